From an optimization exercise on the open Yosys and OpenROAD flow, aimed at small area and a short achievable clock period; shortcuts taken in it are not production practice.
Only simulation tests tie the RTL to the original design; equivalence was not proved.
Order is by start time. A run may have started before the one above it ended, and the first run may already hold edits.
Not every run is shown, and edits may drop behaviour that the tests do not exercise.
The clock cells of runs 8 to 32 come from the design's own scripts or RTL, not from TritonCTS.
The clock input has no modelled driver; a real chip could not lean on it and would need a root buffer or a full tree.
Power figures rest on the tool's default switching activity, not on a simulated workload.

==> flow/design.v <==
module chk_unit (
    input  wire        clk,
    input  wire        rst,         
    input  wire        in_valid,
    input  wire        in_first,    
    input  wire        in_last,     
    input  wire [2:0]  in_code,
    input  wire [63:0] in_data,
    input  wire [3:0]  in_nbytes,   
    input  wire [2:0]  in_tail,     
    output reg         out_valid,
    output reg  [31:0] out_value
);
    function [4:0] step5(input [4:0] r, input b);
        step5 = {r[3:0], 1'b0} ^ ((r[4] ^ b) ? 5'h09 : 5'h00);
    endfunction
    function [7:0] step8(input [7:0] r, input b);
        step8 = {r[6:0], 1'b0} ^ ((r[7] ^ b) ? 8'h07 : 8'h00);
    endfunction
    function [15:0] step16(input [15:0] r, input b);
        step16 = {r[14:0], 1'b0} ^ ((r[15] ^ b) ? 16'h1021 : 16'h0000);
    endfunction
    function [31:0] step32(input [31:0] r, input b);
        step32 = {r[30:0], 1'b0} ^ ((r[31] ^ b) ? 32'h04C11DB7 : 32'h00000000);
    endfunction
    function [15:0] rev16(input [15:0] v);
        integer k;
        for (k = 0; k < 16; k = k + 1) rev16[k] = v[15-k];
    endfunction
    function [31:0] rev32(input [31:0] v);
        integer k;
        for (k = 0; k < 32; k = k + 1) rev32[k] = v[31-k];
    endfunction
    reg        busy_q;    
    reg [2:0]  code_q;    
    reg [31:0] crc_q;     
    wire [2:0] code = in_first ? in_code : code_q;
    reg [31:0] start;
    always @(*) begin
        if (in_first) begin
            case (in_code)
                3'd0:    start = 32'h0000_0009;
                3'd1:    start = 32'h0000_FFFF;
                3'd2:    start = 32'h0000_C6C6;
                3'd3:    start = 32'h0000_FFFF;
                3'd4:    start = 32'h0000_0000;
                default: start = 32'hFFFF_FFFF;
            endcase
        end else begin
            start = crc_q;
        end
    end
    reg [6:0] nbits;
    always @(*) begin
        if (in_last) begin
            if (in_tail != 3'd0)
                nbits = {in_nbytes - 4'd1, 3'b000} + {4'd0, in_tail};
            else
                nbits = {in_nbytes, 3'b000};
        end else begin
            nbits = 7'd64;
        end
    end
    reg [63:0] bits_msb;   
    reg [63:0] bits_lsb;   
    integer by, bi;
    always @(*) begin
        for (by = 0; by < 8; by = by + 1) begin
            for (bi = 0; bi < 8; bi = bi + 1) begin
                bits_msb[8*by + bi] = in_data[8*by + 7 - bi];
                bits_lsb[8*by + bi] = in_data[8*by + bi];
            end
        end
    end
    reg [4:0]  c0;
    reg [15:0] c1, c2, c3;
    reg [7:0]  c4;
    reg [31:0] c5;
    integer i;
    always @(*) begin
        c0 = start[4:0];
        c1 = start[15:0];
        c2 = start[15:0];
        c3 = start[15:0];
        c4 = start[7:0];
        c5 = start;
        for (i = 0; i < 64; i = i + 1) begin
            if (i < nbits) begin
                c0 = step5 (c0, bits_msb[i]);
                c1 = step16(c1, bits_msb[i]);
                c2 = step16(c2, bits_lsb[i]);
                c3 = step16(c3, bits_lsb[i]);
                c4 = step8 (c4, bits_msb[i]);
                c5 = step32(c5, bits_lsb[i]);
            end
        end
    end
    reg [31:0] next_crc;
    always @(*) begin
        case (code)
            3'd0:    next_crc = {27'd0, c0};
            3'd1:    next_crc = {16'd0, c1};
            3'd2:    next_crc = {16'd0, c2};
            3'd3:    next_crc = {16'd0, c3};
            3'd4:    next_crc = {24'd0, c4};
            default: next_crc = c5;
        endcase
    end
    reg [31:0] final_val;
    always @(*) begin
        case (code)
            3'd0:    final_val = {27'd0, next_crc[4:0]};
            3'd1:    final_val = {16'd0, next_crc[15:0] ^ 16'hFFFF};
            3'd2:    final_val = {16'd0, rev16(next_crc[15:0])};
            3'd3:    final_val = {16'd0, rev16(next_crc[15:0]) ^ 16'hFFFF};
            3'd4:    final_val = {24'd0, next_crc[7:0]};
            default: final_val = rev32(next_crc) ^ 32'hFFFF_FFFF;
        endcase
    end
    wire take = in_valid && (in_first || busy_q);
    always @(posedge clk) begin
        if (rst) begin
            busy_q    <= 1'b0;
            code_q    <= 3'd0;
            crc_q     <= 32'd0;
            out_valid <= 1'b0;
            out_value <= 32'd0;
        end else begin
            out_valid <= 1'b0;
            if (take) begin
                code_q <= code;
                crc_q  <= next_crc;
                busy_q <= !in_last;
                if (in_last) begin
                    out_valid <= 1'b1;
                    out_value <= final_val;
                end
            end
        end
    end
endmodule
==> flow/run.sh <==
#!/bin/bash
# synth_recipe.tcl (not shown) runs the flow's synth.tcl, then flattens the netlist and writes it again
# the make line also repeats each setting of config.mk as NAME=value (left out here)
make -C /OpenROAD-flow-scripts/flow DESIGN_CONFIG=/design/flow/config.mk WORK_HOME=/design/flow/orfs CLKGATE_MAP_FILE= SYNTH_SCRIPT=/design/flow/synth_recipe.tcl finish
==> flow/config.mk <==
export PLATFORM = sky130hd
export DESIGN_NAME = chk_unit
export DESIGN_NICKNAME = chk_unit
export VERILOG_FILES = /design/flow/design.v
export SDC_FILE = /design/flow/constraint.sdc
export NUM_CORES = 8
export LEC_CHECK = 0
export CAP_MARGIN = 20
export CORE_MARGIN = 2
export CORE_UTILIZATION = 40
export SLEW_MARGIN = 20
==> flow/constraint.sdc <==
create_clock -name core_clock -period 40.0 [get_ports {clk}]
set_input_delay 8.0000 -clock core_clock [delete_from_list [all_inputs] [get_ports {clk}]]
set_output_delay 8.0000 -clock core_clock [all_outputs]
set_load 0.01 [all_outputs]
==> results_dict.tcl, run 1 <==
set metrics [dict create \
    post_cts_buffers 0 \
    min_path_type "flop to flop" \
    synth_area_um2 92200 \
    postCtsHoldBufs 0 \
    yosysUniqueCellTypes 138 \
    async_flop_share 0 \
    synthCells 14700 \
    port_buffers 111 \
    final_max_slew_viol_count 0 \
    die_area_um2 234000 \
    cp-start-kind "input pin" \
    grt_pass1_vias 111000 \
    num_rows 176 \
    start_util 0.401 \
    finalSetupTns_ns 0 \
    grtUsageTotal 0.429 \
    synth_common_cells "nor2_1 (1,579), nand2_1 (1,523), a21oi_1 (1,253)" \
    die_y_um 484 \
    post_cts_resized 0 \
    cts_tree "built" \
    end_kind "flop" \
    slew_headroom 0.126 \
    fmax_mhz 30.0 \
    synthTopCellsByArea "xnor2_1 (11%), a21oi_1 (6.8%), nor2_1 (6.4%), nand2_1 (6.2%), o21ai_0 (5.8%)" \
    m1WireLength_um 211000 \
    worst-path-stages 69 \
    path_max_fanout 64 \
    ys.warnings.count 1 \
    status "complete, no violations" \
    hold_violations 0 \
    drtPass1Iterations 10 \
    viasPerCell 7.34 \
    dpl.hpwl_um 407000 \
    num_vias 125000 \
    synth_most_common_cell "nor2_1" \
    wire_per_inst_um 31.7 \
    final-setup-viol-count 0 \
    critPathMaxStageDelay_ns 1.00 \
    fin_nets 14000 \
    synth_top_cell_by_area "xnor2_1" \
    drc 0 \
    drt_wl_total_um 538000 \
    gp_congestion 1.07 \
    grt_remaining_overflow 0 \
    grt_max_degree 95 \
    worst_pin_slew_ns 1.31 \
    ys_ff_latch 69 \
    numCtsBuffers 9 \
    clockRootBuffer "clkbuf_16" \
    r2r_cells 69 \
    slowest_stage "clkdlybuf4s50_1" \
    fin_crit_sh 0.833 \
    clock_skew_ns 0.0121 \
    cp_top_family "compound AO/OA/AOI/OAI gates" \
    cap_viol_max_count 0 \
    period_needed_ns 33.34 \
    pin_count 112 \
    die_x_um 484 \
    drtIter0Drc 22300 \
    critical_path_required_ns 40.22 \
    clk_pin_slew_ns 0.06 \
    wl_met3_um 76300 \
    synth_ff_type "dfxtp_1" \
    synthToLayoutAreaGrowth_pct 5.51 \
    synth_edf_count 0 \
    grt_first_pass_wirelength_um 776000 \
    insertion_delay_ns 0.34 \
    htree_levels 3 \
    highest_layer "met5" \
    cp.buffers_inverters 2 \
    drtAntennaViolNets 0 \
    hold_depth 2 \
    core_um2 230000 \
    synth-seq-area-share 0.0150 \
    cp.arrival_ns 33.56 \
    wl_met2_um 215000 \
    synth.avg_cell_area_um2 6.29 \
    antenna_found_initial 20 \
    grt_setup_unrepaired "no" \
    cts_sinks 69 \
    clockBufferDepth 2 \
    synth_top_area_share 0.106 \
    worstSetupPathType "input pin to flop" \
    drive_above_1_share 0.0834 \
]
cell usage in the layout (no fill, tap or decap), types with 51 or more instances in the layout:
cell type        instances
a211o_1                135
a211oi_1               416
a21o_1                 146
a21oi_1               1229
a221o_1                 74
a221oi_1               177
a22oi_1                105
a31oi_1                275
and2_1                 218
and3_1                 166
buf_4                  495
clkdlybuf4s50_1        109
dfxtp_1                 69
inv_1                   57
mux2_2                 133
mux2i_1                477
nand2_1               1487
nand2b_1                90
nand3_1                482
nand4_1                104
nor2_1                1533
nor3_1                 488
nor4_1                 114
o2111ai_1               56
o211a_1                104
o211ai_1               391
o21a_1                 137
o21ai_0               1059
o221a_2                 69
o221ai_1               169
o22ai_1                160
o31a_1                  52
o31ai_1                155
or2_2                  108
or3_1                  181
or4_1                   51
xnor2_1               1104
xnor3_1                125
xor2_1                 272
worst reg2reg max path, delay by kind of cell (launching register included):
| family | cells | cell delay (ns) |
|---|---|---|
| AO/OA/AOI/OAI | 34 | 12.05 |
| XOR/XNOR | 12 | 3.73 |
| buffers and inverters | 1 | 0.20 |
| flip-flops | 1 | 0.46 |
| multiplexers | 7 | 2.91 |
| AND/OR/NAND/NOR | 15 | 4.28 |
stage by stage:
step	hold WS, ns	setup slack (ns)	std cells	instance area, um^2	utilization
4_1_cts	0.463	7.34	17000	97200	0.423
5_1_grt	0.480	5.72	17000	97300	0.423
3_5_place_dp	0.449	7.08	17000	96800	0.422
2_1_floorplan	0.443	13.45	14700	92200	-
6_report	0.463	6.66	17000	97300	0.424
3_3_place_gp	0.443	7.35	17000	96800	0.422
registers in the layout (all words and copies together) (netlist names):
signal and count:
busy_q 1, out_value 32, out_valid 1, crc_q 32
code_q 3
cell families (layout without fill, tap and decap cells):
group / Yosys count / in the layout / share of synthesized area
AND/OR/NAND/NOR: 5324 / 5324 / 0.269
multiplexers: 620 / 620 / 0.0695
other: 0 / 17 / 0
flip-flops: 69 / 69 / 0.0150
buffers and inverters: 1428 / 710 / 0.0595
XOR/XNOR: 1526 / 1526 / 0.165
adder cells (fa/ha/maj): 1 / 1 / 0.000136
AO/OA/AOI/OAI: 5694 / 5694 / 0.422
metal layers:
metal / vias to the layer above / track usage
li1: 54100 / -
met2: 10100 / 0.610
met5: - / 0.00367
met3: 2030 / 0.123
met1: 58500 / 0.574
met4: 10 / 0.238
final timing paths:
kind	startpoint	endpoint	slack, ns
setup reg to reg	crc_q[0]$_SDFFE_PP0P_	out_value[15]$_SDFFE_PP0P_	16.25
hold / removal	out_value[11]$_SDFFE_PP0P_	out_value[11]$_SDFFE_PP0P_	0.46
setup / recovery	in_tail[1]	out_value[15]$_SDFFE_PP0P_	6.66
hold reg to reg	out_value[11]$_SDFFE_PP0P_	out_value[11]$_SDFFE_PP0P_	0.46
layout make-up:
class	count	area, um^2
antenna	17	42.5
clock buffer	10	239
clock inverter	6	110
fill	24800	132000
inverter	81	304
multi-input combinational	13200	86500
sequential	69	1380
tap	3026	3790
timing repair buffer	613	4920
Power of run 1 is left out: the tool's default activity adds up to more than one toggle a clock period on the data nets, which glitch-free logic cannot reach.
==> run 2, diff against run 1 <==
==> flow/design.v (replaced) <==
module chk_unit (
    input  wire        clk,
    input  wire        rst,
    input  wire        in_valid,
    input  wire        in_first,
    input  wire        in_last,
    input  wire [2:0]  in_code,
    input  wire [63:0] in_data,
    input  wire [3:0]  in_nbytes,
    input  wire [2:0]  in_tail,
    output reg         out_valid,
    output reg  [31:0] out_value
);
    reg [63:0] d_r;
    reg        v_r, f_r, l_r;
    reg [2:0]  nb_r, t_r;
    reg [2:0]  code_q;      
    reg        busy_q;      
    always @(posedge clk) begin
        d_r  <= in_data;
        f_r  <= in_first & in_valid;
        l_r  <= in_last;
        nb_r <= in_nbytes[2:0];
        t_r  <= in_tail;
        v_r  <= in_valid & ~rst;
        if (in_valid & in_first) code_q <= in_code;
    end
    wire take = v_r & (f_r | busy_q);
    wire last = take & l_r;
    wire refl = (code_q == 3'd2) | (code_q == 3'd3) | (code_q == 3'd5);
    reg [63:0] mo;
    integer by, bi;
    always @(*)
        for (by = 0; by < 8; by = by + 1)
            for (bi = 0; bi < 8; bi = bi + 1)
                mo[8*by+bi] = refl ? d_r[8*by+bi] : d_r[8*by+7-bi];
    reg  [31:0] s_q;
    reg  [31:0] preset;
    always @(*)
        case (code_q)
            3'd0: preset = 32'h4800_0000;
            3'd1: preset = 32'hFFFF_0000;
            3'd2: preset = 32'hC6C6_0000;
            3'd3: preset = 32'hFFFF_0000;
            3'd4: preset = 32'h0000_0000;
            default: preset = 32'hFFFF_FFFF;
        endcase
    wire [31:0] s_in = f_r ? preset : s_q;
    reg [63:0] u0;
    integer q;
    always @(*) begin
        u0 = mo;
        for (q = 0; q < 32; q = q + 1) u0[q] = mo[q] ^ s_in[31-q];
    end
    wire [2:0] pb = last ? (3'd0 - nb_r) : 3'd0;
    wire [2:0] pt = last ? (3'd0 - t_r)  : 3'd0;
    wire [5:0] p  = {pb, pt};
    wire [63:0] u = take ? (u0 << p) : 64'd0;    
    wire [5:0] nneg = 6'd0 - p;                   
    wire ov_on = ~take | (last & (p > 6'd32));
    wire [4:0] nsh = take ? nneg[4:0] : 5'd0;
    wire [31:0] ov = ov_on ? (s_in << nsh) : 32'd0;
    wire t0 = u[11] ^ u[12];
    wire t1 = u[13] ^ u[3];
    wire t2 = u[10] ^ u[39];
    wire t3 = u[16] ^ u[38];
    wire t4 = u[34] ^ u[5];
    wire t5 = u[37] ^ u[8];
    wire t6 = u[35] ^ u[6];
    wire t7 = u[32] ^ u[9];
    wire t8 = u[4] ^ u[48];
    wire t9 = u[0] ^ u[15];
    wire t10 = u[47] ^ u[54];
    wire t11 = u[14] ^ u[36];
    wire t12 = u[19] ^ u[57];
    wire t13 = u[46] ^ u[7];
    wire t14 = u[18] ^ u[49];
    wire t15 = u[55] ^ u[59];
    wire t16 = u[50] ^ u[58];
    wire t17 = u[2] ^ u[40];
    wire t18 = u[26] ^ u[53];
    wire t19 = u[17] ^ u[51];
    wire t20 = u[25] ^ u[52];
    wire t21 = u[56] ^ u[60];
    wire t22 = u[21] ^ u[41];
    wire t23 = u[1] ^ u[45];
    wire t24 = u[24] ^ u[31];
    wire t25 = u[22] ^ u[42];
    wire t26 = u[29] ^ t1;
    wire t27 = u[33] ^ t2;
    wire t28 = u[30] ^ u[61];
    wire t29 = u[23] ^ u[43];
    wire t30 = u[20] ^ u[62];
    wire t31 = u[28] ^ u[63];
    wire t32 = u[27] ^ t10;
    wire t33 = u[44] ^ t5;
    wire t34 = t0 ^ t15;
    wire t35 = t17 ^ t4;
    wire t36 = t3 ^ t7;
    wire t37 = u[30] ^ t11;
    wire t38 = u[50] ^ t12;
    wire t39 = u[11] ^ t14;
    wire t40 = t13 ^ t8;
    wire t41 = u[33] ^ t9;
    wire t42 = t22 ^ t6;
    wire t43 = u[1] ^ t19;
    wire t44 = u[26] ^ t31;
    wire t45 = u[39] ^ u[63];
    wire t46 = u[14] ^ u[44];
    wire t47 = u[8] ^ t21;
    wire t48 = u[9] ^ t18;
    wire t49 = u[31] ^ t9;
    wire t50 = u[0] ^ u[12];
    wire t51 = u[35] ^ u[56];
    wire t52 = u[27] ^ u[54];
    wire t53 = u[13] ^ u[2];
    wire t54 = t0 ^ t25;
    wire t55 = t24 ^ t30;
    wire t56 = u[10] ^ t16;
    wire t57 = u[15] ^ u[57];
    wire t58 = u[53] ^ t23;
    wire t59 = u[52] ^ t33;
    wire t60 = u[41] ^ t6;
    wire t61 = u[18] ^ t26;
    wire t62 = u[5] ^ u[62];
    wire t63 = u[49] ^ u[61];
    wire t64 = u[22] ^ t20;
    wire t65 = u[24] ^ t12;
    wire t66 = u[32] ^ u[60];
    wire t67 = u[45] ^ t41;
    wire t68 = u[21] ^ u[59];
    wire t69 = u[58] ^ u[7];
    wire t70 = t1 ^ t29;
    wire t71 = u[17] ^ u[40];
    wire t72 = u[20] ^ u[55];
    wire t73 = t21 ^ t3;
    wire t74 = u[19] ^ u[28];
    wire t75 = u[6] ^ t16;
    wire t76 = t36 ^ t58;
    wire t77 = u[43] ^ t37;
    wire t78 = u[3] ^ t17;
    wire t79 = u[51] ^ t5;
    wire t80 = t10 ^ t27;
    wire t81 = u[16] ^ t44;
    wire t82 = t26 ^ t38;
    wire t83 = u[25] ^ u[45];
    wire t84 = u[46] ^ t32;
    wire t85 = t62 ^ t83;
    wire t86 = u[23] ^ t18;
    wire t87 = u[38] ^ t7;
    wire t88 = u[44] ^ t15;
    wire t89 = t28 ^ t29;
    wire t90 = t16 ^ t2;
    wire t91 = u[1] ^ u[34];
    wire t92 = t4 ^ t48;
    wire t93 = u[11] ^ u[4];
    wire t94 = u[15] ^ u[19];
    wire t95 = t23 ^ t8;
    wire t96 = u[33] ^ u[41];
    wire t97 = u[29] ^ u[34];
    wire t98 = u[25] ^ u[43];
    wire t99 = t14 ^ t35;
    wire t100 = u[51] ^ u[7];
    wire t101 = u[4] ^ t20;
    wire t102 = u[32] ^ t24;
    wire t103 = u[4] ^ t27;
    wire t104 = u[10] ^ t28;
    wire t105 = u[3] ^ u[36];
    wire t106 = t104 ^ t40;
    wire t107 = t105 ^ t39;
    wire t108 = t19 ^ t88;
    wire t109 = t4 ^ t66;
    wire t110 = u[17] ^ u[62];
    wire t111 = t50 ^ t53;
    wire t112 = u[33] ^ t25;
    wire t113 = u[56] ^ u[8];
    wire t114 = u[9] ^ t69;
    wire t115 = t22 ^ t34;
    wire t116 = u[47] ^ u[48];
    wire t117 = t42 ^ t45;
    wire t118 = u[31] ^ u[46];
    wire t119 = t31 ^ t7;
    wire t120 = u[29] ^ t74;
    wire t121 = t35 ^ t55;
    wire t122 = u[23] ^ t28;
    wire t123 = t32 ^ t33;
    wire t124 = u[12] ^ u[36];
    wire t125 = u[0] ^ u[54];
    wire t126 = u[16] ^ u[57];
    wire t127 = t11 ^ t126;
    wire t128 = u[47] ^ t57;
    wire t129 = t0 ^ t47;
    wire t130 = u[20] ^ u[49];
    wire t131 = t49 ^ t59;
    wire t132 = u[34] ^ u[39];
    wire t133 = u[37] ^ u[42];
    wire t134 = t46 ^ t51;
    wire t135 = u[15] ^ t34;
    wire t136 = u[24] ^ t26;
    wire t137 = u[2] ^ t13;
    wire t138 = u[32] ^ t23;
    wire t139 = u[37] ^ t11;
    wire t140 = u[18] ^ t9;
    wire t141 = u[2] ^ t36;
    wire t142 = u[35] ^ u[63];
    wire t143 = t12 ^ t18;
    wire t144 = t4 ^ t61;
    wire t145 = t10 ^ t101;
    wire t146 = t13 ^ t81;
    wire t147 = t43 ^ t82;
    wire t148 = u[55] ^ t85;
    wire t149 = u[56] ^ t38;
    wire t150 = t102 ^ t5;
    wire t151 = u[44] ^ t87;
    wire t152 = t106 ^ t21;
    wire t153 = u[13] ^ u[6];
    wire t154 = u[18] ^ t3;
    wire t155 = t45 ^ t67;
    wire t156 = t65 ^ t89;
    wire t157 = u[4] ^ t111;
    wire t158 = t110 ^ t46;
    wire t159 = t25 ^ t47;
    wire t160 = t29 ^ t90;
    wire t161 = u[61] ^ t30;
    wire t162 = t112 ^ t114;
    wire t163 = t113 ^ t20;
    wire t164 = u[61] ^ t54;
    wire t165 = t116 ^ t72;
    wire t166 = t117 ^ t92;
    wire t167 = u[0] ^ u[30];
    wire t168 = u[40] ^ t119;
    wire t169 = u[60] ^ t30;
    wire t170 = u[16] ^ u[59];
    wire t171 = u[3] ^ t52;
    wire t172 = u[45] ^ t19;
    wire t173 = t0 ^ t90;
    wire t174 = u[21] ^ t123;
    wire t175 = u[35] ^ t31;
    wire t176 = u[49] ^ u[7];
    wire t177 = t1 ^ t122;
    wire t178 = t176 ^ t177;
    wire t179 = u[13] ^ u[5];
    wire t180 = u[22] ^ u[59];
    wire t181 = u[30] ^ t79;
    wire t182 = t124 ^ t6;
    wire t183 = t14 ^ t32;
    wire t184 = t125 ^ t27;
    wire t185 = t127 ^ t40;
    wire t186 = t184 ^ t53;
    wire t187 = t7 ^ t75;
    wire t188 = u[31] ^ t56;
    wire t189 = u[44] ^ t128;
    wire t190 = u[5] ^ t42;
    wire t191 = u[43] ^ t34;
    wire t192 = t191 ^ t35;
    wire t193 = u[11] ^ u[19];
    wire t194 = u[42] ^ t47;
    wire t195 = u[51] ^ u[6];
    wire t196 = t77 ^ t95;
    wire t197 = u[12] ^ u[31];
    wire t198 = t108 ^ t96;
    wire t199 = t132 ^ t197;
    wire t200 = u[32] ^ u[40];
    wire t201 = t39 ^ t85;
    wire t202 = t52 ^ t57;
    wire t203 = u[29] ^ t2;
    wire t204 = t133 ^ t71;
    wire t205 = t18 ^ t63;
    wire t206 = u[28] ^ u[47];
    wire t207 = u[55] ^ t20;
    wire t208 = t206 ^ t70;
    wire t209 = t37 ^ t8;
    wire t210 = t135 ^ t84;
    wire t211 = u[28] ^ t22;
    wire t212 = u[20] ^ t107;
    wire t213 = u[27] ^ t137;
    wire t214 = u[42] ^ t67;
    wire t215 = u[26] ^ u[48];
    wire t216 = t54 ^ t60;
    wire t217 = u[14] ^ t33;
    wire t218 = t93 ^ t98;
    wire t219 = u[38] ^ t11;
    wire t220 = u[42] ^ t59;
    wire t221 = t121 ^ t219;
    wire t222 = t68 ^ t70;
    wire t223 = u[39] ^ t139;
    wire t224 = t223 ^ t43;
    wire t225 = t5 ^ t73;
    wire t226 = u[17] ^ u[37];
    wire t227 = u[28] ^ t99;
    wire t228 = u[52] ^ t6;
    wire t229 = u[58] ^ t91;
    wire t230 = t100 ^ t77;
    wire t231 = u[13] ^ t56;
    wire t232 = u[27] ^ t8;
    wire t233 = t20 ^ t44;
    wire t234 = u[24] ^ t48;
    wire t235 = t11 ^ t50;
    wire t236 = t24 ^ t80;
    wire t237 = t40 ^ t74;
    wire t238 = t13 ^ t76;
    wire t239 = t118 ^ t130;
    wire t240 = t140 ^ t78;
    wire t241 = u[46] ^ u[55];
    wire t242 = u[48] ^ t19;
    wire [31:0] r32;
    wire [15:0] r16;
    wire [7:0] r8;
    wire [4:0] r5;
    assign r32[0] = t141 ^ t142 ^ t143 ^ t144 ^ t49 ^ t79 ^ t80;
    assign r32[1] = t145 ^ t146 ^ t147 ^ t2 ^ t37 ^ t50 ^ t51 ^ t62;
    assign r32[2] = u[6] ^ t0 ^ t103 ^ t148 ^ t149 ^ t150 ^ t44 ^ t63 ^ t84;
    assign r32[3] = t107 ^ t148 ^ t151 ^ t152 ^ t24 ^ t52 ^ t86;
    assign r32[4] = t108 ^ t109 ^ t153 ^ t154 ^ t155 ^ t156 ^ t64 ^ t8;
    assign r32[5] = u[34] ^ t142 ^ t157 ^ t158 ^ t159 ^ t160 ^ t48 ^ t65 ^ t68;
    assign r32[6] = u[57] ^ t115 ^ t14 ^ t161 ^ t162 ^ t163 ^ t3 ^ t70 ^ t91;
    assign r32[7] = t164 ^ t165 ^ t166 ^ t24 ^ t61 ^ t69 ^ t71 ^ t73;
    assign r32[8] = t101 ^ t118 ^ t167 ^ t168 ^ t169 ^ t19 ^ t34 ^ t42 ^ t61 ^ t86;
    assign r32[9] = u[8] ^ t120 ^ t121 ^ t170 ^ t171 ^ t172 ^ t173 ^ t28 ^ t64;
    assign r32[10] = u[0] ^ u[1] ^ t109 ^ t16 ^ t174 ^ t175 ^ t178 ^ t24 ^ t93;
    assign r32[11] = t169 ^ t179 ^ t180 ^ t181 ^ t182 ^ t183 ^ t29 ^ t36 ^ t40 ^ t45 ^ t94;
    assign r32[12] = u[62] ^ u[63] ^ t164 ^ t172 ^ t185 ^ t186 ^ t187 ^ t68;
    assign r32[13] = t1 ^ t129 ^ t188 ^ t189 ^ t190 ^ t30 ^ t63 ^ t76;
    assign r32[14] = u[14] ^ u[9] ^ t12 ^ t130 ^ t131 ^ t152 ^ t192;
    assign r32[15] = t114 ^ t15 ^ t193 ^ t194 ^ t195 ^ t196 ^ t61 ^ t80;
    assign r32[16] = t133 ^ t146 ^ t198 ^ t199 ^ t75 ^ t94;
    assign r32[17] = t200 ^ t201 ^ t202 ^ t3 ^ t75 ^ t77 ^ t96;
    assign r32[18] = t102 ^ t134 ^ t179 ^ t203 ^ t204 ^ t205 ^ t57 ^ t8;
    assign r32[19] = u[41] ^ u[9] ^ t199 ^ t207 ^ t208 ^ t209 ^ t73;
    assign r32[20] = u[35] ^ u[38] ^ t112 ^ t136 ^ t17 ^ t181 ^ t210;
    assign r32[21] = u[54] ^ t137 ^ t138 ^ t139 ^ t173 ^ t211 ^ t86 ^ t97;
    assign r32[22] = u[29] ^ u[39] ^ t123 ^ t138 ^ t195 ^ t212 ^ t35 ^ t64 ^ t81 ^ t94;
    assign r32[23] = u[50] ^ t110 ^ t119 ^ t136 ^ t174 ^ t185 ^ t91 ^ t98;
    assign r32[24] = u[16] ^ t113 ^ t182 ^ t205 ^ t208 ^ t213 ^ t214 ^ t55;
    assign r32[25] = t109 ^ t122 ^ t207 ^ t213 ^ t215 ^ t216 ^ t23 ^ t46 ^ t94;
    assign r32[26] = u[15] ^ u[60] ^ t117 ^ t180 ^ t217 ^ t218 ^ t65 ^ t76 ^ t78;
    assign r32[27] = u[1] ^ u[56] ^ t140 ^ t2 ^ t220 ^ t221 ^ t222 ^ t69;
    assign r32[28] = u[38] ^ t12 ^ t157 ^ t162 ^ t224 ^ t60 ^ t72 ^ t89;
    assign r32[29] = u[1] ^ u[36] ^ t125 ^ t144 ^ t200 ^ t225 ^ t38 ^ t42 ^ t54;
    assign r32[30] = u[20] ^ u[36] ^ u[53] ^ u[7] ^ t103 ^ t115 ^ t226 ^ t227 ^ t49 ^ t51;
    assign r32[31] = t171 ^ t193 ^ t209 ^ t228 ^ t229 ^ t27 ^ t36 ^ t71 ^ t72;
    assign r16[0] = u[5] ^ t115 ^ t131 ^ t175 ^ t230;
    assign r16[1] = u[40] ^ u[42] ^ t230 ^ t231 ^ t30 ^ t52 ^ t6 ^ t93 ^ t97;
    assign r16[2] = u[12] ^ u[28] ^ u[42] ^ t27 ^ t60 ^ t63 ^ t82 ^ t92;
    assign r16[3] = t129 ^ t20 ^ t227 ^ t232 ^ t87 ^ t96;
    assign r16[4] = u[11] ^ u[26] ^ u[3] ^ u[40] ^ u[47] ^ u[7] ^ t15 ^ t150 ^ t232 ^ t27 ^ t43;
    assign r16[5] = u[3] ^ u[46] ^ u[51] ^ t10 ^ t135 ^ t141 ^ t160 ^ t190 ^ t217 ^ t233;
    assign r16[6] = u[49] ^ u[9] ^ t13 ^ t202 ^ t218 ^ t221 ^ t231 ^ t25 ^ t58 ^ t79;
    assign r16[7] = t149 ^ t178 ^ t220 ^ t234 ^ t235 ^ t27 ^ t42 ^ t95;
    assign r16[8] = u[0] ^ u[36] ^ t100 ^ t129 ^ t151 ^ t165 ^ t26 ^ t29 ^ t60 ^ t64 ^ t99;
    assign r16[9] = u[21] ^ u[50] ^ t192 ^ t236 ^ t237 ^ t25 ^ t43 ^ t5 ^ t6;
    assign r16[10] = u[23] ^ u[42] ^ t103 ^ t167 ^ t212 ^ t22 ^ t238 ^ t32 ^ t4 ^ t75;
    assign r16[11] = u[10] ^ u[17] ^ u[22] ^ u[29] ^ u[5] ^ t143 ^ t239 ^ t59 ^ t60 ^ t67 ^ t78 ^ t8 ^ t87;
    assign r16[12] = u[16] ^ u[19] ^ u[25] ^ u[34] ^ u[41] ^ u[47] ^ t240 ^ t34 ^ t45 ^ t51 ^ t7 ^ t95;
    assign r16[13] = u[11] ^ u[38] ^ u[8] ^ t158 ^ t229 ^ t236 ^ t240 ^ t241;
    assign r16[14] = u[14] ^ u[57] ^ t186 ^ t226 ^ t238 ^ t89;
    assign r16[15] = u[29] ^ t124 ^ t131 ^ t153 ^ t21 ^ t25 ^ t76;
    assign r8[0] = u[10] ^ u[23] ^ u[47] ^ u[57] ^ t100 ^ t134 ^ t136 ^ t168 ^ t214 ^ t39 ^ t72;
    assign r8[1] = u[43] ^ u[8] ^ t13 ^ t155 ^ t183 ^ t216 ^ t242 ^ t38 ^ t55 ^ t78 ^ t97;
    assign r8[2] = u[2] ^ u[24] ^ u[48] ^ t147 ^ t166 ^ t241 ^ t28 ^ t3 ^ t30 ^ t9;
    assign r8[3] = u[12] ^ u[14] ^ u[23] ^ u[50] ^ t120 ^ t145 ^ t161 ^ t225 ^ t23 ^ t41 ^ t99;
    assign r8[4] = u[22] ^ u[24] ^ u[27] ^ u[53] ^ u[61] ^ t1 ^ t224 ^ t237 ^ t39 ^ t41 ^ t66 ^ t88;
    assign r8[5] = u[17] ^ u[2] ^ u[45] ^ t154 ^ t188 ^ t215 ^ t222 ^ t228 ^ t235 ^ t32 ^ t66;
    assign r8[6] = u[25] ^ u[30] ^ u[35] ^ u[37] ^ u[58] ^ t170 ^ t189 ^ t239 ^ t43 ^ t53 ^ t54 ^ t92;
    assign r8[7] = u[16] ^ u[46] ^ t0 ^ t163 ^ t196 ^ t22 ^ t41 ^ t56 ^ t65 ^ t97;
    assign r5[0] = u[1] ^ u[48] ^ t14 ^ t156 ^ t187 ^ t204 ^ t210 ^ t81;
    assign r5[1] = u[17] ^ u[41] ^ u[48] ^ u[58] ^ t127 ^ t159 ^ t201 ^ t203 ^ t49 ^ t84 ^ t86;
    assign r5[2] = u[13] ^ u[45] ^ t106 ^ t128 ^ t134 ^ t15 ^ t211 ^ t234 ^ t3 ^ t64 ^ t71;
    assign r5[3] = u[20] ^ t132 ^ t138 ^ t194 ^ t233 ^ t242 ^ t28 ^ t39 ^ t46 ^ t68 ^ t82;
    assign r5[4] = u[27] ^ u[7] ^ t111 ^ t116 ^ t120 ^ t14 ^ t198 ^ t55 ^ t56 ^ t73 ^ t98;
    reg [31:0] r;
    always @(*)
        case (code_q)
            3'd0: r = {r5, 27'd0};
            3'd4: r = {r8, 24'd0};
            3'd5: r = r32;
            default: r = {r16, 16'd0};
        endcase
    wire [31:0] s_next = r ^ ov;
    reg [31:0] fin;
    integer k;
    always @(*) begin
        fin = 32'd0;
        case (code_q)
            3'd0: fin[4:0]  = s_next[31:27];
            3'd1: fin[15:0] = ~s_next[31:16];
            3'd2: for (k = 0; k < 16; k = k + 1) fin[k] = s_next[31-k];
            3'd3: for (k = 0; k < 16; k = k + 1) fin[k] = ~s_next[31-k];
            3'd4: fin[7:0]  = s_next[31:24];
            default: for (k = 0; k < 32; k = k + 1) fin[k] = ~s_next[31-k];
        endcase
    end
    always @(posedge clk) begin
        s_q <= s_next;
        if (last) out_value <= fin;
        if (rst) begin
            busy_q    <= 1'b0;
            out_valid <= 1'b0;
        end else begin
            out_valid <= last;
            if (take) busy_q <= ~l_r;
        end
    end
endmodule
==> run 2 against run 1 <==
Effect of this change:
- still clean on timing, DRC and antenna
- non-clock buffer count is 454 lower
- routed wire length is 79% lower
- utilization is 2.2 points higher
- critical path depth is 49 lower
- design area is 75% lower
- flip-flop and latch count is 73 higher
- fmax grew to 3.4 times the previous value
- synthesized cell count is 82% lower
- register-to-register slack better by 14 ns
- cell count is 80% lower
- sequential share of layout area is 12 points higher
- largest cell class unchanged
- highest routed layer unchanged
==> results_dict.tcl, run 2 <==
set metrics [dict create \
    final_max_slew_viol_count 0 \
    critPathMaxStageDelay_ns 1.03 \
    gp_congestion 1.05 \
    p_leak_nw 8.82 \
    p_per_area_nw_per_um2 52.1 \
    insertion_delay_ns 0.46 \
    drtAntennaViolNets 0 \
    critical_path_required_ns 40.21 \
    power_frac_clock 0.128 \
    cp_common_cell "xnor2_1" \
    drtIter0Drc 3750 \
    hold_violations 0 \
    finalSetupTns_ns 0 \
    fin_crit_sh 0.244 \
    grt_remaining_overflow 0 \
    drt_wl_total_um 111000 \
    final_util 0.445 \
    synth_edf_count 35 \
    num_rows 85 \
    drive_above_1_share 0.102 \
    drtPass1Iterations 8 \
    synth_ff_type "dfxtp_1" \
    postCtsHoldBufs 0 \
    p_sw_uw 662 \
    slew_headroom 0.200 \
    cap_viol_max_count 0 \
    drc 0 \
    dpl.hpwl_um 87200 \
    yosysUniqueCellTypes 126 \
    clock_skew_ns 0.0154 \
    die_x_um 238 \
    htree_levels 4 \
    cp.arrival_ns 9.98 \
    largestRegisters "d_r (64), out_value (32), s_q (32)" \
    clk_pin_slew_ns 0.07 \
    largest_register "d_r" \
    cp-start-kind "flop" \
    synthTopCellsByArea "xnor2_1 (19%), dfxtp_1 (9.8%), xor2_1 (6.3%), edfxtp_1 (4.8%), xnor3_1 (4.3%)" \
    grtUsageTotal 0.384 \
    largest_register_ffs 64 \
    pin_count 112 \
    viasPerCell 6.63 \
    slowest_stage "xnor2_1" \
    async_flop_share 0 \
    period_needed_ns 9.76 \
    p_comb_frac 0.724 \
    worstSetupPathType "flop to flop" \
    p_sw_frac 0.529 \
    use_met3 0.111 \
    die_y_um 238 \
    final_cell_mix "xnor2_1 (466), nand2_1 (249), nor2_1 (217)" \
    grt_first_pass_wirelength_um 155000 \
    use_met2 0.557 \
    final_common_cell "xnor2_1" \
    min_path_type "flop to flop" \
    port_buffers 110 \
    start_util 0.406 \
    worst_pin_slew_ns 1.19 \
    path_cells "buf_4 > nand3b_4 > nand2_2 > mux2i_1 > xnor2_1 > o22ai_1 > nor3_1 > nand2_1 > a211oi_2 > o21ai_2 > xnor2_1 > xnor2_1 > xnor3_1 > xnor3_1 > nor2_1 > a221oi_2 > nand3_1 > nand2_1 > a21oi_1 > o221a_2" \
    num_vias 22600 \
    synth-seq-area-share 0.146 \
    path_max_fanout 60 \
    synth.avg_cell_area_um2 8.15 \
    synthToLayoutAreaGrowth_pct 9.75 \
    p_int_uw 589 \
    ir_drop_v 0.0000329 \
    fin_nets 2774 \
    ys_ff_latch 142 \
    synth_top_area_share 0.186 \
    cts_sinks 142 \
    grt_max_degree 70 \
    status "complete, no violations" \
    final-setup-viol-count 0 \
    grtUsageMet1 0.542 \
    cts_tree "built" \
    fmax_mhz 102 \
    synth_area_um2 21900 \
    synth_most_common_cell "xnor2_1" \
    post_cts_resized 0 \
    clockBufferDepth 2 \
    core_um2 53900 \
    numCtsBuffers 17 \
    ys.warnings.count 1 \
    wire_per_inst_um 32.7 \
    power_frac_seq 0.148 \
    die_area_um2 56600 \
    antenna_found_initial 1 \
    end_kind "flop" \
    synth_common_cells "xnor2_1 (466), nand2_1 (250), nor2_1 (219)" \
    grt_pass1_vias 20600 \
    post_cts_buffers 0 \
    clockRootBuffer "clkbuf_16" \
    grt_setup_unrepaired "no" \
    synth_top_cell_by_area "xnor2_1" \
    busiest_layer "met2" \
    synthCells 2686 \
]
run 2: kinds of logic after synthesis:
family / Yosys count / share of synthesized area
AO/OA/AOI/OAI: 721 / 0.239
XOR/XNOR: 715 / 0.337
adder cells (fa/ha/maj): 3 / 0.00172
buffers and inverters: 195 / 0.0423
flip-flops: 142 / 0.146
multiplexers: 123 / 0.0616
AND/OR/NAND/NOR: 787 / 0.172
run 2: path summary, 6_finish.rpt:
path / startpoint / endpoint / slack, ns / cells after the start
max: code_q[2]$_DFFE_PP_ / out_value[12]$_DFFE_PN_ / 30.24 / 20
min: v_r$_DFF_P_ / out_valid$_SDFF_PP0_ / 0.66 / 2
max reg2reg: code_q[2]$_DFFE_PP_ / out_value[12]$_DFFE_PN_ / 30.24 / 20
min reg2reg: v_r$_DFF_P_ / out_valid$_SDFF_PP0_ / 0.66 / 2
run 2: through the flow:
stage | setup slack [ns] | hold WS (ns) | total power [mW] | cell area, um^2 | instances
2_1_floorplan | 31.53 | 0.594 | 0.782 | 21900 | 2686
3_3_place_gp | 30.94 | 0.630 | 1.06 | 23400 | 3369
3_5_place_dp | 30.93 | 0.644 | 1.05 | 23400 | 3369
4_1_cts | 30.60 | 0.658 | 1.22 | 24000 | 3401
5_1_grt | 30.17 | 0.678 | 1.29 | 24000 | 3401
6_report | 30.24 | 0.660 | 1.25 | 24000 | 3402
run 2: per-layer routing:
layer / share of wire / vias up / routed length, um
met5: 0.00012 / - / 13
li1: - / 9684 / -
met2: 0.41 / 1612 / 45800
met4: 0.037 / 2 / 4100
met1: 0.42 / 11000 / 47200
met3: 0.13 / 241 / 14200
run 2: worst max-delay path, delay by kind of cell, from the launching register on:
kind / cells / cell delay, ns
xor+xnor: 5 / 2.99
mux: 1 / 0.36
buf+inv: 1 / 0.52
flops: 1 / 0.32
compound gates: 6 / 2.13
simple gates: 7 / 3.08
run 2: power by group through the flow:
stage	clock network, mW	logic [mW]	registers [mW]
6_report	0.160	0.905	0.185
5_1_grt	0.169	0.935	0.186
4_1_cts	0.164	0.871	0.185
3_5_place_dp	0	0.867	0.187
3_3_place_gp	0	0.868	0.188
2_1_floorplan	0	0.598	0.183
run 2: final cells by class:
type	instances	area, um^2
clock buffers	18	439
repair buffers	159	1470
well taps	696	871
fillers	5399	29900
flip-flops and latches	142	3190
multi-input cells	2349	17800
diodes	1	2.50
clock inverters	14	135
inverters	23	86.3
## Run 3: large edit since run 2, in outline
flow/design.v: 404 -> 3052 lines; modules unchanged: 0
  chk_unit: edited, 404 -> 3037 lines, shown in part
  chk_nand2: new, 3 lines
  chk_nor2: new, 3 lines
  chk_oai21: new, 3 lines
  chk_oai22: new, 3 lines
  chk_xor2: new, 3 lines
==> module chk_unit, changes in run 3, first 48 of 3386 lines <==
@@ -8,33 +8,39 @@
     input  wire [63:0] in_data,
     input  wire [3:0]  in_nbytes,
     input  wire [2:0]  in_tail,
-    output reg         out_valid,
-    output reg  [31:0] out_value
+    output wire        out_valid,
+    output wire [31:0] out_value
 );
     reg [63:0] d_r;
     reg        v_r, f_r, l_r;
-    reg [2:0]  nb_r, t_r;
-    reg [2:0]  code_q;      
-    reg        busy_q;      
+    reg [5:0]  p_r;             
+    reg [2:0]  code_q;          
+    reg        refl_q;          
+    wire       refl_in = (in_code == 3'd2) | (in_code == 3'd3) | (in_code == 3'd5);
     always @(posedge clk) begin
         d_r  <= in_data;
-        f_r  <= in_first & in_valid;
-        l_r  <= in_last;
-        nb_r <= in_nbytes[2:0];
-        t_r  <= in_tail;
         v_r  <= in_valid & ~rst;
-        if (in_valid & in_first) code_q <= in_code;
+        f_r  <= in_valid & in_first & ~rst;
+        l_r  <= in_last;
+        p_r  <= in_last ? {3'd0 - in_nbytes[2:0], 3'd0 - in_tail} : 6'd0;
+        if (in_valid & in_first) begin
+            code_q <= in_code;
+            refl_q <= refl_in;
+        end
     end
+    wire [5:0] pn_r = ~p_r;
+    wire refln_q = ~refl_q;
+    reg  busy_q;
+    reg  [31:0] s_q;
     wire take = v_r & (f_r | busy_q);
     wire last = take & l_r;
-    wire refl = (code_q == 3'd2) | (code_q == 3'd3) | (code_q == 3'd5);
-    reg [63:0] mo;
-    integer by, bi;
-    always @(*)
-        for (by = 0; by < 8; by = by + 1)
-            for (bi = 0; bi < 8; bi = bi + 1)
-                mo[8*by+bi] = refl ? d_r[8*by+bi] : d_r[8*by+7-bi];
-    reg  [31:0] s_q;
==> module chk_nand2 as of run 3 <==
module chk_nand2 (input wire a, input wire b, output wire y);
    assign y = ~(a & b);
endmodule
==> module chk_nor2 as of run 3 <==
module chk_nor2 (input wire a, input wire b, output wire y);
    assign y = ~(a | b);
endmodule
==> module chk_oai21 as of run 3 <==
module chk_oai21 (input wire a, input wire b, input wire c, output wire y);
    assign y = ~((a | b) & c);
endmodule
==> module chk_oai22 as of run 3 <==
module chk_oai22 (input wire a, input wire b, input wire c, input wire d, output wire y);
    assign y = ~((a | b) & (c | d));
endmodule
==> module chk_xor2 as of run 3 <==
module chk_xor2 (input wire a, input wire b, output wire y);
    assign y = a ^ b;
endmodule
--- a/flow/config.mk
+++ b/flow/config.mk
@@ -9,3 +9,4 @@
 export CORE_MARGIN = 2
 export CORE_UTILIZATION = 40
 export SLEW_MARGIN = 20
+export SYNTH_HIERARCHICAL = 1
==> run 3 against run 2 <==
Effect of this change:
- design area fell by 24%
- cell count fell by 23%
- utilization rose by 2.8 points
- setup slack improved by 0.42 ns
- hold slack got worse by 0.16 ns
- die area fell by 29%
- non-clock buffer count rose by 50
- via count fell by 29%
- register-to-register slack improved by 1.1 ns
- critical path depth fell by 19
- sequential share of layout area rose by 0.93 points
- synthesized cell count fell by 29%
- largest cell class unchanged
==> results_dict.tcl, run 3 <==
set metrics [dict create \
    post_cts_buffers 0 \
    cts_tree "built" \
    fin_nets 2185 \
    fin_area_um2 18200 \
    die_area_um2 40400 \
    start_util 0.403 \
    wire_per_inst_um 28.8 \
    fin_cells 2627 \
    synth_top_cell_by_area "xor2_1" \
    final_util 0.473 \
    post_cts_resized 0 \
    finalSetupTns_ns 0 \
    grt_max_degree 97 \
    gp_congestion 1.06 \
    clock_skew_ns 0.00966 \
    htree_levels 3 \
    synthTopCellsByArea "xor2_1 (46%), o22ai_1 (21%), dfxtp_1 (9.7%), edfxtp_1 (7.0%), xnor2_1 (2.8%)" \
    die_x_um 201 \
    synthCells 1915 \
    yosysUniqueCellTypes 52 \
    clockBufferDepth 2 \
    viasPerCell 6.06 \
    ys.warnings.count 7 \
    slowest_stage "clkdlybuf4s50_1" \
    clk_pin_slew_ns 0.08 \
    synthSimpleGateAreaFrac 0.0575 \
    clockRootBuffer "clkbuf_16" \
    fill_cells 3897 \
    startpoint "s_q[9]$_DFFE_PP_" \
    slew_headroom 0.195 \
    post_dp_cell_area_um2 17900 \
    r2r-end "s_q[1]$_DFFE_PP_" \
    path_cells "clkdlybuf4s50_1" \
    synth_fa_ha_area_frac 0.00161 \
    cp.arrival_ns 1.35 \
    m1WireLength_um 32400 \
    fmax_mhz 107 \
    grt_first_pass_wirelength_um 106000 \
    end_kind "primary output" \
    pin_count 112 \
    cp.buffers_inverters 1 \
    cp-start-kind "flop" \
    largestRegisters "d_r (64), s_q (32), p_r (6)" \
    hold_depth 2 \
    antenna_cells 0 \
    synth_mux_area_frac 0.00734 \
    synth_area_um2 15500 \
    min_to "busy_q$_SDFFE_PP0P_" \
    core_um2 38500 \
    final_common_cell "xor2_1" \
    numCtsBuffers 9 \
    fin_crit_sh 0.234 \
    dpl.hpwl_um 61000 \
    highest_layer "met5" \
    grt_pass1_vias 14700 \
    rr_startpoint "code_q[2]$_DFFE_PP_" \
    critPathMaxStageDelay_ns 0.56 \
    largest_register_ffs 64 \
    num_vias 15900 \
    critical_path_required_ns 32.00 \
    hold_violations 0 \
    num_rows 72 \
    drtPass1Iterations 6 \
    grtUsageTotal 0.364 \
    die_y_um 201 \
    drtAntennaViolNets 0 \
    grt_remaining_overflow 0 \
    antenna_found_initial 1 \
    synth.avg_cell_area_um2 8.10 \
    synth_ff_type "dfxtp_1" \
    drtIter0Drc 1811 \
    final-setup-viol-count 0 \
    cp_top_family "buffers and inverters" \
    synth_common_cells "xor2_1 (806), o22ai_1 (514), nor2_1 (81)" \
    ys_ff_latch 111 \
    path_max_fanout 2 \
    placedCellCount 2611 \
    synth_comb_area_leader "XOR/XNOR gates" \
    period_needed_ns 9.35 \
    hold_start "busy_q$_SDFFE_PP0P_" \
    synth-seq-area-share 0.166 \
    synth_most_common_cell "xor2_1" \
    cap_viol_max_count 0 \
    synth_edf_count 36 \
    cts_sinks 111 \
    port_buffers 110 \
    drt_wl_total_um 75700 \
    postCtsHoldBufs 0 \
    final_max_slew_viol_count 0 \
    grt_setup_unrepaired "no" \
    min_path_type "flop to flop" \
    wl_met2_um 32500 \
    worstSetupPathType "flop to primary output" \
    synth_top_area_share 0.455 \
    synthToLayoutAreaGrowth_pct 17.3 \
    final_cell_mix "xor2_1 (806), o22ai_1 (512), clkdlybuf4s50_1 (110)" \
    largest_register "d_r" \
    insertion_delay_ns 0.39 \
    r2r_cells 19 \
    status "complete, no violations" \
    wl_met3_um 5760 \
    drive_above_1_share 0.0654 \
    worst_pin_slew_ns 1.20 \
    ff2ff_setup_slack_ns 31.38 \
    async_flop_share 0 \
    drc 0 \
    synth_xor_area_frac 0.483 \
    synth-compound-area-share 0.266 \
]
## run 3: changes by cell type after synthesis, moves of 42 or more
| cell | change |
|---|---|
| xnor3_1 | -42 |
| xnor2_1 | -417 |
| mux2i_1 | -86 |
| o22ai_1 | +433 |
| clkbuf_1 | -58 |
| nor3_1 | -50 |
| xor2_1 | +649 |
| nor2_1 | -138 |
| buf_2 | -48 |
| o21ai_0 | -77 |
| nand2_1 | -180 |
| a21oi_1 | -113 |
| nand3_1 | -82 |
## run 3: layer usage
layer  GRT usage  up-vias
li1            -     7464
met1       0.481     7496
met2       0.553      787
met5           0        -
met3      0.0666      177
met4       0.216        2
## run 3: cell families after synthesis
kind of cell	count (synthesis)
multiplexers	11
AO/OA/AOI/OAI	663
adder cells (fa/ha/maj)	2
AND/OR/NAND/NOR	204
XOR/XNOR	855
flip-flops	111
buffers and inverters	69
## run 3: through the flow
| step | hold WS (ns) | worst slack (ns) |
|---|---|---|
| finish | 0.500 | 30.65 |
| global placement | 0.490 | 30.90 |
| global route | 0.555 | 30.62 |
| detailed placement | 0.485 | 30.88 |
| CTS | 0.502 | 30.62 |
| floorplan | 0.469 | 31.43 |
## run 3: modules after synthesis, one instance, submodules excluded
module     area [um^2]  times used  flip-flops and latches  cells inside
chk_unit          5130           1                     111           518
chk_xor2          8.76         763                       0             1
chk_nand2         3.75          41                       0             1
chk_oai21         5.00          42                       0             1
chk_oai22         6.26         509                       0             1
chk_nor2          3.75          42                       0             1
## run 3: cell type report
| class | count | area [um^2] | share of cell area |
|---|---|---|---|
| clock buffers | 9 | 225 | 0.0124 |
| clock inverters | 7 | 91.3 | 0.00502 |
| inverters | 38 | 143 | 0.00783 |
| multi-input cells | 1735 | 12700 | 0.696 |
| flip-flops and latches | 111 | 2590 | 0.142 |
| well taps | 518 | 648 | 0.0356 |
| repair buffers | 209 | 1840 | 0.101 |
## run 3: worst max-delay path by stage
| stage | endpoint | slack, ns | depth (start not counted) |
|---|---|---|---|
| after global routing | out_value[16] | 30.62 | 1 |
| after CTS | out_value[16] | 30.62 | 1 |
| final | out_value[9] | 30.65 | 1 |
| after floorplan | p_r[2]$_SDFF_PN0_ | 31.43 | 4 |
| after global placement | p_r[5]$_SDFF_PN0_ | 30.90 | 5 |
| after detailed placement | p_r[5]$_SDFF_PN0_ | 30.88 | 5 |
Power of run 3 is left out: the tool's default activity adds up to more than one toggle a clock period on the data nets, which glitch-free logic cannot reach.
--- run 4: outline of the changes from run 3 ---
flow/design.v: 3052 -> 3415 lines; modules unchanged: 5
  chk_unit: edited, 3037 -> 3385 lines, shown in part
  chk_a21o: new, 3 lines
  chk_a222oi: new, 3 lines
  chk_inv: new, 3 lines
  chk_nand3: new, 3 lines
  chk_xnor2: new, 3 lines
==> module chk_unit, changes in run 4, first 44 of 4950 lines <==
@@ -16,24 +16,37 @@
     reg [5:0]  p_r;             
     reg [2:0]  code_q;          
     reg        refl_q;          
+    reg [4:0]  pg_r;            
+    wire       take_in = in_valid & in_first & ~rst;
     wire       refl_in = (in_code == 3'd2) | (in_code == 3'd3) | (in_code == 3'd5);
+    wire [4:0] pg_in;
+    assign pg_in[0] = take_in & ((in_code == 3'd5));
+    assign pg_in[1] = take_in & ((in_code == 3'd1) | (in_code == 3'd3) | (in_code == 3'd5));
+    assign pg_in[2] = take_in & ((in_code == 3'd1) | (in_code == 3'd2) | (in_code == 3'd3) | (in_code == 3'd5));
+    assign pg_in[3] = take_in & ((in_code == 3'd0) | (in_code == 3'd1) | (in_code == 3'd3) | (in_code == 3'd5));
+    assign pg_in[4] = take_in & ((in_code == 3'd0) | (in_code == 3'd1) | (in_code == 3'd2) | (in_code == 3'd3) | (in_code == 3'd5));
     always @(posedge clk) begin
         d_r  <= in_data;
         v_r  <= in_valid & ~rst;
-        f_r  <= in_valid & in_first & ~rst;
+        f_r  <= take_in;
         l_r  <= in_last;
         p_r  <= in_last ? {3'd0 - in_nbytes[2:0], 3'd0 - in_tail} : 6'd0;
+        pg_r <= pg_in;
         if (in_valid & in_first) begin
             code_q <= in_code;
             refl_q <= refl_in;
         end
     end
-    wire [5:0] pn_r = ~p_r;
-    wire refln_q = ~refl_q;
+    wire [5:0] pn = ~p_r;
+    wire refln = ~refl_q;
+    wire f_n = ~f_r;
     reg  busy_q;
     reg  [31:0] s_q;
+    wire [31:0] s_qn = ~s_q;
     wire take = v_r & (f_r | busy_q);
     wire last = take & l_r;
+    wire hold = ~take;
+    wire nl   = take & ~l_r;
     wire c0  = (code_q == 3'd0);
     wire c1  = (code_q == 3'd1);
     wire c2  = (code_q == 3'd2);
@@ -41,2989 +54,3324 @@
     wire c4  = (code_q == 3'd4);
     wire c5  = (code_q == 3'd5);
==> module chk_a21o as of run 4 <==
module chk_a21o (input wire a, input wire b, input wire c, output wire y);
    assign y = (a & b) | c;
endmodule
==> module chk_a222oi as of run 4 <==
module chk_a222oi (input wire a, input wire b, input wire c, input wire d, input wire e, input wire f, output wire y);
    assign y = ~((a & b) | (c & d) | (e & f));
endmodule
==> module chk_inv as of run 4 <==
module chk_inv (input wire a, output wire y);
    assign y = ~a;
endmodule
==> module chk_nand3 as of run 4 <==
module chk_nand3 (input wire a, input wire b, input wire c, output wire y);
    assign y = ~(a & b & c);
endmodule
==> module chk_xnor2 as of run 4 <==
module chk_xnor2 (input wire a, input wire b, output wire y);
    assign y = ~(a ^ b);
endmodule
==> run 4 against run 3 <==
Effect of this change:
- fmax decreased by 1.3%
- non-clock buffer count is 7 lower
- die area down 5.7%
- count of clock-buffer cells in the layout rose by 12
- design area fell by 2.9%
- utilization is 2.1 points higher
- flip-flop and latch count grew 5
- largest cell class unchanged
==> results_dict.tcl, run 4 <==
set metrics [dict create \
    synthCells 1828 \
    final_util 0.494 \
    synth_edf_count 4 \
    viasPerCell 6.28 \
    cp.arrival_ns 1.47 \
    synth-seq-area-share 0.162 \
    largest_register_ffs 64 \
    antenna_cells 0 \
    ff2ff_setup_slack_ns 30.79 \
    synth_common_cells "xor2_1 (766), o22ai_1 (517), dfxtp_1 (112)" \
    worstSetupPathType "flop to primary output" \
    clockRootBuffer "clkbuf_16" \
    cts_tree "built" \
    htree_levels 4 \
    fill_cells 3527 \
    synth_top_cell_by_area "xor2_1" \
    die_y_um 195 \
    wire_per_inst_um 28.6 \
    numCtsBuffers 17 \
    cp.buffers_inverters 1 \
    post_cts_resized 0 \
    synth_top_area_share 0.459 \
    slowest_stage "clkdlybuf4s50_1" \
    fin_crit_sh 0.237 \
    end_kind "primary output" \
    grt_first_pass_wirelength_um 101000 \
    die_area_um2 38100 \
    core_um2 35700 \
    synth.avg_cell_area_um2 7.99 \
    place_ws_ns 30.78 \
    worst_pin_slew_ns 1.25 \
    final_cell_mix "xor2_1 (766), o22ai_1 (510), clkdlybuf4s50_1 (110)" \
    grtUsageTotal 0.370 \
    grt_pass1_vias 14700 \
    num_rows 69 \
    synthToLayoutAreaGrowth_pct 21.0 \
    cts_sinks 116 \
    antenna_found_initial 0 \
    whs_ns 0.548 \
    clockBufferDepth 2 \
    hold_violations 0 \
    clk_pin_slew_ns 0.05 \
    gp_congestion 1.11 \
    drtPass1Iterations 8 \
    grt_setup_unrepaired "no" \
    finalSetupTns_ns 0 \
    async_flop_share 0 \
    path_cells "clkdlybuf4s50_1" \
    fin_ws_ns 30.53 \
    drt_wl_total_um 72200 \
    drc 0 \
    grt_max_degree 97 \
    cp-start-kind "flop" \
    seq_area_um2 2370 \
    final_max_slew_viol_count 0 \
    clock_skew_ns 0.0119 \
    largestRegisters "d_r (64), s_q (32), p_r (6)" \
    insertion_delay_ns 0.44 \
    yosysUniqueCellTypes 25 \
    cap_viol_max_count 0 \
    post_cts_buffers 0 \
    dpl.hpwl_um 56700 \
    critical_path_required_ns 32.00 \
    multi_input_area_um2 11900 \
    min_path_type "flop to flop" \
    drtIter0Drc 2219 \
    synth_area_um2 14600 \
    drive_above_1_share 0.0747 \
    drtAntennaViolNets 0 \
    final-setup-viol-count 0 \
    synth_ff_type "dfxtp_1" \
    synthTopCellsByArea "xor2_1 (46%), o22ai_1 (22%), dfxtp_1 (15%), a222oi_1 (3.3%), inv_1 (2.6%)" \
    synth_most_common_cell "xor2_1" \
    status "complete, no violations" \
    port_buffers 110 \
    fin_nets 2130 \
    slew_headroom 0.159 \
    fmax_mhz 106 \
    grt_remaining_overflow 0 \
    pin_count 112 \
    ys_ff_latch 116 \
    postCtsHoldBufs 0 \
    start_util 0.409 \
    die_x_um 195 \
    path_max_fanout 3 \
    period_needed_ns 9.47 \
    cp_top_family "buffers and inverters" \
    largest_register "d_r" \
    ys.warnings.count 7 \
    critPathMaxStageDelay_ns 0.59 \
    num_vias 15800 \
    final_common_cell "xor2_1" \
]
-- run 4: through the flow --
stage | cells | instance area (um^2)
finish | 2522 | 17700
global route | 2522 | 17700
CTS | 2522 | 17700
detailed placement | 2491 | 17100
global placement | 2491 | 17100
floorplan | 1828 | 14600
-- run 4: Yosys stat by module, one instance, submodules excluded, a selection --
module      cells inside  times used
chk_unit             191           1
chk_a222oi             1          48
chk_xnor2              1          18
chk_xor2               1         765
chk_a21o               1          32
chk_oai22              1         517
chk_nand3              1          13
chk_oai21              1          42
chk_nor2               1          42
-- run 4: logic make-up after synthesis --
logic type / synth area share
buffers and inverters: 0.0262
XOR/XNOR: 0.471
flip-flops: 0.162
adder cells (fa/ha/maj): 0.00171
AND/OR/NAND/NOR: 0.0493
AO/OA/AOI/OAI: 0.290
-- run 4: metal layers --
layer	global-route usage	vias up	share of wire
met3	0.0611	203	0.083
met4	0.216	0	0.066
met5	0	-	0
met1	0.480	7426	0.41
met2	0.577	959	0.44
li1	-	7246	-
-- run 4: final cells by class --
type | instances | area share
multi-input cells | 1610 | 0.676
flip-flops and latches | 116 | 0.134
repair buffers | 202 | 0.101
well taps | 461 | 0.0326
clock buffers | 21 | 0.0273
inverters | 102 | 0.0217
clock inverters | 10 | 0.00687
-- run 4: worst paths after layout --
path / start / to / cells past startpoint
worst max register to register: refl_q$_DFFE_PN_ / s_q[6]$_DFF_P_ / 25
worst max-delay path: s_q[11]$_DFF_P_ / out_value[11] / 1
worst min-delay path: s_q[27]$_DFF_P_ / s_q[27]$_DFF_P_ / 2
worst min register to register: s_q[27]$_DFF_P_ / s_q[27]$_DFF_P_ / 2
Power of run 4 is left out for the same reason.
==> run 5, diff against run 4 <==
==> flow/flow/run.sh (new file) <==
#!/bin/bash
# Standard layout, with the port buffers made of buf_2 cells.
set -euo pipefail
bash standard.sh synth > synth.log 2>&1
BUFFER_PORTS_ARGS="-buffer_cell sky130_fd_sc_hd__buf_2" bash standard.sh > layout.log 2>&1
==> flow/standard.sh (new file) <==
#!/bin/bash
# synth_recipe.tcl (not shown) runs the flow's synth.tcl, then flattens the netlist and writes it again
# the make line also repeats each setting of config.mk as NAME=value (left out here)
make -C /OpenROAD-flow-scripts/flow DESIGN_CONFIG=/design/flow/config.mk WORK_HOME=/design/flow/orfs CLKGATE_MAP_FILE= SYNTH_SCRIPT=/design/flow/synth_recipe.tcl "${@:-finish}"
removed: flow/run.sh
==> run 5 against run 4 <==
Effect of this change:
- global-route usage increased by 0.99 points
- hold slack got worse by 0.019 ns
- sequential share of layout area rose by 0.42 points
- largest cell class unchanged
- highest routed layer unchanged
==> results_dict.tcl, run 5 <==
set metrics [dict create \
    cap_viol_max_count 0 \
    period_needed_ns 9.46 \
    grt_first_pass_wirelength_um 104000 \
    hold_violations 0 \
    final_max_slew_viol_count 0 \
    wire_per_inst_um 29.2 \
    critical_path_required_ns 40.31 \
    dpl.hpwl_um 57500 \
    synth_edf_count 4 \
    core_um2 35700 \
    synth_common_cells "xor2_1 (766), o22ai_1 (517), dfxtp_1 (112)" \
    port_buffers 110 \
    worstSetupPathType "flop to flop" \
    viasPerCell 6.27 \
    grt_pass1_vias 14600 \
    final_cell_mix "xor2_1 (765), o22ai_1 (512), buf_2 (110)" \
    htree_levels 4 \
    num_rows 69 \
    clockRootBuffer "clkbuf_16" \
    synth.avg_cell_area_um2 7.99 \
    clockBufferDepth 2 \
    drtPass1Iterations 6 \
    synth_top_cell_by_area "xor2_1" \
    gp_congestion 1.08 \
    drc 0 \
    synth-seq-area-share 0.162 \
    drt_wl_total_um 73900 \
    synth_ff_type "dfxtp_1" \
    synth_most_common_cell "xor2_1" \
    die_area_um2 38100 \
    largest_register "d_r" \
    ys_ff_latch 116 \
    cts_sinks 116 \
    synthCells 1828 \
    largestRegisters "d_r (64), s_q (32), p_r (6)" \
    yosysUniqueCellTypes 25 \
    grt_setup_unrepaired "no" \
    grt_remaining_overflow 0 \
    pin_count 112 \
    drtIter0Drc 2123 \
    post_cts_buffers 0 \
    hold_start "s_q[26]$_DFF_P_" \
    synth_area_um2 14600 \
    clk_pin_slew_ns 0.06 \
    status "complete, no violations" \
    ys.warnings.count 7 \
    antenna_cells 0 \
    cp.arrival_ns 9.77 \
    cp-start-kind "flop" \
    worst_pin_slew_ns 1.14 \
    drtAntennaViolNets 0 \
    largest_register_ffs 64 \
    antenna_found_initial 0 \
    postCtsHoldBufs 0 \
    cts_tree "built" \
    slew_headroom 0.239 \
    num_vias 15800 \
    end_kind "flop" \
    fmax_mhz 106 \
    rr_startpoint "refl_q$_DFFE_PN_" \
    grt_max_degree 97 \
    drive_above_1_share 0.131 \
    fin_crit_sh 0.236 \
    die_x_um 195 \
    final-setup-viol-count 0 \
    async_flop_share 0 \
    finalSetupTns_ns 0 \
    path_max_fanout 65 \
    clock_skew_ns 0.0101 \
    start_util 0.409 \
    fin_nets 2134 \
    insertion_delay_ns 0.45 \
    synthToLayoutAreaGrowth_pct 17.3 \
    min_path_type "flop to flop" \
    startpoint "refl_q$_DFFE_PN_" \
    numCtsBuffers 17 \
    die_y_um 195 \
    final_util 0.479 \
    synth_top_area_share 0.459 \
    synthTopCellsByArea "xor2_1 (46%), o22ai_1 (22%), dfxtp_1 (15%), a222oi_1 (3.3%), inv_1 (2.6%)" \
    grtUsageTotal 0.379 \
    post_cts_resized 0 \
    final_common_cell "xor2_1" \
]
run 5: cell counts after synthesis:
Identical to the previous run, type by type.
run 5: path summary, 6_finish.rpt:
check	end	slack, ns	cells after the start
hold reg to reg	s_q[26]$_DFF_P_	0.53	2
hold / removal	s_q[26]$_DFF_P_	0.53	2
setup reg to reg	s_q[6]$_DFF_P_	30.54	26
setup / recovery	s_q[6]$_DFF_P_	30.54	26
run 5: cell families after synthesis:
group | synth area share
fa+ha+maj | 0.00171
buf+inv | 0.0262
simple gates | 0.0493
compound gates | 0.290
flops | 0.162
xor+xnor | 0.471
run 5: area by class of cell:
cell class | instances | area, um^2
clock inverters | 13 | 124
repair buffers | 206 | 1270
fillers | 3616 | 18600
multi-input cells | 1610 | 12000
inverters | 102 | 383
well taps | 461 | 577
flip-flops and latches | 116 | 2370
clock buffers | 19 | 453
run 5: routing by layer:
metal | share of wire | GRT usage | vias up
met5 | 0 | 0 | -
met1 | 0.41 | 0.495 | 7454
met2 | 0.44 | 0.598 | 918
li1 | - | - | 7267
met3 | 0.088 | 0.0618 | 195
met4 | 0.062 | 0.208 | 0
run 5: critical path, stage by stage, from the launching register on:
cell	delay (ns)
edfxtp_1	0.32
buf_4	0.51
clkinv_1	0.70
buf_4	0.47
o22ai_1	0.24
xor2_1	0.31
o22ai_1	0.15
o22ai_1	0.24
o22ai_1	0.21
o22ai_1	0.34
o22ai_1	0.11
o22ai_1	0.74
xor2_1	0.87
xor2_1	0.83
xor2_1	0.32
xor2_1	0.21
xor2_1	0.19
xor2_1	0.19
xor2_1	0.19
xor2_1	0.19
xor2_1	0.47
inv_1	0.10
a222oi_1	0.39
xnor2_1	0.32
inv_1	0.13
a222oi_1	0.42
nand2_1	0.09
run 5: Yosys stat by module (local to each module, per instance), a selection:
module | times used | flip-flops and latches | cells inside
chk_nand2 | 91 | 0 | 1
chk_nor2 | 42 | 0 | 1
chk_oai22 | 517 | 0 | 1
chk_unit | 1 | 116 | 191
chk_xnor2 | 18 | 0 | 1
chk_xor2 | 765 | 0 | 1
run 5: per-stage QoR:
stage / area, um^2 / std cells / worst slack [ns] / hold WS, ns
after CTS: 17100 / 2527 / 30.87 / 0.532
after detailed placement: 16500 / 2495 / 31.00 / 0.519
final: 17100 / 2527 / 30.54 / 0.529
after floorplan: 14600 / 1828 / 31.41 / 0.491
after global routing: 17100 / 2527 / 30.18 / 0.555
after global placement: 16500 / 2494 / 31.07 / 0.500
Power of run 5 is left out for the same reason.
## Run 6: large edit since run 5, in outline
flow/design.v: 3415 -> 3322 lines; modules unchanged: 10
  chk_unit: edited, 3385 -> 3292 lines, shown in part
==> module chk_unit, changes in run 6, first 45 of 3065 lines <==
@@ -15,10 +15,12 @@
     reg        v_r, f_r, l_r;
     reg [5:0]  p_r;             
     reg [2:0]  code_q;          
-    reg        refl_q;          
+    reg        refl_q, refln_q;  
+    reg [2:0]  pn_r;            
     reg [4:0]  pg_r;            
     wire       take_in = in_valid & in_first & ~rst;
     wire       refl_in = (in_code == 3'd2) | (in_code == 3'd3) | (in_code == 3'd5);
+    wire [5:0] p_in = in_last ? {3'd0 - in_nbytes[2:0], 3'd0 - in_tail} : 6'd0;
     wire [4:0] pg_in;
     assign pg_in[0] = take_in & ((in_code == 3'd5));
     assign pg_in[1] = take_in & ((in_code == 3'd1) | (in_code == 3'd3) | (in_code == 3'd5));
@@ -30,15 +32,16 @@
         v_r  <= in_valid & ~rst;
         f_r  <= take_in;
         l_r  <= in_last;
-        p_r  <= in_last ? {3'd0 - in_nbytes[2:0], 3'd0 - in_tail} : 6'd0;
+        p_r  <= p_in;
+        pn_r <= ~p_in[2:0];
         pg_r <= pg_in;
         if (in_valid & in_first) begin
             code_q <= in_code;
-            refl_q <= refl_in;
+            refl_q  <= refl_in;
+            refln_q <= ~refl_in;
         end
     end
-    wire [5:0] pn = ~p_r;
-    wire refln = ~refl_q;
+    wire [5:0] pn = {~p_r[5:3], pn_r};
     wire f_n = ~f_r;
     reg  busy_q;
     reg  [31:0] s_q;
@@ -127,133 +130,133 @@
     wire n31;
     chk_a21o u_n31 (.a(f_n), .b(s_q[31]), .c(pg_r[2]), .y(n31));
     wire n32;
-    chk_oai22 u_n32 (.a(d_r[0]), .b(refln), .c(d_r[7]), .d(refl_q), .y(n32));
+    chk_oai22 u_n32 (.a(d_r[0]), .b(refln_q), .c(d_r[7]), .d(refl_q), .y(n32));
     wire n33;
-    chk_oai22 u_n33 (.a(d_r[1]), .b(refln), .c(d_r[6]), .d(refl_q), .y(n33));
+    chk_oai22 u_n33 (.a(d_r[1]), .b(refln_q), .c(d_r[6]), .d(refl_q), .y(n33));
     wire n34;
==> flow/flow/run.sh (replaced) <==
#!/bin/bash
# Standard synthesis and layout, with the port buffers made of buf_2 cells.
set -euo pipefail
bash standard.sh synth > synth.log 2>&1
BUFFER_PORTS_ARGS="-buffer_cell sky130_fd_sc_hd__buf_2" bash standard.sh > layout.log 2>&1
==> run 6 against run 5 <==
Effect of this change:
- setup slack improved by 0.31 ns
- die area fell by 0.88%
- synthesized cell count fell by 2.4%
- critical path depth fell by 25
- register-to-register slack improved by 1.2 ns
- clock skew rose by 0.0022 ns
- hold slack barely moved
- routed wire length fell by 4.6%
- critical path type is now flop to primary output
==> results_dict.tcl, run 6 <==
set metrics [dict create \
    status "complete, no violations" \
    yosysUniqueCellTypes 28 \
    fin_nets 2079 \
    final_common_cell "xor2_1" \
    die_y_um 194 \
    fin_crit_sh 0.229 \
    worst-path-stages 1 \
    grt_setup_unrepaired "no" \
    end_kind "primary output" \
    insertion_delay_ns 0.44 \
    synth-seq-area-share 0.169 \
    slew_headroom 0.197 \
    htree_levels 4 \
    period_needed_ns 9.15 \
    synth_ff_type "dfxtp_1" \
    synthCells 1785 \
    port_buffers 110 \
    die_area_um2 37700 \
    drtIter0Drc 1983 \
    synth_most_common_cell "xor2_1" \
    hold_depth 2 \
    num_vias 15500 \
    antenna_found_initial 1 \
    wire_per_inst_um 28.5 \
    critPathMaxStageDelay_ns 0.51 \
    synthToLayoutAreaGrowth_pct 17.0 \
    drt_wl_total_um 70500 \
    cp-start-kind "flop" \
    clock_skew_ns 0.0123 \
    viasPerCell 6.28 \
    worstSetupPathType "flop to primary output" \
    finalSetupTns_ns 0 \
    grt_max_degree 97 \
    path_max_fanout 3 \
    grt_pass1_vias 14300 \
    grt_remaining_overflow 0 \
    critical_path_required_ns 32.00 \
    clockBufferDepth 2 \
    final-setup-viol-count 0 \
    path_cells "buf_2" \
    post_cts_resized 0 \
    numCtsBuffers 17 \
    postCtsHoldBufs 0 \
    final_max_slew_viol_count 0 \
    synth_area_um2 14500 \
    core_um2 35600 \
    pin_count 112 \
    drtPass1Iterations 8 \
    gp_congestion 1.04 \
    drc 0 \
    final_cell_mix "xor2_1 (713), o22ai_1 (515), buf_2 (110)" \
    clockRootBuffer "clkbuf_16" \
    drtAntennaViolNets 0 \
    grt_first_pass_wirelength_um 99700 \
    synth_edf_count 5 \
    cap_viol_max_count 0 \
    antenna_cells 0 \
    cp.buffers_inverters 1 \
    slowest_stage "dfxtp_1" \
    worst_pin_slew_ns 1.20 \
    grtUsageTotal 0.364 \
    drive_above_1_share 0.130 \
    synth_top_cell_by_area "xor2_1" \
    die_x_um 194 \
    cts_tree "built" \
    start_util 0.407 \
    post_cts_buffers 0 \
    r2r_cells 21 \
    synth.avg_cell_area_um2 8.11 \
    synth_common_cells "xor2_1 (718), o22ai_1 (517), dfxtp_1 (115)" \
    num_rows 69 \
    fmax_mhz 109 \
    cp.arrival_ns 1.15 \
    clk_pin_slew_ns 0.06 \
    ys.warnings.count 7 \
    largest_register "d_r" \
    min_path_type "flop to flop" \
    async_flop_share 0 \
    dpl.hpwl_um 56500 \
    fill_cells 3607 \
    synthTopCellsByArea "xor2_1 (43%), o22ai_1 (22%), dfxtp_1 (16%), xnor2_1 (3.4%), a222oi_1 (3.3%)" \
    ys_ff_latch 120 \
    synth_top_area_share 0.434 \
    largest_register_ffs 64 \
    hold_violations 0 \
    cp_top_family "flip-flops" \
    largestRegisters "d_r (64), s_q (32), p_r (6)" \
    cts_sinks 120 \
]
==> run 6: cell count changes after synthesis, sizes merged, moves of 2 or more <==
cell   before  now
xor2      766  718
inv       102   64
xnor2      20   57
nor2b       2    6
and2        8    5
dfxtp     112  115
nor2       48   51
a21oi       5    3
o21ai      45   43
==> run 6: path summary, 6_finish.rpt <==
| check | slack, ns | from | end |
|---|---|---|---|
| setup / recovery | 30.85 | s_q[5]$_DFF_P_ | out_value[5] |
| hold / removal | 0.53 | s_q[30]$_DFF_P_ | s_q[30]$_DFF_P_ |
| setup reg to reg | 31.73 | f_r$_DFF_P_ | s_q[4]$_DFF_P_ |
| hold reg to reg | 0.53 | s_q[30]$_DFF_P_ | s_q[30]$_DFF_P_ |
==> run 6: layout make-up <==
| class | instances | area, um^2 | area share |
|---|---|---|---|
| multi-input combinational | 1601 | 11900 | 0.701 |
| clock inverter | 15 | 179 | 0.0106 |
| timing repair buffer | 194 | 1180 | 0.0697 |
| inverter | 64 | 240 | 0.0142 |
| tap | 461 | 577 | 0.0340 |
| sequential | 120 | 2460 | 0.145 |
| clock buffer | 17 | 425 | 0.0251 |
==> run 6: kinds of logic after synthesis <==
logic type / Yosys count / synth area share
xor gates and xnor gates: 775 / 0.469
AOI/OAI and AO/OA: 647 / 0.292
and+or+nand+nor: 177 / 0.0513
DFF: 120 / 0.169
buffers and inverters: 64 / 0.0166
adders and majority gates: 2 / 0.00173
==> run 6: modules after synthesis, one instance, submodules excluded, excerpt <==
| module | flops+latches | times used |
|---|---|---|
| chk_xnor2 | 0 | 55 |
| chk_a21o | 0 | 32 |
| chk_oai21 | 0 | 42 |
| chk_nand3 | 0 | 13 |
| chk_nand2 | 0 | 91 |
| chk_inv | 0 | 32 |
==> run 6: per-stage QoR <==
step                      worst slack [ns]  cell area, um^2  hold slack, ns  utilization  instances
after floorplan                      31.41            14500           0.491            -       1785
after global placement               31.24            16300           0.503        0.459       2440
after detailed placement             31.22            16300           0.510        0.459       2440
after CTS                            30.87            16900           0.523        0.476       2472
after global routing                 30.85            16900           0.564        0.476       2472
final                                30.85            16900           0.529        0.476       2472
==> run 6: layer usage <==
layer,vias up,global-route usage,share of wire
li1,7141,-,-
met1,7415,0.486,0.43
met2,835,0.584,0.45
met3,143,0.0600,0.078
met4,0,0.141,0.042
met5,-,0,0
Power of run 6 is left out for the same reason.
==> run 7, diff against run 6 <==
--- a/flow/config.mk
+++ b/flow/config.mk
@@ -7,6 +7,8 @@
 export LEC_CHECK = 0
 export CAP_MARGIN = 20
 export CORE_MARGIN = 2
-export CORE_UTILIZATION = 40
+export CORE_UTILIZATION = 65
+export CTS_CLUSTER_DIAMETER = 100
+export CTS_CLUSTER_SIZE = 40
 export SLEW_MARGIN = 20
 export SYNTH_HIERARCHICAL = 1
==> run 7 against run 6 <==
Effect of this change:
- non-clock buffer count down 29
- fmax up 1.4%
- die area down 38%
- synthesized cell count unchanged
- critical path depth unchanged
- flip-flop and latch count unchanged
- cell count down 8.5%
- hold slack better by 0.0042 ns
- routed wire length down 17%
- design area down 3.1%
- area after synthesis unchanged
- register-to-register slack better by 0.06 ns
- critical path type unchanged
==> results_dict.tcl, run 7 <==
set metrics [dict create \
    critical_path_required_ns 32.00 \
    drive_above_1_share 0.113 \
    clockBufferDepth 2 \
    path_cells "buf_2" \
    hold_violations 0 \
    drt_wl_total_um 58900 \
    pin_count 112 \
    async_flop_share 0 \
    synthCells 1785 \
    ys_ff_latch 120 \
    place_ws_ns 31.20 \
    grt_max_degree 97 \
    hold_start "s_q[17]$_DFF_P_" \
    clk_pin_slew_ns 0.06 \
    rr_startpoint "f_r$_DFF_P_" \
    final_max_slew_viol_count 0 \
    fin_crit_sh 0.226 \
    synthToLayoutAreaGrowth_pct 13.4 \
    fin_nets 2050 \
    final_cell_mix "xor2_1 (718), o22ai_1 (516), buf_2 (110)" \
    insertion_delay_ns 0.43 \
    die_x_um 153 \
    worst-path-stages 1 \
    grt_first_pass_wirelength_um 85300 \
    synth_top_cell_by_area "xor2_1" \
    die_area_um2 23500 \
    fin_ws_ns 30.97 \
    busiest_layer "met2" \
    final_common_cell "xor2_1" \
    grtUsageMet1 0.592 \
    dpl.hpwl_um 44400 \
    drtAntennaViolNets 0 \
    slowest_stage "dfxtp_1" \
    drtPass1Iterations 9 \
    final_util 0.752 \
    synth_area_um2 14500 \
    clockRootBuffer "clkbuf_16" \
    ys.warnings.count 7 \
    grt_pass1_vias 14500 \
    antenna_found_initial 0 \
    status "complete, no violations" \
    wire_per_inst_um 26.0 \
    finalSetupTns_ns 0 \
    port_buffers 110 \
    htree_levels 4 \
    final-setup-viol-count 0 \
    largestRegisters "d_r (64), s_q (32), p_r (6)" \
    synth_top_area_share 0.434 \
    cp_top_family "flip-flops" \
    die_y_um 153 \
    grt_setup_unrepaired "no" \
    ff2ff_setup_slack_ns 31.79 \
    path_max_fanout 3 \
    period_needed_ns 9.03 \
    r2r_cells 21 \
    min_path_type "flop to flop" \
    postCtsHoldBufs 0 \
    cap_viol_max_count 0 \
    worstSetupPathType "flop to primary output" \
    synthTopCellsByArea "xor2_1 (43%), o22ai_1 (22%), dfxtp_1 (16%), xnor2_1 (3.4%), a222oi_1 (3.3%)" \
    worst_pin_slew_ns 1.25 \
    post_cts_buffers 0 \
    use_met2 0.714 \
    core_um2 21800 \
    drc 0 \
    antenna_cells 0 \
    use_met3 0.137 \
    cp.buffers_inverters 1 \
    synth_edf_count 5 \
    cp.arrival_ns 1.03 \
    synth.avg_cell_area_um2 8.11 \
    min_to "s_q[17]$_DFF_P_" \
    synth_most_common_cell "xor2_1" \
    viasPerCell 7.12 \
    cts_sinks 120 \
    numCtsBuffers 17 \
    synth_ff_type "dfxtp_1" \
    grt_remaining_overflow 0 \
    synth_common_cells "xor2_1 (718), o22ai_1 (517), dfxtp_1 (115)" \
    yosysUniqueCellTypes 28 \
    r2r-end "s_q[4]$_DFF_P_" \
    fmax_mhz 111 \
    num_rows 54 \
    slew_headroom 0.168 \
    cts_tree "built" \
    synth-seq-area-share 0.169 \
    grtUsageTotal 0.477 \
    start_util 0.663 \
    critPathMaxStageDelay_ns 0.43 \
    num_vias 16100 \
    fill_cells 1787 \
    largest_register "d_r" \
    largest_register_ffs 64 \
    end_kind "primary output" \
    hold_depth 2 \
    post_cts_resized 0 \
    cp-start-kind "flop" \
    drtIter0Drc 3275 \
    clock_skew_ns 0.0162 \
    gp_congestion 1.24 \
]
[run 7: cell counts after synthesis]
No cell type changed its count.
[run 7: layout make-up]
type	count	area, um^2	share of cell area
Clock buffer	17	425	0.0259
Clock inverter	15	149	0.00907
Inverter	64	240	0.0146
Multi-Input combinational cell	1601	11800	0.720
Sequential cell	120	2460	0.150
Tap cell	280	350	0.0213
Timing Repair Buffer	165	963	0.0587
[run 7: logic make-up after synthesis]
| family | after synthesis | share of synthesized area |
|---|---|---|
| buffers and inverters | 64 | 0.0166 |
| AND/OR/NAND/NOR | 177 | 0.0513 |
| adder cells (fa/ha/maj) | 2 | 0.00173 |
| XOR/XNOR | 775 | 0.469 |
| AO/OA/AOI/OAI | 647 | 0.292 |
| flip-flops | 120 | 0.169 |
[run 7: how the worst max path moves through the flow]
stage                          from               end
floorplan                in_code[0]  refl_q$_DFFE_PN_
global placement           in_valid   pg_r[0]$_DFF_P_
detailed placement         in_valid   pg_r[0]$_DFF_P_
CTS                 s_q[15]$_DFF_P_     out_value[15]
global route        s_q[23]$_DFF_P_     out_value[23]
finish              s_q[15]$_DFF_P_     out_value[15]
[run 7: metal layers]
layer	wire [um]	vias up
li1	-	7084
met1	21100	7270
met2	24300	1370
met3	8400	381
met4	5090	0
met5	0	-
[run 7: modules after synthesis, one instance, submodules excluded, excerpt]
module | flip-flops and latches | cells | times used
chk_unit | 120 | 196 | 1
chk_a222oi | 0 | 1 | 48
chk_xor2 | 0 | 1 | 717
chk_xnor2 | 0 | 1 | 55
chk_a21o | 0 | 1 | 32
chk_oai22 | 0 | 1 | 517
chk_oai21 | 0 | 1 | 42
chk_inv | 0 | 1 | 32
chk_nand2 | 0 | 1 | 91
[run 7: through the flow]
step	cells	instance area (um^2)	hold slack, ns
floorplan	1785	14500	0.491
global placement	2230	15800	0.497
detailed placement	2230	15800	0.511
CTS	2262	16400	0.530
global route	2262	16400	0.553
finish	2262	16400	0.533
Power of run 7 is left out for the same reason.
--- run 8: outline of the changes from run 7 ---
flow/design.v: 3322 -> 3135 lines; modules unchanged: 10
  chk_unit: edited, 3292 -> 3105 lines, shown in part
==> module chk_unit, changes in run 8, first 46 of 4617 lines <==
@@ -12,7 +12,9 @@
     output wire [31:0] out_value
 );
     reg [63:0] d_r;
-    reg        v_r, f_r, l_r;
+    reg        fn_r;            
+    reg        hold_r;          
+    reg        nl_r, last_r;    
     reg [5:0]  p_r;             
     reg [2:0]  code_q;          
     reg        refl_q, refln_q;  
@@ -29,9 +31,10 @@
     assign pg_in[4] = take_in & ((in_code == 3'd0) | (in_code == 3'd1) | (in_code == 3'd2) | (in_code == 3'd3) | (in_code == 3'd5));
     always @(posedge clk) begin
         d_r  <= in_data;
-        v_r  <= in_valid & ~rst;
-        f_r  <= take_in;
-        l_r  <= in_last;
+        fn_r   <= ~take_in;
+        hold_r <= ~(in_valid & ~rst);
+        nl_r   <= in_valid & ~rst & ~in_last;
+        last_r <= in_valid & ~rst & in_last;
         p_r  <= p_in;
         pn_r <= ~p_in[2:0];
         pg_r <= pg_in;
@@ -42,14 +45,22 @@
         end
     end
     wire [5:0] pn = {~p_r[5:3], pn_r};
-    wire f_n = ~f_r;
-    reg  busy_q;
     reg  [31:0] s_q;
     wire [31:0] s_qn = ~s_q;
-    wire take = v_r & (f_r | busy_q);
-    wire last = take & l_r;
-    wire hold = ~take;
-    wire nl   = take & ~l_r;
+    wire hold = hold_r;
+    wire nl   = nl_r;
+    wire last = last_r;
+    wire [3:0] g1, g1n, g2n;
+    wire [7:0] hn;
+    genvar gb;
+    generate for (gb = 0; gb < 4; gb = gb + 1) begin : g_mask
+        assign g1[gb]  = p_r[5] & ({1'b0, p_r[4:3]} + gb >= 3'd4);
+        assign g1n[gb] = ~g1[gb];
new, not shown: flow/flow/cts.tcl
==> flow/flow/run.sh (replaced) <==
#!/bin/bash
# Standard synthesis and placement (port buffers of buf_1 cells), then
# flow/cts.tcl: a one-level clock tree, buf_2 output port buffers and
# dfxtp_2 for the flip-flops behind them; then the standard routing and finish.
set -euo pipefail
export BUFFER_PORTS_ARGS="-buffer_cell sky130_fd_sc_hd__buf_1"
bash standard.sh synth > synth.log 2>&1
bash standard.sh place > place.log 2>&1
RES=$PWD/orfs/results/sky130hd/chk_unit/base
RES=$RES CTS_NBUF=4 CTS_CELL=sky130_fd_sc_hd__clkbuf_16 OUT_BUF_CELL=sky130_fd_sc_hd__buf_2 OUT_FF_CELL=sky130_fd_sc_hd__dfxtp_2 openroad -no_init -exit flow/cts.tcl > cts.log 2>&1
cp $RES/4_1_cts.odb $RES/4_cts.odb
bash standard.sh > layout.log 2>&1
==> flow/config.mk (replaced) <==
export PLATFORM = sky130hd
export DESIGN_NAME = chk_unit
export DESIGN_NICKNAME = chk_unit
export VERILOG_FILES = /design/flow/design.v
export SDC_FILE = /design/flow/constraint.sdc
export NUM_CORES = 8
export LEC_CHECK = 0
export CAP_MARGIN = 0
export CORE_MARGIN = 2
export CORE_UTILIZATION = 65
export GPL_TIMING_DRIVEN = 0
export SLEW_MARGIN = 0
export SYNTH_HIERARCHICAL = 1
==> run 8 against run 7 <==
Effect of this change:
- the layout now fails its checks (capacitance limit, slew limit)
- fmax down 11%
- sequential share of layout area grew 1.5 points
- clock skew rose by 0.012 ns
- via count is 6.4% lower
- global-route usage up 3.9 points
- routed wire length rose by 2.0%
- critical path type is now flop to flop
- largest cell class unchanged
- highest routed layer is now met5
==> results_dict.tcl, run 8 <==
set metrics [dict create \
    ys_ff_latch 120 \
    hold_violations 0 \
    port_buffers 110 \
    largestRegisters "d_r (64), s_q (32), p_r (6)" \
    slew_headroom -0.0853 \
    cp-start-kind "flop" \
    grt_remaining_overflow 0 \
    synth_ff_type "dfxtp_1" \
    dpl.hpwl_um 46300 \
    seq_area_um2 2500 \
    synth_area_um2 13900 \
    grt_pass1_vias 13500 \
    period_needed_ns 10.15 \
    cap_viol_max_count 6 \
    multi_input_area_um2 11200 \
    antenna_found_initial 1 \
    clock_skew_ns 0.0280 \
    fill_cells 1721 \
    synth_most_common_cell "xor2_1" \
    antenna_cells 0 \
    hold_start "last_r$_DFF_P_" \
    ff2ff_setup_slack_ns 29.85 \
    r2r_cells 24 \
    num_rows 53 \
    pin_count 112 \
    die_x_um 150 \
    final_common_cell "xor2_1" \
    gp_congestion 1.22 \
    async_flop_share 0 \
    grtUsageTotal 0.516 \
    fmax_mhz 98.5 \
    grt_setup_unrepaired "no" \
    wire_per_inst_um 28.4 \
    grt_max_degree 68 \
    worstSetupPathType "flop to flop" \
    synth_top_area_share 0.437 \
    largest_register_ffs 64 \
    clk_pin_slew_ns 0.12 \
    drive_above_1_share 0.0555 \
    checkFailReasons "capacitance limit, slew limit" \
    viasPerCell 7.14 \
    yosysUniqueCellTypes 29 \
    num_vias 15100 \
    synth.avg_cell_area_um2 8.14 \
    drtIter0Drc 3063 \
    fin_crit_sh 0.254 \
    synthCells 1705 \
    startpoint "p_r[3]$_SDFF_PN0_" \
    r2r-end "s_q[6]$_DFF_P_" \
    crit_end "s_q[6]$_DFF_P_" \
    largest_register "d_r" \
    end_kind "flop" \
    synth_edf_count 5 \
    start_util 0.660 \
    core_um2 21000 \
    fin_nets 1920 \
    drc 0 \
    cp.arrival_ns 10.23 \
    final_util 0.720 \
    min_path_type "flop to flop" \
    synthToLayoutAreaGrowth_pct 9.06 \
    insertion_delay_ns 0.20 \
    synth_top_cell_by_area "xor2_1" \
    synth-seq-area-share 0.177 \
    finalSetupTns_ns 0 \
    grt_first_pass_wirelength_um 85100 \
    path_max_fanout 67 \
    die_area_um2 22500 \
    die_y_um 150 \
    status "finished with violations" \
    synth_common_cells "xor2_1 (693), o22ai_1 (393), dfxtp_1 (115)" \
    drtAntennaViolNets 0 \
    final_max_slew_viol_count 37 \
    final-setup-viol-count 0 \
    drtPass1Iterations 11 \
    worst_pin_slew_ns 1.63 \
    final_cell_mix "xor2_1 (693), o22ai_1 (392), nand2_1 (90)" \
    synthTopCellsByArea "xor2_1 (44%), o22ai_1 (18%), dfxtp_1 (17%), xnor2_1 (5.2%), a222oi_1 (3.5%)" \
    critical_path_required_ns 40.08 \
    drt_wl_total_um 60000 \
    rr_startpoint "p_r[3]$_SDFF_PN0_" \
    ys.warnings.count 7 \
]
-- run 8: changes by cell type after synthesis, sizes merged, moves of 3 or more --
cell,delta
inv,+5
nand2b,+4
o21ai,+29
o22ai,-124
xnor2,+25
nand3,+3
and2,-3
nor3,+4
nand2,-6
xor2,-25
nor2b,-5
nor2,+12
-- run 8: modules after synthesis (local to each module, per instance), a selection --
module	copies in the design	area [um^2]
chk_a21o	32	7.51
chk_oai21	70	5.00
chk_xor2	691	8.76
chk_oai22	393	6.26
chk_nor2	52	3.75
chk_unit	1	2910
chk_a222oi	48	10.0
-- run 8: area by class of cell --
| class | count | area share |
|---|---|---|
| repair buffers | 122 | 0.0478 |
| multi-input cells | 1521 | 0.740 |
| well taps | 275 | 0.0227 |
| flip-flops and latches | 120 | 0.165 |
| inverters | 69 | 0.0171 |
| plain buffers | 5 | 0.00735 |
-- run 8: routing by layer --
layer  up-vias  global-route usage  wire length [um]  part of all wire
li1       6497                   -                 -                 -
met1      6774               0.633             21000              0.35
met2      1374               0.739             23200              0.39
met3       431               0.202              9810              0.16
met4         2               0.352              6040              0.10
met5         -                   0                12           0.00020
-- run 8: how the worst min path moves through the flow --
stage	slack [ns]	end	cells after the start
global placement	0.48	ov_q$_DFF_P_	1
global route	0.52	ov_q$_DFF_P_	1
floorplan	0.47	ov_q$_DFF_P_	1
detailed placement	0.50	ov_q$_DFF_P_	1
finish	0.51	ov_q$_DFF_P_	1
-- run 8: cells by family after synthesis --
logic type | synth area share
compound gates | 0.257
xor+xnor | 0.489
fa+ha+maj | 0.00180
buf+inv | 0.0195
flops | 0.177
other cells | 0.000270
simple gates | 0.0555
-- run 8: stage by stage --
stage	instances	setup WS (ns)	area [um^2]	hold WS, ns
after global routing	2112	29.89	15100	0.516
after global placement	2096	28.44	14700	0.485
after floorplan	1711	31.42	13900	0.465
final	2112	29.85	15100	0.506
after detailed placement	2107	30.31	14900	0.495
-- run 8: worst max-delay path: stages, from the launching register on --
cell      delay, ns
dfxtp_2        0.44
buf_12         0.22
inv_2          0.77
nand3_1        0.43
o21ai_1        0.43
nor2_1         0.12
xnor2_1        0.31
o22ai_1        0.17
o22ai_1        0.27
o22ai_1        0.14
o22ai_1        0.27
o22ai_1        0.20
o22ai_1        1.24
xor2_1         0.87
xor2_1         0.74
xor2_1         0.40
xor2_1         0.36
xor2_1         0.21
xor2_1         0.39
xnor2_1        0.12
a222oi_1       0.93
xor2_1         0.39
inv_1          0.10
a222oi_1       0.35
nand2_1        0.08
Power of run 8 is left out for the same reason.
==> run 9, diff against run 8 <==
==> flow/config.mk (replaced) <==
export PLATFORM = sky130hd
export DESIGN_NAME = chk_unit
export DESIGN_NICKNAME = chk_unit
export VERILOG_FILES = /design/flow/design.v
export SDC_FILE = /design/flow/constraint.sdc
export NUM_CORES = 8
export LEC_CHECK = 0
export CAP_MARGIN = 20
export CORE_MARGIN = 2
export CORE_UTILIZATION = 40
export GPL_TIMING_DRIVEN = 0
export SLEW_MARGIN = 20
export SYNTH_HIERARCHICAL = 1
==> run 9 against run 8 <==
Effect of this change:
- the run now finishes clean
- critical path type unchanged
- register-to-register slack better by 0.74 ns
- die area up 61%
- routed wire length up 16%
- largest cell class unchanged
- hold slack worse by 0.0025 ns
- critical endpoint unchanged
- design area up 4.0%
- clock skew about the same
- global-route usage down 14 points
==> results_dict.tcl, run 9 <==
set metrics [dict create \
    antenna_found_initial 0 \
    fill_cells 3604 \
    status "complete, no violations" \
    min_to "ov_q$_DFF_P_" \
    yosysUniqueCellTypes 29 \
    die_y_um 190 \
    grt_first_pass_wirelength_um 96600 \
    final_cell_mix "xor2_1 (682), o22ai_1 (378), nand2_1 (90)" \
    final_max_slew_viol_count 0 \
    pin_count 112 \
    cp.arrival_ns 9.48 \
    r2r_cells 26 \
    synth_area_um2 13900 \
    synth_most_common_cell "xor2_1" \
    final_common_cell "xor2_1" \
    grtUsageMet1 0.525 \
    use_met2 0.574 \
    fin_crit_sh 0.235 \
    finalSetupTns_ns 0 \
    synthToLayoutAreaGrowth_pct 13.4 \
    clock_skew_ns 0.0281 \
    ff2ff_setup_slack_ns 30.59 \
    core_um2 34400 \
    synth_edf_count 5 \
    wire_per_inst_um 30.3 \
    worst_pin_slew_ns 1.22 \
    min_path_type "flop to flop" \
    viasPerCell 6.27 \
    synth_common_cells "xor2_1 (693), o22ai_1 (393), dfxtp_1 (115)" \
    num_rows 68 \
    largest_register_ffs 64 \
    synth_ff_type "dfxtp_1" \
    synth_top_area_share 0.437 \
    num_vias 14500 \
    synth.avg_cell_area_um2 8.14 \
    synth-seq-area-share 0.177 \
    dpl.hpwl_um 57700 \
    drt_wl_total_um 69800 \
    grt_max_degree 68 \
    gp_congestion 1.11 \
    clk_pin_slew_ns 0.12 \
    slew_headroom 0.186 \
    drtIter0Drc 2200 \
    critical_path_required_ns 40.07 \
    fin_nets 1933 \
    grtUsageTotal 0.374 \
    drc 0 \
    port_buffers 110 \
    hold_start "last_r$_DFF_P_" \
    largestRegisters "d_r (64), s_q (32), p_r (6)" \
    start_util 0.404 \
    synthTopCellsByArea "xor2_1 (44%), o22ai_1 (18%), dfxtp_1 (17%), xnor2_1 (5.2%), a222oi_1 (3.5%)" \
    end_kind "flop" \
    period_needed_ns 9.41 \
    hold_depth 1 \
    multi_input_area_um2 11400 \
    synth_top_cell_by_area "xor2_1" \
    final-setup-viol-count 0 \
    drtPass1Iterations 12 \
    use_met3 0.0600 \
    fmax_mhz 106 \
    die_area_um2 36200 \
    busiest_layer "met2" \
    largest_register "d_r" \
    synthCells 1705 \
    grt_setup_unrepaired "no" \
    async_flop_share 0 \
    die_x_um 190 \
    insertion_delay_ns 0.18 \
    ys.warnings.count 7 \
    seq_area_um2 2510 \
    cp-start-kind "flop" \
    worstSetupPathType "flop to flop" \
    hold_violations 0 \
    cap_viol_max_count 0 \
    ys_ff_latch 120 \
    antenna_cells 0 \
    drtAntennaViolNets 0 \
    grt_remaining_overflow 0 \
    r2r-end "s_q[6]$_DFF_P_" \
    grt_pass1_vias 13500 \
    rr_startpoint "p_r[3]$_SDFF_PN0_" \
    path_max_fanout 50 \
    drive_above_1_share 0.0870 \
]
-- run 9: cell counts after synthesis --
Identical to the previous run, type by type.
-- run 9: routing by layer --
metal / part of all wire / wire length, um / up-vias
met1: 0.44 / 30400 / 6933
met5: 0 / 0 / -
met4: 0.046 / 3200 / 0
met3: 0.097 / 6780 / 143
li1: - / - / 6505
met2: 0.42 / 29400 / 879
-- run 9: cells by family (layout without fill, tap and decap cells) --
group,count (synthesis),in the layout,share of synthesized area
other cells,1,7,0.000270
buf+inv,70,209,0.0195
xor+xnor,775,775,0.489
compound gates,551,551,0.257
flops,120,120,0.177
simple gates,186,186,0.0555
fa+ha+maj,2,2,0.00180
-- run 9: how the worst max path moves through the flow --
stage                            startpoint              end  slack [ns]  cells after the start
after floorplan                    in_valid  pg_r[1]$_DFF_P_       31.42                      3
after global placement    p_r[3]$_SDFF_PN0_   s_q[4]$_DFF_P_       27.80                     24
after detailed placement            in_last   last_r$_DFF_P_       31.04                      3
after global routing      p_r[4]$_SDFF_PN0_   s_q[2]$_DFF_P_       30.39                     24
final                     p_r[3]$_SDFF_PN0_   s_q[6]$_DFF_P_       30.59                     26
-- run 9: area by class of cell --
type / instances / share of cell area
well taps: 455 / 0.0362
multi-input cells: 1521 / 0.726
plain buffers: 5 / 0.00707
repair buffers: 135 / 0.0542
inverters: 69 / 0.0166
flip-flops and latches: 120 / 0.160
-- run 9: critical path, cell delays in order, from the launching register on --
cell	delay [ns]
dfxtp_2	0.65
buf_12	0.28
inv_2	0.18
buf_12	0.23
nor2_1	0.29
inv_1	0.23
o21ai_1	0.39
nor2_1	0.13
xnor2_1	0.29
o22ai_1	0.19
o22ai_1	0.26
o22ai_1	0.14
o22ai_1	0.22
nor2_1	0.09
o21ai_1	0.76
xor2_1	0.61
xor2_1	0.62
xor2_1	0.90
xor2_1	0.31
xor2_1	0.56
xor2_1	0.32
xnor2_1	0.11
a222oi_1	0.63
xor2_1	0.35
inv_1	0.10
a222oi_1	0.33
nand2_1	0.08
-- run 9: through the flow --
| stage | util | hold WS (ns) | area [um^2] | cells | setup slack [ns] |
|---|---|---|---|---|---|
| after floorplan | - | 0.465 | 13900 | 1711 | 31.42 |
| after global placement | 0.433 | 0.487 | 14900 | 2276 | 27.80 |
| after detailed placement | 0.452 | 0.500 | 15500 | 2300 | 31.04 |
| after global routing | 0.458 | 0.548 | 15700 | 2305 | 30.39 |
| final | 0.458 | 0.503 | 15700 | 2305 | 30.59 |
-- run 9: modules after synthesis, one instance, submodules excluded --
| module | times used | cells | area, um^2 |
|---|---|---|---|
| chk_unit | 1 | 212 | 2910 |
| chk_a222oi | 48 | 1 | 10.0 |
| chk_xnor2 | 81 | 1 | 8.76 |
| chk_xor2 | 691 | 1 | 8.76 |
| chk_a21o | 32 | 1 | 7.51 |
| chk_oai22 | 393 | 1 | 6.26 |
| chk_nand3 | 13 | 1 | 5.00 |
| chk_oai21 | 70 | 1 | 5.00 |
| chk_inv | 32 | 1 | 3.75 |
| chk_nand2 | 81 | 1 | 3.75 |
| chk_nor2 | 52 | 1 | 3.75 |
Power of run 9 is left out for the same reason.
==> run 10, diff against run 9 <==
--- a/flow/config.mk
+++ b/flow/config.mk
@@ -6,8 +6,8 @@
 export NUM_CORES = 8
 export LEC_CHECK = 0
 export CAP_MARGIN = 20
-export CORE_MARGIN = 2
-export CORE_UTILIZATION = 40
+export CORE_MARGIN = 4
+export CORE_UTILIZATION = 60
 export GPL_TIMING_DRIVEN = 0
 export SLEW_MARGIN = 20
 export SYNTH_HIERARCHICAL = 1
==> run 10 against run 9 <==
Effect of this change:
- routed wire length decreased by 12%
- global-route usage rose by 7.4 points
- setup slack improved by 0.077 ns
- still clean
- register-to-register slack gained 0.08 ns
- critical endpoint is now s_q[2]$_DFF_P_
==> results_dict.tcl, run 10 <==
set metrics [dict create \
    end_kind "flop" \
    final-setup-viol-count 0 \
    grtUsageTotal 0.447 \
    core_um2 22700 \
    clock_skew_ns 0.0143 \
    synth-seq-area-share 0.177 \
    synth_top_area_share 0.437 \
    wire_per_inst_um 28.7 \
    cp.buffers_inverters 3 \
    slew_headroom 0.168 \
    cp-start-kind "flop" \
    cp_common_cell "xor2_1" \
    largest_register "d_r" \
    ff2ff_setup_slack_ns 30.67 \
    synth_most_common_cell "xor2_1" \
    cp.arrival_ns 9.38 \
    yosysUniqueCellTypes 29 \
    grt_setup_unrepaired "no" \
    synthCells 1705 \
    use_met3 0.155 \
    synth_edf_count 5 \
    drt_wl_total_um 61100 \
    cp_top_family "XOR/XNOR gates" \
    ys_ff_latch 120 \
    min_path_type "flop to flop" \
    final_cell_mix "xor2_1 (687), o22ai_1 (383), nand2_1 (90)" \
    pin_count 112 \
    period_needed_ns 9.33 \
    final_max_slew_viol_count 0 \
    grt_first_pass_wirelength_um 86900 \
    drc 0 \
    drive_above_1_share 0.0744 \
    grt_remaining_overflow 0 \
    r2r_cells 25 \
    critical_path_required_ns 40.04 \
    ys.warnings.count 7 \
    hold_start "last_r$_DFF_P_" \
    synth_ff_type "dfxtp_1" \
    path_max_fanout 50 \
    grtUsageMet1 0.550 \
    min_to "ov_q$_DFF_P_" \
    drtPass1Iterations 11 \
    rr_startpoint "p_r[4]$_SDFF_PN0_" \
    synthTopCellsByArea "xor2_1 (44%), o22ai_1 (18%), dfxtp_1 (17%), xnor2_1 (5.2%), a222oi_1 (3.5%)" \
    synth_area_um2 13900 \
    cap_viol_max_count 0 \
    drtIter0Drc 2869 \
    num_rows 55 \
    synth_top_cell_by_area "xor2_1" \
    hold_violations 0 \
    num_vias 14900 \
    grt_pass1_vias 13900 \
    synth.avg_cell_area_um2 8.14 \
    clk_pin_slew_ns 0.11 \
    largestRegisters "d_r (64), s_q (32), p_r (6)" \
    busiest_layer "met2" \
    die_y_um 160 \
    r2r-end "s_q[2]$_DFF_P_" \
    port_buffers 110 \
    viasPerCell 7.01 \
    critPathMaxStageDelay_ns 0.91 \
    slowest_stage "o22ai_1" \
    worstSetupPathType "flop to flop" \
    grt_max_degree 70 \
    start_util 0.611 \
    die_x_um 160 \
    hold_depth 1 \
    final_common_cell "xor2_1" \
    die_area_um2 25600 \
    finalSetupTns_ns 0 \
    status "complete, no violations" \
    synth_common_cells "xor2_1 (693), o22ai_1 (393), dfxtp_1 (115)" \
    antenna_found_initial 1 \
    dpl.hpwl_um 48400 \
    fmax_mhz 107 \
    gp_congestion 1.24 \
    fin_crit_sh 0.233 \
    async_flop_share 0 \
    largest_register_ffs 64 \
    drtAntennaViolNets 0 \
    insertion_delay_ns 0.17 \
    use_met2 0.642 \
    worst_pin_slew_ns 1.25 \
    fin_nets 1925 \
    synthToLayoutAreaGrowth_pct 10.5 \
]
[run 10: per-module statistics from Yosys, one instance, submodules excluded, a selection]
| module | cells | flip-flops and latches |
|---|---|---|
| chk_a21o | 1 | 0 |
| chk_nor2 | 1 | 0 |
| chk_nand2 | 1 | 0 |
| chk_unit | 212 | 120 |
| chk_xnor2 | 1 | 0 |
| chk_inv | 1 | 0 |
| chk_oai22 | 1 | 0 |
| chk_a222oi | 1 | 0 |
| chk_oai21 | 1 | 0 |
[run 10: cell families (layout without fill, tap and decap cells)]
group	Yosys count	count (layout)	synth area share
AOI/OAI and AO/OA	551	551	0.257
xor gates and xnor gates	775	775	0.489
adders and majority gates	2	2	0.00180
buffers and inverters	70	201	0.0195
DFF	120	120	0.177
other	1	8	0.000270
and+or+nand+nor	186	186	0.0555
[run 10: layout make-up]
class,instances,area [um^2]
multi-input cells,1521,11300
fillers,1974,7370
flip-flops and latches,120,2510
repair buffers,127,751
well taps,285,357
inverters,69,259
plain buffers,5,111
diodes,1,2.50
[run 10: worst max path at each step]
stage	depth (start not counted)	endpoint	startpoint
after global placement	24	s_q[6]$_DFF_P_	p_r[3]$_SDFF_PN0_
after global routing	25	s_q[2]$_DFF_P_	p_r[4]$_SDFF_PN0_
after detailed placement	3	p_r[5]$_SDFF_PN0_	in_last
after floorplan	3	pg_r[1]$_DFF_P_	in_valid
final	25	s_q[2]$_DFF_P_	p_r[4]$_SDFF_PN0_
[run 10: layer usage]
metal	vias to the layer above	part of all wire
li1	6516	-
met1	6706	0.35
met2	1338	0.39
met3	362	0.15
met4	2	0.099
met5	-	0.00049
[run 10: metrics by stage]
stage          setup slack, ns  utilization  cell area [um^2]  std cells  hold WS [ns]
6_report                 30.67        0.675             15300       2128         0.508
5_1_grt                  30.42        0.675             15300       2127         0.524
3_5_place_dp             31.11        0.666             15100       2123         0.495
3_3_place_gp             28.46        0.646             14700       2106         0.481
2_1_floorplan            31.42            -             13900       1711         0.465
Power of run 10 is left out for the same reason.
==> run 11, diff against run 10 <==
--- a/flow/design.v
+++ b/flow/design.v
@@ -19,6 +19,7 @@
     reg [2:0]  code_q;          
     reg        refl_q, refln_q;  
     reg [2:0]  pn_r;            
+    reg [2:0]  nbm_r, tm_r;     
     reg [4:0]  pg_r;            
     wire       take_in = in_valid & in_first & ~rst;
     wire       refl_in = (in_code == 3'd2) | (in_code == 3'd3) | (in_code == 3'd5);
@@ -36,6 +37,8 @@
         nl_r   <= in_valid & ~rst & ~in_last;
         last_r <= in_valid & ~rst & in_last;
         p_r  <= p_in;
+        nbm_r <= in_nbytes[2:0];
+        tm_r  <= in_tail;
         pn_r <= ~p_in[2:0];
         pg_r <= pg_in;
         if (in_valid & in_first) begin
@@ -50,16 +53,18 @@
     wire hold = hold_r;
     wire nl   = nl_r;
     wire last = last_r;
+    wire [2:0] mb = last_r ? (3'd0 - nbm_r) : 3'd0;
+    wire [2:0] mt = 3'd0 - tm_r;
     wire [3:0] g1, g1n, g2n;
     wire [7:0] hn;
     genvar gb;
     generate for (gb = 0; gb < 4; gb = gb + 1) begin : g_mask
-        assign g1[gb]  = p_r[5] & ({1'b0, p_r[4:3]} + gb >= 3'd4);
+        assign g1[gb]  = mb[2] & ({1'b0, mb[1:0]} + gb >= 3'd4);
         assign g1n[gb] = ~g1[gb];
-        assign g2n[gb] = ~(p_r[5] & ({1'b0, p_r[4:3]} + gb == 3'd3));
+        assign g2n[gb] = ~(mb[2] & ({1'b0, mb[1:0]} + gb == 3'd3));
     end endgenerate
     generate for (gb = 0; gb < 8; gb = gb + 1) begin : g_hn
-        assign hn[gb] = ~({1'b0, p_r[2:0]} + gb >= 4'd8);
+        assign hn[gb] = ~({1'b0, mt} + gb >= 4'd8);
     end endgenerate
     wire c0  = (code_q == 3'd0);
     wire c1  = (code_q == 3'd1);
@@ -1797,9 +1802,9 @@
     wire n859;
     chk_xor2 u_n859 (.a(n628), .b(n725), .y(n859));
     wire n860;
-    chk_xor2 u_n860 (.a(n252), .b(n639), .y(n860));
+    chk_xor2 u_n860 (.a(n252), .b(n635), .y(n860));
     wire n861;
-    chk_xor2 u_n861 (.a(n635), .b(n764), .y(n861));
+    chk_xor2 u_n861 (.a(n639), .b(n764), .y(n861));
     wire n862;
     chk_xor2 u_n862 (.a(n701), .b(n860), .y(n862));
     wire n863;
@@ -1815,9 +1820,9 @@
     wire n868;
     chk_xor2 u_n868 (.a(n625), .b(n844), .y(n868));
     wire n869;
-    chk_xor2 u_n869 (.a(n866), .b(n736), .y(n869));
+    chk_xor2 u_n869 (.a(n866), .b(n853), .y(n869));
     wire n870;
-    chk_xor2 u_n870 (.a(n853), .b(n867), .y(n870));
+    chk_xor2 u_n870 (.a(n736), .b(n867), .y(n870));
     wire n871;
     chk_xor2 u_n871 (.a(n868), .b(n776), .y(n871));
     wire n872;
@@ -1827,7 +1832,7 @@
     wire n874;
     chk_xor2 u_n874 (.a(n522), .b(n528), .y(n874));
     wire n875;
-    chk_xor2 u_n875 (.a(n849), .b(n605), .y(n875));
+    chk_xor2 u_n875 (.a(n605), .b(n849), .y(n875));
     wire n876;
     chk_xor2 u_n876 (.a(n874), .b(n725), .y(n876));
     wire n877;
@@ -1835,7 +1840,7 @@
     wire n878;
     chk_xor2 u_n878 (.a(n655), .b(n876), .y(n878));
     wire n879;
-    chk_xor2 u_n879 (.a(n819), .b(n757), .y(n879));
+    chk_xor2 u_n879 (.a(n757), .b(n819), .y(n879));
     wire n880;
     chk_xor2 u_n880 (.a(n877), .b(n878), .y(n880));
     wire n881;
@@ -1843,19 +1848,19 @@
     wire n882;
     chk_xor2 u_n882 (.a(n697), .b(n837), .y(n882));
     wire n883;
-    chk_xor2 u_n883 (.a(n760), .b(n845), .y(n883));
+    chk_xor2 u_n883 (.a(n760), .b(n778), .y(n883));
     wire n884;
-    chk_xor2 u_n884 (.a(n778), .b(n882), .y(n884));
+    chk_xor2 u_n884 (.a(n845), .b(n882), .y(n884));
     wire n885;
-    chk_xor2 u_n885 (.a(n819), .b(n803), .y(n885));
+    chk_xor2 u_n885 (.a(n803), .b(n819), .y(n885));
     wire n886;
     chk_xor2 u_n886 (.a(n883), .b(n884), .y(n886));
     wire n887;
     chk_xor2 u_n887 (.a(n885), .b(n886), .y(n887));
     wire n888;
-    chk_xor2 u_n888 (.a(n629), .b(n847), .y(n888));
+    chk_xor2 u_n888 (.a(n629), .b(n723), .y(n888));
     wire n889;
-    chk_xor2 u_n889 (.a(n723), .b(n633), .y(n889));
+    chk_xor2 u_n889 (.a(n633), .b(n847), .y(n889));
     wire n890;
     chk_xor2 u_n890 (.a(n829), .b(n888), .y(n890));
     wire n891;
@@ -1865,13 +1870,13 @@
     wire n893;
     chk_xor2 u_n893 (.a(n824), .b(n892), .y(n893));
     wire n894;
-    chk_xor2 u_n894 (.a(n627), .b(n808), .y(n894));
+    chk_xor2 u_n894 (.a(n808), .b(n627), .y(n894));
     wire n895;
-    chk_xor2 u_n895 (.a(n894), .b(n712), .y(n895));
+    chk_xor2 u_n895 (.a(n894), .b(n739), .y(n895));
     wire n896;
-    chk_xor2 u_n896 (.a(n858), .b(n834), .y(n896));
+    chk_xor2 u_n896 (.a(n834), .b(n858), .y(n896));
     wire n897;
-    chk_xor2 u_n897 (.a(n739), .b(n772), .y(n897));
+    chk_xor2 u_n897 (.a(n712), .b(n772), .y(n897));
     wire n898;
     chk_xor2 u_n898 (.a(n895), .b(n896), .y(n898));
     wire n899;
@@ -1885,23 +1890,23 @@
     wire n903;
     chk_xor2 u_n903 (.a(n858), .b(n902), .y(n903));
     wire n904;
-    chk_xor2 u_n904 (.a(n851), .b(n683), .y(n904));
+    chk_xor2 u_n904 (.a(n851), .b(n758), .y(n904));
     wire n905;
-    chk_xor2 u_n905 (.a(n758), .b(n903), .y(n905));
+    chk_xor2 u_n905 (.a(n683), .b(n903), .y(n905));
     wire n906;
     chk_xor2 u_n906 (.a(n904), .b(n905), .y(n906));
     wire n907;
     chk_xor2 u_n907 (.a(n228), .b(n426), .y(n907));
     wire n908;
-    chk_xor2 u_n908 (.a(n626), .b(n684), .y(n908));
+    chk_xor2 u_n908 (.a(n684), .b(n743), .y(n908));
     wire n909;
-    chk_xor2 u_n909 (.a(n743), .b(n907), .y(n909));
+    chk_xor2 u_n909 (.a(n626), .b(n907), .y(n909));
     wire n910;
     chk_xor2 u_n910 (.a(n639), .b(n908), .y(n910));
     wire n911;
-    chk_xor2 u_n911 (.a(n909), .b(n721), .y(n911));
+    chk_xor2 u_n911 (.a(n909), .b(n739), .y(n911));
     wire n912;
-    chk_xor2 u_n912 (.a(n739), .b(n673), .y(n912));
+    chk_xor2 u_n912 (.a(n673), .b(n721), .y(n912));
     wire n913;
     chk_xor2 u_n913 (.a(n910), .b(n911), .y(n913));
     wire n914;
@@ -1909,13 +1914,13 @@
     wire n915;
     chk_xor2 u_n915 (.a(n913), .b(n914), .y(n915));
     wire n916;
-    chk_xor2 u_n916 (.a(n813), .b(n818), .y(n916));
+    chk_xor2 u_n916 (.a(n813), .b(n709), .y(n916));
     wire n917;
-    chk_xor2 u_n917 (.a(n709), .b(n669), .y(n917));
+    chk_xor2 u_n917 (.a(n663), .b(n639), .y(n917));
     wire n918;
-    chk_xor2 u_n918 (.a(n639), .b(n794), .y(n918));
+    chk_xor2 u_n918 (.a(n676), .b(n794), .y(n918));
     wire n919;
-    chk_xor2 u_n919 (.a(n676), .b(n663), .y(n919));
+    chk_xor2 u_n919 (.a(n669), .b(n818), .y(n919));
     wire n920;
     chk_xor2 u_n920 (.a(n689), .b(n916), .y(n920));
     wire n921;
@@ -1925,11 +1930,11 @@
     wire n923;
     chk_xor2 u_n923 (.a(n921), .b(n922), .y(n923));
     wire n924;
-    chk_xor2 u_n924 (.a(n703), .b(n658), .y(n924));
+    chk_xor2 u_n924 (.a(n658), .b(n703), .y(n924));
     wire n925;
-    chk_xor2 u_n925 (.a(n831), .b(n783), .y(n925));
+    chk_xor2 u_n925 (.a(n783), .b(n748), .y(n925));
     wire n926;
-    chk_xor2 u_n926 (.a(n748), .b(n924), .y(n926));
+    chk_xor2 u_n926 (.a(n831), .b(n924), .y(n926));
     wire n927;
     chk_xor2 u_n927 (.a(n753), .b(n925), .y(n927));
     wire n928;
@@ -1941,11 +1946,11 @@
     wire n931;
     chk_xor2 u_n931 (.a(n318), .b(n414), .y(n931));
     wire n932;
-    chk_xor2 u_n932 (.a(n931), .b(n680), .y(n932));
+    chk_xor2 u_n932 (.a(n931), .b(n788), .y(n932));
     wire n933;
-    chk_xor2 u_n933 (.a(n714), .b(n736), .y(n933));
+    chk_xor2 u_n933 (.a(n736), .b(n714), .y(n933));
     wire n934;
-    chk_xor2 u_n934 (.a(n788), .b(n756), .y(n934));
+    chk_xor2 u_n934 (.a(n680), .b(n756), .y(n934));
     wire n935;
     chk_xor2 u_n935 (.a(n932), .b(n933), .y(n935));
     wire n936;
@@ -1959,9 +1964,9 @@
     wire n940;
     chk_xor2 u_n940 (.a(n938), .b(n760), .y(n940));
     wire n941;
-    chk_xor2 u_n941 (.a(n939), .b(n729), .y(n941));
+    chk_xor2 u_n941 (.a(n939), .b(n848), .y(n941));
     wire n942;
-    chk_xor2 u_n942 (.a(n848), .b(n739), .y(n942));
+    chk_xor2 u_n942 (.a(n739), .b(n729), .y(n942));
     wire n943;
     chk_xor2 u_n943 (.a(n940), .b(n941), .y(n943));
     wire n944;
@@ -1973,13 +1978,13 @@
     wire n947;
     chk_xor2 u_n947 (.a(n564), .b(n570), .y(n947));
     wire n948;
-    chk_xor2 u_n948 (.a(n610), .b(n613), .y(n948));
+    chk_xor2 u_n948 (.a(n613), .b(n610), .y(n948));
     wire n949;
     chk_xor2 u_n949 (.a(n946), .b(n947), .y(n949));
     wire n950;
-    chk_xor2 u_n950 (.a(n647), .b(n777), .y(n950));
+    chk_xor2 u_n950 (.a(n647), .b(n738), .y(n950));
     wire n951;
-    chk_xor2 u_n951 (.a(n738), .b(n948), .y(n951));
+    chk_xor2 u_n951 (.a(n777), .b(n948), .y(n951));
     wire n952;
     chk_xor2 u_n952 (.a(n949), .b(n821), .y(n952));
     wire n953;
@@ -1991,23 +1996,23 @@
     wire n956;
     chk_xor2 u_n956 (.a(n640), .b(n844), .y(n956));
     wire n957;
-    chk_xor2 u_n957 (.a(n654), .b(n780), .y(n957));
+    chk_xor2 u_n957 (.a(n780), .b(n654), .y(n957));
     wire n958;
-    chk_xor2 u_n958 (.a(n956), .b(n765), .y(n958));
+    chk_xor2 u_n958 (.a(n956), .b(n805), .y(n958));
     wire n959;
-    chk_xor2 u_n959 (.a(n805), .b(n957), .y(n959));
+    chk_xor2 u_n959 (.a(n765), .b(n957), .y(n959));
     wire n960;
     chk_xnor2 u_n960 (.a(n958), .b(n959), .y(n960));
     wire n961;
     chk_xor2 u_n961 (.a(n306), .b(n432), .y(n961));
     wire n962;
-    chk_xor2 u_n962 (.a(n558), .b(n622), .y(n962));
+    chk_xor2 u_n962 (.a(n558), .b(n741), .y(n962));
     wire n963;
-    chk_xor2 u_n963 (.a(n617), .b(n741), .y(n963));
+    chk_xor2 u_n963 (.a(n617), .b(n622), .y(n963));
     wire n964;
-    chk_xor2 u_n964 (.a(n961), .b(n695), .y(n964));
+    chk_xor2 u_n964 (.a(n961), .b(n677), .y(n964));
     wire n965;
-    chk_xor2 u_n965 (.a(n677), .b(n962), .y(n965));
+    chk_xor2 u_n965 (.a(n695), .b(n962), .y(n965));
     wire n966;
     chk_xor2 u_n966 (.a(n963), .b(n737), .y(n966));
     wire n967;
@@ -2033,9 +2038,9 @@
     wire n977;
     chk_xor2 u_n977 (.a(n976), .b(n681), .y(n977));
     wire n978;
-    chk_xor2 u_n978 (.a(n713), .b(n851), .y(n978));
+    chk_xor2 u_n978 (.a(n713), .b(n790), .y(n978));
     wire n979;
-    chk_xor2 u_n979 (.a(n790), .b(n977), .y(n979));
+    chk_xor2 u_n979 (.a(n851), .b(n977), .y(n979));
     wire n980;
     chk_xnor2 u_n980 (.a(n978), .b(n979), .y(n980));
     wire n981;
@@ -2045,7 +2050,7 @@
     wire n983;
     chk_xor2 u_n983 (.a(n850), .b(n982), .y(n983));
     wire n984;
-    chk_xor2 u_n984 (.a(n832), .b(n665), .y(n984));
+    chk_xor2 u_n984 (.a(n665), .b(n832), .y(n984));
     wire n985;
     chk_xor2 u_n985 (.a(n983), .b(n815), .y(n985));
     wire n986;
@@ -2053,11 +2058,11 @@
     wire n987;
     chk_xor2 u_n987 (.a(n841), .b(n678), .y(n987));
     wire n988;
-    chk_xor2 u_n988 (.a(n746), .b(n842), .y(n988));
+    chk_xor2 u_n988 (.a(n842), .b(n746), .y(n988));
     wire n989;
-    chk_xor2 u_n989 (.a(n639), .b(n642), .y(n989));
+    chk_xor2 u_n989 (.a(n642), .b(n855), .y(n989));
     wire n990;
-    chk_xor2 u_n990 (.a(n855), .b(n987), .y(n990));
+    chk_xor2 u_n990 (.a(n639), .b(n987), .y(n990));
     wire n991;
     chk_xor2 u_n991 (.a(n680), .b(n988), .y(n991));
     wire n992;
@@ -2071,11 +2076,11 @@
     wire n996;
     chk_xor2 u_n996 (.a(n610), .b(n994), .y(n996));
     wire n997;
-    chk_xor2 u_n997 (.a(n995), .b(n833), .y(n997));
+    chk_xor2 u_n997 (.a(n995), .b(n663), .y(n997));
     wire n998;
     chk_xor2 u_n998 (.a(n854), .b(n702), .y(n998));
     wire n999;
-    chk_xor2 u_n999 (.a(n663), .b(n996), .y(n999));
+    chk_xor2 u_n999 (.a(n833), .b(n996), .y(n999));
     wire n1000;
     chk_xor2 u_n1000 (.a(n836), .b(n997), .y(n1000));
     wire n1001;
@@ -2089,25 +2094,25 @@
     wire n1005;
     chk_xor2 u_n1005 (.a(n742), .b(n1003), .y(n1005));
     wire n1006;
-    chk_xor2 u_n1006 (.a(n1004), .b(n800), .y(n1006));
+    chk_xor2 u_n1006 (.a(n1004), .b(n852), .y(n1006));
     wire n1007;
-    chk_xor2 u_n1007 (.a(n852), .b(n1005), .y(n1007));
+    chk_xor2 u_n1007 (.a(n800), .b(n1005), .y(n1007));
     wire n1008;
     chk_xor2 u_n1008 (.a(n1006), .b(n1007), .y(n1008));
     wire n1009;
-    chk_xor2 u_n1009 (.a(n812), .b(n793), .y(n1009));
+    chk_xor2 u_n1009 (.a(n793), .b(n812), .y(n1009));
     wire n1010;
     chk_xnor2 u_n1010 (.a(n1008), .b(n1009), .y(n1010));
     wire n1011;
-    chk_xor2 u_n1011 (.a(n668), .b(n658), .y(n1011));
+    chk_xor2 u_n1011 (.a(n658), .b(n745), .y(n1011));
     wire n1012;
     chk_xor2 u_n1012 (.a(n621), .b(n749), .y(n1012));
     wire n1013;
-    chk_xor2 u_n1013 (.a(n745), .b(n642), .y(n1013));
+    chk_xor2 u_n1013 (.a(n668), .b(n642), .y(n1013));
     wire n1014;
     chk_xor2 u_n1014 (.a(n1011), .b(n1012), .y(n1014));
     wire n1015;
-    chk_xor2 u_n1015 (.a(n778), .b(n795), .y(n1015));
+    chk_xor2 u_n1015 (.a(n795), .b(n778), .y(n1015));
     wire n1016;
     chk_xor2 u_n1016 (.a(n1013), .b(n1014), .y(n1016));
     wire n1017;
@@ -2121,7 +2126,7 @@
     wire n1021;
     chk_xor2 u_n1021 (.a(n1019), .b(n713), .y(n1021));
     wire n1022;
-    chk_xor2 u_n1022 (.a(n701), .b(n753), .y(n1022));
+    chk_xor2 u_n1022 (.a(n753), .b(n701), .y(n1022));
     wire n1023;
     chk_xor2 u_n1023 (.a(n1020), .b(n758), .y(n1023));
     wire n1024;
@@ -2131,9 +2136,9 @@
     wire n1026;
     chk_xor2 u_n1026 (.a(n396), .b(n645), .y(n1026));
     wire n1027;
-    chk_xor2 u_n1027 (.a(n659), .b(n855), .y(n1027));
+    chk_xor2 u_n1027 (.a(n768), .b(n670), .y(n1027));
     wire n1028;
-    chk_xor2 u_n1028 (.a(n768), .b(n670), .y(n1028));
+    chk_xor2 u_n1028 (.a(n659), .b(n855), .y(n1028));
     wire n1029;
     chk_xor2 u_n1029 (.a(n770), .b(n1026), .y(n1029));
     wire n1030;
@@ -2147,9 +2152,9 @@
     wire n1034;
     chk_xor2 u_n1034 (.a(n558), .b(n775), .y(n1034));
     wire n1035;
-    chk_xor2 u_n1035 (.a(n1033), .b(n639), .y(n1035));
+    chk_xor2 u_n1035 (.a(n1033), .b(n727), .y(n1035));
     wire n1036;
-    chk_xor2 u_n1036 (.a(n727), .b(n1034), .y(n1036));
+    chk_xor2 u_n1036 (.a(n639), .b(n1034), .y(n1036));
     wire n1037;
     chk_xor2 u_n1037 (.a(n848), .b(n1035), .y(n1037));
     wire n1038;
@@ -2161,13 +2166,13 @@
     wire n1041;
     chk_xor2 u_n1041 (.a(n282), .b(n306), .y(n1041));
     wire n1042;
-    chk_xor2 u_n1042 (.a(n348), .b(n668), .y(n1042));
+    chk_xor2 u_n1042 (.a(n348), .b(n743), .y(n1042));
     wire n1043;
-    chk_xor2 u_n1043 (.a(n743), .b(n1041), .y(n1043));
+    chk_xor2 u_n1043 (.a(n668), .b(n1041), .y(n1043));
     wire n1044;
     chk_xor2 u_n1044 (.a(n1042), .b(n1043), .y(n1044));
     wire n1045;
-    chk_xor2 u_n1045 (.a(n773), .b(n806), .y(n1045));
+    chk_xor2 u_n1045 (.a(n806), .b(n773), .y(n1045));
     wire n1046;
     chk_xor2 u_n1046 (.a(n674), .b(n1044), .y(n1046));
     wire n1047;
@@ -2177,13 +2182,13 @@
     wire n1049;
     chk_xor2 u_n1049 (.a(n210), .b(n570), .y(n1049));
     wire n1050;
-    chk_xor2 u_n1050 (.a(n698), .b(n623), .y(n1050));
+    chk_xor2 u_n1050 (.a(n623), .b(n627), .y(n1050));
     wire n1051;
-    chk_xor2 u_n1051 (.a(n813), .b(n627), .y(n1051));
+    chk_xor2 u_n1051 (.a(n698), .b(n602), .y(n1051));
     wire n1052;
-    chk_xor2 u_n1052 (.a(n602), .b(n1049), .y(n1052));
+    chk_xor2 u_n1052 (.a(n813), .b(n1049), .y(n1052));
     wire n1053;
-    chk_xor2 u_n1053 (.a(n826), .b(n766), .y(n1053));
+    chk_xor2 u_n1053 (.a(n766), .b(n826), .y(n1053));
     wire n1054;
     chk_xor2 u_n1054 (.a(n1050), .b(n1051), .y(n1054));
     wire n1055;
@@ -2229,15 +2234,15 @@
     wire n1075;
     chk_xor2 u_n1075 (.a(n192), .b(n534), .y(n1075));
     wire n1076;
-    chk_xor2 u_n1076 (.a(n602), .b(n648), .y(n1076));
+    chk_xor2 u_n1076 (.a(n648), .b(n602), .y(n1076));
     wire n1077;
     chk_xor2 u_n1077 (.a(n1075), .b(n1076), .y(n1077));
     wire n1078;
-    chk_xor2 u_n1078 (.a(n665), .b(n795), .y(n1078));
+    chk_xor2 u_n1078 (.a(n795), .b(n665), .y(n1078));
     wire n1079;
-    chk_xor2 u_n1079 (.a(n1077), .b(n812), .y(n1079));
+    chk_xor2 u_n1079 (.a(n1077), .b(n840), .y(n1079));
     wire n1080;
-    chk_xor2 u_n1080 (.a(n840), .b(n1078), .y(n1080));
+    chk_xor2 u_n1080 (.a(n812), .b(n1078), .y(n1080));
     wire n1081;
     chk_xnor2 u_n1081 (.a(n1079), .b(n1080), .y(n1081));
     wire n1082;
@@ -2245,7 +2250,7 @@
     wire n1083;
     chk_xor2 u_n1083 (.a(n808), .b(n1082), .y(n1083));
     wire n1084;
-    chk_xor2 u_n1084 (.a(n661), .b(n689), .y(n1084));
+    chk_xor2 u_n1084 (.a(n689), .b(n661), .y(n1084));
     wire n1085;
     chk_xor2 u_n1085 (.a(n807), .b(n1083), .y(n1085));
     wire n1086;
@@ -2255,13 +2260,13 @@
     wire n1088;
     chk_xor2 u_n1088 (.a(n396), .b(n516), .y(n1088));
     wire n1089;
-    chk_xor2 u_n1089 (.a(n606), .b(n711), .y(n1089));
+    chk_xor2 u_n1089 (.a(n711), .b(n743), .y(n1089));
     wire n1090;
-    chk_xor2 u_n1090 (.a(n743), .b(n1088), .y(n1090));
+    chk_xor2 u_n1090 (.a(n606), .b(n1088), .y(n1090));
     wire n1091;
-    chk_xor2 u_n1091 (.a(n638), .b(n826), .y(n1091));
+    chk_xor2 u_n1091 (.a(n638), .b(n783), .y(n1091));
     wire n1092;
-    chk_xor2 u_n1092 (.a(n783), .b(n1089), .y(n1092));
+    chk_xor2 u_n1092 (.a(n826), .b(n1089), .y(n1092));
     wire n1093;
     chk_xor2 u_n1093 (.a(n1090), .b(n665), .y(n1093));
     wire n1094;
@@ -2277,7 +2282,7 @@
     wire n1099;
     chk_xor2 u_n1099 (.a(n1097), .b(n1098), .y(n1099));
     wire n1100;
-    chk_xor2 u_n1100 (.a(n843), .b(n801), .y(n1100));
+    chk_xor2 u_n1100 (.a(n801), .b(n843), .y(n1100));
     wire n1101;
     chk_xor2 u_n1101 (.a(n1099), .b(n1100), .y(n1101));
     wire n1102;
@@ -2285,9 +2290,9 @@
     wire n1103;
     chk_xor2 u_n1103 (.a(n366), .b(n396), .y(n1103));
     wire n1104;
-    chk_xor2 u_n1104 (.a(n630), .b(n742), .y(n1104));
+    chk_xor2 u_n1104 (.a(n653), .b(n742), .y(n1104));
     wire n1105;
-    chk_xor2 u_n1105 (.a(n653), .b(n1102), .y(n1105));
+    chk_xor2 u_n1105 (.a(n630), .b(n1102), .y(n1105));
     wire n1106;
     chk_xor2 u_n1106 (.a(n1103), .b(n1104), .y(n1106));
     wire n1107;
@@ -2297,11 +2302,11 @@
     wire n1109;
     chk_xnor2 u_n1109 (.a(n1107), .b(n1108), .y(n1109));
     wire n1110;
-    chk_xor2 u_n1110 (.a(n360), .b(n636), .y(n1110));
+    chk_xor2 u_n1110 (.a(n360), .b(n748), .y(n1110));
     wire n1111;
-    chk_xor2 u_n1111 (.a(n748), .b(n850), .y(n1111));
+    chk_xor2 u_n1111 (.a(n677), .b(n636), .y(n1111));
     wire n1112;
-    chk_xor2 u_n1112 (.a(n677), .b(n1110), .y(n1112));
+    chk_xor2 u_n1112 (.a(n850), .b(n1110), .y(n1112));
     wire n1113;
     chk_xor2 u_n1113 (.a(n1111), .b(n771), .y(n1113));
     wire n1114;
@@ -2309,9 +2314,9 @@
     wire n1115;
     chk_xor2 u_n1115 (.a(n204), .b(n246), .y(n1115));
     wire n1116;
-    chk_xor2 u_n1116 (.a(n420), .b(n719), .y(n1116));
+    chk_xor2 u_n1116 (.a(n420), .b(n658), .y(n1116));
     wire n1117;
-    chk_xor2 u_n1117 (.a(n658), .b(n1115), .y(n1117));
+    chk_xor2 u_n1117 (.a(n719), .b(n1115), .y(n1117));
     wire n1118;
     chk_xor2 u_n1118 (.a(n1116), .b(n1117), .y(n1118));
     wire n1119;
@@ -2321,11 +2326,11 @@
     wire n1121;
     chk_xor2 u_n1121 (.a(n294), .b(n348), .y(n1121));
     wire n1122;
-    chk_xor2 u_n1122 (.a(n666), .b(n820), .y(n1122));
+    chk_xor2 u_n1122 (.a(n820), .b(n666), .y(n1122));
     wire n1123;
-    chk_xor2 u_n1123 (.a(n1121), .b(n702), .y(n1123));
+    chk_xor2 u_n1123 (.a(n1121), .b(n649), .y(n1123));
     wire n1124;
-    chk_xor2 u_n1124 (.a(n649), .b(n1122), .y(n1124));
+    chk_xor2 u_n1124 (.a(n702), .b(n1122), .y(n1124));
     wire n1125;
     chk_xor2 u_n1125 (.a(n814), .b(n1123), .y(n1125));
     wire n1126;
@@ -2333,13 +2338,13 @@
     wire n1127;
     chk_xnor2 u_n1127 (.a(n1125), .b(n1126), .y(n1127));
     wire n1128;
-    chk_xor2 u_n1128 (.a(n668), .b(n629), .y(n1128));
+    chk_xor2 u_n1128 (.a(n629), .b(n668), .y(n1128));
     wire n1129;
     chk_xor2 u_n1129 (.a(n646), .b(n1128), .y(n1129));
     wire n1130;
-    chk_xor2 u_n1130 (.a(n713), .b(n821), .y(n1130));
+    chk_xor2 u_n1130 (.a(n767), .b(n713), .y(n1130));
     wire n1131;
-    chk_xor2 u_n1131 (.a(n767), .b(n830), .y(n1131));
+    chk_xor2 u_n1131 (.a(n821), .b(n830), .y(n1131));
     wire n1132;
     chk_xor2 u_n1132 (.a(n1129), .b(n843), .y(n1132));
     wire n1133;
@@ -2347,11 +2352,11 @@
     wire n1134;
     chk_xor2 u_n1134 (.a(n1132), .b(n1133), .y(n1134));
     wire n1135;
-    chk_xor2 u_n1135 (.a(n645), .b(n651), .y(n1135));
+    chk_xor2 u_n1135 (.a(n645), .b(n852), .y(n1135));
     wire n1136;
-    chk_xor2 u_n1136 (.a(n852), .b(n717), .y(n1136));
+    chk_xor2 u_n1136 (.a(n651), .b(n693), .y(n1136));
     wire n1137;
-    chk_xor2 u_n1137 (.a(n693), .b(n1135), .y(n1137));
+    chk_xor2 u_n1137 (.a(n717), .b(n1135), .y(n1137));
     wire n1138;
     chk_xor2 u_n1138 (.a(n779), .b(n1136), .y(n1138));
     wire n1139;
@@ -2363,9 +2368,9 @@
     wire n1142;
     chk_xor2 u_n1142 (.a(n763), .b(n638), .y(n1142));
     wire n1143;
-    chk_xor2 u_n1143 (.a(n654), .b(n846), .y(n1143));
+    chk_xor2 u_n1143 (.a(n859), .b(n654), .y(n1143));
     wire n1144;
-    chk_xor2 u_n1144 (.a(n859), .b(n1141), .y(n1144));
+    chk_xor2 u_n1144 (.a(n846), .b(n1141), .y(n1144));
     wire n1145;
     chk_xor2 u_n1145 (.a(n1142), .b(n771), .y(n1145));
     wire n1146;
@@ -2373,11 +2378,11 @@
     wire n1147;
     chk_xor2 u_n1147 (.a(n1145), .b(n1146), .y(n1147));
     wire n1148;
-    chk_xor2 u_n1148 (.a(n696), .b(n784), .y(n1148));
+    chk_xor2 u_n1148 (.a(n696), .b(n693), .y(n1148));
     wire n1149;
     chk_xor2 u_n1149 (.a(n806), .b(n722), .y(n1149));
     wire n1150;
-    chk_xor2 u_n1150 (.a(n693), .b(n825), .y(n1150));
+    chk_xor2 u_n1150 (.a(n784), .b(n825), .y(n1150));
     wire n1151;
     chk_xor2 u_n1151 (.a(n1148), .b(n1149), .y(n1151));
     wire n1152;
@@ -2399,9 +2404,9 @@
     wire n1160;
     chk_xor2 u_n1160 (.a(n462), .b(n623), .y(n1160));
     wire n1161;
-    chk_xor2 u_n1161 (.a(n849), .b(n609), .y(n1161));
+    chk_xor2 u_n1161 (.a(n609), .b(n656), .y(n1161));
     wire n1162;
-    chk_xor2 u_n1162 (.a(n656), .b(n1159), .y(n1162));
+    chk_xor2 u_n1162 (.a(n849), .b(n1159), .y(n1162));
     wire n1163;
     chk_xor2 u_n1163 (.a(n650), .b(n651), .y(n1163));
     wire n1164;
@@ -2425,11 +2430,11 @@
     wire n1173;
     chk_xor2 u_n1173 (.a(n1171), .b(n842), .y(n1173));
     wire n1174;
-    chk_xor2 u_n1174 (.a(n818), .b(n748), .y(n1174));
+    chk_xor2 u_n1174 (.a(n748), .b(n818), .y(n1174));
     wire n1175;
-    chk_xor2 u_n1175 (.a(n1172), .b(n845), .y(n1175));
+    chk_xor2 u_n1175 (.a(n1172), .b(n687), .y(n1175));
     wire n1176;
-    chk_xor2 u_n1176 (.a(n687), .b(n1173), .y(n1176));
+    chk_xor2 u_n1176 (.a(n845), .b(n1173), .y(n1176));
     wire n1177;
     chk_xor2 u_n1177 (.a(n1174), .b(n707), .y(n1177));
     wire n1178;
@@ -2457,9 +2462,9 @@
     wire n1189;
     chk_xor2 u_n1189 (.a(n282), .b(n697), .y(n1189));
     wire n1190;
-    chk_xor2 u_n1190 (.a(n627), .b(n635), .y(n1190));
+    chk_xor2 u_n1190 (.a(n627), .b(n857), .y(n1190));
     wire n1191;
-    chk_xor2 u_n1191 (.a(n857), .b(n1189), .y(n1191));
+    chk_xor2 u_n1191 (.a(n635), .b(n1189), .y(n1191));
     wire n1192;
     chk_xor2 u_n1192 (.a(n1190), .b(n1191), .y(n1192));
     wire n1193;
@@ -2473,7 +2478,7 @@
     wire n1197;
     chk_xor2 u_n1197 (.a(n764), .b(n1196), .y(n1197));
     wire n1198;
-    chk_xor2 u_n1198 (.a(n705), .b(n859), .y(n1198));
+    chk_xor2 u_n1198 (.a(n859), .b(n705), .y(n1198));
     wire n1199;
     chk_xor2 u_n1199 (.a(n1197), .b(n817), .y(n1199));
     wire n1200;
@@ -2483,7 +2488,7 @@
     wire n1202;
     chk_xor2 u_n1202 (.a(n685), .b(n1201), .y(n1202));
     wire n1203;
-    chk_xor2 u_n1203 (.a(n834), .b(n687), .y(n1203));
+    chk_xor2 u_n1203 (.a(n687), .b(n834), .y(n1203));
     wire n1204;
     chk_xor2 u_n1204 (.a(n1202), .b(n1203), .y(n1204));
     wire n1205;
@@ -2493,13 +2498,13 @@
     wire n1207;
     chk_xor2 u_n1207 (.a(n522), .b(n1206), .y(n1207));
     wire n1208;
-    chk_xor2 u_n1208 (.a(n659), .b(n676), .y(n1208));
+    chk_xor2 u_n1208 (.a(n676), .b(n659), .y(n1208));
     wire n1209;
-    chk_xor2 u_n1209 (.a(n1207), .b(n724), .y(n1209));
+    chk_xor2 u_n1209 (.a(n1207), .b(n788), .y(n1209));
     wire n1210;
-    chk_xor2 u_n1210 (.a(n721), .b(n693), .y(n1210));
+    chk_xor2 u_n1210 (.a(n724), .b(n693), .y(n1210));
     wire n1211;
-    chk_xor2 u_n1211 (.a(n788), .b(n1208), .y(n1211));
+    chk_xor2 u_n1211 (.a(n721), .b(n1208), .y(n1211));
     wire n1212;
     chk_xor2 u_n1212 (.a(n1209), .b(n1210), .y(n1212));
     wire n1213;
@@ -2507,9 +2512,9 @@
     wire n1214;
     chk_xor2 u_n1214 (.a(n831), .b(n857), .y(n1214));
     wire n1215;
-    chk_xor2 u_n1215 (.a(n721), .b(n655), .y(n1215));
+    chk_xor2 u_n1215 (.a(n655), .b(n829), .y(n1215));
     wire n1216;
-    chk_xor2 u_n1216 (.a(n829), .b(n1214), .y(n1216));
+    chk_xor2 u_n1216 (.a(n721), .b(n1214), .y(n1216));
     wire n1217;
     chk_xor2 u_n1217 (.a(n789), .b(n1215), .y(n1217));
     wire n1218;
@@ -2519,11 +2524,11 @@
     wire n1220;
     chk_xor2 u_n1220 (.a(n282), .b(n522), .y(n1220));
     wire n1221;
-    chk_xor2 u_n1221 (.a(n615), .b(n628), .y(n1221));
+    chk_xor2 u_n1221 (.a(n628), .b(n615), .y(n1221));
     wire n1222;
-    chk_xor2 u_n1222 (.a(n1220), .b(n794), .y(n1222));
+    chk_xor2 u_n1222 (.a(n1220), .b(n691), .y(n1222));
     wire n1223;
-    chk_xor2 u_n1223 (.a(n691), .b(n1221), .y(n1223));
+    chk_xor2 u_n1223 (.a(n794), .b(n1221), .y(n1223));
     wire n1224;
     chk_xor2 u_n1224 (.a(n1222), .b(n1223), .y(n1224));
     wire n1225;
@@ -2533,9 +2538,9 @@
     wire n1227;
     chk_xnor2 u_n1227 (.a(n1225), .b(n1226), .y(n1227));
     wire n1228;
-    chk_xor2 u_n1228 (.a(n366), .b(n692), .y(n1228));
+    chk_xor2 u_n1228 (.a(n366), .b(n611), .y(n1228));
     wire n1229;
-    chk_xor2 u_n1229 (.a(n611), .b(n716), .y(n1229));
+    chk_xor2 u_n1229 (.a(n692), .b(n716), .y(n1229));
     wire n1230;
     chk_xor2 u_n1230 (.a(n1228), .b(n774), .y(n1230));
     wire n1231;
@@ -2563,9 +2568,9 @@
     wire n1242;
     chk_xor2 u_n1242 (.a(n300), .b(n348), .y(n1242));
     wire n1243;
-    chk_xor2 u_n1243 (.a(n504), .b(n604), .y(n1243));
+    chk_xor2 u_n1243 (.a(n504), .b(n816), .y(n1243));
     wire n1244;
-    chk_xor2 u_n1244 (.a(n816), .b(n1242), .y(n1244));
+    chk_xor2 u_n1244 (.a(n604), .b(n1242), .y(n1244));
     wire n1245;
     chk_xor2 u_n1245 (.a(n798), .b(n1243), .y(n1245));
     wire n1246;
@@ -2579,9 +2584,9 @@
     wire n1250;
     chk_xor2 u_n1250 (.a(n258), .b(n628), .y(n1250));
     wire n1251;
-    chk_xor2 u_n1251 (.a(n639), .b(n634), .y(n1251));
+    chk_xor2 u_n1251 (.a(n677), .b(n634), .y(n1251));
     wire n1252;
-    chk_xor2 u_n1252 (.a(n641), .b(n677), .y(n1252));
+    chk_xor2 u_n1252 (.a(n641), .b(n639), .y(n1252));
     wire n1253;
     chk_xor2 u_n1253 (.a(n766), .b(n1250), .y(n1253));
     wire n1254;
@@ -2595,13 +2600,13 @@
     wire n1258;
     chk_xor2 u_n1258 (.a(n288), .b(n408), .y(n1258));
     wire n1259;
-    chk_xor2 u_n1259 (.a(n775), .b(n856), .y(n1259));
+    chk_xor2 u_n1259 (.a(n822), .b(n623), .y(n1259));
     wire n1260;
-    chk_xor2 u_n1260 (.a(n623), .b(n822), .y(n1260));
+    chk_xor2 u_n1260 (.a(n775), .b(n628), .y(n1260));
     wire n1261;
-    chk_xor2 u_n1261 (.a(n628), .b(n1258), .y(n1261));
+    chk_xor2 u_n1261 (.a(n856), .b(n1258), .y(n1261));
     wire n1262;
-    chk_xor2 u_n1262 (.a(n638), .b(n646), .y(n1262));
+    chk_xor2 u_n1262 (.a(n646), .b(n638), .y(n1262));
     wire n1263;
     chk_xor2 u_n1263 (.a(n1259), .b(n1260), .y(n1263));
     wire n1264;
@@ -2615,15 +2620,15 @@
     wire n1268;
     chk_xor2 u_n1268 (.a(n306), .b(n534), .y(n1268));
     wire n1269;
-    chk_xor2 u_n1269 (.a(n708), .b(n629), .y(n1269));
+    chk_xor2 u_n1269 (.a(n629), .b(n708), .y(n1269));
     wire n1270;
     chk_xor2 u_n1270 (.a(n1268), .b(n800), .y(n1270));
     wire n1271;
-    chk_xor2 u_n1271 (.a(n1269), .b(n832), .y(n1271));
+    chk_xor2 u_n1271 (.a(n1269), .b(n710), .y(n1271));
     wire n1272;
-    chk_xor2 u_n1272 (.a(n710), .b(n1270), .y(n1272));
+    chk_xor2 u_n1272 (.a(n832), .b(n1270), .y(n1272));
     wire n1273;
-    chk_xor2 u_n1273 (.a(n757), .b(n733), .y(n1273));
+    chk_xor2 u_n1273 (.a(n733), .b(n757), .y(n1273));
     wire n1274;
     chk_xor2 u_n1274 (.a(n1271), .b(n1272), .y(n1274));
     wire n1275;
@@ -2631,29 +2636,29 @@
     wire n1276;
     chk_xor2 u_n1276 (.a(n324), .b(n366), .y(n1276));
     wire n1277;
-    chk_xor2 u_n1277 (.a(n408), .b(n675), .y(n1277));
+    chk_xor2 u_n1277 (.a(n408), .b(n621), .y(n1277));
     wire n1278;
-    chk_xor2 u_n1278 (.a(n621), .b(n1276), .y(n1278));
+    chk_xor2 u_n1278 (.a(n675), .b(n1276), .y(n1278));
     wire n1279;
-    chk_xor2 u_n1279 (.a(n763), .b(n837), .y(n1279));
+    chk_xor2 u_n1279 (.a(n837), .b(n632), .y(n1279));
     wire n1280;
-    chk_xor2 u_n1280 (.a(n632), .b(n1277), .y(n1280));
+    chk_xor2 u_n1280 (.a(n763), .b(n1277), .y(n1280));
     wire n1281;
     chk_xor2 u_n1281 (.a(n1278), .b(n734), .y(n1281));
     wire n1282;
     chk_xor2 u_n1282 (.a(n1279), .b(n1280), .y(n1282));
     wire n1283;
-    chk_xor2 u_n1283 (.a(n815), .b(n733), .y(n1283));
+    chk_xor2 u_n1283 (.a(n733), .b(n815), .y(n1283));
     wire n1284;
     chk_xor2 u_n1284 (.a(n1281), .b(n1282), .y(n1284));
     wire n1285;
     chk_xnor2 u_n1285 (.a(n1283), .b(n1284), .y(n1285));
     wire n1286;
-    chk_xor2 u_n1286 (.a(n610), .b(n627), .y(n1286));
+    chk_xor2 u_n1286 (.a(n618), .b(n621), .y(n1286));
     wire n1287;
-    chk_xor2 u_n1287 (.a(n653), .b(n618), .y(n1287));
+    chk_xor2 u_n1287 (.a(n610), .b(n627), .y(n1287));
     wire n1288;
-    chk_xor2 u_n1288 (.a(n621), .b(n1286), .y(n1288));
+    chk_xor2 u_n1288 (.a(n653), .b(n1286), .y(n1288));
     wire n1289;
     chk_xor2 u_n1289 (.a(n1287), .b(n724), .y(n1289));
     wire n1290;
@@ -2665,17 +2670,17 @@
     wire n1293;
     chk_xor2 u_n1293 (.a(n1291), .b(n1292), .y(n1293));
     wire n1294;
-    chk_xor2 u_n1294 (.a(n444), .b(n749), .y(n1294));
+    chk_xor2 u_n1294 (.a(n444), .b(n648), .y(n1294));
     wire n1295;
-    chk_xor2 u_n1295 (.a(n730), .b(n648), .y(n1295));
+    chk_xor2 u_n1295 (.a(n749), .b(n730), .y(n1295));
     wire n1296;
-    chk_xor2 u_n1296 (.a(n777), .b(n798), .y(n1296));
+    chk_xor2 u_n1296 (.a(n798), .b(n777), .y(n1296));
     wire n1297;
     chk_xor2 u_n1297 (.a(n1294), .b(n1295), .y(n1297));
     wire n1298;
-    chk_xor2 u_n1298 (.a(n731), .b(n853), .y(n1298));
+    chk_xor2 u_n1298 (.a(n780), .b(n853), .y(n1298));
     wire n1299;
-    chk_xor2 u_n1299 (.a(n657), .b(n780), .y(n1299));
+    chk_xor2 u_n1299 (.a(n657), .b(n731), .y(n1299));
     wire n1300;
     chk_xor2 u_n1300 (.a(n1296), .b(n1297), .y(n1300));
     wire n1301;
@@ -2689,7 +2694,7 @@
     wire n1305;
     chk_xor2 u_n1305 (.a(n847), .b(n1303), .y(n1305));
     wire n1306;
-    chk_xor2 u_n1306 (.a(n735), .b(n839), .y(n1306));
+    chk_xor2 u_n1306 (.a(n839), .b(n735), .y(n1306));
     wire n1307;
     chk_xor2 u_n1307 (.a(n836), .b(n1304), .y(n1307));
     wire n1308;
--- a/flow/flow/run.sh
+++ b/flow/flow/run.sh
@@ -7,6 +7,6 @@
 bash standard.sh synth > synth.log 2>&1
 bash standard.sh place > place.log 2>&1
 RES=$PWD/orfs/results/sky130hd/chk_unit/base
-RES=$RES CTS_NBUF=4 CTS_CELL=sky130_fd_sc_hd__clkbuf_16 OUT_BUF_CELL=sky130_fd_sc_hd__buf_2 OUT_FF_CELL=sky130_fd_sc_hd__dfxtp_2 openroad -no_init -exit flow/cts.tcl > cts.log 2>&1
+RES=$RES CTS_CELL=sky130_fd_sc_hd__clkbuf_16 CTS_NBUF=4 OUT_BUF_CELL=sky130_fd_sc_hd__buf_2 OUT_FF_CELL=sky130_fd_sc_hd__dfxtp_2 openroad -no_init -exit flow/cts.tcl > cts.log 2>&1
 cp $RES/4_1_cts.odb $RES/4_cts.odb
 bash standard.sh > layout.log 2>&1
==> run 11 against run 10 <==
Effect of this change:
- flip-flop and latch count rose by 6
- global-route usage shrank 0.64 points
- first-iteration DRC count grew 13%
- critical endpoint is now s_q[7]$_DFF_P_
==> results_dict.tcl, run 11 <==
set metrics [dict create \
    clock_skew_ns 0.0339 \
    cap_viol_max_count 0 \
    synth_edf_count 5 \
    end_kind "flop" \
    critical_path_required_ns 40.07 \
    gp_congestion 1.18 \
    grt_max_degree 65 \
    drt_wl_total_um 61000 \
    largest_register "d_r" \
    path_max_fanout 7 \
    period_needed_ns 8.87 \
    worstSetupPathType "flop to flop" \
    synth-seq-area-share 0.183 \
    synthCells 1722 \
    clk_pin_slew_ns 0.12 \
    drive_above_1_share 0.0714 \
    synth_common_cells "xor2_1 (693), o22ai_1 (393), dfxtp_1 (121)" \
    hold_violations 0 \
    dpl.hpwl_um 48800 \
    cp.arrival_ns 8.94 \
    synthSimpleGateAreaFrac 0.0567 \
    fin_area_um2 15600 \
    synth_ff_type "dfxtp_1" \
    synthToLayoutAreaGrowth_pct 10.7 \
    cp-start-kind "flop" \
    final-setup-viol-count 0 \
    grt_pass1_vias 14000 \
    synth_top_cell_by_area "xor2_1" \
    num_vias 15300 \
    yosysUniqueCellTypes 30 \
    start_util 0.616 \
    antenna_found_initial 1 \
    core_um2 22800 \
    ys_ff_latch 126 \
    min_path_type "flop to flop" \
    slew_headroom 0.131 \
    viasPerCell 7.02 \
    largestRegisters "d_r (64), s_q (32), p_r (6)" \
    grt_first_pass_wirelength_um 87200 \
    largest_register_ffs 64 \
    final_max_slew_viol_count 0 \
    wire_per_inst_um 28.0 \
    final_cell_mix "xor2_1 (688), o22ai_1 (384), nand2_1 (92)" \
    synth_mux_area_frac 0 \
    async_flop_share 0 \
    drtAntennaViolNets 0 \
    drc 0 \
    insertion_delay_ns 0.18 \
    synth.avg_cell_area_um2 8.18 \
    synth_comb_area_leader "XOR/XNOR gates" \
    fmax_mhz 113 \
    finalSetupTns_ns 0 \
    num_rows 55 \
    synth_xor_area_frac 0.483 \
    fin_crit_sh 0.222 \
    die_x_um 161 \
    fin_nets 1948 \
    synth_top_area_share 0.431 \
    post_dp_cell_area_um2 15400 \
    synth_fa_ha_area_frac 0.00355 \
    synthTopCellsByArea "xor2_1 (43%), o22ai_1 (17%), dfxtp_1 (17%), xnor2_1 (5.2%), a222oi_1 (3.4%)" \
    port_buffers 110 \
    status "complete, no violations" \
    grt_remaining_overflow 0 \
    die_y_um 161 \
    final_common_cell "xor2_1" \
    worst_pin_slew_ns 1.30 \
    grt_setup_unrepaired "no" \
    fin_ws_ns 31.13 \
    ys.warnings.count 7 \
    drtPass1Iterations 14 \
    grtUsageTotal 0.441 \
    pin_count 112 \
    synth-compound-area-share 0.254 \
    synth_area_um2 14100 \
    final_util 0.682 \
    place_ws_ns 31.16 \
    fill_cells 1988 \
    drtIter0Drc 3254 \
    die_area_um2 26000 \
    synth_most_common_cell "xor2_1" \
]
## run 11: per-layer routing
metal	up-vias	track usage	part of all wire
met5	-	0	0.00082
met4	4	0.184	0.063
met3	355	0.212	0.18
met2	1390	0.640	0.40
met1	6974	0.559	0.36
li1	6553	-	-
## run 11: final cells by class
class                           count  area, um^2  share of cell area
Multi-Input combinational cell   1530       11400               0.730
Sequential cell                   126        2630               0.169
Antenna cell                        1        2.50            0.000161
Tap cell                          313         392              0.0251
Buffer                              6         116             0.00746
Timing Repair Buffer              131         805              0.0516
Inverter                           70         263              0.0169
## run 11: kinds of logic after synthesis
kind of cell | count (synthesis)
compound gates | 551
xor+xnor | 777
flops | 126
simple gates | 191
other cells | 1
fa+ha+maj | 4
buf+inv | 72
## run 11: metrics by stage
step | hold slack, ns | std cells
6_report | 0.629 | 2177
2_1_floorplan | 0.482 | 1728
3_5_place_dp | 0.607 | 2170
3_3_place_gp | 0.598 | 2151
5_1_grt | 0.637 | 2176
## run 11: critical path, cell delays in order (launching register included)
cell,delay (ns)
dfxtp_1,0.42
inv_1,0.07
ha_1,0.19
xnor2_1,0.45
o21ai_0,0.38
o21ai_1,0.40
nor2_1,0.11
xnor2_1,0.45
o22ai_1,0.19
o22ai_1,0.27
o22ai_1,0.15
o22ai_1,0.20
o22ai_1,0.22
o22ai_2,0.44
buf_6,0.24
xor2_1,0.76
xor2_1,0.67
xor2_1,0.66
xor2_1,0.61
xor2_1,0.16
xor2_1,0.17
a222oi_1,0.61
xor2_1,0.41
inv_1,0.11
a222oi_1,0.33
nand2_1,0.09
## run 11: worst paths after layout
kind | end | slack (ns) | startpoint | cells after the start
max | s_q[7]$_DFF_P_ | 31.13 | tm_r[0]$_DFF_P_ | 25
min | ov_q$_DFF_P_ | 0.63 | last_r$_DFF_P_ | 1
max reg2reg | s_q[7]$_DFF_P_ | 31.13 | tm_r[0]$_DFF_P_ | 25
min reg2reg | ov_q$_DFF_P_ | 0.63 | last_r$_DFF_P_ | 1
## run 11: per-module statistics from Yosys (local to each module, per instance)
module / flip-flops and latches / times used
chk_a222oi: 0 / 48
chk_xnor2: 0 / 81
chk_a21o: 0 / 32
chk_nor2: 0 / 52
chk_oai21: 0 / 70
chk_xor2: 0 / 691
chk_oai22: 0 / 393
chk_nand3: 0 / 13
chk_nand2: 0 / 81
chk_inv: 0 / 32
chk_unit: 126 / 1
Power of run 11 is left out for the same reason.
==> run 12: too many edits to list; what changed since run 11 <==
flow/design.v: 3140 -> 3138 lines; modules unchanged: 10
  chk_unit: edited, 3110 -> 3108 lines, shown in part
==> module chk_unit, changes in run 12, first 46 of 713 lines <==
@@ -53,18 +53,16 @@
     wire hold = hold_r;
     wire nl   = nl_r;
     wire last = last_r;
-    wire [2:0] mb = last_r ? (3'd0 - nbm_r) : 3'd0;
-    wire [2:0] mt = 3'd0 - tm_r;
     wire [3:0] g1, g1n, g2n;
     wire [7:0] hn;
     genvar gb;
     generate for (gb = 0; gb < 4; gb = gb + 1) begin : g_mask
-        assign g1[gb]  = mb[2] & ({1'b0, mb[1:0]} + gb >= 3'd4);
+        assign g1[gb]  = last_r & (nbm_r != 3'd0) & (nbm_r <= gb);
         assign g1n[gb] = ~g1[gb];
-        assign g2n[gb] = ~(mb[2] & ({1'b0, mb[1:0]} + gb == 3'd3));
+        assign g2n[gb] = ~(last_r & (nbm_r == gb + 1));
     end endgenerate
     generate for (gb = 0; gb < 8; gb = gb + 1) begin : g_hn
-        assign hn[gb] = ~({1'b0, mt} + gb >= 4'd8);
+        assign hn[gb] = (tm_r == 3'd0) | (tm_r > gb);
     end endgenerate
     wire c0  = (code_q == 3'd0);
     wire c1  = (code_q == 3'd1);
@@ -1814,11 +1812,11 @@
     wire n865;
     chk_xor2 u_n865 (.a(n863), .b(n864), .y(n865));
     wire n866;
-    chk_xor2 u_n866 (.a(n192), .b(n728), .y(n866));
+    chk_xor2 u_n866 (.a(n192), .b(n620), .y(n866));
     wire n867;
-    chk_xor2 u_n867 (.a(n620), .b(n672), .y(n867));
+    chk_xor2 u_n867 (.a(n728), .b(n672), .y(n867));
     wire n868;
-    chk_xor2 u_n868 (.a(n625), .b(n844), .y(n868));
+    chk_xor2 u_n868 (.a(n844), .b(n625), .y(n868));
     wire n869;
     chk_xor2 u_n869 (.a(n866), .b(n853), .y(n869));
     wire n870;
@@ -1836,9 +1834,9 @@
     wire n876;
     chk_xor2 u_n876 (.a(n874), .b(n725), .y(n876));
     wire n877;
-    chk_xor2 u_n877 (.a(n875), .b(n774), .y(n877));
+    chk_xor2 u_n877 (.a(n875), .b(n655), .y(n877));
     wire n878;
-    chk_xor2 u_n878 (.a(n655), .b(n876), .y(n878));
+    chk_xor2 u_n878 (.a(n774), .b(n876), .y(n878));
changed, not shown: flow/flow/cts.tcl
--- a/flow/flow/run.sh
+++ b/flow/flow/run.sh
@@ -7,6 +7,6 @@
 bash standard.sh synth > synth.log 2>&1
 bash standard.sh place > place.log 2>&1
 RES=$PWD/orfs/results/sky130hd/chk_unit/base
-RES=$RES CTS_CELL=sky130_fd_sc_hd__clkbuf_16 CTS_NBUF=4 OUT_BUF_CELL=sky130_fd_sc_hd__buf_2 OUT_FF_CELL=sky130_fd_sc_hd__dfxtp_2 openroad -no_init -exit flow/cts.tcl > cts.log 2>&1
+RES=$RES CTS_CELL=sky130_fd_sc_hd__clkbuf_8 CTS_NBUF=4 CTS_SUB=2 CTS_SUB_CELL=sky130_fd_sc_hd__clkbuf_16 OUT_BUF_CELL=sky130_fd_sc_hd__buf_2 OUT_FF_CELL=sky130_fd_sc_hd__dfxtp_2 openroad -no_init -exit flow/cts.tcl > cts.log 2>&1
 cp $RES/4_1_cts.odb $RES/4_cts.odb
 bash standard.sh > layout.log 2>&1
==> run 12 against run 11 <==
Effect of this change:
- routed wire length increased by 3.8%
- first-iteration DRC count increased by 13%
- critical path type unchanged
- via count increased by 1.6%
- synthesized cell count decreased by 0.29%
==> results_dict.tcl, run 12 <==
set metrics [dict create \
    largestRegisters "d_r (64), s_q (32), p_r (6)" \
    grt_first_pass_wirelength_um 89500 \
    viasPerCell 7.12 \
    synth_ff_type "dfxtp_1" \
    synth_mux_area_frac 0 \
    r2r_cells 23 \
    num_vias 15500 \
    finalSetupTns_ns 0 \
    core_um2 22800 \
    worstSetupPathType "flop to flop" \
    final_cell_mix "xor2_1 (689), o22ai_1 (383), nand2_1 (88)" \
    final_max_slew_viol_count 0 \
    synth-seq-area-share 0.183 \
    final-setup-viol-count 0 \
    critPathMaxStageDelay_ns 0.90 \
    worst-path-stages 23 \
    antenna_cells 0 \
    grt_pass1_vias 14100 \
    synth_xor_area_frac 0.483 \
    synthCells 1717 \
    cp.buffers_inverters 1 \
    final_util 0.689 \
    grt_setup_unrepaired "no" \
    startpoint "last_r$_DFF_P_" \
    drive_above_1_share 0.0782 \
    ff2ff_setup_slack_ns 30.87 \
    grt_remaining_overflow 0 \
    cp-start-kind "flop" \
    status "complete, no violations" \
    drtIter0Drc 3674 \
    synthToLayoutAreaGrowth_pct 11.9 \
    ys_ff_latch 126 \
    clk_pin_slew_ns 0.07 \
    drtPass1Iterations 20 \
    min_path_type "flop to flop" \
    clock_skew_ns 0.0162 \
    synth_top_area_share 0.432 \
    fill_cells 1917 \
    start_util 0.616 \
    drc 0 \
    synthTopCellsByArea "xor2_1 (43%), o22ai_1 (17%), dfxtp_1 (17%), xnor2_1 (5.1%), a222oi_1 (3.4%)" \
    synth_edf_count 5 \
    cp_common_cell "o22ai_1" \
    cap_viol_max_count 0 \
    port_buffers 110 \
    final_common_cell "xor2_1" \
    num_rows 55 \
    largest_register_ffs 64 \
    gp_congestion 1.14 \
    die_area_um2 26000 \
    placedCellCount 2167 \
    drtAntennaViolNets 0 \
    end_kind "flop" \
    rr_startpoint "last_r$_DFF_P_" \
    async_flop_share 0 \
    dpl.hpwl_um 49800 \
    die_x_um 161 \
    wire_per_inst_um 29.1 \
    synth_common_cells "xor2_1 (694), o22ai_1 (393), dfxtp_1 (121)" \
    slew_headroom 0.0916 \
    synth_area_um2 14100 \
    yosysUniqueCellTypes 32 \
    antenna_found_initial 0 \
    r2r-end "s_q[0]$_DFF_P_" \
    slowest_stage "o22ai_1" \
    hold_violations 0 \
    synth_fa_ha_area_frac 0.00267 \
    largest_register "d_r" \
    cp_top_family "XOR/XNOR gates" \
    pin_count 112 \
    drt_wl_total_um 63300 \
    path_max_fanout 8 \
    min_to "ov_q$_DFF_P_" \
    hold_start "last_r$_DFF_P_" \
    cp.arrival_ns 9.26 \
    synth-compound-area-share 0.255 \
    synth_most_common_cell "xor2_1" \
    synth.avg_cell_area_um2 8.19 \
    die_y_um 161 \
    fin_cells 2179 \
    synthSimpleGateAreaFrac 0.0568 \
    fin_nets 1950 \
    insertion_delay_ns 0.28 \
    ys.warnings.count 7 \
    hold_depth 1 \
    fmax_mhz 110 \
    path_cells "and2b_4 > o21ai_0 > o21ai_1 > nor2_1 > xnor2_1 > o22ai_1 > o22ai_1 > o22ai_1 > o22ai_1 > o22ai_1 > o22ai_1 > xor2_1 > xor2_1 > xor2_1 > xor2_1 > xor2_1 > xnor2_1 > a222oi_1 > nand2_1 > xnor2_1 > inv_1 > a222oi_1 > nand3_1" \
    period_needed_ns 9.13 \
    critical_path_required_ns 40.13 \
    grtUsageTotal 0.456 \
    worst_pin_slew_ns 1.36 \
    grt_max_degree 65 \
    synth_comb_area_leader "XOR/XNOR gates" \
    fin_crit_sh 0.228 \
    synth_top_cell_by_area "xor2_1" \
]
[run 12: cell types whose count changed after synthesis, sizes merged, moves of 2 or more]
cell / previous run / this run
nand3b: 2 / 4
nand2: 92 / 88
a21o: 33 / 35
xnor2: 84 / 82
and2: 4 / 2
[run 12: final cells by class]
class | count | area (um^2) | area share
well taps | 313 | 392 | 0.0249
repair buffers | 131 | 797 | 0.0506
multi-input cells | 1526 | 11400 | 0.724
inverters | 69 | 259 | 0.0165
plain buffers | 14 | 264 | 0.0168
flip-flops and latches | 126 | 2630 | 0.167
[run 12: layer usage]
metal	wire length (um)	part of all wire	global-route usage	vias up
li1	-	-	-	6577
met4	4540	0.072	0.219	0
met2	24500	0.39	0.646	1502
met1	22900	0.36	0.590	7020
met5	0	0	0	-
met3	11400	0.18	0.203	416
[run 12: stage by stage]
stage	worst slack [ns]	instance area [um^2]	hold slack, ns
2_1_floorplan	31.45	14100	0.491
3_3_place_gp	30.18	14900	0.557
3_5_place_dp	31.22	15400	0.570
5_1_grt	30.91	15700	0.597
6_report	30.87	15700	0.584
[run 12: kinds of logic (layout without fill, tap and decap cells)]
kind of cell,count (synthesis),in the layout
xor+xnor,776,776
compound gates,552,552
simple gates,188,188
flops,126,126
buf+inv,71,214
fa+ha+maj,3,3
other cells,1,7
[run 12: per-module statistics from Yosys (local to each module, per instance), a selection]
module      cells  cell area (um^2)  flip-flops and latches
chk_xnor2       1              8.76                       0
chk_a222oi      1              10.0                       0
chk_oai21       1              5.00                       0
chk_nand2       1              3.75                       0
chk_nor2        1              3.75                       0
chk_inv         1              3.75                       0
chk_nand3       1              5.00                       0
chk_xor2        1              8.76                       0
chk_unit      224              3090                     126
chk_a21o        1              7.51                       0
[run 12: worst max path at each step]
| stage | endpoint | slack, ns |
|---|---|---|
| after floorplan | p_r[4]$_SDFF_PN0_ | 31.45 |
| after global placement | s_q[4]$_DFF_P_ | 30.18 |
| after detailed placement | pn_r[2]$_DFF_P_ | 31.22 |
| after global routing | s_q[0]$_DFF_P_ | 30.91 |
| final | s_q[0]$_DFF_P_ | 30.87 |
Power of run 12 is left out for the same reason.
==> run 13, diff against run 12 <==
--- a/flow/flow/run.sh
+++ b/flow/flow/run.sh
@@ -1,6 +1,6 @@
 #!/bin/bash
 # Standard synthesis and placement (port buffers of buf_1 cells), then
-# flow/cts.tcl: a one-level clock tree, buf_2 output port buffers and
+# flow/cts.tcl: a two-level clock tree, buf_2 output port buffers and
 # dfxtp_2 for the flip-flops behind them; then the standard routing and finish.
 set -euo pipefail
 export BUFFER_PORTS_ARGS="-buffer_cell sky130_fd_sc_hd__buf_1"
--- a/flow/config.mk
+++ b/flow/config.mk
@@ -7,7 +7,7 @@
 export LEC_CHECK = 0
 export CAP_MARGIN = 20
 export CORE_MARGIN = 4
-export CORE_UTILIZATION = 60
+export CORE_UTILIZATION = 45
 export GPL_TIMING_DRIVEN = 0
 export SLEW_MARGIN = 20
 export SYNTH_HIERARCHICAL = 1
==> run 13 against run 12 <==
Effect of this change:
- still clean
- via count is 6.1% lower
- utilization fell by 17 points
- cell count increased by 3.9%
- synthesized cell count is the same
- clock skew increased by 0.011 ns
- critical path depth up 3
- critical path type unchanged
==> results_dict.tcl, run 13 <==
set metrics [dict create \
    grt_pass1_vias 13700 \
    drive_above_1_share 0.0836 \
    grt_setup_unrepaired "no" \
    largest_register "d_r" \
    grtUsageTotal 0.374 \
    fin_nets 1951 \
    synth_area_um2 14100 \
    final_util 0.519 \
    rr_startpoint "tm_r[2]$_DFF_P_" \
    ys.warnings.count 7 \
    r2r_cells 26 \
    die_y_um 185 \
    r2r-end "s_q[2]$_DFF_P_" \
    viasPerCell 6.43 \
    synth_common_cells "xor2_1 (694), o22ai_1 (393), dfxtp_1 (121)" \
    synth.avg_cell_area_um2 8.19 \
    wire_per_inst_um 29.7 \
    synth_top_area_share 0.432 \
    final_common_cell "xor2_1" \
    fin_crit_sh 0.231 \
    grt_first_pass_wirelength_um 93200 \
    synth_most_common_cell "xor2_1" \
    synthCells 1717 \
    fmax_mhz 108 \
    core_um2 30700 \
    min_to "s_q[26]$_DFF_P_" \
    largestRegisters "d_r (64), s_q (32), p_r (6)" \
    start_util 0.457 \
    worstSetupPathType "flop to flop" \
    cp.arrival_ns 9.41 \
    synth_edf_count 5 \
    hold_violations 0 \
    num_vias 14600 \
    hold_start "s_q[26]$_DFF_P_" \
    post_dp_cell_area_um2 15600 \
    final-setup-viol-count 0 \
    ff2ff_setup_slack_ns 30.76 \
    hold_depth 3 \
    use_met2 0.544 \
    antenna_found_initial 3 \
    insertion_delay_ns 0.29 \
    drt_wl_total_um 67200 \
    grt_max_degree 65 \
    die_x_um 185 \
    busiest_layer "met2" \
    largest_register_ffs 64 \
    period_needed_ns 9.24 \
    fin_area_um2 16000 \
    drtAntennaViolNets 0 \
    port_buffers 110 \
    drtIter0Drc 2126 \
    synth-seq-area-share 0.183 \
    cap_viol_max_count 0 \
    use_met3 0.148 \
    synth_ff_type "dfxtp_1" \
    finalSetupTns_ns 0 \
    min_path_type "flop to flop" \
    gp_congestion 1.10 \
    final_max_slew_viol_count 0 \
    synthTopCellsByArea "xor2_1 (43%), o22ai_1 (17%), dfxtp_1 (17%), xnor2_1 (5.1%), a222oi_1 (3.4%)" \
    drc 0 \
    yosysUniqueCellTypes 32 \
    num_rows 64 \
    grtUsageMet1 0.507 \
    dpl.hpwl_um 54900 \
    whs_ns 0.638 \
    path_max_fanout 6 \
    clock_skew_ns 0.0270 \
    clk_pin_slew_ns 0.07 \
    async_flop_share 0 \
    end_kind "flop" \
    final_cell_mix "xor2_1 (685), o22ai_1 (379), nand2_1 (88)" \
    critical_path_required_ns 40.17 \
    worst_pin_slew_ns 1.23 \
    synthToLayoutAreaGrowth_pct 13.4 \
    synth_top_cell_by_area "xor2_1" \
    cp-start-kind "flop" \
    drtPass1Iterations 9 \
    slew_headroom 0.179 \
    status "complete, no violations" \
    grt_remaining_overflow 0 \
    ys_ff_latch 126 \
    pin_count 112 \
    die_area_um2 34100 \
]
-- run 13: cell counts after synthesis --
Identical to the previous run, type by type.
-- run 13: final cells by class --
class	count	area, um^2
fillers	3039	14800
multi-input cells	1526	11400
flip-flops and latches	126	2630
repair buffers	132	853
well taps	396	495
plain buffers	14	264
inverters	69	259
diodes	1	2.50
-- run 13: routing by layer --
layer,share of wire,vias to the layer above
met5,0.00040,-
met4,0.040,4
met3,0.14,175
met2,0.41,975
met1,0.41,6851
li1,-,6563
-- run 13: how the worst max path moves through the flow --
| stage | from | depth (start not counted) | to |
|---|---|---|---|
| after floorplan | in_nbytes[0] | 3 | p_r[4]$_SDFF_PN0_ |
| after global placement | p_r[3]$_SDFF_PN0_ | 16 | s_q[6]$_DFF_P_ |
| after detailed placement | in_nbytes[0] | 5 | p_r[5]$_SDFF_PN0_ |
| after global routing | tm_r[2]$_DFF_P_ | 26 | s_q[2]$_DFF_P_ |
| final | tm_r[2]$_DFF_P_ | 26 | s_q[2]$_DFF_P_ |
-- run 13: stage by stage --
step	setup WS [ns]	cells
final	30.76	2264
after global routing	30.67	2263
after detailed placement	31.20	2251
after global placement	29.88	2229
after floorplan	31.45	1723
-- run 13: critical path, stage by stage, from the launching register on --
cell	delay [ns]
dfxtp_1	0.39
inv_1	0.06
ha_1	0.24
or2_1	0.33
a21o_1	0.28
o21ai_1	0.25
nor2_1	0.09
xnor2_1	0.44
o22ai_1	0.19
o22ai_1	0.28
o22ai_1	0.16
o22ai_1	0.23
o22ai_1	0.26
o22ai_1	0.83
xor2_1	0.85
xor2_1	0.79
xor2_1	0.79
xor2_1	0.25
xor2_1	0.29
xor2_1	0.29
xor2_1	0.15
a222oi_1	0.41
nand2_1	0.21
xnor2_1	0.47
inv_1	0.12
a222oi_1	0.35
nand3_1	0.10
-- run 13: kinds of logic (layout without fill, tap and decap cells) --
group | count (synthesis) | count (layout) | share of synthesized area
XOR/XNOR | 776 | 776 | 0.483
AND/OR/NAND/NOR | 188 | 188 | 0.0568
AO/OA/AOI/OAI | 552 | 552 | 0.255
other | 1 | 8 | 0.000267
adder cells (fa/ha/maj) | 3 | 3 | 0.00267
buffers and inverters | 71 | 215 | 0.0190
flip-flops | 126 | 126 | 0.183
-- run 13: Yosys stat by module, one instance, submodules excluded, excerpt --
module      cells inside  area [um^2]  flip-flops and latches  copies in the design
chk_a21o               1         7.51                       0                    32
chk_a222oi             1         10.0                       0                    48
chk_inv                1         3.75                       0                    32
chk_nor2               1         3.75                       0                    52
chk_oai21              1         5.00                       0                    70
chk_oai22              1         6.26                       0                   393
chk_xnor2              1         8.76                       0                    81
Power of run 13 is left out for the same reason.
==> run 14, diff against run 13 <==
--- a/flow/design.v
+++ b/flow/design.v
@@ -19,11 +19,24 @@
     reg [2:0]  code_q;          
     reg        refl_q, refln_q;  
     reg [2:0]  pn_r;            
-    reg [2:0]  nbm_r, tm_r;     
+    reg [3:1]  g1n_r;           
+    reg [3:0]  g2n;
+    reg [7:1]  hn_r;            
     reg [4:0]  pg_r;            
     wire       take_in = in_valid & in_first & ~rst;
     wire       refl_in = (in_code == 3'd2) | (in_code == 3'd3) | (in_code == 3'd5);
     wire [5:0] p_in = in_last ? {3'd0 - in_nbytes[2:0], 3'd0 - in_tail} : 6'd0;
+    wire       lastv_in = in_valid & in_last & ~rst;
+    wire [3:0] g1_in, g2_in;
+    wire [7:0] hn_in;
+    genvar gb;
+    generate for (gb = 0; gb < 4; gb = gb + 1) begin : g_mask
+        assign g1_in[gb] = lastv_in & (in_nbytes[2:0] != 3'd0) & (in_nbytes[2:0] <= gb);
+        assign g2_in[gb] = lastv_in & (in_nbytes[2:0] == gb + 1);
+    end endgenerate
+    generate for (gb = 0; gb < 8; gb = gb + 1) begin : g_hn
+        assign hn_in[gb] = (in_tail == 3'd0) | (in_tail > gb);
+    end endgenerate
     wire [4:0] pg_in;
     assign pg_in[0] = take_in & ((in_code == 3'd5));
     assign pg_in[1] = take_in & ((in_code == 3'd1) | (in_code == 3'd3) | (in_code == 3'd5));
@@ -37,8 +50,9 @@
         nl_r   <= in_valid & ~rst & ~in_last;
         last_r <= in_valid & ~rst & in_last;
         p_r  <= p_in;
-        nbm_r <= in_nbytes[2:0];
-        tm_r  <= in_tail;
+        g1n_r <= ~g1_in[3:1];
+        g2n   <= ~g2_in;
+        hn_r  <= hn_in[7:1];
         pn_r <= ~p_in[2:0];
         pg_r <= pg_in;
         if (in_valid & in_first) begin
@@ -53,17 +67,9 @@
     wire hold = hold_r;
     wire nl   = nl_r;
     wire last = last_r;
-    wire [3:0] g1, g1n, g2n;
-    wire [7:0] hn;
-    genvar gb;
-    generate for (gb = 0; gb < 4; gb = gb + 1) begin : g_mask
-        assign g1[gb]  = last_r & (nbm_r != 3'd0) & (nbm_r <= gb);
-        assign g1n[gb] = ~g1[gb];
-        assign g2n[gb] = ~(last_r & (nbm_r == gb + 1));
-    end endgenerate
-    generate for (gb = 0; gb < 8; gb = gb + 1) begin : g_hn
-        assign hn[gb] = (tm_r == 3'd0) | (tm_r > gb);
-    end endgenerate
+    wire [3:0] g1n = {g1n_r, 1'b1};    
+    wire [7:0] hn  = {hn_r, 1'b1};     
+    wire [3:0] g1  = ~g1n;
     wire c0  = (code_q == 3'd0);
     wire c1  = (code_q == 3'd1);
     wire c2  = (code_q == 3'd2);
@@ -1812,15 +1818,15 @@
     wire n865;
     chk_xor2 u_n865 (.a(n863), .b(n864), .y(n865));
     wire n866;
-    chk_xor2 u_n866 (.a(n192), .b(n620), .y(n866));
+    chk_xor2 u_n866 (.a(n192), .b(n728), .y(n866));
     wire n867;
-    chk_xor2 u_n867 (.a(n728), .b(n672), .y(n867));
+    chk_xor2 u_n867 (.a(n620), .b(n625), .y(n867));
     wire n868;
-    chk_xor2 u_n868 (.a(n844), .b(n625), .y(n868));
+    chk_xor2 u_n868 (.a(n844), .b(n672), .y(n868));
     wire n869;
-    chk_xor2 u_n869 (.a(n866), .b(n853), .y(n869));
+    chk_xor2 u_n869 (.a(n866), .b(n736), .y(n869));
     wire n870;
-    chk_xor2 u_n870 (.a(n736), .b(n867), .y(n870));
+    chk_xor2 u_n870 (.a(n853), .b(n867), .y(n870));
     wire n871;
     chk_xor2 u_n871 (.a(n868), .b(n776), .y(n871));
     wire n872;
@@ -1830,13 +1836,13 @@
     wire n874;
     chk_xor2 u_n874 (.a(n522), .b(n528), .y(n874));
     wire n875;
-    chk_xor2 u_n875 (.a(n605), .b(n849), .y(n875));
+    chk_xor2 u_n875 (.a(n849), .b(n605), .y(n875));
     wire n876;
     chk_xor2 u_n876 (.a(n874), .b(n725), .y(n876));
     wire n877;
-    chk_xor2 u_n877 (.a(n875), .b(n655), .y(n877));
+    chk_xor2 u_n877 (.a(n875), .b(n774), .y(n877));
     wire n878;
-    chk_xor2 u_n878 (.a(n774), .b(n876), .y(n878));
+    chk_xor2 u_n878 (.a(n655), .b(n876), .y(n878));
     wire n879;
     chk_xor2 u_n879 (.a(n757), .b(n819), .y(n879));
     wire n880;
@@ -1844,21 +1850,21 @@
     wire n881;
     chk_xor2 u_n881 (.a(n879), .b(n880), .y(n881));
     wire n882;
-    chk_xor2 u_n882 (.a(n697), .b(n837), .y(n882));
+    chk_xor2 u_n882 (.a(n697), .b(n760), .y(n882));
     wire n883;
-    chk_xor2 u_n883 (.a(n760), .b(n778), .y(n883));
+    chk_xor2 u_n883 (.a(n837), .b(n845), .y(n883));
     wire n884;
-    chk_xor2 u_n884 (.a(n845), .b(n882), .y(n884));
+    chk_xor2 u_n884 (.a(n778), .b(n882), .y(n884));
     wire n885;
-    chk_xor2 u_n885 (.a(n803), .b(n819), .y(n885));
+    chk_xor2 u_n885 (.a(n819), .b(n803), .y(n885));
     wire n886;
     chk_xor2 u_n886 (.a(n883), .b(n884), .y(n886));
     wire n887;
     chk_xor2 u_n887 (.a(n885), .b(n886), .y(n887));
     wire n888;
-    chk_xor2 u_n888 (.a(n629), .b(n633), .y(n888));
+    chk_xor2 u_n888 (.a(n629), .b(n723), .y(n888));
     wire n889;
-    chk_xor2 u_n889 (.a(n847), .b(n723), .y(n889));
+    chk_xor2 u_n889 (.a(n633), .b(n847), .y(n889));
     wire n890;
     chk_xor2 u_n890 (.a(n829), .b(n888), .y(n890));
     wire n891;
@@ -1872,9 +1878,9 @@
     wire n895;
     chk_xor2 u_n895 (.a(n894), .b(n739), .y(n895));
     wire n896;
-    chk_xor2 u_n896 (.a(n712), .b(n834), .y(n896));
+    chk_xor2 u_n896 (.a(n712), .b(n858), .y(n896));
     wire n897;
-    chk_xor2 u_n897 (.a(n858), .b(n772), .y(n897));
+    chk_xor2 u_n897 (.a(n834), .b(n772), .y(n897));
     wire n898;
     chk_xor2 u_n898 (.a(n895), .b(n896), .y(n898));
     wire n899;
@@ -1888,17 +1894,17 @@
     wire n903;
     chk_xor2 u_n903 (.a(n858), .b(n902), .y(n903));
     wire n904;
-    chk_xor2 u_n904 (.a(n758), .b(n683), .y(n904));
+    chk_xor2 u_n904 (.a(n851), .b(n758), .y(n904));
     wire n905;
-    chk_xor2 u_n905 (.a(n851), .b(n903), .y(n905));
+    chk_xor2 u_n905 (.a(n683), .b(n903), .y(n905));
     wire n906;
     chk_xor2 u_n906 (.a(n904), .b(n905), .y(n906));
     wire n907;
     chk_xor2 u_n907 (.a(n228), .b(n426), .y(n907));
     wire n908;
-    chk_xor2 u_n908 (.a(n743), .b(n684), .y(n908));
+    chk_xor2 u_n908 (.a(n743), .b(n626), .y(n908));
     wire n909;
-    chk_xor2 u_n909 (.a(n626), .b(n907), .y(n909));
+    chk_xor2 u_n909 (.a(n684), .b(n907), .y(n909));
     wire n910;
     chk_xor2 u_n910 (.a(n639), .b(n908), .y(n910));
     wire n911;
@@ -1912,13 +1918,13 @@
     wire n915;
     chk_xor2 u_n915 (.a(n913), .b(n914), .y(n915));
     wire n916;
-    chk_xor2 u_n916 (.a(n813), .b(n669), .y(n916));
+    chk_xor2 u_n916 (.a(n813), .b(n709), .y(n916));
     wire n917;
-    chk_xor2 u_n917 (.a(n663), .b(n639), .y(n917));
+    chk_xor2 u_n917 (.a(n663), .b(n794), .y(n917));
     wire n918;
-    chk_xor2 u_n918 (.a(n676), .b(n818), .y(n918));
+    chk_xor2 u_n918 (.a(n639), .b(n669), .y(n918));
     wire n919;
-    chk_xor2 u_n919 (.a(n794), .b(n709), .y(n919));
+    chk_xor2 u_n919 (.a(n676), .b(n818), .y(n919));
     wire n920;
     chk_xor2 u_n920 (.a(n689), .b(n916), .y(n920));
     wire n921;
@@ -1930,9 +1936,9 @@
     wire n924;
     chk_xor2 u_n924 (.a(n658), .b(n703), .y(n924));
     wire n925;
-    chk_xor2 u_n925 (.a(n783), .b(n831), .y(n925));
+    chk_xor2 u_n925 (.a(n748), .b(n831), .y(n925));
     wire n926;
-    chk_xor2 u_n926 (.a(n748), .b(n924), .y(n926));
+    chk_xor2 u_n926 (.a(n783), .b(n924), .y(n926));
     wire n927;
     chk_xor2 u_n927 (.a(n753), .b(n925), .y(n927));
     wire n928;
@@ -1946,9 +1952,9 @@
     wire n932;
     chk_xor2 u_n932 (.a(n931), .b(n680), .y(n932));
     wire n933;
-    chk_xor2 u_n933 (.a(n788), .b(n714), .y(n933));
+    chk_xor2 u_n933 (.a(n736), .b(n788), .y(n933));
     wire n934;
-    chk_xor2 u_n934 (.a(n736), .b(n756), .y(n934));
+    chk_xor2 u_n934 (.a(n714), .b(n756), .y(n934));
     wire n935;
     chk_xor2 u_n935 (.a(n932), .b(n933), .y(n935));
     wire n936;
@@ -1962,9 +1968,9 @@
     wire n940;
     chk_xor2 u_n940 (.a(n938), .b(n760), .y(n940));
     wire n941;
-    chk_xor2 u_n941 (.a(n939), .b(n739), .y(n941));
+    chk_xor2 u_n941 (.a(n939), .b(n729), .y(n941));
     wire n942;
-    chk_xor2 u_n942 (.a(n848), .b(n729), .y(n942));
+    chk_xor2 u_n942 (.a(n739), .b(n848), .y(n942));
     wire n943;
     chk_xor2 u_n943 (.a(n940), .b(n941), .y(n943));
     wire n944;
@@ -1976,7 +1982,7 @@
     wire n947;
     chk_xor2 u_n947 (.a(n564), .b(n570), .y(n947));
     wire n948;
-    chk_xor2 u_n948 (.a(n613), .b(n610), .y(n948));
+    chk_xor2 u_n948 (.a(n610), .b(n613), .y(n948));
     wire n949;
     chk_xor2 u_n949 (.a(n946), .b(n947), .y(n949));
     wire n950;
@@ -2004,17 +2010,17 @@
     wire n961;
     chk_xor2 u_n961 (.a(n306), .b(n432), .y(n961));
     wire n962;
-    chk_xor2 u_n962 (.a(n558), .b(n622), .y(n962));
+    chk_xor2 u_n962 (.a(n558), .b(n741), .y(n962));
     wire n963;
-    chk_xor2 u_n963 (.a(n617), .b(n741), .y(n963));
+    chk_xor2 u_n963 (.a(n622), .b(n617), .y(n963));
     wire n964;
-    chk_xor2 u_n964 (.a(n961), .b(n695), .y(n964));
+    chk_xor2 u_n964 (.a(n961), .b(n677), .y(n964));
     wire n965;
-    chk_xor2 u_n965 (.a(n677), .b(n962), .y(n965));
+    chk_xor2 u_n965 (.a(n695), .b(n962), .y(n965));
     wire n966;
-    chk_xor2 u_n966 (.a(n963), .b(n796), .y(n966));
+    chk_xor2 u_n966 (.a(n963), .b(n737), .y(n966));
     wire n967;
-    chk_xor2 u_n967 (.a(n737), .b(n964), .y(n967));
+    chk_xor2 u_n967 (.a(n796), .b(n964), .y(n967));
     wire n968;
     chk_xor2 u_n968 (.a(n965), .b(n801), .y(n968));
     wire n969;
@@ -2054,11 +2060,11 @@
     wire n986;
     chk_xnor2 u_n986 (.a(n984), .b(n985), .y(n986));
     wire n987;
-    chk_xor2 u_n987 (.a(n678), .b(n841), .y(n987));
+    chk_xor2 u_n987 (.a(n841), .b(n678), .y(n987));
     wire n988;
-    chk_xor2 u_n988 (.a(n746), .b(n842), .y(n988));
+    chk_xor2 u_n988 (.a(n639), .b(n642), .y(n988));
     wire n989;
-    chk_xor2 u_n989 (.a(n639), .b(n642), .y(n989));
+    chk_xor2 u_n989 (.a(n842), .b(n746), .y(n989));
     wire n990;
     chk_xor2 u_n990 (.a(n855), .b(n987), .y(n990));
     wire n991;
@@ -2074,11 +2080,11 @@
     wire n996;
     chk_xor2 u_n996 (.a(n610), .b(n994), .y(n996));
     wire n997;
-    chk_xor2 u_n997 (.a(n995), .b(n663), .y(n997));
+    chk_xor2 u_n997 (.a(n995), .b(n702), .y(n997));
     wire n998;
-    chk_xor2 u_n998 (.a(n854), .b(n702), .y(n998));
+    chk_xor2 u_n998 (.a(n854), .b(n833), .y(n998));
     wire n999;
-    chk_xor2 u_n999 (.a(n833), .b(n996), .y(n999));
+    chk_xor2 u_n999 (.a(n663), .b(n996), .y(n999));
     wire n1000;
     chk_xor2 u_n1000 (.a(n836), .b(n997), .y(n1000));
     wire n1001;
@@ -2098,15 +2104,15 @@
     wire n1008;
     chk_xor2 u_n1008 (.a(n1006), .b(n1007), .y(n1008));
     wire n1009;
-    chk_xor2 u_n1009 (.a(n793), .b(n812), .y(n1009));
+    chk_xor2 u_n1009 (.a(n812), .b(n793), .y(n1009));
     wire n1010;
     chk_xnor2 u_n1010 (.a(n1008), .b(n1009), .y(n1010));
     wire n1011;
-    chk_xor2 u_n1011 (.a(n658), .b(n745), .y(n1011));
+    chk_xor2 u_n1011 (.a(n658), .b(n621), .y(n1011));
     wire n1012;
-    chk_xor2 u_n1012 (.a(n749), .b(n621), .y(n1012));
+    chk_xor2 u_n1012 (.a(n668), .b(n745), .y(n1012));
     wire n1013;
-    chk_xor2 u_n1013 (.a(n668), .b(n642), .y(n1013));
+    chk_xor2 u_n1013 (.a(n749), .b(n642), .y(n1013));
     wire n1014;
     chk_xor2 u_n1014 (.a(n1011), .b(n1012), .y(n1014));
     wire n1015;
@@ -2122,9 +2128,9 @@
     wire n1020;
     chk_xor2 u_n1020 (.a(n1018), .b(n643), .y(n1020));
     wire n1021;
-    chk_xor2 u_n1021 (.a(n1019), .b(n701), .y(n1021));
+    chk_xor2 u_n1021 (.a(n1019), .b(n753), .y(n1021));
     wire n1022;
-    chk_xor2 u_n1022 (.a(n753), .b(n713), .y(n1022));
+    chk_xor2 u_n1022 (.a(n713), .b(n701), .y(n1022));
     wire n1023;
     chk_xor2 u_n1023 (.a(n1020), .b(n758), .y(n1023));
     wire n1024;
@@ -2134,9 +2140,9 @@
     wire n1026;
     chk_xor2 u_n1026 (.a(n396), .b(n670), .y(n1026));
     wire n1027;
-    chk_xor2 u_n1027 (.a(n768), .b(n855), .y(n1027));
+    chk_xor2 u_n1027 (.a(n659), .b(n768), .y(n1027));
     wire n1028;
-    chk_xor2 u_n1028 (.a(n659), .b(n645), .y(n1028));
+    chk_xor2 u_n1028 (.a(n645), .b(n855), .y(n1028));
     wire n1029;
     chk_xor2 u_n1029 (.a(n770), .b(n1026), .y(n1029));
     wire n1030;
@@ -2150,9 +2156,9 @@
     wire n1034;
     chk_xor2 u_n1034 (.a(n558), .b(n775), .y(n1034));
     wire n1035;
-    chk_xor2 u_n1035 (.a(n1033), .b(n639), .y(n1035));
+    chk_xor2 u_n1035 (.a(n1033), .b(n727), .y(n1035));
     wire n1036;
-    chk_xor2 u_n1036 (.a(n727), .b(n1034), .y(n1036));
+    chk_xor2 u_n1036 (.a(n639), .b(n1034), .y(n1036));
     wire n1037;
     chk_xor2 u_n1037 (.a(n848), .b(n1035), .y(n1037));
     wire n1038;
@@ -2170,9 +2176,9 @@
     wire n1044;
     chk_xor2 u_n1044 (.a(n1042), .b(n1043), .y(n1044));
     wire n1045;
-    chk_xor2 u_n1045 (.a(n806), .b(n773), .y(n1045));
+    chk_xor2 u_n1045 (.a(n674), .b(n806), .y(n1045));
     wire n1046;
-    chk_xor2 u_n1046 (.a(n674), .b(n1044), .y(n1046));
+    chk_xor2 u_n1046 (.a(n773), .b(n1044), .y(n1046));
     wire n1047;
     chk_xor2 u_n1047 (.a(n756), .b(n1045), .y(n1047));
     wire n1048;
@@ -2180,13 +2186,13 @@
     wire n1049;
     chk_xor2 u_n1049 (.a(n210), .b(n570), .y(n1049));
     wire n1050;
-    chk_xor2 u_n1050 (.a(n623), .b(n602), .y(n1050));
+    chk_xor2 u_n1050 (.a(n602), .b(n698), .y(n1050));
     wire n1051;
-    chk_xor2 u_n1051 (.a(n813), .b(n627), .y(n1051));
+    chk_xor2 u_n1051 (.a(n627), .b(n813), .y(n1051));
     wire n1052;
-    chk_xor2 u_n1052 (.a(n698), .b(n1049), .y(n1052));
+    chk_xor2 u_n1052 (.a(n623), .b(n1049), .y(n1052));
     wire n1053;
-    chk_xor2 u_n1053 (.a(n826), .b(n766), .y(n1053));
+    chk_xor2 u_n1053 (.a(n766), .b(n826), .y(n1053));
     wire n1054;
     chk_xor2 u_n1054 (.a(n1050), .b(n1051), .y(n1054));
     wire n1055;
@@ -2202,9 +2208,9 @@
     wire n1060;
     chk_xor2 u_n1060 (.a(n420), .b(n692), .y(n1060));
     wire n1061;
-    chk_xor2 u_n1061 (.a(n1059), .b(n642), .y(n1061));
+    chk_xor2 u_n1061 (.a(n1059), .b(n650), .y(n1061));
     wire n1062;
-    chk_xor2 u_n1062 (.a(n650), .b(n1060), .y(n1062));
+    chk_xor2 u_n1062 (.a(n642), .b(n1060), .y(n1062));
     wire n1063;
     chk_xor2 u_n1063 (.a(n706), .b(n846), .y(n1063));
     wire n1064;
@@ -2224,9 +2230,9 @@
     wire n1071;
     chk_xor2 u_n1071 (.a(n1069), .b(n784), .y(n1071));
     wire n1072;
-    chk_xor2 u_n1072 (.a(n1070), .b(n790), .y(n1072));
+    chk_xor2 u_n1072 (.a(n1070), .b(n787), .y(n1072));
     wire n1073;
-    chk_xor2 u_n1073 (.a(n787), .b(n1071), .y(n1073));
+    chk_xor2 u_n1073 (.a(n790), .b(n1071), .y(n1073));
     wire n1074;
     chk_xor2 u_n1074 (.a(n1072), .b(n1073), .y(n1074));
     wire n1075;
@@ -2236,7 +2242,7 @@
     wire n1077;
     chk_xor2 u_n1077 (.a(n1075), .b(n1076), .y(n1077));
     wire n1078;
-    chk_xor2 u_n1078 (.a(n665), .b(n795), .y(n1078));
+    chk_xor2 u_n1078 (.a(n795), .b(n665), .y(n1078));
     wire n1079;
     chk_xor2 u_n1079 (.a(n1077), .b(n812), .y(n1079));
     wire n1080;
@@ -2244,13 +2250,13 @@
     wire n1081;
     chk_xnor2 u_n1081 (.a(n1079), .b(n1080), .y(n1081));
     wire n1082;
-    chk_xor2 u_n1082 (.a(n426), .b(n808), .y(n1082));
+    chk_xor2 u_n1082 (.a(n426), .b(n747), .y(n1082));
     wire n1083;
-    chk_xor2 u_n1083 (.a(n747), .b(n1082), .y(n1083));
+    chk_xor2 u_n1083 (.a(n808), .b(n1082), .y(n1083));
     wire n1084;
-    chk_xor2 u_n1084 (.a(n689), .b(n661), .y(n1084));
+    chk_xor2 u_n1084 (.a(n807), .b(n661), .y(n1084));
     wire n1085;
-    chk_xor2 u_n1085 (.a(n807), .b(n1083), .y(n1085));
+    chk_xor2 u_n1085 (.a(n689), .b(n1083), .y(n1085));
     wire n1086;
     chk_xor2 u_n1086 (.a(n838), .b(n1084), .y(n1086));
     wire n1087;
@@ -2258,29 +2264,29 @@
     wire n1088;
     chk_xor2 u_n1088 (.a(n396), .b(n516), .y(n1088));
     wire n1089;
-    chk_xor2 u_n1089 (.a(n743), .b(n711), .y(n1089));
+    chk_xor2 u_n1089 (.a(n606), .b(n711), .y(n1089));
     wire n1090;
-    chk_xor2 u_n1090 (.a(n606), .b(n1088), .y(n1090));
+    chk_xor2 u_n1090 (.a(n743), .b(n1088), .y(n1090));
     wire n1091;
-    chk_xor2 u_n1091 (.a(n826), .b(n783), .y(n1091));
+    chk_xor2 u_n1091 (.a(n638), .b(n826), .y(n1091));
     wire n1092;
-    chk_xor2 u_n1092 (.a(n638), .b(n1089), .y(n1092));
+    chk_xor2 u_n1092 (.a(n783), .b(n1089), .y(n1092));
     wire n1093;
-    chk_xor2 u_n1093 (.a(n1090), .b(n710), .y(n1093));
+    chk_xor2 u_n1093 (.a(n1090), .b(n665), .y(n1093));
     wire n1094;
-    chk_xor2 u_n1094 (.a(n665), .b(n1091), .y(n1094));
+    chk_xor2 u_n1094 (.a(n710), .b(n1091), .y(n1094));
     wire n1095;
     chk_xor2 u_n1095 (.a(n1092), .b(n1093), .y(n1095));
     wire n1096;
     chk_xnor2 u_n1096 (.a(n1094), .b(n1095), .y(n1096));
     wire n1097;
-    chk_xor2 u_n1097 (.a(n192), .b(n742), .y(n1097));
+    chk_xor2 u_n1097 (.a(n192), .b(n614), .y(n1097));
     wire n1098;
-    chk_xor2 u_n1098 (.a(n614), .b(n768), .y(n1098));
+    chk_xor2 u_n1098 (.a(n742), .b(n768), .y(n1098));
     wire n1099;
     chk_xor2 u_n1099 (.a(n1097), .b(n1098), .y(n1099));
     wire n1100;
-    chk_xor2 u_n1100 (.a(n843), .b(n801), .y(n1100));
+    chk_xor2 u_n1100 (.a(n801), .b(n843), .y(n1100));
     wire n1101;
     chk_xor2 u_n1101 (.a(n1099), .b(n1100), .y(n1101));
     wire n1102;
@@ -2288,9 +2294,9 @@
     wire n1103;
     chk_xor2 u_n1103 (.a(n366), .b(n396), .y(n1103));
     wire n1104;
-    chk_xor2 u_n1104 (.a(n653), .b(n742), .y(n1104));
+    chk_xor2 u_n1104 (.a(n630), .b(n653), .y(n1104));
     wire n1105;
-    chk_xor2 u_n1105 (.a(n630), .b(n1102), .y(n1105));
+    chk_xor2 u_n1105 (.a(n742), .b(n1102), .y(n1105));
     wire n1106;
     chk_xor2 u_n1106 (.a(n1103), .b(n1104), .y(n1106));
     wire n1107;
@@ -2300,11 +2306,11 @@
     wire n1109;
     chk_xnor2 u_n1109 (.a(n1107), .b(n1108), .y(n1109));
     wire n1110;
-    chk_xor2 u_n1110 (.a(n360), .b(n850), .y(n1110));
+    chk_xor2 u_n1110 (.a(n360), .b(n748), .y(n1110));
     wire n1111;
-    chk_xor2 u_n1111 (.a(n748), .b(n677), .y(n1111));
+    chk_xor2 u_n1111 (.a(n850), .b(n636), .y(n1111));
     wire n1112;
-    chk_xor2 u_n1112 (.a(n636), .b(n1110), .y(n1112));
+    chk_xor2 u_n1112 (.a(n677), .b(n1110), .y(n1112));
     wire n1113;
     chk_xor2 u_n1113 (.a(n1111), .b(n771), .y(n1113));
     wire n1114;
@@ -2326,9 +2332,9 @@
     wire n1122;
     chk_xor2 u_n1122 (.a(n820), .b(n666), .y(n1122));
     wire n1123;
-    chk_xor2 u_n1123 (.a(n1121), .b(n702), .y(n1123));
+    chk_xor2 u_n1123 (.a(n1121), .b(n649), .y(n1123));
     wire n1124;
-    chk_xor2 u_n1124 (.a(n649), .b(n1122), .y(n1124));
+    chk_xor2 u_n1124 (.a(n702), .b(n1122), .y(n1124));
     wire n1125;
     chk_xor2 u_n1125 (.a(n814), .b(n1123), .y(n1125));
     wire n1126;
@@ -2340,7 +2346,7 @@
     wire n1129;
     chk_xor2 u_n1129 (.a(n646), .b(n1128), .y(n1129));
     wire n1130;
-    chk_xor2 u_n1130 (.a(n767), .b(n830), .y(n1130));
+    chk_xor2 u_n1130 (.a(n830), .b(n767), .y(n1130));
     wire n1131;
     chk_xor2 u_n1131 (.a(n713), .b(n821), .y(n1131));
     wire n1132;
@@ -2352,9 +2358,9 @@
     wire n1135;
     chk_xor2 u_n1135 (.a(n852), .b(n651), .y(n1135));
     wire n1136;
-    chk_xor2 u_n1136 (.a(n645), .b(n717), .y(n1136));
+    chk_xor2 u_n1136 (.a(n645), .b(n693), .y(n1136));
     wire n1137;
-    chk_xor2 u_n1137 (.a(n693), .b(n1135), .y(n1137));
+    chk_xor2 u_n1137 (.a(n717), .b(n1135), .y(n1137));
     wire n1138;
     chk_xor2 u_n1138 (.a(n779), .b(n1136), .y(n1138));
     wire n1139;
@@ -2362,13 +2368,13 @@
     wire n1140;
     chk_xor2 u_n1140 (.a(n1138), .b(n1139), .y(n1140));
     wire n1141;
-    chk_xor2 u_n1141 (.a(n614), .b(n672), .y(n1141));
+    chk_xor2 u_n1141 (.a(n614), .b(n763), .y(n1141));
     wire n1142;
-    chk_xor2 u_n1142 (.a(n638), .b(n763), .y(n1142));
+    chk_xor2 u_n1142 (.a(n638), .b(n672), .y(n1142));
     wire n1143;
-    chk_xor2 u_n1143 (.a(n654), .b(n859), .y(n1143));
+    chk_xor2 u_n1143 (.a(n654), .b(n846), .y(n1143));
     wire n1144;
-    chk_xor2 u_n1144 (.a(n846), .b(n1141), .y(n1144));
+    chk_xor2 u_n1144 (.a(n859), .b(n1141), .y(n1144));
     wire n1145;
     chk_xor2 u_n1145 (.a(n1142), .b(n771), .y(n1145));
     wire n1146;
@@ -2376,11 +2382,11 @@
     wire n1147;
     chk_xor2 u_n1147 (.a(n1145), .b(n1146), .y(n1147));
     wire n1148;
-    chk_xor2 u_n1148 (.a(n696), .b(n806), .y(n1148));
+    chk_xor2 u_n1148 (.a(n696), .b(n784), .y(n1148));
     wire n1149;
-    chk_xor2 u_n1149 (.a(n722), .b(n693), .y(n1149));
+    chk_xor2 u_n1149 (.a(n693), .b(n722), .y(n1149));
     wire n1150;
-    chk_xor2 u_n1150 (.a(n784), .b(n825), .y(n1150));
+    chk_xor2 u_n1150 (.a(n806), .b(n825), .y(n1150));
     wire n1151;
     chk_xor2 u_n1151 (.a(n1148), .b(n1149), .y(n1151));
     wire n1152;
@@ -2400,11 +2406,11 @@
     wire n1159;
     chk_xor2 u_n1159 (.a(n258), .b(n300), .y(n1159));
     wire n1160;
-    chk_xor2 u_n1160 (.a(n462), .b(n623), .y(n1160));
+    chk_xor2 u_n1160 (.a(n462), .b(n849), .y(n1160));
     wire n1161;
-    chk_xor2 u_n1161 (.a(n656), .b(n609), .y(n1161));
+    chk_xor2 u_n1161 (.a(n609), .b(n623), .y(n1161));
     wire n1162;
-    chk_xor2 u_n1162 (.a(n849), .b(n1159), .y(n1162));
+    chk_xor2 u_n1162 (.a(n656), .b(n1159), .y(n1162));
     wire n1163;
     chk_xor2 u_n1163 (.a(n651), .b(n702), .y(n1163));
     wire n1164;
@@ -2426,9 +2432,9 @@
     wire n1172;
     chk_xor2 u_n1172 (.a(n619), .b(n1170), .y(n1172));
     wire n1173;
-    chk_xor2 u_n1173 (.a(n1171), .b(n842), .y(n1173));
+    chk_xor2 u_n1173 (.a(n1171), .b(n748), .y(n1173));
     wire n1174;
-    chk_xor2 u_n1174 (.a(n818), .b(n748), .y(n1174));
+    chk_xor2 u_n1174 (.a(n842), .b(n818), .y(n1174));
     wire n1175;
     chk_xor2 u_n1175 (.a(n1172), .b(n845), .y(n1175));
     wire n1176;
@@ -2444,11 +2450,11 @@
     wire n1181;
     chk_xor2 u_n1181 (.a(n438), .b(n570), .y(n1181));
     wire n1182;
-    chk_xor2 u_n1182 (.a(n749), .b(n605), .y(n1182));
+    chk_xor2 u_n1182 (.a(n605), .b(n749), .y(n1182));
     wire n1183;
     chk_xor2 u_n1183 (.a(n1180), .b(n1181), .y(n1183));
     wire n1184;
-    chk_xor2 u_n1184 (.a(n676), .b(n671), .y(n1184));
+    chk_xor2 u_n1184 (.a(n671), .b(n676), .y(n1184));
     wire n1185;
     chk_xor2 u_n1185 (.a(n1182), .b(n1183), .y(n1185));
     wire n1186;
@@ -2482,7 +2488,7 @@
     wire n1200;
     chk_xor2 u_n1200 (.a(n1198), .b(n1199), .y(n1200));
     wire n1201;
-    chk_xor2 u_n1201 (.a(n822), .b(n841), .y(n1201));
+    chk_xor2 u_n1201 (.a(n841), .b(n822), .y(n1201));
     wire n1202;
     chk_xor2 u_n1202 (.a(n685), .b(n1201), .y(n1202));
     wire n1203;
@@ -2500,19 +2506,19 @@
     wire n1209;
     chk_xor2 u_n1209 (.a(n1207), .b(n724), .y(n1209));
     wire n1210;
-    chk_xor2 u_n1210 (.a(n693), .b(n788), .y(n1210));
+    chk_xor2 u_n1210 (.a(n788), .b(n721), .y(n1210));
     wire n1211;
-    chk_xor2 u_n1211 (.a(n721), .b(n1208), .y(n1211));
+    chk_xor2 u_n1211 (.a(n693), .b(n1208), .y(n1211));
     wire n1212;
     chk_xor2 u_n1212 (.a(n1209), .b(n1210), .y(n1212));
     wire n1213;
     chk_xnor2 u_n1213 (.a(n1211), .b(n1212), .y(n1213));
     wire n1214;
-    chk_xor2 u_n1214 (.a(n857), .b(n831), .y(n1214));
+    chk_xor2 u_n1214 (.a(n831), .b(n857), .y(n1214));
     wire n1215;
-    chk_xor2 u_n1215 (.a(n655), .b(n829), .y(n1215));
+    chk_xor2 u_n1215 (.a(n829), .b(n721), .y(n1215));
     wire n1216;
-    chk_xor2 u_n1216 (.a(n721), .b(n1214), .y(n1216));
+    chk_xor2 u_n1216 (.a(n655), .b(n1214), .y(n1216));
     wire n1217;
     chk_xor2 u_n1217 (.a(n789), .b(n1215), .y(n1217));
     wire n1218;
@@ -2522,7 +2528,7 @@
     wire n1220;
     chk_xor2 u_n1220 (.a(n282), .b(n522), .y(n1220));
     wire n1221;
-    chk_xor2 u_n1221 (.a(n615), .b(n628), .y(n1221));
+    chk_xor2 u_n1221 (.a(n628), .b(n615), .y(n1221));
     wire n1222;
     chk_xor2 u_n1222 (.a(n1220), .b(n691), .y(n1222));
     wire n1223;
@@ -2530,21 +2536,21 @@
     wire n1224;
     chk_xor2 u_n1224 (.a(n1222), .b(n1223), .y(n1224));
     wire n1225;
-    chk_xor2 u_n1225 (.a(n828), .b(n740), .y(n1225));
+    chk_xor2 u_n1225 (.a(n740), .b(n828), .y(n1225));
     wire n1226;
     chk_xor2 u_n1226 (.a(n1224), .b(n799), .y(n1226));
     wire n1227;
     chk_xnor2 u_n1227 (.a(n1225), .b(n1226), .y(n1227));
     wire n1228;
-    chk_xor2 u_n1228 (.a(n366), .b(n611), .y(n1228));
+    chk_xor2 u_n1228 (.a(n366), .b(n692), .y(n1228));
     wire n1229;
-    chk_xor2 u_n1229 (.a(n692), .b(n716), .y(n1229));
+    chk_xor2 u_n1229 (.a(n611), .b(n716), .y(n1229));
     wire n1230;
     chk_xor2 u_n1230 (.a(n1228), .b(n774), .y(n1230));
     wire n1231;
     chk_xor2 u_n1231 (.a(n773), .b(n1229), .y(n1231));
     wire n1232;
-    chk_xor2 u_n1232 (.a(n707), .b(n840), .y(n1232));
+    chk_xor2 u_n1232 (.a(n840), .b(n707), .y(n1232));
     wire n1233;
     chk_xor2 u_n1233 (.a(n1230), .b(n1231), .y(n1233));
     wire n1234;
@@ -2552,11 +2558,11 @@
     wire n1235;
     chk_xor2 u_n1235 (.a(n270), .b(n276), .y(n1235));
     wire n1236;
-    chk_xor2 u_n1236 (.a(n816), .b(n618), .y(n1236));
+    chk_xor2 u_n1236 (.a(n618), .b(n816), .y(n1236));
     wire n1237;
     chk_xor2 u_n1237 (.a(n1235), .b(n1236), .y(n1237));
     wire n1238;
-    chk_xor2 u_n1238 (.a(n744), .b(n807), .y(n1238));
+    chk_xor2 u_n1238 (.a(n807), .b(n744), .y(n1238));
     wire n1239;
     chk_xor2 u_n1239 (.a(n1237), .b(n803), .y(n1239));
     wire n1240;
@@ -2566,9 +2572,9 @@
     wire n1242;
     chk_xor2 u_n1242 (.a(n300), .b(n348), .y(n1242));
     wire n1243;
-    chk_xor2 u_n1243 (.a(n504), .b(n816), .y(n1243));
+    chk_xor2 u_n1243 (.a(n504), .b(n604), .y(n1243));
     wire n1244;
-    chk_xor2 u_n1244 (.a(n604), .b(n1242), .y(n1244));
+    chk_xor2 u_n1244 (.a(n816), .b(n1242), .y(n1244));
     wire n1245;
     chk_xor2 u_n1245 (.a(n798), .b(n1243), .y(n1245));
     wire n1246;
@@ -2582,11 +2588,11 @@
     wire n1250;
     chk_xor2 u_n1250 (.a(n258), .b(n628), .y(n1250));
     wire n1251;
-    chk_xor2 u_n1251 (.a(n639), .b(n677), .y(n1251));
+    chk_xor2 u_n1251 (.a(n766), .b(n641), .y(n1251));
     wire n1252;
-    chk_xor2 u_n1252 (.a(n634), .b(n641), .y(n1252));
+    chk_xor2 u_n1252 (.a(n677), .b(n634), .y(n1252));
     wire n1253;
-    chk_xor2 u_n1253 (.a(n766), .b(n1250), .y(n1253));
+    chk_xor2 u_n1253 (.a(n639), .b(n1250), .y(n1253));
     wire n1254;
     chk_xor2 u_n1254 (.a(n693), .b(n1251), .y(n1254));
     wire n1255;
@@ -2598,19 +2604,19 @@
     wire n1258;
     chk_xor2 u_n1258 (.a(n288), .b(n408), .y(n1258));
     wire n1259;
-    chk_xor2 u_n1259 (.a(n775), .b(n856), .y(n1259));
+    chk_xor2 u_n1259 (.a(n628), .b(n775), .y(n1259));
     wire n1260;
-    chk_xor2 u_n1260 (.a(n623), .b(n628), .y(n1260));
+    chk_xor2 u_n1260 (.a(n822), .b(n623), .y(n1260));
     wire n1261;
-    chk_xor2 u_n1261 (.a(n822), .b(n1258), .y(n1261));
+    chk_xor2 u_n1261 (.a(n856), .b(n1258), .y(n1261));
     wire n1262;
-    chk_xor2 u_n1262 (.a(n638), .b(n646), .y(n1262));
+    chk_xor2 u_n1262 (.a(n646), .b(n638), .y(n1262));
     wire n1263;
     chk_xor2 u_n1263 (.a(n1259), .b(n1260), .y(n1263));
     wire n1264;
-    chk_xor2 u_n1264 (.a(n1261), .b(n724), .y(n1264));
+    chk_xor2 u_n1264 (.a(n1261), .b(n839), .y(n1264));
     wire n1265;
-    chk_xor2 u_n1265 (.a(n839), .b(n1262), .y(n1265));
+    chk_xor2 u_n1265 (.a(n724), .b(n1262), .y(n1265));
     wire n1266;
     chk_xor2 u_n1266 (.a(n1263), .b(n1264), .y(n1266));
     wire n1267;
@@ -2622,9 +2628,9 @@
     wire n1270;
     chk_xor2 u_n1270 (.a(n1268), .b(n800), .y(n1270));
     wire n1271;
-    chk_xor2 u_n1271 (.a(n1269), .b(n832), .y(n1271));
+    chk_xor2 u_n1271 (.a(n1269), .b(n710), .y(n1271));
     wire n1272;
-    chk_xor2 u_n1272 (.a(n710), .b(n1270), .y(n1272));
+    chk_xor2 u_n1272 (.a(n832), .b(n1270), .y(n1272));
     wire n1273;
     chk_xor2 u_n1273 (.a(n757), .b(n733), .y(n1273));
     wire n1274;
@@ -2634,13 +2640,13 @@
     wire n1276;
     chk_xor2 u_n1276 (.a(n324), .b(n366), .y(n1276));
     wire n1277;
-    chk_xor2 u_n1277 (.a(n408), .b(n621), .y(n1277));
+    chk_xor2 u_n1277 (.a(n408), .b(n675), .y(n1277));
     wire n1278;
-    chk_xor2 u_n1278 (.a(n675), .b(n1276), .y(n1278));
+    chk_xor2 u_n1278 (.a(n621), .b(n1276), .y(n1278));
     wire n1279;
-    chk_xor2 u_n1279 (.a(n837), .b(n763), .y(n1279));
+    chk_xor2 u_n1279 (.a(n632), .b(n763), .y(n1279));
     wire n1280;
-    chk_xor2 u_n1280 (.a(n632), .b(n1277), .y(n1280));
+    chk_xor2 u_n1280 (.a(n837), .b(n1277), .y(n1280));
     wire n1281;
     chk_xor2 u_n1281 (.a(n1278), .b(n734), .y(n1281));
     wire n1282;
@@ -2652,15 +2658,15 @@
     wire n1285;
     chk_xnor2 u_n1285 (.a(n1283), .b(n1284), .y(n1285));
     wire n1286;
-    chk_xor2 u_n1286 (.a(n621), .b(n653), .y(n1286));
+    chk_xor2 u_n1286 (.a(n621), .b(n618), .y(n1286));
     wire n1287;
-    chk_xor2 u_n1287 (.a(n610), .b(n618), .y(n1287));
+    chk_xor2 u_n1287 (.a(n627), .b(n653), .y(n1287));
     wire n1288;
-    chk_xor2 u_n1288 (.a(n627), .b(n1286), .y(n1288));
+    chk_xor2 u_n1288 (.a(n610), .b(n1286), .y(n1288));
     wire n1289;
-    chk_xor2 u_n1289 (.a(n1287), .b(n724), .y(n1289));
+    chk_xor2 u_n1289 (.a(n1287), .b(n715), .y(n1289));
     wire n1290;
-    chk_xor2 u_n1290 (.a(n715), .b(n1288), .y(n1290));
+    chk_xor2 u_n1290 (.a(n724), .b(n1288), .y(n1290));
     wire n1291;
     chk_xor2 u_n1291 (.a(n809), .b(n683), .y(n1291));
     wire n1292;
@@ -2668,17 +2674,17 @@
     wire n1293;
     chk_xor2 u_n1293 (.a(n1291), .b(n1292), .y(n1293));
     wire n1294;
-    chk_xor2 u_n1294 (.a(n444), .b(n749), .y(n1294));
+    chk_xor2 u_n1294 (.a(n444), .b(n730), .y(n1294));
     wire n1295;
-    chk_xor2 u_n1295 (.a(n730), .b(n648), .y(n1295));
+    chk_xor2 u_n1295 (.a(n749), .b(n648), .y(n1295));
     wire n1296;
     chk_xor2 u_n1296 (.a(n777), .b(n798), .y(n1296));
     wire n1297;
     chk_xor2 u_n1297 (.a(n1294), .b(n1295), .y(n1297));
     wire n1298;
-    chk_xor2 u_n1298 (.a(n731), .b(n780), .y(n1298));
+    chk_xor2 u_n1298 (.a(n657), .b(n780), .y(n1298));
     wire n1299;
-    chk_xor2 u_n1299 (.a(n853), .b(n657), .y(n1299));
+    chk_xor2 u_n1299 (.a(n853), .b(n731), .y(n1299));
     wire n1300;
     chk_xor2 u_n1300 (.a(n1296), .b(n1297), .y(n1300));
     wire n1301;
@@ -2688,11 +2694,11 @@
     wire n1303;
     chk_xor2 u_n1303 (.a(n300), .b(n820), .y(n1303));
     wire n1304;
-    chk_xor2 u_n1304 (.a(n847), .b(n732), .y(n1304));
+    chk_xor2 u_n1304 (.a(n732), .b(n645), .y(n1304));
     wire n1305;
-    chk_xor2 u_n1305 (.a(n645), .b(n1303), .y(n1305));
+    chk_xor2 u_n1305 (.a(n847), .b(n1303), .y(n1305));
     wire n1306;
-    chk_xor2 u_n1306 (.a(n839), .b(n836), .y(n1306));
+    chk_xor2 u_n1306 (.a(n836), .b(n839), .y(n1306));
     wire n1307;
     chk_xor2 u_n1307 (.a(n735), .b(n1304), .y(n1307));
     wire n1308;
--- a/flow/config.mk
+++ b/flow/config.mk
@@ -7,7 +7,7 @@
 export LEC_CHECK = 0
 export CAP_MARGIN = 20
 export CORE_MARGIN = 4
-export CORE_UTILIZATION = 45
+export CORE_UTILIZATION = 60
 export GPL_TIMING_DRIVEN = 0
 export SLEW_MARGIN = 20
 export SYNTH_HIERARCHICAL = 1
==> run 14 against run 13 <==
Effect of this change:
- hold slack improved by 0.0039 ns
- fmax grew 1.3%
- register-to-register slack better by 0.62 ns
- synthesized cell count up 0.87%
- sequential share of layout area rose by 0.91 points
- area after synthesis increased by 1.9%
- flip-flop and latch count grew 8
- critical path type is now input pin to flop
- critical endpoint is now g1n_r[2]$_DFF_P_
- largest cell class unchanged
==> results_dict.tcl, run 14 <==
set metrics [dict create \
    status "complete, no violations" \
    end_kind "flop" \
    min_path_type "flop to flop" \
    grtUsageTotal 0.456 \
    core_um2 23500 \
    final_common_cell "xor2_1" \
    pin_count 112 \
    cp.arrival_ns 9.28 \
    critical_path_required_ns 40.15 \
    yosysUniqueCellTypes 31 \
    final-setup-viol-count 0 \
    path_max_fanout 5 \
    drc 0 \
    fin_nets 1974 \
    wl_met3_um 9570 \
    die_area_um2 26400 \
    synthTopCellsByArea "xor2_1 (42%), dfxtp_1 (18%), o22ai_1 (17%), xnor2_1 (4.9%), a222oi_1 (3.4%)" \
    fmax_mhz 110 \
    insertion_delay_ns 0.29 \
    drtAntennaViolNets 0 \
    fill_cells 1960 \
    drt_wl_total_um 63400 \
    synth_common_cells "xor2_1 (692), o22ai_1 (393), dfxtp_1 (129)" \
    synth_edf_count 5 \
    synthToLayoutAreaGrowth_pct 11.8 \
    drive_above_1_share 0.0760 \
    ys.warnings.count 7 \
    cp-start-kind "input pin" \
    num_vias 15300 \
    worstSetupPathType "input pin to flop" \
    post_dp_cell_area_um2 15700 \
    slew_headroom 0.170 \
    wl_met2_um 25300 \
    grt_pass1_vias 14100 \
    clk_pin_slew_ns 0.08 \
    drtIter0Drc 3270 \
    async_flop_share 0 \
    die_x_um 163 \
    synth.avg_cell_area_um2 8.28 \
    viasPerCell 6.95 \
    multi_input_area_um2 11500 \
    gp_congestion 1.15 \
    grt_first_pass_wirelength_um 90300 \
    synth_area_um2 14300 \
    synth-seq-area-share 0.191 \
    wire_per_inst_um 28.8 \
    num_rows 56 \
    final_cell_mix "xor2_1 (685), o22ai_1 (385), nand2_1 (90)" \
    fin_crit_sh 0.228 \
    clock_skew_ns 0.0217 \
    largest_register "d_r" \
    die_y_um 163 \
    finalSetupTns_ns 0 \
    final_max_slew_viol_count 0 \
    synth_most_common_cell "xor2_1" \
    dpl.hpwl_um 50500 \
    grt_setup_unrepaired "no" \
    hold_violations 0 \
    ys_ff_latch 134 \
    m1WireLength_um 23200 \
    fin_area_um2 16000 \
    antenna_found_initial 3 \
    highest_layer "met5" \
    cap_viol_max_count 0 \
    period_needed_ns 9.13 \
    largest_register_ffs 64 \
    worst_pin_slew_ns 1.24 \
    synth_top_cell_by_area "xor2_1" \
    synth_top_area_share 0.423 \
    seq_area_um2 2790 \
    largestRegisters "d_r (64), s_q (32), hn_r (7)" \
    grt_max_degree 66 \
    synthCells 1732 \
    port_buffers 110 \
    start_util 0.611 \
    grt_remaining_overflow 0 \
    drtPass1Iterations 8 \
    synth_ff_type "dfxtp_1" \
]
## run 14: cell count changes in the layout (fill, tap and decap cells not counted), moves of 3 or more
cell and delta:
ha_1 +8, o22ai_1 +6, nand3b_1 -3, o22ai_2 -6, o31ai_1 +3, dfxtp_1 +11
nor2_2 -3, dfxtp_2 -4, and2_1 +5
## run 14: final timing paths
check / endpoint / from / slack (ns) / cells after the start
setup / recovery: g1n_r[2]$_DFF_P_ / in_nbytes[0] / 30.87 / 6
hold / removal: ov_q$_DFF_P_ / last_r$_DFF_P_ / 0.64 / 1
setup reg to reg: s_q[3]$_DFF_P_ / fn_r$_DFF_P_ / 31.38 / 21
hold reg to reg: ov_q$_DFF_P_ / last_r$_DFF_P_ / 0.64 / 1
## run 14: logic make-up after synthesis
family,Yosys count,synth area share
other,1,0.000262
and+or+nand+nor,187,0.0567
AOI/OAI and AO/OA,558,0.253
buffers and inverters,68,0.0178
xor gates and xnor gates,773,0.472
adders and majority gates,11,0.00960
DFF,134,0.191
## run 14: worst max-delay path: stages
cell and delay, ns:
buf_1 0.25, inv_1 0.14, ha_1 0.25, ha_1 0.21, nor4_4 0.26, o21ai_1 0.16
## run 14: area by class of cell
type | instances | area share
Multi-Input combinational cell | 1536 | 0.718
Antenna cell | 1 | 0.000156
Buffer | 12 | 0.0159
Timing Repair Buffer | 132 | 0.0509
Tap cell | 319 | 0.0249
Inverter | 68 | 0.0159
Sequential cell | 134 | 0.174
## run 14: per-module statistics from Yosys (local to each module, per instance)
module      cell area, um^2  flops+latches  cells
chk_nor2               3.75              0      1
chk_a21o               7.51              0      1
chk_oai21              5.00              0      1
chk_nand2              3.75              0      1
chk_xnor2              8.76              0      1
chk_xor2               8.76              0      1
chk_nand3              5.00              0      1
chk_inv                3.75              0      1
chk_oai22              6.26              0      1
chk_unit               3360            134    239
chk_a222oi             10.0              0      1
## run 14: per-stage QoR
| step | hold slack, ns | worst slack [ns] | std cells | utilization |
|---|---|---|---|---|
| finish | 0.642 | 30.87 | 2202 | 0.683 |
| global route | 0.703 | 30.79 | 2201 | 0.683 |
| detailed placement | 0.622 | 30.64 | 2189 | 0.668 |
| global placement | 0.605 | 30.16 | 2167 | 0.646 |
| floorplan | 0.470 | 31.10 | 1738 | - |
## run 14: routing by layer
metal  vias to the layer above  track usage
met3                       355        0.157
met2                      1356        0.667
met4                         8        0.263
met1                      6953        0.583
met5                         -            0
li1                       6633            -
Power of run 14 is left out for the same reason.
==> run 15, diff against run 14 <==
--- a/flow/config.mk
+++ b/flow/config.mk
@@ -7,7 +7,7 @@
 export LEC_CHECK = 0
 export CAP_MARGIN = 20
 export CORE_MARGIN = 4
-export CORE_UTILIZATION = 60
+export CORE_UTILIZATION = 50
 export GPL_TIMING_DRIVEN = 0
 export SLEW_MARGIN = 20
 export SYNTH_HIERARCHICAL = 1
==> run 15 against run 14 <==
Effect of this change:
- clock skew is 0.00068 ns lower
- hold slack got worse by 0.047 ns
- flip-flop and latch count is the same
- design area grew 1.4%
- sequential share of layout area fell by 0.22 points
- critical endpoint unchanged
- critical path type unchanged
==> results_dict.tcl, run 15 <==
set metrics [dict create \
    final_util 0.580 \
    drt_wl_total_um 69600 \
    synthToLayoutAreaGrowth_pct 13.4 \
    largest_register_ffs 64 \
    cap_viol_max_count 0 \
    cp-start-kind "input pin" \
    grtUsageTotal 0.422 \
    cp.arrival_ns 9.30 \
    clk_pin_slew_ns 0.08 \
    wire_per_inst_um 30.7 \
    period_needed_ns 9.14 \
    hold_violations 0 \
    port_buffers 110 \
    start_util 0.512 \
    final_cell_mix "xor2_1 (681), o22ai_1 (379), nand2_1 (90)" \
    synthCells 1732 \
    synth_common_cells "xor2_1 (692), o22ai_1 (393), dfxtp_1 (129)" \
    fmax_mhz 109 \
    fin_crit_sh 0.229 \
    ff2ff_setup_slack_ns 31.46 \
    r2r-end "s_q[0]$_DFF_P_" \
    die_y_um 177 \
    highest_layer "met5" \
    status "complete, no violations" \
    synth-seq-area-share 0.191 \
    grt_first_pass_wirelength_um 97300 \
    critPathMaxStageDelay_ns 0.28 \
    drtAntennaViolNets 0 \
    fin_nets 1979 \
    insertion_delay_ns 0.29 \
    core_um2 28000 \
    antenna_cells 0 \
    drive_above_1_share 0.0874 \
    die_area_um2 31400 \
    crit_end "g1n_r[2]$_DFF_P_" \
    rr_startpoint "refl_q$_DFFE_PN_" \
    grt_remaining_overflow 0 \
    fill_cells 2581 \
    drtIter0Drc 2712 \
    dpl.hpwl_um 55800 \
    worst-path-stages 6 \
    synthTopCellsByArea "xor2_1 (42%), dfxtp_1 (18%), o22ai_1 (17%), xnor2_1 (4.9%), a222oi_1 (3.4%)" \
    finalSetupTns_ns 0 \
    critical_path_required_ns 40.16 \
    cp_common_cell "ha_1" \
    min_path_type "flop to flop" \
    drtPass1Iterations 10 \
    wl_met2_um 29100 \
    worst_pin_slew_ns 1.24 \
    num_vias 15400 \
    final_max_slew_viol_count 0 \
    post_dp_cell_area_um2 15900 \
    largest_register "d_r" \
    startpoint "in_nbytes[0]" \
    synth_edf_count 5 \
    slew_headroom 0.172 \
    final-setup-viol-count 0 \
    synth_top_area_share 0.423 \
    synth_area_um2 14300 \
    final_common_cell "xor2_1" \
    m1WireLength_um 26900 \
    largestRegisters "d_r (64), s_q (32), hn_r (7)" \
    synth.avg_cell_area_um2 8.28 \
    synth_most_common_cell "xor2_1" \
    pin_count 112 \
    clock_skew_ns 0.0210 \
    r2r_cells 22 \
    cp.buffers_inverters 2 \
    cp_top_family "adder cells" \
    ys.warnings.count 7 \
    ys_ff_latch 134 \
    synth_top_cell_by_area "xor2_1" \
    slowest_stage "buf_1" \
    yosysUniqueCellTypes 31 \
    grt_pass1_vias 14300 \
    gp_congestion 1.12 \
    fin_area_um2 16300 \
    worstSetupPathType "input pin to flop" \
    antenna_found_initial 1 \
    end_kind "flop" \
    viasPerCell 6.81 \
    wl_met3_um 10000 \
    path_cells "buf_1 > inv_1 > ha_1 > ha_1 > nor4_4 > o21ai_1" \
    grt_max_degree 66 \
    path_max_fanout 5 \
    die_x_um 177 \
    synth_ff_type "dfxtp_1" \
    async_flop_share 0 \
    num_rows 61 \
    drc 0 \
    grt_setup_unrepaired "no" \
]
## run 15: cell types whose count changed in the layout (fill, tap and decap cells not counted), sizes merged
cell / change
clkinv: +1
buf: +5
inv: -1
diode: -1
## run 15: per-module statistics from Yosys, one instance, submodules excluded, a selection
| module | cell area, um^2 | flops+latches |
|---|---|---|
| chk_nand2 | 3.75 | 0 |
| chk_oai22 | 6.26 | 0 |
| chk_unit | 3360 | 134 |
| chk_nor2 | 3.75 | 0 |
| chk_inv | 3.75 | 0 |
| chk_xnor2 | 8.76 | 0 |
| chk_a222oi | 10.0 | 0 |
| chk_nand3 | 5.00 | 0 |
## run 15: metrics by stage
| stage | hold WS, ns | setup slack, ns | instances |
|---|---|---|---|
| finish | 0.595 | 30.86 | 2265 |
| detailed placement | 0.574 | 30.65 | 2253 |
| global placement | 0.568 | 29.67 | 2226 |
| global route | 0.604 | 30.86 | 2265 |
| floorplan | 0.470 | 31.10 | 1738 |
## run 15: final cells by class
class | instances | area (um^2) | area share
buffer | 12 | 255 | 0.0157
inverter | 68 | 256 | 0.0158
multi-input combinational | 1536 | 11600 | 0.713
sequential | 134 | 2790 | 0.172
tap | 378 | 473 | 0.0291
timing repair buffer | 137 | 882 | 0.0543
## run 15: kinds of logic after synthesis
family	count (synthesis)	synth area share
buf+inv	68	0.0178
simple gates	187	0.0567
xor+xnor	773	0.472
fa+ha+maj	11	0.00960
compound gates	558	0.253
other cells	1	0.000262
flops	134	0.191
## run 15: worst min path at each step
| stage | startpoint | endpoint | slack, ns | depth (start not counted) |
|---|---|---|---|---|
| final | last_r$_DFF_P_ | ov_q$_DFF_P_ | 0.60 | 1 |
| after floorplan | last_r$_DFF_P_ | ov_q$_DFF_P_ | 0.47 | 1 |
| after global routing | last_r$_DFF_P_ | ov_q$_DFF_P_ | 0.60 | 1 |
| after detailed placement | last_r$_DFF_P_ | ov_q$_DFF_P_ | 0.57 | 1 |
| after global placement | last_r$_DFF_P_ | ov_q$_DFF_P_ | 0.57 | 1 |
## run 15: worst reg2reg max path: cells and delay by family (launching register included)
kind | cells | cell delay, ns
flip-flops | 1 | 0.62
AND/OR/NAND/NOR | 3 | 0.39
buffers and inverters | 2 | 0.40
AO/OA/AOI/OAI | 9 | 3.18
XOR/XNOR | 8 | 3.81
## run 15: routing by layer
layer / global-route usage / up-vias
met5: 0 / -
met4: 0.145 / 2
met3: 0.129 / 258
met2: 0.649 / 1231
met1: 0.563 / 7318
li1: - / 6609
Power of run 15 is left out for the same reason.
--- run 16: outline of the changes from run 15 ---
flow/design.v: 3144 -> 3122 lines; modules unchanged: 10
  chk_unit: edited, 3114 -> 3092 lines, shown in part
==> module chk_unit, changes in run 16, first 8 of 2743 lines <==
@@ -31,12 +31,20 @@
     wire [7:0] hn_in;
     genvar gb;
     generate for (gb = 0; gb < 4; gb = gb + 1) begin : g_mask
-        assign g1_in[gb] = lastv_in & (in_nbytes[2:0] != 3'd0) & (in_nbytes[2:0] <= gb);
         assign g2_in[gb] = lastv_in & (in_nbytes[2:0] == gb + 1);
     end endgenerate
-    generate for (gb = 0; gb < 8; gb = gb + 1) begin : g_hn
--- a/flow/flow/run.sh
+++ b/flow/flow/run.sh
@@ -7,6 +7,6 @@
 bash standard.sh synth > synth.log 2>&1
 bash standard.sh place > place.log 2>&1
 RES=$PWD/orfs/results/sky130hd/chk_unit/base
-RES=$RES CTS_CELL=sky130_fd_sc_hd__clkbuf_8 CTS_NBUF=4 CTS_SUB=2 CTS_SUB_CELL=sky130_fd_sc_hd__clkbuf_16 OUT_BUF_CELL=sky130_fd_sc_hd__buf_2 OUT_FF_CELL=sky130_fd_sc_hd__dfxtp_2 openroad -no_init -exit flow/cts.tcl > cts.log 2>&1
+RES=$RES CTS_CELL=sky130_fd_sc_hd__clkbuf_8 CTS_NBUF=4 CTS_SUB=2 CTS_SUB_CELL=sky130_fd_sc_hd__clkbuf_16 OUT_BUF_CELL=sky130_fd_sc_hd__buf_2 OUT_FF_CELL=sky130_fd_sc_hd__dfxtp_2 FANOUT_FF_CELL=sky130_fd_sc_hd__dfxtp_4 FANOUT_FF_MIN=12 IN_BUF_CELL=sky130_fd_sc_hd__buf_2 IN_BUF_MIN=3 openroad -no_init -exit flow/cts.tcl > cts.log 2>&1
 cp $RES/4_1_cts.odb $RES/4_cts.odb
 bash standard.sh > layout.log 2>&1
--- a/flow/flow/cts.tcl
+++ b/flow/flow/cts.tcl
@@ -125,6 +125,27 @@
     }
   }
 }
+# optional: stronger flip-flops where one drives many loads, and stronger
+# input port buffers where one drives several loads
+if {[info exists ::env(FANOUT_FF_CELL)] && $::env(FANOUT_FF_CELL) ne ""} {
+  foreach inst [$block getInsts] {
+    if {![string match "sky130_fd_sc_hd__dfxtp_*" [[$inst getMaster] getName]]} continue
+    set q [$inst findITerm Q]
+    set net [$q getNet]
+    if {$net eq "NULL"} continue
+    if {[llength [$net getITerms]] - 1 >= $::env(FANOUT_FF_MIN)} { replace_cell [$inst getName] $::env(FANOUT_FF_CELL) }
+  }
+}
+if {[info exists ::env(IN_BUF_CELL)] && $::env(IN_BUF_CELL) ne ""} {
+  foreach port [get_ports in_*] {
+    set net [$block findNet [get_full_name $port]]
+    foreach it [$net getITerms] {
+      set buf [$it getInst]
+      set out [[$buf findITerm X] getNet]
+      if {[llength [$out getITerms]] - 1 >= $::env(IN_BUF_MIN)} { replace_cell [$buf getName] $::env(IN_BUF_CELL) }
+    }
+  }
+}
 detailed_placement
 check_placement -verbose
 set_propagated_clock [all_clocks]
--- a/flow/config.mk
+++ b/flow/config.mk
@@ -7,7 +7,7 @@
 export LEC_CHECK = 0
 export CAP_MARGIN = 20
 export CORE_MARGIN = 4
-export CORE_UTILIZATION = 50
+export CORE_UTILIZATION = 60
 export GPL_TIMING_DRIVEN = 0
 export SLEW_MARGIN = 20
 export SYNTH_HIERARCHICAL = 1
==> run 16 against run 15 <==
Effect of this change:
- global-route usage up 3.0 points
- hold slack worse by 0.0029 ns
- sequential share of layout area up 0.57 points
- clock skew up 0.0061 ns
- first-iteration DRC count up 8.4%
- critical endpoint is now p_r[2]$_DFF_P_
==> results_dict.tcl, run 16 <==
set metrics [dict create \
    synthCells 1710 \
    fmax_mhz 113 \
    synth_ff_type "dfxtp_1" \
    synth_xor_area_frac 0.470 \
    largestRegisters "d_r (64), s_q (32), hn_r (7)" \
    min_path_type "flop to flop" \
    antenna_found_initial 2 \
    die_area_um2 26100 \
    status "complete, no violations" \
    synth_top_cell_by_area "xor2_1" \
    final_common_cell "xor2_1" \
    fill_cells 1897 \
    start_util 0.617 \
    synth_edf_count 5 \
    core_um2 22900 \
    drt_wl_total_um 62500 \
    die_x_um 161 \
    period_needed_ns 8.89 \
    synth-compound-area-share 0.252 \
    cp_top_family "adder cells" \
    synthTopCellsByArea "xor2_1 (42%), dfxtp_1 (18%), o22ai_1 (17%), xnor2_1 (5.0%), a222oi_1 (3.4%)" \
    insertion_delay_ns 0.29 \
    final_cell_mix "xor2_1 (675), o22ai_1 (383), nand2_1 (92)" \
    end_kind "flop" \
    path_cells "buf_2 > inv_1 > ha_1 > inv_1 > ha_1 > nand2b_1 > inv_1" \
    whs_ns 0.593 \
    yosysUniqueCellTypes 28 \
    final_max_slew_viol_count 0 \
    clk_pin_slew_ns 0.08 \
    pin_count 112 \
    synthToLayoutAreaGrowth_pct 11.9 \
    grt_pass1_vias 14000 \
    synth_mux_area_frac 0 \
    synth-seq-area-share 0.192 \
    worst_pin_slew_ns 1.23 \
    num_vias 15200 \
    cp.buffers_inverters 4 \
    placedCellCount 2156 \
    clock_skew_ns 0.0271 \
    grtUsageTotal 0.452 \
    drtAntennaViolNets 0 \
    port_buffers 110 \
    cp_common_cell "inv_1" \
    synth.avg_cell_area_um2 8.26 \
    cap_viol_max_count 0 \
    synth_common_cells "xor2_1 (677), o22ai_1 (393), dfxtp_1 (128)" \
    drive_above_1_share 0.0782 \
    grt_remaining_overflow 0 \
    grt_setup_unrepaired "no" \
    fin_crit_sh 0.222 \
    synth_fa_ha_area_frac 0.0104 \
    final-setup-viol-count 0 \
    synth_most_common_cell "xor2_1" \
    fin_cells 2170 \
    die_y_um 161 \
    synth_area_um2 14100 \
    fin_nets 1947 \
    synth_comb_area_leader "XOR/XNOR gates" \
    critical_path_required_ns 40.18 \
    finalSetupTns_ns 0 \
    slowest_stage "ha_1" \
    slew_headroom 0.171 \
    drc 0 \
    drtPass1Iterations 13 \
    largest_register "d_r" \
    critPathMaxStageDelay_ns 0.30 \
    cp-start-kind "input pin" \
    largest_register_ffs 64 \
    viasPerCell 6.99 \
    synth_top_area_share 0.420 \
    grt_first_pass_wirelength_um 88600 \
    gp_congestion 1.18 \
    synthSimpleGateAreaFrac 0.0569 \
    wire_per_inst_um 28.8 \
    path_max_fanout 3 \
    async_flop_share 0 \
    num_rows 55 \
    hold_violations 0 \
    worstSetupPathType "input pin to flop" \
    grt_max_degree 65 \
    dpl.hpwl_um 49000 \
    drtIter0Drc 2940 \
    cp.arrival_ns 9.06 \
    ys_ff_latch 133 \
    ys.warnings.count 7 \
]
==> run 16: cell types whose count changed after synthesis, moves of 3 or more <==
cell / before / now
a21oi_1: 4 / 1
o21ai_1: 74 / 71
nor2b_1: 1 / 5
xor2_1: 692 / 677
==> run 16: area by class of cell <==
class / instances / area, um^2 / area share
well taps: 313 / 392 / 0.0248
inverters: 69 / 259 / 0.0164
plain buffers: 12 / 255 / 0.0161
multi-input cells: 1514 / 11300 / 0.715
flip-flops and latches: 133 / 2810 / 0.177
diodes: 2 / 5.00 / 0.000316
repair buffers: 127 / 797 / 0.0504
==> run 16: per-stage QoR <==
step	cell area (um^2)	setup WS, ns	utilization
floorplan	14200	31.19	-
global placement	15000	30.55	0.653
detailed placement	15400	30.84	0.672
global route	15800	31.09	0.690
finish	15800	31.11	0.690
==> run 16: modules after synthesis (local to each module, per instance) <==
module | flops+latches | cell area [um^2]
chk_nand2 | 0 | 3.75
chk_xnor2 | 0 | 8.76
chk_oai21 | 0 | 5.00
chk_a21o | 0 | 7.51
chk_a222oi | 0 | 10.0
chk_xor2 | 0 | 8.76
chk_nor2 | 0 | 3.75
chk_nand3 | 0 | 5.00
chk_inv | 0 | 3.75
chk_unit | 133 | 3290
chk_oai22 | 0 | 6.26
==> run 16: cell families (layout without fill, tap and decap cells) <==
| group | after synthesis | in the layout |
|---|---|---|
| buffers and inverters | 69 | 208 |
| AOI/OAI and AO/OA | 549 | 549 |
| and+or+nand+nor | 188 | 188 |
| xor gates and xnor gates | 758 | 758 |
| other | 1 | 9 |
| DFF | 133 | 133 |
| adders and majority gates | 12 | 12 |
==> run 16: worst paths after layout <==
path / from / endpoint / slack (ns) / cells past startpoint
setup / recovery: in_tail[1] / p_r[2]$_DFF_P_ / 31.11 / 7
setup reg to reg: refln_q$_DFFE_PN_ / s_q[6]$_DFF_P_ / 31.68 / 22
hold / removal: last_r$_DFF_P_ / ov_q$_DFF_P_ / 0.59 / 1
hold reg to reg: last_r$_DFF_P_ / ov_q$_DFF_P_ / 0.59 / 1
==> run 16: metal layers <==
metal	vias up	track usage	share of wire
li1	6546	-	-
met1	6910	0.546	0.36
met2	1321	0.662	0.40
met3	397	0.180	0.15
met4	4	0.301	0.094
met5	-	0	0.00072
Power of run 16 is left out for the same reason.
--- run 17: outline of the changes from run 16 ---
flow/design.v: 3122 -> 3152 lines; modules unchanged: 10
  chk_unit: edited, 3092 -> 3122 lines, shown in part
==> module chk_unit, changes in run 17, first 44 of 2718 lines <==
@@ -1298,1790 +1298,1820 @@
     wire n601;
     chk_nand2 u_n601 (.a(n383), .b(n123), .y(n601));
     wire n602;
-    chk_xor2 u_n602 (.a(n288), .b(n420), .y(n602));
+    chk_xor2 u_n602 (.a(n240), .b(n258), .y(n602));
     wire n603;
-    chk_xor2 u_n603 (.a(n198), .b(n462), .y(n603));
+    chk_xor2 u_n603 (.a(n246), .b(n270), .y(n603));
     wire n604;
-    chk_xor2 u_n604 (.a(n384), .b(n516), .y(n604));
+    chk_xor2 u_n604 (.a(n264), .b(n402), .y(n604));
     wire n605;
-    chk_xor2 u_n605 (.a(n210), .b(n474), .y(n605));
+    chk_xor2 u_n605 (.a(n306), .b(n426), .y(n605));
     wire n606;
-    chk_xor2 u_n606 (.a(n258), .b(n372), .y(n606));
+    chk_xor2 u_n606 (.a(n252), .b(n276), .y(n606));
     wire n607;
-    chk_xor2 u_n607 (.a(n300), .b(n486), .y(n607));
+    chk_xor2 u_n607 (.a(n210), .b(n474), .y(n607));
     wire n608;
-    chk_xor2 u_n608 (.a(n492), .b(n540), .y(n608));
+    chk_xor2 u_n608 (.a(n288), .b(n420), .y(n608));
     wire n609;
-    chk_xor2 u_n609 (.a(n348), .b(n468), .y(n609));
+    chk_xor2 u_n609 (.a(n222), .b(n396), .y(n609));
     wire n610;
-    chk_xor2 u_n610 (.a(n306), .b(n426), .y(n610));
+    chk_xor2 u_n610 (.a(n216), .b(n480), .y(n610));
     wire n611;
-    chk_xor2 u_n611 (.a(n270), .b(n294), .y(n611));
+    chk_xor2 u_n611 (.a(n282), .b(n414), .y(n611));
     wire n612;
-    chk_xor2 u_n612 (.a(n216), .b(n480), .y(n612));
+    chk_xor2 u_n612 (.a(n228), .b(n384), .y(n612));
     wire n613;
-    chk_xor2 u_n613 (.a(n228), .b(n444), .y(n613));
+    chk_xor2 u_n613 (.a(n492), .b(n516), .y(n613));
     wire n614;
-    chk_xor2 u_n614 (.a(n360), .b(n570), .y(n614));
+    chk_xor2 u_n614 (.a(n234), .b(n408), .y(n614));
     wire n615;
-    chk_xor2 u_n615 (.a(n522), .b(n546), .y(n615));
==> run 17 against run 16 <==
Effect of this change:
- still clean on timing, DRC and antenna
- global-route usage rose by 1.1 points
- register-to-register slack got worse by 0.10 ns
- sequential share of layout area fell by 0.16 points
- largest cell class unchanged
- highest routed layer is now met4
==> results_dict.tcl, run 17 <==
set metrics [dict create \
    slowest_stage "ha_1" \
    final-setup-viol-count 0 \
    clk_pin_slew_ns 0.07 \
    cap_viol_max_count 0 \
    synthTopCellsByArea "xor2_1 (42%), dfxtp_1 (18%), o22ai_1 (17%), xnor2_1 (5.0%), a222oi_1 (3.4%)" \
    dpl.hpwl_um 49600 \
    drive_above_1_share 0.0807 \
    antenna_cells 0 \
    synth_area_um2 14300 \
    fin_crit_sh 0.223 \
    largest_register "d_r" \
    insertion_delay_ns 0.30 \
    fin_nets 1964 \
    critPathMaxStageDelay_ns 0.34 \
    critical_path_required_ns 40.19 \
    multi_input_area_um2 11500 \
    fin_ws_ns 31.10 \
    synthCells 1725 \
    drt_wl_total_um 63800 \
    slew_headroom 0.179 \
    cp_common_cell "inv_1" \
    largestRegisters "d_r (64), s_q (32), hn_r (7)" \
    grt_pass1_vias 14200 \
    wl_met3_um 9510 \
    drtPass1Iterations 12 \
    final_max_slew_viol_count 0 \
    grt_max_degree 66 \
    pin_count 112 \
    synth-seq-area-share 0.190 \
    port_buffers 110 \
    highest_layer "met4" \
    min_path_type "flop to flop" \
    finalSetupTns_ns 0 \
    largest_register_ffs 64 \
    hold_depth 1 \
    viasPerCell 7.02 \
    status "complete, no violations" \
    num_rows 56 \
    end_kind "flop" \
    grt_setup_unrepaired "no" \
    worstSetupPathType "input pin to flop" \
    die_x_um 162 \
    seq_area_um2 2810 \
    synth_ff_type "dfxtp_1" \
    drtIter0Drc 3136 \
    clock_skew_ns 0.0247 \
    core_um2 23400 \
    cp.arrival_ns 9.09 \
    synth_edf_count 5 \
    yosysUniqueCellTypes 28 \
    place_ws_ns 30.81 \
    hold_violations 0 \
    worst_pin_slew_ns 1.22 \
    num_vias 15400 \
    antenna_found_initial 0 \
    final_cell_mix "xor2_1 (687), o22ai_1 (384), nand2_1 (92)" \
    die_area_um2 26300 \
    start_util 0.609 \
    path_cells "buf_2 > inv_1 > ha_1 > inv_1 > ha_1 > nand2b_1 > inv_1" \
    grtUsageTotal 0.463 \
    synth.avg_cell_area_um2 8.27 \
    grt_remaining_overflow 0 \
    synth_common_cells "xor2_1 (692), o22ai_1 (393), dfxtp_1 (128)" \
    cp-start-kind "input pin" \
    drc 0 \
    rr_startpoint "refln_q$_DFFE_PN_" \
    synth_most_common_cell "xor2_1" \
    ys.warnings.count 7 \
    period_needed_ns 8.90 \
    r2r_cells 22 \
    die_y_um 162 \
    final_common_cell "xor2_1" \
    synthToLayoutAreaGrowth_pct 11.9 \
    path_max_fanout 3 \
    wl_met2_um 25600 \
    async_flop_share 0 \
    wire_per_inst_um 29.1 \
    ys_ff_latch 133 \
    grt_first_pass_wirelength_um 91500 \
    drtAntennaViolNets 0 \
    m1WireLength_um 22900 \
    synth_top_cell_by_area "xor2_1" \
    hold_start "last_r$_DFF_P_" \
    gp_congestion 1.20 \
    startpoint "in_tail[1]" \
    fill_cells 2028 \
    fmax_mhz 112 \
    synth_top_area_share 0.425 \
]
run 17: cell count changes after synthesis:
cell / previous run / this run
xor2_1: 677 / 692
run 17: layer usage:
| metal | track usage | up-vias |
|---|---|---|
| met4 | 0.300 | 0 |
| met5 | 0 | - |
| met3 | 0.149 | 367 |
| met2 | 0.679 | 1396 |
| met1 | 0.585 | 7030 |
| li1 | - | 6578 |
run 17: logic make-up (layout without fill, tap and decap cells):
| group | count (synthesis) | after routing | synth area share |
|---|---|---|---|
| AOI/OAI and AO/OA | 549 | 549 | 0.250 |
| xor gates and xnor gates | 773 | 773 | 0.475 |
| adders and majority gates | 12 | 12 | 0.0104 |
| buffers and inverters | 69 | 210 | 0.0182 |
| DFF | 133 | 133 | 0.190 |
| other | 1 | 7 | 0.000263 |
| and+or+nand+nor | 188 | 188 | 0.0564 |
run 17: final timing paths:
path / slack (ns) / to
worst max-delay path: 31.10 / p_r[2]$_DFF_P_
worst min-delay path: 0.54 / ov_q$_DFF_P_
worst max register to register: 31.58 / s_q[3]$_DFF_P_
worst min register to register: 0.54 / ov_q$_DFF_P_
run 17: critical path: cells and delay by family:
kind	cells	cell delay, ns
buffers and inverters	4	0.33
adders and majority gates	2	0.56
and+or+nand+nor	1	0.19
run 17: cell type report:
type,count,area share
multi-input cells,1529,0.718
plain buffers,12,0.0160
repair buffers,129,0.0492
well taps,319,0.0250
flip-flops and latches,133,0.176
inverters,69,0.0162
run 17: stage by stage:
| stage | hold WS, ns | instances | util | cell area, um^2 |
|---|---|---|---|---|
| 6_report | 0.541 | 2191 | 0.682 | 16000 |
| 5_1_grt | 0.563 | 2191 | 0.682 | 16000 |
| 3_5_place_dp | 0.518 | 2179 | 0.665 | 15600 |
| 3_3_place_gp | 0.502 | 2160 | 0.645 | 15100 |
| 2_1_floorplan | 0.470 | 1731 | - | 14300 |
run 17: Yosys stat by module (local to each module, per instance), excerpt:
| module | cells inside | times used | cell area (um^2) | flops+latches |
|---|---|---|---|---|
| chk_nand3 | 1 | 13 | 5.00 | 0 |
| chk_unit | 232 | 1 | 3290 | 133 |
| chk_nand2 | 1 | 81 | 3.75 | 0 |
| chk_xor2 | 1 | 691 | 8.76 | 0 |
| chk_inv | 1 | 32 | 3.75 | 0 |
| chk_a21o | 1 | 32 | 7.51 | 0 |
| chk_xnor2 | 1 | 81 | 8.76 | 0 |
Power of run 17 is left out for the same reason.
--- run 18: outline of the changes from run 17 ---
flow/design.v: 3152 -> 3125 lines; modules unchanged: 10
  chk_unit: edited, 3122 -> 3095 lines, shown in part
==> module chk_unit, changes in run 18, first 41 of 2730 lines <==
@@ -25,7 +25,10 @@
     reg [4:0]  pg_r;            
     wire       take_in = in_valid & in_first & ~rst;
     wire       refl_in = (in_code == 3'd2) | (in_code == 3'd3) | (in_code == 3'd5);
-    wire [5:0] p_in = in_last ? {3'd0 - in_nbytes[2:0], 3'd0 - in_tail} : 6'd0;
+    wire [2:0] nb3 = in_nbytes[2:0];
+    wire [2:0] negb = {nb3[2] ^ (nb3[1] | nb3[0]), nb3[1] ^ nb3[0], nb3[0]};
+    wire [2:0] negt = {in_tail[2] ^ (in_tail[1] | in_tail[0]), in_tail[1] ^ in_tail[0], in_tail[0]};
+    wire [5:0] p_in = {6{in_last}} & {negb, negt};
     wire       lastv_in = in_valid & in_last & ~rst;
     wire [3:0] g1_in, g2_in;
     wire [7:0] hn_in;
@@ -1298,1820 +1301,1790 @@
     wire n601;
     chk_nand2 u_n601 (.a(n383), .b(n123), .y(n601));
     wire n602;
-    chk_xor2 u_n602 (.a(n240), .b(n258), .y(n602));
+    chk_xor2 u_n602 (.a(n288), .b(n420), .y(n602));
     wire n603;
-    chk_xor2 u_n603 (.a(n246), .b(n270), .y(n603));
+    chk_xor2 u_n603 (.a(n198), .b(n462), .y(n603));
     wire n604;
-    chk_xor2 u_n604 (.a(n264), .b(n402), .y(n604));
+    chk_xor2 u_n604 (.a(n384), .b(n516), .y(n604));
     wire n605;
-    chk_xor2 u_n605 (.a(n306), .b(n426), .y(n605));
+    chk_xor2 u_n605 (.a(n210), .b(n474), .y(n605));
     wire n606;
-    chk_xor2 u_n606 (.a(n252), .b(n276), .y(n606));
+    chk_xor2 u_n606 (.a(n258), .b(n372), .y(n606));
     wire n607;
-    chk_xor2 u_n607 (.a(n210), .b(n474), .y(n607));
+    chk_xor2 u_n607 (.a(n300), .b(n486), .y(n607));
     wire n608;
-    chk_xor2 u_n608 (.a(n288), .b(n420), .y(n608));
+    chk_xor2 u_n608 (.a(n492), .b(n540), .y(n608));
     wire n609;
-    chk_xor2 u_n609 (.a(n222), .b(n396), .y(n609));
+    chk_xor2 u_n609 (.a(n348), .b(n468), .y(n609));
     wire n610;
-    chk_xor2 u_n610 (.a(n216), .b(n480), .y(n610));
==> run 18 against run 17 <==
Effect of this change:
- critical path depth is 6 lower
- flip-flop and latch count is the same
- die area decreased by 0.92%
- clock skew shrank 0.0086 ns
- critical endpoint is now out_value[26]
- routed wire length down 5.0%
- still clean on timing, DRC and antenna
- register-to-register slack lost 0.11 ns
- cell count shrank 1.1%
- fmax up 1.5%
- design area is 0.72% lower
- first-iteration DRC count decreased by 3.7%
- critical path type is now flop to primary output
- via count decreased by 2.1%
- area after synthesis down 0.96%
==> results_dict.tcl, run 18 <==
set metrics [dict create \
    status "complete, no violations" \
    final_cell_mix "xor2_1 (671), o22ai_1 (382), nand2_1 (93)" \
    fill_cells 1979 \
    grt_pass1_vias 13800 \
    num_vias 15000 \
    hold_violations 0 \
    synth.avg_cell_area_um2 8.27 \
    largest_register_ffs 64 \
    clock_skew_ns 0.0161 \
    cp.arrival_ns 0.77 \
    min_path_type "flop to flop" \
    synth_top_area_share 0.420 \
    start_util 0.616 \
    fin_nets 1946 \
    drc 0 \
    worstSetupPathType "flop to primary output" \
    num_rows 55 \
    grt_setup_unrepaired "no" \
    fin_crit_sh 0.219 \
    worst_pin_slew_ns 1.31 \
    cp_top_family "flip-flops" \
    fmax_mhz 114 \
    die_area_um2 26100 \
    ys_ff_latch 133 \
    synth_most_common_cell "xor2_1" \
    drtPass1Iterations 10 \
    ys.warnings.count 7 \
    whs_ns 0.549 \
    yosysUniqueCellTypes 29 \
    finalSetupTns_ns 0 \
    slowest_stage "dfxtp_2" \
    end_kind "primary output" \
    slew_headroom 0.124 \
    synth_top_cell_by_area "xor2_1" \
    insertion_delay_ns 0.29 \
    port_buffers 110 \
    core_um2 22900 \
    antenna_found_initial 2 \
    path_cells "buf_2" \
    grt_max_degree 65 \
    antenna_cells 0 \
    wire_per_inst_um 28.0 \
    pin_count 112 \
    critPathMaxStageDelay_ns 0.35 \
    final_common_cell "xor2_1" \
    async_flop_share 0 \
    final-setup-viol-count 0 \
    synth_edf_count 5 \
    dpl.hpwl_um 48000 \
    cp.buffers_inverters 1 \
    period_needed_ns 8.77 \
    final_max_slew_viol_count 0 \
    grt_first_pass_wirelength_um 86500 \
    synthCells 1708 \
    largestRegisters "d_r (64), s_q (32), hn_r (7)" \
    grt_remaining_overflow 0 \
    drive_above_1_share 0.0814 \
    largest_register "d_r" \
    viasPerCell 6.94 \
    drtIter0Drc 3020 \
    cp-start-kind "flop" \
    drt_wl_total_um 60600 \
    synth-seq-area-share 0.192 \
    synthTopCellsByArea "xor2_1 (42%), dfxtp_1 (18%), o22ai_1 (17%), xnor2_1 (5.0%), a222oi_1 (3.4%)" \
    grtUsageTotal 0.438 \
    gp_congestion 1.22 \
    synth_area_um2 14100 \
    die_x_um 161 \
    critical_path_required_ns 32.00 \
    synthToLayoutAreaGrowth_pct 12.1 \
    path_max_fanout 2 \
    clk_pin_slew_ns 0.07 \
    drtAntennaViolNets 0 \
    die_y_um 161 \
    synth_ff_type "dfxtp_1" \
    cap_viol_max_count 0 \
    synth_common_cells "xor2_1 (677), o22ai_1 (393), dfxtp_1 (128)" \
]
run 18: cell types whose count changed in the layout (fill, tap and decap cells not counted), sizes merged, moves of 2 or more:
cell / change
a21oi: +2
xor2: -15
nor2: -3
nand2b: +2
nor2b: -3
run 18: routing by layer:
metal / vias to the layer above / share of wire / track usage
li1: 6528 / - / -
met3: 319 / 0.18 / 0.206
met5: - / 0.00021 / 0
met1: 6842 / 0.37 / 0.574
met4: 2 / 0.063 / 0.181
met2: 1353 / 0.39 / 0.617
run 18: cells by family (layout without fill, tap and decap cells):
| family | count (synthesis) | count (layout) | share of synthesized area |
|---|---|---|---|
| buffers and inverters | 69 | 209 | 0.0183 |
| other | 1 | 7 | 0.000265 |
| adders and majority gates | 11 | 11 | 0.00974 |
| DFF | 133 | 133 | 0.192 |
| AOI/OAI and AO/OA | 552 | 552 | 0.254 |
| xor gates and xnor gates | 758 | 758 | 0.470 |
| and+or+nand+nor | 184 | 184 | 0.0556 |
run 18: cell type report:
cell class / count / area [um^2] / area share
buffer: 12 / 255 / 0.0161
timing repair buffer: 128 / 805 / 0.0508
inverter: 69 / 259 / 0.0164
tap: 313 / 392 / 0.0247
sequential: 133 / 2800 / 0.177
multi-input combinational: 1512 / 11300 / 0.715
run 18: worst paths after layout:
| check | from | end | slack, ns | cells past startpoint |
|---|---|---|---|---|
| min reg2reg | last_r$_DFF_P_ | ov_q$_DFF_P_ | 0.55 | 1 |
| min | last_r$_DFF_P_ | ov_q$_DFF_P_ | 0.55 | 1 |
| max reg2reg | refl_q$_DFFE_PN_ | s_q[6]$_DFF_P_ | 31.47 | 21 |
| max | s_q[26]$_DFF_P_ | out_value[26] | 31.23 | 1 |
run 18: through the flow:
step,setup WS (ns),utilization,instances,cell area [um^2]
final,31.23,0.691,2167,15800
after global routing,31.20,0.691,2167,15800
after detailed placement,30.92,0.674,2155,15400
after global placement,30.55,0.652,2137,15000
after floorplan,31.19,-,1714,14100
run 18: per-module statistics from Yosys, one instance, submodules excluded, a selection:
module     cell area [um^2]  cells inside  times used  flops+latches
chk_unit               3280           230           1            133
chk_inv                3.75             1          32              0
chk_nand3              5.00             1          13              0
chk_nor2               3.75             1          52              0
chk_xnor2              8.76             1          81              0
chk_oai22              6.26             1         393              0
Power of run 18 is left out for the same reason.
==> run 19, diff against run 18 <==
--- a/flow/config.mk
+++ b/flow/config.mk
@@ -7,7 +7,7 @@
 export LEC_CHECK = 0
 export CAP_MARGIN = 20
 export CORE_MARGIN = 4
-export CORE_UTILIZATION = 60
+export CORE_UTILIZATION = 55
 export GPL_TIMING_DRIVEN = 0
 export SLEW_MARGIN = 20
 export SYNTH_HIERARCHICAL = 1
==> run 19 against run 18 <==
Effect of this change:
- setup slack lost 0.024 ns
- critical path depth is the same
- utilization shrank 6.5 points
- via count grew 0.77%
- fmax shrank 0.28%
- design area is essentially flat
- cell count grew 0.74%
- critical endpoint is now out_value[18]
- largest cell class unchanged
==> results_dict.tcl, run 19 <==
set metrics [dict create \
    num_rows 58 \
    viasPerCell 6.94 \
    cp.arrival_ns 0.80 \
    final_common_cell "xor2_1" \
    cp-start-kind "flop" \
    fin_ws_ns 31.20 \
    period_needed_ns 8.80 \
    synth_ff_type "dfxtp_1" \
    slowest_stage "dfxtp_2" \
    insertion_delay_ns 0.29 \
    synthToLayoutAreaGrowth_pct 12.0 \
    fmax_mhz 114 \
    num_vias 15200 \
    yosysUniqueCellTypes 29 \
    start_util 0.559 \
    port_buffers 110 \
    grt_max_degree 65 \
    largest_register "d_r" \
    synth_top_area_share 0.420 \
    gp_congestion 1.13 \
    antenna_cells 0 \
    clock_skew_ns 0.0159 \
    status "complete, no violations" \
    placedCellCount 2171 \
    die_x_um 168 \
    ys.warnings.count 7 \
    synth.avg_cell_area_um2 8.27 \
    ys_ff_latch 133 \
    drc 0 \
    worst_pin_slew_ns 1.27 \
    end_kind "primary output" \
    synth_edf_count 5 \
    drtPass1Iterations 15 \
    largestRegisters "d_r (64), s_q (32), hn_r (7)" \
    fin_cells 2183 \
    path_cells "buf_2" \
    core_um2 25300 \
    synth_most_common_cell "xor2_1" \
    grt_remaining_overflow 0 \
    path_max_fanout 2 \
    largest_register_ffs 64 \
    drt_wl_total_um 64900 \
    die_y_um 168 \
    synthCells 1708 \
    worstSetupPathType "flop to primary output" \
    synthTopCellsByArea "xor2_1 (42%), dfxtp_1 (18%), o22ai_1 (17%), xnor2_1 (5.0%), a222oi_1 (3.4%)" \
    slew_headroom 0.153 \
    grt_first_pass_wirelength_um 92200 \
    pin_count 112 \
    worst-path-stages 1 \
    synth_common_cells "xor2_1 (677), o22ai_1 (393), dfxtp_1 (128)" \
    cap_viol_max_count 0 \
    critPathMaxStageDelay_ns 0.36 \
    final_cell_mix "xor2_1 (673), o22ai_1 (380), nand2_1 (93)" \
    die_area_um2 28300 \
    synth-seq-area-share 0.192 \
    final-setup-viol-count 0 \
    grt_pass1_vias 14100 \
    r2r_cells 22 \
    grtUsageTotal 0.433 \
    finalSetupTns_ns 0 \
    clk_pin_slew_ns 0.08 \
    hold_depth 1 \
    cp.buffers_inverters 1 \
    drtAntennaViolNets 0 \
    fin_crit_sh 0.220 \
    place_ws_ns 30.90 \
    synth_top_cell_by_area "xor2_1" \
    grt_setup_unrepaired "no" \
    final_max_slew_viol_count 0 \
    cp_top_family "flip-flops" \
    wire_per_inst_um 29.7 \
    min_path_type "flop to flop" \
    dpl.hpwl_um 51400 \
    antenna_found_initial 1 \
    synth_area_um2 14100 \
    drtIter0Drc 3415 \
    critical_path_required_ns 32.00 \
    drive_above_1_share 0.0820 \
    fin_nets 1945 \
    hold_violations 0 \
    async_flop_share 0 \
]
run 19: cell counts after synthesis:
Identical to the previous run, type by type.
run 19: final cells by class:
type                            instances  area (um^2)
Timing Repair Buffer                  127          762
Inverter                               69          259
Buffer                                 12          255
Fill cell                            2219         9430
Tap cell                              330          413
Sequential cell                       133         2810
Multi-Input combinational cell       1512        11300
run 19: modules after synthesis, one instance, submodules excluded, a selection:
module	copies in the design	flip-flops and latches	cell area (um^2)	cells inside
chk_a21o	32	0	7.51	1
chk_nor2	52	0	3.75	1
chk_inv	32	0	3.75	1
chk_oai22	393	0	6.26	1
chk_xor2	676	0	8.76	1
chk_unit	1	133	3280	230
run 19: per-stage QoR:
step	util	cell area [um^2]	hold slack, ns
6_report	0.627	15800	0.558
3_5_place_dp	0.611	15400	0.536
5_1_grt	0.627	15800	0.573
3_3_place_gp	0.593	15000	0.532
2_1_floorplan	-	14100	0.470
run 19: kinds of logic after synthesis:
kind of cell               Yosys count  share of synthesized area
xor gates and xnor gates           758                      0.470
AOI/OAI and AO/OA                  552                      0.254
and+or+nand+nor                    184                     0.0556
DFF                                133                      0.192
buffers and inverters               69                     0.0183
adders and majority gates           11                    0.00974
other                                1                   0.000265
run 19: per-layer routing:
metal,vias to the layer above,GRT usage,part of all wire
met4,2,0.155,0.053
met3,259,0.171,0.16
met5,-,0.00696,0.00020
met2,1289,0.629,0.40
li1,6541,-,-
met1,7069,0.582,0.38
run 19: worst paths after layout:
| check | startpoint | to | slack, ns |
|---|---|---|---|
| worst min register to register | last_r$_DFF_P_ | ov_q$_DFF_P_ | 0.56 |
| worst max register to register | refln_q$_DFFE_PN_ | s_q[7]$_DFF_P_ | 31.58 |
| worst max-delay path | s_q[18]$_DFF_P_ | out_value[18] | 31.20 |
| worst min-delay path | last_r$_DFF_P_ | ov_q$_DFF_P_ | 0.56 |
Power of run 19 is left out for the same reason.
--- run 20: outline of the changes from run 19 ---
flow/design.v: 3125 -> 3120 lines; modules unchanged: 10
  chk_unit: edited, 3095 -> 3090 lines, shown in part
==> module chk_unit, changes in run 20, first 42 of 838 lines <==
@@ -18,36 +18,29 @@
     reg [5:0]  p_r;             
     reg [2:0]  code_q;          
     reg        refl_q, refln_q;  
-    reg [2:0]  pn_r;            
-    reg [3:1]  g1n_r;           
-    reg [3:0]  g2n;
-    reg [7:1]  hn_r;            
+    reg [3:0]  g2_r;            
+    reg [2:0]  t_r;             
     reg [4:0]  pg_r;            
     wire       take_in = in_valid & in_first & ~rst;
     wire       refl_in = (in_code == 3'd2) | (in_code == 3'd3) | (in_code == 3'd5);
-    wire [2:0] nb3 = in_nbytes[2:0];
-    wire [2:0] negb = {nb3[2] ^ (nb3[1] | nb3[0]), nb3[1] ^ nb3[0], nb3[0]};
-    wire [2:0] negt = {in_tail[2] ^ (in_tail[1] | in_tail[0]), in_tail[1] ^ in_tail[0], in_tail[0]};
+    reg  [2:0] negb, negt;
+    always @(*) begin
+        case (in_nbytes[2:0])
+            3'd0: negb = 3'd0; 3'd1: negb = 3'd7; 3'd2: negb = 3'd6; 3'd3: negb = 3'd5;
+            3'd4: negb = 3'd4; 3'd5: negb = 3'd3; 3'd6: negb = 3'd2; default: negb = 3'd1;
+        endcase
+        case (in_tail)
+            3'd0: negt = 3'd0; 3'd1: negt = 3'd7; 3'd2: negt = 3'd6; 3'd3: negt = 3'd5;
+            3'd4: negt = 3'd4; 3'd5: negt = 3'd3; 3'd6: negt = 3'd2; default: negt = 3'd1;
+        endcase
+    end
     wire [5:0] p_in = {6{in_last}} & {negb, negt};
     wire       lastv_in = in_valid & in_last & ~rst;
-    wire [3:0] g1_in, g2_in;
-    wire [7:0] hn_in;
+    wire [3:0] g2_in;
     genvar gb;
     generate for (gb = 0; gb < 4; gb = gb + 1) begin : g_mask
         assign g2_in[gb] = lastv_in & (in_nbytes[2:0] == gb + 1);
     end endgenerate
-    assign g1_in[0] = 1'b0;
-    assign g1_in[1] = g2_in[0];
-    assign g1_in[2] = g2_in[0] | g2_in[1];
-    assign g1_in[3] = g2_in[0] | g2_in[1] | g2_in[2];
-    assign hn_in[0] = 1'b1;
-    assign hn_in[1] = (in_tail != 3'd1);
--- a/flow/config.mk
+++ b/flow/config.mk
@@ -7,7 +7,7 @@
 export LEC_CHECK = 0
 export CAP_MARGIN = 20
 export CORE_MARGIN = 4
-export CORE_UTILIZATION = 55
+export CORE_UTILIZATION = 60
 export GPL_TIMING_DRIVEN = 0
 export SLEW_MARGIN = 20
 export SYNTH_HIERARCHICAL = 1
==> run 20 against run 19 <==
Effect of this change:
- still clean
- critical path depth unchanged
- via count down 0.18%
- setup slack better by 0.021 ns
- critical path type unchanged
- critical endpoint is now out_value[16]
- highest routed layer is now met4
==> results_dict.tcl, run 20 <==
set metrics [dict create \
    final_common_cell "xor2_1" \
    cp.buffers_inverters 1 \
    r2r-end "s_q[1]$_DFF_P_" \
    synth_ff_type "dfxtp_1" \
    slowest_stage "dfxtp_2" \
    wire_per_inst_um 28.5 \
    end_kind "primary output" \
    drc 0 \
    yosysUniqueCellTypes 31 \
    final-setup-viol-count 0 \
    finalSetupTns_ns 0 \
    period_needed_ns 8.77 \
    fin_cells 2134 \
    drtIter0Drc 3175 \
    synth_top_area_share 0.429 \
    largest_register_ffs 64 \
    ys.warnings.count 7 \
    core_um2 22700 \
    fmax_mhz 114 \
    drtPass1Iterations 13 \
    clk_pin_slew_ns 0.07 \
    hold_violations 0 \
    die_area_um2 25600 \
    placedCellCount 2120 \
    fill_cells 1911 \
    synthCells 1702 \
    startpoint "s_q[16]$_DFF_P_" \
    synth_most_common_cell "xor2_1" \
    fin_crit_sh 0.219 \
    grt_remaining_overflow 0 \
    crit_end "out_value[16]" \
    cp-start-kind "flop" \
    async_flop_share 0 \
    worst_pin_slew_ns 1.24 \
    critPathMaxStageDelay_ns 0.35 \
    drtAntennaViolNets 0 \
    fin_area_um2 15500 \
    drive_above_1_share 0.0850 \
    min_path_type "flop to flop" \
    synth_area_um2 13900 \
    synth_top_cell_by_area "xor2_1" \
    worstSetupPathType "flop to primary output" \
    start_util 0.611 \
    grtUsageTotal 0.446 \
    cap_viol_max_count 0 \
    ff2ff_setup_slack_ns 31.23 \
    worst-path-stages 1 \
    critical_path_required_ns 32.00 \
    num_vias 15100 \
    ys_ff_latch 124 \
    final_cell_mix "xor2_1 (676), o22ai_1 (383), nand2_1 (92)" \
    slew_headroom 0.172 \
    path_cells "buf_2" \
    grt_first_pass_wirelength_um 87200 \
    final_max_slew_viol_count 0 \
    drt_wl_total_um 60900 \
    cp.arrival_ns 0.77 \
    r2r_cells 27 \
    path_max_fanout 2 \
    grt_setup_unrepaired "no" \
    grt_max_degree 65 \
    synth-seq-area-share 0.182 \
    largest_register "d_r" \
    synth_edf_count 5 \
    synthTopCellsByArea "xor2_1 (43%), o22ai_1 (18%), dfxtp_1 (17%), xnor2_1 (5.1%), a222oi_1 (3.5%)" \
    port_buffers 110 \
    fin_nets 1929 \
    grt_pass1_vias 13900 \
    status "complete, no violations" \
    insertion_delay_ns 0.29 \
    die_x_um 160 \
    post_dp_cell_area_um2 15100 \
    antenna_found_initial 1 \
    die_y_um 160 \
    synthToLayoutAreaGrowth_pct 11.8 \
    pin_count 112 \
    final_util 0.683 \
    num_rows 55 \
    synth.avg_cell_area_um2 8.15 \
    viasPerCell 7.09 \
    cp_top_family "flip-flops" \
    largestRegisters "d_r (64), s_q (32), p_r (6)" \
    synth_common_cells "xor2_1 (680), o22ai_1 (393), dfxtp_1 (119)" \
    gp_congestion 1.20 \
    rr_startpoint "g2_r[0]$_DFF_P_" \
    dpl.hpwl_um 48400 \
    clock_skew_ns 0.0130 \
]
[run 20: cell types whose count changed after synthesis, moves of 2 or more]
cell / before / now
xor2_1: 677 / 680
and2_1: 6 / 1
nor2_1: 56 / 61
or3_1: 0 / 2
and2_2: 0 / 4
dfxtp_1: 128 / 119
ha_1: 11 / 0
nand2b_1: 4 / 6
nor3_1: 2 / 6
[run 20: kinds of logic after synthesis]
| kind of cell | after synthesis | share of synthesized area |
|---|---|---|
| buffers and inverters | 68 | 0.0185 |
| DFF | 124 | 0.182 |
| xor gates and xnor gates | 761 | 0.480 |
| AOI/OAI and AO/OA | 552 | 0.258 |
| other | 1 | 0.000270 |
| and+or+nand+nor | 196 | 0.0604 |
[run 20: metrics by stage]
stage,hold WS (ns),setup slack [ns]
after floorplan,0.466,31.36
after global placement,0.536,30.08
after detailed placement,0.537,31.00
after global routing,0.560,31.16
final,0.544,31.23
[run 20: worst min-delay path by stage]
stage                        start      endpoint  cells after the start
global placement    last_r$_DFF_P_  ov_q$_DFF_P_                      1
global route        last_r$_DFF_P_  ov_q$_DFF_P_                      1
finish              last_r$_DFF_P_  ov_q$_DFF_P_                      1
floorplan           last_r$_DFF_P_  ov_q$_DFF_P_                      1
detailed placement  last_r$_DFF_P_  ov_q$_DFF_P_                      1
[run 20: Yosys stat by module (local to each module, per instance), excerpt]
module,flip-flops and latches,cell area [um^2],cells inside,copies in the design
chk_nand3,0,5.00,1,13
chk_a21o,0,7.51,1,32
chk_xor2,0,8.76,1,676
chk_oai21,0,5.00,1,70
chk_xnor2,0,8.76,1,81
chk_unit,124,3030,224,1
chk_oai22,0,6.26,1,393
chk_a222oi,0,10.0,1,48
chk_nand2,0,3.75,1,81
[run 20: area by class of cell]
class,count,area [um^2],area share
sequential,124,2610,0.168
buffer,13,260,0.0168
antenna,1,2.50,0.000161
inverter,67,251,0.0162
tap,285,357,0.0230
timing repair buffer,128,781,0.0503
multi-input combinational,1516,11200,0.725
[run 20: layer usage]
metal / vias up / share of wire / track usage
met4: 0 / 0.059 / 0.184
met1: 6920 / 0.37 / 0.581
met5: - / 0 / 0
met2: 1378 / 0.40 / 0.654
li1: 6537 / - / -
met3: 297 / 0.17 / 0.179
Power of run 20 is left out for the same reason.
==> run 21, diff against run 20 <==
==> flow/flow/run.sh (replaced) <==
#!/bin/bash
# Standard synthesis and placement (port buffers of buf_1 cells), then
# flow/cts.tcl: a one-level clock tree, buf_2 output port buffers and
# dfxtp_2 for the flip-flops behind them; then the standard routing and finish.
set -euo pipefail
export BUFFER_PORTS_ARGS="-buffer_cell sky130_fd_sc_hd__buf_1"
bash standard.sh synth > synth.log 2>&1
bash standard.sh place > place.log 2>&1
RES=$PWD/orfs/results/sky130hd/chk_unit/base
RES=$RES CTS_CELL=sky130_fd_sc_hd__clkbuf_16 CTS_NBUF=4 CTS_SUB=1 OUT_BUF_CELL=sky130_fd_sc_hd__buf_2 OUT_FF_CELL=sky130_fd_sc_hd__dfxtp_2 FANOUT_FF_CELL=sky130_fd_sc_hd__dfxtp_4 FANOUT_FF_MIN=12 IN_BUF_CELL=sky130_fd_sc_hd__buf_2 IN_BUF_MIN=3 openroad -no_init -exit flow/cts.tcl > cts.log 2>&1
cp $RES/4_1_cts.odb $RES/4_cts.odb
bash standard.sh > layout.log 2>&1
==> run 21 against run 20 <==
Effect of this change:
- largest cell class unchanged
- via count shrank 1.0%
- still clean
- flip-flop and latch count is the same
- clock skew decreased by 0.0032 ns
- die area unchanged
- routed wire length decreased by 0.92%
- critical path type is now flop to flop
- hold slack improved by 0.0012 ns
==> results_dict.tcl, run 21 <==
set metrics [dict create \
    ff2ff_setup_slack_ns 31.17 \
    synth_comb_area_leader "XOR/XNOR gates" \
    finalSetupTns_ns 0 \
    synth-compound-area-share 0.258 \
    grt_pass1_vias 13700 \
    synth_xor_area_frac 0.480 \
    startpoint "g2_r[0]$_DFF_P_" \
    wire_per_inst_um 28.4 \
    grt_first_pass_wirelength_um 86200 \
    drtPass1Iterations 9 \
    pin_count 112 \
    synth_common_cells "xor2_1 (680), o22ai_1 (393), dfxtp_1 (119)" \
    place_ws_ns 31.00 \
    ys.warnings.count 7 \
    final_common_cell "xor2_1" \
    synthTopCellsByArea "xor2_1 (43%), o22ai_1 (18%), dfxtp_1 (17%), xnor2_1 (5.1%), a222oi_1 (3.5%)" \
    worstSetupPathType "flop to flop" \
    highest_layer "met5" \
    fmax_mhz 113 \
    drtIter0Drc 3233 \
    synthCells 1702 \
    grt_max_degree 65 \
    slowest_stage "o22ai_1" \
    cp_common_cell "o22ai_1" \
    synthToLayoutAreaGrowth_pct 10.7 \
    worst-path-stages 27 \
    worst_pin_slew_ns 1.24 \
    fin_nets 1921 \
    die_area_um2 25600 \
    fin_cells 2127 \
    drc 0 \
    slew_headroom 0.169 \
    fin_ws_ns 31.17 \
    synth_edf_count 5 \
    num_rows 55 \
    fill_cells 1949 \
    period_needed_ns 8.83 \
    r2r_cells 27 \
    num_vias 15000 \
    placedCellCount 2120 \
    start_util 0.611 \
    final_util 0.677 \
    cp.buffers_inverters 4 \
    clock_skew_ns 0.00975 \
    synth_top_cell_by_area "xor2_1" \
    drt_wl_total_um 60300 \
    synth_top_area_share 0.429 \
    insertion_delay_ns 0.17 \
    synth_ff_type "dfxtp_1" \
    r2r-end "s_q[1]$_DFF_P_" \
    final_max_slew_viol_count 0 \
    grtUsageTotal 0.441 \
    synthSimpleGateAreaFrac 0.0604 \
    synth-seq-area-share 0.182 \
    synth_fa_ha_area_frac 0 \
    largest_register_ffs 64 \
    drtAntennaViolNets 0 \
    synth_area_um2 13900 \
    hold_violations 0 \
    cp.arrival_ns 8.88 \
    cp_top_family "XOR/XNOR gates" \
    cap_viol_max_count 0 \
    cp-start-kind "flop" \
    viasPerCell 7.04 \
    grt_remaining_overflow 0 \
    final-setup-viol-count 0 \
    port_buffers 110 \
    die_y_um 160 \
    clk_pin_slew_ns 0.12 \
    critical_path_required_ns 40.05 \
    gp_congestion 1.20 \
    core_um2 22700 \
    wl_met3_um 10200 \
    status "complete, no violations" \
    synth.avg_cell_area_um2 8.15 \
    crit_end "s_q[1]$_DFF_P_" \
    synth_most_common_cell "xor2_1" \
    wl_met2_um 24100 \
    m1WireLength_um 22400 \
    ys_ff_latch 124 \
    final_cell_mix "xor2_1 (676), o22ai_1 (383), nand2_1 (92)" \
    min_path_type "flop to flop" \
    largest_register "d_r" \
    dpl.hpwl_um 48400 \
    synth_mux_area_frac 0 \
    path_max_fanout 15 \
    antenna_found_initial 1 \
    grt_setup_unrepaired "no" \
    largestRegisters "d_r (64), s_q (32), p_r (6)" \
    yosysUniqueCellTypes 31 \
    end_kind "flop" \
    critPathMaxStageDelay_ns 0.79 \
    async_flop_share 0 \
    drive_above_1_share 0.0815 \
    rr_startpoint "g2_r[0]$_DFF_P_" \
    fin_crit_sh 0.221 \
    die_x_um 160 \
]
[run 21: cells by family after synthesis]
group	Yosys count
simple gates	196
other cells	1
xor+xnor	761
compound gates	552
flops	124
buf+inv	68
[run 21: worst min-delay path by stage]
stage | start | cells after the start | slack, ns | end
detailed placement | last_r$_DFF_P_ | 1 | 0.54 | ov_q$_DFF_P_
global placement | last_r$_DFF_P_ | 1 | 0.54 | ov_q$_DFF_P_
finish | last_r$_DFF_P_ | 1 | 0.54 | ov_q$_DFF_P_
global route | last_r$_DFF_P_ | 1 | 0.57 | ov_q$_DFF_P_
floorplan | last_r$_DFF_P_ | 1 | 0.47 | ov_q$_DFF_P_
[run 21: area by class of cell]
cell class                 count  area, um^2  share of cell area
sequential                   124        2610               0.170
tap                          285         357              0.0232
multi-input combinational   1516       11300               0.732
inverter                      67         251              0.0164
antenna                        2        5.00            0.000326
buffer                         5         105             0.00684
timing repair buffer         128         781              0.0508
[run 21: layer usage]
| layer | vias to the layer above | global-route usage |
|---|---|---|
| met4 | 2 | 0.171 |
| met2 | 1327 | 0.650 |
| met1 | 6848 | 0.588 |
| li1 | 6501 | - |
| met3 | 300 | 0.160 |
| met5 | - | 0 |
[run 21: Yosys stat by module, one instance, submodules excluded, excerpt]
module | flip-flops and latches | times used | cell area [um^2]
chk_a21o | 0 | 32 | 7.51
chk_oai21 | 0 | 70 | 5.00
chk_nand3 | 0 | 13 | 5.00
chk_xor2 | 0 | 676 | 8.76
chk_a222oi | 0 | 48 | 10.0
chk_inv | 0 | 32 | 3.75
chk_nand2 | 0 | 81 | 3.75
chk_nor2 | 0 | 52 | 3.75
[run 21: per-stage QoR]
step	cell area (um^2)	hold WS (ns)
2_1_floorplan	13900	0.466
3_3_place_gp	14700	0.536
3_5_place_dp	15100	0.537
5_1_grt	15400	0.567
6_report	15400	0.545
Power of run 21 is left out for the same reason.
==> run 22, diff against run 21 <==
--- a/flow/design.v
+++ b/flow/design.v
@@ -18,7 +18,8 @@
     reg [5:0]  p_r;             
     reg [2:0]  code_q;          
     reg        refl_q, refln_q;  
-    reg [3:0]  g2_r;            
+    reg [3:0]  g2n;             
+    reg [3:1]  g1n_r;           
     reg [2:0]  t_r;             
     reg [4:0]  pg_r;            
     wire       take_in = in_valid & in_first & ~rst;
@@ -54,7 +55,8 @@
         nl_r   <= in_valid & ~rst & ~in_last;
         last_r <= in_valid & ~rst & in_last;
         p_r  <= p_in;
-        g2_r <= g2_in;
+        g2n   <= ~g2_in;
+        g1n_r <= ~{g2_in[0] | g2_in[1] | g2_in[2], g2_in[0] | g2_in[1], g2_in[0]};
         t_r  <= in_tail;
         pg_r <= pg_in;
         if (in_valid & in_first) begin
@@ -69,8 +71,7 @@
     wire hold = hold_r;
     wire nl   = nl_r;
     wire last = last_r;
-    wire [3:0] g2n = ~g2_r;
-    wire [3:0] g1n = {~(g2_r[0] | g2_r[1] | g2_r[2]), ~(g2_r[0] | g2_r[1]), ~g2_r[0], 1'b1};
+    wire [3:0] g1n = {g1n_r, 1'b1};
     wire [7:0] hn;
     generate for (gb = 0; gb < 8; gb = gb + 1) begin : g_hn
         assign hn[gb] = (t_r == 3'd0) | (t_r > gb);
@@ -1772,9 +1773,9 @@
     wire n839;
     chk_xor2 u_n839 (.a(n680), .b(n838), .y(n839));
     wire n840;
-    chk_xor2 u_n840 (.a(n695), .b(n704), .y(n840));
+    chk_xor2 u_n840 (.a(n695), .b(n643), .y(n840));
     wire n841;
-    chk_xor2 u_n841 (.a(n649), .b(n643), .y(n841));
+    chk_xor2 u_n841 (.a(n649), .b(n704), .y(n841));
     wire n842;
     chk_xor2 u_n842 (.a(n839), .b(n840), .y(n842));
     wire n843;
@@ -1788,7 +1789,7 @@
     wire n847;
     chk_xor2 u_n847 (.a(n791), .b(n846), .y(n847));
     wire n848;
-    chk_xor2 u_n848 (.a(n671), .b(n676), .y(n848));
+    chk_xor2 u_n848 (.a(n676), .b(n671), .y(n848));
     wire n849;
     chk_xor2 u_n849 (.a(n847), .b(n814), .y(n849));
     wire n850;
@@ -1800,11 +1801,11 @@
     wire n853;
     chk_xor2 u_n853 (.a(n627), .b(n679), .y(n853));
     wire n854;
-    chk_xor2 u_n854 (.a(n852), .b(n804), .y(n854));
+    chk_xor2 u_n854 (.a(n852), .b(n825), .y(n854));
     wire n855;
-    chk_xor2 u_n855 (.a(n825), .b(n853), .y(n855));
+    chk_xor2 u_n855 (.a(n804), .b(n853), .y(n855));
     wire n856;
-    chk_xor2 u_n856 (.a(n741), .b(n734), .y(n856));
+    chk_xor2 u_n856 (.a(n734), .b(n741), .y(n856));
     wire n857;
     chk_xor2 u_n857 (.a(n854), .b(n855), .y(n857));
     wire n858;
@@ -1812,9 +1813,9 @@
     wire n859;
     chk_xor2 u_n859 (.a(n722), .b(n612), .y(n859));
     wire n860;
-    chk_xor2 u_n860 (.a(n712), .b(n778), .y(n860));
+    chk_xor2 u_n860 (.a(n712), .b(n658), .y(n860));
     wire n861;
-    chk_xor2 u_n861 (.a(n658), .b(n859), .y(n861));
+    chk_xor2 u_n861 (.a(n778), .b(n859), .y(n861));
     wire n862;
     chk_xor2 u_n862 (.a(n752), .b(n732), .y(n862));
     wire n863;
@@ -1824,11 +1825,11 @@
     wire n865;
     chk_xor2 u_n865 (.a(n228), .b(n294), .y(n865));
     wire n866;
-    chk_xor2 u_n866 (.a(n516), .b(n793), .y(n866));
+    chk_xor2 u_n866 (.a(n516), .b(n639), .y(n866));
     wire n867;
-    chk_xor2 u_n867 (.a(n639), .b(n865), .y(n867));
+    chk_xor2 u_n867 (.a(n793), .b(n865), .y(n867));
     wire n868;
-    chk_xor2 u_n868 (.a(n682), .b(n654), .y(n868));
+    chk_xor2 u_n868 (.a(n654), .b(n682), .y(n868));
     wire n869;
     chk_xor2 u_n869 (.a(n866), .b(n867), .y(n869));
     wire n870;
@@ -1842,11 +1843,11 @@
     wire n874;
     chk_xor2 u_n874 (.a(n616), .b(n631), .y(n874));
     wire n875;
-    chk_xor2 u_n875 (.a(n709), .b(n811), .y(n875));
+    chk_xor2 u_n875 (.a(n667), .b(n709), .y(n875));
     wire n876;
-    chk_xor2 u_n876 (.a(n667), .b(n675), .y(n876));
+    chk_xor2 u_n876 (.a(n718), .b(n811), .y(n876));
     wire n877;
-    chk_xor2 u_n877 (.a(n718), .b(n874), .y(n877));
+    chk_xor2 u_n877 (.a(n675), .b(n874), .y(n877));
     wire n878;
     chk_xor2 u_n878 (.a(n771), .b(n875), .y(n878));
     wire n879;
@@ -1856,13 +1857,13 @@
     wire n881;
     chk_xor2 u_n881 (.a(n879), .b(n880), .y(n881));
     wire n882;
-    chk_xor2 u_n882 (.a(n701), .b(n837), .y(n882));
+    chk_xor2 u_n882 (.a(n701), .b(n781), .y(n882));
     wire n883;
-    chk_xor2 u_n883 (.a(n650), .b(n781), .y(n883));
+    chk_xor2 u_n883 (.a(n823), .b(n837), .y(n883));
     wire n884;
-    chk_xor2 u_n884 (.a(n823), .b(n800), .y(n884));
+    chk_xor2 u_n884 (.a(n650), .b(n700), .y(n884));
     wire n885;
-    chk_xor2 u_n885 (.a(n700), .b(n882), .y(n885));
+    chk_xor2 u_n885 (.a(n800), .b(n882), .y(n885));
     wire n886;
     chk_xor2 u_n886 (.a(n883), .b(n694), .y(n886));
     wire n887;
@@ -1872,9 +1873,9 @@
     wire n889;
     chk_xor2 u_n889 (.a(n318), .b(n528), .y(n889));
     wire n890;
-    chk_xor2 u_n890 (.a(n564), .b(n608), .y(n890));
+    chk_xor2 u_n890 (.a(n564), .b(n625), .y(n890));
     wire n891;
-    chk_xor2 u_n891 (.a(n624), .b(n625), .y(n891));
+    chk_xor2 u_n891 (.a(n608), .b(n624), .y(n891));
     wire n892;
     chk_xor2 u_n892 (.a(n889), .b(n705), .y(n892));
     wire n893;
@@ -1888,15 +1889,15 @@
     wire n897;
     chk_xnor2 u_n897 (.a(n895), .b(n896), .y(n897));
     wire n898;
-    chk_xor2 u_n898 (.a(n721), .b(n627), .y(n898));
+    chk_xor2 u_n898 (.a(n721), .b(n617), .y(n898));
     wire n899;
-    chk_xor2 u_n899 (.a(n617), .b(n666), .y(n899));
+    chk_xor2 u_n899 (.a(n666), .b(n627), .y(n899));
     wire n900;
-    chk_xor2 u_n900 (.a(n832), .b(n772), .y(n900));
+    chk_xor2 u_n900 (.a(n633), .b(n659), .y(n900));
     wire n901;
     chk_xor2 u_n901 (.a(n727), .b(n698), .y(n901));
     wire n902;
-    chk_xor2 u_n902 (.a(n633), .b(n659), .y(n902));
+    chk_xor2 u_n902 (.a(n772), .b(n832), .y(n902));
     wire n903;
     chk_xor2 u_n903 (.a(n898), .b(n899), .y(n903));
     wire n904;
@@ -1908,13 +1909,13 @@
     wire n907;
     chk_xor2 u_n907 (.a(n905), .b(n906), .y(n907));
     wire n908;
-    chk_xor2 u_n908 (.a(n258), .b(n816), .y(n908));
+    chk_xor2 u_n908 (.a(n258), .b(n720), .y(n908));
     wire n909;
-    chk_xor2 u_n909 (.a(n631), .b(n720), .y(n909));
+    chk_xor2 u_n909 (.a(n816), .b(n631), .y(n909));
     wire n910;
-    chk_xor2 u_n910 (.a(n687), .b(n789), .y(n910));
+    chk_xor2 u_n910 (.a(n789), .b(n659), .y(n910));
     wire n911;
-    chk_xor2 u_n911 (.a(n659), .b(n908), .y(n911));
+    chk_xor2 u_n911 (.a(n687), .b(n908), .y(n911));
     wire n912;
     chk_xor2 u_n912 (.a(n909), .b(n726), .y(n912));
     wire n913;
@@ -1928,9 +1929,9 @@
     wire n917;
     chk_xor2 u_n917 (.a(n342), .b(n384), .y(n917));
     wire n918;
-    chk_xor2 u_n918 (.a(n917), .b(n777), .y(n918));
+    chk_xor2 u_n918 (.a(n917), .b(n698), .y(n918));
     wire n919;
-    chk_xor2 u_n919 (.a(n698), .b(n794), .y(n919));
+    chk_xor2 u_n919 (.a(n777), .b(n794), .y(n919));
     wire n920;
     chk_xor2 u_n920 (.a(n804), .b(n780), .y(n920));
     wire n921;
@@ -1942,9 +1943,9 @@
     wire n924;
     chk_xor2 u_n924 (.a(n504), .b(n729), .y(n924));
     wire n925;
-    chk_xor2 u_n925 (.a(n636), .b(n647), .y(n925));
+    chk_xor2 u_n925 (.a(n636), .b(n796), .y(n925));
     wire n926;
-    chk_xor2 u_n926 (.a(n679), .b(n796), .y(n926));
+    chk_xor2 u_n926 (.a(n679), .b(n647), .y(n926));
     wire n927;
     chk_xor2 u_n927 (.a(n649), .b(n924), .y(n927));
     wire n928;
@@ -1972,11 +1973,11 @@
     wire n939;
     chk_xor2 u_n939 (.a(n619), .b(n653), .y(n939));
     wire n940;
-    chk_xor2 u_n940 (.a(n696), .b(n747), .y(n940));
+    chk_xor2 u_n940 (.a(n747), .b(n807), .y(n940));
     wire n941;
-    chk_xor2 u_n941 (.a(n821), .b(n800), .y(n941));
+    chk_xor2 u_n941 (.a(n800), .b(n696), .y(n941));
     wire n942;
-    chk_xor2 u_n942 (.a(n807), .b(n795), .y(n942));
+    chk_xor2 u_n942 (.a(n821), .b(n795), .y(n942));
     wire n943;
     chk_xor2 u_n943 (.a(n939), .b(n940), .y(n943));
     wire n944;
@@ -2012,13 +2013,13 @@
     wire n959;
     chk_xor2 u_n959 (.a(n957), .b(n958), .y(n959));
     wire n960;
-    chk_xor2 u_n960 (.a(n264), .b(n613), .y(n960));
+    chk_xor2 u_n960 (.a(n264), .b(n646), .y(n960));
     wire n961;
-    chk_xor2 u_n961 (.a(n646), .b(n748), .y(n961));
+    chk_xor2 u_n961 (.a(n613), .b(n748), .y(n961));
     wire n962;
     chk_xor2 u_n962 (.a(n833), .b(n960), .y(n962));
     wire n963;
-    chk_xor2 u_n963 (.a(n779), .b(n739), .y(n963));
+    chk_xor2 u_n963 (.a(n739), .b(n779), .y(n963));
     wire n964;
     chk_xor2 u_n964 (.a(n961), .b(n962), .y(n964));
     wire n965;
@@ -2026,9 +2027,9 @@
     wire n966;
     chk_xor2 u_n966 (.a(n414), .b(n504), .y(n966));
     wire n967;
-    chk_xor2 u_n967 (.a(n608), .b(n681), .y(n967));
+    chk_xor2 u_n967 (.a(n608), .b(n646), .y(n967));
     wire n968;
-    chk_xor2 u_n968 (.a(n646), .b(n966), .y(n968));
+    chk_xor2 u_n968 (.a(n681), .b(n966), .y(n968));
     wire n969;
     chk_xor2 u_n969 (.a(n787), .b(n967), .y(n969));
     wire n970;
@@ -2042,9 +2043,9 @@
     wire n974;
     chk_xor2 u_n974 (.a(n617), .b(n748), .y(n974));
     wire n975;
-    chk_xor2 u_n975 (.a(n808), .b(n717), .y(n975));
+    chk_xor2 u_n975 (.a(n808), .b(n828), .y(n975));
     wire n976;
-    chk_xor2 u_n976 (.a(n828), .b(n974), .y(n976));
+    chk_xor2 u_n976 (.a(n717), .b(n974), .y(n976));
     wire n977;
     chk_xor2 u_n977 (.a(n814), .b(n975), .y(n977));
     wire n978;
@@ -2054,7 +2055,7 @@
     wire n980;
     chk_xor2 u_n980 (.a(n402), .b(n498), .y(n980));
     wire n981;
-    chk_xor2 u_n981 (.a(n788), .b(n642), .y(n981));
+    chk_xor2 u_n981 (.a(n642), .b(n788), .y(n981));
     wire n982;
     chk_xor2 u_n982 (.a(n979), .b(n980), .y(n982));
     wire n983;
@@ -2068,9 +2069,9 @@
     wire n987;
     chk_xnor2 u_n987 (.a(n978), .b(n986), .y(n987));
     wire n988;
-    chk_xor2 u_n988 (.a(n270), .b(n835), .y(n988));
+    chk_xor2 u_n988 (.a(n270), .b(n789), .y(n988));
     wire n989;
-    chk_xor2 u_n989 (.a(n789), .b(n653), .y(n989));
+    chk_xor2 u_n989 (.a(n653), .b(n835), .y(n989));
     wire n990;
     chk_xor2 u_n990 (.a(n717), .b(n988), .y(n990));
     wire n991;
@@ -2082,23 +2083,23 @@
     wire n994;
     chk_xor2 u_n994 (.a(n390), .b(n608), .y(n994));
     wire n995;
-    chk_xor2 u_n995 (.a(n648), .b(n667), .y(n995));
+    chk_xor2 u_n995 (.a(n667), .b(n659), .y(n995));
     wire n996;
-    chk_xor2 u_n996 (.a(n659), .b(n994), .y(n996));
+    chk_xor2 u_n996 (.a(n648), .b(n994), .y(n996));
     wire n997;
-    chk_xor2 u_n997 (.a(n732), .b(n763), .y(n997));
+    chk_xor2 u_n997 (.a(n763), .b(n732), .y(n997));
     wire n998;
     chk_xor2 u_n998 (.a(n995), .b(n996), .y(n998));
     wire n999;
     chk_xnor2 u_n999 (.a(n997), .b(n998), .y(n999));
     wire n1000;
-    chk_xor2 u_n1000 (.a(n432), .b(n713), .y(n1000));
+    chk_xor2 u_n1000 (.a(n432), .b(n728), .y(n1000));
     wire n1001;
-    chk_xor2 u_n1001 (.a(n728), .b(n1000), .y(n1001));
+    chk_xor2 u_n1001 (.a(n713), .b(n1000), .y(n1001));
     wire n1002;
     chk_xor2 u_n1002 (.a(n836), .b(n1001), .y(n1002));
     wire n1003;
-    chk_xor2 u_n1003 (.a(n764), .b(n773), .y(n1003));
+    chk_xor2 u_n1003 (.a(n773), .b(n764), .y(n1003));
     wire n1004;
     chk_xnor2 u_n1004 (.a(n1002), .b(n1003), .y(n1004));
     wire n1005;
@@ -2110,13 +2111,13 @@
     wire n1008;
     chk_xor2 u_n1008 (.a(n619), .b(n1005), .y(n1008));
     wire n1009;
-    chk_xor2 u_n1009 (.a(n1006), .b(n687), .y(n1009));
+    chk_xor2 u_n1009 (.a(n1006), .b(n652), .y(n1009));
     wire n1010;
-    chk_xor2 u_n1010 (.a(n652), .b(n1007), .y(n1010));
+    chk_xor2 u_n1010 (.a(n687), .b(n1007), .y(n1010));
     wire n1011;
-    chk_xor2 u_n1011 (.a(n1008), .b(n813), .y(n1011));
+    chk_xor2 u_n1011 (.a(n1008), .b(n784), .y(n1011));
     wire n1012;
-    chk_xor2 u_n1012 (.a(n784), .b(n1009), .y(n1012));
+    chk_xor2 u_n1012 (.a(n813), .b(n1009), .y(n1012));
     wire n1013;
     chk_xor2 u_n1013 (.a(n1010), .b(n1011), .y(n1013));
     wire n1014;
@@ -2124,9 +2125,9 @@
     wire n1015;
     chk_xor2 u_n1015 (.a(n408), .b(n426), .y(n1015));
     wire n1016;
-    chk_xor2 u_n1016 (.a(n522), .b(n728), .y(n1016));
+    chk_xor2 u_n1016 (.a(n522), .b(n605), .y(n1016));
     wire n1017;
-    chk_xor2 u_n1017 (.a(n605), .b(n754), .y(n1017));
+    chk_xor2 u_n1017 (.a(n728), .b(n754), .y(n1017));
     wire n1018;
     chk_xor2 u_n1018 (.a(n1015), .b(n662), .y(n1018));
     wire n1019;
@@ -2142,11 +2143,11 @@
     wire n1024;
     chk_xor2 u_n1024 (.a(n432), .b(n468), .y(n1024));
     wire n1025;
-    chk_xor2 u_n1025 (.a(n516), .b(n715), .y(n1025));
+    chk_xor2 u_n1025 (.a(n516), .b(n673), .y(n1025));
     wire n1026;
-    chk_xor2 u_n1026 (.a(n619), .b(n673), .y(n1026));
+    chk_xor2 u_n1026 (.a(n715), .b(n605), .y(n1026));
     wire n1027;
-    chk_xor2 u_n1027 (.a(n782), .b(n605), .y(n1027));
+    chk_xor2 u_n1027 (.a(n782), .b(n619), .y(n1027));
     wire n1028;
     chk_xor2 u_n1028 (.a(n1024), .b(n1025), .y(n1028));
     wire n1029;
@@ -2162,9 +2163,9 @@
     wire n1034;
     chk_xor2 u_n1034 (.a(n608), .b(n1033), .y(n1034));
     wire n1035;
-    chk_xor2 u_n1035 (.a(n668), .b(n649), .y(n1035));
+    chk_xor2 u_n1035 (.a(n668), .b(n790), .y(n1035));
     wire n1036;
-    chk_xor2 u_n1036 (.a(n790), .b(n675), .y(n1036));
+    chk_xor2 u_n1036 (.a(n649), .b(n675), .y(n1036));
     wire n1037;
     chk_xor2 u_n1037 (.a(n1034), .b(n1035), .y(n1037));
     wire n1038;
@@ -2174,15 +2175,15 @@
     wire n1040;
     chk_xor2 u_n1040 (.a(n342), .b(n504), .y(n1040));
     wire n1041;
-    chk_xor2 u_n1041 (.a(n664), .b(n713), .y(n1041));
+    chk_xor2 u_n1041 (.a(n664), .b(n632), .y(n1041));
     wire n1042;
-    chk_xor2 u_n1042 (.a(n632), .b(n1040), .y(n1042));
+    chk_xor2 u_n1042 (.a(n713), .b(n1040), .y(n1042));
     wire n1043;
     chk_xor2 u_n1043 (.a(n654), .b(n1041), .y(n1043));
     wire n1044;
-    chk_xor2 u_n1044 (.a(n1042), .b(n676), .y(n1044));
+    chk_xor2 u_n1044 (.a(n1042), .b(n689), .y(n1044));
     wire n1045;
-    chk_xor2 u_n1045 (.a(n689), .b(n708), .y(n1045));
+    chk_xor2 u_n1045 (.a(n676), .b(n708), .y(n1045));
     wire n1046;
     chk_xor2 u_n1046 (.a(n763), .b(n1043), .y(n1046));
     wire n1047;
@@ -2194,7 +2195,7 @@
     wire n1050;
     chk_xor2 u_n1050 (.a(n829), .b(n1049), .y(n1050));
     wire n1051;
-    chk_xor2 u_n1051 (.a(n641), .b(n682), .y(n1051));
+    chk_xor2 u_n1051 (.a(n682), .b(n641), .y(n1051));
     wire n1052;
     chk_xor2 u_n1052 (.a(n1050), .b(n822), .y(n1052));
     wire n1053;
@@ -2208,9 +2209,9 @@
     wire n1057;
     chk_xor2 u_n1057 (.a(n715), .b(n613), .y(n1057));
     wire n1058;
-    chk_xor2 u_n1058 (.a(n1056), .b(n668), .y(n1058));
+    chk_xor2 u_n1058 (.a(n1056), .b(n819), .y(n1058));
     wire n1059;
-    chk_xor2 u_n1059 (.a(n819), .b(n812), .y(n1059));
+    chk_xor2 u_n1059 (.a(n812), .b(n668), .y(n1059));
     wire n1060;
     chk_xor2 u_n1060 (.a(n811), .b(n1057), .y(n1060));
     wire n1061;
@@ -2224,15 +2225,15 @@
     wire n1065;
     chk_xor2 u_n1065 (.a(n282), .b(n552), .y(n1065));
     wire n1066;
-    chk_xor2 u_n1066 (.a(n834), .b(n661), .y(n1066));
+    chk_xor2 u_n1066 (.a(n661), .b(n603), .y(n1066));
     wire n1067;
-    chk_xor2 u_n1067 (.a(n603), .b(n754), .y(n1067));
+    chk_xor2 u_n1067 (.a(n754), .b(n834), .y(n1067));
     wire n1068;
     chk_xor2 u_n1068 (.a(n1065), .b(n667), .y(n1068));
     wire n1069;
     chk_xor2 u_n1069 (.a(n1066), .b(n1067), .y(n1069));
     wire n1070;
-    chk_xor2 u_n1070 (.a(n671), .b(n828), .y(n1070));
+    chk_xor2 u_n1070 (.a(n828), .b(n671), .y(n1070));
     wire n1071;
     chk_xor2 u_n1071 (.a(n1068), .b(n1069), .y(n1071));
     wire n1072;
@@ -2242,25 +2243,25 @@
     wire n1074;
     chk_xor2 u_n1074 (.a(n210), .b(n276), .y(n1074));
     wire n1075;
-    chk_xor2 u_n1075 (.a(n619), .b(n602), .y(n1075));
+    chk_xor2 u_n1075 (.a(n602), .b(n619), .y(n1075));
     wire n1076;
     chk_xor2 u_n1076 (.a(n1074), .b(n724), .y(n1076));
     wire n1077;
     chk_xor2 u_n1077 (.a(n1075), .b(n794), .y(n1077));
     wire n1078;
-    chk_xor2 u_n1078 (.a(n1076), .b(n757), .y(n1078));
+    chk_xor2 u_n1078 (.a(n1076), .b(n742), .y(n1078));
     wire n1079;
-    chk_xor2 u_n1079 (.a(n742), .b(n1077), .y(n1079));
+    chk_xor2 u_n1079 (.a(n757), .b(n1077), .y(n1079));
     wire n1080;
     chk_xnor2 u_n1080 (.a(n1078), .b(n1079), .y(n1080));
     wire n1081;
-    chk_xor2 u_n1081 (.a(n793), .b(n630), .y(n1081));
+    chk_xor2 u_n1081 (.a(n630), .b(n831), .y(n1081));
     wire n1082;
-    chk_xor2 u_n1082 (.a(n831), .b(n693), .y(n1082));
+    chk_xor2 u_n1082 (.a(n793), .b(n693), .y(n1082));
     wire n1083;
-    chk_xor2 u_n1083 (.a(n619), .b(n668), .y(n1083));
+    chk_xor2 u_n1083 (.a(n619), .b(n709), .y(n1083));
     wire n1084;
-    chk_xor2 u_n1084 (.a(n709), .b(n1081), .y(n1084));
+    chk_xor2 u_n1084 (.a(n668), .b(n1081), .y(n1084));
     wire n1085;
     chk_xor2 u_n1085 (.a(n1082), .b(n689), .y(n1085));
     wire n1086;
@@ -2270,11 +2271,11 @@
     wire n1088;
     chk_xor2 u_n1088 (.a(n864), .b(n1087), .y(n1088));
     wire n1089;
-    chk_xor2 u_n1089 (.a(n516), .b(n611), .y(n1089));
+    chk_xor2 u_n1089 (.a(n516), .b(n657), .y(n1089));
     wire n1090;
-    chk_xor2 u_n1090 (.a(n681), .b(n657), .y(n1090));
+    chk_xor2 u_n1090 (.a(n681), .b(n628), .y(n1090));
     wire n1091;
-    chk_xor2 u_n1091 (.a(n628), .b(n678), .y(n1091));
+    chk_xor2 u_n1091 (.a(n611), .b(n678), .y(n1091));
     wire n1092;
     chk_xor2 u_n1092 (.a(n815), .b(n1089), .y(n1092));
     wire n1093;
@@ -2290,15 +2291,15 @@
     wire n1098;
     chk_xor2 u_n1098 (.a(n306), .b(n462), .y(n1098));
     wire n1099;
-    chk_xor2 u_n1099 (.a(n540), .b(n731), .y(n1099));
+    chk_xor2 u_n1099 (.a(n540), .b(n604), .y(n1099));
     wire n1100;
-    chk_xor2 u_n1100 (.a(n645), .b(n604), .y(n1100));
+    chk_xor2 u_n1100 (.a(n731), .b(n645), .y(n1100));
     wire n1101;
     chk_xor2 u_n1101 (.a(n1097), .b(n1098), .y(n1101));
     wire n1102;
-    chk_xor2 u_n1102 (.a(n648), .b(n797), .y(n1102));
+    chk_xor2 u_n1102 (.a(n797), .b(n672), .y(n1102));
     wire n1103;
-    chk_xor2 u_n1103 (.a(n672), .b(n1099), .y(n1103));
+    chk_xor2 u_n1103 (.a(n648), .b(n1099), .y(n1103));
     wire n1104;
     chk_xor2 u_n1104 (.a(n1100), .b(n1101), .y(n1104));
     wire n1105;
@@ -2310,9 +2311,9 @@
     wire n1108;
     chk_xor2 u_n1108 (.a(n516), .b(n664), .y(n1108));
     wire n1109;
-    chk_xor2 u_n1109 (.a(n802), .b(n812), .y(n1109));
+    chk_xor2 u_n1109 (.a(n781), .b(n812), .y(n1109));
     wire n1110;
-    chk_xor2 u_n1110 (.a(n781), .b(n1108), .y(n1110));
+    chk_xor2 u_n1110 (.a(n802), .b(n1108), .y(n1110));
     wire n1111;
     chk_xor2 u_n1111 (.a(n1109), .b(n1110), .y(n1111));
     wire n1112;
@@ -2336,7 +2337,7 @@
     wire n1121;
     chk_xor2 u_n1121 (.a(n270), .b(n624), .y(n1121));
     wire n1122;
-    chk_xor2 u_n1122 (.a(n777), .b(n808), .y(n1122));
+    chk_xor2 u_n1122 (.a(n808), .b(n777), .y(n1122));
     wire n1123;
     chk_xor2 u_n1123 (.a(n1121), .b(n1122), .y(n1123));
     wire n1124;
@@ -2348,9 +2349,9 @@
     wire n1127;
     chk_xor2 u_n1127 (.a(n722), .b(n782), .y(n1127));
     wire n1128;
-    chk_xor2 u_n1128 (.a(n1126), .b(n837), .y(n1128));
+    chk_xor2 u_n1128 (.a(n1126), .b(n637), .y(n1128));
     wire n1129;
-    chk_xor2 u_n1129 (.a(n637), .b(n1127), .y(n1129));
+    chk_xor2 u_n1129 (.a(n837), .b(n1127), .y(n1129));
     wire n1130;
     chk_xor2 u_n1130 (.a(n1128), .b(n1129), .y(n1130));
     wire n1131;
@@ -2362,11 +2363,11 @@
     wire n1134;
     chk_xor2 u_n1134 (.a(n758), .b(n1133), .y(n1134));
     wire n1135;
-    chk_xor2 u_n1135 (.a(n649), .b(n815), .y(n1135));
+    chk_xor2 u_n1135 (.a(n633), .b(n649), .y(n1135));
     wire n1136;
-    chk_xor2 u_n1136 (.a(n633), .b(n1134), .y(n1136));
+    chk_xor2 u_n1136 (.a(n815), .b(n1134), .y(n1136));
     wire n1137;
-    chk_xor2 u_n1137 (.a(n818), .b(n752), .y(n1137));
+    chk_xor2 u_n1137 (.a(n752), .b(n818), .y(n1137));
     wire n1138;
     chk_xor2 u_n1138 (.a(n1135), .b(n1136), .y(n1138));
     wire n1139;
@@ -2374,9 +2375,9 @@
     wire n1140;
     chk_xor2 u_n1140 (.a(n246), .b(n378), .y(n1140));
     wire n1141;
-    chk_xor2 u_n1141 (.a(n1140), .b(n827), .y(n1141));
+    chk_xor2 u_n1141 (.a(n1140), .b(n791), .y(n1141));
     wire n1142;
-    chk_xor2 u_n1142 (.a(n791), .b(n801), .y(n1142));
+    chk_xor2 u_n1142 (.a(n827), .b(n801), .y(n1142));
     wire n1143;
     chk_xor2 u_n1143 (.a(n1141), .b(n817), .y(n1143));
     wire n1144;
@@ -2386,21 +2387,21 @@
     wire n1146;
     chk_xor2 u_n1146 (.a(n663), .b(n682), .y(n1146));
     wire n1147;
-    chk_xor2 u_n1147 (.a(n707), .b(n813), .y(n1147));
+    chk_xor2 u_n1147 (.a(n707), .b(n739), .y(n1147));
     wire n1148;
-    chk_xor2 u_n1148 (.a(n739), .b(n1146), .y(n1148));
+    chk_xor2 u_n1148 (.a(n813), .b(n1146), .y(n1148));
     wire n1149;
     chk_xor2 u_n1149 (.a(n1147), .b(n1148), .y(n1149));
     wire n1150;
     chk_xnor2 u_n1150 (.a(n1149), .b(n1125), .y(n1150));
     wire n1151;
-    chk_xor2 u_n1151 (.a(n360), .b(n634), .y(n1151));
+    chk_xor2 u_n1151 (.a(n360), .b(n829), .y(n1151));
     wire n1152;
-    chk_xor2 u_n1152 (.a(n829), .b(n621), .y(n1152));
+    chk_xor2 u_n1152 (.a(n634), .b(n621), .y(n1152));
     wire n1153;
-    chk_xor2 u_n1153 (.a(n662), .b(n710), .y(n1153));
+    chk_xor2 u_n1153 (.a(n662), .b(n654), .y(n1153));
     wire n1154;
-    chk_xor2 u_n1154 (.a(n823), .b(n654), .y(n1154));
+    chk_xor2 u_n1154 (.a(n823), .b(n710), .y(n1154));
     wire n1155;
     chk_xor2 u_n1155 (.a(n1151), .b(n1152), .y(n1155));
     wire n1156;
@@ -2414,9 +2415,9 @@
     wire n1160;
     chk_xor2 u_n1160 (.a(n731), .b(n628), .y(n1160));
     wire n1161;
-    chk_xor2 u_n1161 (.a(n1159), .b(n702), .y(n1161));
+    chk_xor2 u_n1161 (.a(n1159), .b(n669), .y(n1161));
     wire n1162;
-    chk_xor2 u_n1162 (.a(n669), .b(n1160), .y(n1162));
+    chk_xor2 u_n1162 (.a(n702), .b(n1160), .y(n1162));
     wire n1163;
     chk_xor2 u_n1163 (.a(n1161), .b(n1162), .y(n1163));
     wire n1164;
@@ -2426,9 +2427,9 @@
     wire n1166;
     chk_xor2 u_n1166 (.a(n318), .b(n450), .y(n1166));
     wire n1167;
-    chk_xor2 u_n1167 (.a(n609), .b(n613), .y(n1167));
+    chk_xor2 u_n1167 (.a(n609), .b(n632), .y(n1167));
     wire n1168;
-    chk_xor2 u_n1168 (.a(n632), .b(n1166), .y(n1168));
+    chk_xor2 u_n1168 (.a(n613), .b(n1166), .y(n1168));
     wire n1169;
     chk_xor2 u_n1169 (.a(n802), .b(n649), .y(n1169));
     wire n1170;
@@ -2440,27 +2441,27 @@
     wire n1173;
     chk_xor2 u_n1173 (.a(n864), .b(n1172), .y(n1173));
     wire n1174;
-    chk_xor2 u_n1174 (.a(n390), .b(n640), .y(n1174));
+    chk_xor2 u_n1174 (.a(n390), .b(n797), .y(n1174));
     wire n1175;
-    chk_xor2 u_n1175 (.a(n797), .b(n830), .y(n1175));
+    chk_xor2 u_n1175 (.a(n640), .b(n830), .y(n1175));
     wire n1176;
-    chk_xor2 u_n1176 (.a(n1174), .b(n764), .y(n1176));
+    chk_xor2 u_n1176 (.a(n1174), .b(n753), .y(n1176));
     wire n1177;
-    chk_xor2 u_n1177 (.a(n753), .b(n817), .y(n1177));
+    chk_xor2 u_n1177 (.a(n817), .b(n764), .y(n1177));
     wire n1178;
     chk_xor2 u_n1178 (.a(n1175), .b(n1176), .y(n1178));
     wire n1179;
     chk_xnor2 u_n1179 (.a(n1177), .b(n1178), .y(n1179));
     wire n1180;
-    chk_xor2 u_n1180 (.a(n831), .b(n610), .y(n1180));
+    chk_xor2 u_n1180 (.a(n642), .b(n831), .y(n1180));
     wire n1181;
-    chk_xor2 u_n1181 (.a(n699), .b(n642), .y(n1181));
+    chk_xor2 u_n1181 (.a(n699), .b(n610), .y(n1181));
     wire n1182;
     chk_xor2 u_n1182 (.a(n832), .b(n1180), .y(n1182));
     wire n1183;
     chk_xor2 u_n1183 (.a(n1181), .b(n1182), .y(n1183));
     wire n1184;
-    chk_xor2 u_n1184 (.a(n803), .b(n810), .y(n1184));
+    chk_xor2 u_n1184 (.a(n810), .b(n803), .y(n1184));
     wire n1185;
     chk_xor2 u_n1185 (.a(n1183), .b(n1184), .y(n1185));
     wire n1186;
@@ -2468,7 +2469,7 @@
     wire n1187;
     chk_xor2 u_n1187 (.a(n504), .b(n615), .y(n1187));
     wire n1188;
-    chk_xor2 u_n1188 (.a(n684), .b(n673), .y(n1188));
+    chk_xor2 u_n1188 (.a(n673), .b(n684), .y(n1188));
     wire n1189;
     chk_xor2 u_n1189 (.a(n602), .b(n1187), .y(n1189));
     wire n1190;
@@ -2484,11 +2485,11 @@
     wire n1195;
     chk_xor2 u_n1195 (.a(n614), .b(n834), .y(n1195));
     wire n1196;
-    chk_xor2 u_n1196 (.a(n1194), .b(n705), .y(n1196));
+    chk_xor2 u_n1196 (.a(n1194), .b(n654), .y(n1196));
     wire n1197;
-    chk_xor2 u_n1197 (.a(n796), .b(n778), .y(n1197));
+    chk_xor2 u_n1197 (.a(n796), .b(n705), .y(n1197));
     wire n1198;
-    chk_xor2 u_n1198 (.a(n654), .b(n1195), .y(n1198));
+    chk_xor2 u_n1198 (.a(n778), .b(n1195), .y(n1198));
     wire n1199;
     chk_xor2 u_n1199 (.a(n1196), .b(n1197), .y(n1199));
     wire n1200;
@@ -2500,9 +2501,9 @@
     wire n1203;
     chk_xor2 u_n1203 (.a(n564), .b(n655), .y(n1203));
     wire n1204;
-    chk_xor2 u_n1204 (.a(n698), .b(n774), .y(n1204));
+    chk_xor2 u_n1204 (.a(n698), .b(n830), .y(n1204));
     wire n1205;
-    chk_xor2 u_n1205 (.a(n830), .b(n809), .y(n1205));
+    chk_xor2 u_n1205 (.a(n774), .b(n809), .y(n1205));
     wire n1206;
     chk_xor2 u_n1206 (.a(n1203), .b(n1204), .y(n1206));
     wire n1207;
@@ -2518,7 +2519,7 @@
     wire n1212;
     chk_xor2 u_n1212 (.a(n656), .b(n1210), .y(n1212));
     wire n1213;
-    chk_xor2 u_n1213 (.a(n766), .b(n785), .y(n1213));
+    chk_xor2 u_n1213 (.a(n785), .b(n766), .y(n1213));
     wire n1214;
     chk_xor2 u_n1214 (.a(n1211), .b(n1212), .y(n1214));
     wire n1215;
@@ -2526,13 +2527,13 @@
     wire n1216;
     chk_xor2 u_n1216 (.a(n258), .b(n288), .y(n1216));
     wire n1217;
-    chk_xor2 u_n1217 (.a(n618), .b(n735), .y(n1217));
+    chk_xor2 u_n1217 (.a(n735), .b(n618), .y(n1217));
     wire n1218;
     chk_xor2 u_n1218 (.a(n728), .b(n1216), .y(n1218));
     wire n1219;
-    chk_xor2 u_n1219 (.a(n626), .b(n824), .y(n1219));
+    chk_xor2 u_n1219 (.a(n719), .b(n787), .y(n1219));
     wire n1220;
-    chk_xor2 u_n1220 (.a(n719), .b(n787), .y(n1220));
+    chk_xor2 u_n1220 (.a(n824), .b(n626), .y(n1220));
     wire n1221;
     chk_xor2 u_n1221 (.a(n1217), .b(n1218), .y(n1221));
     wire n1222;
@@ -2542,9 +2543,9 @@
     wire n1224;
     chk_xnor2 u_n1224 (.a(n1139), .b(n1223), .y(n1224));
     wire n1225;
-    chk_xor2 u_n1225 (.a(n306), .b(n684), .y(n1225));
+    chk_xor2 u_n1225 (.a(n306), .b(n723), .y(n1225));
     wire n1226;
-    chk_xor2 u_n1226 (.a(n723), .b(n631), .y(n1226));
+    chk_xor2 u_n1226 (.a(n684), .b(n631), .y(n1226));
     wire n1227;
     chk_xor2 u_n1227 (.a(n1225), .b(n1226), .y(n1227));
     wire n1228;
@@ -2556,11 +2557,11 @@
     wire n1231;
     chk_xor2 u_n1231 (.a(n462), .b(n715), .y(n1231));
     wire n1232;
-    chk_xor2 u_n1232 (.a(n608), .b(n660), .y(n1232));
+    chk_xor2 u_n1232 (.a(n660), .b(n745), .y(n1232));
     wire n1233;
-    chk_xor2 u_n1233 (.a(n745), .b(n713), .y(n1233));
+    chk_xor2 u_n1233 (.a(n608), .b(n713), .y(n1233));
     wire n1234;
-    chk_xor2 u_n1234 (.a(n626), .b(n658), .y(n1234));
+    chk_xor2 u_n1234 (.a(n658), .b(n626), .y(n1234));
     wire n1235;
     chk_xor2 u_n1235 (.a(n1231), .b(n1232), .y(n1235));
     wire n1236;
@@ -2584,9 +2585,9 @@
     wire n1245;
     chk_xnor2 u_n1245 (.a(n844), .b(n1244), .y(n1245));
     wire n1246;
-    chk_xor2 u_n1246 (.a(n612), .b(n684), .y(n1246));
+    chk_xor2 u_n1246 (.a(n684), .b(n625), .y(n1246));
     wire n1247;
-    chk_xor2 u_n1247 (.a(n629), .b(n625), .y(n1247));
+    chk_xor2 u_n1247 (.a(n629), .b(n612), .y(n1247));
     wire n1248;
     chk_xor2 u_n1248 (.a(n788), .b(n819), .y(n1248));
     wire n1249;
@@ -2604,7 +2605,7 @@
     wire n1255;
     chk_xor2 u_n1255 (.a(n635), .b(n1254), .y(n1255));
     wire n1256;
-    chk_xor2 u_n1256 (.a(n824), .b(n678), .y(n1256));
+    chk_xor2 u_n1256 (.a(n678), .b(n824), .y(n1256));
     wire n1257;
     chk_xor2 u_n1257 (.a(n1255), .b(n820), .y(n1257));
     wire n1258;
@@ -2622,9 +2623,9 @@
     wire n1264;
     chk_xor2 u_n1264 (.a(n528), .b(n1262), .y(n1264));
     wire n1265;
-    chk_xor2 u_n1265 (.a(n1263), .b(n691), .y(n1265));
+    chk_xor2 u_n1265 (.a(n1263), .b(n772), .y(n1265));
     wire n1266;
-    chk_xor2 u_n1266 (.a(n772), .b(n1264), .y(n1266));
+    chk_xor2 u_n1266 (.a(n691), .b(n1264), .y(n1266));
     wire n1267;
     chk_xor2 u_n1267 (.a(n820), .b(n725), .y(n1267));
     wire n1268;
@@ -2638,23 +2639,23 @@
     wire n1272;
     chk_xor2 u_n1272 (.a(n402), .b(n612), .y(n1272));
     wire n1273;
-    chk_xor2 u_n1273 (.a(n662), .b(n683), .y(n1273));
+    chk_xor2 u_n1273 (.a(n662), .b(n640), .y(n1273));
     wire n1274;
-    chk_xor2 u_n1274 (.a(n640), .b(n1272), .y(n1274));
+    chk_xor2 u_n1274 (.a(n683), .b(n1272), .y(n1274));
     wire n1275;
     chk_xor2 u_n1275 (.a(n799), .b(n1273), .y(n1275));
     wire n1276;
-    chk_xor2 u_n1276 (.a(n1274), .b(n786), .y(n1276));
+    chk_xor2 u_n1276 (.a(n1274), .b(n694), .y(n1276));
     wire n1277;
-    chk_xor2 u_n1277 (.a(n694), .b(n1275), .y(n1277));
+    chk_xor2 u_n1277 (.a(n786), .b(n1275), .y(n1277));
     wire n1278;
     chk_xor2 u_n1278 (.a(n1276), .b(n1277), .y(n1278));
     wire n1279;
     chk_xor2 u_n1279 (.a(n276), .b(n546), .y(n1279));
     wire n1280;
-    chk_xor2 u_n1280 (.a(n558), .b(n745), .y(n1280));
+    chk_xor2 u_n1280 (.a(n558), .b(n697), .y(n1280));
     wire n1281;
-    chk_xor2 u_n1281 (.a(n639), .b(n697), .y(n1281));
+    chk_xor2 u_n1281 (.a(n639), .b(n745), .y(n1281));
     wire n1282;
     chk_xor2 u_n1282 (.a(n1279), .b(n833), .y(n1282));
     wire n1283;
@@ -2662,21 +2663,21 @@
     wire n1284;
     chk_xor2 u_n1284 (.a(n1282), .b(n1283), .y(n1284));
     wire n1285;
-    chk_xor2 u_n1285 (.a(n759), .b(n757), .y(n1285));
+    chk_xor2 u_n1285 (.a(n757), .b(n783), .y(n1285));
     wire n1286;
-    chk_xor2 u_n1286 (.a(n783), .b(n1284), .y(n1286));
+    chk_xor2 u_n1286 (.a(n759), .b(n1284), .y(n1286));
     wire n1287;
     chk_xnor2 u_n1287 (.a(n1285), .b(n1286), .y(n1287));
     wire n1288;
-    chk_xor2 u_n1288 (.a(n758), .b(n631), .y(n1288));
+    chk_xor2 u_n1288 (.a(n758), .b(n711), .y(n1288));
     wire n1289;
-    chk_xor2 u_n1289 (.a(n711), .b(n827), .y(n1289));
+    chk_xor2 u_n1289 (.a(n631), .b(n827), .y(n1289));
     wire n1290;
     chk_xor2 u_n1290 (.a(n835), .b(n1288), .y(n1290));
     wire n1291;
-    chk_xor2 u_n1291 (.a(n774), .b(n656), .y(n1291));
+    chk_xor2 u_n1291 (.a(n806), .b(n774), .y(n1291));
     wire n1292;
-    chk_xor2 u_n1292 (.a(n806), .b(n1289), .y(n1292));
+    chk_xor2 u_n1292 (.a(n656), .b(n1289), .y(n1292));
     wire n1293;
     chk_xor2 u_n1293 (.a(n1290), .b(n786), .y(n1293));
     wire n1294;
==> flow/flow/run.sh (replaced) <==
#!/bin/bash
# Standard synthesis and placement (port buffers of buf_1 cells), then
# flow/cts.tcl: a two-level clock tree, buf_2 output port buffers and
# dfxtp_2 for the flip-flops behind them; then the standard routing and finish.
set -euo pipefail
export BUFFER_PORTS_ARGS="-buffer_cell sky130_fd_sc_hd__buf_1"
bash standard.sh synth > synth.log 2>&1
bash standard.sh place > place.log 2>&1
RES=$PWD/orfs/results/sky130hd/chk_unit/base
RES=$RES CTS_CELL=sky130_fd_sc_hd__clkbuf_8 CTS_NBUF=4 CTS_SUB=2 CTS_SUB_CELL=sky130_fd_sc_hd__clkbuf_16 OUT_BUF_CELL=sky130_fd_sc_hd__buf_2 OUT_FF_CELL=sky130_fd_sc_hd__dfxtp_2 FANOUT_FF_CELL=sky130_fd_sc_hd__dfxtp_4 FANOUT_FF_MIN=12 IN_BUF_CELL=sky130_fd_sc_hd__buf_2 IN_BUF_MIN=3 openroad -no_init -exit flow/cts.tcl > cts.log 2>&1
cp $RES/4_1_cts.odb $RES/4_cts.odb
bash standard.sh > layout.log 2>&1
==> run 22 against run 21 <==
Effect of this change:
- synthesized cell count shrank 0.12%
- first-iteration DRC count shrank 8.3%
- critical path depth shrank 26
- still clean
- sequential share of layout area grew 0.052 points
- register-to-register slack gained 0.16 ns
- die area grew 0.34%
- critical path type is now flop to primary output
- utilization grew 0.93 points
- clock skew grew 0.0031 ns
- flip-flop and latch count grew 2
- hold slack gained 0.026 ns
==> results_dict.tcl, run 22 <==
set metrics [dict create \
    status "complete, no violations" \
    place_ws_ns 31.10 \
    async_flop_share 0 \
    insertion_delay_ns 0.28 \
    synthTopCellsByArea "xor2_1 (43%), o22ai_1 (18%), dfxtp_1 (17%), xnor2_1 (5.2%), a222oi_1 (3.4%)" \
    m1WireLength_um 22600 \
    critical_path_required_ns 32.00 \
    port_buffers 110 \
    die_x_um 160 \
    slowest_stage "dfxtp_2" \
    synth_area_um2 13900 \
    viasPerCell 7.08 \
    fill_cells 1890 \
    fin_nets 1927 \
    synth_mux_area_frac 0 \
    synth_edf_count 5 \
    num_vias 15100 \
    synth-compound-area-share 0.257 \
    dpl.hpwl_um 49000 \
    wire_per_inst_um 28.7 \
    rr_startpoint "t_r[1]$_DFF_P_" \
    synth_top_area_share 0.428 \
    highest_layer "met4" \
    ys.warnings.count 7 \
    synthCells 1700 \
    ff2ff_setup_slack_ns 31.33 \
    min_path_type "flop to flop" \
    drtAntennaViolNets 0 \
    yosysUniqueCellTypes 31 \
    worst_pin_slew_ns 1.26 \
    final_cell_mix "xor2_1 (678), o22ai_1 (383), nand2_1 (90)" \
    clock_skew_ns 0.0128 \
    num_rows 55 \
    synthSimpleGateAreaFrac 0.0613 \
    synth_most_common_cell "xor2_1" \
    end_kind "primary output" \
    path_cells "buf_2" \
    drc 0 \
    fin_area_um2 15600 \
    drtPass1Iterations 12 \
    synth-seq-area-share 0.185 \
    synth_fa_ha_area_frac 0 \
    largest_register_ffs 64 \
    pin_count 112 \
    min_to "ov_q$_DFF_P_" \
    cp_top_family "flip-flops" \
    die_area_um2 25700 \
    grt_remaining_overflow 0 \
    synth.avg_cell_area_um2 8.19 \
    r2r_cells 24 \
    worstSetupPathType "flop to primary output" \
    synth_xor_area_frac 0.479 \
    period_needed_ns 8.77 \
    drt_wl_total_um 61300 \
    synth_comb_area_leader "XOR/XNOR gates" \
    final_max_slew_viol_count 0 \
    fin_cells 2134 \
    path_max_fanout 2 \
    grt_pass1_vias 13700 \
    synth_ff_type "dfxtp_1" \
    synth_common_cells "xor2_1 (680), o22ai_1 (393), dfxtp_1 (121)" \
    drtIter0Drc 2964 \
    largest_register "d_r" \
    cap_viol_max_count 0 \
    final-setup-viol-count 0 \
    fin_ws_ns 31.23 \
    cp.buffers_inverters 1 \
    ys_ff_latch 126 \
    clk_pin_slew_ns 0.07 \
    antenna_found_initial 1 \
    synthToLayoutAreaGrowth_pct 11.8 \
    placedCellCount 2119 \
    r2r-end "s_q[1]$_DFF_P_" \
    slew_headroom 0.156 \
    start_util 0.613 \
    wl_met3_um 9360 \
    hold_start "last_r$_DFF_P_" \
    cp.arrival_ns 0.77 \
    fmax_mhz 114 \
    synth_top_cell_by_area "xor2_1" \
    post_dp_cell_area_um2 15200 \
    largestRegisters "d_r (64), s_q (32), p_r (6)" \
    finalSetupTns_ns 0 \
    final_common_cell "xor2_1" \
    fin_crit_sh 0.219 \
    grtUsageTotal 0.449 \
    critPathMaxStageDelay_ns 0.36 \
    grt_setup_unrepaired "no" \
    wl_met2_um 25000 \
    grt_max_degree 65 \
    grt_first_pass_wirelength_um 87600 \
    gp_congestion 1.15 \
    hold_violations 0 \
    die_y_um 160 \
    core_um2 22700 \
    hold_depth 1 \
    drive_above_1_share 0.0818 \
    cp-start-kind "flop" \
]
[run 22: layout make-up]
cell class                      count  area, um^2  area share
Tap cell                          285         357      0.0229
Sequential cell                   126        2660       0.170
Inverter                           63         236      0.0152
Timing Repair Buffer              128         813      0.0522
Buffer                             13         260      0.0167
Multi-Input combinational cell   1516       11200       0.722
Antenna cell                        3        7.51    0.000482
[run 22: per-stage QoR]
stage,util,hold slack (ns)
finish,0.686,0.571
global route,0.686,0.593
detailed placement,0.668,0.566
global placement,0.648,0.558
floorplan,-,0.466
[run 22: how the worst max path moves through the flow]
stage / start / end / slack, ns / cells past startpoint
6_report: s_q[5]$_DFF_P_ / out_value[5] / 31.23 / 1
2_1_floorplan: in_tail[1] / p_r[2]$_DFF_P_ / 31.39 / 2
5_1_grt: s_q[27]$_DFF_P_ / out_value[27] / 31.23 / 1
3_5_place_dp: in_valid / code_q[1]$_DFFE_PN_ / 31.10 / 2
3_3_place_gp: p_r[0]$_DFF_P_ / s_q[1]$_DFF_P_ / 29.78 / 20
[run 22: cells by family (layout without fill, tap and decap cells)]
| logic type | Yosys count | in the layout |
|---|---|---|
| buffers and inverters | 64 | 204 |
| and+or+nand+nor | 195 | 195 |
| AOI/OAI and AO/OA | 552 | 552 |
| xor gates and xnor gates | 762 | 762 |
| other | 1 | 10 |
| DFF | 126 | 126 |
[run 22: metal layers]
layer | track usage | up-vias
met5 | 0 | -
li1 | - | 6520
met4 | 0.227 | 0
met2 | 0.672 | 1350
met1 | 0.579 | 6941
met3 | 0.149 | 288
[run 22: modules after synthesis (local to each module, per instance)]
module / area, um^2 / copies in the design
chk_a21o: 7.51 / 32
chk_inv: 3.75 / 32
chk_nor2: 3.75 / 52
chk_oai22: 6.26 / 393
chk_nand2: 3.75 / 81
chk_nand3: 5.00 / 13
chk_a222oi: 10.0 / 48
chk_xnor2: 8.76 / 81
chk_xor2: 8.76 / 676
chk_unit: 3080 / 1
chk_oai21: 5.00 / 70
Power of run 22 is left out for the same reason.
==> run 23, diff against run 22 <==
==> flow/flow/run.sh (replaced) <==
#!/bin/bash
# Standard synthesis and placement (port buffers of buf_1 cells), then
# flow/cts.tcl: a one-level clock tree, buf_2 output port buffers and
# dfxtp_2 for the flip-flops behind them; then the standard routing and finish.
set -euo pipefail
export BUFFER_PORTS_ARGS="-buffer_cell sky130_fd_sc_hd__buf_1"
bash standard.sh synth > synth.log 2>&1
bash standard.sh place > place.log 2>&1
RES=$PWD/orfs/results/sky130hd/chk_unit/base
RES=$RES CTS_CELL=sky130_fd_sc_hd__clkbuf_16 CTS_NBUF=4 CTS_SUB=1 OUT_BUF_CELL=sky130_fd_sc_hd__buf_2 OUT_FF_CELL=sky130_fd_sc_hd__dfxtp_2 FANOUT_FF_CELL=sky130_fd_sc_hd__dfxtp_4 FANOUT_FF_MIN=12 IN_BUF_CELL=sky130_fd_sc_hd__buf_2 IN_BUF_MIN=3 openroad -no_init -exit flow/cts.tcl > cts.log 2>&1
cp $RES/4_1_cts.odb $RES/4_cts.odb
bash standard.sh > layout.log 2>&1
==> run 23 against run 22 <==
Effect of this change:
- still clean on timing, DRC and antenna
- routed wire length down 0.61%
- synthesized cell count is the same
- setup slack improved by 0.082 ns
==> results_dict.tcl, run 23 <==
set metrics [dict create \
    synthCells 1700 \
    final_max_slew_viol_count 0 \
    grtUsageTotal 0.446 \
    drt_wl_total_um 60900 \
    num_rows 55 \
    period_needed_ns 8.69 \
    num_vias 14800 \
    final_cell_mix "xor2_1 (678), o22ai_1 (383), nand2_1 (90)" \
    path_max_fanout 23 \
    min_path_type "flop to flop" \
    critical_path_required_ns 40.06 \
    pin_count 112 \
    synth.avg_cell_area_um2 8.19 \
    synthTopCellsByArea "xor2_1 (43%), o22ai_1 (18%), dfxtp_1 (17%), xnor2_1 (5.2%), a222oi_1 (3.4%)" \
    ys_ff_latch 126 \
    die_y_um 160 \
    worst_pin_slew_ns 1.26 \
    end_kind "flop" \
    yosysUniqueCellTypes 31 \
    start_util 0.613 \
    wire_per_inst_um 28.7 \
    async_flop_share 0 \
    finalSetupTns_ns 0 \
    slowest_stage "o22ai_1" \
    cp-start-kind "flop" \
    fin_crit_sh 0.217 \
    seq_area_um2 2660 \
    fill_cells 1926 \
    core_um2 22700 \
    clock_skew_ns 0.0166 \
    cap_viol_max_count 0 \
    port_buffers 110 \
    critPathMaxStageDelay_ns 0.97 \
    cp.buffers_inverters 2 \
    ys.warnings.count 7 \
    die_x_um 160 \
    die_area_um2 25700 \
    path_cells "buf_16 > o22ai_1 > nor2_1 > xnor2_1 > o22ai_1 > o22ai_1 > o22ai_1 > o22ai_1 > o22ai_1 > o22ai_1 > xor2_1 > xor2_1 > xor2_1 > xor2_1 > xor2_1 > xor2_1 > xor2_1 > a222oi_1 > nand2_1 > xnor2_1 > inv_1 > a222oi_1 > nand3_1" \
    synth_top_area_share 0.428 \
    fmax_mhz 115 \
    final-setup-viol-count 0 \
    fin_nets 1919 \
    grt_setup_unrepaired "no" \
    status "complete, no violations" \
    synth_common_cells "xor2_1 (680), o22ai_1 (393), dfxtp_1 (121)" \
    synth_edf_count 5 \
    drtAntennaViolNets 0 \
    final_util 0.679 \
    clk_pin_slew_ns 0.11 \
    slew_headroom 0.159 \
    viasPerCell 6.97 \
    largestRegisters "d_r (64), s_q (32), p_r (6)" \
    dpl.hpwl_um 49000 \
    grt_max_degree 65 \
    drc 0 \
    worstSetupPathType "flop to flop" \
    synth_top_cell_by_area "xor2_1" \
    largest_register_ffs 64 \
    hold_violations 0 \
    largest_register "d_r" \
    insertion_delay_ns 0.18 \
    synth_most_common_cell "xor2_1" \
    gp_congestion 1.15 \
    synth-seq-area-share 0.185 \
    synthToLayoutAreaGrowth_pct 10.7 \
    final_common_cell "xor2_1" \
    drtIter0Drc 2882 \
    antenna_found_initial 0 \
    synth_area_um2 13900 \
    drtPass1Iterations 9 \
    multi_input_area_um2 11200 \
    cp_top_family "XOR/XNOR gates" \
    grt_pass1_vias 13600 \
    cp.arrival_ns 8.75 \
    drive_above_1_share 0.0778 \
    grt_first_pass_wirelength_um 86900 \
    synth_ff_type "dfxtp_1" \
    grt_remaining_overflow 0 \
]
[run 23: cell counts after synthesis]
Identical to the previous run, type by type.
[run 23: cell type report]
cell class	instances	area share
Multi-Input combinational cell	1516	0.730
Timing Repair Buffer	128	0.0528
Antenna cell	1	0.000162
Inverter	63	0.0153
Sequential cell	126	0.172
Buffer	5	0.00682
Tap cell	285	0.0231
[run 23: cells by family (layout without fill, tap and decap cells)]
family                    after synthesis  in the layout  synth area share
AOI/OAI and AO/OA                     552            552             0.257
xor gates and xnor gates              762            762             0.479
buffers and inverters                  64            196            0.0173
DFF                                   126            126             0.185
other                                   1              8          0.000269
and+or+nand+nor                       195            195            0.0613
[run 23: worst paths after layout]
| path | startpoint | endpoint | slack, ns | cells after the start |
|---|---|---|---|---|
| setup / recovery | refln_q$_DFFE_PN_ | s_q[1]$_DFF_P_ | 31.31 | 23 |
| hold / removal | last_r$_DFF_P_ | ov_q$_DFF_P_ | 0.57 | 1 |
| setup reg to reg | refln_q$_DFFE_PN_ | s_q[1]$_DFF_P_ | 31.31 | 23 |
| hold reg to reg | last_r$_DFF_P_ | ov_q$_DFF_P_ | 0.57 | 1 |
[run 23: modules after synthesis, one instance, submodules excluded, excerpt]
module     area [um^2]  times used  flip-flops and latches  cells
chk_oai22         6.26         393                       0      1
chk_nor2          3.75          52                       0      1
chk_a21o          7.51          32                       0      1
chk_xnor2         8.76          81                       0      1
chk_nand2         3.75          81                       0      1
chk_inv           3.75          32                       0      1
[run 23: through the flow]
stage	instance area (um^2)	cells	hold slack, ns	setup slack [ns]
final	15400	2124	0.573	31.31
after global routing	15400	2123	0.594	31.31
after detailed placement	15200	2119	0.566	31.10
after global placement	14700	2101	0.558	29.78
after floorplan	13900	1706	0.466	31.39
[run 23: layer usage]
layer | global-route usage | vias to the layer above | share of wire
li1 | - | 6516 | -
met2 | 0.669 | 1268 | 0.41
met1 | 0.575 | 6760 | 0.37
met4 | 0.218 | 0 | 0.067
met3 | 0.152 | 251 | 0.15
met5 | 0 | - | 0
Power of run 23 is left out for the same reason.
==> run 24, diff against run 23 <==
--- a/flow/design.v
+++ b/flow/design.v
@@ -20,7 +20,7 @@
     reg        refl_q, refln_q;  
     reg [3:0]  g2n;             
     reg [3:1]  g1n_r;           
-    reg [2:0]  t_r;             
+    reg [7:1]  hn_r;            
     reg [4:0]  pg_r;            
     wire       take_in = in_valid & in_first & ~rst;
     wire       refl_in = (in_code == 3'd2) | (in_code == 3'd3) | (in_code == 3'd5);
@@ -57,7 +57,13 @@
         p_r  <= p_in;
         g2n   <= ~g2_in;
         g1n_r <= ~{g2_in[0] | g2_in[1] | g2_in[2], g2_in[0] | g2_in[1], g2_in[0]};
-        t_r  <= in_tail;
+        hn_r <= {in_tail == 3'd0,
+                 (in_tail == 3'd7) | (in_tail == 3'd0),
+                 (in_tail[2] & in_tail[1]) | (in_tail == 3'd0),
+                 (in_tail[2] & (in_tail != 3'd4)) | (in_tail == 3'd0),
+                 in_tail[2] | (in_tail == 3'd0),
+                 (in_tail != 3'd1) & (in_tail != 3'd2),
+                 in_tail != 3'd1};
         pg_r <= pg_in;
         if (in_valid & in_first) begin
             code_q <= in_code;
@@ -72,10 +78,7 @@
     wire nl   = nl_r;
     wire last = last_r;
     wire [3:0] g1n = {g1n_r, 1'b1};
-    wire [7:0] hn;
-    generate for (gb = 0; gb < 8; gb = gb + 1) begin : g_hn
-        assign hn[gb] = (t_r == 3'd0) | (t_r > gb);
-    end endgenerate
+    wire [7:0] hn = {hn_r, 1'b1};
     wire [3:0] g1  = ~g1n;
     wire c0  = (code_q == 3'd0);
     wire c1  = (code_q == 3'd1);
@@ -1773,9 +1776,9 @@
     wire n839;
     chk_xor2 u_n839 (.a(n680), .b(n838), .y(n839));
     wire n840;
-    chk_xor2 u_n840 (.a(n695), .b(n643), .y(n840));
+    chk_xor2 u_n840 (.a(n643), .b(n695), .y(n840));
     wire n841;
-    chk_xor2 u_n841 (.a(n649), .b(n704), .y(n841));
+    chk_xor2 u_n841 (.a(n704), .b(n649), .y(n841));
     wire n842;
     chk_xor2 u_n842 (.a(n839), .b(n840), .y(n842));
     wire n843;
@@ -1797,9 +1800,9 @@
     wire n851;
     chk_xnor2 u_n851 (.a(n844), .b(n850), .y(n851));
     wire n852;
-    chk_xor2 u_n852 (.a(n192), .b(n620), .y(n852));
+    chk_xor2 u_n852 (.a(n192), .b(n627), .y(n852));
     wire n853;
-    chk_xor2 u_n853 (.a(n627), .b(n679), .y(n853));
+    chk_xor2 u_n853 (.a(n620), .b(n679), .y(n853));
     wire n854;
     chk_xor2 u_n854 (.a(n852), .b(n825), .y(n854));
     wire n855;
@@ -1811,11 +1814,11 @@
     wire n858;
     chk_xnor2 u_n858 (.a(n856), .b(n857), .y(n858));
     wire n859;
-    chk_xor2 u_n859 (.a(n722), .b(n612), .y(n859));
+    chk_xor2 u_n859 (.a(n722), .b(n712), .y(n859));
     wire n860;
-    chk_xor2 u_n860 (.a(n712), .b(n658), .y(n860));
+    chk_xor2 u_n860 (.a(n612), .b(n778), .y(n860));
     wire n861;
-    chk_xor2 u_n861 (.a(n778), .b(n859), .y(n861));
+    chk_xor2 u_n861 (.a(n658), .b(n859), .y(n861));
     wire n862;
     chk_xor2 u_n862 (.a(n752), .b(n732), .y(n862));
     wire n863;
@@ -1841,13 +1844,13 @@
     wire n873;
     chk_xnor2 u_n873 (.a(n871), .b(n872), .y(n873));
     wire n874;
-    chk_xor2 u_n874 (.a(n616), .b(n631), .y(n874));
+    chk_xor2 u_n874 (.a(n631), .b(n616), .y(n874));
     wire n875;
-    chk_xor2 u_n875 (.a(n667), .b(n709), .y(n875));
+    chk_xor2 u_n875 (.a(n718), .b(n709), .y(n875));
     wire n876;
-    chk_xor2 u_n876 (.a(n718), .b(n811), .y(n876));
+    chk_xor2 u_n876 (.a(n667), .b(n675), .y(n876));
     wire n877;
-    chk_xor2 u_n877 (.a(n675), .b(n874), .y(n877));
+    chk_xor2 u_n877 (.a(n811), .b(n874), .y(n877));
     wire n878;
     chk_xor2 u_n878 (.a(n771), .b(n875), .y(n878));
     wire n879;
@@ -1873,9 +1876,9 @@
     wire n889;
     chk_xor2 u_n889 (.a(n318), .b(n528), .y(n889));
     wire n890;
-    chk_xor2 u_n890 (.a(n564), .b(n625), .y(n890));
+    chk_xor2 u_n890 (.a(n564), .b(n624), .y(n890));
     wire n891;
-    chk_xor2 u_n891 (.a(n608), .b(n624), .y(n891));
+    chk_xor2 u_n891 (.a(n608), .b(n625), .y(n891));
     wire n892;
     chk_xor2 u_n892 (.a(n889), .b(n705), .y(n892));
     wire n893;
@@ -1889,15 +1892,15 @@
     wire n897;
     chk_xnor2 u_n897 (.a(n895), .b(n896), .y(n897));
     wire n898;
-    chk_xor2 u_n898 (.a(n721), .b(n617), .y(n898));
+    chk_xor2 u_n898 (.a(n627), .b(n721), .y(n898));
     wire n899;
-    chk_xor2 u_n899 (.a(n666), .b(n627), .y(n899));
+    chk_xor2 u_n899 (.a(n617), .b(n666), .y(n899));
     wire n900;
-    chk_xor2 u_n900 (.a(n633), .b(n659), .y(n900));
+    chk_xor2 u_n900 (.a(n633), .b(n727), .y(n900));
     wire n901;
-    chk_xor2 u_n901 (.a(n727), .b(n698), .y(n901));
+    chk_xor2 u_n901 (.a(n772), .b(n659), .y(n901));
     wire n902;
-    chk_xor2 u_n902 (.a(n772), .b(n832), .y(n902));
+    chk_xor2 u_n902 (.a(n832), .b(n698), .y(n902));
     wire n903;
     chk_xor2 u_n903 (.a(n898), .b(n899), .y(n903));
     wire n904;
@@ -1911,9 +1914,9 @@
     wire n908;
     chk_xor2 u_n908 (.a(n258), .b(n720), .y(n908));
     wire n909;
-    chk_xor2 u_n909 (.a(n816), .b(n631), .y(n909));
+    chk_xor2 u_n909 (.a(n631), .b(n816), .y(n909));
     wire n910;
-    chk_xor2 u_n910 (.a(n789), .b(n659), .y(n910));
+    chk_xor2 u_n910 (.a(n659), .b(n789), .y(n910));
     wire n911;
     chk_xor2 u_n911 (.a(n687), .b(n908), .y(n911));
     wire n912;
@@ -1929,11 +1932,11 @@
     wire n917;
     chk_xor2 u_n917 (.a(n342), .b(n384), .y(n917));
     wire n918;
-    chk_xor2 u_n918 (.a(n917), .b(n698), .y(n918));
+    chk_xor2 u_n918 (.a(n917), .b(n777), .y(n918));
     wire n919;
-    chk_xor2 u_n919 (.a(n777), .b(n794), .y(n919));
+    chk_xor2 u_n919 (.a(n698), .b(n780), .y(n919));
     wire n920;
-    chk_xor2 u_n920 (.a(n804), .b(n780), .y(n920));
+    chk_xor2 u_n920 (.a(n794), .b(n804), .y(n920));
     wire n921;
     chk_xor2 u_n921 (.a(n918), .b(n759), .y(n921));
     wire n922;
@@ -1943,11 +1946,11 @@
     wire n924;
     chk_xor2 u_n924 (.a(n504), .b(n729), .y(n924));
     wire n925;
-    chk_xor2 u_n925 (.a(n636), .b(n796), .y(n925));
+    chk_xor2 u_n925 (.a(n647), .b(n649), .y(n925));
     wire n926;
-    chk_xor2 u_n926 (.a(n679), .b(n647), .y(n926));
+    chk_xor2 u_n926 (.a(n796), .b(n636), .y(n926));
     wire n927;
-    chk_xor2 u_n927 (.a(n649), .b(n924), .y(n927));
+    chk_xor2 u_n927 (.a(n679), .b(n924), .y(n927));
     wire n928;
     chk_xor2 u_n928 (.a(n771), .b(n925), .y(n928));
     wire n929;
@@ -1961,23 +1964,23 @@
     wire n933;
     chk_xor2 u_n933 (.a(n558), .b(n722), .y(n933));
     wire n934;
-    chk_xor2 u_n934 (.a(n932), .b(n636), .y(n934));
+    chk_xor2 u_n934 (.a(n932), .b(n691), .y(n934));
     wire n935;
-    chk_xor2 u_n935 (.a(n691), .b(n933), .y(n935));
+    chk_xor2 u_n935 (.a(n636), .b(n933), .y(n935));
     wire n936;
     chk_xor2 u_n936 (.a(n934), .b(n935), .y(n936));
     wire n937;
-    chk_xor2 u_n937 (.a(n743), .b(n769), .y(n937));
+    chk_xor2 u_n937 (.a(n769), .b(n743), .y(n937));
     wire n938;
     chk_xnor2 u_n938 (.a(n936), .b(n937), .y(n938));
     wire n939;
     chk_xor2 u_n939 (.a(n619), .b(n653), .y(n939));
     wire n940;
-    chk_xor2 u_n940 (.a(n747), .b(n807), .y(n940));
+    chk_xor2 u_n940 (.a(n747), .b(n821), .y(n940));
     wire n941;
-    chk_xor2 u_n941 (.a(n800), .b(n696), .y(n941));
+    chk_xor2 u_n941 (.a(n696), .b(n800), .y(n941));
     wire n942;
-    chk_xor2 u_n942 (.a(n821), .b(n795), .y(n942));
+    chk_xor2 u_n942 (.a(n807), .b(n795), .y(n942));
     wire n943;
     chk_xor2 u_n943 (.a(n939), .b(n940), .y(n943));
     wire n944;
@@ -2003,9 +2006,9 @@
     wire n954;
     chk_xor2 u_n954 (.a(n952), .b(n953), .y(n954));
     wire n955;
-    chk_xor2 u_n955 (.a(n657), .b(n709), .y(n955));
+    chk_xor2 u_n955 (.a(n657), .b(n672), .y(n955));
     wire n956;
-    chk_xor2 u_n956 (.a(n672), .b(n795), .y(n956));
+    chk_xor2 u_n956 (.a(n709), .b(n795), .y(n956));
     wire n957;
     chk_xor2 u_n957 (.a(n955), .b(n749), .y(n957));
     wire n958;
@@ -2013,13 +2016,13 @@
     wire n959;
     chk_xor2 u_n959 (.a(n957), .b(n958), .y(n959));
     wire n960;
-    chk_xor2 u_n960 (.a(n264), .b(n646), .y(n960));
+    chk_xor2 u_n960 (.a(n264), .b(n613), .y(n960));
     wire n961;
-    chk_xor2 u_n961 (.a(n613), .b(n748), .y(n961));
+    chk_xor2 u_n961 (.a(n646), .b(n748), .y(n961));
     wire n962;
     chk_xor2 u_n962 (.a(n833), .b(n960), .y(n962));
     wire n963;
-    chk_xor2 u_n963 (.a(n739), .b(n779), .y(n963));
+    chk_xor2 u_n963 (.a(n779), .b(n739), .y(n963));
     wire n964;
     chk_xor2 u_n964 (.a(n961), .b(n962), .y(n964));
     wire n965;
@@ -2027,25 +2030,25 @@
     wire n966;
     chk_xor2 u_n966 (.a(n414), .b(n504), .y(n966));
     wire n967;
-    chk_xor2 u_n967 (.a(n608), .b(n646), .y(n967));
+    chk_xor2 u_n967 (.a(n608), .b(n681), .y(n967));
     wire n968;
-    chk_xor2 u_n968 (.a(n681), .b(n966), .y(n968));
+    chk_xor2 u_n968 (.a(n646), .b(n966), .y(n968));
     wire n969;
     chk_xor2 u_n969 (.a(n787), .b(n967), .y(n969));
     wire n970;
-    chk_xor2 u_n970 (.a(n968), .b(n703), .y(n970));
+    chk_xor2 u_n970 (.a(n968), .b(n809), .y(n970));
     wire n971;
-    chk_xor2 u_n971 (.a(n809), .b(n969), .y(n971));
+    chk_xor2 u_n971 (.a(n703), .b(n969), .y(n971));
     wire n972;
     chk_xor2 u_n972 (.a(n970), .b(n971), .y(n972));
     wire n973;
     chk_xor2 u_n973 (.a(n965), .b(n972), .y(n973));
     wire n974;
-    chk_xor2 u_n974 (.a(n617), .b(n748), .y(n974));
+    chk_xor2 u_n974 (.a(n617), .b(n808), .y(n974));
     wire n975;
-    chk_xor2 u_n975 (.a(n808), .b(n828), .y(n975));
+    chk_xor2 u_n975 (.a(n748), .b(n717), .y(n975));
     wire n976;
-    chk_xor2 u_n976 (.a(n717), .b(n974), .y(n976));
+    chk_xor2 u_n976 (.a(n828), .b(n974), .y(n976));
     wire n977;
     chk_xor2 u_n977 (.a(n814), .b(n975), .y(n977));
     wire n978;
@@ -2069,25 +2072,25 @@
     wire n987;
     chk_xnor2 u_n987 (.a(n978), .b(n986), .y(n987));
     wire n988;
-    chk_xor2 u_n988 (.a(n270), .b(n789), .y(n988));
+    chk_xor2 u_n988 (.a(n270), .b(n653), .y(n988));
     wire n989;
-    chk_xor2 u_n989 (.a(n653), .b(n835), .y(n989));
+    chk_xor2 u_n989 (.a(n789), .b(n835), .y(n989));
     wire n990;
     chk_xor2 u_n990 (.a(n717), .b(n988), .y(n990));
     wire n991;
-    chk_xor2 u_n991 (.a(n989), .b(n755), .y(n991));
+    chk_xor2 u_n991 (.a(n989), .b(n734), .y(n991));
     wire n992;
-    chk_xor2 u_n992 (.a(n734), .b(n990), .y(n992));
+    chk_xor2 u_n992 (.a(n755), .b(n990), .y(n992));
     wire n993;
     chk_xor2 u_n993 (.a(n991), .b(n992), .y(n993));
     wire n994;
     chk_xor2 u_n994 (.a(n390), .b(n608), .y(n994));
     wire n995;
-    chk_xor2 u_n995 (.a(n667), .b(n659), .y(n995));
+    chk_xor2 u_n995 (.a(n659), .b(n648), .y(n995));
     wire n996;
-    chk_xor2 u_n996 (.a(n648), .b(n994), .y(n996));
+    chk_xor2 u_n996 (.a(n667), .b(n994), .y(n996));
     wire n997;
-    chk_xor2 u_n997 (.a(n763), .b(n732), .y(n997));
+    chk_xor2 u_n997 (.a(n732), .b(n763), .y(n997));
     wire n998;
     chk_xor2 u_n998 (.a(n995), .b(n996), .y(n998));
     wire n999;
@@ -2099,7 +2102,7 @@
     wire n1002;
     chk_xor2 u_n1002 (.a(n836), .b(n1001), .y(n1002));
     wire n1003;
-    chk_xor2 u_n1003 (.a(n773), .b(n764), .y(n1003));
+    chk_xor2 u_n1003 (.a(n764), .b(n773), .y(n1003));
     wire n1004;
     chk_xnor2 u_n1004 (.a(n1002), .b(n1003), .y(n1004));
     wire n1005;
@@ -2107,9 +2110,9 @@
     wire n1006;
     chk_xor2 u_n1006 (.a(n426), .b(n456), .y(n1006));
     wire n1007;
-    chk_xor2 u_n1007 (.a(n510), .b(n612), .y(n1007));
+    chk_xor2 u_n1007 (.a(n510), .b(n619), .y(n1007));
     wire n1008;
-    chk_xor2 u_n1008 (.a(n619), .b(n1005), .y(n1008));
+    chk_xor2 u_n1008 (.a(n612), .b(n1005), .y(n1008));
     wire n1009;
     chk_xor2 u_n1009 (.a(n1006), .b(n652), .y(n1009));
     wire n1010;
@@ -2125,17 +2128,17 @@
     wire n1015;
     chk_xor2 u_n1015 (.a(n408), .b(n426), .y(n1015));
     wire n1016;
-    chk_xor2 u_n1016 (.a(n522), .b(n605), .y(n1016));
+    chk_xor2 u_n1016 (.a(n522), .b(n728), .y(n1016));
     wire n1017;
-    chk_xor2 u_n1017 (.a(n728), .b(n754), .y(n1017));
+    chk_xor2 u_n1017 (.a(n605), .b(n754), .y(n1017));
     wire n1018;
-    chk_xor2 u_n1018 (.a(n1015), .b(n662), .y(n1018));
+    chk_xor2 u_n1018 (.a(n1015), .b(n649), .y(n1018));
     wire n1019;
-    chk_xor2 u_n1019 (.a(n649), .b(n1016), .y(n1019));
+    chk_xor2 u_n1019 (.a(n662), .b(n1016), .y(n1019));
     wire n1020;
-    chk_xor2 u_n1020 (.a(n1017), .b(n822), .y(n1020));
+    chk_xor2 u_n1020 (.a(n1017), .b(n779), .y(n1020));
     wire n1021;
-    chk_xor2 u_n1021 (.a(n779), .b(n1018), .y(n1021));
+    chk_xor2 u_n1021 (.a(n822), .b(n1018), .y(n1021));
     wire n1022;
     chk_xor2 u_n1022 (.a(n1019), .b(n1020), .y(n1022));
     wire n1023;
@@ -2143,11 +2146,11 @@
     wire n1024;
     chk_xor2 u_n1024 (.a(n432), .b(n468), .y(n1024));
     wire n1025;
-    chk_xor2 u_n1025 (.a(n516), .b(n673), .y(n1025));
+    chk_xor2 u_n1025 (.a(n516), .b(n715), .y(n1025));
     wire n1026;
-    chk_xor2 u_n1026 (.a(n715), .b(n605), .y(n1026));
+    chk_xor2 u_n1026 (.a(n605), .b(n673), .y(n1026));
     wire n1027;
-    chk_xor2 u_n1027 (.a(n782), .b(n619), .y(n1027));
+    chk_xor2 u_n1027 (.a(n619), .b(n782), .y(n1027));
     wire n1028;
     chk_xor2 u_n1028 (.a(n1024), .b(n1025), .y(n1028));
     wire n1029;
@@ -2163,7 +2166,7 @@
     wire n1034;
     chk_xor2 u_n1034 (.a(n608), .b(n1033), .y(n1034));
     wire n1035;
-    chk_xor2 u_n1035 (.a(n668), .b(n790), .y(n1035));
+    chk_xor2 u_n1035 (.a(n790), .b(n668), .y(n1035));
     wire n1036;
     chk_xor2 u_n1036 (.a(n649), .b(n675), .y(n1036));
     wire n1037;
@@ -2181,9 +2184,9 @@
     wire n1043;
     chk_xor2 u_n1043 (.a(n654), .b(n1041), .y(n1043));
     wire n1044;
-    chk_xor2 u_n1044 (.a(n1042), .b(n689), .y(n1044));
+    chk_xor2 u_n1044 (.a(n1042), .b(n676), .y(n1044));
     wire n1045;
-    chk_xor2 u_n1045 (.a(n676), .b(n708), .y(n1045));
+    chk_xor2 u_n1045 (.a(n689), .b(n708), .y(n1045));
     wire n1046;
     chk_xor2 u_n1046 (.a(n763), .b(n1043), .y(n1046));
     wire n1047;
@@ -2195,23 +2198,23 @@
     wire n1050;
     chk_xor2 u_n1050 (.a(n829), .b(n1049), .y(n1050));
     wire n1051;
-    chk_xor2 u_n1051 (.a(n682), .b(n641), .y(n1051));
+    chk_xor2 u_n1051 (.a(n641), .b(n682), .y(n1051));
     wire n1052;
     chk_xor2 u_n1052 (.a(n1050), .b(n822), .y(n1052));
     wire n1053;
-    chk_xor2 u_n1053 (.a(n1051), .b(n743), .y(n1053));
+    chk_xor2 u_n1053 (.a(n1051), .b(n741), .y(n1053));
     wire n1054;
-    chk_xor2 u_n1054 (.a(n741), .b(n1052), .y(n1054));
+    chk_xor2 u_n1054 (.a(n743), .b(n1052), .y(n1054));
     wire n1055;
     chk_xnor2 u_n1055 (.a(n1053), .b(n1054), .y(n1055));
     wire n1056;
     chk_xor2 u_n1056 (.a(n354), .b(n486), .y(n1056));
     wire n1057;
-    chk_xor2 u_n1057 (.a(n715), .b(n613), .y(n1057));
+    chk_xor2 u_n1057 (.a(n613), .b(n715), .y(n1057));
     wire n1058;
-    chk_xor2 u_n1058 (.a(n1056), .b(n819), .y(n1058));
+    chk_xor2 u_n1058 (.a(n1056), .b(n812), .y(n1058));
     wire n1059;
-    chk_xor2 u_n1059 (.a(n812), .b(n668), .y(n1059));
+    chk_xor2 u_n1059 (.a(n819), .b(n668), .y(n1059));
     wire n1060;
     chk_xor2 u_n1060 (.a(n811), .b(n1057), .y(n1060));
     wire n1061;
@@ -2225,15 +2228,15 @@
     wire n1065;
     chk_xor2 u_n1065 (.a(n282), .b(n552), .y(n1065));
     wire n1066;
-    chk_xor2 u_n1066 (.a(n661), .b(n603), .y(n1066));
+    chk_xor2 u_n1066 (.a(n603), .b(n754), .y(n1066));
     wire n1067;
-    chk_xor2 u_n1067 (.a(n754), .b(n834), .y(n1067));
+    chk_xor2 u_n1067 (.a(n834), .b(n661), .y(n1067));
     wire n1068;
     chk_xor2 u_n1068 (.a(n1065), .b(n667), .y(n1068));
     wire n1069;
     chk_xor2 u_n1069 (.a(n1066), .b(n1067), .y(n1069));
     wire n1070;
-    chk_xor2 u_n1070 (.a(n828), .b(n671), .y(n1070));
+    chk_xor2 u_n1070 (.a(n671), .b(n828), .y(n1070));
     wire n1071;
     chk_xor2 u_n1071 (.a(n1068), .b(n1069), .y(n1071));
     wire n1072;
@@ -2255,11 +2258,11 @@
     wire n1080;
     chk_xnor2 u_n1080 (.a(n1078), .b(n1079), .y(n1080));
     wire n1081;
-    chk_xor2 u_n1081 (.a(n630), .b(n831), .y(n1081));
+    chk_xor2 u_n1081 (.a(n630), .b(n619), .y(n1081));
     wire n1082;
-    chk_xor2 u_n1082 (.a(n793), .b(n693), .y(n1082));
+    chk_xor2 u_n1082 (.a(n793), .b(n831), .y(n1082));
     wire n1083;
-    chk_xor2 u_n1083 (.a(n619), .b(n709), .y(n1083));
+    chk_xor2 u_n1083 (.a(n693), .b(n709), .y(n1083));
     wire n1084;
     chk_xor2 u_n1084 (.a(n668), .b(n1081), .y(n1084));
     wire n1085;
@@ -2271,13 +2274,13 @@
     wire n1088;
     chk_xor2 u_n1088 (.a(n864), .b(n1087), .y(n1088));
     wire n1089;
-    chk_xor2 u_n1089 (.a(n516), .b(n657), .y(n1089));
+    chk_xor2 u_n1089 (.a(n516), .b(n611), .y(n1089));
     wire n1090;
-    chk_xor2 u_n1090 (.a(n681), .b(n628), .y(n1090));
+    chk_xor2 u_n1090 (.a(n628), .b(n657), .y(n1090));
     wire n1091;
-    chk_xor2 u_n1091 (.a(n611), .b(n678), .y(n1091));
+    chk_xor2 u_n1091 (.a(n681), .b(n815), .y(n1091));
     wire n1092;
-    chk_xor2 u_n1092 (.a(n815), .b(n1089), .y(n1092));
+    chk_xor2 u_n1092 (.a(n678), .b(n1089), .y(n1092));
     wire n1093;
     chk_xor2 u_n1093 (.a(n1090), .b(n807), .y(n1093));
     wire n1094;
@@ -2291,13 +2294,13 @@
     wire n1098;
     chk_xor2 u_n1098 (.a(n306), .b(n462), .y(n1098));
     wire n1099;
-    chk_xor2 u_n1099 (.a(n540), .b(n604), .y(n1099));
+    chk_xor2 u_n1099 (.a(n540), .b(n731), .y(n1099));
     wire n1100;
-    chk_xor2 u_n1100 (.a(n731), .b(n645), .y(n1100));
+    chk_xor2 u_n1100 (.a(n604), .b(n645), .y(n1100));
     wire n1101;
     chk_xor2 u_n1101 (.a(n1097), .b(n1098), .y(n1101));
     wire n1102;
-    chk_xor2 u_n1102 (.a(n797), .b(n672), .y(n1102));
+    chk_xor2 u_n1102 (.a(n672), .b(n797), .y(n1102));
     wire n1103;
     chk_xor2 u_n1103 (.a(n648), .b(n1099), .y(n1103));
     wire n1104;
@@ -2311,9 +2314,9 @@
     wire n1108;
     chk_xor2 u_n1108 (.a(n516), .b(n664), .y(n1108));
     wire n1109;
-    chk_xor2 u_n1109 (.a(n781), .b(n812), .y(n1109));
+    chk_xor2 u_n1109 (.a(n812), .b(n802), .y(n1109));
     wire n1110;
-    chk_xor2 u_n1110 (.a(n802), .b(n1108), .y(n1110));
+    chk_xor2 u_n1110 (.a(n781), .b(n1108), .y(n1110));
     wire n1111;
     chk_xor2 u_n1111 (.a(n1109), .b(n1110), .y(n1111));
     wire n1112;
@@ -2327,7 +2330,7 @@
     wire n1116;
     chk_xor2 u_n1116 (.a(n714), .b(n1115), .y(n1116));
     wire n1117;
-    chk_xor2 u_n1117 (.a(n825), .b(n776), .y(n1117));
+    chk_xor2 u_n1117 (.a(n776), .b(n825), .y(n1117));
     wire n1118;
     chk_xor2 u_n1118 (.a(n1116), .b(n783), .y(n1118));
     wire n1119;
@@ -2349,9 +2352,9 @@
     wire n1127;
     chk_xor2 u_n1127 (.a(n722), .b(n782), .y(n1127));
     wire n1128;
-    chk_xor2 u_n1128 (.a(n1126), .b(n637), .y(n1128));
+    chk_xor2 u_n1128 (.a(n1126), .b(n837), .y(n1128));
     wire n1129;
-    chk_xor2 u_n1129 (.a(n837), .b(n1127), .y(n1129));
+    chk_xor2 u_n1129 (.a(n637), .b(n1127), .y(n1129));
     wire n1130;
     chk_xor2 u_n1130 (.a(n1128), .b(n1129), .y(n1130));
     wire n1131;
@@ -2363,11 +2366,11 @@
     wire n1134;
     chk_xor2 u_n1134 (.a(n758), .b(n1133), .y(n1134));
     wire n1135;
-    chk_xor2 u_n1135 (.a(n633), .b(n649), .y(n1135));
+    chk_xor2 u_n1135 (.a(n815), .b(n633), .y(n1135));
     wire n1136;
-    chk_xor2 u_n1136 (.a(n815), .b(n1134), .y(n1136));
+    chk_xor2 u_n1136 (.a(n649), .b(n1134), .y(n1136));
     wire n1137;
-    chk_xor2 u_n1137 (.a(n752), .b(n818), .y(n1137));
+    chk_xor2 u_n1137 (.a(n818), .b(n752), .y(n1137));
     wire n1138;
     chk_xor2 u_n1138 (.a(n1135), .b(n1136), .y(n1138));
     wire n1139;
@@ -2395,13 +2398,13 @@
     wire n1150;
     chk_xnor2 u_n1150 (.a(n1149), .b(n1125), .y(n1150));
     wire n1151;
-    chk_xor2 u_n1151 (.a(n360), .b(n829), .y(n1151));
+    chk_xor2 u_n1151 (.a(n360), .b(n621), .y(n1151));
     wire n1152;
-    chk_xor2 u_n1152 (.a(n634), .b(n621), .y(n1152));
+    chk_xor2 u_n1152 (.a(n829), .b(n634), .y(n1152));
     wire n1153;
-    chk_xor2 u_n1153 (.a(n662), .b(n654), .y(n1153));
+    chk_xor2 u_n1153 (.a(n710), .b(n823), .y(n1153));
     wire n1154;
-    chk_xor2 u_n1154 (.a(n823), .b(n710), .y(n1154));
+    chk_xor2 u_n1154 (.a(n654), .b(n662), .y(n1154));
     wire n1155;
     chk_xor2 u_n1155 (.a(n1151), .b(n1152), .y(n1155));
     wire n1156;
@@ -2413,7 +2416,7 @@
     wire n1159;
     chk_xor2 u_n1159 (.a(n228), .b(n324), .y(n1159));
     wire n1160;
-    chk_xor2 u_n1160 (.a(n731), .b(n628), .y(n1160));
+    chk_xor2 u_n1160 (.a(n628), .b(n731), .y(n1160));
     wire n1161;
     chk_xor2 u_n1161 (.a(n1159), .b(n669), .y(n1161));
     wire n1162;
@@ -2427,9 +2430,9 @@
     wire n1166;
     chk_xor2 u_n1166 (.a(n318), .b(n450), .y(n1166));
     wire n1167;
-    chk_xor2 u_n1167 (.a(n609), .b(n632), .y(n1167));
+    chk_xor2 u_n1167 (.a(n613), .b(n632), .y(n1167));
     wire n1168;
-    chk_xor2 u_n1168 (.a(n613), .b(n1166), .y(n1168));
+    chk_xor2 u_n1168 (.a(n609), .b(n1166), .y(n1168));
     wire n1169;
     chk_xor2 u_n1169 (.a(n802), .b(n649), .y(n1169));
     wire n1170;
@@ -2441,27 +2444,27 @@
     wire n1173;
     chk_xor2 u_n1173 (.a(n864), .b(n1172), .y(n1173));
     wire n1174;
-    chk_xor2 u_n1174 (.a(n390), .b(n797), .y(n1174));
+    chk_xor2 u_n1174 (.a(n390), .b(n640), .y(n1174));
     wire n1175;
-    chk_xor2 u_n1175 (.a(n640), .b(n830), .y(n1175));
+    chk_xor2 u_n1175 (.a(n797), .b(n830), .y(n1175));
     wire n1176;
-    chk_xor2 u_n1176 (.a(n1174), .b(n753), .y(n1176));
+    chk_xor2 u_n1176 (.a(n1174), .b(n817), .y(n1176));
     wire n1177;
-    chk_xor2 u_n1177 (.a(n817), .b(n764), .y(n1177));
+    chk_xor2 u_n1177 (.a(n764), .b(n753), .y(n1177));
     wire n1178;
     chk_xor2 u_n1178 (.a(n1175), .b(n1176), .y(n1178));
     wire n1179;
     chk_xnor2 u_n1179 (.a(n1177), .b(n1178), .y(n1179));
     wire n1180;
-    chk_xor2 u_n1180 (.a(n642), .b(n831), .y(n1180));
+    chk_xor2 u_n1180 (.a(n610), .b(n642), .y(n1180));
     wire n1181;
-    chk_xor2 u_n1181 (.a(n699), .b(n610), .y(n1181));
+    chk_xor2 u_n1181 (.a(n831), .b(n699), .y(n1181));
     wire n1182;
     chk_xor2 u_n1182 (.a(n832), .b(n1180), .y(n1182));
     wire n1183;
     chk_xor2 u_n1183 (.a(n1181), .b(n1182), .y(n1183));
     wire n1184;
-    chk_xor2 u_n1184 (.a(n810), .b(n803), .y(n1184));
+    chk_xor2 u_n1184 (.a(n803), .b(n810), .y(n1184));
     wire n1185;
     chk_xor2 u_n1185 (.a(n1183), .b(n1184), .y(n1185));
     wire n1186;
@@ -2469,9 +2472,9 @@
     wire n1187;
     chk_xor2 u_n1187 (.a(n504), .b(n615), .y(n1187));
     wire n1188;
-    chk_xor2 u_n1188 (.a(n673), .b(n684), .y(n1188));
+    chk_xor2 u_n1188 (.a(n673), .b(n602), .y(n1188));
     wire n1189;
-    chk_xor2 u_n1189 (.a(n602), .b(n1187), .y(n1189));
+    chk_xor2 u_n1189 (.a(n684), .b(n1187), .y(n1189));
     wire n1190;
     chk_xor2 u_n1190 (.a(n1188), .b(n1189), .y(n1190));
     wire n1191;
@@ -2485,11 +2488,11 @@
     wire n1195;
     chk_xor2 u_n1195 (.a(n614), .b(n834), .y(n1195));
     wire n1196;
-    chk_xor2 u_n1196 (.a(n1194), .b(n654), .y(n1196));
+    chk_xor2 u_n1196 (.a(n1194), .b(n705), .y(n1196));
     wire n1197;
-    chk_xor2 u_n1197 (.a(n796), .b(n705), .y(n1197));
+    chk_xor2 u_n1197 (.a(n654), .b(n778), .y(n1197));
     wire n1198;
-    chk_xor2 u_n1198 (.a(n778), .b(n1195), .y(n1198));
+    chk_xor2 u_n1198 (.a(n796), .b(n1195), .y(n1198));
     wire n1199;
     chk_xor2 u_n1199 (.a(n1196), .b(n1197), .y(n1199));
     wire n1200;
@@ -2501,9 +2504,9 @@
     wire n1203;
     chk_xor2 u_n1203 (.a(n564), .b(n655), .y(n1203));
     wire n1204;
-    chk_xor2 u_n1204 (.a(n698), .b(n830), .y(n1204));
+    chk_xor2 u_n1204 (.a(n698), .b(n809), .y(n1204));
     wire n1205;
-    chk_xor2 u_n1205 (.a(n774), .b(n809), .y(n1205));
+    chk_xor2 u_n1205 (.a(n830), .b(n774), .y(n1205));
     wire n1206;
     chk_xor2 u_n1206 (.a(n1203), .b(n1204), .y(n1206));
     wire n1207;
@@ -2515,11 +2518,11 @@
     wire n1210;
     chk_xor2 u_n1210 (.a(n684), .b(n750), .y(n1210));
     wire n1211;
-    chk_xor2 u_n1211 (.a(n1209), .b(n801), .y(n1211));
+    chk_xor2 u_n1211 (.a(n1209), .b(n656), .y(n1211));
     wire n1212;
-    chk_xor2 u_n1212 (.a(n656), .b(n1210), .y(n1212));
+    chk_xor2 u_n1212 (.a(n801), .b(n1210), .y(n1212));
     wire n1213;
-    chk_xor2 u_n1213 (.a(n785), .b(n766), .y(n1213));
+    chk_xor2 u_n1213 (.a(n766), .b(n785), .y(n1213));
     wire n1214;
     chk_xor2 u_n1214 (.a(n1211), .b(n1212), .y(n1214));
     wire n1215;
@@ -2531,9 +2534,9 @@
     wire n1218;
     chk_xor2 u_n1218 (.a(n728), .b(n1216), .y(n1218));
     wire n1219;
-    chk_xor2 u_n1219 (.a(n719), .b(n787), .y(n1219));
+    chk_xor2 u_n1219 (.a(n626), .b(n787), .y(n1219));
     wire n1220;
-    chk_xor2 u_n1220 (.a(n824), .b(n626), .y(n1220));
+    chk_xor2 u_n1220 (.a(n719), .b(n824), .y(n1220));
     wire n1221;
     chk_xor2 u_n1221 (.a(n1217), .b(n1218), .y(n1221));
     wire n1222;
@@ -2545,7 +2548,7 @@
     wire n1225;
     chk_xor2 u_n1225 (.a(n306), .b(n723), .y(n1225));
     wire n1226;
-    chk_xor2 u_n1226 (.a(n684), .b(n631), .y(n1226));
+    chk_xor2 u_n1226 (.a(n631), .b(n684), .y(n1226));
     wire n1227;
     chk_xor2 u_n1227 (.a(n1225), .b(n1226), .y(n1227));
     wire n1228;
@@ -2555,19 +2558,19 @@
     wire n1230;
     chk_xor2 u_n1230 (.a(n864), .b(n1229), .y(n1230));
     wire n1231;
-    chk_xor2 u_n1231 (.a(n462), .b(n715), .y(n1231));
+    chk_xor2 u_n1231 (.a(n462), .b(n608), .y(n1231));
     wire n1232;
-    chk_xor2 u_n1232 (.a(n660), .b(n745), .y(n1232));
+    chk_xor2 u_n1232 (.a(n715), .b(n660), .y(n1232));
     wire n1233;
-    chk_xor2 u_n1233 (.a(n608), .b(n713), .y(n1233));
+    chk_xor2 u_n1233 (.a(n713), .b(n745), .y(n1233));
     wire n1234;
-    chk_xor2 u_n1234 (.a(n658), .b(n626), .y(n1234));
+    chk_xor2 u_n1234 (.a(n626), .b(n658), .y(n1234));
     wire n1235;
     chk_xor2 u_n1235 (.a(n1231), .b(n1232), .y(n1235));
     wire n1236;
-    chk_xor2 u_n1236 (.a(n1233), .b(n737), .y(n1236));
+    chk_xor2 u_n1236 (.a(n1233), .b(n780), .y(n1236));
     wire n1237;
-    chk_xor2 u_n1237 (.a(n780), .b(n1234), .y(n1237));
+    chk_xor2 u_n1237 (.a(n737), .b(n1234), .y(n1237));
     wire n1238;
     chk_xor2 u_n1238 (.a(n1235), .b(n1236), .y(n1238));
     wire n1239;
@@ -2585,11 +2588,11 @@
     wire n1245;
     chk_xnor2 u_n1245 (.a(n844), .b(n1244), .y(n1245));
     wire n1246;
-    chk_xor2 u_n1246 (.a(n684), .b(n625), .y(n1246));
+    chk_xor2 u_n1246 (.a(n629), .b(n788), .y(n1246));
     wire n1247;
-    chk_xor2 u_n1247 (.a(n629), .b(n612), .y(n1247));
+    chk_xor2 u_n1247 (.a(n684), .b(n612), .y(n1247));
     wire n1248;
-    chk_xor2 u_n1248 (.a(n788), .b(n819), .y(n1248));
+    chk_xor2 u_n1248 (.a(n625), .b(n819), .y(n1248));
     wire n1249;
     chk_xor2 u_n1249 (.a(n682), .b(n1246), .y(n1249));
     wire n1250;
@@ -2611,7 +2614,7 @@
     wire n1258;
     chk_xor2 u_n1258 (.a(n716), .b(n1256), .y(n1258));
     wire n1259;
-    chk_xor2 u_n1259 (.a(n760), .b(n749), .y(n1259));
+    chk_xor2 u_n1259 (.a(n749), .b(n760), .y(n1259));
     wire n1260;
     chk_xor2 u_n1260 (.a(n1257), .b(n1258), .y(n1260));
     wire n1261;
@@ -2623,9 +2626,9 @@
     wire n1264;
     chk_xor2 u_n1264 (.a(n528), .b(n1262), .y(n1264));
     wire n1265;
-    chk_xor2 u_n1265 (.a(n1263), .b(n772), .y(n1265));
+    chk_xor2 u_n1265 (.a(n1263), .b(n691), .y(n1265));
     wire n1266;
-    chk_xor2 u_n1266 (.a(n691), .b(n1264), .y(n1266));
+    chk_xor2 u_n1266 (.a(n772), .b(n1264), .y(n1266));
     wire n1267;
     chk_xor2 u_n1267 (.a(n820), .b(n725), .y(n1267));
     wire n1268;
@@ -2639,15 +2642,15 @@
     wire n1272;
     chk_xor2 u_n1272 (.a(n402), .b(n612), .y(n1272));
     wire n1273;
-    chk_xor2 u_n1273 (.a(n662), .b(n640), .y(n1273));
+    chk_xor2 u_n1273 (.a(n640), .b(n662), .y(n1273));
     wire n1274;
     chk_xor2 u_n1274 (.a(n683), .b(n1272), .y(n1274));
     wire n1275;
     chk_xor2 u_n1275 (.a(n799), .b(n1273), .y(n1275));
     wire n1276;
-    chk_xor2 u_n1276 (.a(n1274), .b(n694), .y(n1276));
+    chk_xor2 u_n1276 (.a(n1274), .b(n786), .y(n1276));
     wire n1277;
-    chk_xor2 u_n1277 (.a(n786), .b(n1275), .y(n1277));
+    chk_xor2 u_n1277 (.a(n694), .b(n1275), .y(n1277));
     wire n1278;
     chk_xor2 u_n1278 (.a(n1276), .b(n1277), .y(n1278));
     wire n1279;
@@ -2669,15 +2672,15 @@
     wire n1287;
     chk_xnor2 u_n1287 (.a(n1285), .b(n1286), .y(n1287));
     wire n1288;
-    chk_xor2 u_n1288 (.a(n758), .b(n711), .y(n1288));
+    chk_xor2 u_n1288 (.a(n711), .b(n631), .y(n1288));
     wire n1289;
-    chk_xor2 u_n1289 (.a(n631), .b(n827), .y(n1289));
+    chk_xor2 u_n1289 (.a(n758), .b(n827), .y(n1289));
     wire n1290;
     chk_xor2 u_n1290 (.a(n835), .b(n1288), .y(n1290));
     wire n1291;
-    chk_xor2 u_n1291 (.a(n806), .b(n774), .y(n1291));
+    chk_xor2 u_n1291 (.a(n656), .b(n774), .y(n1291));
     wire n1292;
-    chk_xor2 u_n1292 (.a(n656), .b(n1289), .y(n1292));
+    chk_xor2 u_n1292 (.a(n806), .b(n1289), .y(n1292));
     wire n1293;
     chk_xor2 u_n1293 (.a(n1290), .b(n786), .y(n1293));
     wire n1294;
==> flow/flow/run.sh (replaced) <==
#!/bin/bash
# Standard synthesis and placement (port buffers of buf_1 cells), then
# flow/cts.tcl: a two-level clock tree, buf_2 output port buffers and
# dfxtp_2 for the flip-flops behind them; then the standard routing and finish.
set -euo pipefail
export BUFFER_PORTS_ARGS="-buffer_cell sky130_fd_sc_hd__buf_1"
bash standard.sh synth > synth.log 2>&1
bash standard.sh place > place.log 2>&1
RES=$PWD/orfs/results/sky130hd/chk_unit/base
RES=$RES CTS_CELL=sky130_fd_sc_hd__clkbuf_8 CTS_NBUF=4 CTS_SUB=2 CTS_SUB_CELL=sky130_fd_sc_hd__clkbuf_16 OUT_BUF_CELL=sky130_fd_sc_hd__buf_2 OUT_FF_CELL=sky130_fd_sc_hd__dfxtp_2 FANOUT_FF_CELL=sky130_fd_sc_hd__dfxtp_4 FANOUT_FF_MIN=12 IN_BUF_CELL=sky130_fd_sc_hd__buf_2 IN_BUF_MIN=3 openroad -no_init -exit flow/cts.tcl > cts.log 2>&1
cp $RES/4_1_cts.odb $RES/4_cts.odb
bash standard.sh > layout.log 2>&1
==> run 24 against run 23 <==
Effect of this change:
- via count increased by 1.7%
- cell count is 1.9% higher
- routed wire length is 2.7% higher
- utilization rose by 0.72 points
- still clean on timing, DRC and antenna
- design area rose by 1.4%
- largest cell class unchanged
- area after synthesis grew 0.52%
- register-to-register slack improved by 0.14 ns
- fmax is 1.5% lower
==> results_dict.tcl, run 24 <==
set metrics [dict create \
    status "complete, no violations" \
    synth_xor_area_frac 0.475 \
    start_util 0.615 \
    drtPass1Iterations 9 \
    synth_mux_area_frac 0 \
    period_needed_ns 8.82 \
    async_flop_share 0 \
    slew_headroom 0.114 \
    final_common_cell "xor2_1" \
    synth_most_common_cell "xor2_1" \
    wire_per_inst_um 28.9 \
    die_x_um 161 \
    insertion_delay_ns 0.30 \
    dpl.hpwl_um 49200 \
    final_cell_mix "xor2_1 (675), o22ai_1 (386), nand2_1 (90)" \
    final_max_slew_viol_count 0 \
    synthToLayoutAreaGrowth_pct 11.6 \
    post_dp_cell_area_um2 15200 \
    fmax_mhz 113 \
    drive_above_1_share 0.0789 \
    synth_common_cells "xor2_1 (678), o22ai_1 (393), dfxtp_1 (125)" \
    grt_pass1_vias 13800 \
    ys_ff_latch 130 \
    grt_first_pass_wirelength_um 89000 \
    largest_register_ffs 64 \
    viasPerCell 6.96 \
    r2r-end "s_q[6]$_DFF_P_" \
    core_um2 22800 \
    end_kind "flop" \
    ys.warnings.count 7 \
    drt_wl_total_um 62500 \
    final-setup-viol-count 0 \
    fin_cells 2164 \
    die_area_um2 25800 \
    pin_count 112 \
    synth_comb_area_leader "XOR/XNOR gates" \
    synth_fa_ha_area_frac 0.00179 \
    grt_remaining_overflow 0 \
    gp_congestion 1.16 \
    worst_pin_slew_ns 1.32 \
    synth_area_um2 14000 \
    startpoint "in_tail[1]" \
    fin_crit_sh 0.221 \
    placedCellCount 2151 \
    antenna_found_initial 1 \
    num_rows 55 \
    fin_area_um2 15600 \
    ff2ff_setup_slack_ns 31.45 \
    critical_path_required_ns 40.17 \
    synth-compound-area-share 0.256 \
    grtUsageTotal 0.455 \
    whs_ns 0.559 \
    grt_max_degree 65 \
    drtIter0Drc 3200 \
    synthCells 1705 \
    rr_startpoint "refln_q$_DFFE_PN_" \
    die_y_um 161 \
    grt_setup_unrepaired "no" \
    synth-seq-area-share 0.189 \
    worstSetupPathType "input pin to flop" \
    hold_violations 0 \
    cap_viol_max_count 0 \
    synth_ff_type "dfxtp_1" \
    synthTopCellsByArea "xor2_1 (42%), dfxtp_1 (18%), o22ai_1 (18%), xnor2_1 (5.1%), a222oi_1 (3.4%)" \
    r2r_cells 22 \
    synthSimpleGateAreaFrac 0.0588 \
    hold_start "last_r$_DFF_P_" \
    synth.avg_cell_area_um2 8.21 \
    finalSetupTns_ns 0 \
    drc 0 \
    drtAntennaViolNets 0 \
    fin_nets 1933 \
    cp-start-kind "input pin" \
    clk_pin_slew_ns 0.07 \
    port_buffers 110 \
    synth_top_area_share 0.424 \
    largest_register "d_r" \
    clock_skew_ns 0.0308 \
    num_vias 15100 \
    path_max_fanout 6 \
    min_path_type "flop to flop" \
    cp.arrival_ns 9.00 \
    synth_top_cell_by_area "xor2_1" \
    fill_cells 1888 \
    largestRegisters "d_r (64), s_q (32), hn_r (7)" \
    crit_end "p_r[0]$_DFF_P_" \
    synth_edf_count 5 \
    yosysUniqueCellTypes 30 \
]
-- run 24: cell count changes after synthesis, sizes merged, moves of 2 or more --
cell   delta
dfxtp     +4
or3       -2
inv       +2
ha        +2
xor2      -2
-- run 24: worst min path at each step --
stage          slack, ns           end  depth (start not counted)
3_5_place_dp        0.55  ov_q$_DFF_P_                          1
6_report            0.56  ov_q$_DFF_P_                          1
2_1_floorplan       0.46  ov_q$_DFF_P_                          1
5_1_grt             0.55  ov_q$_DFF_P_                          1
3_3_place_gp        0.54  ov_q$_DFF_P_                          1
-- run 24: final cells by class --
type / instances / area [um^2] / share of cell area
Antenna cell: 1 / 2.50 / 0.000160
Buffer: 12 / 255 / 0.0163
Inverter: 66 / 249 / 0.0159
Multi-Input combinational cell: 1515 / 11200 / 0.718
Sequential cell: 130 / 2740 / 0.175
Tap cell: 313 / 392 / 0.0251
Timing Repair Buffer: 127 / 777 / 0.0497
-- run 24: logic make-up after synthesis --
family | after synthesis
AO/OA/AOI/OAI | 553
XOR/XNOR | 760
adder cells (fa/ha/maj) | 2
buffers and inverters | 66
flip-flops | 130
other | 1
AND/OR/NAND/NOR | 193
-- run 24: routing by layer --
metal / up-vias / share of wire / global-route usage
met4: 4 / 0.082 / 0.280
met1: 6825 / 0.36 / 0.573
met3: 318 / 0.15 / 0.158
met5: - / 0.00043 / 0
li1: 6541 / - / -
met2: 1364 / 0.40 / 0.666
-- run 24: worst max-delay path, stage by stage --
cell and delay (ns):
buf_2 0.13, or2_4 0.27, clkinv_2 0.06, ha_1 0.18, nand2_1 0.07, a22oi_1 0.20
nor2b_1 0.08
-- run 24: stage by stage --
stage	utilization	setup slack, ns
2_1_floorplan	-	31.16
3_3_place_gp	0.651	30.17
3_5_place_dp	0.669	30.84
5_1_grt	0.686	31.16
6_report	0.686	31.18
-- run 24: per-module statistics from Yosys (local to each module, per instance) --
module | area [um^2] | cells inside
chk_xor2 | 8.76 | 1
chk_a222oi | 10.0 | 1
chk_oai21 | 5.00 | 1
chk_unit | 3160 | 227
chk_xnor2 | 8.76 | 1
chk_oai22 | 6.26 | 1
chk_nand2 | 3.75 | 1
chk_inv | 3.75 | 1
chk_a21o | 7.51 | 1
chk_nand3 | 5.00 | 1
chk_nor2 | 3.75 | 1
Power of run 24 is left out for the same reason.
--- run 25: outline of the changes from run 24 ---
flow/design.v: 3124 -> 3130 lines; modules unchanged: 10
  chk_unit: edited, 3094 -> 3086 lines, shown in part
  chk_pdec: new, 14 lines
==> module chk_unit, changes in run 25, first 36 of 870 lines <==
@@ -24,24 +24,22 @@
     reg [4:0]  pg_r;            
     wire       take_in = in_valid & in_first & ~rst;
     wire       refl_in = (in_code == 3'd2) | (in_code == 3'd3) | (in_code == 3'd5);
-    reg  [2:0] negb, negt;
-    always @(*) begin
-        case (in_nbytes[2:0])
-            3'd0: negb = 3'd0; 3'd1: negb = 3'd7; 3'd2: negb = 3'd6; 3'd3: negb = 3'd5;
-            3'd4: negb = 3'd4; 3'd5: negb = 3'd3; 3'd6: negb = 3'd2; default: negb = 3'd1;
-        endcase
-        case (in_tail)
-            3'd0: negt = 3'd0; 3'd1: negt = 3'd7; 3'd2: negt = 3'd6; 3'd3: negt = 3'd5;
-            3'd4: negt = 3'd4; 3'd5: negt = 3'd3; 3'd6: negt = 3'd2; default: negt = 3'd1;
-        endcase
-    end
-    wire [5:0] p_in = {6{in_last}} & {negb, negt};
-    wire       lastv_in = in_valid & in_last & ~rst;
-    wire [3:0] g2_in;
-    genvar gb;
-    generate for (gb = 0; gb < 4; gb = gb + 1) begin : g_mask
-        assign g2_in[gb] = lastv_in & (in_nbytes[2:0] == gb + 1);
-    end endgenerate
+    wire [5:0] p_in;
+    chk_pdec u_pdec (.last(in_last), .nb(in_nbytes[2:0]), .t(in_tail), .p(p_in));
+    wire [3:0] g2n_in;
+    wire [3:1] g1n_in;
+    wire [7:1] hn_in;
+    wire [3:0] g2_in = {4{in_valid & in_last & ~rst}} &
+                       {in_nbytes[2:0] == 3'd4, in_nbytes[2:0] == 3'd3, in_nbytes[2:0] == 3'd2, in_nbytes[2:0] == 3'd1};
+    assign g2n_in = ~g2_in;
+    assign g1n_in = ~{g2_in[0] | g2_in[1] | g2_in[2], g2_in[0] | g2_in[1], g2_in[0]};
+    assign hn_in = {in_tail == 3'd0,
+                    (in_tail == 3'd7) | (in_tail == 3'd0),
+                    (in_tail[2] & in_tail[1]) | (in_tail == 3'd0),
+                    (in_tail[2] & (in_tail != 3'd4)) | (in_tail == 3'd0),
+                    in_tail[2] | (in_tail == 3'd0),
==> module chk_pdec as of run 25 <==
module chk_pdec (input wire last, input wire [2:0] nb, input wire [2:0] t, output wire [5:0] p);
    reg [2:0] negb, negt;
    always @(*) begin
        case (nb)
            3'd0: negb = 3'd0; 3'd1: negb = 3'd7; 3'd2: negb = 3'd6; 3'd3: negb = 3'd5;
            3'd4: negb = 3'd4; 3'd5: negb = 3'd3; 3'd6: negb = 3'd2; default: negb = 3'd1;
        endcase
        case (t)
            3'd0: negt = 3'd0; 3'd1: negt = 3'd7; 3'd2: negt = 3'd6; 3'd3: negt = 3'd5;
            3'd4: negt = 3'd4; 3'd5: negt = 3'd3; 3'd6: negt = 3'd2; default: negt = 3'd1;
        endcase
    end
    assign p = {6{last}} & {negb, negt};
endmodule
==> run 25 against run 24 <==
Effect of this change:
- routed wire length up 1.6%
- sequential share of layout area decreased by 0.084 points
- design area is 0.48% higher
- highest routed layer unchanged
- utilization up 0.12 points
- global-route usage grew 0.57 points
- first-iteration DRC count is 10% lower
- critical endpoint is now out_value[30]
- fmax is 0.59% higher
==> results_dict.tcl, run 25 <==
set metrics [dict create \
    status "complete, no violations" \
    critPathMaxStageDelay_ns 0.35 \
    die_y_um 161 \
    synth_top_cell_by_area "xor2_1" \
    start_util 0.614 \
    largest_register_ffs 64 \
    final_cell_mix "xor2_1 (679), o22ai_1 (385), nand2_1 (91)" \
    insertion_delay_ns 0.29 \
    min_path_type "flop to flop" \
    fin_area_um2 15700 \
    antenna_found_initial 0 \
    synth_most_common_cell "xor2_1" \
    path_cells "buf_2" \
    wire_per_inst_um 29.3 \
    die_x_um 161 \
    die_area_um2 25900 \
    synthCells 1708 \
    cap_viol_max_count 0 \
    post_dp_cell_area_um2 15300 \
    yosysUniqueCellTypes 32 \
    clock_skew_ns 0.0136 \
    grt_first_pass_wirelength_um 89300 \
    cp-start-kind "flop" \
    synth_edf_count 5 \
    slew_headroom 0.146 \
    synth-seq-area-share 0.189 \
    synth_ff_type "dfxtp_1" \
    viasPerCell 6.99 \
    async_flop_share 0 \
    grtUsageTotal 0.461 \
    pin_count 112 \
    port_buffers 110 \
    core_um2 22800 \
    synth_area_um2 14000 \
    fin_nets 1939 \
    drtIter0Drc 2876 \
    grt_pass1_vias 13900 \
    num_vias 15200 \
    slowest_stage "dfxtp_2" \
    final-setup-viol-count 0 \
    synth.avg_cell_area_um2 8.22 \
    synthTopCellsByArea "xor2_1 (42%), dfxtp_1 (18%), o22ai_1 (18%), xnor2_1 (5.1%), a222oi_1 (3.4%)" \
    drtPass1Iterations 13 \
    ys_ff_latch 130 \
    grt_remaining_overflow 0 \
    hold_violations 0 \
    final_common_cell "xor2_1" \
    num_rows 55 \
    drive_above_1_share 0.0819 \
    fin_crit_sh 0.219 \
    cp.buffers_inverters 1 \
    period_needed_ns 8.77 \
    drtAntennaViolNets 0 \
    end_kind "primary output" \
    finalSetupTns_ns 0 \
    fmax_mhz 114 \
    critical_path_required_ns 32.00 \
    worstSetupPathType "flop to primary output" \
    grt_max_degree 65 \
    grt_setup_unrepaired "no" \
    gp_congestion 1.16 \
    largest_register "d_r" \
    worst_pin_slew_ns 1.28 \
    ys.warnings.count 8 \
    synth_common_cells "xor2_1 (680), o22ai_1 (393), dfxtp_1 (125)" \
    final_max_slew_viol_count 0 \
    synth_top_area_share 0.424 \
    synthToLayoutAreaGrowth_pct 11.9 \
    path_max_fanout 2 \
    cp_top_family "flip-flops" \
    drt_wl_total_um 63500 \
    clk_pin_slew_ns 0.08 \
    dpl.hpwl_um 49600 \
    largestRegisters "d_r (64), s_q (32), hn_r (7)" \
    cp.arrival_ns 0.77 \
    drc 0 \
]
==> run 25: changes by cell type after synthesis, sizes merged, moves of 2 or more <==
cell and delta:
and3 +2, nor2 -2, o21ai +2, or3 +2, xor2 +2
==> run 25: worst paths after layout <==
kind | startpoint | to | slack [ns] | cells past startpoint
worst max-delay path | s_q[30]$_DFF_P_ | out_value[30] | 31.23 | 1
worst min register to register | last_r$_DFF_P_ | ov_q$_DFF_P_ | 0.64 | 1
worst min-delay path | last_r$_DFF_P_ | ov_q$_DFF_P_ | 0.64 | 1
worst max register to register | refln_q$_DFFE_PN_ | s_q[3]$_DFF_P_ | 31.48 | 22
==> run 25: cell type report <==
type	instances	area [um^2]
Multi-Input combinational cell	1518	11200
Sequential cell	130	2740
Fill cell	1990	7150
Buffer	13	260
Timing Repair Buffer	130	821
Inverter	65	244
Tap cell	313	392
Antenna cell	2	5.00
==> run 25: stage by stage <==
stage | util | hold WS (ns) | setup slack, ns | std cells
final | 0.687 | 0.642 | 31.23 | 2171
after global routing | 0.687 | 0.666 | 31.21 | 2169
after global placement | 0.650 | 0.564 | 30.15 | 2137
after floorplan | - | 0.465 | 31.38 | 1714
after detailed placement | 0.670 | 0.568 | 31.04 | 2157
==> run 25: cells by family (layout without fill, tap and decap cells) <==
group | Yosys count | count (layout) | share of synthesized area
AND/OR/NAND/NOR | 196 | 196 | 0.0608
other | 1 | 9 | 0.000267
buffers and inverters | 66 | 208 | 0.0177
flip-flops | 130 | 130 | 0.189
AO/OA/AOI/OAI | 552 | 552 | 0.255
XOR/XNOR | 761 | 761 | 0.475
adder cells (fa/ha/maj) | 2 | 2 | 0.00178
==> run 25: routing by layer <==
metal  part of all wire  GRT usage
met3               0.15      0.188
met4              0.089      0.291
met1               0.36      0.561
met2               0.40      0.673
met5            0.00061          0
==> run 25: per-module statistics from Yosys, one instance, submodules excluded <==
| module | flip-flops and latches | cells | times used |
|---|---|---|---|
| chk_xor2 | 0 | 1 | 676 |
| chk_xnor2 | 0 | 1 | 81 |
| chk_nand2 | 0 | 1 | 81 |
| chk_unit | 130 | 218 | 1 |
| chk_a21o | 0 | 1 | 32 |
| chk_oai21 | 0 | 1 | 70 |
| chk_oai22 | 0 | 1 | 393 |
| chk_inv | 0 | 1 | 32 |
| chk_pdec | 0 | 12 | 1 |
| chk_nand3 | 0 | 1 | 13 |
| chk_a222oi | 0 | 1 | 48 |
| chk_nor2 | 0 | 1 | 52 |
Power of run 25 is left out for the same reason.
==> run 26, diff against run 25 <==
--- a/flow/config.mk
+++ b/flow/config.mk
@@ -7,7 +7,7 @@
 export LEC_CHECK = 0
 export CAP_MARGIN = 20
 export CORE_MARGIN = 4
-export CORE_UTILIZATION = 60
+export CORE_UTILIZATION = 66
 export GPL_TIMING_DRIVEN = 0
 export SLEW_MARGIN = 20
 export SYNTH_HIERARCHICAL = 1
==> run 26 against run 25 <==
Effect of this change:
- global-route usage is 2.5 points higher
- first-iteration DRC count is 11% higher
- utilization is 5.8 points higher
- routed wire length is 3.6% lower
- sequential share of layout area is 0.088 points higher
- design area is 0.50% lower
- setup slack better by 0.0097 ns
- critical path depth stayed put
- clock skew is 0.012 ns higher
==> results_dict.tcl, run 26 <==
set metrics [dict create \
    status "complete, no violations" \
    fin_nets 1936 \
    finalSetupTns_ns 0 \
    cp_top_family "flip-flops" \
    critical_path_required_ns 32.00 \
    worstSetupPathType "flop to primary output" \
    end_kind "primary output" \
    gp_congestion 1.20 \
    largest_register_ffs 64 \
    clock_skew_ns 0.0251 \
    ff2ff_setup_slack_ns 31.62 \
    slew_headroom 0.182 \
    critPathMaxStageDelay_ns 0.34 \
    synth_common_cells "xor2_1 (680), o22ai_1 (393), dfxtp_1 (125)" \
    ys.warnings.count 8 \
    min_path_type "flop to flop" \
    period_needed_ns 8.76 \
    fin_cells 2128 \
    slowest_stage "dfxtp_2" \
    viasPerCell 7.21 \
    synthToLayoutAreaGrowth_pct 11.3 \
    synth_ff_type "dfxtp_1" \
    insertion_delay_ns 0.30 \
    synthTopCellsByArea "xor2_1 (42%), dfxtp_1 (18%), o22ai_1 (18%), xnor2_1 (5.1%), a222oi_1 (3.4%)" \
    die_x_um 154 \
    worst_pin_slew_ns 1.23 \
    wire_per_inst_um 28.8 \
    largest_register "d_r" \
    cp.arrival_ns 0.76 \
    drtAntennaViolNets 0 \
    async_flop_share 0 \
    largestRegisters "d_r (64), s_q (32), hn_r (7)" \
    whs_ns 0.622 \
    cp-start-kind "flop" \
    die_y_um 154 \
    synth_top_cell_by_area "xor2_1" \
    synthCells 1708 \
    cap_viol_max_count 0 \
    drc 0 \
    drive_above_1_share 0.0831 \
    final_common_cell "xor2_1" \
    yosysUniqueCellTypes 32 \
    core_um2 21000 \
    grt_first_pass_wirelength_um 87900 \
    grtUsageTotal 0.486 \
    cp.buffers_inverters 1 \
    pin_count 112 \
    path_cells "buf_2" \
    antenna_found_initial 1 \
    fin_crit_sh 0.219 \
    hold_violations 0 \
    clk_pin_slew_ns 0.08 \
    final-setup-viol-count 0 \
    die_area_um2 23700 \
    fill_cells 1671 \
    grt_remaining_overflow 0 \
    drt_wl_total_um 61300 \
    num_vias 15300 \
    synth_edf_count 5 \
    grt_setup_unrepaired "no" \
    synth.avg_cell_area_um2 8.22 \
    num_rows 53 \
    final_max_slew_viol_count 0 \
    fmax_mhz 114 \
    port_buffers 110 \
    synth-seq-area-share 0.189 \
    grt_pass1_vias 14200 \
    placedCellCount 2116 \
    synth_top_area_share 0.424 \
    path_max_fanout 2 \
    start_util 0.670 \
    drtIter0Drc 3201 \
    antenna_cells 0 \
    ys_ff_latch 130 \
    drtPass1Iterations 17 \
    final_cell_mix "xor2_1 (676), o22ai_1 (385), nand2_1 (91)" \
    dpl.hpwl_um 47800 \
    synth_area_um2 14000 \
    synth_most_common_cell "xor2_1" \
    grt_max_degree 65 \
]
## run 26: metrics by stage
stage          setup WS, ns   util  area, um^2
6_report              31.24  0.745       15600
5_1_grt               31.22  0.745       15600
3_5_place_dp          31.11  0.726       15200
3_3_place_gp          30.33  0.707       14800
2_1_floorplan         31.38      -       14100
## run 26: cells by family (layout without fill, tap and decap cells)
family | Yosys count | after routing | synth area share
other cells | 1 | 7 | 0.000267
fa+ha+maj | 2 | 2 | 0.00178
simple gates | 196 | 196 | 0.0608
flops | 130 | 130 | 0.189
xor+xnor | 761 | 761 | 0.475
buf+inv | 66 | 205 | 0.0177
compound gates | 552 | 552 | 0.255
## run 26: worst paths after layout
check        depth (start not counted)        endpoint             start
max reg2reg                         23  s_q[0]$_DFF_P_  refl_q$_DFFE_PN_
min reg2reg                          1    ov_q$_DFF_P_    last_r$_DFF_P_
max                                  1    out_value[1]    s_q[1]$_DFF_P_
min                                  1    ov_q$_DFF_P_    last_r$_DFF_P_
## run 26: routing by layer
metal | share of wire | wire, um | track usage
met5 | 0.0010 | 63 | 0
met4 | 0.083 | 5070 | 0.273
met3 | 0.17 | 10200 | 0.206
met1 | 0.35 | 21200 | 0.588
met2 | 0.40 | 24800 | 0.726
## run 26: worst reg2reg max path, stage by stage (launching register included)
cell      delay, ns
edfxtp_1       0.82
buf_8          0.26
o22ai_1        0.12
nor2_1         0.20
xnor2_1        0.26
o22ai_1        0.18
o22ai_1        0.41
o22ai_1        0.17
o22ai_1        0.21
o22ai_1        0.13
o22ai_1        0.68
xor2_1         0.96
xor2_1         0.53
xor2_1         0.31
xor2_1         0.49
xor2_1         0.15
xnor2_1        0.64
xor2_1         0.15
a222oi_1       0.35
nand2_1        0.14
xnor2_1        0.41
inv_1          0.11
a222oi_1       0.39
nand3_1        0.14
## run 26: per-module statistics from Yosys (local to each module, per instance), a selection
| module | copies in the design | area [um^2] | cells |
|---|---|---|---|
| chk_a222oi | 48 | 10.0 | 1 |
| chk_nor2 | 52 | 3.75 | 1 |
| chk_a21o | 32 | 7.51 | 1 |
| chk_oai21 | 70 | 5.00 | 1 |
| chk_nand2 | 81 | 3.75 | 1 |
| chk_nand3 | 13 | 5.00 | 1 |
## run 26: layout make-up
type | count | area [um^2] | area share
Multi-Input combinational cell | 1518 | 11300 | 0.722
Inverter | 65 | 244 | 0.0156
Timing Repair Buffer | 127 | 766 | 0.0490
Buffer | 13 | 260 | 0.0167
Sequential cell | 130 | 2740 | 0.175
Tap cell | 275 | 344 | 0.0220
Power of run 26 is left out for the same reason.
==> run 27, diff against run 26 <==
==> flow/flow/run.sh (replaced) <==
#!/bin/bash
# Standard synthesis and placement (port buffers of buf_1 cells), then
# flow/cts.tcl: a two-level clock tree, buf_2 output port buffers and
# dfxtp_2 for the flip-flops behind them; then the standard routing and finish.
set -euo pipefail
export BUFFER_PORTS_ARGS="-buffer_cell sky130_fd_sc_hd__buf_1"
bash standard.sh synth > synth.log 2>&1
bash standard.sh place > place.log 2>&1
RES=$PWD/orfs/results/sky130hd/chk_unit/base
RES=$RES CTS_CELL=sky130_fd_sc_hd__clkbuf_8 OUT_BUF_CELL=sky130_fd_sc_hd__buf_2 FANOUT_FF_CELL=sky130_fd_sc_hd__dfxtp_4 FANOUT_FF_MIN=12 IN_BUF_CELL=sky130_fd_sc_hd__buf_2 IN_BUF_MIN=3 CTS_NBUF=4 CTS_SUB=2 CTS_SUB_CELL=sky130_fd_sc_hd__clkbuf_16 OUT_FF_CELL=sky130_fd_sc_hd__dfxtp_2 openroad -no_init -exit flow/cts.tcl > cts.log 2>&1
cp $RES/4_1_cts.odb $RES/4_cts.odb
bash standard.sh > layout.log 2>&1
--- a/flow/config.mk
+++ b/flow/config.mk
@@ -5,9 +5,9 @@
 export SDC_FILE = /design/flow/constraint.sdc
 export NUM_CORES = 8
 export LEC_CHECK = 0
-export CAP_MARGIN = 20
+export CAP_MARGIN = 10
 export CORE_MARGIN = 4
 export CORE_UTILIZATION = 66
 export GPL_TIMING_DRIVEN = 0
-export SLEW_MARGIN = 20
+export SLEW_MARGIN = 10
 export SYNTH_HIERARCHICAL = 1
==> run 27 against run 26 <==
Effect of this change:
- the layout now fails its checks (capacitance limit, slew limit)
- critical endpoint is now out_value[21]
- fmax about the same
- routed wire length is 1.0% higher
- design area shrank 0.78%
==> results_dict.tcl, run 27 <==
set metrics [dict create \
    status "finished with violations" \
    checkFailReasons "capacitance limit, slew limit" \
    gp_congestion 1.20 \
    worst_pin_slew_ns 1.51 \
    drtPass1Iterations 14 \
    cp_top_family "flip-flops" \
    yosysUniqueCellTypes 32 \
    synth_top_cell_by_area "xor2_1" \
    async_flop_share 0 \
    grt_max_degree 65 \
    pin_count 112 \
    antenna_cells 0 \
    critical_path_required_ns 32.00 \
    port_buffers 110 \
    fin_crit_sh 0.219 \
    fmax_mhz 114 \
    ys.warnings.count 8 \
    drt_wl_total_um 61900 \
    die_x_um 154 \
    finalSetupTns_ns 0 \
    start_util 0.670 \
    clk_pin_slew_ns 0.07 \
    post_dp_cell_area_um2 15100 \
    grt_pass1_vias 14200 \
    wire_per_inst_um 29.1 \
    antenna_found_initial 0 \
    synth_ff_type "dfxtp_1" \
    grt_remaining_overflow 0 \
    dpl.hpwl_um 47600 \
    num_rows 53 \
    synth_area_um2 14000 \
    cp-start-kind "flop" \
    cap_viol_max_count 1 \
    insertion_delay_ns 0.29 \
    cp.arrival_ns 0.77 \
    drtIter0Drc 2798 \
    fin_area_um2 15500 \
    slew_headroom -0.00834 \
    path_cells "buf_2" \
    drc 0 \
    final_cell_mix "xor2_1 (679), o22ai_1 (389), nand2_1 (91)" \
    synthToLayoutAreaGrowth_pct 10.4 \
    grt_first_pass_wirelength_um 88200 \
    slowest_stage "dfxtp_2" \
    die_y_um 154 \
    clock_skew_ns 0.0154 \
    wl_met3_um 10400 \
    ys_ff_latch 130 \
    synth_edf_count 5 \
    fill_cells 1650 \
    end_kind "primary output" \
    synth.avg_cell_area_um2 8.22 \
    hold_violations 0 \
    die_area_um2 23700 \
    synthTopCellsByArea "xor2_1 (42%), dfxtp_1 (18%), o22ai_1 (18%), xnor2_1 (5.1%), a222oi_1 (3.4%)" \
    critPathMaxStageDelay_ns 0.35 \
    grtUsageTotal 0.487 \
    synth-seq-area-share 0.189 \
    synth_most_common_cell "xor2_1" \
    largest_register "d_r" \
    grt_setup_unrepaired "no" \
    drtAntennaViolNets 0 \
    m1WireLength_um 21100 \
    synth_common_cells "xor2_1 (680), o22ai_1 (393), dfxtp_1 (125)" \
    synthCells 1708 \
    final_common_cell "xor2_1" \
    fin_cells 2126 \
    final_util 0.740 \
    wl_met2_um 25100 \
    final_max_slew_viol_count 6 \
    period_needed_ns 8.77 \
    synth_top_area_share 0.424 \
    worstSetupPathType "flop to primary output" \
    core_um2 21000 \
    cp.buffers_inverters 1 \
    fin_nets 1934 \
    placedCellCount 2112 \
    drive_above_1_share 0.0740 \
    largest_register_ffs 64 \
    viasPerCell 7.27 \
    largestRegisters "d_r (64), s_q (32), hn_r (7)" \
    num_vias 15400 \
    path_max_fanout 2 \
    final-setup-viol-count 0 \
    highest_layer "met4" \
    min_path_type "flop to flop" \
]
[run 27: cell counts after synthesis]
No cell type changed its count.
[run 27: worst register-to-register path: cells and delay by family (launching register included)]
family                    cells  cell delay [ns]
and+or+nand+nor               3             0.42
buffers and inverters         2             0.40
xor gates and xnor gates      9             4.11
AOI/OAI and AO/OA             9             2.81
DFF                           1             0.65
[run 27: final cells by class]
class / instances / area (um^2) / share of cell area
Timing Repair Buffer: 125 / 722 / 0.0466
Sequential cell: 130 / 2730 / 0.176
Buffer: 13 / 260 / 0.0168
Tap cell: 275 / 344 / 0.0222
Multi-Input combinational cell: 1518 / 11200 / 0.722
Inverter: 65 / 244 / 0.0157
[run 27: layer usage]
metal | track usage | vias to the layer above
li1 | - | 6537
met5 | 0 | -
met3 | 0.214 | 417
met4 | 0.304 | 0
met2 | 0.719 | 1466
met1 | 0.580 | 7029
[run 27: metrics by stage]
step / worst slack [ns] / hold WS (ns)
6_report: 31.23 / 0.649
5_1_grt: 31.24 / 0.692
3_5_place_dp: 31.12 / 0.594
3_3_place_gp: 30.33 / 0.560
2_1_floorplan: 31.38 / 0.465
[run 27: logic make-up after synthesis]
logic type,Yosys count,share of synthesized area
xor+xnor,761,0.475
compound gates,552,0.255
simple gates,196,0.0608
flops,130,0.189
buf+inv,66,0.0177
fa+ha+maj,2,0.00178
other cells,1,0.000267
[run 27: path summary, 6_finish.rpt]
path | depth (start not counted) | startpoint | endpoint | slack, ns
setup / recovery | 1 | s_q[21]$_DFF_P_ | out_value[21] | 31.23
hold / removal | 3 | s_q[25]$_DFF_P_ | s_q[25]$_DFF_P_ | 0.65
setup reg to reg | 23 | refl_q$_DFFE_PN_ | s_q[0]$_DFF_P_ | 31.45
hold reg to reg | 3 | s_q[25]$_DFF_P_ | s_q[25]$_DFF_P_ | 0.65
[run 27: per-module statistics from Yosys, one instance, submodules excluded, a selection]
module	copies in the design	flops+latches	cells	area, um^2
chk_xor2	676	0	1	8.76
chk_xnor2	81	0	1	8.76
chk_nand2	81	0	1	3.75
chk_oai22	393	0	1	6.26
chk_nand3	13	0	1	5.00
chk_a21o	32	0	1	7.51
chk_oai21	70	0	1	5.00
chk_unit	1	130	218	3110
Power of run 27 is left out for the same reason.
==> run 28, diff against run 27 <==
==> flow/flow/run.sh (replaced) <==
#!/bin/bash
# Standard synthesis and placement (port buffers of buf_1 cells), then
# flow/cts.tcl: a two-level clock tree, buf_2 output port buffers and
# dfxtp_4 for the flip-flops behind them; then the standard routing and finish.
set -euo pipefail
export BUFFER_PORTS_ARGS="-buffer_cell sky130_fd_sc_hd__buf_1"
bash standard.sh synth > synth.log 2>&1
bash standard.sh place > place.log 2>&1
RES=$PWD/orfs/results/sky130hd/chk_unit/base
RES=$RES CTS_CELL=sky130_fd_sc_hd__clkbuf_8 OUT_BUF_CELL=sky130_fd_sc_hd__buf_2 FANOUT_FF_CELL=sky130_fd_sc_hd__dfxtp_4 FANOUT_FF_MIN=12 IN_BUF_CELL=sky130_fd_sc_hd__buf_2 IN_BUF_MIN=3 CTS_NBUF=4 CTS_SUB=2 CTS_SUB_CELL=sky130_fd_sc_hd__clkbuf_16 OUT_FF_CELL=sky130_fd_sc_hd__dfxtp_4 openroad -no_init -exit flow/cts.tcl > cts.log 2>&1
cp $RES/4_1_cts.odb $RES/4_cts.odb
bash standard.sh > layout.log 2>&1
--- a/flow/config.mk
+++ b/flow/config.mk
@@ -5,9 +5,9 @@
 export SDC_FILE = /design/flow/constraint.sdc
 export NUM_CORES = 8
 export LEC_CHECK = 0
-export CAP_MARGIN = 10
+export CAP_MARGIN = 20
 export CORE_MARGIN = 4
 export CORE_UTILIZATION = 66
 export GPL_TIMING_DRIVEN = 0
-export SLEW_MARGIN = 10
+export SLEW_MARGIN = 20
 export SYNTH_HIERARCHICAL = 1
==> run 28 against run 27 <==
Effect of this change:
- now clean on timing, DRC and antenna
- global-route usage grew 0.66 points
- design area grew 1.4%
- utilization is 1.0 points higher
- fmax down 0.11%
- cell count is essentially flat
- clock skew rose by 0.0013 ns
- routed wire length is 0.38% higher
- register-to-register slack got worse by 0.04 ns
- sequential share of layout area rose by 0.31 points
- largest cell class unchanged
- highest routed layer is now met5
==> results_dict.tcl, run 28 <==
set metrics [dict create \
    fin_nets 1936 \
    final_common_cell "xor2_1" \
    cp-start-kind "flop" \
    cp.buffers_inverters 1 \
    hold_start "last_r$_DFF_P_" \
    synth_top_area_share 0.424 \
    finalSetupTns_ns 0 \
    cp_top_family "flip-flops" \
    period_needed_ns 8.78 \
    synthCells 1708 \
    ys.warnings.count 8 \
    synth_common_cells "xor2_1 (680), o22ai_1 (393), dfxtp_1 (125)" \
    die_y_um 154 \
    async_flop_share 0 \
    slowest_stage "dfxtp_4" \
    synth_most_common_cell "xor2_1" \
    grt_first_pass_wirelength_um 89200 \
    core_um2 21000 \
    die_area_um2 23700 \
    synthTopCellsByArea "xor2_1 (42%), dfxtp_1 (18%), o22ai_1 (18%), xnor2_1 (5.1%), a222oi_1 (3.4%)" \
    yosysUniqueCellTypes 32 \
    synthToLayoutAreaGrowth_pct 11.9 \
    min_path_type "flop to flop" \
    fin_crit_sh 0.219 \
    largest_register "d_r" \
    final_cell_mix "xor2_1 (676), o22ai_1 (385), nand2_1 (91)" \
    grt_max_degree 65 \
    grt_remaining_overflow 0 \
    worst_pin_slew_ns 1.25 \
    r2r-end "s_q[0]$_DFF_P_" \
    antenna_cells 0 \
    synth_edf_count 5 \
    cap_viol_max_count 0 \
    min_to "ov_q$_DFF_P_" \
    rr_startpoint "refln_q$_DFFE_PN_" \
    slew_headroom 0.166 \
    ff2ff_setup_slack_ns 31.41 \
    viasPerCell 7.26 \
    synth_top_cell_by_area "xor2_1" \
    synth-seq-area-share 0.189 \
    synth_area_um2 14000 \
    drc 0 \
    fill_cells 1644 \
    cp.arrival_ns 0.78 \
    path_max_fanout 2 \
    start_util 0.670 \
    status "complete, no violations" \
    clock_skew_ns 0.0167 \
    num_rows 53 \
    dpl.hpwl_um 47800 \
    final-setup-viol-count 0 \
    worstSetupPathType "flop to primary output" \
    num_vias 15400 \
    drt_wl_total_um 62100 \
    insertion_delay_ns 0.29 \
    synth_ff_type "dfxtp_1" \
    pin_count 112 \
    critPathMaxStageDelay_ns 0.35 \
    critical_path_required_ns 32.00 \
    whs_ns 0.619 \
    final_max_slew_viol_count 0 \
    gp_congestion 1.20 \
    die_x_um 154 \
    hold_depth 1 \
    antenna_found_initial 1 \
    post_dp_cell_area_um2 15200 \
    port_buffers 110 \
    hold_violations 0 \
    largestRegisters "d_r (64), s_q (32), hn_r (7)" \
    grt_pass1_vias 14300 \
    path_cells "buf_2" \
    drtPass1Iterations 13 \
    grt_setup_unrepaired "no" \
    synth.avg_cell_area_um2 8.22 \
    wire_per_inst_um 29.2 \
    end_kind "primary output" \
    clk_pin_slew_ns 0.08 \
    drive_above_1_share 0.0836 \
    r2r_cells 23 \
    final_util 0.750 \
    fmax_mhz 114 \
    fin_area_um2 15700 \
    ys_ff_latch 130 \
    drtAntennaViolNets 0 \
    largest_register_ffs 64 \
    drtIter0Drc 3338 \
    grtUsageTotal 0.494 \
]
## run 28: kinds of logic (layout without fill, tap and decap cells)
| group | count (synthesis) | count (layout) | share of synthesized area |
|---|---|---|---|
| adder cells (fa/ha/maj) | 2 | 2 | 0.00178 |
| AND/OR/NAND/NOR | 196 | 196 | 0.0608 |
| XOR/XNOR | 761 | 761 | 0.475 |
| flip-flops | 130 | 130 | 0.189 |
| other | 1 | 7 | 0.000267 |
| AO/OA/AOI/OAI | 552 | 552 | 0.255 |
| buffers and inverters | 66 | 205 | 0.0177 |
## run 28: worst max path at each step
stage	from	to	slack, ns	depth (start not counted)
6_report	s_q[9]$_DFF_P_	out_value[9]	31.22	1
3_5_place_dp	in_last	g1n_r[2]$_DFF_P_	31.11	4
5_1_grt	s_q[13]$_DFF_P_	out_value[13]	31.22	1
3_3_place_gp	p_r[0]$_DFF_P_	s_q[1]$_DFF_P_	30.33	20
2_1_floorplan	in_tail[1]	hn_r[4]$_DFF_P_	31.38	2
## run 28: layer usage
metal	track usage	part of all wire
met1	0.597	0.34
met2	0.730	0.40
met3	0.212	0.17
met4	0.289	0.084
met5	0	0.00056
## run 28: modules after synthesis (local to each module, per instance)
module,flip-flops and latches,cells inside,copies in the design
chk_unit,130,218,1
chk_pdec,0,12,1
chk_a222oi,0,1,48
chk_xnor2,0,1,81
chk_xor2,0,1,676
chk_a21o,0,1,32
chk_oai22,0,1,393
chk_nand3,0,1,13
chk_oai21,0,1,70
chk_inv,0,1,32
chk_nand2,0,1,81
chk_nor2,0,1,52
## run 28: layout make-up
| type | count | area [um^2] | share of cell area |
|---|---|---|---|
| plain buffers | 13 | 260 | 0.0166 |
| repair buffers | 127 | 766 | 0.0487 |
| flip-flops and latches | 130 | 2820 | 0.179 |
| multi-input cells | 1518 | 11300 | 0.718 |
| well taps | 275 | 344 | 0.0219 |
| inverters | 65 | 244 | 0.0155 |
## run 28: metrics by stage
stage,cells,setup WS (ns)
finish,2128,31.22
floorplan,1714,31.38
global placement,2099,30.33
global route,2128,31.22
detailed placement,2116,31.11
Power of run 28 is left out for the same reason.
==> run 29, diff against run 28 <==
==> flow/flow/run.sh (replaced) <==
#!/bin/bash
# Standard synthesis and placement (port buffers of buf_1 cells), then
# flow/cts.tcl: a one-level clock tree, buf_2 output port buffers and
# dfxtp_2 for the flip-flops behind them; then the standard routing and finish.
set -euo pipefail
export BUFFER_PORTS_ARGS="-buffer_cell sky130_fd_sc_hd__buf_1"
bash standard.sh synth > synth.log 2>&1
bash standard.sh place > place.log 2>&1
RES=$PWD/orfs/results/sky130hd/chk_unit/base
RES=$RES CTS_CELL=sky130_fd_sc_hd__clkbuf_16 CTS_NBUF=4 CTS_SUB=1 OUT_BUF_CELL=sky130_fd_sc_hd__buf_2 OUT_FF_CELL=sky130_fd_sc_hd__dfxtp_2 FANOUT_FF_CELL=sky130_fd_sc_hd__dfxtp_4 FANOUT_FF_MIN=12 IN_BUF_CELL=sky130_fd_sc_hd__buf_2 IN_BUF_MIN=3 openroad -no_init -exit flow/cts.tcl > cts.log 2>&1
cp $RES/4_1_cts.odb $RES/4_cts.odb
bash standard.sh > layout.log 2>&1
==> run 29 against run 28 <==
Effect of this change:
- design area down 1.6%
- cell count down 0.38%
- utilization is 1.2 points lower
- largest cell class unchanged
==> results_dict.tcl, run 29 <==
set metrics [dict create \
    status "complete, no violations" \
    synth_mux_area_frac 0 \
    fin_area_um2 15500 \
    slew_headroom 0.137 \
    die_x_um 154 \
    finalSetupTns_ns 0 \
    synth_comb_area_leader "XOR/XNOR gates" \
    ys.warnings.count 8 \
    slowest_stage "dfxtp_2" \
    synth_fa_ha_area_frac 0.00178 \
    hold_depth 1 \
    grt_max_degree 65 \
    core_um2 21000 \
    synthCells 1708 \
    period_needed_ns 8.68 \
    cp.arrival_ns 0.68 \
    r2r-end "s_q[0]$_DFF_P_" \
    worst-path-stages 1 \
    critPathMaxStageDelay_ns 0.37 \
    synth_ff_type "dfxtp_1" \
    synth_edf_count 5 \
    final-setup-viol-count 0 \
    grt_first_pass_wirelength_um 87300 \
    grtUsageTotal 0.483 \
    synth-compound-area-share 0.255 \
    drtAntennaViolNets 0 \
    r2r_cells 23 \
    clock_skew_ns 0.0168 \
    insertion_delay_ns 0.18 \
    fin_nets 1928 \
    synth_top_cell_by_area "xor2_1" \
    min_path_type "flop to flop" \
    end_kind "primary output" \
    drtPass1Iterations 14 \
    rr_startpoint "refl_q$_DFFE_PN_" \
    start_util 0.670 \
    hold_start "last_r$_DFF_P_" \
    final_max_slew_viol_count 0 \
    critical_path_required_ns 32.00 \
    synth_top_area_share 0.424 \
    final_cell_mix "xor2_1 (677), o22ai_1 (385), nand2_1 (91)" \
    grt_pass1_vias 14000 \
    dpl.hpwl_um 47800 \
    fmax_mhz 115 \
    final_common_cell "xor2_1" \
    num_rows 53 \
    cap_viol_max_count 0 \
    wire_per_inst_um 28.7 \
    worst_pin_slew_ns 1.29 \
    largestRegisters "d_r (64), s_q (32), hn_r (7)" \
    num_vias 15300 \
    grt_setup_unrepaired "no" \
    multi_input_area_um2 11300 \
    synth_common_cells "xor2_1 (680), o22ai_1 (393), dfxtp_1 (125)" \
    synth_area_um2 14000 \
    clk_pin_slew_ns 0.12 \
    drt_wl_total_um 60800 \
    synth-seq-area-share 0.189 \
    antenna_cells 0 \
    placedCellCount 2116 \
    pin_count 112 \
    worstSetupPathType "flop to primary output" \
    synthTopCellsByArea "xor2_1 (42%), dfxtp_1 (18%), o22ai_1 (18%), xnor2_1 (5.1%), a222oi_1 (3.4%)" \
    seq_area_um2 2740 \
    gp_congestion 1.20 \
    port_buffers 110 \
    yosysUniqueCellTypes 32 \
    largest_register_ffs 64 \
    grt_remaining_overflow 0 \
    final_util 0.738 \
    cp.buffers_inverters 1 \
    viasPerCell 7.23 \
    fill_cells 1694 \
    drc 0 \
    drive_above_1_share 0.0791 \
    antenna_found_initial 1 \
    cp_top_family "flip-flops" \
    min_to "ov_q$_DFF_P_" \
    path_max_fanout 2 \
    async_flop_share 0 \
    die_y_um 154 \
    synth.avg_cell_area_um2 8.22 \
    fin_crit_sh 0.217 \
    ys_ff_latch 130 \
    die_area_um2 23700 \
    path_cells "buf_2" \
    largest_register "d_r" \
    drtIter0Drc 2987 \
    ff2ff_setup_slack_ns 31.40 \
    synthToLayoutAreaGrowth_pct 10.2 \
    hold_violations 0 \
    synthSimpleGateAreaFrac 0.0608 \
    startpoint "s_q[1]$_DFF_P_" \
    fin_cells 2120 \
    post_dp_cell_area_um2 15200 \
    cp-start-kind "flop" \
    synth_most_common_cell "xor2_1" \
    synth_xor_area_frac 0.475 \
]
## run 29: cell counts after synthesis
No cell type changed its count.
## run 29: cell type report
cell class / count / share of cell area
Timing Repair Buffer: 127 / 0.0495
Inverter: 65 / 0.0158
Tap cell: 275 / 0.0223
Sequential cell: 130 / 0.177
Multi-Input combinational cell: 1518 / 0.729
Buffer: 5 / 0.00680
## run 29: worst max path at each step
| stage | end |
|---|---|
| final | out_value[1] |
| after global placement | s_q[1]$_DFF_P_ |
| after floorplan | hn_r[4]$_DFF_P_ |
| after detailed placement | g1n_r[2]$_DFF_P_ |
| after global routing | out_value[1] |
## run 29: per-module statistics from Yosys, one instance, submodules excluded, excerpt
module	flops+latches	times used	area [um^2]
chk_unit	130	1	3110
chk_pdec	0	1	77.6
chk_a222oi	0	48	10.0
chk_xor2	0	676	8.76
chk_xnor2	0	81	8.76
chk_a21o	0	32	7.51
chk_oai22	0	393	6.26
chk_nand3	0	13	5.00
chk_oai21	0	70	5.00
chk_inv	0	32	3.75
chk_nor2	0	52	3.75
## run 29: through the flow
stage / hold slack (ns) / worst slack, ns
finish: 0.632 / 31.32
global route: 0.639 / 31.31
detailed placement: 0.599 / 31.11
global placement: 0.560 / 30.33
floorplan: 0.465 / 31.38
## run 29: per-layer routing
layer  vias to the layer above  track usage  wire (um)
li1                       6516            -          -
met1                      7002        0.589      21300
met2                      1407        0.708      24100
met3                       393        0.192       9720
met4                         0        0.305       5700
met5                         -            0          0
## run 29: logic make-up (layout without fill, tap and decap cells)
| family | count (synthesis) | after routing |
|---|---|---|
| XOR/XNOR | 761 | 761 |
| AO/OA/AOI/OAI | 552 | 552 |
| AND/OR/NAND/NOR | 196 | 196 |
| flip-flops | 130 | 130 |
| buffers and inverters | 66 | 197 |
| adder cells (fa/ha/maj) | 2 | 2 |
| other | 1 | 7 |
Power of run 29 is left out for the same reason.
==> run 30, diff against run 29 <==
==> flow/flow/run.sh (replaced) <==
#!/bin/bash
# Standard synthesis and placement (port buffers of buf_1 cells), then
# flow/cts.tcl: a two-level clock tree, buf_2 output port buffers and
# dfxtp_2 for the flip-flops behind them; then the standard routing and finish.
set -euo pipefail
export BUFFER_PORTS_ARGS="-buffer_cell sky130_fd_sc_hd__buf_1"
bash standard.sh synth > synth.log 2>&1
bash standard.sh place > place.log 2>&1
RES=$PWD/orfs/results/sky130hd/chk_unit/base
RES=$RES CTS_CELL=sky130_fd_sc_hd__clkbuf_8 CTS_NBUF=4 CTS_SUB=3 CTS_SUB_CELL=sky130_fd_sc_hd__clkbuf_8 OUT_BUF_CELL=sky130_fd_sc_hd__buf_2 OUT_FF_CELL=sky130_fd_sc_hd__dfxtp_2 FANOUT_FF_CELL=sky130_fd_sc_hd__dfxtp_4 FANOUT_FF_MIN=12 IN_BUF_CELL=sky130_fd_sc_hd__buf_2 IN_BUF_MIN=3 openroad -no_init -exit flow/cts.tcl > cts.log 2>&1
cp $RES/4_1_cts.odb $RES/4_cts.odb
bash standard.sh > layout.log 2>&1
==> run 30 against run 29 <==
Effect of this change:
- cell count increased by 0.71%
- global-route usage increased by 0.27 points
- fmax is 1.0% lower
- utilization rose by 0.62 points
- first-iteration DRC count down 1.4%
- register-to-register slack better by 0.19 ns
- die area did not move
- design area rose by 0.84%
- clock skew up 0.0029 ns
- routed wire length increased by 0.79%
- largest cell class unchanged
==> results_dict.tcl, run 30 <==
set metrics [dict create \
    status "complete, no violations" \
    antenna_found_initial 2 \
    placedCellCount 2116 \
    drtPass1Iterations 14 \
    clock_skew_ns 0.0196 \
    largest_register "d_r" \
    insertion_delay_ns 0.29 \
    final_common_cell "xor2_1" \
    worstSetupPathType "flop to primary output" \
    fin_crit_sh 0.219 \
    grt_setup_unrepaired "no" \
    synthCells 1708 \
    finalSetupTns_ns 0 \
    clk_pin_slew_ns 0.08 \
    core_um2 21000 \
    grt_first_pass_wirelength_um 87900 \
    fin_cells 2135 \
    start_util 0.670 \
    path_max_fanout 2 \
    num_vias 15500 \
    die_y_um 154 \
    slew_headroom 0.172 \
    synth-seq-area-share 0.189 \
    final_cell_mix "xor2_1 (676), o22ai_1 (385), nand2_1 (91)" \
    ys_ff_latch 130 \
    slowest_stage "dfxtp_2" \
    grt_pass1_vias 14300 \
    wire_per_inst_um 28.7 \
    viasPerCell 7.28 \
    synth_common_cells "xor2_1 (680), o22ai_1 (393), dfxtp_1 (125)" \
    synthToLayoutAreaGrowth_pct 11.1 \
    cp-start-kind "flop" \
    synth_area_um2 14000 \
    final_util 0.744 \
    final-setup-viol-count 0 \
    largest_register_ffs 64 \
    synth_most_common_cell "xor2_1" \
    synth_top_area_share 0.424 \
    drtIter0Drc 2946 \
    num_rows 53 \
    die_area_um2 23700 \
    grt_remaining_overflow 0 \
    largestRegisters "d_r (64), s_q (32), hn_r (7)" \
    path_cells "buf_2" \
    hold_violations 0 \
    period_needed_ns 8.77 \
    cap_viol_max_count 0 \
    dpl.hpwl_um 47800 \
    critPathMaxStageDelay_ns 0.35 \
    synth_edf_count 5 \
    ys.warnings.count 8 \
    drtAntennaViolNets 0 \
    critical_path_required_ns 32.00 \
    cp.arrival_ns 0.77 \
    min_path_type "flop to flop" \
    grtUsageTotal 0.485 \
    cp_top_family "flip-flops" \
    synth_top_cell_by_area "xor2_1" \
    drt_wl_total_um 61300 \
    cp.buffers_inverters 1 \
    final_max_slew_viol_count 0 \
    die_x_um 154 \
    pin_count 112 \
    async_flop_share 0 \
    worst_pin_slew_ns 1.24 \
    fin_nets 1940 \
    gp_congestion 1.20 \
    synth.avg_cell_area_um2 8.22 \
    grt_max_degree 65 \
    drc 0 \
    drive_above_1_share 0.0851 \
    end_kind "primary output" \
    synthTopCellsByArea "xor2_1 (42%), dfxtp_1 (18%), o22ai_1 (18%), xnor2_1 (5.1%), a222oi_1 (3.4%)" \
    synth_ff_type "dfxtp_1" \
    port_buffers 110 \
    fmax_mhz 114 \
    yosysUniqueCellTypes 32 \
]
run 30: kinds of logic after synthesis:
family / synth area share
AO/OA/AOI/OAI: 0.255
XOR/XNOR: 0.475
adder cells (fa/ha/maj): 0.00178
buffers and inverters: 0.0177
flip-flops: 0.189
other: 0.000267
AND/OR/NAND/NOR: 0.0608
run 30: per-layer routing:
metal / share of wire / global-route usage / vias up
met4: 0.090 / 0.312 / 6
met2: 0.40 / 0.709 / 1516
met5: 0.00085 / 0 / -
met3: 0.17 / 0.213 / 442
li1: - / - / 6537
met1: 0.35 / 0.580 / 7045
run 30: cell type report:
cell class / instances / area, um^2
Multi-Input combinational cell: 1518 / 11300
Fill cell: 1665 / 5360
Sequential cell: 130 / 2740
Timing Repair Buffer: 127 / 766
Tap cell: 275 / 344
Inverter: 65 / 244
Buffer: 17 / 225
Antenna cell: 3 / 7.51
run 30: modules after synthesis (local to each module, per instance):
module,copies in the design,cells,area [um^2],flops+latches
chk_unit,1,218,3110,130
chk_a21o,32,1,7.51,0
chk_a222oi,48,1,10.0,0
chk_xnor2,81,1,8.76,0
chk_inv,32,1,3.75,0
chk_pdec,1,12,77.6,0
chk_xor2,676,1,8.76,0
chk_nor2,52,1,3.75,0
chk_nand3,13,1,5.00,0
chk_oai21,70,1,5.00,0
chk_nand2,81,1,3.75,0
chk_oai22,393,1,6.26,0
run 30: metrics by stage:
step / setup slack [ns] / cell area [um^2] / hold slack, ns
2_1_floorplan: 31.38 / 14100 / 0.465
3_3_place_gp: 30.33 / 14800 / 0.560
3_5_place_dp: 31.11 / 15200 / 0.599
5_1_grt: 31.21 / 15600 / 0.626
6_report: 31.23 / 15600 / 0.616
run 30: final timing paths:
check / from / to / slack (ns) / depth (start not counted)
max: s_q[1]$_DFF_P_ / out_value[1] / 31.23 / 1
min reg2reg: last_r$_DFF_P_ / ov_q$_DFF_P_ / 0.62 / 1
max reg2reg: refln_q$_DFFE_PN_ / s_q[0]$_DFF_P_ / 31.59 / 23
min: last_r$_DFF_P_ / ov_q$_DFF_P_ / 0.62 / 1
Power of run 30 is left out for the same reason.
==> run 31, diff against run 30 <==
--- a/flow/config.mk
+++ b/flow/config.mk
@@ -7,7 +7,7 @@
 export LEC_CHECK = 0
 export CAP_MARGIN = 20
 export CORE_MARGIN = 4
-export CORE_UTILIZATION = 66
+export CORE_UTILIZATION = 72
 export GPL_TIMING_DRIVEN = 0
 export SLEW_MARGIN = 20
 export SYNTH_HIERARCHICAL = 1
==> run 31 against run 30 <==
Effect of this change:
- synthesized cell count is the same
- design area shrank 0.11%
- flip-flop and latch count is the same
- first-iteration DRC count grew 37%
- largest cell class unchanged
- die area shrank 7.9%
- clock skew grew 0.0078 ns
- critical path type unchanged
- register-to-register slack lost 0.33 ns
- fmax shrank 0.52%
- cell count shrank 0.70%
- critical endpoint is now out_value[14]
- still clean
- critical path depth is the same
==> results_dict.tcl, run 31 <==
set metrics [dict create \
    synth-seq-area-share 0.189 \
    path_cells "buf_2" \
    largestRegisters "d_r (64), s_q (32), hn_r (7)" \
    wire_per_inst_um 28.8 \
    largest_register "d_r" \
    clock_skew_ns 0.0275 \
    worst_pin_slew_ns 1.28 \
    antenna_found_initial 3 \
    fin_area_um2 15600 \
    grt_pass1_vias 14800 \
    ys.warnings.count 8 \
    die_x_um 148 \
    finalSetupTns_ns 0 \
    final-setup-viol-count 0 \
    gp_congestion 1.27 \
    synth_top_cell_by_area "xor2_1" \
    synth_edf_count 5 \
    critPathMaxStageDelay_ns 0.37 \
    synthToLayoutAreaGrowth_pct 11.0 \
    grt_first_pass_wirelength_um 87700 \
    ys_ff_latch 130 \
    grtUsageTotal 0.528 \
    drtIter0Drc 4047 \
    core_um2 19000 \
    end_kind "primary output" \
    drt_wl_total_um 61100 \
    period_needed_ns 8.81 \
    synth_comb_area_leader "XOR/XNOR gates" \
    final_cell_mix "xor2_1 (678), o22ai_1 (387), nand2_1 (91)" \
    synth_ff_type "dfxtp_1" \
    port_buffers 110 \
    final_common_cell "xor2_1" \
    synth_xor_area_frac 0.475 \
    cp.buffers_inverters 1 \
    async_flop_share 0 \
    synth_area_um2 14000 \
    cp-start-kind "flop" \
    grt_max_degree 65 \
    synth_common_cells "xor2_1 (680), o22ai_1 (393), dfxtp_1 (125)" \
    fin_nets 1940 \
    fin_crit_sh 0.220 \
    whs_ns 0.679 \
    status "complete, no violations" \
    pin_count 112 \
    clk_pin_slew_ns 0.09 \
    cp_top_family "flip-flops" \
    slowest_stage "dfxtp_2" \
    drtAntennaViolNets 0 \
    worstSetupPathType "flop to primary output" \
    post_dp_cell_area_um2 15200 \
    die_area_um2 21800 \
    critical_path_required_ns 32.00 \
    min_path_type "flop to flop" \
    fmax_mhz 113 \
    synth-compound-area-share 0.255 \
    synth_fa_ha_area_frac 0.00178 \
    num_vias 16000 \
    slew_headroom 0.145 \
    synthCells 1708 \
    drive_above_1_share 0.0813 \
    die_y_um 148 \
    grt_setup_unrepaired "no" \
    insertion_delay_ns 0.30 \
    synthTopCellsByArea "xor2_1 (42%), dfxtp_1 (18%), o22ai_1 (18%), xnor2_1 (5.1%), a222oi_1 (3.4%)" \
    drc 0 \
    start_util 0.740 \
    dpl.hpwl_um 46400 \
    grt_remaining_overflow 0 \
    largest_register_ffs 64 \
    synth_most_common_cell "xor2_1" \
    synth.avg_cell_area_um2 8.22 \
    fill_cells 1299 \
    synth_top_area_share 0.424 \
    num_rows 50 \
    path_max_fanout 2 \
    final_max_slew_viol_count 0 \
    synth_mux_area_frac 0 \
    drtPass1Iterations 22 \
    cp.arrival_ns 0.81 \
    yosysUniqueCellTypes 32 \
    viasPerCell 7.53 \
    synthSimpleGateAreaFrac 0.0608 \
    hold_violations 0 \
    cap_viol_max_count 0 \
]
[run 31: cell counts after synthesis]
No cell type changed its count.
[run 31: kinds of logic (layout without fill, tap and decap cells)]
| logic type | count (synthesis) | in the layout |
|---|---|---|
| simple gates | 196 | 196 |
| xor+xnor | 761 | 761 |
| other cells | 1 | 10 |
| fa+ha+maj | 2 | 2 |
| flops | 130 | 130 |
| compound gates | 552 | 552 |
| buf+inv | 66 | 209 |
[run 31: worst register-to-register path: cells and delay by family, from the launching register on]
| family | cells | cell delay [ns] |
|---|---|---|
| simple gates | 2 | 0.18 |
| flops | 1 | 0.68 |
| buf+inv | 2 | 0.44 |
| compound gates | 9 | 3.51 |
| xor+xnor | 9 | 3.80 |
[run 31: worst paths after layout]
| path | start | endpoint | slack [ns] | cells after the start |
|---|---|---|---|---|
| max | s_q[14]$_DFF_P_ | out_value[14] | 31.19 | 1 |
| min | last_r$_DFF_P_ | ov_q$_DFF_P_ | 0.68 | 1 |
| max reg2reg | refl_q$_DFFE_PN_ | s_q[6]$_DFF_P_ | 31.26 | 22 |
| min reg2reg | last_r$_DFF_P_ | ov_q$_DFF_P_ | 0.68 | 1 |
[run 31: final cells by class]
type	instances	area [um^2]	share of cell area
sequential	130	2740	0.176
buffer	17	225	0.0145
inverter	65	244	0.0157
antenna	3	7.51	0.000482
multi-input combinational	1518	11200	0.722
tap	260	325	0.0209
timing repair buffer	127	801	0.0514
[run 31: per-layer routing]
metal / routed length, um / vias to the layer above / part of all wire / track usage
met5: 102 / - / 0.0017 / 0.0136
met4: 6370 / 6 / 0.10 / 0.393
met3: 11100 / 612 / 0.18 / 0.275
met2: 23800 / 1721 / 0.39 / 0.746
met1: 19800 / 7065 / 0.32 / 0.601
li1: - / 6551 / - / -
[run 31: stage by stage]
| step | std cells | worst slack, ns | utilization |
|---|---|---|---|
| 6_report | 2120 | 31.19 | 0.822 |
| 5_1_grt | 2118 | 31.13 | 0.821 |
| 3_5_place_dp | 2101 | 31.06 | 0.800 |
| 3_3_place_gp | 2084 | 29.95 | 0.780 |
| 2_1_floorplan | 1714 | 31.38 | - |
[run 31: per-module statistics from Yosys (local to each module, per instance)]
module | copies in the design | area, um^2 | flops+latches
chk_inv | 32 | 3.75 | 0
chk_a222oi | 48 | 10.0 | 0
chk_oai21 | 70 | 5.00 | 0
chk_a21o | 32 | 7.51 | 0
chk_xnor2 | 81 | 8.76 | 0
chk_pdec | 1 | 77.6 | 0
chk_oai22 | 393 | 6.26 | 0
chk_nand3 | 13 | 5.00 | 0
chk_unit | 1 | 3110 | 130
chk_nand2 | 81 | 3.75 | 0
chk_nor2 | 52 | 3.75 | 0
chk_xor2 | 676 | 8.76 | 0
Power of run 31 is left out for the same reason.
==> run 32, diff against run 31 <==
==> flow/flow/run.sh (replaced) <==
#!/bin/bash
# Standard synthesis and placement (port buffers of buf_1 cells), then
# flow/cts.tcl: a two-level clock tree, buf_2 output port buffers and
# dfxtp_2 for the flip-flops behind them; then the standard routing and finish.
set -euo pipefail
export BUFFER_PORTS_ARGS="-buffer_cell sky130_fd_sc_hd__buf_1"
bash standard.sh synth > synth.log 2>&1
bash standard.sh place > place.log 2>&1
RES=$PWD/orfs/results/sky130hd/chk_unit/base
RES=$RES CTS_CELL=sky130_fd_sc_hd__clkbuf_16 CTS_NBUF=4 CTS_SUB=3 CTS_SUB_CELL=sky130_fd_sc_hd__clkbuf_8 OUT_BUF_CELL=sky130_fd_sc_hd__buf_2 OUT_FF_CELL=sky130_fd_sc_hd__dfxtp_2 FANOUT_FF_CELL=sky130_fd_sc_hd__dfxtp_4 FANOUT_FF_MIN=12 IN_BUF_CELL=sky130_fd_sc_hd__buf_2 IN_BUF_MIN=3 openroad -no_init -exit flow/cts.tcl > cts.log 2>&1
cp $RES/4_1_cts.odb $RES/4_cts.odb
bash standard.sh > layout.log 2>&1
--- a/flow/config.mk
+++ b/flow/config.mk
@@ -7,7 +7,7 @@
 export LEC_CHECK = 0
 export CAP_MARGIN = 20
 export CORE_MARGIN = 4
-export CORE_UTILIZATION = 72
+export CORE_UTILIZATION = 66
 export GPL_TIMING_DRIVEN = 0
 export SLEW_MARGIN = 20
 export SYNTH_HIERARCHICAL = 1
==> run 32 against run 31 <==
Effect of this change:
- hold slack lost 0.066 ns
- fmax rose by 0.33%
- cell count grew 0.61%
- via count is 2.6% lower
- flip-flop and latch count stayed put
- synthesized cell count did not move
- first-iteration DRC count fell by 24%
- clock skew down 0.0019 ns
- register-to-register slack improved by 0.41 ns
==> results_dict.tcl, run 32 <==
set metrics [dict create \
    status "complete, no violations" \
    largestRegisters "d_r (64), s_q (32), hn_r (7)" \
    drc 0 \
    synth-seq-area-share 0.189 \
    synthCells 1708 \
    yosysUniqueCellTypes 32 \
    gp_congestion 1.20 \
    core_um2 21000 \
    end_kind "primary output" \
    final_common_cell "xor2_1" \
    r2r-end "s_q[0]$_DFF_P_" \
    final_cell_mix "xor2_1 (676), o22ai_1 (385), nand2_1 (91)" \
    antenna_found_initial 0 \
    drt_wl_total_um 62000 \
    num_rows 53 \
    finalSetupTns_ns 0 \
    insertion_delay_ns 0.29 \
    hold_start "last_r$_DFF_P_" \
    synth_common_cells "xor2_1 (680), o22ai_1 (393), dfxtp_1 (125)" \
    busiest_layer "met2" \
    wire_per_inst_um 29.1 \
    hold_depth 1 \
    r2r_cells 23 \
    grtUsageMet1 0.593 \
    hold_violations 0 \
    synth_edf_count 5 \
    drtAntennaViolNets 0 \
    synth_fa_ha_area_frac 0.00178 \
    cp.arrival_ns 0.78 \
    grtUsageTotal 0.493 \
    largest_register_ffs 64 \
    dpl.hpwl_um 47800 \
    cp_top_family "flip-flops" \
    path_cells "buf_2" \
    synth_mux_area_frac 0 \
    drtPass1Iterations 15 \
    worst_pin_slew_ns 1.21 \
    cp.buffers_inverters 1 \
    synth_comb_area_leader "XOR/XNOR gates" \
    pin_count 112 \
    largest_register "d_r" \
    slowest_stage "dfxtp_2" \
    fmax_mhz 114 \
    die_area_um2 23700 \
    synth_area_um2 14000 \
    min_to "ov_q$_DFF_P_" \
    start_util 0.670 \
    viasPerCell 7.29 \
    grt_max_degree 65 \
    worstSetupPathType "flop to primary output" \
    cp-start-kind "flop" \
    port_buffers 110 \
    fin_nets 1940 \
    period_needed_ns 8.78 \
    synthSimpleGateAreaFrac 0.0608 \
    synth_top_cell_by_area "xor2_1" \
    clock_skew_ns 0.0256 \
    ys_ff_latch 130 \
    die_y_um 154 \
    path_max_fanout 2 \
    synthToLayoutAreaGrowth_pct 11.4 \
    final_max_slew_viol_count 0 \
    grt_first_pass_wirelength_um 89100 \
    drive_above_1_share 0.0851 \
    grt_pass1_vias 14300 \
    synth-compound-area-share 0.255 \
    synth_xor_area_frac 0.475 \
    synth_top_area_share 0.424 \
    synth.avg_cell_area_um2 8.22 \
    grt_remaining_overflow 0 \
    critPathMaxStageDelay_ns 0.36 \
    num_vias 15500 \
    cap_viol_max_count 0 \
    grt_setup_unrepaired "no" \
    use_met3 0.211 \
    synthTopCellsByArea "xor2_1 (42%), dfxtp_1 (18%), o22ai_1 (18%), xnor2_1 (5.1%), a222oi_1 (3.4%)" \
    die_x_um 154 \
    min_path_type "flop to flop" \
    ys.warnings.count 8 \
    fin_crit_sh 0.220 \
    rr_startpoint "refln_q$_DFFE_PN_" \
    use_met2 0.720 \
    critical_path_required_ns 32.00 \
    async_flop_share 0 \
    ff2ff_setup_slack_ns 31.67 \
    synth_ff_type "dfxtp_1" \
    final-setup-viol-count 0 \
    drtIter0Drc 3082 \
    clk_pin_slew_ns 0.09 \
    synth_most_common_cell "xor2_1" \
    slew_headroom 0.189 \
]
run 32: worst max-delay path by stage:
stage               depth (start not counted)                to           start
floorplan                                   2   hn_r[4]$_DFF_P_      in_tail[1]
global route                                1      out_value[9]  s_q[9]$_DFF_P_
global placement                           20    s_q[1]$_DFF_P_  p_r[0]$_DFF_P_
detailed placement                          4  g1n_r[2]$_DFF_P_         in_last
finish                                      1      out_value[9]  s_q[9]$_DFF_P_
run 32: area by class of cell:
| cell class | instances | area (um^2) |
|---|---|---|
| Antenna cell | 1 | 2.50 |
| Timing Repair Buffer | 127 | 766 |
| Sequential cell | 130 | 2740 |
| Tap cell | 275 | 344 |
| Multi-Input combinational cell | 1518 | 11300 |
| Fill cell | 1659 | 5320 |
| Buffer | 17 | 270 |
| Inverter | 65 | 244 |
run 32: per-module statistics from Yosys (local to each module, per instance), excerpt:
module      times used  flops+latches  cell area [um^2]  cells inside
chk_xnor2           81              0              8.76             1
chk_nor2            52              0              3.75             1
chk_nand3           13              0              5.00             1
chk_oai22          393              0              6.26             1
chk_xor2           676              0              8.76             1
chk_a222oi          48              0              10.0             1
chk_a21o            32              0              7.51             1
chk_oai21           70              0              5.00             1
run 32: cell families (layout without fill, tap and decap cells):
group	count (synthesis)	count (layout)
xor+xnor	761	761
compound gates	552	552
simple gates	196	196
flops	130	130
buf+inv	66	209
fa+ha+maj	2	2
other cells	1	8
run 32: per-layer routing:
metal	part of all wire	wire length (um)
met3	0.17	10600
met5	0	0
met1	0.34	20900
met4	0.094	5850
met2	0.40	24600
run 32: metrics by stage:
stage	setup WS (ns)	area, um^2	cells	util	hold slack [ns]
6_report	31.22	15600	2133	0.746	0.612
5_1_grt	31.20	15600	2132	0.746	0.608
3_5_place_dp	31.11	15200	2116	0.726	0.599
3_3_place_gp	30.33	14800	2099	0.707	0.560
2_1_floorplan	31.38	14100	1714	-	0.465
Power of run 32 is left out for the same reason.

## static timing again, ports no longer ideal
The results above use ideal ports. As a check the final layouts listed here were re-extracted and re-timed, cells and wires unchanged. Step 1 sets driving cells, clkbuf_16 on the clock port and buf_2 on the other inputs (assumed; they add their load-dependent delay and slew). Step 2, shift: input delay + t, output delay - t, t = (earliest + latest rising clock arrival at the registers) / 2. This alone moves slack from input paths to output paths. Slacks: no drivers / after step 1 / after step 2; pairs: no drivers / after step 1.
run | t (ns) | setup WS [ns] | worst hold slack (ns) | worst setup path at the end | slew at the worst register clock pin (ns)
run 1 | 0.375 | 6.663 / 6.677 / 6.302 | 0.463 / 0.463 / 0.463 | input to register | 0.06 / 0.06
run 2 | 0.512 | 30.235 / 30.235 / 30.235 | 0.660 / 0.660 / 0.660 | register to register | 0.08 / 0.08
run 3 | 0.432 | 30.650 / 30.603 / 30.887 | 0.500 / 0.500 / 0.500 | input to register | 0.09 / 0.09
run 4 | 0.487 | 30.530 / 30.477 / 30.720 | 0.548 / 0.548 / 0.548 | input to register | 0.06 / 0.06
run 5 | 0.493 | 30.540 / 30.540 / 30.540 | 0.529 / 0.529 / 0.529 | register to register | 0.06 / 0.06
run 6 | 0.490 | 30.851 / 30.798 / 31.167 | 0.529 / 0.529 / 0.529 | input to register | 0.07 / 0.07
run 7 | 0.478 | 30.975 / 30.922 / 31.162 | 0.533 / 0.533 / 0.533 | input to register | 0.07 / 0.07
run 8 | 0.294 | 29.851 / 29.851 / 29.851 | 0.506 / 0.506 / 0.506 | register to register | 0.12 / 0.12
run 9 | 0.265 | 30.590 / 30.589 / 30.589 | 0.503 / 0.503 / 0.503 | register to register | 0.12 / 0.12
run 10 | 0.297 | 30.667 / 30.667 / 30.667 | 0.508 / 0.508 / 0.508 | register to register | 0.11 / 0.11
run 11 | 0.262 | 31.130 / 31.130 / 31.130 | 0.629 / 0.629 / 0.629 | register to register | 0.12 / 0.12
run 12 | 0.360 | 30.872 / 30.872 / 30.872 | 0.584 / 0.584 / 0.584 | register to register | 0.07 / 0.07
run 13 | 0.370 | 30.756 / 30.756 / 30.756 | 0.638 / 0.638 / 0.638 | register to register | 0.08 / 0.08
run 14 | 0.396 | 30.872 / 30.964 / 30.569 | 0.642 / 0.642 / 0.642 | input to register | 0.08 / 0.08
run 15 | 0.387 | 30.860 / 30.942 / 30.555 | 0.595 / 0.595 / 0.595 | input to register | 0.08 / 0.08
run 16 | 0.376 | 31.113 / 31.140 / 30.808 | 0.593 / 0.593 / 0.593 | input to register | 0.08 / 0.08
run 17 | 0.403 | 31.099 / 31.111 / 30.794 | 0.541 / 0.541 / 0.541 | input to register | 0.08 / 0.08
run 18 | 0.367 | 31.229 / 31.145 / 30.963 | 0.549 / 0.549 / 0.549 | input to register | 0.07 / 0.07
run 19 | 0.364 | 31.205 / 31.126 / 30.922 | 0.558 / 0.558 / 0.558 | input to register | 0.08 / 0.08
run 20 | 0.370 | 31.226 / 31.136 / 31.060 | 0.544 / 0.544 / 0.544 | input to register | 0.07 / 0.07
run 21 | 0.273 | 31.172 / 31.172 / 31.127 | 0.545 / 0.545 / 0.545 | input to register | 0.12 / 0.12
run 22 | 0.368 | 31.229 / 31.138 / 31.213 | 0.571 / 0.571 / 0.571 | input to register | 0.07 / 0.07
run 23 | 0.278 | 31.311 / 31.224 / 31.155 | 0.573 / 0.573 / 0.573 | input to register | 0.12 / 0.12
run 24 | 0.390 | 31.177 / 31.110 / 30.869 | 0.559 / 0.559 / 0.559 | input to register | 0.09 / 0.09
run 25 | 0.413 | 31.229 / 31.098 / 31.046 | 0.642 / 0.642 / 0.642 | input to register | 0.08 / 0.08
run 26 | 0.396 | 31.239 / 31.125 / 31.188 | 0.622 / 0.622 / 0.622 | input to register | 0.08 / 0.08
run 27 | 0.399 | 31.234 / 31.117 / 31.140 | 0.649 / 0.649 / 0.649 | input to register | 0.08 / 0.08
run 28 | 0.406 | 31.224 / 31.100 / 31.182 | 0.619 / 0.619 / 0.619 | input to register | 0.08 / 0.08
run 29 | 0.289 | 31.323 / 31.207 / 31.199 | 0.632 / 0.632 / 0.632 | input to register | 0.12 / 0.12
run 30 | 0.389 | 31.234 / 31.125 / 31.167 | 0.616 / 0.616 / 0.616 | input to register | 0.08 / 0.08
run 31 | 0.371 | 31.187 / 31.101 / 31.132 | 0.679 / 0.679 / 0.679 | input to register | 0.09 / 0.09
run 32 | 0.385 | 31.217 / 31.106 / 31.163 | 0.612 / 0.612 / 0.612 | input to register | 0.09 / 0.09
The setup slack of run 1, which loses most, moves by +0.014 ns with the drivers and by -0.361 ns with both steps.
